This design comes from an exercise in tuning for small area, a short achievable clock period and few clock cycles per item on the open sky130 flow, not from production work.
RTL that was checked went through simulation tests only; none was proved equivalent to the original.
The runs stand in the order in which they began. Some may have run side by side, so a run need not build on the results above it, and the first need not be the original design.
Not every run is shown, and edits may drop behaviour that the tests do not exercise.
The RTL of runs 2 to 7, 19 and 26 was laid out without a check of its function.

[flow/run.sh]
#!/bin/bash
# synth_recipe.tcl (not shown) runs the flow's synth.tcl, then flattens the netlist and writes it again
# the make line also repeats each setting of config.mk as NAME=value (left out here)
make -C /OpenROAD-flow-scripts/flow DESIGN_CONFIG=/design/flow/config.mk WORK_HOME=/design/flow/orfs CLKGATE_MAP_FILE= SYNTH_SCRIPT=/design/flow/synth_recipe.tcl finish
[flow/constraint.sdc]
create_clock -name core_clock -period 32.0 [get_ports {clk}]
set_input_delay 6.4000 -clock core_clock [delete_from_list [all_inputs] [get_ports {clk}]]
set_output_delay 6.4000 -clock core_clock [all_outputs]
set_load 0.01 [all_outputs]
[flow/design.v]
module rs_encoder (
    input  wire [127:0] data,     
    output wire [31:0]  check     
);
    localparam [7:0] G3 = 8'h0f, G2 = 8'h36, G1 = 8'h78, G0 = 8'h40;
    function automatic [7:0] gf_mul(input [7:0] a, input [7:0] b);
        integer i;
        reg [7:0] p, aa;
        begin
            p  = 8'h00;
            aa = a;
            for (i = 0; i < 8; i = i + 1) begin
                if (b[i]) p = p ^ aa;
                aa = {aa[6:0], 1'b0} ^ (aa[7] ? 8'h1d : 8'h00);
            end
            gf_mul = p;
        end
    endfunction
    reg [7:0] r3, r2, r1, r0, fb;
    integer d;
    always @* begin
        r3 = 8'h00; r2 = 8'h00; r1 = 8'h00; r0 = 8'h00;
        for (d = 0; d < 16; d = d + 1) begin
            fb = data[8*d +: 8] ^ r3;
            r3 = r2 ^ gf_mul(fb, G3);
            r2 = r1 ^ gf_mul(fb, G2);
            r1 = r0 ^ gf_mul(fb, G1);
            r0 = gf_mul(fb, G0);
        end
    end
    assign check = {r0, r1, r2, r3};
endmodule
module rs_cw_check (
    input  wire [159:0] cw,         
    output wire         zero,       
    output reg          single,     
    output reg  [4:0]   pos,        
    output wire [7:0]   err,        
    output wire         poison      
);
    localparam [31:0] POISON_SYN = {8'h3e, 8'hea, 8'h48, 8'h00};
    function automatic [7:0] gf_mul(input [7:0] a, input [7:0] b);
        integer i;
        reg [7:0] p, aa;
        begin
            p  = 8'h00;
            aa = a;
            for (i = 0; i < 8; i = i + 1) begin
                if (b[i]) p = p ^ aa;
                aa = {aa[6:0], 1'b0} ^ (aa[7] ? 8'h1d : 8'h00);
            end
            gf_mul = p;
        end
    endfunction
    function automatic [7:0] gf_inv(input [7:0] a);
        begin
            case (a)
            8'h00: gf_inv = 8'h00;
            8'h01: gf_inv = 8'h01;
            8'h02: gf_inv = 8'h8e;
            8'h03: gf_inv = 8'hf4;
            8'h04: gf_inv = 8'h47;
            8'h05: gf_inv = 8'ha7;
            8'h06: gf_inv = 8'h7a;
            8'h07: gf_inv = 8'hba;
            8'h08: gf_inv = 8'had;
            8'h09: gf_inv = 8'h9d;
            8'h0a: gf_inv = 8'hdd;
            8'h0b: gf_inv = 8'h98;
            8'h0c: gf_inv = 8'h3d;
            8'h0d: gf_inv = 8'haa;
            8'h0e: gf_inv = 8'h5d;
            8'h0f: gf_inv = 8'h96;
            8'h10: gf_inv = 8'hd8;
            8'h11: gf_inv = 8'h72;
            8'h12: gf_inv = 8'hc0;
            8'h13: gf_inv = 8'h58;
            8'h14: gf_inv = 8'he0;
            8'h15: gf_inv = 8'h3e;
            8'h16: gf_inv = 8'h4c;
            8'h17: gf_inv = 8'h66;
            8'h18: gf_inv = 8'h90;
            8'h19: gf_inv = 8'hde;
            8'h1a: gf_inv = 8'h55;
            8'h1b: gf_inv = 8'h80;
            8'h1c: gf_inv = 8'ha0;
            8'h1d: gf_inv = 8'h83;
            8'h1e: gf_inv = 8'h4b;
            8'h1f: gf_inv = 8'h2a;
            8'h20: gf_inv = 8'h6c;
            8'h21: gf_inv = 8'hed;
            8'h22: gf_inv = 8'h39;
            8'h23: gf_inv = 8'h51;
            8'h24: gf_inv = 8'h60;
            8'h25: gf_inv = 8'h56;
            8'h26: gf_inv = 8'h2c;
            8'h27: gf_inv = 8'h8a;
            8'h28: gf_inv = 8'h70;
            8'h29: gf_inv = 8'hd0;
            8'h2a: gf_inv = 8'h1f;
            8'h2b: gf_inv = 8'h4a;
            8'h2c: gf_inv = 8'h26;
            8'h2d: gf_inv = 8'h8b;
            8'h2e: gf_inv = 8'h33;
            8'h2f: gf_inv = 8'h6e;
            8'h30: gf_inv = 8'h48;
            8'h31: gf_inv = 8'h89;
            8'h32: gf_inv = 8'h6f;
            8'h33: gf_inv = 8'h2e;
            8'h34: gf_inv = 8'ha4;
            8'h35: gf_inv = 8'hc3;
            8'h36: gf_inv = 8'h40;
            8'h37: gf_inv = 8'h5e;
            8'h38: gf_inv = 8'h50;
            8'h39: gf_inv = 8'h22;
            8'h3a: gf_inv = 8'hcf;
            8'h3b: gf_inv = 8'ha9;
            8'h3c: gf_inv = 8'hab;
            8'h3d: gf_inv = 8'h0c;
            8'h3e: gf_inv = 8'h15;
            8'h3f: gf_inv = 8'he1;
            8'h40: gf_inv = 8'h36;
            8'h41: gf_inv = 8'h5f;
            8'h42: gf_inv = 8'hf8;
            8'h43: gf_inv = 8'hd5;
            8'h44: gf_inv = 8'h92;
            8'h45: gf_inv = 8'h4e;
            8'h46: gf_inv = 8'ha6;
            8'h47: gf_inv = 8'h04;
            8'h48: gf_inv = 8'h30;
            8'h49: gf_inv = 8'h88;
            8'h4a: gf_inv = 8'h2b;
            8'h4b: gf_inv = 8'h1e;
            8'h4c: gf_inv = 8'h16;
            8'h4d: gf_inv = 8'h67;
            8'h4e: gf_inv = 8'h45;
            8'h4f: gf_inv = 8'h93;
            8'h50: gf_inv = 8'h38;
            8'h51: gf_inv = 8'h23;
            8'h52: gf_inv = 8'h68;
            8'h53: gf_inv = 8'h8c;
            8'h54: gf_inv = 8'h81;
            8'h55: gf_inv = 8'h1a;
            8'h56: gf_inv = 8'h25;
            8'h57: gf_inv = 8'h61;
            8'h58: gf_inv = 8'h13;
            8'h59: gf_inv = 8'hc1;
            8'h5a: gf_inv = 8'hcb;
            8'h5b: gf_inv = 8'h63;
            8'h5c: gf_inv = 8'h97;
            8'h5d: gf_inv = 8'h0e;
            8'h5e: gf_inv = 8'h37;
            8'h5f: gf_inv = 8'h41;
            8'h60: gf_inv = 8'h24;
            8'h61: gf_inv = 8'h57;
            8'h62: gf_inv = 8'hca;
            8'h63: gf_inv = 8'h5b;
            8'h64: gf_inv = 8'hb9;
            8'h65: gf_inv = 8'hc4;
            8'h66: gf_inv = 8'h17;
            8'h67: gf_inv = 8'h4d;
            8'h68: gf_inv = 8'h52;
            8'h69: gf_inv = 8'h8d;
            8'h6a: gf_inv = 8'hef;
            8'h6b: gf_inv = 8'hb3;
            8'h6c: gf_inv = 8'h20;
            8'h6d: gf_inv = 8'hec;
            8'h6e: gf_inv = 8'h2f;
            8'h6f: gf_inv = 8'h32;
            8'h70: gf_inv = 8'h28;
            8'h71: gf_inv = 8'hd1;
            8'h72: gf_inv = 8'h11;
            8'h73: gf_inv = 8'hd9;
            8'h74: gf_inv = 8'he9;
            8'h75: gf_inv = 8'hfb;
            8'h76: gf_inv = 8'hda;
            8'h77: gf_inv = 8'h79;
            8'h78: gf_inv = 8'hdb;
            8'h79: gf_inv = 8'h77;
            8'h7a: gf_inv = 8'h06;
            8'h7b: gf_inv = 8'hbb;
            8'h7c: gf_inv = 8'h84;
            8'h7d: gf_inv = 8'hcd;
            8'h7e: gf_inv = 8'hfe;
            8'h7f: gf_inv = 8'hfc;
            8'h80: gf_inv = 8'h1b;
            8'h81: gf_inv = 8'h54;
            8'h82: gf_inv = 8'ha1;
            8'h83: gf_inv = 8'h1d;
            8'h84: gf_inv = 8'h7c;
            8'h85: gf_inv = 8'hcc;
            8'h86: gf_inv = 8'he4;
            8'h87: gf_inv = 8'hb0;
            8'h88: gf_inv = 8'h49;
            8'h89: gf_inv = 8'h31;
            8'h8a: gf_inv = 8'h27;
            8'h8b: gf_inv = 8'h2d;
            8'h8c: gf_inv = 8'h53;
            8'h8d: gf_inv = 8'h69;
            8'h8e: gf_inv = 8'h02;
            8'h8f: gf_inv = 8'hf5;
            8'h90: gf_inv = 8'h18;
            8'h91: gf_inv = 8'hdf;
            8'h92: gf_inv = 8'h44;
            8'h93: gf_inv = 8'h4f;
            8'h94: gf_inv = 8'h9b;
            8'h95: gf_inv = 8'hbc;
            8'h96: gf_inv = 8'h0f;
            8'h97: gf_inv = 8'h5c;
            8'h98: gf_inv = 8'h0b;
            8'h99: gf_inv = 8'hdc;
            8'h9a: gf_inv = 8'hbd;
            8'h9b: gf_inv = 8'h94;
            8'h9c: gf_inv = 8'hac;
            8'h9d: gf_inv = 8'h09;
            8'h9e: gf_inv = 8'hc7;
            8'h9f: gf_inv = 8'ha2;
            8'ha0: gf_inv = 8'h1c;
            8'ha1: gf_inv = 8'h82;
            8'ha2: gf_inv = 8'h9f;
            8'ha3: gf_inv = 8'hc6;
            8'ha4: gf_inv = 8'h34;
            8'ha5: gf_inv = 8'hc2;
            8'ha6: gf_inv = 8'h46;
            8'ha7: gf_inv = 8'h05;
            8'ha8: gf_inv = 8'hce;
            8'ha9: gf_inv = 8'h3b;
            8'haa: gf_inv = 8'h0d;
            8'hab: gf_inv = 8'h3c;
            8'hac: gf_inv = 8'h9c;
            8'had: gf_inv = 8'h08;
            8'hae: gf_inv = 8'hbe;
            8'haf: gf_inv = 8'hb7;
            8'hb0: gf_inv = 8'h87;
            8'hb1: gf_inv = 8'he5;
            8'hb2: gf_inv = 8'hee;
            8'hb3: gf_inv = 8'h6b;
            8'hb4: gf_inv = 8'heb;
            8'hb5: gf_inv = 8'hf2;
            8'hb6: gf_inv = 8'hbf;
            8'hb7: gf_inv = 8'haf;
            8'hb8: gf_inv = 8'hc5;
            8'hb9: gf_inv = 8'h64;
            8'hba: gf_inv = 8'h07;
            8'hbb: gf_inv = 8'h7b;
            8'hbc: gf_inv = 8'h95;
            8'hbd: gf_inv = 8'h9a;
            8'hbe: gf_inv = 8'hae;
            8'hbf: gf_inv = 8'hb6;
            8'hc0: gf_inv = 8'h12;
            8'hc1: gf_inv = 8'h59;
            8'hc2: gf_inv = 8'ha5;
            8'hc3: gf_inv = 8'h35;
            8'hc4: gf_inv = 8'h65;
            8'hc5: gf_inv = 8'hb8;
            8'hc6: gf_inv = 8'ha3;
            8'hc7: gf_inv = 8'h9e;
            8'hc8: gf_inv = 8'hd2;
            8'hc9: gf_inv = 8'hf7;
            8'hca: gf_inv = 8'h62;
            8'hcb: gf_inv = 8'h5a;
            8'hcc: gf_inv = 8'h85;
            8'hcd: gf_inv = 8'h7d;
            8'hce: gf_inv = 8'ha8;
            8'hcf: gf_inv = 8'h3a;
            8'hd0: gf_inv = 8'h29;
            8'hd1: gf_inv = 8'h71;
            8'hd2: gf_inv = 8'hc8;
            8'hd3: gf_inv = 8'hf6;
            8'hd4: gf_inv = 8'hf9;
            8'hd5: gf_inv = 8'h43;
            8'hd6: gf_inv = 8'hd7;
            8'hd7: gf_inv = 8'hd6;
            8'hd8: gf_inv = 8'h10;
            8'hd9: gf_inv = 8'h73;
            8'hda: gf_inv = 8'h76;
            8'hdb: gf_inv = 8'h78;
            8'hdc: gf_inv = 8'h99;
            8'hdd: gf_inv = 8'h0a;
            8'hde: gf_inv = 8'h19;
            8'hdf: gf_inv = 8'h91;
            8'he0: gf_inv = 8'h14;
            8'he1: gf_inv = 8'h3f;
            8'he2: gf_inv = 8'he6;
            8'he3: gf_inv = 8'hf0;
            8'he4: gf_inv = 8'h86;
            8'he5: gf_inv = 8'hb1;
            8'he6: gf_inv = 8'he2;
            8'he7: gf_inv = 8'hf1;
            8'he8: gf_inv = 8'hfa;
            8'he9: gf_inv = 8'h74;
            8'hea: gf_inv = 8'hf3;
            8'heb: gf_inv = 8'hb4;
            8'hec: gf_inv = 8'h6d;
            8'hed: gf_inv = 8'h21;
            8'hee: gf_inv = 8'hb2;
            8'hef: gf_inv = 8'h6a;
            8'hf0: gf_inv = 8'he3;
            8'hf1: gf_inv = 8'he7;
            8'hf2: gf_inv = 8'hb5;
            8'hf3: gf_inv = 8'hea;
            8'hf4: gf_inv = 8'h03;
            8'hf5: gf_inv = 8'h8f;
            8'hf6: gf_inv = 8'hd3;
            8'hf7: gf_inv = 8'hc9;
            8'hf8: gf_inv = 8'h42;
            8'hf9: gf_inv = 8'hd4;
            8'hfa: gf_inv = 8'he8;
            8'hfb: gf_inv = 8'h75;
            8'hfc: gf_inv = 8'h7f;
            8'hfd: gf_inv = 8'hff;
            8'hfe: gf_inv = 8'h7e;
            8'hff: gf_inv = 8'hfd;
            endcase
        end
    endfunction
    reg [7:0] s0, s1, s2, s3;
    integer d;
    always @* begin
        s0 = 8'h00; s1 = 8'h00; s2 = 8'h00; s3 = 8'h00;
        for (d = 0; d < 20; d = d + 1) begin
            s0 = s0 ^ cw[8*d +: 8];
            s1 = gf_mul(s1, 8'h02) ^ cw[8*d +: 8];
            s2 = gf_mul(s2, 8'h04) ^ cw[8*d +: 8];
            s3 = gf_mul(s3, 8'h08) ^ cw[8*d +: 8];
        end
    end
    assign zero   = ({s3, s2, s1, s0} == 32'h0);
    assign poison = ({s3, s2, s1, s0} == POISON_SYN);
    assign err    = s0;
    reg [7:0] x, apow;
    reg       in_range;
    integer k;
    always @* begin
        x        = gf_mul(s1, gf_inv(s0));
        in_range = 1'b0;
        pos      = 5'd0;
        apow     = 8'h01;
        for (k = 0; k < 20; k = k + 1) begin
            if (x == apow) begin
                in_range = 1'b1;
                pos      = 5'd19 - k[4:0];
            end
            apow = gf_mul(apow, 8'h02);
        end
        single = (s0 != 8'h00) && in_range &&
                 (s2 == gf_mul(x, s1)) && (s3 == gf_mul(x, s2));
    end
endmodule
module dmc_line_decoder (
    input  wire         clk,
    input  wire         rst,           
    input  wire         in_valid,
    output wire         in_ready,
    input  wire [639:0] in_line,       
    output reg          out_valid,
    output reg  [511:0] out_data,      
    output reg  [127:0] out_check,     
    output reg  [1:0]   out_class,     
    output reg  [4:0]   out_dev        
);
    localparam [1:0] CLEAN = 2'd0, CORRECTED = 2'd1, POISONED = 2'd2, UNCORRECTABLE = 2'd3;
    localparam [31:0] MARK = 32'h00ff00ff;
    assign in_ready = 1'b1;
    reg         line_valid;
    reg [639:0] line;
    always @(posedge clk) begin
        if (rst) line_valid <= 1'b0;
        else     line_valid <= in_valid;
        if (in_valid) line <= in_line;
    end
    wire [3:0]  cw_zero, cw_single, cw_poison;
    wire [19:0] cw_pos;
    wire [31:0] cw_err;
    genvar w;
    generate
        for (w = 0; w < 4; w = w + 1) begin : g_cw
            rs_cw_check u_check (
                .cw     (line[160*w +: 160]),
                .zero   (cw_zero[w]),
                .single (cw_single[w]),
                .pos    (cw_pos[5*w +: 5]),
                .err    (cw_err[8*w +: 8]),
                .poison (cw_poison[w])
            );
        end
    endgenerate
    reg       clean, corrected, poisoned, same_dev, seen;
    reg [4:0] dev;
    integer i;
    always @* begin
        clean     = &cw_zero;
        same_dev  = 1'b1;
        seen      = 1'b0;
        dev       = 5'd0;
        for (i = 0; i < 4; i = i + 1) begin
            if (!cw_zero[i]) begin
                if (!cw_single[i])
                    same_dev = 1'b0;
                else if (!seen) begin
                    seen = 1'b1;
                    dev  = cw_pos[5*i +: 5];
                end else if (cw_pos[5*i +: 5] != dev)
                    same_dev = 1'b0;
            end
        end
        corrected = !clean && same_dev;
        poisoned  = &cw_poison;
    end
    wire [1:0] cls = clean     ? CLEAN :
                     corrected ? CORRECTED :
                     poisoned  ? POISONED : UNCORRECTABLE;
    reg [511:0] data;
    integer cw, d;
    always @* begin
        for (cw = 0; cw < 4; cw = cw + 1)
            for (d = 0; d < 16; d = d + 1)
                data[8*(16*cw+d) +: 8] = line[8*(20*cw+d) +: 8] ^
                    ((corrected && !cw_zero[cw] && dev == d[4:0]) ? cw_err[8*cw +: 8] : 8'h00);
    end
    wire [127:0] check;
    generate
        for (w = 0; w < 4; w = w + 1) begin : g_enc
            wire [31:0] enc;
            rs_encoder u_enc (.data(data[128*w +: 128]), .check(enc));
            assign check[32*w +: 32] = enc ^ (cls[1] ? MARK : 32'h0);
        end
    endgenerate
    always @(posedge clk) begin
        if (rst) out_valid <= 1'b0;
        else     out_valid <= line_valid;
        if (line_valid) begin
            out_data  <= data;
            out_check <= check;
            out_class <= cls;
            out_dev   <= corrected ? dev : 5'd0;
        end
    end
endmodule
[flow/config.mk]
export PLATFORM = sky130hd
export DESIGN_NAME = dmc_line_decoder
export DESIGN_NICKNAME = dmc_line_decoder
export VERILOG_FILES = /design/flow/design.v
export SDC_FILE = /design/flow/constraint.sdc
export NUM_CORES = 4
export LEC_CHECK = 0
export CAP_MARGIN = 20
export CORE_MARGIN = 2
export CORE_UTILIZATION = 40
export SLEW_MARGIN = 20
==> flow_metrics.tcl, run 1 <==
set metrics [dict create \
    design_area_sq_mm 0.2239 \
    setup_violations 0 \
    crit_path_max_fanout 43 \
    synth_seq_area_share_pct 19.44 \
    grt_pass1_vias 136300 \
    cts_made_buffers 164 \
    path_class "reg2reg" \
    syn_area_sq_mm 0.1990 \
    required_ns 32.63 \
    avgViaCountPerCell 5.656 \
    io_buffers 1290 \
    finalSetupTns_ns 0 \
    rows 259 \
    critPathArrivalTime_ns 30.65 \
    initial_utilization_pct 40.09 \
    synth.largest_area_cell "xnor2_1" \
    num_vias 139600 \
    cpMostUsedCell "xnor3_1" \
    worst_setup_path_end_kind "flop" \
    rsz0062_at_grt "false" \
    fin_crit_ns 30.02 \
    gr-total-overflow 0 \
    postCtsSetupBuffers 0 \
    grt_use_total_pct 31.54 \
    slowest_delay_ns 0.90 \
    yosysMostFrequentCell "xnor2_1" \
    min_period_over_period_pct 93.81 \
    fin_nets 18550 \
    avgSynthCellArea_sq_um 11.59 \
    hold_path_class "reg2reg" \
    antenna_found_initial 82 \
    core_sq_mm 0.4965 \
    grt_max_degree 115 \
    clock_skew_ns 0.06578 \
    outcome "finished clean" \
    drv_cap 0 \
    worst_path_max_delay_cell "xnor3_1" \
    dp_hpwl_mm 660.1 \
    synth_common_cells "xnor2_1 (5,739), xnor3_1 (2,014), xor2_1 (1,597)" \
    ys_ff_latch 1289 \
    synth.distinct_cells 122 \
    ctsResizeCount 0 \
    synth_area_leaders "xnor2_1 (25%), xnor3_1 (23%), edfxtp_1 (19%), xor2_1 (7.0%), xor3_1 (4.0%)" \
    slew-limit-headroom_pct 14.01 \
    grt_pass1_wl_mm 1121 \
    pin_count 1292 \
    routedWlPerCell_microns 33.34 \
    slew_viol_final 0 \
    ys_warn_count 3 \
    routed_wl_mm 822.9 \
    cts_tree "built" \
    dpl_cell_area_sq_mm 0.2184 \
    tightestPinTransition_ns 1.281 \
    clk_pin_slew_ns 0.07 \
    drt_first_iter_violations 18360 \
    drc_errors 0 \
    chipWidth_microns 709.4 \
    place_congestion 1.013 \
    synth_cells 17170 \
    synthFlopType "edfxtp_1" \
    die_h_microns 709.4 \
    synth_edf_count 1287 \
    cts-root-buf "clkbuf_16" \
    area_delta_synth_final_pct 12.49 \
    crit_family "XOR/XNOR gates" \
    cts_buffer_depth 4 \
    synthArstFlopShare_pct 0 \
    max_freq_mhz 33.31 \
    htree_num_levels 4 \
    drt_pass1_iterations 9 \
    antenna_left 0 \
    cts_sinks 1289 \
    clk_latency_ns 0.92 \
    drive_gt1_share_pct 7.955 \
    startpoint_type "flop" \
    synth_top_cell_area_share_pct 25.26 \
    dieArea_sq_mm 0.5032 \
    cp_num_buf_inv 2 \
    finalHoldViolCount 0 \
    ctsHoldBuffers 0 \
]
stage by stage:
stage	worst slack, ns	hold slack [ns]	utilization (%)	std cells
2_1_floorplan	8.752	0.6286	-	17170
3_3_place_gp	2.536	0.7644	44.00	24340
6_report	1.979	0.7821	45.09	24680
3_5_place_dp	2.494	0.7697	44.00	24340
5_1_grt	1.105	0.8012	45.08	24660
4_1_cts	2.391	0.7865	45.07	24640
cell type report:
| class | instances | area (sq um) |
|---|---|---|
| Antenna cell | 40 | 100.1 |
| Fill cell | 46050 | 272600 |
| Tap cell | 6655 | 8327 |
| Timing Repair Buffer | 1641 | 15630 |
| Sequential cell | 1289 | 38690 |
| Multi-Input combinational cell | 14590 | 155200 |
| Clock inverter | 108 | 1054 |
| Clock buffer | 190 | 4244 |
| Inverter | 168 | 631.9 |
flip-flops by register name, indices dropped and copies added, names as in the netlist:
signal,flops
line_valid,1
out_check,128
out_dev,5
out_data,512
out_class,2
line,640
out_valid,1
layer usage:
layer / GRT usage, % / up-vias / share of wire, %
met5: 0 / - / 0.037
met4: 14.37 / 44 / 5.5
met3: 6.200 / 1548 / 9.7
met2: 48.62 / 8408 / 44
met1: 42.80 / 69920 / 41
li1: - / 59700 / -
cells by family (layout without fill, tap and decap cells):
logic type | Yosys count | count (layout) | share of synthesized area [%]
AND/OR/NAND/NOR | 2679 | 2679 | 6.059
other | 1 | 41 | 0.001884
flip-flops | 1289 | 1289 | 19.44
AO/OA/AOI/OAI | 1386 | 1386 | 4.913
buffers and inverters | 1292 | 2107 | 2.988
multiplexers | 146 | 146 | 0.7815
XOR/XNOR | 10330 | 10330 | 65.48
adder cells (fa/ha/maj) | 53 | 53 | 0.3332
worst register-to-register path: cells and delay by family, from the launching register on:
kind / cells / cell delay (ns)
flip-flops: 1 / 0.70
AND/OR/NAND/NOR: 11 / 4.36
buffers and inverters: 2 / 0.92
XOR/XNOR: 41 / 20.45
AO/OA/AOI/OAI: 6 / 2.48
adder cells (fa/ha/maj): 1 / 0.82
cell usage in the layout, fill, tap and decap left out, types with 55 or more instances in the layout:
| cell | n |
|---|---|
| inv_1 | 135 |
| a211oi_1 | 68 |
| nand2b_1 | 55 |
| nor2_1 | 677 |
| xnor2_4 | 64 |
| nand2_1 | 1026 |
| xor2_1 | 1578 |
| nand4_1 | 73 |
| nor3_1 | 215 |
| a31oi_1 | 70 |
| nand3_1 | 271 |
| mux2i_1 | 125 |
| xnor3_2 | 161 |
| xnor2_1 | 5714 |
| xnor3_1 | 2008 |
| o21ai_0 | 222 |
| nor2b_1 | 57 |
| clkdlybuf4s50_1 | 1289 |
| clkbuf_16 | 166 |
| o22ai_1 | 55 |
| xnor2_2 | 280 |
| xor2_2 | 122 |
| buf_4 | 345 |
| a21oi_1 | 279 |
| edfxtp_1 | 1287 |
| o211ai_1 | 90 |
| xor3_1 | 337 |
final timing paths:
path | start | to | slack [ns] | depth (start not counted)
max | line[321] | out_check[67] | 1.98 | 61
min | line[334] | out_data[270] | 0.78 | 2
max reg2reg | line[321] | out_check[67] | 1.98 | 61
min reg2reg | line[334] | out_data[270] | 0.78 | 2
Testbench counts, summed over its fixed seeds: cycles 16,016, items 16,000.
Power of run 1 is left out: the tool's default activity adds up to more than one toggle a clock period on the data nets, which glitch-free logic cannot reach.
==> run 2, diff against run 1 <==
==> flow/design.v (replaced) <==
module rs_encoder (
    input  wire [159:0] cw,      
    output wire [31:0]  rem      
);
    wire rt0 = cw[110] ^ cw[36];
    wire rt1 = cw[125] ^ cw[7];
    wire rt2 = cw[21] ^ cw[23];
    wire rt3 = cw[108] ^ cw[32];
    wire rt4 = cw[118] ^ cw[20];
    wire rt5 = cw[11] ^ cw[69];
    wire rt6 = cw[112] ^ cw[12];
    wire rt7 = cw[13] ^ cw[71];
    wire rt8 = cw[15] ^ cw[66];
    wire rt9 = cw[17] ^ cw[24];
    wire rt10 = cw[25] ^ cw[41];
    wire rt11 = cw[104] ^ cw[38];
    wire rt12 = cw[109] ^ cw[58];
    wire rt13 = cw[10] ^ cw[113];
    wire rt14 = cw[111] ^ cw[81];
    wire rt15 = cw[115] ^ cw[29];
    wire rt16 = cw[119] ^ cw[14];
    wire rt17 = cw[123] ^ cw[5];
    wire rt18 = cw[124] ^ cw[6];
    wire rt19 = cw[19] ^ cw[30];
    wire rt20 = cw[22] ^ cw[88];
    wire rt21 = cw[46] ^ rt0;
    wire rt22 = cw[106] ^ cw[34];
    wire rt23 = cw[117] ^ cw[31];
    wire rt24 = cw[122] ^ cw[39];
    wire rt25 = cw[16] ^ cw[37];
    wire rt26 = cw[40] ^ cw[54];
    wire rt27 = cw[83] ^ rt1;
    wire rt28 = cw[89] ^ rt2;
    wire rt29 = cw[107] ^ cw[68];
    wire rt30 = cw[114] ^ cw[42];
    wire rt31 = cw[116] ^ cw[72];
    wire rt32 = cw[126] ^ cw[64];
    wire rt33 = cw[18] ^ cw[45];
    wire rt34 = cw[1] ^ cw[80];
    wire rt35 = cw[2] ^ cw[82];
    wire rt36 = cw[47] ^ cw[59];
    wire rt37 = cw[50] ^ cw[75];
    wire rt38 = cw[70] ^ rt6;
    wire rt39 = cw[105] ^ cw[57];
    wire rt40 = cw[28] ^ cw[86];
    wire rt41 = cw[35] ^ cw[56];
    wire rt42 = cw[43] ^ cw[48];
    wire rt43 = cw[60] ^ cw[85];
    wire rt44 = cw[67] ^ cw[73];
    wire rt45 = cw[79] ^ cw[84];
    wire rt46 = cw[78] ^ rt4;
    wire rt47 = cw[90] ^ rt20;
    wire rt48 = cw[0] ^ cw[4];
    wire rt49 = cw[121] ^ cw[3];
    wire rt50 = cw[44] ^ cw[65];
    wire rt51 = cw[53] ^ cw[76];
    wire rt52 = cw[77] ^ cw[9];
    wire rt53 = cw[120] ^ rt8;
    wire rt54 = cw[26] ^ rt14;
    wire rt55 = cw[33] ^ rt5;
    wire rt56 = cw[51] ^ rt7;
    wire rt57 = cw[87] ^ rt15;
    wire rt58 = rt26 ^ rt9;
    wire rt59 = cw[127] ^ cw[91];
    wire rt60 = cw[49] ^ cw[95];
    wire rt61 = cw[52] ^ rt10;
    wire rt62 = cw[55] ^ rt33;
    wire rt63 = cw[96] ^ rt16;
    wire rt64 = rt17 ^ rt19;
    wire rt65 = cw[103] ^ cw[63];
    wire rt66 = cw[27] ^ rt3;
    wire rt67 = cw[61] ^ rt22;
    wire rt68 = cw[62] ^ rt13;
    wire rt69 = cw[8] ^ rt42;
    wire rt70 = cw[94] ^ rt18;
    wire rt71 = rt30 ^ rt45;
    wire rt72 = rt11 ^ rt27;
    wire rt73 = rt21 ^ rt25;
    wire rt74 = rt35 ^ rt53;
    wire rt75 = cw[92] ^ rt34;
    wire rt76 = cw[93] ^ rt12;
    wire rt77 = cw[99] ^ rt37;
    wire rt78 = rt29 ^ rt31;
    wire rt79 = rt28 ^ rt60;
    wire rt80 = rt32 ^ rt47;
    wire rt81 = rt36 ^ rt38;
    wire rt82 = rt40 ^ rt46;
    wire rt83 = cw[101] ^ cw[74];
    wire rt84 = cw[100] ^ rt24;
    wire rt85 = rt18 ^ rt50;
    wire rt86 = rt23 ^ rt39;
    wire rt87 = rt41 ^ rt44;
    wire rt88 = rt51 ^ rt56;
    wire rt89 = cw[102] ^ cw[75];
    wire rt90 = cw[97] ^ cw[9];
    wire rt91 = cw[60] ^ rt24;
    wire rt92 = rt43 ^ rt59;
    wire rt93 = cw[16] ^ rt85;
    wire rt94 = cw[65] ^ rt67;
    wire rt95 = cw[97] ^ rt71;
    wire rt96 = rt48 ^ rt54;
    wire rt97 = rt52 ^ rt58;
    wire rt98 = rt69 ^ rt78;
    wire rt99 = rt49 ^ rt72;
    wire rt100 = cw[109] ^ cw[57];
    wire rt101 = cw[110] ^ cw[27];
    wire rt102 = cw[118] ^ cw[126];
    wire rt103 = cw[119] ^ cw[83];
    wire rt104 = cw[17] ^ cw[82];
    wire rt105 = cw[35] ^ cw[98];
    wire rt106 = cw[3] ^ cw[84];
    wire rt107 = cw[41] ^ cw[74];
    wire rt108 = cw[31] ^ rt36;
    wire rt109 = cw[58] ^ rt90;
    wire rt110 = cw[95] ^ rt22;
    wire rt111 = rt100 ^ rt83;
    wire rt112 = cw[105] ^ rt84;
    wire rt113 = cw[114] ^ rt75;
    wire rt114 = cw[11] ^ rt57;
    wire rt115 = cw[127] ^ rt63;
    wire rt116 = cw[12] ^ rt61;
    wire rt117 = cw[34] ^ rt55;
    wire rt118 = cw[40] ^ rt64;
    wire rt119 = cw[48] ^ rt62;
    wire rt120 = cw[55] ^ rt70;
    wire rt121 = cw[66] ^ rt63;
    wire rt122 = rt10 ^ rt86;
    wire rt123 = rt68 ^ rt87;
    wire rt124 = cw[22] ^ rt82;
    wire rt125 = cw[62] ^ rt80;
    wire rt126 = cw[72] ^ rt74;
    wire rt127 = rt3 ^ rt73;
    wire rt128 = rt65 ^ rt81;
    wire rt129 = cw[100] ^ cw[51];
    wire rt130 = cw[103] ^ cw[10];
    wire rt131 = cw[104] ^ cw[1];
    wire rt132 = cw[106] ^ cw[73];
    wire rt133 = cw[107] ^ cw[116];
    wire rt134 = cw[115] ^ cw[77];
    wire rt135 = cw[117] ^ cw[19];
    wire rt136 = cw[122] ^ cw[6];
    wire rt137 = cw[14] ^ cw[20];
    wire rt138 = cw[18] ^ cw[42];
    wire rt139 = cw[23] ^ cw[89];
    wire rt140 = cw[28] ^ cw[36];
    wire rt141 = cw[29] ^ cw[61];
    wire rt142 = cw[30] ^ cw[47];
    wire rt143 = cw[37] ^ cw[67];
    wire rt144 = cw[38] ^ cw[46];
    wire rt145 = cw[52] ^ cw[81];
    wire rt146 = cw[76] ^ cw[85];
    wire rt147 = cw[80] ^ cw[94];
    wire rt148 = cw[0] ^ rt41;
    wire rt149 = cw[102] ^ rt5;
    wire rt150 = cw[122] ^ rt89;
    wire rt151 = cw[13] ^ rt12;
    wire rt152 = cw[25] ^ rt29;
    wire rt153 = cw[26] ^ rt8;
    wire rt154 = cw[39] ^ rt13;
    wire rt155 = cw[45] ^ rt30;
    wire rt156 = cw[49] ^ rt107;
    wire rt157 = cw[4] ^ rt1;
    wire rt158 = cw[50] ^ rt32;
    wire rt159 = cw[56] ^ rt16;
    wire rt160 = cw[64] ^ rt20;
    wire rt161 = cw[7] ^ rt23;
    wire rt162 = cw[86] ^ rt37;
    wire rt163 = cw[88] ^ rt19;
    wire rt164 = cw[90] ^ rt9;
    wire rt165 = cw[98] ^ rt43;
    wire rt166 = rt0 ^ rt48;
    wire rt167 = rt101 ^ rt7;
    wire rt168 = rt106 ^ rt39;
    wire rt169 = rt132 ^ rt52;
    wire rt170 = rt15 ^ rt17;
    wire rt171 = cw[101] ^ rt77;
    wire rt172 = cw[124] ^ rt38;
    wire rt173 = cw[44] ^ rt66;
    wire rt174 = cw[59] ^ rt62;
    wire rt175 = cw[79] ^ rt57;
    wire rt176 = cw[87] ^ rt28;
    wire rt177 = cw[92] ^ rt66;
    wire rt178 = cw[93] ^ rt27;
    wire rt179 = cw[96] ^ rt21;
    wire rt180 = rt103 ^ rt55;
    wire rt181 = rt111 ^ rt47;
    wire rt182 = rt131 ^ rt92;
    wire rt183 = rt4 ^ rt54;
    wire rt184 = rt58 ^ rt68;
    wire rt185 = rt105 ^ rt74;
    wire rt186 = rt11 ^ rt93;
    wire rt187 = rt117 ^ rt79;
    wire rt188 = rt12 ^ rt88;
    wire rt189 = rt139 ^ rt95;
    wire rt190 = rt143 ^ rt94;
    wire rt191 = rt171 ^ rt98;
    wire rt192 = rt64 ^ rt97;
    wire rt193 = rt126 ^ rt144;
    wire rt194 = rt34 ^ rt99;
    wire rt195 = cw[110] ^ cw[8];
    wire rt196 = cw[111] ^ cw[63];
    wire rt197 = cw[112] ^ cw[24];
    wire rt198 = cw[112] ^ cw[71];
    wire rt199 = cw[113] ^ cw[120];
    wire rt200 = cw[117] ^ cw[63];
    wire rt201 = cw[121] ^ cw[20];
    wire rt202 = cw[123] ^ cw[19];
    wire rt203 = cw[123] ^ cw[70];
    wire rt204 = cw[125] ^ cw[52];
    wire rt205 = cw[12] ^ cw[96];
    wire rt206 = cw[15] ^ cw[50];
    wire rt207 = cw[21] ^ cw[89];
    wire rt208 = cw[23] ^ cw[78];
    wire rt209 = cw[2] ^ cw[59];
    wire rt210 = cw[32] ^ cw[33];
    wire rt211 = cw[42] ^ cw[73];
    wire rt212 = cw[43] ^ cw[91];
    wire rt213 = cw[4] ^ cw[80];
    wire rt214 = cw[5] ^ cw[77];
    wire rt215 = cw[68] ^ cw[74];
    wire rt216 = cw[68] ^ cw[87];
    wire rt217 = cw[108] ^ rt25;
    wire rt218 = cw[10] ^ rt2;
    wire rt219 = cw[113] ^ rt33;
    wire rt220 = cw[15] ^ rt102;
    wire rt221 = cw[26] ^ rt23;
    wire rt222 = cw[31] ^ rt146;
    wire rt223 = cw[33] ^ rt35;
    wire rt224 = cw[34] ^ rt31;
    wire rt225 = cw[38] ^ rt6;
    wire rt226 = cw[43] ^ rt5;
    wire rt227 = cw[46] ^ rt138;
    wire rt228 = cw[47] ^ rt24;
    wire rt229 = cw[51] ^ rt201;
    wire rt230 = cw[53] ^ rt145;
    wire rt231 = cw[53] ^ rt3;
    wire rt232 = cw[55] ^ rt43;
    wire rt233 = cw[66] ^ rt11;
    wire rt234 = cw[80] ^ rt204;
    wire rt235 = cw[84] ^ rt206;
    wire rt236 = cw[85] ^ rt26;
    wire rt237 = cw[88] ^ rt65;
    wire rt238 = cw[8] ^ rt14;
    wire rt239 = cw[93] ^ rt59;
    wire rt240 = cw[98] ^ rt140;
    wire rt241 = rt1 ^ rt215;
    wire rt242 = rt10 ^ rt141;
    wire rt243 = rt104 ^ rt44;
    wire rt244 = rt130 ^ rt51;
    wire rt245 = rt133 ^ rt89;
    wire rt246 = rt134 ^ rt40;
    wire rt247 = rt135 ^ rt41;
    wire rt248 = rt136 ^ rt2;
    wire rt249 = rt142 ^ rt50;
    wire rt250 = rt147 ^ rt19;
    wire rt251 = rt198 ^ rt44;
    wire rt252 = rt25 ^ rt60;
    wire rt253 = rt29 ^ rt49;
    wire rt254 = rt3 ^ rt37;
    wire rt255 = rt49 ^ rt65;
    wire rt256 = cw[107] ^ rt56;
    wire rt257 = cw[115] ^ rt167;
    wire rt258 = cw[116] ^ rt76;
    wire rt259 = cw[1] ^ rt108;
    wire rt260 = cw[29] ^ rt109;
    wire rt261 = cw[30] ^ rt46;
    wire rt262 = cw[81] ^ rt75;
    wire rt263 = cw[82] ^ rt108;
    wire rt264 = cw[94] ^ rt69;
    wire rt265 = rt0 ^ rt152;
    wire rt266 = rt110 ^ rt84;
    wire rt267 = rt129 ^ rt163;
    wire rt268 = rt13 ^ rt164;
    wire rt269 = rt148 ^ rt35;
    wire rt270 = rt149 ^ rt31;
    wire rt271 = rt150 ^ rt160;
    wire rt272 = rt151 ^ rt166;
    wire rt273 = rt153 ^ rt155;
    wire rt274 = rt154 ^ rt38;
    wire rt275 = rt156 ^ rt70;
    wire rt276 = rt158 ^ rt56;
    wire rt277 = rt159 ^ rt51;
    wire rt278 = rt161 ^ rt207;
    wire rt279 = rt165 ^ rt168;
    wire rt280 = rt169 ^ rt210;
    wire rt281 = rt170 ^ rt77;
    wire rt282 = rt196 ^ rt46;
    wire rt283 = rt225 ^ rt61;
    wire rt284 = rt230 ^ rt86;
    wire rt285 = rt241 ^ rt76;
    wire rt286 = rt242 ^ rt9;
    wire rt287 = rt248 ^ rt45;
    wire rt288 = rt254 ^ rt71;
    wire rt289 = rt28 ^ rt42;
    wire rt290 = rt55 ^ rt91;
    wire rt291 = cw[44] ^ rt72;
    wire rt292 = cw[45] ^ rt79;
    wire rt293 = cw[57] ^ rt81;
    wire rt294 = cw[6] ^ rt113;
    wire rt295 = cw[7] ^ rt115;
    wire rt296 = cw[9] ^ rt112;
    wire rt297 = rt113 ^ rt80;
    wire rt298 = rt114 ^ rt178;
    wire rt299 = rt115 ^ rt67;
    wire rt300 = rt116 ^ rt120;
    wire rt301 = rt116 ^ rt184;
    wire rt302 = rt118 ^ rt282;
    wire rt303 = rt119 ^ rt162;
    wire rt304 = rt119 ^ rt82;
    wire rt305 = rt120 ^ rt257;
    wire rt306 = rt121 ^ rt240;
    wire rt307 = rt122 ^ rt274;
    wire rt308 = rt122 ^ rt96;
    wire rt309 = rt123 ^ rt202;
    wire rt310 = rt172 ^ rt243;
    wire rt311 = rt175 ^ rt91;
    wire rt312 = rt177 ^ rt252;
    wire rt313 = rt179 ^ rt261;
    wire rt314 = rt181 ^ rt216;
    wire rt315 = rt183 ^ rt95;
    wire rt316 = rt219 ^ rt96;
    wire rt317 = rt246 ^ rt88;
    wire rt318 = rt256 ^ rt73;
    wire rt319 = rt260 ^ rt275;
    wire rt320 = cw[18] ^ rt125;
    wire rt321 = cw[76] ^ rt124;
    wire rt322 = rt124 ^ rt7;
    wire rt323 = rt127 ^ rt233;
    wire rt324 = rt128 ^ rt17;
    wire rt325 = rt128 ^ rt186;
    wire rt326 = rt185 ^ rt211;
    wire rt327 = rt187 ^ rt212;
    wire rt328 = rt188 ^ rt205;
    wire rt329 = rt191 ^ rt21;
    wire rt330 = rt306 ^ rt98;
    wire rt331 = rt319 ^ rt77;
    wire rt332 = rt190 ^ rt193;
    wire rt333 = cw[14] ^ cw[152];
    wire rt334 = cw[40] ^ cw[5];
    wire rt335 = cw[62] ^ cw[65];
    wire rt336 = cw[83] ^ rt197;
    wire rt337 = rt209 ^ rt333;
    wire rt338 = rt334 ^ rt335;
    wire rt339 = rt40 ^ rt220;
    wire rt340 = rt247 ^ rt336;
    wire rt341 = rt337 ^ rt338;
    wire rt342 = rt76 ^ rt112;
    wire rt343 = rt114 ^ rt182;
    wire rt344 = rt280 ^ rt339;
    wire rt345 = rt340 ^ rt341;
    wire rt346 = rt189 ^ rt316;
    wire rt347 = rt318 ^ rt342;
    wire rt348 = rt343 ^ rt344;
    wire rt349 = rt345 ^ rt346;
    wire rt350 = rt347 ^ rt348;
    wire rt351 = rt349 ^ rt350;
    wire rt352 = cw[153] ^ cw[86];
    wire rt353 = rt133 ^ rt352;
    wire rt354 = rt36 ^ rt8;
    wire rt355 = rt83 ^ rt223;
    wire rt356 = rt353 ^ rt354;
    wire rt357 = rt57 ^ rt66;
    wire rt358 = rt264 ^ rt268;
    wire rt359 = rt279 ^ rt283;
    wire rt360 = rt355 ^ rt356;
    wire rt361 = rt357 ^ rt73;
    wire rt362 = rt294 ^ rt299;
    wire rt363 = rt302 ^ rt358;
    wire rt364 = rt359 ^ rt360;
    wire rt365 = rt361 ^ rt362;
    wire rt366 = rt363 ^ rt364;
    wire rt367 = rt365 ^ rt366;
    wire rt368 = cw[105] ^ cw[154];
    wire rt369 = cw[99] ^ rt106;
    wire rt370 = rt214 ^ rt32;
    wire rt371 = rt368 ^ rt4;
    wire rt372 = rt150 ^ rt21;
    wire rt373 = rt224 ^ rt231;
    wire rt374 = rt251 ^ rt369;
    wire rt375 = rt370 ^ rt371;
    wire rt376 = rt259 ^ rt267;
    wire rt377 = rt286 ^ rt372;
    wire rt378 = rt373 ^ rt374;
    wire rt379 = rt375 ^ rt186;
    wire rt380 = rt292 ^ rt295;
    wire rt381 = rt376 ^ rt377;
    wire rt382 = rt378 ^ rt379;
    wire rt383 = rt380 ^ rt381;
    wire rt384 = rt382 ^ rt383;
    wire rt385 = cw[103] ^ cw[114];
    wire rt386 = cw[155] ^ cw[58];
    wire rt387 = cw[90] ^ cw[91];
    wire rt388 = rt145 ^ rt385;
    wire rt389 = rt386 ^ rt387;
    wire rt390 = rt83 ^ rt388;
    wire rt391 = rt389 ^ rt121;
    wire rt392 = rt259 ^ rt265;
    wire rt393 = rt276 ^ rt287;
    wire rt394 = rt390 ^ rt192;
    wire rt395 = rt298 ^ rt391;
    wire rt396 = rt392 ^ rt393;
    wire rt397 = rt321 ^ rt394;
    wire rt398 = rt395 ^ rt396;
    wire rt399 = rt397 ^ rt398;
    wire rt400 = cw[106] ^ cw[156];
    wire rt401 = cw[24] ^ cw[82];
    wire rt402 = rt400 ^ rt401;
    wire rt403 = rt48 ^ rt155;
    wire rt404 = rt231 ^ rt245;
    wire rt405 = rt402 ^ rt64;
    wire rt406 = rt76 ^ rt123;
    wire rt407 = rt179 ^ rt180;
    wire rt408 = rt262 ^ rt278;
    wire rt409 = rt403 ^ rt404;
    wire rt410 = rt405 ^ rt296;
    wire rt411 = rt300 ^ rt406;
    wire rt412 = rt407 ^ rt408;
    wire rt413 = rt409 ^ rt322;
    wire rt414 = rt410 ^ rt411;
    wire rt415 = rt412 ^ rt413;
    wire rt416 = rt414 ^ rt415;
    wire rt417 = cw[104] ^ cw[13];
    wire rt418 = cw[157] ^ cw[54];
    wire rt419 = rt23 ^ rt34;
    wire rt420 = rt417 ^ rt418;
    wire rt421 = rt110 ^ rt152;
    wire rt422 = rt218 ^ rt223;
    wire rt423 = rt419 ^ rt420;
    wire rt424 = rt69 ^ rt70;
    wire rt425 = rt181 ^ rt277;
    wire rt426 = rt421 ^ rt422;
    wire rt427 = rt423 ^ rt424;
    wire rt428 = rt127 ^ rt298;
    wire rt429 = rt315 ^ rt425;
    wire rt430 = rt426 ^ rt427;
    wire rt431 = rt324 ^ rt428;
    wire rt432 = rt429 ^ rt430;
    wire rt433 = rt431 ^ rt432;
    wire rt434 = cw[158] ^ cw[22];
    wire rt435 = rt12 ^ rt142;
    wire rt436 = rt16 ^ rt199;
    wire rt437 = rt434 ^ rt6;
    wire rt438 = rt217 ^ rt220;
    wire rt439 = rt245 ^ rt435;
    wire rt440 = rt436 ^ rt437;
    wire rt441 = rt54 ^ rt269;
    wire rt442 = rt279 ^ rt438;
    wire rt443 = rt439 ^ rt440;
    wire rt444 = rt97 ^ rt291;
    wire rt445 = rt305 ^ rt441;
    wire rt446 = rt442 ^ rt443;
    wire rt447 = rt327 ^ rt444;
    wire rt448 = rt445 ^ rt446;
    wire rt449 = rt447 ^ rt448;
    wire rt450 = cw[103] ^ cw[111];
    wire rt451 = cw[159] ^ cw[35];
    wire rt452 = cw[8] ^ cw[95];
    wire rt453 = cw[99] ^ rt104;
    wire rt454 = rt146 ^ rt208;
    wire rt455 = rt31 ^ rt40;
    wire rt456 = rt450 ^ rt451;
    wire rt457 = rt452 ^ rt235;
    wire rt458 = rt453 ^ rt454;
    wire rt459 = rt455 ^ rt456;
    wire rt460 = rt173 ^ rt174;
    wire rt461 = rt272 ^ rt457;
    wire rt462 = rt458 ^ rt459;
    wire rt463 = rt297 ^ rt299;
    wire rt464 = rt307 ^ rt460;
    wire rt465 = rt461 ^ rt462;
    wire rt466 = rt99 ^ rt463;
    wire rt467 = rt464 ^ rt465;
    wire rt468 = rt466 ^ rt467;
    wire rt469 = cw[104] ^ cw[126];
    wire rt470 = cw[144] ^ cw[20];
    wire rt471 = cw[53] ^ cw[61];
    wire rt472 = cw[63] ^ cw[74];
    wire rt473 = rt209 ^ rt469;
    wire rt474 = rt470 ^ rt471;
    wire rt475 = rt472 ^ rt27;
    wire rt476 = rt47 ^ rt473;
    wire rt477 = rt474 ^ rt71;
    wire rt478 = rt177 ^ rt290;
    wire rt479 = rt475 ^ rt476;
    wire rt480 = rt477 ^ rt79;
    wire rt481 = rt93 ^ rt308;
    wire rt482 = rt309 ^ rt478;
    wire rt483 = rt479 ^ rt480;
    wire rt484 = rt330 ^ rt481;
    wire rt485 = rt482 ^ rt483;
    wire rt486 = rt484 ^ rt485;
    wire rt487 = cw[145] ^ cw[37];
    wire rt488 = cw[49] ^ cw[56];
    wire rt489 = cw[72] ^ cw[96];
    wire rt490 = rt140 ^ rt200;
    wire rt491 = rt26 ^ rt4;
    wire rt492 = rt487 ^ rt488;
    wire rt493 = rt489 ^ rt90;
    wire rt494 = rt168 ^ rt490;
    wire rt495 = rt491 ^ rt492;
    wire rt496 = rt493 ^ rt55;
    wire rt497 = rt67 ^ rt173;
    wire rt498 = rt182 ^ rt273;
    wire rt499 = rt281 ^ rt285;
    wire rt500 = rt289 ^ rt494;
    wire rt501 = rt495 ^ rt496;
    wire rt502 = rt125 ^ rt310;
    wire rt503 = rt497 ^ rt498;
    wire rt504 = rt499 ^ rt500;
    wire rt505 = rt501 ^ rt502;
    wire rt506 = rt503 ^ rt504;
    wire rt507 = rt505 ^ rt506;
    wire rt508 = cw[11] ^ cw[146];
    wire rt509 = cw[14] ^ cw[25];
    wire rt510 = rt15 ^ rt203;
    wire rt511 = rt508 ^ rt509;
    wire rt512 = rt161 ^ rt250;
    wire rt513 = rt510 ^ rt511;
    wire rt514 = rt92 ^ rt266;
    wire rt515 = rt512 ^ rt513;
    wire rt516 = rt303 ^ rt315;
    wire rt517 = rt514 ^ rt515;
    wire rt518 = rt323 ^ rt328;
    wire rt519 = rt516 ^ rt517;
    wire rt520 = rt518 ^ rt519;
    wire rt521 = cw[147] ^ cw[73];
    wire rt522 = rt102 ^ rt136;
    wire rt523 = rt200 ^ rt213;
    wire rt524 = rt43 ^ rt5;
    wire rt525 = rt521 ^ rt249;
    wire rt526 = rt522 ^ rt523;
    wire rt527 = rt524 ^ rt525;
    wire rt528 = rt526 ^ rt72;
    wire rt529 = rt126 ^ rt127;
    wire rt530 = rt189 ^ rt301;
    wire rt531 = rt314 ^ rt317;
    wire rt532 = rt527 ^ rt528;
    wire rt533 = rt529 ^ rt530;
    wire rt534 = rt531 ^ rt532;
    wire rt535 = rt533 ^ rt534;
    wire rt536 = cw[120] ^ cw[148];
    wire rt537 = cw[21] ^ cw[2];
    wire rt538 = rt11 ^ rt214;
    wire rt539 = rt536 ^ rt537;
    wire rt540 = rt234 ^ rt247;
    wire rt541 = rt253 ^ rt538;
    wire rt542 = rt539 ^ rt62;
    wire rt543 = rt85 ^ rt92;
    wire rt544 = rt175 ^ rt184;
    wire rt545 = rt271 ^ rt272;
    wire rt546 = rt540 ^ rt541;
    wire rt547 = rt542 ^ rt543;
    wire rt548 = rt82 ^ rt293;
    wire rt549 = rt312 ^ rt544;
    wire rt550 = rt545 ^ rt546;
    wire rt551 = rt547 ^ rt548;
    wire rt552 = rt549 ^ rt550;
    wire rt553 = rt551 ^ rt552;
    wire rt554 = cw[149] ^ cw[65];
    wire rt555 = cw[79] ^ rt199;
    wire rt556 = rt39 ^ rt554;
    wire rt557 = rt157 ^ rt158;
    wire rt558 = rt238 ^ rt255;
    wire rt559 = rt555 ^ rt556;
    wire rt560 = rt118 ^ rt174;
    wire rt561 = rt176 ^ rt258;
    wire rt562 = rt277 ^ rt286;
    wire rt563 = rt290 ^ rt557;
    wire rt564 = rt558 ^ rt559;
    wire rt565 = rt294 ^ rt560;
    wire rt566 = rt561 ^ rt562;
    wire rt567 = rt563 ^ rt564;
    wire rt568 = rt322 ^ rt323;
    wire rt569 = rt565 ^ rt566;
    wire rt570 = rt567 ^ rt568;
    wire rt571 = rt569 ^ rt570;
    wire rt572 = cw[150] ^ cw[33];
    wire rt573 = rt195 ^ rt2;
    wire rt574 = rt30 ^ rt572;
    wire rt575 = rt229 ^ rt573;
    wire rt576 = rt574 ^ rt70;
    wire rt577 = rt76 ^ rt575;
    wire rt578 = rt576 ^ rt81;
    wire rt579 = rt192 ^ rt295;
    wire rt580 = rt308 ^ rt311;
    wire rt581 = rt577 ^ rt578;
    wire rt582 = rt320 ^ rt579;
    wire rt583 = rt580 ^ rt581;
    wire rt584 = rt332 ^ rt582;
    wire rt585 = rt583 ^ rt584;
    wire rt586 = cw[151] ^ cw[32];
    wire rt587 = cw[95] ^ rt138;
    wire rt588 = rt197 ^ rt586;
    wire rt589 = rt59 ^ rt109;
    wire rt590 = rt153 ^ rt160;
    wire rt591 = rt587 ^ rt588;
    wire rt592 = rt61 ^ rt78;
    wire rt593 = rt91 ^ rt123;
    wire rt594 = rt263 ^ rt289;
    wire rt595 = rt589 ^ rt590;
    wire rt596 = rt591 ^ rt592;
    wire rt597 = rt94 ^ rt302;
    wire rt598 = rt305 ^ rt593;
    wire rt599 = rt594 ^ rt595;
    wire rt600 = rt596 ^ rt194;
    wire rt601 = rt597 ^ rt598;
    wire rt602 = rt599 ^ rt600;
    wire rt603 = rt601 ^ rt602;
    wire rt604 = cw[136] ^ rt137;
    wire rt605 = rt14 ^ rt162;
    wire rt606 = rt167 ^ rt222;
    wire rt607 = rt224 ^ rt226;
    wire rt608 = rt604 ^ rt61;
    wire rt609 = rt75 ^ rt269;
    wire rt610 = rt605 ^ rt606;
    wire rt611 = rt607 ^ rt608;
    wire rt612 = rt80 ^ rt189;
    wire rt613 = rt192 ^ rt609;
    wire rt614 = rt610 ^ rt611;
    wire rt615 = rt325 ^ rt612;
    wire rt616 = rt613 ^ rt614;
    wire rt617 = rt615 ^ rt616;
    wire rt618 = cw[137] ^ cw[36];
    wire rt619 = cw[3] ^ cw[78];
    wire rt620 = rt137 ^ rt42;
    wire rt621 = rt618 ^ rt619;
    wire rt622 = rt164 ^ rt54;
    wire rt623 = rt62 ^ rt620;
    wire rt624 = rt621 ^ rt176;
    wire rt625 = rt178 ^ rt182;
    wire rt626 = rt622 ^ rt623;
    wire rt627 = rt93 ^ rt307;
    wire rt628 = rt317 ^ rt624;
    wire rt629 = rt625 ^ rt626;
    wire rt630 = rt326 ^ rt627;
    wire rt631 = rt628 ^ rt629;
    wire rt632 = rt630 ^ rt631;
    wire rt633 = cw[105] ^ cw[138];
    wire rt634 = cw[35] ^ cw[69];
    wire rt635 = cw[91] ^ rt633;
    wire rt636 = rt634 ^ rt222;
    wire rt637 = rt53 ^ rt635;
    wire rt638 = rt176 ^ rt636;
    wire rt639 = rt637 ^ rt190;
    wire rt640 = rt313 ^ rt316;
    wire rt641 = rt638 ^ rt194;
    wire rt642 = rt324 ^ rt331;
    wire rt643 = rt639 ^ rt640;
    wire rt644 = rt641 ^ rt642;
    wire rt645 = rt643 ^ rt644;
    wire rt646 = cw[123] ^ cw[139];
    wire rt647 = cw[67] ^ rt50;
    wire rt648 = rt646 ^ rt110;
    wire rt649 = rt157 ^ rt165;
    wire rt650 = rt226 ^ rt229;
    wire rt651 = rt237 ^ rt28;
    wire rt652 = rt647 ^ rt78;
    wire rt653 = rt121 ^ rt648;
    wire rt654 = rt649 ^ rt650;
    wire rt655 = rt651 ^ rt652;
    wire rt656 = rt73 ^ rt296;
    wire rt657 = rt301 ^ rt653;
    wire rt658 = rt654 ^ rt655;
    wire rt659 = rt656 ^ rt657;
    wire rt660 = rt658 ^ rt659;
    wire rt661 = cw[140] ^ rt101;
    wire rt662 = rt137 ^ rt52;
    wire rt663 = rt163 ^ rt217;
    wire rt664 = rt221 ^ rt236;
    wire rt665 = rt244 ^ rt251;
    wire rt666 = rt661 ^ rt662;
    wire rt667 = rt174 ^ rt262;
    wire rt668 = rt287 ^ rt663;
    wire rt669 = rt664 ^ rt665;
    wire rt670 = rt666 ^ rt74;
    wire rt671 = rt94 ^ rt191;
    wire rt672 = rt667 ^ rt668;
    wire rt673 = rt669 ^ rt670;
    wire rt674 = rt671 ^ rt672;
    wire rt675 = rt673 ^ rt674;
    wire rt676 = cw[109] ^ cw[141];
    wire rt677 = cw[16] ^ cw[83];
    wire rt678 = cw[93] ^ rt129;
    wire rt679 = rt676 ^ rt677;
    wire rt680 = rt149 ^ rt156;
    wire rt681 = rt232 ^ rt238;
    wire rt682 = rt253 ^ rt678;
    wire rt683 = rt679 ^ rt173;
    wire rt684 = rt278 ^ rt680;
    wire rt685 = rt681 ^ rt682;
    wire rt686 = rt97 ^ rt309;
    wire rt687 = rt683 ^ rt684;
    wire rt688 = rt685 ^ rt193;
    wire rt689 = rt321 ^ rt686;
    wire rt690 = rt687 ^ rt688;
    wire rt691 = rt689 ^ rt690;
    wire rt692 = cw[142] ^ cw[40];
    wire rt693 = rt141 ^ rt147;
    wire rt694 = rt52 ^ rt692;
    wire rt695 = rt166 ^ rt218;
    wire rt696 = rt228 ^ rt255;
    wire rt697 = rt61 ^ rt693;
    wire rt698 = rt694 ^ rt180;
    wire rt699 = rt288 ^ rt695;
    wire rt700 = rt696 ^ rt697;
    wire rt701 = rt304 ^ rt310;
    wire rt702 = rt314 ^ rt698;
    wire rt703 = rt699 ^ rt700;
    wire rt704 = rt701 ^ rt702;
    wire rt705 = rt703 ^ rt704;
    wire rt706 = cw[125] ^ cw[143];
    wire rt707 = cw[24] ^ cw[68];
    wire rt708 = cw[70] ^ cw[78];
    wire rt709 = cw[85] ^ rt103;
    wire rt710 = rt107 ^ rt195;
    wire rt711 = rt25 ^ rt34;
    wire rt712 = rt45 ^ rt706;
    wire rt713 = rt707 ^ rt708;
    wire rt714 = rt227 ^ rt57;
    wire rt715 = rt68 ^ rt709;
    wire rt716 = rt710 ^ rt711;
    wire rt717 = rt712 ^ rt713;
    wire rt718 = rt118 ^ rt271;
    wire rt719 = rt714 ^ rt715;
    wire rt720 = rt716 ^ rt717;
    wire rt721 = rt96 ^ rt718;
    wire rt722 = rt719 ^ rt720;
    wire rt723 = rt327 ^ rt328;
    wire rt724 = rt721 ^ rt722;
    wire rt725 = rt723 ^ rt724;
    wire rt726 = cw[128] ^ cw[52];
    wire rt727 = rt102 ^ rt105;
    wire rt728 = rt14 ^ rt16;
    wire rt729 = rt33 ^ rt59;
    wire rt730 = rt726 ^ rt244;
    wire rt731 = rt58 ^ rt727;
    wire rt732 = rt728 ^ rt729;
    wire rt733 = rt114 ^ rt267;
    wire rt734 = rt285 ^ rt288;
    wire rt735 = rt730 ^ rt731;
    wire rt736 = rt732 ^ rt79;
    wire rt737 = rt293 ^ rt733;
    wire rt738 = rt734 ^ rt735;
    wire rt739 = rt736 ^ rt737;
    wire rt740 = rt738 ^ rt332;
    wire rt741 = rt739 ^ rt740;
    wire rt742 = cw[113] ^ cw[127];
    wire rt743 = cw[129] ^ cw[20];
    wire rt744 = cw[39] ^ cw[54];
    wire rt745 = cw[89] ^ cw[92];
    wire rt746 = rt134 ^ rt49;
    wire rt747 = rt742 ^ rt743;
    wire rt748 = rt744 ^ rt745;
    wire rt749 = rt232 ^ rt250;
    wire rt750 = rt53 ^ rt746;
    wire rt751 = rt747 ^ rt748;
    wire rt752 = rt87 ^ rt180;
    wire rt753 = rt263 ^ rt283;
    wire rt754 = rt749 ^ rt750;
    wire rt755 = rt751 ^ rt188;
    wire rt756 = rt752 ^ rt753;
    wire rt757 = rt754 ^ rt320;
    wire rt758 = rt329 ^ rt755;
    wire rt759 = rt756 ^ rt757;
    wire rt760 = rt758 ^ rt759;
    wire rt761 = cw[119] ^ cw[121];
    wire rt762 = cw[130] ^ rt32;
    wire rt763 = rt48 ^ rt761;
    wire rt764 = rt151 ^ rt169;
    wire rt765 = rt221 ^ rt237;
    wire rt766 = rt762 ^ rt763;
    wire rt767 = rt268 ^ rt270;
    wire rt768 = rt764 ^ rt765;
    wire rt769 = rt766 ^ rt185;
    wire rt770 = rt291 ^ rt303;
    wire rt771 = rt311 ^ rt313;
    wire rt772 = rt767 ^ rt768;
    wire rt773 = rt769 ^ rt770;
    wire rt774 = rt771 ^ rt772;
    wire rt775 = rt773 ^ rt774;
    wire rt776 = cw[131] ^ cw[64];
    wire rt777 = cw[97] ^ rt208;
    wire rt778 = rt776 ^ rt58;
    wire rt779 = rt66 ^ rt777;
    wire rt780 = rt258 ^ rt265;
    wire rt781 = rt266 ^ rt281;
    wire rt782 = rt284 ^ rt778;
    wire rt783 = rt779 ^ rt780;
    wire rt784 = rt781 ^ rt782;
    wire rt785 = rt194 ^ rt326;
    wire rt786 = rt783 ^ rt784;
    wire rt787 = rt785 ^ rt786;
    wire rt788 = cw[132] ^ cw[17];
    wire rt789 = cw[28] ^ cw[61];
    wire rt790 = cw[64] ^ rt130;
    wire rt791 = rt135 ^ rt203;
    wire rt792 = rt213 ^ rt39;
    wire rt793 = rt788 ^ rt789;
    wire rt794 = rt228 ^ rt239;
    wire rt795 = rt57 ^ rt63;
    wire rt796 = rt790 ^ rt791;
    wire rt797 = rt792 ^ rt793;
    wire rt798 = rt273 ^ rt794;
    wire rt799 = rt795 ^ rt796;
    wire rt800 = rt797 ^ rt187;
    wire rt801 = rt300 ^ rt798;
    wire rt802 = rt799 ^ rt99;
    wire rt803 = rt329 ^ rt800;
    wire rt804 = rt801 ^ rt802;
    wire rt805 = rt803 ^ rt804;
    wire rt806 = cw[117] ^ cw[133];
    wire rt807 = rt22 ^ rt806;
    wire rt808 = rt109 ^ rt157;
    wire rt809 = rt170 ^ rt227;
    wire rt810 = rt235 ^ rt249;
    wire rt811 = rt807 ^ rt87;
    wire rt812 = rt112 ^ rt172;
    wire rt813 = rt183 ^ rt264;
    wire rt814 = rt270 ^ rt808;
    wire rt815 = rt809 ^ rt810;
    wire rt816 = rt811 ^ rt88;
    wire rt817 = rt125 ^ rt312;
    wire rt818 = rt812 ^ rt813;
    wire rt819 = rt814 ^ rt815;
    wire rt820 = rt816 ^ rt817;
    wire rt821 = rt818 ^ rt819;
    wire rt822 = rt820 ^ rt821;
    wire rt823 = cw[118] ^ cw[134];
    wire rt824 = cw[27] ^ rt104;
    wire rt825 = rt13 ^ rt23;
    wire rt826 = rt823 ^ rt111;
    wire rt827 = rt148 ^ rt234;
    wire rt828 = rt236 ^ rt239;
    wire rt829 = rt64 ^ rt824;
    wire rt830 = rt825 ^ rt276;
    wire rt831 = rt280 ^ rt826;
    wire rt832 = rt827 ^ rt828;
    wire rt833 = rt829 ^ rt292;
    wire rt834 = rt830 ^ rt831;
    wire rt835 = rt832 ^ rt325;
    wire rt836 = rt330 ^ rt833;
    wire rt837 = rt834 ^ rt835;
    wire rt838 = rt836 ^ rt837;
    wire rt839 = cw[102] ^ cw[108];
    wire rt840 = cw[127] ^ cw[135];
    wire rt841 = cw[17] ^ cw[60];
    wire rt842 = rt44 ^ rt50;
    wire rt843 = rt8 ^ rt839;
    wire rt844 = rt840 ^ rt841;
    wire rt845 = rt154 ^ rt159;
    wire rt846 = rt27 ^ rt842;
    wire rt847 = rt843 ^ rt844;
    wire rt848 = rt117 ^ rt284;
    wire rt849 = rt845 ^ rt846;
    wire rt850 = rt847 ^ rt297;
    wire rt851 = rt304 ^ rt318;
    wire rt852 = rt848 ^ rt849;
    wire rt853 = rt331 ^ rt850;
    wire rt854 = rt851 ^ rt852;
    wire rt855 = rt853 ^ rt854;
    assign rem[0] = rt351;
    assign rem[1] = rt367;
    assign rem[2] = rt384;
    assign rem[3] = rt399;
    assign rem[4] = rt416;
    assign rem[5] = rt433;
    assign rem[6] = rt449;
    assign rem[7] = rt468;
    assign rem[8] = rt486;
    assign rem[9] = rt507;
    assign rem[10] = rt520;
    assign rem[11] = rt535;
    assign rem[12] = rt553;
    assign rem[13] = rt571;
    assign rem[14] = rt585;
    assign rem[15] = rt603;
    assign rem[16] = rt617;
    assign rem[17] = rt632;
    assign rem[18] = rt645;
    assign rem[19] = rt660;
    assign rem[20] = rt675;
    assign rem[21] = rt691;
    assign rem[22] = rt705;
    assign rem[23] = rt725;
    assign rem[24] = rt741;
    assign rem[25] = rt760;
    assign rem[26] = rt775;
    assign rem[27] = rt787;
    assign rem[28] = rt805;
    assign rem[29] = rt822;
    assign rem[30] = rt838;
    assign rem[31] = rt855;
endmodule
module rs_cw_check (
    input  wire [31:0]  rem,        
    output wire         zero,       
    output wire         single,     
    output wire [19:0]  loc,        
    output wire [7:0]   err,        
    output wire         poison      
);
    wire sy0 = rem[23] ^ rem[30];
    wire sy1 = rem[15] ^ rem[22];
    wire sy2 = rem[21] ^ rem[27];
    wire sy3 = rem[14] ^ rem[20];
    wire sy4 = rem[29] ^ sy0;
    wire sy5 = rem[26] ^ rem[31];
    wire sy6 = rem[13] ^ rem[18];
    wire sy7 = rem[19] ^ rem[24];
    wire sy8 = rem[22] ^ rem[28];
    wire sy9 = rem[10] ^ rem[26];
    wire sy10 = rem[25] ^ rem[31];
    wire sy11 = rem[11] ^ sy1;
    wire sy12 = rem[15] ^ sy3;
    wire sy13 = rem[0] ^ rem[29];
    wire sy14 = rem[14] ^ rem[22];
    wire sy15 = rem[14] ^ rem[28];
    wire sy16 = rem[15] ^ rem[31];
    wire sy17 = rem[17] ^ rem[23];
    wire sy18 = rem[20] ^ rem[27];
    wire sy19 = rem[21] ^ rem[5];
    wire sy20 = rem[25] ^ rem[9];
    wire sy21 = rem[28] ^ rem[4];
    wire sy22 = rem[12] ^ sy8;
    wire sy23 = rem[16] ^ sy1;
    wire sy24 = rem[26] ^ sy2;
    wire sy25 = rem[30] ^ sy3;
    wire sy26 = rem[8] ^ sy5;
    wire sy27 = sy6 ^ sy7;
    wire sy28 = rem[18] ^ sy4;
    wire sy29 = rem[3] ^ sy4;
    wire sy30 = sy11 ^ sy2;
    wire sy31 = rem[0] ^ rem[16];
    wire sy32 = rem[24] ^ rem[8];
    wire sy33 = sy31 ^ sy32;
    wire sy34 = rem[17] ^ rem[1];
    wire sy35 = sy20 ^ sy34;
    wire sy36 = rem[18] ^ rem[2];
    wire sy37 = sy36 ^ sy9;
    wire sy38 = rem[11] ^ rem[19];
    wire sy39 = rem[27] ^ rem[3];
    wire sy40 = sy38 ^ sy39;
    wire sy41 = rem[12] ^ rem[20];
    wire sy42 = sy21 ^ sy41;
    wire sy43 = rem[13] ^ rem[29];
    wire sy44 = sy19 ^ sy43;
    wire sy45 = rem[30] ^ rem[6];
    wire sy46 = sy14 ^ sy45;
    wire sy47 = rem[23] ^ rem[7];
    wire sy48 = sy16 ^ sy47;
    wire sy49 = sy1 ^ sy13;
    wire sy50 = rem[1] ^ rem[8];
    wire sy51 = sy0 ^ sy50;
    wire sy52 = rem[29] ^ rem[2];
    wire sy53 = rem[31] ^ rem[9];
    wire sy54 = sy52 ^ sy53;
    wire sy55 = sy23 ^ sy54;
    wire sy56 = rem[10] ^ rem[17];
    wire sy57 = rem[24] ^ sy1;
    wire sy58 = sy56 ^ sy57;
    wire sy59 = sy29 ^ sy58;
    wire sy60 = rem[4] ^ sy10;
    wire sy61 = sy11 ^ sy60;
    wire sy62 = sy28 ^ sy61;
    wire sy63 = rem[12] ^ rem[19];
    wire sy64 = rem[5] ^ sy0;
    wire sy65 = sy5 ^ sy63;
    wire sy66 = sy64 ^ sy65;
    wire sy67 = rem[13] ^ rem[31];
    wire sy68 = rem[6] ^ sy18;
    wire sy69 = sy67 ^ sy68;
    wire sy70 = rem[21] ^ rem[7];
    wire sy71 = sy15 ^ sy70;
    wire sy72 = rem[0] ^ sy5;
    wire sy73 = sy25 ^ sy72;
    wire sy74 = rem[1] ^ sy16;
    wire sy75 = sy2 ^ sy74;
    wire sy76 = rem[2] ^ sy8;
    wire sy77 = sy25 ^ sy26;
    wire sy78 = sy76 ^ sy77;
    wire sy79 = rem[9] ^ sy12;
    wire sy80 = sy24 ^ sy29;
    wire sy81 = sy79 ^ sy80;
    wire sy82 = sy2 ^ sy21;
    wire sy83 = sy3 ^ sy9;
    wire sy84 = sy23 ^ sy82;
    wire sy85 = sy83 ^ sy84;
    wire sy86 = rem[28] ^ rem[29];
    wire sy87 = rem[5] ^ sy17;
    wire sy88 = sy86 ^ sy87;
    wire sy89 = sy30 ^ sy88;
    wire sy90 = rem[24] ^ rem[6];
    wire sy91 = sy90 ^ sy22;
    wire sy92 = sy28 ^ sy91;
    wire sy93 = rem[13] ^ rem[19];
    wire sy94 = rem[7] ^ sy10;
    wire sy95 = sy93 ^ sy4;
    wire sy96 = sy94 ^ sy95;
    wire sy97 = rem[23] ^ rem[27];
    wire sy98 = sy13 ^ sy6;
    wire sy99 = sy8 ^ sy97;
    wire sy100 = sy98 ^ sy99;
    wire sy101 = rem[1] ^ sy15;
    wire sy102 = sy7 ^ sy101;
    wire sy103 = sy4 ^ sy102;
    wire sy104 = rem[28] ^ rem[2];
    wire sy105 = sy0 ^ sy1;
    wire sy106 = sy10 ^ sy104;
    wire sy107 = sy18 ^ sy6;
    wire sy108 = sy105 ^ sy106;
    wire sy109 = sy107 ^ sy108;
    wire sy110 = rem[3] ^ sy14;
    wire sy111 = sy2 ^ sy110;
    wire sy112 = sy26 ^ sy27;
    wire sy113 = sy111 ^ sy112;
    wire sy114 = rem[29] ^ rem[4];
    wire sy115 = sy114 ^ sy20;
    wire sy116 = sy115 ^ sy12;
    wire sy117 = sy27 ^ sy116;
    wire sy118 = rem[25] ^ rem[30];
    wire sy119 = sy118 ^ sy19;
    wire sy120 = sy7 ^ sy9;
    wire sy121 = sy119 ^ sy12;
    wire sy122 = sy120 ^ sy121;
    wire sy123 = rem[16] ^ rem[20];
    wire sy124 = rem[25] ^ rem[6];
    wire sy125 = sy123 ^ sy124;
    wire sy126 = sy5 ^ sy125;
    wire sy127 = sy126 ^ sy30;
    wire sy128 = rem[7] ^ sy17;
    wire sy129 = sy128 ^ sy22;
    wire sy130 = sy24 ^ sy129;
    wire [7:0] s0, s1, s2, s3;
    assign s0[0] = sy33;
    assign s0[1] = sy35;
    assign s0[2] = sy37;
    assign s0[3] = sy40;
    assign s0[4] = sy42;
    assign s0[5] = sy44;
    assign s0[6] = sy46;
    assign s0[7] = sy48;
    assign s1[0] = sy49;
    assign s1[1] = sy51;
    assign s1[2] = sy55;
    assign s1[3] = sy59;
    assign s1[4] = sy62;
    assign s1[5] = sy66;
    assign s1[6] = sy69;
    assign s1[7] = sy71;
    assign s2[0] = sy73;
    assign s2[1] = sy75;
    assign s2[2] = sy78;
    assign s2[3] = sy81;
    assign s2[4] = sy85;
    assign s2[5] = sy89;
    assign s2[6] = sy92;
    assign s2[7] = sy96;
    assign s3[0] = sy100;
    assign s3[1] = sy103;
    assign s3[2] = sy109;
    assign s3[3] = sy113;
    assign s3[4] = sy117;
    assign s3[5] = sy122;
    assign s3[6] = sy127;
    assign s3[7] = sy130;
    assign zero   = (rem == 32'h0);
    assign poison = (rem == 32'hff00ff00);
    assign err    = s0;
    wire   nz0    = |s0;
    wire lc0 = s0[6] ^ s0[7];
    wire lc1 = s0[4] ^ s0[5];
    wire lc2 = s0[2] ^ s0[3];
    wire lc3 = s0[0] ^ s0[1];
    wire lc4 = lc0 ^ s0[1];
    wire lc5 = lc1 ^ s0[6];
    wire lc6 = s0[1] ^ s0[7];
    wire lc7 = lc1 ^ s0[3];
    wire lc8 = lc2 ^ s0[4];
    wire lc9 = s0[0] ^ s0[5];
    wire lc10 = s0[3] ^ s0[6];
    wire lc11 = lc3 ^ s0[5];
    wire lc12 = s0[0] ^ s0[7];
    wire lc13 = s0[5] ^ s0[7];
    wire lc14 = lc0 ^ s0[2];
    wire lc15 = lc4 ^ s0[4];
    wire lc16 = lc0 ^ s0[3];
    wire lc17 = lc3 ^ s0[2];
    wire lc18 = s0[2] ^ s1[2];
    wire lc19 = s0[3] ^ s0[7];
    wire lc20 = lc12 ^ s0[4];
    wire lc21 = lc13 ^ s0[2];
    wire lc22 = lc2 ^ lc6;
    wire lc23 = lc16 ^ lc9;
    wire lc24 = lc17 ^ s0[6];
    wire lc25 = lc4 ^ s0[5];
    wire lc26 = lc5 ^ s0[0];
    wire lc27 = lc5 ^ s0[2];
    wire lc28 = s0[4] ^ s1[2];
    wire lc29 = lc1 ^ s1[3];
    wire lc30 = lc7 ^ s0[1];
    wire lc31 = s0[3] ^ s1[3];
    wire lc32 = s0[6] ^ s1[2];
    wire lc33 = lc1 ^ lc18;
    wire lc34 = lc2 ^ s1[3];
    wire lc35 = lc8 ^ s0[0];
    wire lc36 = s0[2] ^ s1[3];
    wire lc37 = s0[3] ^ s1[2];
    wire lc38 = lc10 ^ s1[2];
    wire lc39 = lc2 ^ lc32;
    wire lc40 = lc2 ^ s0[1];
    wire lc41 = lc11 ^ s1[3];
    wire lc42 = s0[0] ^ s1[0];
    wire lc43 = s0[1] ^ s1[1];
    wire lc44 = s0[4] ^ s1[4];
    wire lc45 = s0[5] ^ s1[5];
    wire lc46 = s0[6] ^ s1[6];
    wire lc47 = s0[7] ^ s1[7];
    wire lc48 = s0[7] ^ s1[0];
    wire lc49 = s0[0] ^ s1[1];
    wire lc50 = s1[2] ^ lc6;
    wire lc51 = s0[7] ^ lc36;
    wire lc52 = s1[4] ^ lc19;
    wire lc53 = s0[4] ^ s1[5];
    wire lc54 = s0[5] ^ s1[6];
    wire lc55 = s0[6] ^ s1[7];
    wire lc56 = s0[6] ^ s1[0];
    wire lc57 = s0[7] ^ s1[1];
    wire lc58 = s0[0] ^ lc32;
    wire lc59 = s1[3] ^ lc4;
    wire lc60 = s1[4] ^ lc14;
    wire lc61 = s1[5] ^ lc19;
    wire lc62 = s0[4] ^ s1[6];
    wire lc63 = s0[5] ^ s1[7];
    wire lc64 = s0[5] ^ s1[0];
    wire lc65 = s0[6] ^ s1[1];
    wire lc66 = s1[2] ^ lc13;
    wire lc67 = s0[6] ^ s1[3];
    wire lc68 = lc67 ^ lc9;
    wire lc69 = s1[4] ^ lc25;
    wire lc70 = s1[5] ^ lc14;
    wire lc71 = s1[6] ^ lc19;
    wire lc72 = s0[4] ^ s1[7];
    wire lc73 = s0[4] ^ s1[0];
    wire lc74 = s0[5] ^ s1[1];
    wire lc75 = s0[6] ^ lc28;
    wire lc76 = s0[7] ^ lc29;
    wire lc77 = s1[4] ^ lc26;
    wire lc78 = s1[5] ^ lc25;
    wire lc79 = s1[6] ^ lc14;
    wire lc80 = s1[7] ^ lc19;
    wire lc81 = s1[0] ^ lc19;
    wire lc82 = s0[4] ^ s1[1];
    wire lc83 = lc13 ^ lc37;
    wire lc84 = s0[4] ^ s1[3];
    wire lc85 = lc84 ^ lc16;
    wire lc86 = s1[4] ^ lc7;
    wire lc87 = s1[5] ^ lc26;
    wire lc88 = s1[6] ^ lc25;
    wire lc89 = s1[7] ^ lc14;
    wire lc90 = s1[0] ^ lc14;
    wire lc91 = s1[1] ^ lc19;
    wire lc92 = lc28 ^ lc14;
    wire lc93 = s0[5] ^ s0[6];
    wire lc94 = lc93 ^ lc34;
    wire lc95 = s1[4] ^ lc8;
    wire lc96 = s1[5] ^ lc7;
    wire lc97 = s1[6] ^ lc26;
    wire lc98 = s1[7] ^ lc25;
    wire lc99 = s1[0] ^ lc25;
    wire lc100 = s1[1] ^ lc14;
    wire lc101 = s0[1] ^ s0[5];
    wire lc102 = lc101 ^ lc38;
    wire lc103 = s0[1] ^ s0[2];
    wire lc104 = lc103 ^ lc29;
    wire lc105 = s1[4] ^ lc22;
    wire lc106 = s1[5] ^ lc8;
    wire lc107 = s1[6] ^ lc7;
    wire lc108 = s1[7] ^ lc26;
    wire lc109 = s1[0] ^ lc26;
    wire lc110 = s1[1] ^ lc25;
    wire lc111 = lc12 ^ lc33;
    wire lc112 = s0[4] ^ lc3;
    wire lc113 = lc31 ^ lc112;
    wire lc114 = s1[4] ^ lc24;
    wire lc115 = s1[5] ^ lc22;
    wire lc116 = s1[6] ^ lc8;
    wire lc117 = s1[7] ^ lc7;
    wire lc118 = s1[0] ^ lc7;
    wire lc119 = s1[1] ^ lc26;
    wire lc120 = lc37 ^ lc15;
    wire lc121 = lc12 ^ lc34;
    wire lc122 = s1[4] ^ lc11;
    wire lc123 = s1[5] ^ lc24;
    wire lc124 = s1[6] ^ lc22;
    wire lc125 = s1[7] ^ lc8;
    wire lc126 = s1[0] ^ lc8;
    wire lc127 = s1[1] ^ lc7;
    wire lc128 = lc9 ^ lc39;
    wire lc129 = lc36 ^ lc4;
    wire lc130 = s1[4] ^ lc20;
    wire lc131 = s1[5] ^ lc11;
    wire lc132 = s1[6] ^ lc24;
    wire lc133 = s1[7] ^ lc22;
    wire lc134 = s1[0] ^ lc22;
    wire lc135 = s1[1] ^ lc8;
    wire lc136 = lc6 ^ lc33;
    wire lc137 = lc0 ^ lc41;
    wire lc138 = s1[4] ^ lc10;
    wire lc139 = s1[5] ^ lc20;
    wire lc140 = s1[6] ^ lc11;
    wire lc141 = s1[7] ^ lc24;
    wire lc142 = s1[0] ^ lc24;
    wire lc143 = s1[1] ^ lc22;
    wire lc144 = lc10 ^ lc28;
    wire lc145 = lc3 ^ lc144;
    wire lc146 = s0[0] ^ lc0;
    wire lc147 = lc146 ^ lc29;
    wire lc148 = s1[4] ^ lc21;
    wire lc149 = s1[5] ^ lc10;
    wire lc150 = s1[6] ^ lc20;
    wire lc151 = s1[7] ^ lc11;
    wire lc152 = s1[0] ^ lc11;
    wire lc153 = s1[1] ^ lc24;
    wire lc154 = s0[7] ^ s1[2];
    wire lc155 = lc154 ^ lc2;
    wire lc156 = lc9 ^ lc155;
    wire lc157 = lc31 ^ lc5;
    wire lc158 = s1[4] ^ lc15;
    wire lc159 = s1[5] ^ lc21;
    wire lc160 = s1[6] ^ lc10;
    wire lc161 = s1[7] ^ lc20;
    wire lc162 = s1[0] ^ lc20;
    wire lc163 = s1[1] ^ lc11;
    wire lc164 = lc18 ^ lc15;
    wire lc165 = lc2 ^ lc29;
    wire lc166 = s1[4] ^ lc23;
    wire lc167 = s1[5] ^ lc15;
    wire lc168 = s1[6] ^ lc21;
    wire lc169 = s1[7] ^ lc10;
    wire lc170 = s1[0] ^ lc10;
    wire lc171 = s1[1] ^ lc20;
    wire lc172 = lc11 ^ lc38;
    wire lc173 = s1[3] ^ lc6;
    wire lc174 = lc173 ^ lc8;
    wire lc175 = s1[4] ^ lc27;
    wire lc176 = s1[5] ^ lc23;
    wire lc177 = s1[6] ^ lc15;
    wire lc178 = s1[7] ^ lc21;
    wire lc179 = s1[0] ^ lc21;
    wire lc180 = s1[1] ^ lc10;
    wire lc181 = s0[0] ^ lc33;
    wire lc182 = lc0 ^ lc3;
    wire lc183 = lc182 ^ lc34;
    wire lc184 = s1[4] ^ lc30;
    wire lc185 = s1[5] ^ lc27;
    wire lc186 = s1[6] ^ lc23;
    wire lc187 = s1[7] ^ lc15;
    wire lc188 = s1[0] ^ lc15;
    wire lc189 = s1[1] ^ lc21;
    wire lc190 = s0[3] ^ lc28;
    wire lc191 = lc6 ^ lc190;
    wire lc192 = lc14 ^ lc41;
    wire lc193 = s1[4] ^ lc35;
    wire lc194 = s1[5] ^ lc30;
    wire lc195 = s1[6] ^ lc27;
    wire lc196 = s1[7] ^ lc23;
    wire lc197 = s1[0] ^ lc23;
    wire lc198 = s1[1] ^ lc15;
    wire lc199 = s0[0] ^ lc39;
    wire lc200 = s1[3] ^ lc3;
    wire lc201 = lc200 ^ lc5;
    wire lc202 = s1[4] ^ lc40;
    wire lc203 = s1[5] ^ lc35;
    wire lc204 = s1[6] ^ lc30;
    wire lc205 = s1[7] ^ lc27;
    wire lc206 = s1[0] ^ lc27;
    wire lc207 = s1[1] ^ lc23;
    wire lc208 = s0[5] ^ lc18;
    wire lc209 = lc6 ^ lc208;
    wire lc210 = s0[0] ^ s1[3];
    wire lc211 = lc210 ^ lc7;
    wire lc212 = s1[4] ^ lc17;
    wire lc213 = s1[5] ^ lc40;
    wire lc214 = s1[6] ^ lc35;
    wire lc215 = s1[7] ^ lc30;
    assign loc[0] = nz0 & ~(lc42 | lc43 | lc18 | lc31 | lc44 | lc45 | lc46 | lc47);
    assign loc[1] = nz0 & ~(lc48 | lc49 | lc50 | lc51 | lc52 | lc53 | lc54 | lc55);
    assign loc[2] = nz0 & ~(lc56 | lc57 | lc58 | lc59 | lc60 | lc61 | lc62 | lc63);
    assign loc[3] = nz0 & ~(lc64 | lc65 | lc66 | lc68 | lc69 | lc70 | lc71 | lc72);
    assign loc[4] = nz0 & ~(lc73 | lc74 | lc75 | lc76 | lc77 | lc78 | lc79 | lc80);
    assign loc[5] = nz0 & ~(lc81 | lc82 | lc83 | lc85 | lc86 | lc87 | lc88 | lc89);
    assign loc[6] = nz0 & ~(lc90 | lc91 | lc92 | lc94 | lc95 | lc96 | lc97 | lc98);
    assign loc[7] = nz0 & ~(lc99 | lc100 | lc102 | lc104 | lc105 | lc106 | lc107 | lc108);
    assign loc[8] = nz0 & ~(lc109 | lc110 | lc111 | lc113 | lc114 | lc115 | lc116 | lc117);
    assign loc[9] = nz0 & ~(lc118 | lc119 | lc120 | lc121 | lc122 | lc123 | lc124 | lc125);
    assign loc[10] = nz0 & ~(lc126 | lc127 | lc128 | lc129 | lc130 | lc131 | lc132 | lc133);
    assign loc[11] = nz0 & ~(lc134 | lc135 | lc136 | lc137 | lc138 | lc139 | lc140 | lc141);
    assign loc[12] = nz0 & ~(lc142 | lc143 | lc145 | lc147 | lc148 | lc149 | lc150 | lc151);
    assign loc[13] = nz0 & ~(lc152 | lc153 | lc156 | lc157 | lc158 | lc159 | lc160 | lc161);
    assign loc[14] = nz0 & ~(lc162 | lc163 | lc164 | lc165 | lc166 | lc167 | lc168 | lc169);
    assign loc[15] = nz0 & ~(lc170 | lc171 | lc172 | lc174 | lc175 | lc176 | lc177 | lc178);
    assign loc[16] = nz0 & ~(lc179 | lc180 | lc181 | lc183 | lc184 | lc185 | lc186 | lc187);
    assign loc[17] = nz0 & ~(lc188 | lc189 | lc191 | lc192 | lc193 | lc194 | lc195 | lc196);
    assign loc[18] = nz0 & ~(lc197 | lc198 | lc199 | lc201 | lc202 | lc203 | lc204 | lc205);
    assign loc[19] = nz0 & ~(lc206 | lc207 | lc209 | lc211 | lc212 | lc213 | lc214 | lc215);
    wire s0s2_0_0 = s0[0] & s2[0];
    wire s0s2_0_1 = s0[0] & s2[1];
    wire s0s2_0_2 = s0[0] & s2[2];
    wire s0s2_0_3 = s0[0] & s2[3];
    wire s0s2_0_4 = s0[0] & s2[4];
    wire s0s2_0_5 = s0[0] & s2[5];
    wire s0s2_0_6 = s0[0] & s2[6];
    wire s0s2_0_7 = s0[0] & s2[7];
    wire s0s2_1_0 = s0[1] & s2[0];
    wire s0s2_1_1 = s0[1] & s2[1];
    wire s0s2_1_2 = s0[1] & s2[2];
    wire s0s2_1_3 = s0[1] & s2[3];
    wire s0s2_1_4 = s0[1] & s2[4];
    wire s0s2_1_5 = s0[1] & s2[5];
    wire s0s2_1_6 = s0[1] & s2[6];
    wire s0s2_1_7 = s0[1] & s2[7];
    wire s0s2_2_0 = s0[2] & s2[0];
    wire s0s2_2_1 = s0[2] & s2[1];
    wire s0s2_2_2 = s0[2] & s2[2];
    wire s0s2_2_3 = s0[2] & s2[3];
    wire s0s2_2_4 = s0[2] & s2[4];
    wire s0s2_2_5 = s0[2] & s2[5];
    wire s0s2_2_6 = s0[2] & s2[6];
    wire s0s2_2_7 = s0[2] & s2[7];
    wire s0s2_3_0 = s0[3] & s2[0];
    wire s0s2_3_1 = s0[3] & s2[1];
    wire s0s2_3_2 = s0[3] & s2[2];
    wire s0s2_3_3 = s0[3] & s2[3];
    wire s0s2_3_4 = s0[3] & s2[4];
    wire s0s2_3_5 = s0[3] & s2[5];
    wire s0s2_3_6 = s0[3] & s2[6];
    wire s0s2_3_7 = s0[3] & s2[7];
    wire s0s2_4_0 = s0[4] & s2[0];
    wire s0s2_4_1 = s0[4] & s2[1];
    wire s0s2_4_2 = s0[4] & s2[2];
    wire s0s2_4_3 = s0[4] & s2[3];
    wire s0s2_4_4 = s0[4] & s2[4];
    wire s0s2_4_5 = s0[4] & s2[5];
    wire s0s2_4_6 = s0[4] & s2[6];
    wire s0s2_4_7 = s0[4] & s2[7];
    wire s0s2_5_0 = s0[5] & s2[0];
    wire s0s2_5_1 = s0[5] & s2[1];
    wire s0s2_5_2 = s0[5] & s2[2];
    wire s0s2_5_3 = s0[5] & s2[3];
    wire s0s2_5_4 = s0[5] & s2[4];
    wire s0s2_5_5 = s0[5] & s2[5];
    wire s0s2_5_6 = s0[5] & s2[6];
    wire s0s2_5_7 = s0[5] & s2[7];
    wire s0s2_6_0 = s0[6] & s2[0];
    wire s0s2_6_1 = s0[6] & s2[1];
    wire s0s2_6_2 = s0[6] & s2[2];
    wire s0s2_6_3 = s0[6] & s2[3];
    wire s0s2_6_4 = s0[6] & s2[4];
    wire s0s2_6_5 = s0[6] & s2[5];
    wire s0s2_6_6 = s0[6] & s2[6];
    wire s0s2_6_7 = s0[6] & s2[7];
    wire s0s2_7_0 = s0[7] & s2[0];
    wire s0s2_7_1 = s0[7] & s2[1];
    wire s0s2_7_2 = s0[7] & s2[2];
    wire s0s2_7_3 = s0[7] & s2[3];
    wire s0s2_7_4 = s0[7] & s2[4];
    wire s0s2_7_5 = s0[7] & s2[5];
    wire s0s2_7_6 = s0[7] & s2[6];
    wire s0s2_7_7 = s0[7] & s2[7];
    wire q1_0 = s0s2_5_7 ^ s0s2_6_6;
    wire q1_1 = s0s2_7_5 ^ s1[6];
    wire q1_2 = q1_0 ^ q1_1;
    wire q1_3 = s0s2_1_7 ^ s0s2_2_6;
    wire q1_4 = s0s2_2_7 ^ s0s2_3_6;
    wire q1_5 = s0s2_3_5 ^ s0s2_4_4;
    wire q1_6 = s0s2_3_7 ^ s0s2_4_6;
    wire q1_7 = s0s2_4_5 ^ s0s2_5_4;
    wire q1_8 = s0s2_4_7 ^ s0s2_5_6;
    wire q1_9 = s0s2_5_3 ^ s0s2_6_2;
    wire q1_10 = s0s2_5_5 ^ s0s2_6_4;
    wire q1_11 = s0s2_6_3 ^ s0s2_7_2;
    wire q1_12 = s0s2_6_5 ^ s0s2_7_4;
    wire q1_13 = s0s2_6_7 ^ s0s2_7_6;
    wire q1_14 = s0s2_7_1 ^ s1[4];
    wire q1_15 = s0s2_7_3 ^ s1[5];
    wire q1_16 = q1_10 ^ q1_15;
    wire q1_17 = q1_11 ^ q1_4;
    wire q1_18 = q1_12 ^ q1_8;
    wire q1_19 = q1_14 ^ q1_3;
    wire q1_20 = q1_5 ^ q1_9;
    wire q1_21 = q1_16 ^ q1_6;
    wire q1_22 = q1_17 ^ q1_7;
    wire q1_23 = q1_19 ^ q1_20;
    wire q1_24 = s0s2_7_7 ^ s1[7];
    wire q1_25 = q1_13 ^ q1_2;
    wire q1_26 = q1_18 ^ q1_2;
    wire q1_27 = q1_21 ^ q1_22;
    wire q1_28 = q1_23 ^ q1_24;
    wire q1_29 = s0s2_0_0 ^ s1[0];
    wire q1_30 = q1_29 ^ q1_25;
    wire q1_31 = q1_28 ^ q1_30;
    wire q1_32 = s0s2_0_1 ^ s0s2_1_0;
    wire q1_33 = q1_13 ^ q1_24;
    wire q1_34 = q1_32 ^ q1_33;
    wire q1_35 = q1_22 ^ q1_34;
    wire q1_36 = s0s2_0_2 ^ s0s2_1_1;
    wire q1_37 = s0s2_2_0 ^ s1[1];
    wire q1_38 = q1_36 ^ q1_37;
    wire q1_39 = q1_38 ^ q1_21;
    wire q1_40 = q1_23 ^ q1_25;
    wire q1_41 = q1_39 ^ q1_40;
    wire q1_42 = s0s2_0_3 ^ s0s2_1_2;
    wire q1_43 = s0s2_2_1 ^ s0s2_3_0;
    wire q1_44 = q1_42 ^ q1_43;
    wire q1_45 = q1_44 ^ q1_22;
    wire q1_46 = q1_23 ^ q1_26;
    wire q1_47 = q1_45 ^ q1_46;
    wire q1_48 = s0s2_0_4 ^ s0s2_1_3;
    wire q1_49 = s0s2_2_2 ^ s0s2_3_1;
    wire q1_50 = s0s2_4_0 ^ s1[2];
    wire q1_51 = q1_48 ^ q1_49;
    wire q1_52 = q1_50 ^ q1_51;
    wire q1_53 = q1_52 ^ q1_27;
    wire q1_54 = q1_28 ^ q1_53;
    wire q1_55 = s0s2_0_5 ^ s0s2_1_4;
    wire q1_56 = s0s2_2_3 ^ s0s2_3_2;
    wire q1_57 = s0s2_4_1 ^ s0s2_5_0;
    wire q1_58 = q1_55 ^ q1_56;
    wire q1_59 = q1_57 ^ q1_18;
    wire q1_60 = q1_58 ^ q1_59;
    wire q1_61 = q1_27 ^ q1_60;
    wire q1_62 = s0s2_0_6 ^ s0s2_1_5;
    wire q1_63 = s0s2_2_4 ^ s0s2_3_3;
    wire q1_64 = s0s2_4_2 ^ s0s2_5_1;
    wire q1_65 = s0s2_6_0 ^ s1[3];
    wire q1_66 = q1_62 ^ q1_63;
    wire q1_67 = q1_64 ^ q1_65;
    wire q1_68 = q1_66 ^ q1_67;
    wire q1_69 = q1_21 ^ q1_26;
    wire q1_70 = q1_68 ^ q1_69;
    wire q1_71 = s0s2_0_7 ^ s0s2_1_6;
    wire q1_72 = s0s2_2_5 ^ s0s2_3_4;
    wire q1_73 = s0s2_4_3 ^ s0s2_5_2;
    wire q1_74 = s0s2_6_1 ^ s0s2_7_0;
    wire q1_75 = q1_71 ^ q1_72;
    wire q1_76 = q1_73 ^ q1_74;
    wire q1_77 = q1_18 ^ q1_75;
    wire q1_78 = q1_76 ^ q1_25;
    wire q1_79 = q1_77 ^ q1_78;
    wire q1 = ~(q1_31 | q1_35 | q1_41 | q1_47 | q1_54 | q1_61 | q1_70 | q1_79);
    wire s1s3_0_0 = s1[0] & s3[0];
    wire s1s3_0_1 = s1[0] & s3[1];
    wire s1s3_0_2 = s1[0] & s3[2];
    wire s1s3_0_3 = s1[0] & s3[3];
    wire s1s3_0_4 = s1[0] & s3[4];
    wire s1s3_0_5 = s1[0] & s3[5];
    wire s1s3_0_6 = s1[0] & s3[6];
    wire s1s3_0_7 = s1[0] & s3[7];
    wire s1s3_1_0 = s1[1] & s3[0];
    wire s1s3_1_1 = s1[1] & s3[1];
    wire s1s3_1_2 = s1[1] & s3[2];
    wire s1s3_1_3 = s1[1] & s3[3];
    wire s1s3_1_4 = s1[1] & s3[4];
    wire s1s3_1_5 = s1[1] & s3[5];
    wire s1s3_1_6 = s1[1] & s3[6];
    wire s1s3_1_7 = s1[1] & s3[7];
    wire s1s3_2_0 = s1[2] & s3[0];
    wire s1s3_2_1 = s1[2] & s3[1];
    wire s1s3_2_2 = s1[2] & s3[2];
    wire s1s3_2_3 = s1[2] & s3[3];
    wire s1s3_2_4 = s1[2] & s3[4];
    wire s1s3_2_5 = s1[2] & s3[5];
    wire s1s3_2_6 = s1[2] & s3[6];
    wire s1s3_2_7 = s1[2] & s3[7];
    wire s1s3_3_0 = s1[3] & s3[0];
    wire s1s3_3_1 = s1[3] & s3[1];
    wire s1s3_3_2 = s1[3] & s3[2];
    wire s1s3_3_3 = s1[3] & s3[3];
    wire s1s3_3_4 = s1[3] & s3[4];
    wire s1s3_3_5 = s1[3] & s3[5];
    wire s1s3_3_6 = s1[3] & s3[6];
    wire s1s3_3_7 = s1[3] & s3[7];
    wire s1s3_4_0 = s1[4] & s3[0];
    wire s1s3_4_1 = s1[4] & s3[1];
    wire s1s3_4_2 = s1[4] & s3[2];
    wire s1s3_4_3 = s1[4] & s3[3];
    wire s1s3_4_4 = s1[4] & s3[4];
    wire s1s3_4_5 = s1[4] & s3[5];
    wire s1s3_4_6 = s1[4] & s3[6];
    wire s1s3_4_7 = s1[4] & s3[7];
    wire s1s3_5_0 = s1[5] & s3[0];
    wire s1s3_5_1 = s1[5] & s3[1];
    wire s1s3_5_2 = s1[5] & s3[2];
    wire s1s3_5_3 = s1[5] & s3[3];
    wire s1s3_5_4 = s1[5] & s3[4];
    wire s1s3_5_5 = s1[5] & s3[5];
    wire s1s3_5_6 = s1[5] & s3[6];
    wire s1s3_5_7 = s1[5] & s3[7];
    wire s1s3_6_0 = s1[6] & s3[0];
    wire s1s3_6_1 = s1[6] & s3[1];
    wire s1s3_6_2 = s1[6] & s3[2];
    wire s1s3_6_3 = s1[6] & s3[3];
    wire s1s3_6_4 = s1[6] & s3[4];
    wire s1s3_6_5 = s1[6] & s3[5];
    wire s1s3_6_6 = s1[6] & s3[6];
    wire s1s3_6_7 = s1[6] & s3[7];
    wire s1s3_7_0 = s1[7] & s3[0];
    wire s1s3_7_1 = s1[7] & s3[1];
    wire s1s3_7_2 = s1[7] & s3[2];
    wire s1s3_7_3 = s1[7] & s3[3];
    wire s1s3_7_4 = s1[7] & s3[4];
    wire s1s3_7_5 = s1[7] & s3[5];
    wire s1s3_7_6 = s1[7] & s3[6];
    wire s1s3_7_7 = s1[7] & s3[7];
    wire q2_0 = s1s3_5_7 ^ s1s3_6_6;
    wire q2_1 = s1s3_7_5 ^ s2[6];
    wire q2_2 = q2_0 ^ q2_1;
    wire q2_3 = s1s3_1_7 ^ s1s3_2_6;
    wire q2_4 = s1s3_2_7 ^ s1s3_3_6;
    wire q2_5 = s1s3_3_5 ^ s1s3_4_4;
    wire q2_6 = s1s3_3_7 ^ s1s3_4_6;
    wire q2_7 = s1s3_4_5 ^ s1s3_5_4;
    wire q2_8 = s1s3_4_7 ^ s1s3_5_6;
    wire q2_9 = s1s3_5_3 ^ s1s3_6_2;
    wire q2_10 = s1s3_5_5 ^ s1s3_6_4;
    wire q2_11 = s1s3_6_3 ^ s1s3_7_2;
    wire q2_12 = s1s3_6_5 ^ s1s3_7_4;
    wire q2_13 = s1s3_6_7 ^ s1s3_7_6;
    wire q2_14 = s1s3_7_1 ^ s2[4];
    wire q2_15 = s1s3_7_3 ^ s2[5];
    wire q2_16 = q2_10 ^ q2_15;
    wire q2_17 = q2_11 ^ q2_4;
    wire q2_18 = q2_12 ^ q2_8;
    wire q2_19 = q2_14 ^ q2_3;
    wire q2_20 = q2_5 ^ q2_9;
    wire q2_21 = q2_16 ^ q2_6;
    wire q2_22 = q2_17 ^ q2_7;
    wire q2_23 = q2_19 ^ q2_20;
    wire q2_24 = s1s3_7_7 ^ s2[7];
    wire q2_25 = q2_13 ^ q2_2;
    wire q2_26 = q2_18 ^ q2_2;
    wire q2_27 = q2_21 ^ q2_22;
    wire q2_28 = q2_23 ^ q2_24;
    wire q2_29 = s1s3_0_0 ^ s2[0];
    wire q2_30 = q2_29 ^ q2_25;
    wire q2_31 = q2_28 ^ q2_30;
    wire q2_32 = s1s3_0_1 ^ s1s3_1_0;
    wire q2_33 = q2_13 ^ q2_24;
    wire q2_34 = q2_32 ^ q2_33;
    wire q2_35 = q2_22 ^ q2_34;
    wire q2_36 = s1s3_0_2 ^ s1s3_1_1;
    wire q2_37 = s1s3_2_0 ^ s2[1];
    wire q2_38 = q2_36 ^ q2_37;
    wire q2_39 = q2_38 ^ q2_21;
    wire q2_40 = q2_23 ^ q2_25;
    wire q2_41 = q2_39 ^ q2_40;
    wire q2_42 = s1s3_0_3 ^ s1s3_1_2;
    wire q2_43 = s1s3_2_1 ^ s1s3_3_0;
    wire q2_44 = q2_42 ^ q2_43;
    wire q2_45 = q2_44 ^ q2_22;
    wire q2_46 = q2_23 ^ q2_26;
    wire q2_47 = q2_45 ^ q2_46;
    wire q2_48 = s1s3_0_4 ^ s1s3_1_3;
    wire q2_49 = s1s3_2_2 ^ s1s3_3_1;
    wire q2_50 = s1s3_4_0 ^ s2[2];
    wire q2_51 = q2_48 ^ q2_49;
    wire q2_52 = q2_50 ^ q2_51;
    wire q2_53 = q2_52 ^ q2_27;
    wire q2_54 = q2_28 ^ q2_53;
    wire q2_55 = s1s3_0_5 ^ s1s3_1_4;
    wire q2_56 = s1s3_2_3 ^ s1s3_3_2;
    wire q2_57 = s1s3_4_1 ^ s1s3_5_0;
    wire q2_58 = q2_55 ^ q2_56;
    wire q2_59 = q2_57 ^ q2_18;
    wire q2_60 = q2_58 ^ q2_59;
    wire q2_61 = q2_27 ^ q2_60;
    wire q2_62 = s1s3_0_6 ^ s1s3_1_5;
    wire q2_63 = s1s3_2_4 ^ s1s3_3_3;
    wire q2_64 = s1s3_4_2 ^ s1s3_5_1;
    wire q2_65 = s1s3_6_0 ^ s2[3];
    wire q2_66 = q2_62 ^ q2_63;
    wire q2_67 = q2_64 ^ q2_65;
    wire q2_68 = q2_66 ^ q2_67;
    wire q2_69 = q2_21 ^ q2_26;
    wire q2_70 = q2_68 ^ q2_69;
    wire q2_71 = s1s3_0_7 ^ s1s3_1_6;
    wire q2_72 = s1s3_2_5 ^ s1s3_3_4;
    wire q2_73 = s1s3_4_3 ^ s1s3_5_2;
    wire q2_74 = s1s3_6_1 ^ s1s3_7_0;
    wire q2_75 = q2_71 ^ q2_72;
    wire q2_76 = q2_73 ^ q2_74;
    wire q2_77 = q2_18 ^ q2_75;
    wire q2_78 = q2_76 ^ q2_25;
    wire q2_79 = q2_77 ^ q2_78;
    wire q2 = ~(q2_31 | q2_35 | q2_41 | q2_47 | q2_54 | q2_61 | q2_70 | q2_79);
    assign single = (|loc) & q1 & q2;
endmodule
module dmc_line_decoder (
    input  wire         clk,
    input  wire         rst,           
    input  wire         in_valid,
    output wire         in_ready,
    input  wire [639:0] in_line,       
    output reg          out_valid,
    output reg  [511:0] out_data,      
    output reg  [127:0] out_check,     
    output reg  [1:0]   out_class,     
    output reg  [4:0]   out_dev        
);
    assign in_ready = 1'b1;
    reg         line_valid;
    reg [639:0] line;
    always @(posedge clk) begin
        if (rst) line_valid <= 1'b0;
        else     line_valid <= in_valid;
        line <= in_line;
    end
    wire [127:0] rem;
    wire [3:0]   cw_zero, cw_single, cw_poison;
    wire [79:0]  cw_loc;
    wire [31:0]  cw_err;
    genvar w;
    generate
        for (w = 0; w < 4; w = w + 1) begin : g_cw
            rs_encoder u_rem (.cw(line[160*w +: 160]), .rem(rem[32*w +: 32]));
            rs_cw_check u_check (
                .rem    (rem[32*w +: 32]),
                .zero   (cw_zero[w]),
                .single (cw_single[w]),
                .loc    (cw_loc[20*w +: 20]),
                .err    (cw_err[8*w +: 8]),
                .poison (cw_poison[w])
            );
        end
    endgenerate
    wire [19:0] loc = cw_loc[0 +: 20] | cw_loc[20 +: 20] | cw_loc[40 +: 20] | cw_loc[60 +: 20];
    reg  two;
    integer i, j;
    always @* begin
        two = 1'b0;
        for (i = 0; i < 20; i = i + 1)
            for (j = i + 1; j < 20; j = j + 1)
                two = two | (loc[i] & loc[j]);
    end
    wire clean     = &cw_zero;
    wire all_ok    = &(cw_zero | cw_single);
    wire corrected = !clean && all_ok && !two;
    wire poisoned  = &cw_poison;
    wire bad       = !clean && !corrected;              
    wire [1:0] cls = {bad, !clean && (corrected || !poisoned)};
    reg [4:0] dev;
    integer k;
    always @* begin
        dev = 5'd0;
        for (k = 0; k < 20; k = k + 1)
            if (loc[k]) dev = dev | (5'd19 - k[4:0]);
    end
    reg [511:0] data;
    integer cw, d;
    always @* begin
        for (cw = 0; cw < 4; cw = cw + 1)
            for (d = 0; d < 16; d = d + 1)
                data[8*(16*cw+d) +: 8] = line[8*(20*cw+d) +: 8] ^
                    ((corrected && loc[19-d]) ? cw_err[8*cw +: 8] : 8'h00);
    end
    wire use_rem = bad || (corrected && |loc[3:0]);
    reg [127:0] check;
    integer m;
    always @* begin
        for (cw = 0; cw < 4; cw = cw + 1)
            for (m = 0; m < 4; m = m + 1)
                check[8*(4*cw+m) +: 8] = line[8*(20*cw+16+m) +: 8] ^
                    (use_rem ? rem[8*(4*cw+3-m) +: 8] : 8'h00) ^
                    ((bad && (m == 0 || m == 2)) ? 8'hff : 8'h00);
    end
    always @(posedge clk) begin
        if (rst) out_valid <= 1'b0;
        else     out_valid <= line_valid;
        out_data  <= data;
        out_check <= check;
        out_class <= cls;
        out_dev   <= corrected ? dev : 5'd0;
    end
endmodule
==> flow_metrics.tcl, run 2 <==
set metrics [dict create \
    finalSetupTns_ns 0 \
    routedWlPerCell_microns 42.49 \
    chipWidth_microns 514.6 \
    layout_common_cells "xnor2_1 (2,439), xor2_1 (1,338), clkdlybuf4s50_1 (1,290)" \
    drv_cap 0 \
    cts_buffer_depth 4 \
    finalHoldViolCount 0 \
    initial_utilization_pct 40.19 \
    drive_gt1_share_pct 8.914 \
    fin_crit_ns 13.93 \
    setup_violations 0 \
    outcome "finished clean" \
    dieArea_sq_mm 0.2648 \
    rsz0062_at_grt "false" \
    synth_seq_area_share_pct 24.74 \
    tightestPinTransition_ns 1.259 \
    startpoint_type "flop" \
    ys_ff_latch 1289 \
    drc_errors 0 \
    synth_top_cell_area_share_pct 24.74 \
    crit_path_max_fanout 36 \
    synth_cells 9446 \
    top_register "line" \
    synthArstFlopShare_pct 0 \
    avgSynthCellArea_sq_um 11.04 \
    avgViaCountPerCell 5.710 \
    ctsHoldBuffers 0 \
    routed_wl_mm 596.2 \
    place_congestion 1.109 \
    core_sq_mm 0.2595 \
    cp_num_buf_inv 4 \
    yosysMostFrequentCell "xnor2_1" \
    cpMostUsedCell "xnor3_1" \
    synth_area_leaders "dfxtp_1 (25%), xnor3_1 (24%), xnor2_1 (21%), xor2_1 (11%), nor2_1 (3.4%)" \
    min_period_over_period_pct 43.52 \
    gr-total-overflow 0 \
    io_buffers 1290 \
    clk_pin_slew_ns 0.06 \
    final_common_cell "xnor2_1" \
    area_delta_synth_final_pct 21.15 \
    reg_top3 "line x640, out_data x512, out_check x128" \
    required_ns 32.67 \
    critPathArrivalTime_ns 14.60 \
    drt_pass1_iterations 5 \
    antenna_left 0 \
    hold_path_class "reg2reg" \
    postCtsSetupBuffers 0 \
    worst_path_max_delay_cell "dfxtp_1" \
    num_vias 80110 \
    grt_pass1_vias 77060 \
    htree_num_levels 4 \
    clock_skew_ns 0.07353 \
    cts_sinks 1289 \
    drt_first_iter_violations 11710 \
    synth.largest_area_cell "dfxtp_1" \
    ctsResizeCount 0 \
    antenna_found_initial 67 \
    cts-root-buf "clkbuf_16" \
    syn_area_sq_mm 0.1043 \
    cts_tree "built" \
    dp_hpwl_mm 477.6 \
    grt_use_total_pct 43.62 \
    synth_common_cells "xnor2_1 (2,471), xor2_1 (1,350), dfxtp_1 (1,289)" \
    slew-limit-headroom_pct 15.31 \
    fin_nets 11160 \
    worst_setup_path_end_kind "flop" \
    die_h_microns 514.6 \
    max_freq_mhz 71.80 \
    ys_warn_count 1 \
    synth_edf_count 0 \
    cts_made_buffers 152 \
    grt_max_degree 58 \
    slowest_delay_ns 1.07 \
    pin_count 1292 \
    path_class "reg2reg" \
    synth.distinct_cells 87 \
    crit_family "XOR/XNOR gates" \
    clk_latency_ns 0.89 \
    grt_pass1_wl_mm 764.9 \
    synthFlopType "dfxtp_1" \
    slew_viol_final 0 \
    largest_register_ffs 640 \
    rows 187 \
]
run 2: changes by cell type in the layout (fill, tap and decap cells not counted), moves of 221 or more:
cell / before / now
nor2_1: 677 / 954
nand2_1: 1026 / 170
xnor3_1: 2008 / 1104
dfxtp_1: 1 / 1288
xnor2_1: 5714 / 2439
xor2_1: 1578 / 1338
edfxtp_1: 1287 / 0
xor3_1: 337 / 116
run 2: cell type report:
cell class	count	area, sq um
Fill cell	23490	133100
Inverter	51	191.4
Antenna cell	27	67.56
Clock buffer	210	4274
Clock inverter	51	559.3
Multi-Input combinational cell	7375	75750
Sequential cell	1289	25810
Timing Repair Buffer	1625	15440
Tap cell	3402	4257
run 2: final timing paths:
check / depth (start not counted) / to / from / slack [ns]
worst max-delay path: 26 / out_data[463] / line[403] / 18.07
worst min-delay path: 1 / out_valid / line_valid / 0.45
worst max register to register: 26 / out_data[463] / line[403] / 18.07
worst min register to register: 1 / out_valid / line_valid / 0.45
run 2: per-layer routing:
layer / routed length [microns] / share of wire (%) / GRT usage, %
met5: 191 / 0.032 / 0
met3: 68240 / 11 / 13.07
met4: 37490 / 6.3 / 23.20
met1: 239300 / 40 / 57.46
met2: 251000 / 42 / 64.03
run 2: worst reg2reg max path: stages, from the launching register on:
cell,delay [ns]
dfxtp_1,1.07
xnor3_1,0.95
xnor3_1,0.55
xnor2_1,0.33
xnor3_1,0.39
xnor3_1,0.78
xor2_1,0.44
xnor2_2,0.17
buf_4,0.32
inv_2,0.05
buf_4,0.32
ha_1,0.82
xnor3_1,0.78
xnor2_1,0.90
and3b_1,0.27
o2111ai_1,0.44
o2111a_1,0.57
nand3_1,0.27
or3_1,0.48
nor4_2,0.39
a31oi_1,0.13
a221oi_1,0.43
o2111ai_4,0.58
or2_4,0.65
buf_4,0.46
nor2_1,0.31
xor2_1,0.90
run 2: logic make-up after synthesis:
family | synth area share [%]
other cells | 0.003596
simple gates | 8.329
buf+inv | 3.353
fa+ha+maj | 0.2639
xor+xnor | 60.60
compound gates | 1.588
flops | 24.74
mux | 1.124
run 2: stage by stage:
step / hold WS, ns / utilization (%) / cell area [sq um] / worst slack, ns / std cells
detailed placement: 0.4375 / 46.79 / 121400 / 18.41 / 13740
global route: 0.4839 / 48.68 / 126300 / 18.00 / 14020
CTS: 0.4491 / 48.66 / 126300 / 18.36 / 14000
floorplan: 0.4138 / - / 104300 / 22.38 / 9446
global placement: 0.4314 / 46.73 / 121300 / 17.51 / 13740
finish: 0.4532 / 48.69 / 126400 / 18.07 / 14030
Power of run 2 is left out for the same reason.
==> run 3, diff against run 2 <==
--- a/flow/design.v
+++ b/flow/design.v
@@ -1636,10 +1636,41 @@
     wire [19:0] loc = cw_loc[0 +: 20] | cw_loc[20 +: 20] | cw_loc[40 +: 20] | cw_loc[60 +: 20];
-    reg  two;
-    integer i, j;
-    always @* begin
-        two = 1'b0;
-        for (i = 0; i < 20; i = i + 1)
-            for (j = i + 1; j < 20; j = j + 1)
-                two = two | (loc[i] & loc[j]);
-    end
+    wire any0 = loc[0] | loc[1];
+    wire two0 = (loc[0] & loc[1]);
+    wire any1 = loc[2] | loc[3];
+    wire two1 = (loc[2] & loc[3]);
+    wire any2 = loc[4] | loc[5];
+    wire two2 = (loc[4] & loc[5]);
+    wire any3 = loc[6] | loc[7];
+    wire two3 = (loc[6] & loc[7]);
+    wire any4 = loc[8] | loc[9];
+    wire two4 = (loc[8] & loc[9]);
+    wire any5 = loc[10] | loc[11];
+    wire two5 = (loc[10] & loc[11]);
+    wire any6 = loc[12] | loc[13];
+    wire two6 = (loc[12] & loc[13]);
+    wire any7 = loc[14] | loc[15];
+    wire two7 = (loc[14] & loc[15]);
+    wire any8 = loc[16] | loc[17];
+    wire two8 = (loc[16] & loc[17]);
+    wire any9 = loc[18] | loc[19];
+    wire two9 = (loc[18] & loc[19]);
+    wire any10 = any0 | any1;
+    wire two10 = (any0 & any1) | two0 | two1;
+    wire any11 = any2 | any3;
+    wire two11 = (any2 & any3) | two2 | two3;
+    wire any12 = any4 | any5;
+    wire two12 = (any4 & any5) | two4 | two5;
+    wire any13 = any6 | any7;
+    wire two13 = (any6 & any7) | two6 | two7;
+    wire any14 = any8 | any9;
+    wire two14 = (any8 & any9) | two8 | two9;
+    wire any15 = any10 | any11;
+    wire two15 = (any10 & any11) | two10 | two11;
+    wire any16 = any12 | any13;
+    wire two16 = (any12 & any13) | two12 | two13;
+    wire any17 = any15 | any16;
+    wire two17 = (any15 & any16) | two15 | two16;
+    wire any18 = any17 | any14;
+    wire two18 = (any17 & any14) | two17 | two14;
+    wire two = two18;
     wire clean     = &cw_zero;
--- a/flow/config.mk
+++ b/flow/config.mk
@@ -7,5 +7,5 @@
 export LEC_CHECK = 0
-export CAP_MARGIN = 20
+export CAP_MARGIN = 70
 export CORE_MARGIN = 2
 export CORE_UTILIZATION = 40
-export SLEW_MARGIN = 20
+export SLEW_MARGIN = 70
==> flow_metrics.tcl, run 3 <==
set metrics [dict create \
    crit_path_max_fanout 50 \
    synth_edf_count 0 \
    ys_ff_latch 1289 \
    pin_count 1292 \
    initial_utilization_pct 40.18 \
    top_register "line" \
    tightestPinTransition_ns 0.5227 \
    avgSynthCellArea_sq_um 10.93 \
    synth_cells 9527 \
    fin_crit_ns 11.10 \
    postCtsSetupBuffers 0 \
    required_ns 32.74 \
    grt_pass1_wl_mm 774.2 \
    clock_skew_ns 0.07026 \
    slew-limit-headroom_pct 64.92 \
    drive_gt1_share_pct 22.75 \
    drv_cap 0 \
    drt_first_iter_violations 12280 \
    outcome "finished clean" \
    synth.distinct_cells 90 \
    rsz0062_at_grt "false" \
    grt_use_total_pct 43.89 \
    min_period_over_period_pct 34.68 \
    startpoint_type "flop" \
    cts_sinks 1289 \
    cts_made_buffers 142 \
    yosysMostFrequentCell "xnor2_1" \
    chipWidth_microns 514.3 \
    gr-total-overflow 0 \
    hold_path_class "reg2reg" \
    cpMostUsedCell "xnor2_1" \
    ctsResizeCount 0 \
    htree_num_levels 4 \
    area_delta_synth_final_pct 32.69 \
    synth.largest_area_cell "xnor2_1" \
    routedWlPerCell_microns 41.57 \
    synthFlopType "dfxtp_1" \
    routed_wl_mm 597.1 \
    finalSetupTns_ns 0 \
    antenna_left 0 \
    final_common_cell "xnor2_1" \
    reg_top3 "line x640, out_data x512, out_check x128" \
    slowest_delay_ns 0.66 \
    rows 187 \
    place_congestion 1.070 \
    clk_latency_ns 0.86 \
    synth_seq_area_share_pct 24.77 \
    max_freq_mhz 90.12 \
    synth_area_leaders "xnor2_1 (25%), dfxtp_1 (25%), xnor3_1 (23%), xor2_1 (7.1%), xor3_1 (3.4%)" \
    fin_nets 11500 \
    slew_viol_final 0 \
    fill_cells 21900 \
    cts_buffer_depth 3 \
    synth_top_cell_area_share_pct 25.02 \
    num_vias 83760 \
    layout_common_cells "xnor2_1 (2,366), clkdlybuf4s50_1 (1,290), dfxtp_1 (966)" \
    io_buffers 1290 \
    dp_hpwl_mm 485.6 \
    clk_pin_slew_ns 0.07 \
    ys_warn_count 1 \
    core_sq_mm 0.2592 \
    grt_max_degree 62 \
    drt_pass1_iterations 7 \
    worst_setup_path_end_kind "flop" \
    finalHoldViolCount 0 \
    avgViaCountPerCell 5.831 \
    setup_violations 0 \
    cts-root-buf "clkbuf_16" \
    ctsHoldBuffers 0 \
    grt_pass1_vias 80330 \
    cts_tree "built" \
    path_class "reg2reg" \
    drc_errors 0 \
    worst_path_max_delay_cell "xnor3_2" \
    synth_common_cells "xnor2_1 (2,976), dfxtp_1 (1,289), xnor3_1 (1,056)" \
    die_h_microns 514.3 \
    antenna_found_initial 34 \
    dieArea_sq_mm 0.2645 \
    synthArstFlopShare_pct 0 \
    syn_area_sq_mm 0.1042 \
    critPathArrivalTime_ns 11.83 \
    largest_register_ffs 640 \
]
==> run 3: through the flow <==
stage,instances,setup WS [ns],util (%),hold slack (ns),instance area (sq um)
3_5_place_dp,14080,21.24,50.76,0.4316,131600
4_1_cts,14340,21.18,52.70,0.4348,136600
3_3_place_gp,13770,17.16,46.82,0.4197,121400
2_1_floorplan,9527,23.74,-,0.4138,104200
5_1_grt,14360,20.84,53.32,0.4645,138200
6_report,14360,20.90,53.32,0.4247,138200
==> run 3: worst paths after layout <==
kind                            cells after the start  slack (ns)            end       start
worst max-delay path                               33       20.90  out_data[293]   line[598]
worst min-delay path                                1        0.42      out_valid  line_valid
worst max register to register                     33       20.90  out_data[293]   line[598]
worst min register to register                      1        0.42      out_valid  line_valid
==> run 3: logic make-up (layout without fill, tap and decap cells) <==
group | Yosys count | after routing | synth area share, %
other | 1 | 7 | 0.003600
adders and majority gates | 22 | 22 | 0.2594
muxes | 58 | 58 | 0.5681
AOI/OAI and AO/OA | 331 | 331 | 2.053
DFF | 1289 | 1289 | 24.77
xor gates and xnor gates | 5131 | 5131 | 60.25
and+or+nand+nor | 1833 | 1833 | 8.650
buffers and inverters | 862 | 2291 | 3.442
==> run 3: metal layers <==
metal,wire length (microns),global-route usage [%],vias up
met1,229900,56.29,42330
li1,-,-,33730
met5,141,0,-
met2,257700,66.50,6233
met4,40150,23.18,20
met3,69280,13.03,1451
==> run 3: worst max-delay path: cells and delay by family (launching register included) <==
kind,cells,cell delay (ns)
flip-flops,1,0.55
adder cells (fa/ha/maj),1,0.59
AND/OR/NAND/NOR,6,1.27
XOR/XNOR,12,4.41
buffers and inverters,10,2.63
AO/OA/AOI/OAI,4,1.28
==> run 3: layout make-up <==
| cell class | instances | area [sq um] | share of cell area, % |
|---|---|---|---|
| multi-input combinational | 7376 | 83780 | 60.61 |
| sequential | 1289 | 26300 | 19.03 |
| timing repair buffer | 1972 | 18610 | 13.46 |
| tap | 3402 | 4257 | 3.079 |
| clock buffer | 181 | 3890 | 2.814 |
| clock inverter | 80 | 1124 | 0.8128 |
| inverter | 58 | 254.0 | 0.1837 |
| antenna | 6 | 15.01 | 0.01086 |
Power of run 3 is left out for the same reason.
==> run 4, diff against run 3 <==
==> flow/flow/run.sh (new file) <==
#!/bin/bash
# Layout flow: the standard synthesis and layout, with the port buffers made
# from buf_2 cells and timing repair asked to leave setup slack of
# SETUP_MARGIN ns at the design's clock period (so it sizes and buffers the
# logic for a shorter achieved period). Each step's output goes to its own log.
set -uo pipefail
SETUP_MARGIN=${SETUP_MARGIN:-24}
bash standard.sh synth > synth.log 2>&1 || exit 1
bash standard.sh "BUFFER_PORTS_ARGS=-buffer_cell sky130_fd_sc_hd__buf_2" \
    SETUP_SLACK_MARGIN=$SETUP_MARGIN finish > layout.log 2>&1
==> flow/standard.sh (new file) <==
#!/bin/bash
# synth_recipe.tcl (not shown) runs the flow's synth.tcl, then flattens the netlist and writes it again
# the make line also repeats each setting of config.mk as NAME=value (left out here)
make -C /OpenROAD-flow-scripts/flow DESIGN_CONFIG=/design/flow/config.mk WORK_HOME=/design/flow/orfs CLKGATE_MAP_FILE= SYNTH_SCRIPT=/design/flow/synth_recipe.tcl "${@:-finish}"
--- a/flow/config.mk
+++ b/flow/config.mk
@@ -7,5 +7,5 @@
 export LEC_CHECK = 0
-export CAP_MARGIN = 70
+export CAP_MARGIN = 20
 export CORE_MARGIN = 2
 export CORE_UTILIZATION = 40
-export SLEW_MARGIN = 70
+export SLEW_MARGIN = 20
removed: flow/run.sh
==> flow_metrics.tcl, run 4 <==
set metrics [dict create \
    grt_pass1_vias 82330 \
    crit_path_max_fanout 7 \
    htree_num_levels 4 \
    layout_common_cells "xnor2_1 (2,396), buf_2 (1,290), dfxtp_1 (908)" \
    ys_ff_latch 1289 \
    cts_tree "built" \
    syn_area_sq_mm 0.1042 \
    ys_warn_count 1 \
    antenna_found_initial 47 \
    cts-root-buf "clkbuf_16" \
    drt_pass1_iterations 6 \
    synth.largest_area_cell "xnor2_1" \
    synth.distinct_cells 90 \
    avgViaCountPerCell 5.941 \
    place_congestion 1.040 \
    grt_pass1_wl_mm 773.4 \
    drt_first_iter_violations 12190 \
    grt_max_degree 101 \
    min_period_over_period_pct 26.37 \
    synthArstFlopShare_pct 0 \
    rsz0062_at_grt "true" \
    gr-total-overflow 0 \
    fin_crit_ns 8.439 \
    worst_setup_path_end_kind "flop" \
    rows 187 \
    required_ns 32.75 \
    synth_cells 9527 \
    grt_use_total_pct 43.51 \
    synth_edf_count 0 \
    synthFlopType "dfxtp_1" \
    io_buffers 1290 \
    area_delta_synth_final_pct 38.50 \
    antenna_left 0 \
    critPathArrivalTime_ns 9.19 \
    chipWidth_microns 514.3 \
    die_h_microns 514.3 \
    routedWlPerCell_microns 41.35 \
    design_area_sq_mm 0.1443 \
    cts_made_buffers 149 \
    core_sq_mm 0.2592 \
    startpoint_type "flop" \
    final_common_cell "xnor2_1" \
    path_class "reg2reg" \
    pin_count 1292 \
    finalSetupTns_ns 0 \
    hold_path_class "reg2reg" \
    multi_input_area_sq_mm 0.08915 \
    setup_violations 0 \
    avgSynthCellArea_sq_um 10.93 \
    outcome "failed layout checks" \
    final_core_util_pct 55.66 \
    tightestPinTransition_ns 1.527 \
    clk_pin_slew_ns 0.06 \
    initial_utilization_pct 40.18 \
    fill_cells 21780 \
    top_register "line" \
    drive_gt1_share_pct 43.25 \
    drv_cap 1 \
    clk_latency_ns 0.88 \
    slew_viol_final 67 \
    dpl_cell_area_sq_mm 0.1146 \
    dieArea_sq_mm 0.2645 \
    max_freq_mhz 118.5 \
    largest_register_ffs 640 \
    fin_nets 12010 \
    drc_errors 0 \
    yosysMostFrequentCell "xnor2_1" \
    cts_buffer_depth 4 \
    finalHoldViolCount 0 \
    so_faults "capacitance limit, slew limit" \
    reg_top3 "line x640, out_data x512, out_check x128" \
    dp_hpwl_mm 441.2 \
    regArea_sq_mm 0.02664 \
    ctsHoldBuffers 0 \
    synth_common_cells "xnor2_1 (2,976), dfxtp_1 (1,289), xnor3_1 (1,056)" \
    synth_top_cell_area_share_pct 25.02 \
    routed_wl_mm 614.8 \
    slew-limit-headroom_pct -1.806 \
    synth_area_leaders "xnor2_1 (25%), dfxtp_1 (25%), xnor3_1 (23%), xor2_1 (7.1%), xor3_1 (3.4%)" \
    cts_sinks 1289 \
    synth_seq_area_share_pct 24.77 \
    clock_skew_ns 0.08828 \
    num_vias 88320 \
]
run 4: per-layer routing:
layer	global-route usage, %	wire, microns
met5	0	184
met4	27.45	53700
met3	11.46	73440
met2	63.88	255300
met1	56.74	232100
run 4: final cells by class:
cell class / count / area share [%]
multi-input cells: 7384 / 61.78
flip-flops and latches: 1289 / 18.46
well taps: 3402 / 2.950
clock inverters: 57 / 0.4735
clock buffers: 196 / 2.895
diodes: 15 / 0.02601
inverters: 58 / 0.2428
repair buffers: 2465 / 13.17
run 4: final timing paths:
path / start / endpoint / slack [ns] / depth (start not counted)
max: line[44] / out_data[437] / 23.56 / 26
min: line_valid / out_valid / 0.45 / 1
max reg2reg: line[44] / out_data[437] / 23.56 / 26
min reg2reg: line_valid / out_valid / 0.45 / 1
run 4: logic make-up (layout without fill, tap and decap cells):
logic type,count (synthesis),after routing,share of synthesized area (%)
AO/OA/AOI/OAI,331,333,2.053
XOR/XNOR,5131,5133,60.25
adder cells (fa/ha/maj),22,22,0.2594
buffers and inverters,862,2776,3.442
flip-flops,1289,1289,24.77
multiplexers,58,58,0.5681
other,1,16,0.003600
AND/OR/NAND/NOR,1833,1837,8.650
run 4: worst max-delay path, stage by stage, from the launching register on:
cell       delay, ns
dfxtp_4         0.42
xnor2_1         0.67
xnor2_1         0.34
xnor2_1         0.28
xnor3_1         0.41
xnor3_2         0.55
xnor2_4         0.27
xor3_1          0.47
xnor2_4         0.26
nor2_1          0.10
xnor2_2         0.24
xnor2_1         0.15
xor3_1          0.43
xnor2_1         0.15
or3_4           0.39
a222oi_1        0.83
o2111ai_4       0.25
buf_6           0.19
a221o_4         0.44
nor2_4          0.16
buf_12          0.18
buf_6           0.12
buf_12          0.13
buf_12          0.15
clkbuf_16       0.20
nand3_4         0.19
xnor2_4         0.25
run 4: through the flow:
stage	setup slack (ns)	hold WS, ns	std cells
2_1_floorplan	24.01	0.4138	9527
3_3_place_gp	18.69	0.4303	13730
3_5_place_dp	18.39	0.4417	13730
4_1_cts	23.89	0.4473	14540
5_1_grt	23.54	0.4554	14860
6_report	23.56	0.4496	14870
run 4: repair_timing:
action,4_1_cts,5_1_grt
gates resized for setup,1982,1170
pin swaps,376,524
cloned,42,61
setup endpoints to repair,666,648
setup buffers,515,254
Power of run 4 is left out for the same reason.
==> run 5, diff against run 4 <==
--- a/flow/flow/run.sh
+++ b/flow/flow/run.sh
@@ -6,3 +6,3 @@
 set -uo pipefail
-SETUP_MARGIN=${SETUP_MARGIN:-24}
+SETUP_MARGIN=${SETUP_MARGIN:-20}
 bash standard.sh synth > synth.log 2>&1 || exit 1
==> flow_metrics.tcl, run 5 <==
set metrics [dict create \
    startpoint_type "flop" \
    pin_count 1292 \
    antenna_left 0 \
    synthArstFlopShare_pct 0 \
    synth_cells 9527 \
    layout_common_cells "xnor2_1 (2,926), buf_2 (1,290), dfxtp_1 (1,284)" \
    drt_first_iter_violations 11850 \
    cts_sinks 1289 \
    avgSynthCellArea_sq_um 10.93 \
    synth.distinct_cells 90 \
    cts_tree "built" \
    rrSetupSlack_ns 19.84 \
    clock_skew_ns 0.09083 \
    grt_pass1_wl_mm 752.0 \
    clk_pin_slew_ns 0.06 \
    worst_setup_path_end_kind "flop" \
    r2r-start "line[590]" \
    synth_top_cell_area_share_pct 25.02 \
    cts_buffer_depth 4 \
    rows 187 \
    synth_edf_count 0 \
    drive_gt1_share_pct 20.50 \
    grt_use_total_pct 42.38 \
    num_vias 82180 \
    cts_made_buffers 143 \
    chipWidth_microns 514.3 \
    gr-total-overflow 0 \
    slew_viol_final 0 \
    reg_top3 "line x640, out_data x512, out_check x128" \
    antenna_found_initial 42 \
    clk_latency_ns 0.87 \
    dieArea_sq_mm 0.2645 \
    synth_simple_gate_area_share_pct 8.650 \
    final_core_util_pct 46.55 \
    largest_register_ffs 640 \
    yosysMostFrequentCell "xnor2_1" \
    synth_compound_area_share_pct 2.053 \
    crit_path_max_fanout 30 \
    synthMuxAreaShare_pct 0.5681 \
    tightestPinTransition_ns 1.245 \
    max_freq_mhz 82.24 \
    grt_max_degree 99 \
    initial_utilization_pct 40.18 \
    synth_comb_area_leader "XOR/XNOR gates" \
    synth_area_leaders "xnor2_1 (25%), dfxtp_1 (25%), xnor3_1 (23%), xor2_1 (7.1%), xor3_1 (3.4%)" \
    final_common_cell "xnor2_1" \
    synth.largest_area_cell "xnor2_1" \
    fin_nets 11200 \
    dp_hpwl_mm 460.9 \
    synth_fa_ha_area_share_pct 0.2594 \
    drt_pass1_iterations 6 \
    synthXorXnorAreaFrac_pct 60.25 \
    ys_warn_count 1 \
    worstSetupStartpoint "line[590]" \
    finalSetupTns_ns 0 \
    place_congestion 1.098 \
    fin_crit_ns 12.16 \
    rsz0062_at_grt "false" \
    r2r-end "out_data[69]" \
    r2r_cells 26 \
    top_register "line" \
    finalHoldViolCount 0 \
    drc_errors 0 \
    synthFlopType "dfxtp_1" \
    synth_common_cells "xnor2_1 (2,976), dfxtp_1 (1,289), xnor3_1 (1,056)" \
    area_delta_synth_final_pct 15.85 \
    setup_violations 0 \
    routed_wl_mm 580.4 \
    htree_num_levels 4 \
    avgViaCountPerCell 5.843 \
    hold_path_class "reg2reg" \
    critPathArrivalTime_ns 12.91 \
    synth_seq_area_share_pct 24.77 \
    crit_end "out_data[69]" \
    path_class "reg2reg" \
    slew-limit-headroom_pct 16.99 \
    drv_cap 0 \
    min_period_over_period_pct 38.00 \
    grt_pass1_vias 79110 \
    required_ns 32.75 \
    routedWlPerCell_microns 41.26 \
    cts-root-buf "clkbuf_16" \
    ctsHoldBuffers 0 \
    fin_ws_ns 19.84 \
    die_h_microns 514.3 \
    ys_ff_latch 1289 \
    syn_area_sq_mm 0.1042 \
    io_buffers 1290 \
    core_sq_mm 0.2592 \
    dp_slack_ns 17.70 \
    outcome "finished clean" \
]
==> run 5: cell counts after synthesis <==
No cell type changed its count.
==> run 5: repair_timing <==
action	in CTS	in global routing
endpoints found under the setup margin	646	251
cloned	2	0
gates resized for setup	30	23
setup buffers	7	0
pin swaps	1	0
==> run 5: worst min path at each step <==
| stage | end | slack (ns) | cells past startpoint | start |
|---|---|---|---|---|
| after floorplan | out_valid | 0.41 | 1 | line_valid |
| after global placement | out_valid | 0.42 | 1 | line_valid |
| after detailed placement | out_valid | 0.45 | 1 | line_valid |
| after CTS | out_valid | 0.46 | 1 | line_valid |
| after global routing | out_valid | 0.48 | 1 | line_valid |
| final | out_valid | 0.46 | 1 | line_valid |
==> run 5: per-layer routing <==
metal	vias to the layer above	global-route usage (%)	share of wire, %
met5	-	0.3288	0.038
met3	1381	9.751	11
met4	18	23.96	7.0
met1	41410	54.90	39
li1	33140	-	-
met2	6227	64.89	43
==> run 5: final cells by class <==
class | instances | area, sq um
Fill cell | 23990 | 138600
Multi-Input combinational cell | 7377 | 75830
Sequential cell | 1289 | 25810
Timing Repair Buffer | 1670 | 9432
Tap cell | 3402 | 4257
Clock buffer | 188 | 4096
Clock inverter | 65 | 1001
Inverter | 58 | 224.0
Antenna cell | 16 | 40.04
==> run 5: logic make-up after synthesis <==
family | count (synthesis)
compound gates | 331
other cells | 1
fa+ha+maj | 22
xor+xnor | 5131
simple gates | 1833
mux | 58
buf+inv | 862
flops | 1289
==> run 5: critical path: stages, from the launching register on <==
cell and delay, ns:
dfxtp_1 0.67, xor3_1 0.81, xnor2_1 0.77, xnor3_1 0.61, xnor3_1 0.44, xnor3_1 0.71, xnor2_1 0.37, xnor2_2 0.15
inv_1 0.07, buf_4 0.26, ha_2 0.62, xnor3_1 0.63, xnor2_1 0.44, xnor2_1 0.12, or4_1 0.54, nor4bb_2 0.57
nor4_1 0.11, nand4_1 0.46, o211ai_1 0.17, nor4_2 0.48, a21boi_2 0.33, a221oi_4 0.43, buf_6 0.49, nand3_4 0.51
buf_4 0.54, nor2_1 0.39, xor2_1 0.19
==> run 5: stage by stage <==
step	cells	hold slack (ns)	cell area (sq um)
after floorplan	9527	0.4138	104200
after global placement	13780	0.4218	115000
after detailed placement	13790	0.4456	115100
after CTS	14050	0.4572	120500
after global routing	14050	0.4771	120700
final	14070	0.4561	120700
Power of run 5 is left out for the same reason.
==> run 6, diff against run 5 <==
==> flow/flow/run.sh (replaced) <==
#!/bin/bash
# Layout flow: the standard flow's synthesis with an area-oriented ABC mapping script
# (flow/synth.tcl, flow/abc.script), then the standard layout with the port
# buffers made from buf_2 cells and timing repair asked to leave setup slack
# of SETUP_MARGIN ns at the design's clock period, so that it sizes and
# buffers the logic for a shorter achieved period. Each step logs on its own.
set -uo pipefail
SETUP_MARGIN=${SETUP_MARGIN:-24}
export FLOW_ABC_SCRIPT=$PWD/flow/abc.script
export FLOW_ABC_D_PS=${FLOW_ABC_D_PS:-6000}
bash standard.sh SYNTH_SCRIPT=$PWD/flow/synth.tcl synth > synth.log 2>&1 || exit 1
bash standard.sh "BUFFER_PORTS_ARGS=-buffer_cell sky130_fd_sc_hd__buf_2" \
    SETUP_SLACK_MARGIN=$SETUP_MARGIN finish > layout.log 2>&1
==> flow/flow/abc.script (new file) <==
&get -n
&st
&dch
&nf -R 1000
&put
topo
stime -c
==> flow/flow/synth.tcl (new file) <==
# The standard flow's synthesis script (synth_recipe.tcl), with ABC's technology mapping
# run from abc.script beside this file, at a delay target of ABC_D_PS.
# Everything else, registers included, is as in the standard synthesis.
proc synth {args} { yosys synth -nofsm -noshare {*}$args }
proc abc {args} {
  set i [lsearch -exact $args -script]
  if { $i >= 0 } { lset args [expr {$i + 1}] $::env(FLOW_ABC_SCRIPT) }
  set j [lsearch -exact $args -D]
  if { $j >= 0 } { lset args [expr {$j + 1}] $::env(FLOW_ABC_D_PS) }
  yosys abc {*}$args
}
source $::env(SCRIPTS_DIR)/synth.tcl
# left out here: clear keep_hierarchy, flatten, clean up, hide names made inside functions, write 1_2_yosys.v
==> flow_metrics.tcl, run 6 <==
set metrics [dict create \
    synthMuxAreaShare_pct 0.06021 \
    path_class "reg2reg" \
    finalHoldViolCount 0 \
    routed_wl_mm 527.0 \
    dieArea_sq_mm 0.2219 \
    routedWlPerCell_microns 35.50 \
    fin_nets 12530 \
    outcome "finished clean" \
    critPathArrivalTime_ns 9.22 \
    pin_count 1292 \
    dpl_cell_area_sq_mm 0.1027 \
    use_met2_pct 65.59 \
    largest_register_ffs 640 \
    rows 171 \
    worst_setup_path_end_kind "flop" \
    worst_path_max_delay_cell "or4_4" \
    rsz0062_at_grt "true" \
    grt_use_total_pct 43.70 \
    synth_comb_area_leader "XOR/XNOR gates" \
    clk_pin_slew_ns 0.06 \
    io_buffers 1290 \
    synth_fa_ha_area_share_pct 0.2867 \
    top_register "line" \
    globalRoute.busiestLayer "met2" \
    ctsHoldBuffers 0 \
    num_vias 81690 \
    max_freq_mhz 117.2 \
    clk_latency_ns 0.83 \
    synth.distinct_cells 46 \
    fin_crit_ns 8.533 \
    startpoint_type "flop" \
    grt_pass1_wl_mm 668.9 \
    required_ns 32.69 \
    synth_compound_area_share_pct 1.242 \
    synth_cells 9194 \
    gr-usage-met3_pct 11.24 \
    ys_ff_latch 1289 \
    layout_common_cells "xnor2_1 (3,351), buf_2 (1,290), xor2_1 (1,034)" \
    yosysMostFrequentCell "xnor2_1" \
    fin_ws_ns 23.47 \
    grt_pass1_vias 78820 \
    dp_hpwl_mm 389.1 \
    fill_cells 17330 \
    core_sq_mm 0.2170 \
    slew-limit-headroom_pct 25.75 \
    synth_common_cells "xnor2_1 (4,511), xor2_1 (1,488), dfxtp_1 (1,289)" \
    setup_violations 0 \
    antenna_found_initial 35 \
    synth_edf_count 0 \
    synth_seq_area_share_pct 29.57 \
    drv_cap 0 \
    crit_path_max_fanout 27 \
    die_h_microns 471.1 \
    crit_family "simple AND/OR/NAND/NOR gates" \
    slowest_delay_ns 0.59 \
    drt_pass1_iterations 6 \
    synth_area_leaders "xnor2_1 (45%), dfxtp_1 (30%), xor2_1 (15%), nand2_1 (2.9%), nor2_1 (2.4%)" \
    finalSetupTns_ns 0 \
    cts_buffer_depth 3 \
    grt.met1_usage_pct 56.08 \
    area_delta_synth_final_pct 57.08 \
    place_congestion 1.076 \
    slew_viol_final 0 \
    avgViaCountPerCell 5.503 \
    tightestPinTransition_ns 1.104 \
    synth_simple_gate_area_share_pct 8.083 \
    gr-total-overflow 0 \
    drc_errors 0 \
    initial_utilization_pct 40.23 \
    drive_gt1_share_pct 42.90 \
    synth_top_cell_area_share_pct 45.27 \
    synth.largest_area_cell "xnor2_1" \
    clock_skew_ns 0.04430 \
    hold_path_class "reg2reg" \
    min_period_over_period_pct 26.67 \
    cpMostUsedCell "buf_4" \
    cts_tree "built" \
    reg_top3 "line x640, out_data x512, out_check x128" \
    cts-root-buf "clkbuf_16" \
    drt_first_iter_violations 10010 \
    chipWidth_microns 471.1 \
    ys_warn_count 1 \
    grt_max_degree 41 \
    avgSynthCellArea_sq_um 9.493 \
    synthArstFlopShare_pct 0 \
    syn_area_sq_mm 0.08727 \
    design_area_sq_mm 0.1371 \
    synthXorXnorAreaFrac_pct 60.46 \
    htree_num_levels 4 \
    final_common_cell "xnor2_1" \
    cp_num_buf_inv 9 \
    synthFlopType "dfxtp_1" \
    cts_made_buffers 135 \
    antenna_left 0 \
    dp_slack_ns 18.50 \
    cts_sinks 1289 \
]
[run 6: layout make-up]
type	instances	area, sq um	share of cell area [%]
multi-input combinational	7844	82530	60.20
sequential	1289	26570	19.38
timing repair buffer	2531	19400	14.15
clock buffer	194	3921	2.860
tap	2854	3571	2.605
clock inverter	47	605.6	0.4417
inverter	67	409.1	0.2984
antenna	18	45.04	0.03286
timing repair inverter	2	36.28	0.02647
[run 6: logic make-up (layout without fill, tap and decap cells)]
logic type               after synthesis  after routing
multiplexers                           5              5
AND/OR/NAND/NOR                     1627           1634
buffers and inverters                 68           2841
other                                  1             19
flip-flops                          1289           1289
AO/OA/AOI/OAI                        175            175
XOR/XNOR                            6009           6009
adder cells (fa/ha/maj)               20             20
[run 6: final timing paths]
check / start / to / cells past startpoint / slack (ns)
hold / removal: line_valid / out_valid / 1 / 0.46
setup reg to reg: line[240] / out_data[504] / 34 / 23.47
setup / recovery: line[240] / out_data[504] / 34 / 23.47
hold reg to reg: line_valid / out_valid / 1 / 0.46
[run 6: per-stage QoR]
stage,hold slack (ns),cells,util (%)
after floorplan,0.4138,9194,-
after global placement,0.4208,13580,47.28
after detailed placement,0.4533,13590,47.32
after CTS,0.4615,14470,59.03
after global routing,0.4738,14840,63.18
final,0.4605,14850,63.19
[run 6: repair_timing]
item	4_1_cts	5_1_grt
setup endpoints to repair	647	643
resized for setup	2196	940
setup buffers	619	330
pin swaps	356	325
gates cloned	20	32
[run 6: layer usage]
layer | part of all wire, % | vias to the layer above
met3 | 12 | 1612
met4 | 8.5 | 26
met2 | 42 | 5836
met1 | 38 | 40220
li1 | - | 34000
met5 | 0.057 | -
[run 6: worst reg2reg max path, delay by kind of cell (launching register included)]
kind	cells	cell delay, ns
compound gates	2	0.30
xor+xnor	12	2.78
buf+inv	9	1.73
flops	1	0.30
simple gates	11	3.29
Power of run 6 is left out for the same reason.
==> run 7, diff against run 6 <==
--- a/flow/flow/run.sh
+++ b/flow/flow/run.sh
@@ -7,3 +7,3 @@
 set -uo pipefail
-SETUP_MARGIN=${SETUP_MARGIN:-24}
+SETUP_MARGIN=${SETUP_MARGIN:-22}
 export FLOW_ABC_SCRIPT=$PWD/flow/abc.script
@@ -12,2 +12,2 @@
 bash standard.sh "BUFFER_PORTS_ARGS=-buffer_cell sky130_fd_sc_hd__buf_2" \
-    SETUP_SLACK_MARGIN=$SETUP_MARGIN finish > layout.log 2>&1
+    SETUP_SLACK_MARGIN=$SETUP_MARGIN SLEW_MARGIN=40 CAP_MARGIN=40 finish > layout.log 2>&1
==> flow_metrics.tcl, run 7 <==
set metrics [dict create \
    whs_path_depth 1 \
    top_register "line" \
    routedWlPerCell_microns 35.88 \
    clock_skew_ns 0.06101 \
    io_buffers 1290 \
    initial_utilization_pct 40.23 \
    ys_warn_count 1 \
    synth_seq_area_share_pct 29.57 \
    r2r-start "line[425]" \
    crit_path_max_fanout 27 \
    gr-usage-met3_pct 13.40 \
    layoutNonFillerInstCount 14080 \
    use_met2_pct 63.99 \
    rsz0062_at_grt "false" \
    path_class "reg2reg" \
    syn_area_sq_mm 0.08727 \
    dp_slack_ns 18.68 \
    avgViaCountPerCell 5.493 \
    fin_nets 11760 \
    ctsHoldBuffers 0 \
    grt_use_total_pct 43.54 \
    synthArstFlopShare_pct 0 \
    largest_register_ffs 640 \
    chipWidth_microns 471.1 \
    crit_family "XOR/XNOR gates" \
    slew-limit-headroom_pct 28.39 \
    dp_hpwl_mm 410.8 \
    routed_wl_mm 505.0 \
    grt_max_degree 38 \
    grt_pass1_vias 74510 \
    required_ns 32.66 \
    placed_cells 13660 \
    slowest_delay_ns 1.05 \
    core_sq_mm 0.2170 \
    ys_ff_latch 1289 \
    r2r_cells 31 \
    fin_crit_ns 10.12 \
    htree_num_levels 4 \
    worstHoldStart "line_valid" \
    finalHoldViolCount 0 \
    final_common_cell "xnor2_1" \
    reg_top3 "line x640, out_data x512, out_check x128" \
    min_to "out_valid" \
    r2r-end "out_data[352]" \
    tightestPinTransition_ns 1.067 \
    drt_pass1_iterations 6 \
    place_congestion 1.098 \
    grt_pass1_wl_mm 659.7 \
    setup_violations 0 \
    min_period_over_period_pct 31.62 \
    synth.largest_area_cell "xnor2_1" \
    fill_cells 19590 \
    synth_top_cell_area_share_pct 45.27 \
    die_h_microns 471.1 \
    antenna_left 0 \
    worst_path_max_delay_cell "or4_2" \
    synth_area_leaders "xnor2_1 (45%), dfxtp_1 (30%), xor2_1 (15%), nand2_1 (2.9%), nor2_1 (2.4%)" \
    startpoint_type "flop" \
    hold_path_class "reg2reg" \
    drt_first_iter_violations 9855 \
    antenna_found_initial 41 \
    worst_setup_path_end_kind "flop" \
    rows 171 \
    clk_latency_ns 0.85 \
    drc_errors 0 \
    area_delta_synth_final_pct 32.90 \
    cts_sinks 1289 \
    synthFlopType "dfxtp_1" \
    max_freq_mhz 98.82 \
    cts_made_buffers 138 \
    synth_edf_count 0 \
    critPathArrivalTime_ns 10.78 \
    cts_tree "built" \
    cp_num_buf_inv 6 \
    synth_cells 9194 \
    yosysMostFrequentCell "xnor2_1" \
    cts-root-buf "clkbuf_16" \
    synth_common_cells "xnor2_1 (4,511), xor2_1 (1,488), dfxtp_1 (1,289)" \
    outcome "finished clean" \
    cpMostUsedCell "xnor2_1" \
    synth.distinct_cells 46 \
    gr-total-overflow 0 \
    cts_buffer_depth 3 \
    avgSynthCellArea_sq_um 9.493 \
    hold_ws_ns 0.4410 \
    finalSetupTns_ns 0 \
    drv_cap 0 \
    fin_ws_ns 21.88 \
    globalRoute.busiestLayer "met2" \
    rrSetupSlack_ns 21.88 \
    pin_count 1292 \
    grt.met1_usage_pct 57.32 \
    drive_gt1_share_pct 27.53 \
    layout_common_cells "xnor2_1 (3,910), buf_2 (1,290), xor2_1 (1,249)" \
    num_vias 77320 \
    slew_viol_final 0 \
    dieArea_sq_mm 0.2219 \
    clk_pin_slew_ns 0.06 \
]
[run 7: cell count changes in the layout (fill, tap and decap cells not counted), moves of 94 or more]
cell and change:
xnor2_4 -234, xor2_1 +215, xor2_4 -148, xnor2_1 +559
buf_4 -512, nand2_1 +174, buf_12 -140, dfxtp_4 -108
dfxtp_1 +222, nand2_2 -94, xnor2_2 -325, dfxtp_2 -114
[run 7: cell families (layout without fill, tap and decap cells)]
| group | count (synthesis) | after routing | share of synthesized area, % |
|---|---|---|---|
| other | 1 | 16 | 0.004297 |
| DFF | 1289 | 1289 | 29.57 |
| buffers and inverters | 68 | 2079 | 0.2968 |
| AOI/OAI and AO/OA | 175 | 175 | 1.242 |
| xor gates and xnor gates | 6009 | 6009 | 60.46 |
| adders and majority gates | 20 | 20 | 0.2867 |
| and+or+nand+nor | 1627 | 1629 | 8.083 |
| muxes | 5 | 5 | 0.06021 |
[run 7: repair_timing]
item                       4_1_cts  5_1_grt
pin swaps                       33       51
setup buffers                   49       99
setup endpoints to repair      647      473
cloned                           2        3
resized for setup              627      481
[run 7: routing by layer]
metal / up-vias / share of wire, %
met5: - / 0.049
met4: 14 / 6.2
met3: 1144 / 12
met2: 5472 / 42
met1: 38200 / 40
li1: 32490 / -
[run 7: stage by stage]
| stage | instance area (sq um) | utilization, % |
|---|---|---|
| detailed placement | 102000 | 47.02 |
| global placement | 100700 | 46.41 |
| floorplan | 87590 | - |
| finish | 116000 | 53.46 |
| global route | 116000 | 53.45 |
| CTS | 111500 | 51.41 |
[run 7: worst max-delay path by stage]
| stage | depth (start not counted) | startpoint | end |
|---|---|---|---|
| global route | 37 | line[15] | out_check[29] |
| CTS | 36 | line[505] | out_check[63] |
| detailed placement | 32 | line[241] | out_check[63] |
| floorplan | 30 | line[196] | out_check[104] |
| finish | 31 | line[425] | out_data[352] |
| global placement | 32 | line[236] | out_check[9] |
[run 7: layout make-up]
cell class              instances  area, sq um  share of cell area [%]
repair buffers               1760        10550                   9.094
flip-flops and latches       1289        26020                   22.43
multi-input cells            7839        70650                   60.91
well taps                    2854         3571                   3.079
diodes                         15        37.54                 0.03236
clock buffers                 193         3971                   3.424
inverters                      67        335.3                  0.2891
clock inverters                59        854.6                  0.7368
[run 7: worst reg2reg max path, delay by kind of cell (launching register included)]
kind,cells,cell delay [ns]
and+or+nand+nor,10,3.11
DFF,1,0.66
xor gates and xnor gates,13,3.79
buffers and inverters,6,1.70
adders and majority gates,1,0.46
AOI/OAI and AO/OA,1,0.22
Power of run 7 is left out for the same reason.
==> run 8, diff against run 7 <==
--- a/flow/design.v
+++ b/flow/design.v
@@ -1610,4 +1610,12 @@
     assign in_ready = 1'b1;
+    wire [127:0] in_rem;
+    genvar w;
+    generate
+        for (w = 0; w < 4; w = w + 1) begin : g_rem
+            rs_encoder u_rem (.cw(in_line[160*w +: 160]), .rem(in_rem[32*w +: 32]));
+        end
+    endgenerate
     reg         line_valid;
     reg [639:0] line;
+    reg [127:0] rem;
     always @(posedge clk) begin
@@ -1616,4 +1624,4 @@
         line <= in_line;
+        rem  <= in_rem;
     end
-    wire [127:0] rem;
     wire [3:0]   cw_zero, cw_single, cw_poison;
@@ -1621,6 +1629,4 @@
     wire [31:0]  cw_err;
-    genvar w;
     generate
         for (w = 0; w < 4; w = w + 1) begin : g_cw
-            rs_encoder u_rem (.cw(line[160*w +: 160]), .rem(rem[32*w +: 32]));
             rs_cw_check u_check (
@@ -1635,45 +1641,15 @@
     endgenerate
+    reg same;
+    integer i, j;
+    always @* begin
+        same = 1'b1;
+        for (i = 0; i < 4; i = i + 1)
+            for (j = i + 1; j < 4; j = j + 1)
+                same = same & (cw_zero[i] | cw_zero[j] |
+                               |(cw_loc[20*i +: 20] & cw_loc[20*j +: 20]));
+    end
     wire [19:0] loc = cw_loc[0 +: 20] | cw_loc[20 +: 20] | cw_loc[40 +: 20] | cw_loc[60 +: 20];
-    wire any0 = loc[0] | loc[1];
-    wire two0 = (loc[0] & loc[1]);
-    wire any1 = loc[2] | loc[3];
-    wire two1 = (loc[2] & loc[3]);
-    wire any2 = loc[4] | loc[5];
-    wire two2 = (loc[4] & loc[5]);
-    wire any3 = loc[6] | loc[7];
-    wire two3 = (loc[6] & loc[7]);
-    wire any4 = loc[8] | loc[9];
-    wire two4 = (loc[8] & loc[9]);
-    wire any5 = loc[10] | loc[11];
-    wire two5 = (loc[10] & loc[11]);
-    wire any6 = loc[12] | loc[13];
-    wire two6 = (loc[12] & loc[13]);
-    wire any7 = loc[14] | loc[15];
-    wire two7 = (loc[14] & loc[15]);
-    wire any8 = loc[16] | loc[17];
-    wire two8 = (loc[16] & loc[17]);
-    wire any9 = loc[18] | loc[19];
-    wire two9 = (loc[18] & loc[19]);
-    wire any10 = any0 | any1;
-    wire two10 = (any0 & any1) | two0 | two1;
-    wire any11 = any2 | any3;
-    wire two11 = (any2 & any3) | two2 | two3;
-    wire any12 = any4 | any5;
-    wire two12 = (any4 & any5) | two4 | two5;
-    wire any13 = any6 | any7;
-    wire two13 = (any6 & any7) | two6 | two7;
-    wire any14 = any8 | any9;
-    wire two14 = (any8 & any9) | two8 | two9;
-    wire any15 = any10 | any11;
-    wire two15 = (any10 & any11) | two10 | two11;
-    wire any16 = any12 | any13;
-    wire two16 = (any12 & any13) | two12 | two13;
-    wire any17 = any15 | any16;
-    wire two17 = (any15 & any16) | two15 | two16;
-    wire any18 = any17 | any14;
-    wire two18 = (any17 & any14) | two17 | two14;
-    wire two = two18;
     wire clean     = &cw_zero;
     wire all_ok    = &(cw_zero | cw_single);
-    wire corrected = !clean && all_ok && !two;
+    wire corrected = !clean && all_ok && same;
     wire poisoned  = &cw_poison;
--- a/flow/flow/run.sh
+++ b/flow/flow/run.sh
@@ -7,3 +7,3 @@
 set -uo pipefail
-SETUP_MARGIN=${SETUP_MARGIN:-22}
+SETUP_MARGIN=${SETUP_MARGIN:-24}
 export FLOW_ABC_SCRIPT=$PWD/flow/abc.script
@@ -12,2 +12,2 @@
 bash standard.sh "BUFFER_PORTS_ARGS=-buffer_cell sky130_fd_sc_hd__buf_2" \
-    SETUP_SLACK_MARGIN=$SETUP_MARGIN SLEW_MARGIN=40 CAP_MARGIN=40 finish > layout.log 2>&1
+    SETUP_SLACK_MARGIN=$SETUP_MARGIN SLEW_MARGIN=20 CAP_MARGIN=20 finish > layout.log 2>&1
==> flow_metrics.tcl, run 8 <==
set metrics [dict create \
    outcome "finished clean" \
    clk_latency_ns 0.89 \
    dp_hpwl_mm 414.8 \
    rows 174 \
    layout_common_cells "xnor2_1 (4,254), dfxtp_1 (1,384), buf_2 (1,276)" \
    fin_nets 11720 \
    synthFlopType "dfxtp_1" \
    hold_path_class "reg2reg" \
    chipWidth_microns 479.4 \
    drive_gt1_share_pct 22.47 \
    slew-limit-headroom_pct 15.61 \
    top_register "line" \
    cts_sinks 1417 \
    dp_slack_ns 21.87 \
    finalHoldViolCount 0 \
    use_met2_pct 65.98 \
    area_delta_synth_final_pct 27.99 \
    avgViaCountPerCell 5.440 \
    place_congestion 1.096 \
    synth_cells 9371 \
    required_ns 32.74 \
    clk_pin_slew_ns 0.06 \
    pin_count 1292 \
    globalRoute.busiestLayer "met2" \
    clock_skew_ns 0.08492 \
    finalSetupTns_ns 0 \
    critPathArrivalTime_ns 8.99 \
    cts_tree "built" \
    gr-total-overflow 0 \
    slowest_delay_ns 0.57 \
    die_h_microns 479.4 \
    num_vias 77300 \
    setup_violations 0 \
    max_freq_mhz 121.2 \
    path_cells "buf_2 -> xor2_1 -> xnor2_2 -> xor2_1 -> xnor2_1 -> xnor2_1 -> xor2_2 -> xnor3_1" \
    worst_path_max_delay_cell "xnor2_2" \
    synth_top_cell_area_share_pct 45.12 \
    initial_utilization_pct 40.23 \
    ys_warn_count 1 \
    grt.met1_usage_pct 55.91 \
    worst_setup_path_end_kind "flop" \
    grt_use_total_pct 43.47 \
    synth_area_leaders "xnor2_1 (45%), dfxtp_1 (31%), xor2_1 (13%), nand2_1 (3.4%), nor2_1 (1.9%)" \
    rsz0062_at_grt "true" \
    cp_num_buf_inv 1 \
    antenna_left 0 \
    cts_made_buffers 153 \
    avgSynthCellArea_sq_um 9.646 \
    antenna_found_initial 91 \
    htree_num_levels 4 \
    path_class "in2reg" \
    reg_top3 "line x640, out_data x512" \
    fin_crit_ns 8.250 \
    dieArea_sq_mm 0.2298 \
    drc_errors 0 \
    gr-usage-met3_pct 9.924 \
    routed_wl_mm 517.0 \
    startpoint_type "primary input" \
    min_period_over_period_pct 25.78 \
    synthArstFlopShare_pct 0 \
    grt_max_degree 69 \
    drt_first_iter_violations 9410 \
    ctsHoldBuffers 0 \
    cts-root-buf "clkbuf_16" \
    tightestPinTransition_ns 1.266 \
    synth_seq_area_share_pct 31.38 \
    synth.largest_area_cell "xnor2_1" \
    syn_area_sq_mm 0.09039 \
    final_common_cell "xnor2_1" \
    io_buffers 1290 \
    slew_viol_final 0 \
    crit_family "XOR/XNOR gates" \
    largest_register_ffs 640 \
    yosysMostFrequentCell "xnor2_1" \
    grt_pass1_wl_mm 679.4 \
    fin_ws_ns 23.75 \
    core_sq_mm 0.2247 \
    drt_pass1_iterations 8 \
    synth.distinct_cells 50 \
    crit_path_max_fanout 4 \
    grt_pass1_vias 75490 \
    cts_buffer_depth 3 \
    synth_edf_count 0 \
    synth_common_cells "xnor2_1 (4,657), dfxtp_1 (1,417), xor2_1 (1,350)" \
    final_core_util_pct 51.49 \
    drv_cap 0 \
    routedWlPerCell_microns 36.38 \
    ys_ff_latch 1417 \
]
run 8: worst paths after layout:
path / to / depth (start not counted) / slack, ns / startpoint
worst max-delay path: rem[82] / 8 / 23.75 / in_line[417]
worst min-delay path: out_data[9] / 1 / 0.39 / line[9]
worst max register to register: out_data[185] / 20 / 23.80 / rem[79]
worst min register to register: out_data[9] / 1 / 0.39 / line[9]
run 8: cells by family after synthesis:
kind of cell,synth area share [%]
AOI/OAI and AO/OA,1.716
xor gates and xnor gates,58.70
adders and majority gates,0.2076
buffers and inverters,0.1993
DFF,31.38
muxes,0.04430
other,0.004149
and+or+nand+nor,7.743
run 8: metrics by stage:
step           std cells  hold WS [ns]  area (sq um)
6_report           14210        0.3930        115700
2_1_floorplan       9371        0.4125         93200
4_1_cts            14150        0.4061        113800
3_3_place_gp       13830        0.4147        105400
5_1_grt            14190        0.4034        115600
3_5_place_dp       13830        0.4183        105600
run 8: repair_timing:
item / CTS / global route
cloned: 3 / 0
pin swaps: 26 / 21
setup buffers: 39 / 29
gates resized for setup: 320 / 184
setup endpoints to repair: 793 / 525
run 8: worst register-to-register path, stage by stage (launching register included):
cell and delay [ns]:
dfxtp_1 0.77, xnor2_1 0.33, xnor2_2 0.22, buf_4 0.54, nor2_1 0.19, nor2_2 0.51
xnor2_1 0.49, xor2_1 0.20, nor4_1 0.57, nand4_1 0.18, nor3_1 0.92, a222oi_1 0.36
nand3_1 0.18, nor3_1 0.06, nor3_1 0.49, o2111ai_4 0.31, buf_4 0.36, nor2_4 0.51
buf_8 0.51, nand2_1 0.27, xnor2_1 0.15
run 8: cell type report:
type	count	area [sq um]
multi-input cells	7910	69270
clock buffers	202	4263
flip-flops and latches	1417	28410
inverters	46	183.9
repair buffers	1538	8638
fillers	20940	109000
diodes	31	77.57
clock inverters	74	1104
well taps	2992	3744
run 8: metal layers:
metal	up-vias	share of wire [%]
met1	38240	40
met5	-	0.025
met4	22	7.3
li1	32750	-
met2	5029	43
met3	1259	9.7
Testbench counts for the RTL of run 8, summed over its fixed seeds: cycles 16,016, items 16,000.
Power of run 8 is left out for the same reason.
==> run 9, diff against run 8 <==
--- a/flow/flow/run.sh
+++ b/flow/flow/run.sh
@@ -7,3 +7,3 @@
 set -uo pipefail
-SETUP_MARGIN=${SETUP_MARGIN:-24}
+SETUP_MARGIN=${SETUP_MARGIN:-23}
 export FLOW_ABC_SCRIPT=$PWD/flow/abc.script
@@ -12,2 +12,2 @@
 bash standard.sh "BUFFER_PORTS_ARGS=-buffer_cell sky130_fd_sc_hd__buf_2" \
-    SETUP_SLACK_MARGIN=$SETUP_MARGIN SLEW_MARGIN=20 CAP_MARGIN=20 finish > layout.log 2>&1
+    SETUP_SLACK_MARGIN=$SETUP_MARGIN SLEW_MARGIN=40 CAP_MARGIN=40 finish > layout.log 2>&1
==> flow_metrics.tcl, run 9 <==
set metrics [dict create \
    path_class "in2reg" \
    pin_count 1292 \
    synthArstFlopShare_pct 0 \
    finalHoldViolCount 0 \
    slew-limit-headroom_pct 32.02 \
    clk_latency_ns 0.85 \
    ys_warn_count 1 \
    cts-root-buf "clkbuf_16" \
    gr-total-overflow 0 \
    cts_tree "built" \
    io_buffers 1290 \
    largest_register_ffs 640 \
    hold_path_class "reg2reg" \
    synth_top_cell_area_share_pct 45.12 \
    dp_hpwl_mm 400.3 \
    crit_path_max_fanout 4 \
    antenna_left 0 \
    synth_cells 9371 \
    tightestPinTransition_ns 1.012 \
    clk_pin_slew_ns 0.06 \
    grt_pass1_wl_mm 652.4 \
    routedWlPerCell_microns 34.87 \
    rsz0062_at_grt "true" \
    min_period_over_period_pct 28.15 \
    yosysMostFrequentCell "xnor2_1" \
    fin_nets 11720 \
    clock_skew_ns 0.05971 \
    synthFlopType "dfxtp_1" \
    avgViaCountPerCell 5.377 \
    synth_seq_area_share_pct 31.38 \
    grt_pass1_vias 74760 \
    required_ns 32.67 \
    max_freq_mhz 111.0 \
    top_register "line" \
    area_delta_synth_final_pct 21.59 \
    grt_max_degree 60 \
    drv_cap 0 \
    rows 174 \
    drt_first_iter_violations 9371 \
    htree_num_levels 4 \
    die_h_microns 479.4 \
    drt_pass1_iterations 8 \
    cts_buffer_depth 3 \
    grt_use_total_pct 41.35 \
    place_congestion 1.058 \
    startpoint_type "primary input" \
    worst_setup_path_end_kind "flop" \
    drive_gt1_share_pct 18.15 \
    setup_violations 0 \
    syn_area_sq_mm 0.09039 \
    avgSynthCellArea_sq_um 9.646 \
    ctsHoldBuffers 0 \
    cts_sinks 1417 \
    cts_made_buffers 149 \
    synth.largest_area_cell "xnor2_1" \
    critPathArrivalTime_ns 9.68 \
    chipWidth_microns 479.4 \
    synth_edf_count 0 \
    drc_errors 0 \
    synth.distinct_cells 50 \
    layout_common_cells "xnor2_1 (4,499), dfxtp_1 (1,413), xor2_1 (1,309)" \
    routed_wl_mm 494.9 \
    finalSetupTns_ns 0 \
    initial_utilization_pct 40.23 \
    fin_crit_ns 9.008 \
    synth_common_cells "xnor2_1 (4,657), dfxtp_1 (1,417), xor2_1 (1,350)" \
    antenna_found_initial 58 \
    final_common_cell "xnor2_1" \
    dieArea_sq_mm 0.2298 \
    core_sq_mm 0.2247 \
    final_core_util_pct 48.92 \
    rrSetupSlack_ns 23.13 \
    slew_viol_final 0 \
    num_vias 76320 \
    ys_ff_latch 1417 \
    synth_area_leaders "xnor2_1 (45%), dfxtp_1 (31%), xor2_1 (13%), nand2_1 (3.4%), nor2_1 (1.9%)" \
    reg_top3 "line x640, out_data x512" \
    outcome "finished clean" \
]
## run 9: worst paths after layout
path / cells past startpoint / start / endpoint
worst max register to register: 21 / rem[88] / out_check[17]
worst min-delay path: 1 / line[457] / out_check[73]
worst max-delay path: 9 / in_line[386] / rem[78]
worst min register to register: 1 / line[457] / out_check[73]
## run 9: kinds of logic (layout without fill, tap and decap cells)
kind of cell    after synthesis  after routing  synth area share (%)
xor+xnor                   6027           6027                 58.70
fa+ha+maj                    15             15                0.2076
compound gates              225            225                 1.716
flops                      1417           1417                 31.38
buf+inv                      47           1855                0.1993
other cells                   1             20              0.004149
simple gates               1635           1638                 7.743
mux                           4              4               0.04430
## run 9: metal layers
metal	vias up	wire, microns	GRT usage (%)
met5	-	115	0
met4	16	27870	19.74
met3	1012	46030	8.715
met2	4641	215900	63.44
met1	37830	205000	55.14
li1	32820	-	-
## run 9: cell type report
cell class | instances | area, sq um
fillers | 21410 | 114800
inverters | 46 | 176.4
well taps | 2992 | 3744
clock inverters | 77 | 1099
repair buffers | 1540 | 8587
flip-flops and latches | 1417 | 28370
diodes | 19 | 47.55
clock buffers | 192 | 4050
multi-input cells | 7910 | 63840
## run 9: per-stage QoR
step / hold slack [ns] / area, sq um / cells / setup slack (ns)
after floorplan: 0.4125 / 90420 / 9371 / 23.27
after global placement: 0.4149 / 103100 / 13880 / 21.66
after detailed placement: 0.4185 / 104400 / 13900 / 22.30
after CTS: 0.3937 / 109600 / 14170 / 22.93
after global routing: 0.4135 / 109900 / 14180 / 23.00
final: 0.4047 / 109900 / 14190 / 22.99
## run 9: timing repair
action | CTS | global route
endpoints found under the setup margin | 266 | 126
gates resized for setup | 4 | 16
pin swaps | 3 | 1
cloned | 2 | 1
setup buffers | 1 | 0
## run 9: critical path, stage by stage
cell and delay [ns]:
buf_2 0.22, xor2_1 0.65, xnor2_1 0.39, xnor2_1 0.47
xnor2_1 0.23, xnor2_1 0.45, xor2_1 0.29, xnor2_1 0.16
xnor3_1 0.41
Power of run 9 is left out for the same reason.
==> run 10, diff against run 9 <==
==> flow/flow/run.sh (replaced) <==
#!/bin/bash
# Layout flow: the standard flow's synthesis with an area-oriented ABC mapping script
# (flow/synth.tcl, flow/abc.script), then the standard layout with the port
# buffers made from PORT_BUF cells and timing repair asked to leave setup
# slack of SETUP_MARGIN ns at the design's clock period, so that it sizes and
# buffers the logic for a shorter achieved period. flow/params.sh may change
# these settings. Each step writes its output to a log of its own.
set -uo pipefail
SETUP_MARGIN=24
SLEWCAP=40
PORT_BUF=sky130_fd_sc_hd__buf_2
EXTRA=()
if [[ -f flow/params.sh ]]; then source flow/params.sh; fi
export FLOW_ABC_SCRIPT=$PWD/flow/abc.script
export FLOW_ABC_D_PS=6000
bash standard.sh SYNTH_SCRIPT=$PWD/flow/synth.tcl synth > synth.log 2>&1 || exit 1
bash standard.sh "BUFFER_PORTS_ARGS=-buffer_cell $PORT_BUF" \
    SETUP_SLACK_MARGIN=$SETUP_MARGIN SLEW_MARGIN=$SLEWCAP CAP_MARGIN=$SLEWCAP \
    "${EXTRA[@]}" finish > layout.log 2>&1
==> flow/flow/params.sh (new file) <==
EXTRA=(CORE_UTILIZATION=65)
==> flow_metrics.tcl, run 10 <==
set metrics [dict create \
    outcome "finished clean" \
    drive_gt1_share_pct 22.11 \
    initial_utilization_pct 65.58 \
    rows 136 \
    chipWidth_microns 376.9 \
    drt_first_iter_violations 16470 \
    grt_use_total_pct 62.35 \
    grt_pass1_wl_mm 621.2 \
    dieArea_sq_mm 0.1421 \
    clk_latency_ns 0.86 \
    crit_path_max_fanout 21 \
    die_h_microns 376.9 \
    cts_buffer_depth 3 \
    slew_viol_final 0 \
    hold_path_class "reg2reg" \
    reg_top3 "line x640, out_data x512" \
    worstHoldStart "line[528]" \
    synth_cells 9371 \
    cts-root-buf "clkbuf_16" \
    synth_area_leaders "xnor2_1 (45%), dfxtp_1 (31%), xor2_1 (13%), nand2_1 (3.4%), nor2_1 (1.9%)" \
    grt_max_degree 62 \
    final_core_util_pct 81.74 \
    io_buffers 1290 \
    layout_common_cells "xnor2_1 (4,254), dfxtp_1 (1,353), buf_2 (1,281)" \
    drc_errors 0 \
    layoutNonFillerInstCount 12990 \
    num_vias 86870 \
    synthArstFlopShare_pct 0 \
    cpMostUsedCell "xnor2_1" \
    gr-usage-met3_pct 38.39 \
    rrSetupSlack_ns 23.63 \
    cp_num_buf_inv 4 \
    use_met2_pct 81.96 \
    min_period_over_period_pct 26.16 \
    cts_made_buffers 142 \
    worst_path_max_delay_cell "nor4_1" \
    synth_common_cells "xnor2_1 (4,657), dfxtp_1 (1,417), xor2_1 (1,350)" \
    area_delta_synth_final_pct 24.64 \
    crit_family "simple AND/OR/NAND/NOR gates" \
    slowest_delay_ns 0.77 \
    max_freq_mhz 119.5 \
    placed_cells 12600 \
    pin_count 1292 \
    cts_sinks 1417 \
    path_class "reg2reg" \
    path_depth 22 \
    r2r-end "out_data[442]" \
    grt_pass1_vias 81520 \
    globalRoute.busiestLayer "met2" \
    synth.distinct_cells 50 \
    clk_pin_slew_ns 0.09 \
    ys_ff_latch 1417 \
    required_ns 32.73 \
    antenna_found_initial 109 \
    min_to "out_data[432]" \
    htree_num_levels 4 \
    r2r-start "rem[23]" \
    cts_tree "built" \
    rsz0062_at_grt "true" \
    synth_seq_area_share_pct 31.38 \
    hold_ws_ns 0.4094 \
    whs_path_depth 1 \
    worst_setup_path_end_kind "flop" \
    yosysMostFrequentCell "xnor2_1" \
    synth.largest_area_cell "xnor2_1" \
    finalSetupTns_ns 0 \
    top_register "line" \
    antenna_left 0 \
    tightestPinTransition_ns 1.109 \
    slew-limit-headroom_pct 25.54 \
    r2r_cells 22 \
    routedWlPerCell_microns 36.17 \
    fin_nets 11660 \
    core_sq_mm 0.1378 \
    synth_top_cell_area_share_pct 45.12 \
    grt.met1_usage_pct 69.19 \
    setup_violations 0 \
    avgViaCountPerCell 6.686 \
    dp_hpwl_mm 348.1 \
    routed_wl_mm 469.9 \
    largest_register_ffs 640 \
    drv_cap 0 \
    clock_skew_ns 0.04326 \
    startpoint_type "flop" \
    synth_edf_count 0 \
    synthFlopType "dfxtp_1" \
    critPathArrivalTime_ns 9.10 \
    path_cells "xor2_1 -> xnor2_1 -> xnor2_1 -> xnor2_2 -> buf_4 -> xnor2_1 -> a2111oi_0 -> nand3_1 -> nor3_2 -> or4_1 -> nor4_1 -> nand4_1 -> nand4_1 -> nor4_1 -> o221a_1 -> o2111ai_4 -> buf_4 -> nor2_4 -> buf_16 -> buf_4 -> nand2_1 -> xnor2_1" \
    place_congestion 1.283 \
    final_common_cell "xnor2_1" \
    finalHoldViolCount 0 \
    avgSynthCellArea_sq_um 9.646 \
    syn_area_sq_mm 0.09039 \
    gr-total-overflow 0 \
    fin_crit_ns 8.370 \
    ys_warn_count 1 \
    drt_pass1_iterations 22 \
]
-- run 10: cell counts after synthesis --
No cell type changed its count.
-- run 10: area by class of cell --
type,instances,area [sq um]
Multi-Input combinational cell,7908,68520
Sequential cell,1417,28450
Fill cell,8090,25160
Timing Repair Buffer,1485,8175
Clock buffer,190,4005
Tap cell,1794,2245
Clock inverter,64,874.6
Antenna cell,88,220.2
Inverter,46,182.7
-- run 10: cells by family after synthesis --
group | synth area share (%)
other | 0.004149
muxes | 0.04430
and+or+nand+nor | 7.743
adders and majority gates | 0.2076
buffers and inverters | 0.1993
DFF | 31.38
AOI/OAI and AO/OA | 1.716
xor gates and xnor gates | 58.70
-- run 10: repair_timing --
action                                  CTS  global route
gates resized for setup                 163           220
setup buffers                            18            34
pin swaps                                10            21
endpoints found under the setup margin  771           702
hold buffers                              0             0
hold endpoints to repair                  0             0
cloned                                    0             1
-- run 10: per-stage QoR --
stage | worst slack (ns) | area [sq um]
2_1_floorplan | 23.80 | 93200
3_3_place_gp | 21.64 | 103500
3_5_place_dp | 22.37 | 104200
4_1_cts | 23.96 | 110200
5_1_grt | 23.80 | 112600
6_report | 23.63 | 112700
-- run 10: metal layers --
layer | vias up | wire, microns
met5 | - | 1487
met4 | 88 | 55390
met3 | 3705 | 91370
met2 | 9963 | 174600
met1 | 40430 | 147000
li1 | 32690 | -
-- run 10: how the worst max path moves through the flow --
stage               slack (ns)       endpoint    startpoint
global placement         21.64   out_check[4]       rem[60]
CTS                      23.96       rem[124]  in_line[523]
floorplan                23.80       rem[110]  in_line[495]
finish                   23.63  out_data[442]       rem[23]
global route             23.80        rem[38]  in_line[183]
detailed placement       22.37  out_data[388]       rem[60]
Power of run 10 is left out for the same reason.
==> run 11, diff against run 10 <==
==> flow/flow/params.sh (replaced) <==
PORT_BUF=sky130_fd_sc_hd__buf_1
EXTRA=(CORE_UTILIZATION=65)
==> flow_metrics.tcl, run 11 <==
set metrics [dict create \
    ys_ff_latch 1417 \
    cts_sinks 1417 \
    htree_num_levels 4 \
    gr-total-overflow 32 \
    synth_common_cells "xnor2_1 (4,657), dfxtp_1 (1,417), xor2_1 (1,350)" \
    syn_area_sq_mm 0.09039 \
    synthArstFlopShare_pct 0 \
    synth_area_leaders "xnor2_1 (45%), dfxtp_1 (31%), xor2_1 (13%), nand2_1 (3.4%), nor2_1 (1.9%)" \
    pin_count 1292 \
    die_h_microns 376.9 \
    antenna_found_initial 83 \
    worstEndpointGrtRepair "rem[119]$_DFF_P_/D" \
    synth_edf_count 0 \
    avgSynthCellArea_sq_um 9.646 \
    yosysMostFrequentCell "xnor2_1" \
    grt_max_degree 71 \
    stop_stage "global routing" \
    place_congestion 1.264 \
    synthFlopType "dfxtp_1" \
    synth.distinct_cells 50 \
    synth_seq_area_share_pct 31.38 \
    chipWidth_microns 376.9 \
    outcome "stopped before the end" \
    error "[ERROR GRT-0232] Routing congestion too high. Check the congestion heatmap in the GUI." \
    ys_warn_count 1 \
    rows 136 \
    synth.largest_area_cell "xnor2_1" \
    endpoint_type "register data pin" \
    cts_buffer_depth 3 \
    synth_top_cell_area_share_pct 45.12 \
    dp_hpwl_mm 357.7 \
    grt_use_total_pct 74.39 \
    initial_utilization_pct 65.58 \
    cts_made_buffers 140 \
    io_buffers 1290 \
    synth_cells 9371 \
    cts-root-buf "clkbuf_16" \
    ctsHoldBuffers 0 \
]
-- run 11: cell counts after synthesis --
Identical to the previous run, type by type.
-- run 11: how the worst max path moves through the flow --
stage	slack, ns	end	cells past startpoint
detailed placement	22.25	out_data[388]	22
CTS	23.83	rem[96]	8
floorplan	23.80	rem[110]	8
global placement	21.67	out_data[409]	21
-- run 11: logic make-up after synthesis --
kind of cell,share of synthesized area (%)
adders and majority gates,0.2076
buffers and inverters,0.1993
and+or+nand+nor,7.743
xor gates and xnor gates,58.70
muxes,0.04430
other,0.004149
AOI/OAI and AO/OA,1.716
DFF,31.38
-- run 11: repair_timing --
action	4_1_cts
resized for setup	443
pin swaps	17
setup endpoints to repair	805
setup buffers	22
-- run 11: metrics by stage --
step	worst slack, ns	instance area (sq um)	cells	utilization (%)	hold WS, ns
CTS	23.83	110300	12920	80.02	0.4023
detailed placement	22.25	102900	12650	74.67	0.4187
floorplan	23.80	93200	9371	-	0.4125
global placement	21.67	102300	12640	74.23	0.4146
-- run 11: metal layers --
layer  GRT overflow  global-route usage [%]
met5              0                   34.85
met4             15                   69.00
met3              0                   60.01
met1              0                   76.73
met2             17                   89.02
==> run 12, diff against run 11 <==
==> flow/flow/run.sh (replaced) <==
#!/bin/bash
# Layout flow: the standard flow's synthesis with an area-oriented ABC mapping script
# (flow/synth.tcl, flow/abc.script), then the standard layout with the port
# buffers made from buf_2 cells and timing repair asked to leave setup slack
# of SETUP_MARGIN ns at the design's clock period, so that it sizes and
# buffers the logic for a shorter achieved period. Each step logs on its own.
set -uo pipefail
SETUP_MARGIN=${SETUP_MARGIN:-24}
export FLOW_ABC_SCRIPT=$PWD/flow/abc.script
export FLOW_ABC_D_PS=${FLOW_ABC_D_PS:-6000}
bash standard.sh SYNTH_SCRIPT=$PWD/flow/synth.tcl synth > synth.log 2>&1 || exit 1
bash standard.sh "BUFFER_PORTS_ARGS=-buffer_cell sky130_fd_sc_hd__buf_2" \
    SETUP_SLACK_MARGIN=$SETUP_MARGIN SLEW_MARGIN=40 CAP_MARGIN=40 finish > layout.log 2>&1
removed: flow/flow/params.sh
==> flow_metrics.tcl, run 12 <==
set metrics [dict create \
    outcome "finished clean" \
    cpMostUsedCell "xnor2_1" \
    worst_setup_path_end_kind "flop" \
    r2r-end "out_data[118]" \
    synthArstFlopShare_pct 0 \
    fin_nets 11730 \
    synth_area_leaders "xnor2_1 (45%), dfxtp_1 (31%), xor2_1 (13%), nand2_1 (3.4%), nor2_1 (1.9%)" \
    r2r_cells 21 \
    layout_common_cells "xnor2_1 (4,194), dfxtp_1 (1,378), buf_2 (1,277)" \
    place_congestion 1.096 \
    grt_pass1_wl_mm 675.2 \
    avgSynthCellArea_sq_um 9.646 \
    pin_count 1292 \
    rrSetupSlack_ns 23.96 \
    synth_common_cells "xnor2_1 (4,657), dfxtp_1 (1,417), xor2_1 (1,350)" \
    ys_warn_count 1 \
    clk_latency_ns 0.85 \
    min_period_over_period_pct 25.50 \
    avgViaCountPerCell 5.443 \
    synth_cells 9371 \
    slowest_delay_ns 0.44 \
    max_freq_mhz 122.6 \
    rows 174 \
    area_delta_synth_final_pct 29.18 \
    slew_viol_final 0 \
    drv_cap 0 \
    gr-total-overflow 0 \
    reg_top3 "line x640, out_data x512" \
    ctsHoldBuffers 0 \
    htree_num_levels 4 \
    grt_pass1_vias 75600 \
    dp_hpwl_mm 416.3 \
    startpoint_type "primary input" \
    die_h_microns 479.4 \
    final_common_cell "xnor2_1" \
    core_sq_mm 0.2247 \
    cts-root-buf "clkbuf_16" \
    cts_made_buffers 153 \
    drt_first_iter_violations 9708 \
    routedWlPerCell_microns 36.16 \
    cts_tree "built" \
    syn_area_sq_mm 0.09039 \
    yosysMostFrequentCell "xnor2_1" \
    r2r-start "rem[86]" \
    synth_seq_area_share_pct 31.38 \
    largest_register_ffs 640 \
    routed_wl_mm 513.6 \
    finalSetupTns_ns 0 \
    synthFlopType "dfxtp_1" \
    fin_crit_ns 8.160 \
    fill_cells 20780 \
    worstHoldStart "line[447]" \
    clock_skew_ns 0.07711 \
    antenna_left 0 \
    grt_use_total_pct 43.14 \
    setup_violations 0 \
    cp_num_buf_inv 1 \
    required_ns 32.67 \
    path_cells "buf_2 -> xor2_2 -> xnor2_1 -> xnor2_1 -> xnor2_1 -> xor2_2 -> xnor2_1 -> xnor2_1" \
    drive_gt1_share_pct 23.24 \
    path_class "in2reg" \
    hold_path_class "reg2reg" \
    critPathArrivalTime_ns 8.83 \
    worst_path_max_delay_cell "xor2_2" \
    min_to "out_data[383]" \
    crit_path_max_fanout 4 \
    num_vias 77310 \
    chipWidth_microns 479.4 \
    clk_pin_slew_ns 0.06 \
    whs_path_depth 1 \
    synth_edf_count 0 \
    grt_max_degree 69 \
    initial_utilization_pct 40.23 \
    antenna_found_initial 91 \
    synth.largest_area_cell "xnor2_1" \
    crit_family "XOR/XNOR gates" \
    tightestPinTransition_ns 0.9804 \
    synth_top_cell_area_share_pct 45.12 \
    slew-limit-headroom_pct 34.42 \
    cts_buffer_depth 3 \
    rsz0062_at_grt "true" \
    top_register "line" \
    dieArea_sq_mm 0.2298 \
    finalHoldViolCount 0 \
    synth.distinct_cells 50 \
    ys_ff_latch 1417 \
    drc_errors 0 \
    io_buffers 1290 \
    cts_sinks 1417 \
    drt_pass1_iterations 6 \
]
-- run 12: how the worst max path moves through the flow --
stage | start | end | slack, ns | cells after the start
2_1_floorplan | in_line[495] | rem[110] | 23.80 | 8
3_3_place_gp | rem[60] | out_data[348] | 21.62 | 20
3_5_place_dp | in_line[523] | rem[124] | 22.24 | 8
4_1_cts | in_line[586] | rem[110] | 23.88 | 8
5_1_grt | in_line[20] | rem[31] | 23.88 | 8
6_report | in_line[370] | rem[92] | 23.84 | 8
-- run 12: layer usage --
layer / global-route usage, % / part of all wire, % / vias up
met5: 0.2900 / 0.063 / -
met1: 55.24 / 40 / 38250
met3: 10.52 / 9.7 / 1298
met2: 65.52 / 43 / 4994
met4: 25.84 / 7.4 / 36
li1: - / - / 32730
-- run 12: cell families (layout without fill, tap and decap cells) --
group	after synthesis	count (layout)	synth area share (%)
adder cells (fa/ha/maj)	15	15	0.2076
XOR/XNOR	6027	6027	58.70
AO/OA/AOI/OAI	225	225	1.716
AND/OR/NAND/NOR	1635	1635	7.743
multiplexers	4	4	0.04430
other	1	25	0.004149
flip-flops	1417	1417	31.38
buffers and inverters	47	1864	0.1993
-- run 12: layout make-up --
class	instances	area (sq um)	area share [%]
flip-flops and latches	1417	28420	24.33
inverters	46	177.7	0.1521
repair buffers	1542	8852	7.581
clock buffers	211	4297	3.679
diodes	24	60.06	0.05143
well taps	2992	3744	3.206
multi-input cells	7907	70070	60.00
clock inverters	65	1161	0.9943
-- run 12: through the flow --
stage	hold WS (ns)	instance area [sq um]	setup slack [ns]	std cells	util, %
finish	0.3910	116800	23.84	14200	51.97
global placement	0.4147	105400	21.62	13830	46.92
floorplan	0.4125	93200	23.80	9371	-
detailed placement	0.4184	106400	22.24	13840	47.37
CTS	0.3820	114500	23.88	14150	50.97
global route	0.3951	116700	23.88	14190	51.96
-- run 12: timing repair --
action / CTS / global route
pin swaps: 18 / 28
endpoints found under the setup margin: 768 / 508
setup buffers: 30 / 31
resized for setup: 299 / 216
Power of run 12 is left out for the same reason.
## Run 13: large edit since run 12, in outline
flow/design.v: 1691 -> 1672 lines; modules unchanged: 2
  rs_encoder: edited, 893 -> 874 lines, shown in part
==> module rs_encoder, changes in run 13, first 53 of 1730 lines <==
@@ -5,858 +5,839 @@
     wire rt0 = cw[110] ^ cw[36];
-    wire rt1 = cw[125] ^ cw[7];
-    wire rt2 = cw[21] ^ cw[23];
-    wire rt3 = cw[108] ^ cw[32];
-    wire rt4 = cw[118] ^ cw[20];
+    wire rt1 = cw[21] ^ cw[23];
+    wire rt2 = cw[125] ^ cw[7];
+    wire rt3 = cw[118] ^ cw[20];
+    wire rt4 = cw[108] ^ cw[32];
     wire rt5 = cw[11] ^ cw[69];
-    wire rt6 = cw[112] ^ cw[12];
-    wire rt7 = cw[13] ^ cw[71];
-    wire rt8 = cw[15] ^ cw[66];
-    wire rt9 = cw[17] ^ cw[24];
-    wire rt10 = cw[25] ^ cw[41];
-    wire rt11 = cw[104] ^ cw[38];
-    wire rt12 = cw[109] ^ cw[58];
-    wire rt13 = cw[10] ^ cw[113];
-    wire rt14 = cw[111] ^ cw[81];
-    wire rt15 = cw[115] ^ cw[29];
-    wire rt16 = cw[119] ^ cw[14];
-    wire rt17 = cw[123] ^ cw[5];
-    wire rt18 = cw[124] ^ cw[6];
-    wire rt19 = cw[19] ^ cw[30];
-    wire rt20 = cw[22] ^ cw[88];
-    wire rt21 = cw[46] ^ rt0;
-    wire rt22 = cw[106] ^ cw[34];
-    wire rt23 = cw[117] ^ cw[31];
-    wire rt24 = cw[122] ^ cw[39];
-    wire rt25 = cw[16] ^ cw[37];
-    wire rt26 = cw[40] ^ cw[54];
-    wire rt27 = cw[83] ^ rt1;
-    wire rt28 = cw[89] ^ rt2;
-    wire rt29 = cw[107] ^ cw[68];
-    wire rt30 = cw[114] ^ cw[42];
-    wire rt31 = cw[116] ^ cw[72];
-    wire rt32 = cw[126] ^ cw[64];
-    wire rt33 = cw[18] ^ cw[45];
-    wire rt34 = cw[1] ^ cw[80];
-    wire rt35 = cw[2] ^ cw[82];
-    wire rt36 = cw[47] ^ cw[59];
-    wire rt37 = cw[50] ^ cw[75];
-    wire rt38 = cw[70] ^ rt6;
-    wire rt39 = cw[105] ^ cw[57];
-    wire rt40 = cw[28] ^ cw[86];
-    wire rt41 = cw[35] ^ cw[56];
-    wire rt42 = cw[43] ^ cw[48];
-    wire rt43 = cw[60] ^ cw[85];
-    wire rt44 = cw[67] ^ cw[73];
-    wire rt45 = cw[79] ^ cw[84];
-    wire rt46 = cw[78] ^ rt4;
-    wire rt47 = cw[90] ^ rt20;
==> flow/flow/run.sh (replaced) <==
#!/bin/bash
# Layout flow: the standard flow's synthesis with an area-oriented ABC mapping script
# (flow/synth.tcl, flow/abc.script), then the standard layout with the port
# buffers made from PORT_BUF cells and timing repair asked to leave setup
# slack of SETUP_MARGIN ns at the design's clock period, so that it sizes and
# buffers the logic for a shorter achieved period. flow/params.sh may change
# these settings. Each step writes its output to a log of its own.
set -uo pipefail
SETUP_MARGIN=24
SLEWCAP=40
PORT_BUF=sky130_fd_sc_hd__buf_2
EXTRA=()
if [[ -f flow/params.sh ]]; then source flow/params.sh; fi
export FLOW_ABC_SCRIPT=$PWD/flow/abc.script
export FLOW_ABC_D_PS=6000
bash standard.sh SYNTH_SCRIPT=$PWD/flow/synth.tcl synth > synth.log 2>&1 || exit 1
bash standard.sh "BUFFER_PORTS_ARGS=-buffer_cell $PORT_BUF" \
    SETUP_SLACK_MARGIN=$SETUP_MARGIN SLEW_MARGIN=$SLEWCAP CAP_MARGIN=$SLEWCAP \
    "${EXTRA[@]}" finish > layout.log 2>&1
==> flow/flow/params.sh (new file) <==
PORT_BUF=sky130_fd_sc_hd__buf_1
EXTRA=(CORE_UTILIZATION=50)
==> flow_metrics.tcl, run 13 <==
set metrics [dict create \
    rsz0062_at_grt "true" \
    grt_pass1_wl_mm 615.5 \
    grt_use_total_pct 48.27 \
    drive_gt1_share_pct 15.03 \
    clock_skew_ns 0.06138 \
    grt_pass1_vias 77760 \
    drv_cap 0 \
    path_class "in2reg" \
    largest_register_ffs 640 \
    die_h_microns 427.6 \
    clk_latency_ns 0.86 \
    worst_setup_path_end_kind "flop" \
    critPathArrivalTime_ns 8.82 \
    synth_edf_count 0 \
    routed_wl_mm 460.7 \
    outcome "finished clean" \
    ys_warn_count 1 \
    cts_buffer_depth 3 \
    cts_sinks 1417 \
    htree_num_levels 4 \
    antenna_left 0 \
    antenna_found_initial 37 \
    synth_seq_area_share_pct 31.62 \
    min_period_over_period_pct 25.43 \
    setup_violations 0 \
    cts_tree "built" \
    avgViaCountPerCell 5.868 \
    finalHoldViolCount 0 \
    initial_utilization_pct 50.28 \
    routedWlPerCell_microns 33.94 \
    rows 155 \
    tightestPinTransition_ns 0.9772 \
    synthArstFlopShare_pct 0 \
    synth.distinct_cells 48 \
    cts_made_buffers 145 \
    fin_crit_ns 8.138 \
    synth_area_leaders "xnor2_1 (45%), dfxtp_1 (32%), xor2_1 (13%), nand2_1 (3.4%), nor2_1 (1.9%)" \
    dieArea_sq_mm 0.1828 \
    dp_hpwl_mm 360.3 \
    slew_viol_final 0 \
    final_core_util_pct 64.36 \
    slew-limit-headroom_pct 34.39 \
    num_vias 79640 \
    ys_ff_latch 1417 \
    layout_common_cells "xnor2_1 (4,058), dfxtp_1 (1,404), xor2_1 (1,041)" \
    syn_area_sq_mm 0.08971 \
    r2r-start "rem[114]" \
    gr-total-overflow 0 \
    final_common_cell "xnor2_1" \
    synthFlopType "dfxtp_1" \
    synth_common_cells "xnor2_1 (4,560), dfxtp_1 (1,417), xor2_1 (1,309)" \
    worstHoldStart "line[9]" \
    worstSetupStartpoint "in_line[174]" \
    drt_pass1_iterations 9 \
    yosysMostFrequentCell "xnor2_1" \
    pin_count 1292 \
    synth_cells 9301 \
    drt_first_iter_violations 10980 \
    max_freq_mhz 122.9 \
    finalSetupTns_ns 0 \
    grt_max_degree 69 \
    synth_top_cell_area_share_pct 44.52 \
    synth.largest_area_cell "xnor2_1" \
    area_delta_synth_final_pct 28.01 \
    chipWidth_microns 427.6 \
    cts-root-buf "clkbuf_16" \
    place_congestion 1.105 \
    startpoint_type "primary input" \
    hold_path_class "reg2reg" \
    io_buffers 1290 \
    top_register "line" \
    reg_top3 "line x640, out_data x512" \
    drc_errors 0 \
    crit_path_max_fanout 4 \
    required_ns 32.68 \
    avgSynthCellArea_sq_um 9.646 \
    fin_nets 11750 \
    clk_pin_slew_ns 0.07 \
    core_sq_mm 0.1784 \
]
==> run 13: cell count changes after synthesis, sizes merged, moves of 11 or more <==
cell   delta
nand4    -13
nand3    +11
xor2     -41
xnor2    -97
nor2     +12
nor3     -29
a21oi    +22
==> run 13: timing repair <==
item	in CTS	in global routing
setup buffers	41	65
resized for setup	499	287
cloned	0	1
pin swaps	38	33
setup endpoints to repair	714	587
hold buffers	0	0
==> run 13: stage by stage <==
stage | cells | area (sq um) | hold WS (ns) | setup WS (ns)
3_3_place_gp | 13170 | 103100 | 0.4139 | 22.08
6_report | 13570 | 114800 | 0.3929 | 23.86
5_1_grt | 13560 | 114800 | 0.4100 | 23.89
4_1_cts | 13490 | 112200 | 0.3985 | 23.85
2_1_floorplan | 9301 | 92900 | 0.4125 | 23.80
3_5_place_dp | 13190 | 103900 | 0.4179 | 22.53
==> run 13: worst max-delay path: stages <==
cell and delay, ns:
buf_2 0.32, xor2_2 0.22, xnor2_2 0.43, xor2_1 0.52, xnor2_1 0.27, xnor2_1 0.16, xnor3_1 0.48
==> run 13: logic make-up after synthesis <==
| kind of cell | count (synthesis) | share of synthesized area, % |
|---|---|---|
| DFF | 1417 | 31.62 |
| adders and majority gates | 15 | 0.2092 |
| xor gates and xnor gates | 5894 | 57.92 |
| buffers and inverters | 46 | 0.1966 |
| and+or+nand+nor | 1635 | 7.816 |
| other | 1 | 0.004180 |
| muxes | 3 | 0.03347 |
| AOI/OAI and AO/OA | 290 | 2.197 |
==> run 13: area by class of cell <==
cell class	instances	area (sq um)
Antenna cell	16	40.04
Clock buffer	190	4049
Clock inverter	71	973.4
Fill cell	13730	63580
Inverter	45	196.4
Multi-Input combinational cell	7839	69960
Sequential cell	1417	28380
Tap cell	2355	2947
Timing Repair Buffer	1640	8292
==> run 13: path summary, 6_finish.rpt <==
kind | to | slack (ns) | depth (start not counted)
worst max-delay path | rem[45] | 23.86 | 7
worst min-delay path | out_data[9] | 0.39 | 1
worst max register to register | out_data[350] | 23.94 | 23
worst min register to register | out_data[9] | 0.39 | 1
==> run 13: metal layers <==
metal | global-route usage, % | share of wire (%) | vias up
met5 | 0 | 0.016 | -
met2 | 71.59 | 42 | 6377
li1 | - | - | 32790
met3 | 13.85 | 12 | 1936
met4 | 34.04 | 8.6 | 8
met1 | 60.15 | 37 | 38530
Testbench counts for the RTL of run 13, summed over its fixed seeds: cycles 16,016, items 16,000.
Power of run 13 is left out for the same reason.
==> run 14, diff against run 13 <==
==> flow/flow/params.sh (replaced) <==
PORT_BUF=sky130_fd_sc_hd__buf_1
EXTRA=(CORE_UTILIZATION=50 "CTS_BUF_LIST=sky130_fd_sc_hd__clkbuf_8" REMOVE_ABC_BUFFERS=1)
==> flow_metrics.tcl, run 14 <==
set metrics [dict create \
    avgViaCountPerCell 5.729 \
    clk_pin_slew_ns 0.07 \
    chipWidth_microns 427.6 \
    routedWlPerCell_microns 32.80 \
    grt_pass1_wl_mm 599.4 \
    ys_ff_latch 1417 \
    antenna_found_initial 25 \
    finalHoldViolCount 0 \
    io_buffers 1290 \
    synth.largest_area_cell "xnor2_1" \
    cts_made_buffers 218 \
    max_freq_mhz 122.9 \
    synth_common_cells "xnor2_1 (4,560), dfxtp_1 (1,417), xor2_1 (1,309)" \
    globalRoute.busiestLayer "met2" \
    htree_num_levels 4 \
    ctsHoldBuffers 0 \
    grt.met1_usage_pct 58.85 \
    crit_path_max_fanout 4 \
    grt_use_total_pct 46.83 \
    layout_common_cells "xnor2_1 (4,190), dfxtp_1 (1,364), xor2_1 (1,130)" \
    worst_path_max_delay_cell "xor2_2" \
    cts_sinks 1417 \
    worst_setup_path_end_kind "flop" \
    clk_latency_ns 1.06 \
    gr-total-overflow 0 \
    grt_pass1_vias 76250 \
    cts-root-buf "clkbuf_8" \
    yosysMostFrequentCell "xnor2_1" \
    fin_crit_ns 8.139 \
    synthArstFlopShare_pct 0 \
    setup_violations 0 \
    startpoint_type "primary input" \
    avgSynthCellArea_sq_um 9.646 \
    largest_register_ffs 640 \
    r2r-end "out_data[276]" \
    drc_errors 0 \
    final_common_cell "xnor2_1" \
    synth_area_leaders "xnor2_1 (45%), dfxtp_1 (32%), xor2_1 (13%), nand2_1 (3.4%), nor2_1 (1.9%)" \
    slowest_delay_ns 0.51 \
    path_cells "buf_1 -> xor2_2 -> xor2_1 -> xnor2_1 -> xnor2_1 -> xnor2_1 -> xnor2_1 -> xnor3_1" \
    core_sq_mm 0.1784 \
    outcome "failed layout checks" \
    cts_buffer_depth 3 \
    fin_nets 11730 \
    cts_tree "built" \
    top_register "line" \
    clock_skew_ns 0.08830 \
    hold_ws_ns 0.3891 \
    dieArea_sq_mm 0.1828 \
    synth_cells 9301 \
    so_faults "capacitance limit, slew limit" \
    slew-limit-headroom_pct -16.61 \
    syn_area_sq_mm 0.08971 \
    die_h_microns 427.6 \
    antenna_left 0 \
    drt_first_iter_violations 10410 \
    r2r-start "rem[26]" \
    dp_hpwl_mm 353.8 \
    routed_wl_mm 446.9 \
    area_delta_synth_final_pct 23.19 \
    place_congestion 1.118 \
    num_vias 78050 \
    synth_edf_count 0 \
    slew_viol_final 3 \
    required_ns 32.91 \
    tightestPinTransition_ns 1.731 \
    reg_top3 "line x640, out_data x512" \
    rrSetupSlack_ns 23.92 \
    ys_warn_count 1 \
    synth_top_cell_area_share_pct 44.52 \
    path_class "in2reg" \
    finalSetupTns_ns 0 \
    drt_pass1_iterations 9 \
    r2r_cells 21 \
    gr-usage-met3_pct 13.06 \
    use_met2_pct 70.21 \
    worstHoldStart "line[460]" \
    pin_count 1292 \
    cpMostUsedCell "xnor2_1" \
    grt_max_degree 66 \
    synthFlopType "dfxtp_1" \
    hold_path_class "reg2reg" \
    whs_path_depth 1 \
    synth_seq_area_share_pct 31.62 \
    critPathArrivalTime_ns 9.05 \
    min_period_over_period_pct 25.43 \
    min_to "out_check[76]" \
    initial_utilization_pct 50.28 \
    drive_gt1_share_pct 13.92 \
    synth.distinct_cells 48 \
    rows 155 \
    drv_cap 1 \
    rsz0062_at_grt "true" \
]
## run 14: cell count changes in the layout (fill, tap and decap cells not counted), moves of 23 or more
cell       before   now
buf_1        1038   993
buf_4         309   243
buf_6           8    38
clkbuf_16     146     0
clkbuf_8       23   270
dfxtp_1      1404  1364
dfxtp_4         0    23
inv_1           0    61
xnor2_1      4058  4190
xnor2_2       369   336
xnor2_4       133    34
xor2_1       1041  1130
xor2_4        103    31
## run 14: worst max-delay path by stage
| stage | end | start |
|---|---|---|
| after floorplan | out_check[0] | rem[60] |
| after global placement | out_check[1] | rem[60] |
| after detailed placement | rem[114] | in_line[516] |
| after CTS | out_check[70] | out_check[70] |
| after global routing | out_check[70] | out_check[70] |
| final | rem[79] | in_line[372] |
## run 14: timing repair
action,4_1_cts,5_1_grt
hold endpoints to repair,0,0
setup buffers,11,18
gates cloned,1,2
gates resized for setup,623,302
setup endpoints to repair,945,473
pin swaps,15,13
## run 14: layer usage
layer  vias up  routed length, microns
met5         -                      59
met4         6                   36500
met3      1628                   51990
met2      5846                  190700
met1     37750                  167600
li1      32820                       -
## run 14: layout make-up
cell class,instances,area [sq um]
fillers,15160,67900
flip-flops and latches,1417,28490
inverters,45,197.7
multi-input cells,7841,66470
well taps,2355,2947
clock inverters,132,1141
diodes,18,45.04
repair buffers,1546,7518
clock buffers,270,3716
## run 14: stage by stage
stage	util (%)	area [sq um]	std cells	setup WS, ns
finish	61.94	110500	13620	23.86
detailed placement	56.42	100700	13170	22.16
floorplan	-	89710	9300	19.94
CTS	60.72	108300	13590	23.92
global placement	55.94	99810	13160	20.64
global route	61.93	110500	13610	23.94
## run 14: kinds of logic after synthesis
logic type                 share of synthesized area (%)
other                                           0.004180
AOI/OAI and AO/OA                                  2.197
xor gates and xnor gates                           57.92
muxes                                            0.03347
adders and majority gates                         0.2092
DFF                                                31.62
buffers and inverters                             0.1966
and+or+nand+nor                                    7.816
## run 14: worst max-delay path: cells and delay by family
family / cells / cell delay, ns
buffers and inverters: 1 / 0.44
xor gates and xnor gates: 7 / 2.19
Power of run 14 is left out for the same reason.
==> run 15, diff against run 14 <==
--- a/flow/flow/run.sh
+++ b/flow/flow/run.sh
@@ -1,4 +1,4 @@
 #!/bin/bash
-# Layout flow: the standard flow's synthesis with an area-oriented ABC mapping script
-# (flow/synth.tcl, flow/abc.script), then the standard layout with the port
+# Layout flow: the standard synthesis (standard.sh synth, unchanged),
+# then the standard layout with the port
 # buffers made from PORT_BUF cells and timing repair asked to leave setup
@@ -13,5 +13,3 @@
 if [[ -f flow/params.sh ]]; then source flow/params.sh; fi
-export FLOW_ABC_SCRIPT=$PWD/flow/abc.script
-export FLOW_ABC_D_PS=6000
-bash standard.sh SYNTH_SCRIPT=$PWD/flow/synth.tcl synth > synth.log 2>&1 || exit 1
+bash standard.sh synth > synth.log 2>&1 || exit 1
 bash standard.sh "BUFFER_PORTS_ARGS=-buffer_cell $PORT_BUF" \
==> flow/flow/params.sh (replaced) <==
PORT_BUF=sky130_fd_sc_hd__buf_1
EXTRA=(CORE_UTILIZATION=50)
removed: flow/flow/abc.script
removed: flow/flow/synth.tcl
==> flow_metrics.tcl, run 15 <==
set metrics [dict create \
    outcome "finished clean" \
    finalSetupTns_ns 0 \
    path_class "in2reg" \
    drive_gt1_share_pct 14.18 \
    synth_edf_count 0 \
    ys_ff_latch 1417 \
    cts-root-buf "clkbuf_16" \
    cts_made_buffers 145 \
    synth_top_cell_area_share_pct 39.66 \
    routed_wl_mm 509.6 \
    synth_seq_area_share_pct 28.78 \
    synth.largest_area_cell "xnor2_1" \
    synth.distinct_cells 86 \
    grt_pass1_vias 81300 \
    top_register "line" \
    gr-total-overflow 0 \
    die_h_microns 448.0 \
    max_freq_mhz 120.4 \
    yosysMostFrequentCell "xnor2_1" \
    fill_cells 16310 \
    slew-limit-headroom_pct 35.15 \
    avgSynthCellArea_sq_um 9.701 \
    grt_use_total_pct 48.97 \
    slew_viol_final 0 \
    fin_crit_ns 8.304 \
    min_period_over_period_pct 25.95 \
    routedWlPerCell_microns 36.07 \
    htree_num_levels 4 \
    avgViaCountPerCell 6.014 \
    clk_latency_ns 0.87 \
    ctsHoldBuffers 0 \
    synthArstFlopShare_pct 0 \
    ys_warn_count 1 \
    syn_area_sq_mm 0.09856 \
    dieArea_sq_mm 0.2007 \
    area_delta_synth_final_pct 22.02 \
    pin_count 1292 \
    critPathArrivalTime_ns 8.98 \
    antenna_left 0 \
    largest_register_ffs 640 \
    synth_area_leaders "xnor2_1 (40%), dfxtp_1 (29%), xor2_1 (9.0%), xnor3_1 (6.0%), nand3_1 (2.4%)" \
    drc_errors 0 \
    final_common_cell "xnor2_1" \
    finalHoldViolCount 0 \
    hold_ws_ns 0.3710 \
    startpoint_type "primary input" \
    chipWidth_microns 448.0 \
    dp_hpwl_mm 405.0 \
    rrSetupSlack_ns 24.08 \
    setup_violations 0 \
    core_sq_mm 0.1954 \
    crit_path_max_fanout 4 \
    place_congestion 1.210 \
    drv_cap 0 \
    num_vias 84960 \
    reg_top3 "line x640, out_data x512" \
    synth_cells 10160 \
    cts_buffer_depth 3 \
    layout_common_cells "xnor2_1 (4,030), dfxtp_1 (1,399), buf_1 (1,020)" \
    fin_nets 12030 \
    synth_common_cells "xnor2_1 (4,463), dfxtp_1 (1,417), xor2_1 (1,017)" \
    antenna_found_initial 55 \
    final_core_util_pct 61.55 \
    rsz0062_at_grt "true" \
    initial_utilization_pct 50.44 \
    hold_path_class "reg2reg" \
    grt_max_degree 101 \
    synthFlopType "dfxtp_1" \
    tightestPinTransition_ns 0.9728 \
    drt_pass1_iterations 8 \
    drt_first_iter_violations 12700 \
    cts_sinks 1417 \
    clk_pin_slew_ns 0.06 \
    rows 162 \
    grt_pass1_wl_mm 676.1 \
    worst_setup_path_end_kind "flop" \
    clock_skew_ns 0.08120 \
    cts_tree "built" \
    io_buffers 1290 \
    required_ns 32.68 \
]
==> run 15: final timing paths <==
kind / from / endpoint / cells past startpoint
setup / recovery: in_line[518] / rem[111] / 8
setup reg to reg: rem[84] / out_data[324] / 22
hold / removal: line[513] / out_data[417] / 1
hold reg to reg: line[513] / out_data[417] / 1
==> run 15: cells by family (layout without fill, tap and decap cells) <==
logic type               after synthesis  count (layout)  share of synthesized area (%)
XOR/XNOR                            5817            5817                          56.22
AND/OR/NAND/NOR                     1892            1892                          9.384
flip-flops                          1417            1417                          28.78
buffers and inverters                579            1902                          2.397
AO/OA/AOI/OAI                        394             394                          2.560
multiplexers                          45              45                         0.4621
adder cells (fa/ha/maj)               15              15                         0.1904
other                                  1              21                       0.003805
==> run 15: metal layers <==
layer	part of all wire [%]	wire (microns)	vias to the layer above	track usage, %
li1	-	-	34880	-
met1	36	183500	41180	60.40
met2	42	212200	7016	71.17
met3	13	65390	1862	15.32
met4	9.5	48260	22	37.29
met5	0.045	227	-	0.2165
==> run 15: final cells by class <==
type                       instances  area [sq um]  share of cell area, %
tap                             2624          3283                  2.730
antenna                           20         50.05                0.04161
inverter                          32         125.1                 0.1040
clock buffer                     193          4150                  3.451
sequential                      1417         28390                  23.60
timing repair buffer            1614          7950                  6.610
multi-input combinational       8164         75370                  62.66
clock inverter                    63         955.9                 0.7948
==> run 15: repair_timing <==
action,in CTS,in global routing
gates resized for setup,354,272
setup buffers,16,47
hold endpoints to repair,0,0
endpoints found under the setup margin,774,361
pin swaps,13,28
==> run 15: per-stage QoR <==
stage                     instances  worst slack (ns)  instance area [sq um]
final                         14130             23.70                 120300
after global routing          14120             23.91                 120200
after CTS                     14060             23.79                 118000
after detailed placement      13790             22.33                 110900
after global placement        13780             22.18                 110300
after floorplan               10160             23.82                 102100
==> run 15: worst max-delay path: stages <==
cell	delay, ns
buf_2	0.33
xor2_4	0.58
xnor2_1	0.28
xnor2_1	0.41
xor2_1	0.14
xnor2_1	0.48
xnor2_1	0.15
xnor2_1	0.15
Power of run 15 is left out for the same reason.
==> run 16, diff against run 15 <==
==> flow/flow/run.sh (replaced) <==
#!/bin/bash
# Layout flow. Synthesis: SYNTH=own runs the standard flow's synthesis script with an
# area-oriented ABC mapping (flow/synth.tcl, flow/abc.script); SYNTH=standard
# runs the standard synthesis unchanged. Layout: the standard layout, with the
# port buffers made from PORT_BUF cells and timing repair asked to leave
# setup slack of SETUP_MARGIN ns at the design's clock period, so that it
# sizes and buffers the logic for a shorter achieved period. After each try,
# flow/check.tcl counts max-slew and max-capacitance violations on the final
# layout; if there are any, global and detailed routing run again with
# larger repair margins. flow/params.sh may change these settings.
# Each step writes its output to a log of its own.
set -uo pipefail
SYNTH=standard
SETUP_MARGIN=24
SLEWCAP=40
PORT_BUF=sky130_fd_sc_hd__buf_1
EXTRA=()
if [[ -f flow/params.sh ]]; then source flow/params.sh; fi
export RESULTS=$PWD/orfs/results/sky130hd/dmc_line_decoder/base
if [[ $SYNTH == own ]]; then
  export FLOW_ABC_SCRIPT=$PWD/flow/abc.script
  export FLOW_ABC_D_PS=6000
  bash standard.sh SYNTH_SCRIPT=$PWD/flow/synth.tcl synth > synth.log 2>&1 || exit 1
else
  bash standard.sh synth > synth.log 2>&1 || exit 1
fi
try=0
for sc in $SLEWCAP 60 80; do
  try=$((try + 1))
  if (( try > 1 )); then
    bash standard.sh clean_route clean_finish > clean_$try.log 2>&1
  fi
  bash standard.sh "BUFFER_PORTS_ARGS=-buffer_cell $PORT_BUF" \
      SETUP_SLACK_MARGIN=$SETUP_MARGIN SLEW_MARGIN=$sc CAP_MARGIN=$sc \
      "${EXTRA[@]}" finish > layout_$try.log 2>&1 || continue
  openroad -no_init -exit flow/check.tcl > check_$try.log 2>&1
  if grep -q "^CHECK slew 0 cap 0 " check_$try.log; then break; fi
done
==> flow/flow/check.tcl (new file) <==
# Counts max-slew and max-capacitance violations and prints the worst setup
# slack of ORFS's final layout, with its own extracted parasitics.
read_db $::env(RESULTS)/6_final.odb
read_liberty $::env(FLOW_HOME)/platforms/sky130hd/lib/sky130_fd_sc_hd__tt_025C_1v80.lib
read_sdc $::env(RESULTS)/6_final.sdc
read_spef $::env(RESULTS)/6_final.spef
set_propagated_clock [all_clocks]
puts "CHECK slew [sta::max_slew_violation_count] cap [sta::max_capacitance_violation_count] setup_ws [worst_slack -max]"
==> flow/flow/params.sh (replaced) <==
SYNTH=standard
EXTRA=(CORE_UTILIZATION=50 "CTS_BUF_LIST=sky130_fd_sc_hd__clkbuf_8" REMOVE_ABC_BUFFERS=1)
==> flow_metrics.tcl, run 16 <==
set metrics [dict create \
    synth_seq_area_share_pct 28.78 \
    slew-limit-headroom_pct 34.89 \
    avgSynthCellArea_sq_um 9.701 \
    required_ns 32.89 \
    rows 162 \
    io_buffers 1290 \
    setup_violations 0 \
    gr-total-overflow 0 \
    synth_common_cells "xnor2_1 (4,463), dfxtp_1 (1,417), xor2_1 (1,017)" \
    place_congestion 1.128 \
    hold_path_class "reg2reg" \
    core_sq_mm 0.1954 \
    rsz0062_at_grt "true" \
    wl_met2_mm 206.1 \
    worst_setup_path_end_kind "flop" \
    cts_buffer_depth 3 \
    pin_count 1292 \
    drc_errors 0 \
    antenna_found_initial 35 \
    drv_cap 0 \
    finalSetupTns_ns 0 \
    synth_edf_count 0 \
    fin_crit_ns 8.128 \
    routedWlPerCell_microns 34.33 \
    largest_register_ffs 640 \
    die_h_microns 448.0 \
    clk_pin_slew_ns 0.07 \
    synthFlopType "dfxtp_1" \
    chipWidth_microns 448.0 \
    synth.distinct_cells 86 \
    cts_sinks 1417 \
    initial_utilization_pct 50.44 \
    path_class "in2reg" \
    area_delta_synth_final_pct 18.55 \
    cts_made_buffers 222 \
    clock_skew_ns 0.08609 \
    wl_met3_mm 62.52 \
    num_vias 84640 \
    dieArea_sq_mm 0.2007 \
    cts_tree "built" \
    synth.largest_area_cell "xnor2_1" \
    fin_nets 12120 \
    worst_path_max_delay_cell "buf_1" \
    min_period_over_period_pct 25.40 \
    grt_use_total_pct 46.90 \
    max_freq_mhz 123.0 \
    synth_top_cell_area_share_pct 39.66 \
    antenna_left 0 \
    synth_cells 10160 \
    drive_gt1_share_pct 13.28 \
    dp_hpwl_mm 380.9 \
    syn_area_sq_mm 0.09856 \
    grt_pass1_wl_mm 654.0 \
    crit_path_max_fanout 4 \
    outcome "finished clean" \
    layout_common_cells "xnor2_1 (4,183), dfxtp_1 (1,380), buf_1 (1,014)" \
    drt-met1-wl_mm 188.2 \
    grt_max_degree 104 \
    avgViaCountPerCell 5.929 \
    cts-root-buf "clkbuf_8" \
    drt_first_iter_violations 12930 \
    top_layer "met5" \
    slowest_delay_ns 0.50 \
    yosysMostFrequentCell "xnor2_1" \
    routed_wl_mm 490.1 \
    path_cells "buf_1 -> xor2_1 -> buf_4 -> xnor2_2 -> xor2_1 -> xnor2_2 -> xor2_1 -> xnor2_1 -> xnor2_1 -> xnor2_1" \
    tightestPinTransition_ns 0.9697 \
    critPathArrivalTime_ns 9.02 \
    grt_pass1_vias 80340 \
    reg_top3 "line x640, out_data x512" \
    finalHoldViolCount 0 \
    final_common_cell "xnor2_1" \
    top_register "line" \
    drt_pass1_iterations 10 \
    startpoint_type "primary input" \
    synth_area_leaders "xnor2_1 (40%), dfxtp_1 (29%), xor2_1 (9.0%), xnor3_1 (6.0%), nand3_1 (2.4%)" \
    slew_viol_final 0 \
    ctsHoldBuffers 0 \
    ys_ff_latch 1417 \
    synthArstFlopShare_pct 0 \
    clk_latency_ns 1.08 \
    htree_num_levels 4 \
    ys_warn_count 1 \
]
-- run 16: cell count changes in the layout (fill, tap and decap cells not counted), moves of 14 or more --
cell	before	now
xnor2_1	4030	4183
dfxtp_1	1399	1380
xor2_1	802	859
clkbuf_16	146	2
buf_4	295	313
buf_2	158	203
xnor2_2	342	279
xor2_4	93	33
clkbuf_2	107	52
inv_1	19	81
dfxtp_2	18	32
clkbuf_1	15	0
clkbuf_8	33	275
xnor2_4	123	33
-- run 16: layout make-up --
class	instances	area, sq um
timing repair buffer	1619	8004
sequential	1417	28430
multi-input combinational	8165	72150
inverter	32	125.1
clock inverter	124	1027
fill	16980	78550
antenna	19	47.55
clock buffer	275	3785
tap	2624	3283
-- run 16: timing repair --
item | in CTS | in global routing
gates resized for setup | 505 | 190
gates cloned | 1 | 2
setup buffers | 13 | 11
endpoints found under the setup margin | 883 | 434
endpoints found under the hold margin | 0 | 0
pin swaps | 10 | 5
-- run 16: stage by stage --
stage                     setup slack [ns]  instances  hold WS, ns  util [%]  cell area (sq um)
after detailed placement             22.19      13830       0.4152     55.47             108400
after global placement               21.23      13820       0.4125     54.94             107400
final                                23.87      14280       0.3795     59.80             116900
after floorplan                      19.50       9613       0.4095         -              96320
after CTS                            23.95      14240       0.3739     59.05             115400
after global routing                 23.87      14260       0.3879     59.79             116800
-- run 16: worst paths after layout --
path                start             to  slack, ns  depth (start not counted)
max          in_line[335]        rem[85]      23.87                         10
min             line[498]  out_data[402]       0.38                          1
max reg2reg       rem[21]    out_data[8]      23.95                         24
min reg2reg     line[498]  out_data[402]       0.38                          1
-- run 16: critical path, delay by kind of cell --
| family | cells | cell delay (ns) |
|---|---|---|
| XOR/XNOR | 8 | 1.87 |
| buffers and inverters | 2 | 0.71 |
-- run 16: cells by family (layout without fill, tap and decap cells) --
group	after synthesis	in the layout	synth area share, %
buffers and inverters	579	2050	2.397
DFF	1417	1417	28.78
other	1	20	0.003805
AOI/OAI and AO/OA	394	395	2.560
and+or+nand+nor	1892	1892	9.384
xor gates and xnor gates	5817	5817	56.22
adders and majority gates	15	15	0.1904
muxes	45	45	0.4621
-- run 16: metal layers --
layer | up-vias | GRT usage [%]
met4 | 16 | 25.06
met2 | 6826 | 69.28
met3 | 1551 | 12.98
met1 | 41190 | 62.05
met5 | - | 0
li1 | 35060 | -
Power of run 16 is left out for the same reason.
==> run 17, diff against run 16 <==
==> flow/flow/params.sh (replaced) <==
SYNTH=standard
SETUP_MARGIN=24.4
EXTRA=(CORE_UTILIZATION=50 "CTS_BUF_LIST=sky130_fd_sc_hd__clkbuf_8" REMOVE_ABC_BUFFERS=1)
==> flow_metrics.tcl, run 17 <==
set metrics [dict create \
    synthArstFlopShare_pct 0 \
    r2r-end "out_data[267]" \
    cp_num_buf_inv 1 \
    min_to "out_data[402]" \
    synth_top_cell_area_share_pct 39.66 \
    synthFlopType "dfxtp_1" \
    slew-limit-headroom_pct 37.05 \
    drive_gt1_share_pct 27.66 \
    cts_tree "built" \
    startpoint_type "flop" \
    htree_num_levels 4 \
    worstHoldStart "line[498]" \
    setup_violations 0 \
    slew_viol_final 0 \
    gr-total-overflow 0 \
    synth_cells 10160 \
    finalHoldViolCount 0 \
    reg_top3 "line x640, out_data x512" \
    num_vias 86130 \
    clock_skew_ns 0.07991 \
    chipWidth_microns 448.0 \
    synth.distinct_cells 86 \
    layout_common_cells "xnor2_1 (3,924), dfxtp_1 (907), xor2_1 (753)" \
    die_h_microns 448.0 \
    antenna_left 0 \
    largest_register_ffs 640 \
    fin_nets 12250 \
    path_depth 1 \
    synth_seq_area_share_pct 28.78 \
    synth_edf_count 0 \
    grt_use_total_pct 47.74 \
    grt_pass1_vias 82380 \
    yosysMostFrequentCell "xnor2_1" \
    drt_first_iter_violations 13010 \
    rrSetupSlack_ns 24.38 \
    drt_pass1_iterations 6 \
    grt_max_degree 76 \
    required_ns 25.60 \
    syn_area_sq_mm 0.09856 \
    worst_path_max_delay_cell "dfxtp_4" \
    ys_warn_count 1 \
    slowest_delay_ns 0.41 \
    top_register "line" \
    synth_common_cells "xnor2_1 (4,463), dfxtp_1 (1,417), xor2_1 (1,017)" \
    fin_crit_ns 7.983 \
    antenna_found_initial 38 \
    path_class "reg2out" \
    rsz0062_at_grt "true" \
    drv_cap 0 \
    crit_family "flip-flops" \
    cts_made_buffers 222 \
    pin_count 1292 \
    min_period_over_period_pct 24.95 \
    cts_sinks 1417 \
    cts_buffer_depth 3 \
    final_common_cell "xnor2_1" \
    clk_latency_ns 1.07 \
    whs_path_depth 1 \
    worst_setup_path_end_kind "primary output" \
    routed_wl_mm 500.6 \
    drc_errors 0 \
    area_delta_synth_final_pct 29.98 \
    grt_pass1_wl_mm 666.0 \
    avgSynthCellArea_sq_um 9.701 \
    routedWlPerCell_microns 34.74 \
    cts-root-buf "clkbuf_8" \
    critPathArrivalTime_ns 1.58 \
    outcome "finished clean" \
    rows 162 \
    max_freq_mhz 125.3 \
    r2r-start "rem[31]" \
    hold_path_class "reg2reg" \
    finalSetupTns_ns 0 \
    dieArea_sq_mm 0.2007 \
    dp_hpwl_mm 380.9 \
    path_cells "buf_6" \
    crit_path_max_fanout 1 \
    tightestPinTransition_ns 0.9442 \
    synth.largest_area_cell "xnor2_1" \
    place_congestion 1.128 \
    synth_area_leaders "xnor2_1 (40%), dfxtp_1 (29%), xor2_1 (9.0%), xnor3_1 (6.0%), nand3_1 (2.4%)" \
    core_sq_mm 0.1954 \
    avgViaCountPerCell 5.977 \
    initial_utilization_pct 50.44 \
    ys_ff_latch 1417 \
    io_buffers 1290 \
    clk_pin_slew_ns 0.07 \
    r2r_cells 21 \
    hold_ws_ns 0.3641 \
]
==> run 17: final cells by class <==
cell class | instances | area (sq um)
Timing Repair Buffer | 1756 | 13230
Clock buffer | 275 | 3785
Inverter | 32 | 135.1
Sequential cell | 1417 | 29020
Clock inverter | 124 | 1027
Multi-Input combinational cell | 8165 | 77590
Tap cell | 2624 | 3283
Antenna cell | 17 | 42.54
Fill cell | 15350 | 67280
==> run 17: cell families (layout without fill, tap and decap cells) <==
family	count (synthesis)	in the layout	share of synthesized area, %
xor+xnor	5817	5817	56.22
simple gates	1892	1892	9.384
flops	1417	1417	28.78
buf+inv	579	2187	2.397
compound gates	394	395	2.560
mux	45	45	0.4621
fa+ha+maj	15	15	0.1904
other cells	1	18	0.003805
==> run 17: repair_timing <==
action	in CTS	in global routing
gates resized for setup	2360	736
setup endpoints to repair	1420	1148
hold buffers	0	0
endpoints found under the hold margin	0	0
gates cloned	4	0
setup buffers	60	99
pin swaps	51	84
==> run 17: per-layer routing <==
metal,share of wire [%],up-vias,global-route usage [%]
met5,0.025,-,0
met4,7.3,18,27.71
met3,13,1703,14.45
met2,42,7014,70.06
met1,37,42030,61.97
li1,-,35360,-
==> run 17: how the worst max path moves through the flow <==
stage                          endpoint  slack [ns]     startpoint
final                     out_data[509]       24.02  out_data[509]
after global routing      out_data[509]       23.99  out_data[509]
after CTS                 out_data[509]       23.99  out_data[509]
after detailed placement       rem[109]       22.19   in_line[502]
after global placement    out_data[349]       21.23       rem[106]
after floorplan           out_data[104]       19.50       rem[122]
==> run 17: stage by stage <==
stage | instances | cell area (sq um) | setup slack, ns | util (%)
2_1_floorplan | 9613 | 96320 | 19.50 | -
3_3_place_gp | 13820 | 107400 | 21.23 | 54.94
3_5_place_dp | 13830 | 108400 | 22.19 | 55.47
4_1_cts | 14290 | 123000 | 23.99 | 62.94
5_1_grt | 14400 | 128100 | 23.99 | 65.55
6_report | 14410 | 128100 | 24.02 | 65.57
Power of run 17 is left out for the same reason.
==> run 18, diff against run 17 <==
==> flow/design.v (replaced) <==
module rs_encoder (
    input  wire [127:0] data,     
    output wire [31:0]  check     
);
    wire et0 = data[110] ^ data[36];
    wire et1 = data[125] ^ data[7];
    wire et2 = data[21] ^ data[23];
    wire et3 = data[118] ^ data[20];
    wire et4 = data[11] ^ data[69];
    wire et5 = data[108] ^ data[32];
    wire et6 = data[12] ^ data[70];
    wire et7 = data[13] ^ data[71];
    wire et8 = data[17] ^ data[57];
    wire et9 = data[24] ^ data[40];
    wire et10 = data[25] ^ data[41];
    wire et11 = data[15] ^ data[66];
    wire et12 = data[14] ^ data[6];
    wire et13 = data[112] ^ data[47];
    wire et14 = data[29] ^ data[46];
    wire et15 = data[30] ^ data[38];
    wire et16 = data[19] ^ data[59];
    wire et17 = data[72] ^ data[88];
    wire et18 = data[18] ^ data[58];
    wire et19 = data[113] ^ data[60];
    wire et20 = data[123] ^ data[5];
    wire et21 = data[109] ^ data[82];
    wire et22 = data[111] ^ data[81];
    wire et23 = data[80] ^ et0;
    wire et24 = data[119] ^ data[33];
    wire et25 = data[106] ^ data[34];
    wire et26 = data[22] ^ data[56];
    wire et27 = data[115] ^ data[42];
    wire et28 = data[104] ^ data[89];
    wire et29 = data[117] ^ data[73];
    wire et30 = data[10] ^ data[68];
    wire et31 = data[31] ^ data[83];
    wire et32 = data[16] ^ data[37];
    wire et33 = data[122] ^ data[39];
    wire et34 = data[50] ^ data[75];
    wire et35 = data[126] ^ data[64];
    wire et36 = data[114] ^ data[84];
    wire et37 = data[124] ^ et2;
    wire et38 = data[105] ^ et1;
    wire et39 = data[28] ^ data[45];
    wire et40 = data[107] ^ data[116];
    wire et41 = data[67] ^ data[9];
    wire et42 = data[78] ^ data[86];
    wire et43 = data[79] ^ data[87];
    wire et44 = data[43] ^ data[48];
    wire et45 = et3 ^ et5;
    wire et46 = data[1] ^ et20;
    wire et47 = data[65] ^ et16;
    wire et48 = data[54] ^ data[85];
    wire et49 = data[2] ^ data[77];
    wire et50 = data[0] ^ data[4];
    wire et51 = data[121] ^ data[3];
    wire et52 = data[35] ^ data[44];
    wire et53 = data[53] ^ data[76];
    wire et54 = data[51] ^ et7;
    wire et55 = data[120] ^ et11;
    wire et56 = data[127] ^ et8;
    wire et57 = et13 ^ et15;
    wire et58 = data[26] ^ et27;
    wire et59 = et26 ^ et4;
    wire et60 = et14 ^ et18;
    wire et61 = data[49] ^ data[95];
    wire et62 = data[8] ^ et24;
    wire et63 = data[90] ^ et36;
    wire et64 = data[55] ^ et42;
    wire et65 = data[52] ^ et9;
    wire et66 = data[91] ^ et6;
    wire et67 = data[61] ^ et10;
    wire et68 = et28 ^ et37;
    wire et69 = data[94] ^ et23;
    wire et70 = data[63] ^ data[74];
    wire et71 = data[62] ^ et19;
    wire et72 = et17 ^ et35;
    wire et73 = data[27] ^ et52;
    wire et74 = data[93] ^ et21;
    wire et75 = et22 ^ et60;
    wire et76 = data[103] ^ data[96];
    wire et77 = et12 ^ et44;
    wire et78 = data[99] ^ et34;
    wire et79 = et25 ^ et41;
    wire et80 = et32 ^ et53;
    wire et81 = et29 ^ et31;
    wire et82 = data[92] ^ et59;
    wire et83 = et39 ^ et64;
    wire et84 = et30 ^ et40;
    wire et85 = data[100] ^ et33;
    wire et86 = et30 ^ et43;
    wire et87 = et48 ^ et49;
    wire et88 = et33 ^ et67;
    wire et89 = data[97] ^ et46;
    wire et90 = et63 ^ et70;
    wire et91 = et56 ^ et66;
    wire et92 = et47 ^ et57;
    wire et93 = et38 ^ et68;
    wire et94 = data[102] ^ data[75];
    wire et95 = data[38] ^ et51;
    wire et96 = et54 ^ et58;
    wire et97 = data[96] ^ et45;
    wire et98 = et61 ^ et73;
    wire et99 = data[101] ^ et77;
    wire et100 = data[116] ^ et72;
    wire et101 = data[52] ^ et69;
    wire et102 = data[119] ^ data[17];
    wire et103 = data[104] ^ data[13];
    wire et104 = data[110] ^ data[80];
    wire et105 = data[2] ^ data[98];
    wire et106 = data[118] ^ data[126];
    wire et107 = data[112] ^ data[1];
    wire et108 = data[46] ^ data[89];
    wire et109 = et0 ^ et102;
    wire et110 = data[12] ^ et40;
    wire et111 = data[113] ^ et50;
    wire et112 = data[20] ^ et10;
    wire et113 = data[10] ^ et19;
    wire et114 = data[83] ^ et4;
    wire et115 = data[34] ^ et12;
    wire et116 = data[95] ^ et25;
    wire et117 = data[16] ^ et22;
    wire et118 = data[53] ^ et81;
    wire et119 = et13 ^ et45;
    wire et120 = et17 ^ et65;
    wire et121 = data[90] ^ et55;
    wire et122 = data[88] ^ et86;
    wire et123 = data[54] ^ et74;
    wire et124 = et62 ^ et99;
    wire et125 = data[124] ^ et82;
    wire et126 = et75 ^ et96;
    wire et127 = data[31] ^ et92;
    wire et128 = data[100] ^ data[51];
    wire et129 = data[35] ^ data[78];
    wire et130 = data[30] ^ data[62];
    wire et131 = data[122] ^ data[22];
    wire et132 = data[4] ^ data[65];
    wire et133 = data[29] ^ data[58];
    wire et134 = data[106] ^ data[9];
    wire et135 = data[73] ^ data[77];
    wire et136 = data[105] ^ data[7];
    wire et137 = data[23] ^ data[86];
    wire et138 = data[41] ^ data[74];
    wire et139 = data[11] ^ data[25];
    wire et140 = data[50] ^ data[66];
    wire et141 = data[37] ^ data[61];
    wire et142 = data[123] ^ data[19];
    wire et143 = data[109] ^ data[85];
    wire et144 = data[26] ^ data[45];
    wire et145 = data[85] ^ data[87];
    wire et146 = data[27] ^ data[82];
    wire et147 = data[127] ^ data[55];
    wire et148 = et43 ^ et50;
    wire et149 = data[59] ^ et31;
    wire et150 = data[107] ^ et32;
    wire et151 = et24 ^ et41;
    wire et152 = data[117] ^ et103;
    wire et153 = et1 ^ et3;
    wire et154 = data[103] ^ et6;
    wire et155 = data[14] ^ et36;
    wire et156 = data[98] ^ et76;
    wire et157 = et137 ^ et28;
    wire et158 = data[84] ^ et94;
    wire et159 = data[63] ^ et7;
    wire et160 = data[115] ^ et21;
    wire et161 = et105 ^ et5;
    wire et162 = data[40] ^ et29;
    wire et163 = data[103] ^ et2;
    wire et164 = data[68] ^ et133;
    wire et165 = data[97] ^ et29;
    wire et166 = data[48] ^ et34;
    wire et167 = et140 ^ et35;
    wire et168 = data[76] ^ et76;
    wire et169 = et23 ^ et38;
    wire et170 = et71 ^ et84;
    wire et171 = et71 ^ et87;
    wire et172 = data[64] ^ et95;
    wire et173 = data[96] ^ et62;
    wire et174 = et27 ^ et55;
    wire et175 = data[115] ^ et65;
    wire et176 = et110 ^ et57;
    wire et177 = et11 ^ et78;
    wire et178 = et15 ^ et80;
    wire et179 = data[94] ^ et79;
    wire et180 = et148 ^ et49;
    wire et181 = data[101] ^ et54;
    wire et182 = data[114] ^ et88;
    wire et183 = data[3] ^ et97;
    wire et184 = data[36] ^ et91;
    wire et185 = data[81] ^ et118;
    wire et186 = data[39] ^ et83;
    wire et187 = et58 ^ et89;
    wire et188 = et119 ^ et122;
    wire et189 = et126 ^ et85;
    wire et190 = et124 ^ et14;
    wire et191 = et101 ^ et151;
    wire et192 = data[32] ^ data[91];
    wire et193 = data[111] ^ data[92];
    wire et194 = data[121] ^ data[51];
    wire et195 = data[15] ^ data[83];
    wire et196 = data[122] ^ data[5];
    wire et197 = data[45] ^ data[67];
    wire et198 = data[66] ^ data[79];
    wire et199 = data[0] ^ data[9];
    wire et200 = data[84] ^ data[8];
    wire et201 = data[60] ^ data[62];
    wire et202 = data[3] ^ data[98];
    wire et203 = data[4] ^ data[93];
    wire et204 = data[109] ^ data[120];
    wire et205 = data[44] ^ data[49];
    wire et206 = data[11] ^ data[35];
    wire et207 = data[21] ^ data[6];
    wire et208 = data[15] ^ data[50];
    wire et209 = data[28] ^ data[47];
    wire et210 = data[102] ^ data[90];
    wire et211 = data[30] ^ data[81];
    wire et212 = data[17] ^ data[76];
    wire et213 = data[12] ^ data[44];
    wire et214 = data[108] ^ data[55];
    wire et215 = et135 ^ et51;
    wire et216 = data[89] ^ et61;
    wire et217 = data[7] ^ et142;
    wire et218 = et147 ^ et18;
    wire et219 = data[24] ^ et52;
    wire et220 = data[6] ^ et51;
    wire et221 = data[107] ^ et139;
    wire et222 = et143 ^ et9;
    wire et223 = data[72] ^ et39;
    wire et224 = et1 ^ et106;
    wire et225 = et131 ^ et2;
    wire et226 = et207 ^ et94;
    wire et227 = et19 ^ et8;
    wire et228 = et11 ^ et146;
    wire et229 = data[35] ^ et108;
    wire et230 = data[22] ^ et21;
    wire et231 = et31 ^ et44;
    wire et232 = data[79] ^ et104;
    wire et233 = data[18] ^ et107;
    wire et234 = et132 ^ et213;
    wire et235 = data[58] ^ et7;
    wire et236 = et106 ^ et195;
    wire et237 = et12 ^ et9;
    wire et238 = et128 ^ et197;
    wire et239 = data[43] ^ et32;
    wire et240 = data[33] ^ et39;
    wire et241 = data[63] ^ et4;
    wire et242 = data[20] ^ et17;
    wire et243 = et208 ^ et6;
    wire et244 = data[65] ^ et3;
    wire et245 = data[19] ^ et130;
    wire et246 = data[64] ^ et104;
    wire et247 = et16 ^ et42;
    wire et248 = data[42] ^ et50;
    wire et249 = data[24] ^ et136;
    wire et250 = data[56] ^ et134;
    wire et251 = et112 ^ et53;
    wire et252 = data[82] ^ et117;
    wire et253 = data[27] ^ et164;
    wire et254 = et63 ^ et73;
    wire et255 = et167 ^ et46;
    wire et256 = et129 ^ et220;
    wire et257 = data[1] ^ et115;
    wire et258 = et193 ^ et67;
    wire et259 = et154 ^ et37;
    wire et260 = et48 ^ et72;
    wire et261 = et113 ^ et219;
    wire et262 = et111 ^ et66;
    wire et263 = et115 ^ et199;
    wire et264 = data[28] ^ et117;
    wire et265 = et144 ^ et55;
    wire et266 = et152 ^ et26;
    wire et267 = et163 ^ et47;
    wire et268 = et210 ^ et38;
    wire et269 = data[8] ^ et95;
    wire et270 = data[117] ^ et58;
    wire et271 = et224 ^ et86;
    wire et272 = et59 ^ et74;
    wire et273 = data[10] ^ et111;
    wire et274 = et214 ^ et87;
    wire et275 = et162 ^ et84;
    wire et276 = et156 ^ et241;
    wire et277 = et149 ^ et168;
    wire et278 = et150 ^ et47;
    wire et279 = data[102] ^ et81;
    wire et280 = et157 ^ et165;
    wire et281 = data[104] ^ et116;
    wire et282 = data[34] ^ et114;
    wire et283 = et200 ^ et80;
    wire et284 = et141 ^ et79;
    wire et285 = et155 ^ et206;
    wire et286 = et109 ^ et153;
    wire et287 = et218 ^ et231;
    wire et288 = et114 ^ et8;
    wire et289 = et113 ^ et56;
    wire et290 = et245 ^ et46;
    wire et291 = et62 ^ et82;
    wire et292 = et204 ^ et83;
    wire et293 = et255 ^ et43;
    wire et294 = data[57] ^ et90;
    wire et295 = et100 ^ et243;
    wire et296 = data[95] ^ et170;
    wire et297 = et171 ^ et23;
    wire et298 = data[23] ^ et169;
    wire et299 = et181 ^ et209;
    wire et300 = et265 ^ et78;
    wire et301 = et120 ^ et92;
    wire et302 = et248 ^ et88;
    wire et303 = et123 ^ et75;
    wire et304 = et121 ^ et180;
    wire et305 = et177 ^ et205;
    wire et306 = data[26] ^ et98;
    wire et307 = et145 ^ et69;
    wire et308 = et160 ^ et176;
    wire et309 = et179 ^ et20;
    wire et310 = et174 ^ et271;
    wire et311 = data[16] ^ et68;
    wire et312 = et175 ^ et247;
    wire et313 = et279 ^ et64;
    wire et314 = et288 ^ et90;
    wire et315 = et172 ^ et91;
    wire et316 = data[125] ^ et98;
    wire et317 = et65 ^ et89;
    wire et318 = et120 ^ et234;
    wire et319 = et121 ^ et251;
    wire et320 = data[114] ^ et125;
    wire et321 = data[29] ^ et188;
    wire et322 = et183 ^ et90;
    wire et323 = et77 ^ et93;
    wire et324 = et182 ^ et203;
    wire et325 = et100 ^ et127;
    wire et326 = et284 ^ et93;
    wire et327 = et185 ^ et85;
    wire et328 = et191 ^ et320;
    wire et329 = data[119] ^ data[74];
    wire et330 = et141 ^ et25;
    wire et331 = et329 ^ et34;
    wire et332 = et53 ^ et161;
    wire et333 = et163 ^ et216;
    wire et334 = et238 ^ et330;
    wire et335 = et331 ^ et285;
    wire et336 = et332 ^ et333;
    wire et337 = et334 ^ et91;
    wire et338 = et301 ^ et303;
    wire et339 = et310 ^ et335;
    wire et340 = et336 ^ et337;
    wire et341 = et338 ^ et339;
    wire et342 = et340 ^ et341;
    wire et343 = data[39] ^ data[67];
    wire et344 = data[68] ^ et16;
    wire et345 = et343 ^ et215;
    wire et346 = et229 ^ et344;
    wire et347 = et71 ^ et78;
    wire et348 = et181 ^ et260;
    wire et349 = et287 ^ et345;
    wire et350 = et346 ^ et347;
    wire et351 = et101 ^ et291;
    wire et352 = et308 ^ et319;
    wire et353 = et348 ^ et349;
    wire et354 = et350 ^ et351;
    wire et355 = et352 ^ et353;
    wire et356 = et354 ^ et355;
    wire et357 = data[121] ^ et103;
    wire et358 = et134 ^ et144;
    wire et359 = et15 ^ et33;
    wire et360 = et160 ^ et166;
    wire et361 = et357 ^ et358;
    wire et362 = et359 ^ et60;
    wire et363 = et100 ^ et261;
    wire et364 = et276 ^ et286;
    wire et365 = et360 ^ et361;
    wire et366 = et362 ^ et304;
    wire et367 = et313 ^ et363;
    wire et368 = et364 ^ et365;
    wire et369 = et366 ^ et367;
    wire et370 = et368 ^ et369;
    wire et371 = data[25] ^ et129;
    wire et372 = et40 ^ et8;
    wire et373 = et161 ^ et371;
    wire et374 = et372 ^ et78;
    wire et375 = et123 ^ et172;
    wire et376 = et174 ^ et253;
    wire et377 = et281 ^ et373;
    wire et378 = et374 ^ et298;
    wire et379 = et317 ^ et375;
    wire et380 = et376 ^ et377;
    wire et381 = et327 ^ et378;
    wire et382 = et379 ^ et380;
    wire et383 = et381 ^ et382;
    wire et384 = data[47] ^ data[55];
    wire et385 = data[87] ^ et142;
    wire et386 = et384 ^ et61;
    wire et387 = et76 ^ et223;
    wire et388 = et385 ^ et386;
    wire et389 = et84 ^ et177;
    wire et390 = et270 ^ et282;
    wire et391 = et387 ^ et388;
    wire et392 = et101 ^ et315;
    wire et393 = et389 ^ et390;
    wire et394 = et391 ^ et93;
    wire et395 = et190 ^ et324;
    wire et396 = et392 ^ et393;
    wire et397 = et394 ^ et395;
    wire et398 = et396 ^ et397;
    wire et399 = et130 ^ et132;
    wire et400 = et44 ^ et165;
    wire et401 = et399 ^ et119;
    wire et402 = et268 ^ et283;
    wire et403 = et400 ^ et98;
    wire et404 = et125 ^ et295;
    wire et405 = et309 ^ et401;
    wire et406 = et402 ^ et403;
    wire et407 = et189 ^ et404;
    wire et408 = et405 ^ et406;
    wire et409 = et407 ^ et408;
    wire et410 = data[0] ^ data[113];
    wire et411 = data[118] ^ data[32];
    wire et412 = data[52] ^ data[77];
    wire et413 = data[80] ^ et20;
    wire et414 = et410 ^ et411;
    wire et415 = et412 ^ et48;
    wire et416 = et70 ^ et156;
    wire et417 = et167 ^ et223;
    wire et418 = et250 ^ et413;
    wire et419 = et414 ^ et415;
    wire et420 = et54 ^ et74;
    wire et421 = et275 ^ et416;
    wire et422 = et417 ^ et418;
    wire et423 = et419 ^ et420;
    wire et424 = et124 ^ et127;
    wire et425 = et184 ^ et311;
    wire et426 = et316 ^ et421;
    wire et427 = et422 ^ et423;
    wire et428 = et424 ^ et425;
    wire et429 = et426 ^ et427;
    wire et430 = et428 ^ et429;
    wire et431 = data[108] ^ data[48];
    wire et432 = data[88] ^ data[97];
    wire et433 = et138 ^ et35;
    wire et434 = et431 ^ et432;
    wire et435 = et150 ^ et244;
    wire et436 = et433 ^ et434;
    wire et437 = et54 ^ et60;
    wire et438 = et257 ^ et268;
    wire et439 = et289 ^ et435;
    wire et440 = et436 ^ et437;
    wire et441 = et185 ^ et186;
    wire et442 = et305 ^ et438;
    wire et443 = et439 ^ et440;
    wire et444 = et441 ^ et442;
    wire et445 = et443 ^ et328;
    wire et446 = et444 ^ et445;
    wire et447 = data[42] ^ data[43];
    wire et448 = et212 ^ et34;
    wire et449 = et447 ^ et112;
    wire et450 = et154 ^ et157;
    wire et451 = et159 ^ et232;
    wire et452 = et448 ^ et87;
    wire et453 = et252 ^ et254;
    wire et454 = et263 ^ et449;
    wire et455 = et450 ^ et451;
    wire et456 = et452 ^ et125;
    wire et457 = et317 ^ et453;
    wire et458 = et454 ^ et455;
    wire et459 = et325 ^ et456;
    wire et460 = et457 ^ et458;
    wire et461 = et459 ^ et460;
    wire et462 = data[65] ^ data[93];
    wire et463 = et145 ^ et202;
    wire et464 = et462 ^ et49;
    wire et465 = et233 ^ et463;
    wire et466 = et464 ^ et81;
    wire et467 = et252 ^ et261;
    wire et468 = et465 ^ et466;
    wire et469 = et96 ^ et184;
    wire et470 = et186 ^ et319;
    wire et471 = et467 ^ et468;
    wire et472 = et323 ^ et469;
    wire et473 = et470 ^ et471;
    wire et474 = et472 ^ et473;
    wire et475 = data[41] ^ data[49];
    wire et476 = data[69] ^ et475;
    wire et477 = et70 ^ et244;
    wire et478 = et476 ^ et57;
    wire et479 = et256 ^ et262;
    wire et480 = et277 ^ et477;
    wire et481 = et478 ^ et75;
    wire et482 = et89 ^ et300;
    wire et483 = et307 ^ et479;
    wire et484 = et480 ^ et481;
    wire et485 = et326 ^ et482;
    wire et486 = et483 ^ et484;
    wire et487 = et485 ^ et486;
    wire et488 = data[123] ^ data[14];
    wire et489 = data[66] ^ et108;
    wire et490 = et194 ^ et2;
    wire et491 = et48 ^ et488;
    wire et492 = et109 ^ et112;
    wire et493 = et239 ^ et38;
    wire et494 = et489 ^ et490;
    wire et495 = et491 ^ et79;
    wire et496 = et85 ^ et276;
    wire et497 = et492 ^ et493;
    wire et498 = et494 ^ et495;
    wire et499 = et296 ^ et318;
    wire et500 = et496 ^ et497;
    wire et501 = et498 ^ et499;
    wire et502 = et500 ^ et501;
    wire et503 = data[122] ^ data[31];
    wire et504 = data[61] ^ data[71];
    wire et505 = data[92] ^ et146;
    wire et506 = et211 ^ et503;
    wire et507 = et504 ^ et232;
    wire et508 = et233 ^ et242;
    wire et509 = et505 ^ et506;
    wire et510 = et79 ^ et267;
    wire et511 = et274 ^ et275;
    wire et512 = et283 ^ et507;
    wire et513 = et508 ^ et509;
    wire et514 = et99 ^ et300;
    wire et515 = et510 ^ et511;
    wire et516 = et512 ^ et513;
    wire et517 = et514 ^ et515;
    wire et518 = et516 ^ et517;
    wire et519 = data[107] ^ data[21];
    wire et520 = data[49] ^ data[72];
    wire et521 = et108 ^ et128;
    wire et522 = et138 ^ et212;
    wire et523 = et30 ^ et41;
    wire et524 = et519 ^ et520;
    wire et525 = et9 ^ et217;
    wire et526 = et45 ^ et521;
    wire et527 = et522 ^ et523;
    wire et528 = et524 ^ et55;
    wire et529 = et73 ^ et171;
    wire et530 = et264 ^ et269;
    wire et531 = et272 ^ et525;
    wire et532 = et526 ^ et527;
    wire et533 = et528 ^ et313;
    wire et534 = et529 ^ et530;
    wire et535 = et531 ^ et532;
    wire et536 = et533 ^ et534;
    wire et537 = et535 ^ et536;
    wire et538 = data[101] ^ data[18];
    wire et539 = data[40] ^ et538;
    wire et540 = et166 ^ et215;
    wire et541 = et230 ^ et539;
    wire et542 = et259 ^ et540;
    wire et543 = et541 ^ et83;
    wire et544 = et302 ^ et314;
    wire et545 = et542 ^ et543;
    wire et546 = et191 ^ et321;
    wire et547 = et544 ^ et545;
    wire et548 = et546 ^ et547;
    wire et549 = data[125] ^ data[43];
    wire et550 = data[78] ^ et138;
    wire et551 = et549 ^ et158;
    wire et552 = et216 ^ et222;
    wire et553 = et225 ^ et246;
    wire et554 = et550 ^ et80;
    wire et555 = et122 ^ et173;
    wire et556 = et262 ^ et282;
    wire et557 = et290 ^ et551;
    wire et558 = et552 ^ et553;
    wire et559 = et554 ^ et126;
    wire et560 = et555 ^ et556;
    wire et561 = et557 ^ et558;
    wire et562 = et559 ^ et560;
    wire et563 = et561 ^ et562;
    wire et564 = data[123] ^ data[126];
    wire et565 = data[36] ^ data[67];
    wire et566 = et198 ^ et564;
    wire et567 = et565 ^ et161;
    wire et568 = et242 ^ et47;
    wire et569 = et566 ^ et118;
    wire et570 = et170 ^ et173;
    wire et571 = et264 ^ et567;
    wire et572 = et568 ^ et82;
    wire et573 = et294 ^ et302;
    wire et574 = et306 ^ et569;
    wire et575 = et570 ^ et571;
    wire et576 = et572 ^ et323;
    wire et577 = et573 ^ et574;
    wire et578 = et575 ^ et576;
    wire et579 = et577 ^ et578;
    wire et580 = data[112] ^ et201;
    wire et581 = et44 ^ et162;
    wire et582 = et240 ^ et580;
    wire et583 = et253 ^ et260;
    wire et584 = et272 ^ et581;
    wire et585 = et582 ^ et184;
    wire et586 = et187 ^ et305;
    wire et587 = et583 ^ et584;
    wire et588 = et322 ^ et326;
    wire et589 = et585 ^ et586;
    wire et590 = et587 ^ et588;
    wire et591 = et589 ^ et590;
    wire et592 = data[117] ^ data[31];
    wire et593 = data[45] ^ data[60];
    wire et594 = data[86] ^ data[97];
    wire et595 = et139 ^ et143;
    wire et596 = et147 ^ et198;
    wire et597 = et592 ^ et593;
    wire et598 = et594 ^ et155;
    wire et599 = et166 ^ et217;
    wire et600 = et595 ^ et596;
    wire et601 = et597 ^ et66;
    wire et602 = et178 ^ et281;
    wire et603 = et598 ^ et599;
    wire et604 = et600 ^ et601;
    wire et605 = et69 ^ et97;
    wire et606 = et602 ^ et603;
    wire et607 = et604 ^ et605;
    wire et608 = et189 ^ et606;
    wire et609 = et607 ^ et608;
    wire et610 = data[46] ^ data[6];
    wire et611 = et10 ^ et131;
    wire et612 = et21 ^ et5;
    wire et613 = et610 ^ et611;
    wire et614 = et612 ^ et178;
    wire et615 = et280 ^ et613;
    wire et616 = et297 ^ et299;
    wire et617 = et310 ^ et314;
    wire et618 = et318 ^ et614;
    wire et619 = et615 ^ et616;
    wire et620 = et617 ^ et618;
    wire et621 = et619 ^ et620;
    wire et622 = data[124] ^ data[92];
    wire et623 = et18 ^ et196;
    wire et624 = et50 ^ et622;
    wire et625 = et226 ^ et623;
    wire et626 = et624 ^ et175;
    wire et627 = et266 ^ et278;
    wire et628 = et625 ^ et292;
    wire et629 = et297 ^ et315;
    wire et630 = et316 ^ et626;
    wire et631 = et627 ^ et321;
    wire et632 = et628 ^ et629;
    wire et633 = et630 ^ et631;
    wire et634 = et632 ^ et633;
    wire et635 = data[116] ^ et28;
    wire et636 = et51 ^ et159;
    wire et637 = et227 ^ et237;
    wire et638 = et45 ^ et635;
    wire et639 = et169 ^ et178;
    wire et640 = et267 ^ et636;
    wire et641 = et637 ^ et638;
    wire et642 = et75 ^ et291;
    wire et643 = et292 ^ et293;
    wire et644 = et639 ^ et640;
    wire et645 = et641 ^ et324;
    wire et646 = et642 ^ et643;
    wire et647 = et644 ^ et645;
    wire et648 = et646 ^ et647;
    wire et649 = data[110] ^ data[20];
    wire et650 = data[22] ^ data[37];
    wire et651 = et136 ^ et194;
    wire et652 = et201 ^ et6;
    wire et653 = et649 ^ et650;
    wire et654 = et237 ^ et37;
    wire et655 = et56 ^ et651;
    wire et656 = et652 ^ et653;
    wire et657 = et72 ^ et173;
    wire et658 = et270 ^ et654;
    wire et659 = et655 ^ et656;
    wire et660 = et127 ^ et182;
    wire et661 = et303 ^ et304;
    wire et662 = et309 ^ et657;
    wire et663 = et658 ^ et659;
    wire et664 = et660 ^ et661;
    wire et665 = et662 ^ et663;
    wire et666 = et664 ^ et665;
    wire et667 = data[111] ^ data[73];
    wire et668 = et192 ^ et26;
    wire et669 = et667 ^ et153;
    wire et670 = et159 ^ et228;
    wire et671 = et246 ^ et668;
    wire et672 = et179 ^ et256;
    wire et673 = et287 ^ et669;
    wire et674 = et670 ^ et671;
    wire et675 = et68 ^ et88;
    wire et676 = et187 ^ et296;
    wire et677 = et301 ^ et672;
    wire et678 = et673 ^ et674;
    wire et679 = et675 ^ et676;
    wire et680 = et677 ^ et678;
    wire et681 = et679 ^ et680;
    wire et682 = data[105] ^ data[127];
    wire et683 = data[5] ^ data[93];
    wire et684 = et0 ^ et107;
    wire et685 = et192 ^ et682;
    wire et686 = et683 ^ et222;
    wire et687 = et236 ^ et240;
    wire et688 = et250 ^ et684;
    wire et689 = et685 ^ et71;
    wire et690 = et180 ^ et278;
    wire et691 = et280 ^ et285;
    wire et692 = et686 ^ et687;
    wire et693 = et688 ^ et689;
    wire et694 = et690 ^ et691;
    wire et695 = et692 ^ et693;
    wire et696 = et189 ^ et694;
    wire et697 = et695 ^ et696;
    wire et698 = data[105] ^ et105;
    wire et699 = et25 ^ et32;
    wire et700 = et228 ^ et46;
    wire et701 = et698 ^ et699;
    wire et702 = et176 ^ et258;
    wire et703 = et289 ^ et700;
    wire et704 = et701 ^ et307;
    wire et705 = et312 ^ et702;
    wire et706 = et703 ^ et190;
    wire et707 = et322 ^ et704;
    wire et708 = et705 ^ et706;
    wire et709 = et707 ^ et708;
    wire et710 = data[127] ^ data[44];
    wire et711 = data[53] ^ data[71];
    wire et712 = data[99] ^ et135;
    wire et713 = et14 ^ et196;
    wire et714 = et61 ^ et710;
    wire et715 = et711 ^ et109;
    wire et716 = et158 ^ et238;
    wire et717 = et249 ^ et67;
    wire et718 = et712 ^ et713;
    wire et719 = et714 ^ et257;
    wire et720 = et715 ^ et716;
    wire et721 = et717 ^ et718;
    wire et722 = et183 ^ et311;
    wire et723 = et719 ^ et720;
    wire et724 = et721 ^ et325;
    wire et725 = et722 ^ et723;
    wire et726 = et724 ^ et725;
    wire et727 = data[54] ^ data[74];
    wire et728 = data[77] ^ data[91];
    wire et729 = data[93] ^ data[9];
    wire et730 = et12 ^ et211;
    wire et731 = et31 ^ et727;
    wire et732 = et728 ^ et729;
    wire et733 = et164 ^ et168;
    wire et734 = et221 ^ et225;
    wire et735 = et63 ^ et730;
    wire et736 = et731 ^ et732;
    wire et737 = et286 ^ et733;
    wire et738 = et734 ^ et735;
    wire et739 = et736 ^ et293;
    wire et740 = et299 ^ et312;
    wire et741 = et737 ^ et738;
    wire et742 = et739 ^ et740;
    wire et743 = et741 ^ et742;
    wire et744 = data[106] ^ data[42];
    wire et745 = et10 ^ et744;
    wire et746 = et110 ^ et226;
    wire et747 = et229 ^ et235;
    wire et748 = et249 ^ et74;
    wire et749 = et745 ^ et273;
    wire et750 = et290 ^ et746;
    wire et751 = et747 ^ et748;
    wire et752 = et83 ^ et97;
    wire et753 = et749 ^ et750;
    wire et754 = et751 ^ et752;
    wire et755 = et327 ^ et753;
    wire et756 = et754 ^ et328;
    wire et757 = et755 ^ et756;
    wire et758 = data[2] ^ et1;
    wire et759 = et22 ^ et116;
    wire et760 = et149 ^ et221;
    wire et761 = et758 ^ et80;
    wire et762 = et123 ^ et259;
    wire et763 = et266 ^ et69;
    wire et764 = et759 ^ et760;
    wire et765 = et761 ^ et187;
    wire et766 = et188 ^ et294;
    wire et767 = et762 ^ et763;
    wire et768 = et764 ^ et190;
    wire et769 = et765 ^ et766;
    wire et770 = et767 ^ et768;
    wire et771 = et769 ^ et770;
    wire et772 = data[110] ^ data[120];
    wire et773 = data[91] ^ data[94];
    wire et774 = et202 ^ et22;
    wire et775 = et24 ^ et772;
    wire et776 = et773 ^ et9;
    wire et777 = et158 ^ et227;
    wire et778 = et235 ^ et236;
    wire et779 = et239 ^ et59;
    wire et780 = et774 ^ et775;
    wire et781 = et776 ^ et263;
    wire et782 = et274 ^ et777;
    wire et783 = et778 ^ et779;
    wire et784 = et780 ^ et306;
    wire et785 = et308 ^ et781;
    wire et786 = et782 ^ et783;
    wire et787 = et93 ^ et784;
    wire et788 = et785 ^ et786;
    wire et789 = et787 ^ et788;
    wire et790 = data[119] ^ data[14];
    wire et791 = data[85] ^ data[99];
    wire et792 = et107 ^ et18;
    wire et793 = et5 ^ et790;
    wire et794 = et791 ^ et116;
    wire et795 = et152 ^ et230;
    wire et796 = et56 ^ et792;
    wire et797 = et793 ^ et254;
    wire et798 = et258 ^ et269;
    wire et799 = et273 ^ et277;
    wire et800 = et794 ^ et795;
    wire et801 = et796 ^ et186;
    wire et802 = et295 ^ et298;
    wire et803 = et797 ^ et798;
    wire et804 = et799 ^ et800;
    wire et805 = et801 ^ et802;
    wire et806 = et803 ^ et804;
    wire et807 = et805 ^ et806;
    assign check[0] = et342;
    assign check[1] = et356;
    assign check[2] = et370;
    assign check[3] = et383;
    assign check[4] = et398;
    assign check[5] = et409;
    assign check[6] = et430;
    assign check[7] = et446;
    assign check[8] = et461;
    assign check[9] = et474;
    assign check[10] = et487;
    assign check[11] = et502;
    assign check[12] = et518;
    assign check[13] = et537;
    assign check[14] = et548;
    assign check[15] = et563;
    assign check[16] = et579;
    assign check[17] = et591;
    assign check[18] = et609;
    assign check[19] = et621;
    assign check[20] = et634;
    assign check[21] = et648;
    assign check[22] = et666;
    assign check[23] = et681;
    assign check[24] = et697;
    assign check[25] = et709;
    assign check[26] = et726;
    assign check[27] = et743;
    assign check[28] = et757;
    assign check[29] = et771;
    assign check[30] = et789;
    assign check[31] = et807;
endmodule
module rs_cw_check (
    input  wire [31:0]  rem,        
    output wire         zero,       
    output wire         single,     
    output wire [19:0]  loc,        
    output wire [7:0]   err,        
    output wire         poison      
);
    wire sy0 = rem[23] ^ rem[30];
    wire sy1 = rem[15] ^ rem[22];
    wire sy2 = rem[21] ^ rem[27];
    wire sy3 = rem[14] ^ rem[20];
    wire sy4 = rem[29] ^ sy0;
    wire sy5 = rem[26] ^ rem[31];
    wire sy6 = rem[13] ^ rem[18];
    wire sy7 = rem[19] ^ rem[24];
    wire sy8 = rem[22] ^ rem[28];
    wire sy9 = rem[10] ^ rem[26];
    wire sy10 = rem[25] ^ rem[31];
    wire sy11 = rem[11] ^ sy1;
    wire sy12 = rem[15] ^ sy3;
    wire sy13 = rem[0] ^ rem[29];
    wire sy14 = rem[14] ^ rem[22];
    wire sy15 = rem[14] ^ rem[28];
    wire sy16 = rem[15] ^ rem[31];
    wire sy17 = rem[17] ^ rem[23];
    wire sy18 = rem[20] ^ rem[27];
    wire sy19 = rem[21] ^ rem[5];
    wire sy20 = rem[25] ^ rem[9];
    wire sy21 = rem[28] ^ rem[4];
    wire sy22 = rem[12] ^ sy8;
    wire sy23 = rem[16] ^ sy1;
    wire sy24 = rem[26] ^ sy2;
    wire sy25 = rem[30] ^ sy3;
    wire sy26 = rem[8] ^ sy5;
    wire sy27 = sy6 ^ sy7;
    wire sy28 = rem[18] ^ sy4;
    wire sy29 = rem[3] ^ sy4;
    wire sy30 = sy11 ^ sy2;
    wire sy31 = rem[0] ^ rem[16];
    wire sy32 = rem[24] ^ rem[8];
    wire sy33 = sy31 ^ sy32;
    wire sy34 = rem[17] ^ rem[1];
    wire sy35 = sy20 ^ sy34;
    wire sy36 = rem[18] ^ rem[2];
    wire sy37 = sy36 ^ sy9;
    wire sy38 = rem[11] ^ rem[19];
    wire sy39 = rem[27] ^ rem[3];
    wire sy40 = sy38 ^ sy39;
    wire sy41 = rem[12] ^ rem[20];
    wire sy42 = sy21 ^ sy41;
    wire sy43 = rem[13] ^ rem[29];
    wire sy44 = sy19 ^ sy43;
    wire sy45 = rem[30] ^ rem[6];
    wire sy46 = sy14 ^ sy45;
    wire sy47 = rem[23] ^ rem[7];
    wire sy48 = sy16 ^ sy47;
    wire sy49 = sy1 ^ sy13;
    wire sy50 = rem[1] ^ rem[8];
    wire sy51 = sy0 ^ sy50;
    wire sy52 = rem[29] ^ rem[2];
    wire sy53 = rem[31] ^ rem[9];
    wire sy54 = sy52 ^ sy53;
    wire sy55 = sy23 ^ sy54;
    wire sy56 = rem[10] ^ rem[17];
    wire sy57 = rem[24] ^ sy1;
    wire sy58 = sy56 ^ sy57;
    wire sy59 = sy29 ^ sy58;
    wire sy60 = rem[4] ^ sy10;
    wire sy61 = sy11 ^ sy60;
    wire sy62 = sy28 ^ sy61;
    wire sy63 = rem[12] ^ rem[19];
    wire sy64 = rem[5] ^ sy0;
    wire sy65 = sy5 ^ sy63;
    wire sy66 = sy64 ^ sy65;
    wire sy67 = rem[13] ^ rem[31];
    wire sy68 = rem[6] ^ sy18;
    wire sy69 = sy67 ^ sy68;
    wire sy70 = rem[21] ^ rem[7];
    wire sy71 = sy15 ^ sy70;
    wire sy72 = rem[0] ^ sy5;
    wire sy73 = sy25 ^ sy72;
    wire sy74 = rem[1] ^ sy16;
    wire sy75 = sy2 ^ sy74;
    wire sy76 = rem[2] ^ sy8;
    wire sy77 = sy25 ^ sy26;
    wire sy78 = sy76 ^ sy77;
    wire sy79 = rem[9] ^ sy12;
    wire sy80 = sy24 ^ sy29;
    wire sy81 = sy79 ^ sy80;
    wire sy82 = sy2 ^ sy21;
    wire sy83 = sy3 ^ sy9;
    wire sy84 = sy23 ^ sy82;
    wire sy85 = sy83 ^ sy84;
    wire sy86 = rem[28] ^ rem[29];
    wire sy87 = rem[5] ^ sy17;
    wire sy88 = sy86 ^ sy87;
    wire sy89 = sy30 ^ sy88;
    wire sy90 = rem[24] ^ rem[6];
    wire sy91 = sy90 ^ sy22;
    wire sy92 = sy28 ^ sy91;
    wire sy93 = rem[13] ^ rem[19];
    wire sy94 = rem[7] ^ sy10;
    wire sy95 = sy93 ^ sy4;
    wire sy96 = sy94 ^ sy95;
    wire sy97 = rem[23] ^ rem[27];
    wire sy98 = sy13 ^ sy6;
    wire sy99 = sy8 ^ sy97;
    wire sy100 = sy98 ^ sy99;
    wire sy101 = rem[1] ^ sy15;
    wire sy102 = sy7 ^ sy101;
    wire sy103 = sy4 ^ sy102;
    wire sy104 = rem[28] ^ rem[2];
    wire sy105 = sy0 ^ sy1;
    wire sy106 = sy10 ^ sy104;
    wire sy107 = sy18 ^ sy6;
    wire sy108 = sy105 ^ sy106;
    wire sy109 = sy107 ^ sy108;
    wire sy110 = rem[3] ^ sy14;
    wire sy111 = sy2 ^ sy110;
    wire sy112 = sy26 ^ sy27;
    wire sy113 = sy111 ^ sy112;
    wire sy114 = rem[29] ^ rem[4];
    wire sy115 = sy114 ^ sy20;
    wire sy116 = sy115 ^ sy12;
    wire sy117 = sy27 ^ sy116;
    wire sy118 = rem[25] ^ rem[30];
    wire sy119 = sy118 ^ sy19;
    wire sy120 = sy7 ^ sy9;
    wire sy121 = sy119 ^ sy12;
    wire sy122 = sy120 ^ sy121;
    wire sy123 = rem[16] ^ rem[20];
    wire sy124 = rem[25] ^ rem[6];
    wire sy125 = sy123 ^ sy124;
    wire sy126 = sy5 ^ sy125;
    wire sy127 = sy126 ^ sy30;
    wire sy128 = rem[7] ^ sy17;
    wire sy129 = sy128 ^ sy22;
    wire sy130 = sy24 ^ sy129;
    wire [7:0] s0, s1, s2, s3;
    assign s0[0] = sy33;
    assign s0[1] = sy35;
    assign s0[2] = sy37;
    assign s0[3] = sy40;
    assign s0[4] = sy42;
    assign s0[5] = sy44;
    assign s0[6] = sy46;
    assign s0[7] = sy48;
    assign s1[0] = sy49;
    assign s1[1] = sy51;
    assign s1[2] = sy55;
    assign s1[3] = sy59;
    assign s1[4] = sy62;
    assign s1[5] = sy66;
    assign s1[6] = sy69;
    assign s1[7] = sy71;
    assign s2[0] = sy73;
    assign s2[1] = sy75;
    assign s2[2] = sy78;
    assign s2[3] = sy81;
    assign s2[4] = sy85;
    assign s2[5] = sy89;
    assign s2[6] = sy92;
    assign s2[7] = sy96;
    assign s3[0] = sy100;
    assign s3[1] = sy103;
    assign s3[2] = sy109;
    assign s3[3] = sy113;
    assign s3[4] = sy117;
    assign s3[5] = sy122;
    assign s3[6] = sy127;
    assign s3[7] = sy130;
    assign zero   = (rem == 32'h0);
    assign poison = (rem == 32'hff00ff00);
    assign err    = s0;
    wire   nz0    = |s0;
    wire lc0 = s0[6] ^ s0[7];
    wire lc1 = s0[4] ^ s0[5];
    wire lc2 = s0[2] ^ s0[3];
    wire lc3 = s0[0] ^ s0[1];
    wire lc4 = lc0 ^ s0[1];
    wire lc5 = lc1 ^ s0[6];
    wire lc6 = s0[1] ^ s0[7];
    wire lc7 = lc1 ^ s0[3];
    wire lc8 = lc2 ^ s0[4];
    wire lc9 = s0[0] ^ s0[5];
    wire lc10 = s0[3] ^ s0[6];
    wire lc11 = lc3 ^ s0[5];
    wire lc12 = s0[0] ^ s0[7];
    wire lc13 = s0[5] ^ s0[7];
    wire lc14 = lc0 ^ s0[2];
    wire lc15 = lc4 ^ s0[4];
    wire lc16 = lc0 ^ s0[3];
    wire lc17 = lc3 ^ s0[2];
    wire lc18 = s0[2] ^ s1[2];
    wire lc19 = s0[3] ^ s0[7];
    wire lc20 = lc12 ^ s0[4];
    wire lc21 = lc13 ^ s0[2];
    wire lc22 = lc2 ^ lc6;
    wire lc23 = lc16 ^ lc9;
    wire lc24 = lc17 ^ s0[6];
    wire lc25 = lc4 ^ s0[5];
    wire lc26 = lc5 ^ s0[0];
    wire lc27 = lc5 ^ s0[2];
    wire lc28 = s0[4] ^ s1[2];
    wire lc29 = lc1 ^ s1[3];
    wire lc30 = lc7 ^ s0[1];
    wire lc31 = s0[3] ^ s1[3];
    wire lc32 = s0[6] ^ s1[2];
    wire lc33 = lc1 ^ lc18;
    wire lc34 = lc2 ^ s1[3];
    wire lc35 = lc8 ^ s0[0];
    wire lc36 = s0[2] ^ s1[3];
    wire lc37 = s0[3] ^ s1[2];
    wire lc38 = lc10 ^ s1[2];
    wire lc39 = lc2 ^ lc32;
    wire lc40 = lc2 ^ s0[1];
    wire lc41 = lc11 ^ s1[3];
    wire lc42 = s0[0] ^ s1[0];
    wire lc43 = s0[1] ^ s1[1];
    wire lc44 = s0[4] ^ s1[4];
    wire lc45 = s0[5] ^ s1[5];
    wire lc46 = s0[6] ^ s1[6];
    wire lc47 = s0[7] ^ s1[7];
    wire lc48 = s0[7] ^ s1[0];
    wire lc49 = s0[0] ^ s1[1];
    wire lc50 = s1[2] ^ lc6;
    wire lc51 = s0[7] ^ lc36;
    wire lc52 = s1[4] ^ lc19;
    wire lc53 = s0[4] ^ s1[5];
    wire lc54 = s0[5] ^ s1[6];
    wire lc55 = s0[6] ^ s1[7];
    wire lc56 = s0[6] ^ s1[0];
    wire lc57 = s0[7] ^ s1[1];
    wire lc58 = s0[0] ^ lc32;
    wire lc59 = s1[3] ^ lc4;
    wire lc60 = s1[4] ^ lc14;
    wire lc61 = s1[5] ^ lc19;
    wire lc62 = s0[4] ^ s1[6];
    wire lc63 = s0[5] ^ s1[7];
    wire lc64 = s0[5] ^ s1[0];
    wire lc65 = s0[6] ^ s1[1];
    wire lc66 = s1[2] ^ lc13;
    wire lc67 = s0[6] ^ s1[3];
    wire lc68 = lc67 ^ lc9;
    wire lc69 = s1[4] ^ lc25;
    wire lc70 = s1[5] ^ lc14;
    wire lc71 = s1[6] ^ lc19;
    wire lc72 = s0[4] ^ s1[7];
    wire lc73 = s0[4] ^ s1[0];
    wire lc74 = s0[5] ^ s1[1];
    wire lc75 = s0[6] ^ lc28;
    wire lc76 = s0[7] ^ lc29;
    wire lc77 = s1[4] ^ lc26;
    wire lc78 = s1[5] ^ lc25;
    wire lc79 = s1[6] ^ lc14;
    wire lc80 = s1[7] ^ lc19;
    wire lc81 = s1[0] ^ lc19;
    wire lc82 = s0[4] ^ s1[1];
    wire lc83 = lc13 ^ lc37;
    wire lc84 = s0[4] ^ s1[3];
    wire lc85 = lc84 ^ lc16;
    wire lc86 = s1[4] ^ lc7;
    wire lc87 = s1[5] ^ lc26;
    wire lc88 = s1[6] ^ lc25;
    wire lc89 = s1[7] ^ lc14;
    wire lc90 = s1[0] ^ lc14;
    wire lc91 = s1[1] ^ lc19;
    wire lc92 = lc28 ^ lc14;
    wire lc93 = s0[5] ^ s0[6];
    wire lc94 = lc93 ^ lc34;
    wire lc95 = s1[4] ^ lc8;
    wire lc96 = s1[5] ^ lc7;
    wire lc97 = s1[6] ^ lc26;
    wire lc98 = s1[7] ^ lc25;
    wire lc99 = s1[0] ^ lc25;
    wire lc100 = s1[1] ^ lc14;
    wire lc101 = s0[1] ^ s0[5];
    wire lc102 = lc101 ^ lc38;
    wire lc103 = s0[1] ^ s0[2];
    wire lc104 = lc103 ^ lc29;
    wire lc105 = s1[4] ^ lc22;
    wire lc106 = s1[5] ^ lc8;
    wire lc107 = s1[6] ^ lc7;
    wire lc108 = s1[7] ^ lc26;
    wire lc109 = s1[0] ^ lc26;
    wire lc110 = s1[1] ^ lc25;
    wire lc111 = lc12 ^ lc33;
    wire lc112 = s0[4] ^ lc3;
    wire lc113 = lc31 ^ lc112;
    wire lc114 = s1[4] ^ lc24;
    wire lc115 = s1[5] ^ lc22;
    wire lc116 = s1[6] ^ lc8;
    wire lc117 = s1[7] ^ lc7;
    wire lc118 = s1[0] ^ lc7;
    wire lc119 = s1[1] ^ lc26;
    wire lc120 = lc37 ^ lc15;
    wire lc121 = lc12 ^ lc34;
    wire lc122 = s1[4] ^ lc11;
    wire lc123 = s1[5] ^ lc24;
    wire lc124 = s1[6] ^ lc22;
    wire lc125 = s1[7] ^ lc8;
    wire lc126 = s1[0] ^ lc8;
    wire lc127 = s1[1] ^ lc7;
    wire lc128 = lc9 ^ lc39;
    wire lc129 = lc36 ^ lc4;
    wire lc130 = s1[4] ^ lc20;
    wire lc131 = s1[5] ^ lc11;
    wire lc132 = s1[6] ^ lc24;
    wire lc133 = s1[7] ^ lc22;
    wire lc134 = s1[0] ^ lc22;
    wire lc135 = s1[1] ^ lc8;
    wire lc136 = lc6 ^ lc33;
    wire lc137 = lc0 ^ lc41;
    wire lc138 = s1[4] ^ lc10;
    wire lc139 = s1[5] ^ lc20;
    wire lc140 = s1[6] ^ lc11;
    wire lc141 = s1[7] ^ lc24;
    wire lc142 = s1[0] ^ lc24;
    wire lc143 = s1[1] ^ lc22;
    wire lc144 = lc10 ^ lc28;
    wire lc145 = lc3 ^ lc144;
    wire lc146 = s0[0] ^ lc0;
    wire lc147 = lc146 ^ lc29;
    wire lc148 = s1[4] ^ lc21;
    wire lc149 = s1[5] ^ lc10;
    wire lc150 = s1[6] ^ lc20;
    wire lc151 = s1[7] ^ lc11;
    wire lc152 = s1[0] ^ lc11;
    wire lc153 = s1[1] ^ lc24;
    wire lc154 = s0[7] ^ s1[2];
    wire lc155 = lc154 ^ lc2;
    wire lc156 = lc9 ^ lc155;
    wire lc157 = lc31 ^ lc5;
    wire lc158 = s1[4] ^ lc15;
    wire lc159 = s1[5] ^ lc21;
    wire lc160 = s1[6] ^ lc10;
    wire lc161 = s1[7] ^ lc20;
    wire lc162 = s1[0] ^ lc20;
    wire lc163 = s1[1] ^ lc11;
    wire lc164 = lc18 ^ lc15;
    wire lc165 = lc2 ^ lc29;
    wire lc166 = s1[4] ^ lc23;
    wire lc167 = s1[5] ^ lc15;
    wire lc168 = s1[6] ^ lc21;
    wire lc169 = s1[7] ^ lc10;
    wire lc170 = s1[0] ^ lc10;
    wire lc171 = s1[1] ^ lc20;
    wire lc172 = lc11 ^ lc38;
    wire lc173 = s1[3] ^ lc6;
    wire lc174 = lc173 ^ lc8;
    wire lc175 = s1[4] ^ lc27;
    wire lc176 = s1[5] ^ lc23;
    wire lc177 = s1[6] ^ lc15;
    wire lc178 = s1[7] ^ lc21;
    wire lc179 = s1[0] ^ lc21;
    wire lc180 = s1[1] ^ lc10;
    wire lc181 = s0[0] ^ lc33;
    wire lc182 = lc0 ^ lc3;
    wire lc183 = lc182 ^ lc34;
    wire lc184 = s1[4] ^ lc30;
    wire lc185 = s1[5] ^ lc27;
    wire lc186 = s1[6] ^ lc23;
    wire lc187 = s1[7] ^ lc15;
    wire lc188 = s1[0] ^ lc15;
    wire lc189 = s1[1] ^ lc21;
    wire lc190 = s0[3] ^ lc28;
    wire lc191 = lc6 ^ lc190;
    wire lc192 = lc14 ^ lc41;
    wire lc193 = s1[4] ^ lc35;
    wire lc194 = s1[5] ^ lc30;
    wire lc195 = s1[6] ^ lc27;
    wire lc196 = s1[7] ^ lc23;
    wire lc197 = s1[0] ^ lc23;
    wire lc198 = s1[1] ^ lc15;
    wire lc199 = s0[0] ^ lc39;
    wire lc200 = s1[3] ^ lc3;
    wire lc201 = lc200 ^ lc5;
    wire lc202 = s1[4] ^ lc40;
    wire lc203 = s1[5] ^ lc35;
    wire lc204 = s1[6] ^ lc30;
    wire lc205 = s1[7] ^ lc27;
    wire lc206 = s1[0] ^ lc27;
    wire lc207 = s1[1] ^ lc23;
    wire lc208 = s0[5] ^ lc18;
    wire lc209 = lc6 ^ lc208;
    wire lc210 = s0[0] ^ s1[3];
    wire lc211 = lc210 ^ lc7;
    wire lc212 = s1[4] ^ lc17;
    wire lc213 = s1[5] ^ lc40;
    wire lc214 = s1[6] ^ lc35;
    wire lc215 = s1[7] ^ lc30;
    assign loc[0] = nz0 & ~(lc42 | lc43 | lc18 | lc31 | lc44 | lc45 | lc46 | lc47);
    assign loc[1] = nz0 & ~(lc48 | lc49 | lc50 | lc51 | lc52 | lc53 | lc54 | lc55);
    assign loc[2] = nz0 & ~(lc56 | lc57 | lc58 | lc59 | lc60 | lc61 | lc62 | lc63);
    assign loc[3] = nz0 & ~(lc64 | lc65 | lc66 | lc68 | lc69 | lc70 | lc71 | lc72);
    assign loc[4] = nz0 & ~(lc73 | lc74 | lc75 | lc76 | lc77 | lc78 | lc79 | lc80);
    assign loc[5] = nz0 & ~(lc81 | lc82 | lc83 | lc85 | lc86 | lc87 | lc88 | lc89);
    assign loc[6] = nz0 & ~(lc90 | lc91 | lc92 | lc94 | lc95 | lc96 | lc97 | lc98);
    assign loc[7] = nz0 & ~(lc99 | lc100 | lc102 | lc104 | lc105 | lc106 | lc107 | lc108);
    assign loc[8] = nz0 & ~(lc109 | lc110 | lc111 | lc113 | lc114 | lc115 | lc116 | lc117);
    assign loc[9] = nz0 & ~(lc118 | lc119 | lc120 | lc121 | lc122 | lc123 | lc124 | lc125);
    assign loc[10] = nz0 & ~(lc126 | lc127 | lc128 | lc129 | lc130 | lc131 | lc132 | lc133);
    assign loc[11] = nz0 & ~(lc134 | lc135 | lc136 | lc137 | lc138 | lc139 | lc140 | lc141);
    assign loc[12] = nz0 & ~(lc142 | lc143 | lc145 | lc147 | lc148 | lc149 | lc150 | lc151);
    assign loc[13] = nz0 & ~(lc152 | lc153 | lc156 | lc157 | lc158 | lc159 | lc160 | lc161);
    assign loc[14] = nz0 & ~(lc162 | lc163 | lc164 | lc165 | lc166 | lc167 | lc168 | lc169);
    assign loc[15] = nz0 & ~(lc170 | lc171 | lc172 | lc174 | lc175 | lc176 | lc177 | lc178);
    assign loc[16] = nz0 & ~(lc179 | lc180 | lc181 | lc183 | lc184 | lc185 | lc186 | lc187);
    assign loc[17] = nz0 & ~(lc188 | lc189 | lc191 | lc192 | lc193 | lc194 | lc195 | lc196);
    assign loc[18] = nz0 & ~(lc197 | lc198 | lc199 | lc201 | lc202 | lc203 | lc204 | lc205);
    assign loc[19] = nz0 & ~(lc206 | lc207 | lc209 | lc211 | lc212 | lc213 | lc214 | lc215);
    wire s0s2_0_0 = s0[0] & s2[0];
    wire s0s2_0_1 = s0[0] & s2[1];
    wire s0s2_0_2 = s0[0] & s2[2];
    wire s0s2_0_3 = s0[0] & s2[3];
    wire s0s2_0_4 = s0[0] & s2[4];
    wire s0s2_0_5 = s0[0] & s2[5];
    wire s0s2_0_6 = s0[0] & s2[6];
    wire s0s2_0_7 = s0[0] & s2[7];
    wire s0s2_1_0 = s0[1] & s2[0];
    wire s0s2_1_1 = s0[1] & s2[1];
    wire s0s2_1_2 = s0[1] & s2[2];
    wire s0s2_1_3 = s0[1] & s2[3];
    wire s0s2_1_4 = s0[1] & s2[4];
    wire s0s2_1_5 = s0[1] & s2[5];
    wire s0s2_1_6 = s0[1] & s2[6];
    wire s0s2_1_7 = s0[1] & s2[7];
    wire s0s2_2_0 = s0[2] & s2[0];
    wire s0s2_2_1 = s0[2] & s2[1];
    wire s0s2_2_2 = s0[2] & s2[2];
    wire s0s2_2_3 = s0[2] & s2[3];
    wire s0s2_2_4 = s0[2] & s2[4];
    wire s0s2_2_5 = s0[2] & s2[5];
    wire s0s2_2_6 = s0[2] & s2[6];
    wire s0s2_2_7 = s0[2] & s2[7];
    wire s0s2_3_0 = s0[3] & s2[0];
    wire s0s2_3_1 = s0[3] & s2[1];
    wire s0s2_3_2 = s0[3] & s2[2];
    wire s0s2_3_3 = s0[3] & s2[3];
    wire s0s2_3_4 = s0[3] & s2[4];
    wire s0s2_3_5 = s0[3] & s2[5];
    wire s0s2_3_6 = s0[3] & s2[6];
    wire s0s2_3_7 = s0[3] & s2[7];
    wire s0s2_4_0 = s0[4] & s2[0];
    wire s0s2_4_1 = s0[4] & s2[1];
    wire s0s2_4_2 = s0[4] & s2[2];
    wire s0s2_4_3 = s0[4] & s2[3];
    wire s0s2_4_4 = s0[4] & s2[4];
    wire s0s2_4_5 = s0[4] & s2[5];
    wire s0s2_4_6 = s0[4] & s2[6];
    wire s0s2_4_7 = s0[4] & s2[7];
    wire s0s2_5_0 = s0[5] & s2[0];
    wire s0s2_5_1 = s0[5] & s2[1];
    wire s0s2_5_2 = s0[5] & s2[2];
    wire s0s2_5_3 = s0[5] & s2[3];
    wire s0s2_5_4 = s0[5] & s2[4];
    wire s0s2_5_5 = s0[5] & s2[5];
    wire s0s2_5_6 = s0[5] & s2[6];
    wire s0s2_5_7 = s0[5] & s2[7];
    wire s0s2_6_0 = s0[6] & s2[0];
    wire s0s2_6_1 = s0[6] & s2[1];
    wire s0s2_6_2 = s0[6] & s2[2];
    wire s0s2_6_3 = s0[6] & s2[3];
    wire s0s2_6_4 = s0[6] & s2[4];
    wire s0s2_6_5 = s0[6] & s2[5];
    wire s0s2_6_6 = s0[6] & s2[6];
    wire s0s2_6_7 = s0[6] & s2[7];
    wire s0s2_7_0 = s0[7] & s2[0];
    wire s0s2_7_1 = s0[7] & s2[1];
    wire s0s2_7_2 = s0[7] & s2[2];
    wire s0s2_7_3 = s0[7] & s2[3];
    wire s0s2_7_4 = s0[7] & s2[4];
    wire s0s2_7_5 = s0[7] & s2[5];
    wire s0s2_7_6 = s0[7] & s2[6];
    wire s0s2_7_7 = s0[7] & s2[7];
    wire q1_0 = s0s2_5_7 ^ s0s2_6_6;
    wire q1_1 = s0s2_7_5 ^ s1[6];
    wire q1_2 = q1_0 ^ q1_1;
    wire q1_3 = s0s2_1_7 ^ s0s2_2_6;
    wire q1_4 = s0s2_2_7 ^ s0s2_3_6;
    wire q1_5 = s0s2_3_5 ^ s0s2_4_4;
    wire q1_6 = s0s2_3_7 ^ s0s2_4_6;
    wire q1_7 = s0s2_4_5 ^ s0s2_5_4;
    wire q1_8 = s0s2_4_7 ^ s0s2_5_6;
    wire q1_9 = s0s2_5_3 ^ s0s2_6_2;
    wire q1_10 = s0s2_5_5 ^ s0s2_6_4;
    wire q1_11 = s0s2_6_3 ^ s0s2_7_2;
    wire q1_12 = s0s2_6_5 ^ s0s2_7_4;
    wire q1_13 = s0s2_6_7 ^ s0s2_7_6;
    wire q1_14 = s0s2_7_1 ^ s1[4];
    wire q1_15 = s0s2_7_3 ^ s1[5];
    wire q1_16 = q1_10 ^ q1_15;
    wire q1_17 = q1_11 ^ q1_4;
    wire q1_18 = q1_12 ^ q1_8;
    wire q1_19 = q1_14 ^ q1_3;
    wire q1_20 = q1_5 ^ q1_9;
    wire q1_21 = q1_16 ^ q1_6;
    wire q1_22 = q1_17 ^ q1_7;
    wire q1_23 = q1_19 ^ q1_20;
    wire q1_24 = s0s2_7_7 ^ s1[7];
    wire q1_25 = q1_13 ^ q1_2;
    wire q1_26 = q1_18 ^ q1_2;
    wire q1_27 = q1_21 ^ q1_22;
    wire q1_28 = q1_23 ^ q1_24;
    wire q1_29 = s0s2_0_0 ^ s1[0];
    wire q1_30 = q1_29 ^ q1_25;
    wire q1_31 = q1_28 ^ q1_30;
    wire q1_32 = s0s2_0_1 ^ s0s2_1_0;
    wire q1_33 = q1_13 ^ q1_24;
    wire q1_34 = q1_32 ^ q1_33;
    wire q1_35 = q1_22 ^ q1_34;
    wire q1_36 = s0s2_0_2 ^ s0s2_1_1;
    wire q1_37 = s0s2_2_0 ^ s1[1];
    wire q1_38 = q1_36 ^ q1_37;
    wire q1_39 = q1_38 ^ q1_21;
    wire q1_40 = q1_23 ^ q1_25;
    wire q1_41 = q1_39 ^ q1_40;
    wire q1_42 = s0s2_0_3 ^ s0s2_1_2;
    wire q1_43 = s0s2_2_1 ^ s0s2_3_0;
    wire q1_44 = q1_42 ^ q1_43;
    wire q1_45 = q1_44 ^ q1_22;
    wire q1_46 = q1_23 ^ q1_26;
    wire q1_47 = q1_45 ^ q1_46;
    wire q1_48 = s0s2_0_4 ^ s0s2_1_3;
    wire q1_49 = s0s2_2_2 ^ s0s2_3_1;
    wire q1_50 = s0s2_4_0 ^ s1[2];
    wire q1_51 = q1_48 ^ q1_49;
    wire q1_52 = q1_50 ^ q1_51;
    wire q1_53 = q1_52 ^ q1_27;
    wire q1_54 = q1_28 ^ q1_53;
    wire q1_55 = s0s2_0_5 ^ s0s2_1_4;
    wire q1_56 = s0s2_2_3 ^ s0s2_3_2;
    wire q1_57 = s0s2_4_1 ^ s0s2_5_0;
    wire q1_58 = q1_55 ^ q1_56;
    wire q1_59 = q1_57 ^ q1_18;
    wire q1_60 = q1_58 ^ q1_59;
    wire q1_61 = q1_27 ^ q1_60;
    wire q1_62 = s0s2_0_6 ^ s0s2_1_5;
    wire q1_63 = s0s2_2_4 ^ s0s2_3_3;
    wire q1_64 = s0s2_4_2 ^ s0s2_5_1;
    wire q1_65 = s0s2_6_0 ^ s1[3];
    wire q1_66 = q1_62 ^ q1_63;
    wire q1_67 = q1_64 ^ q1_65;
    wire q1_68 = q1_66 ^ q1_67;
    wire q1_69 = q1_21 ^ q1_26;
    wire q1_70 = q1_68 ^ q1_69;
    wire q1_71 = s0s2_0_7 ^ s0s2_1_6;
    wire q1_72 = s0s2_2_5 ^ s0s2_3_4;
    wire q1_73 = s0s2_4_3 ^ s0s2_5_2;
    wire q1_74 = s0s2_6_1 ^ s0s2_7_0;
    wire q1_75 = q1_71 ^ q1_72;
    wire q1_76 = q1_73 ^ q1_74;
    wire q1_77 = q1_18 ^ q1_75;
    wire q1_78 = q1_76 ^ q1_25;
    wire q1_79 = q1_77 ^ q1_78;
    wire q1 = ~(q1_31 | q1_35 | q1_41 | q1_47 | q1_54 | q1_61 | q1_70 | q1_79);
    wire s1s3_0_0 = s1[0] & s3[0];
    wire s1s3_0_1 = s1[0] & s3[1];
    wire s1s3_0_2 = s1[0] & s3[2];
    wire s1s3_0_3 = s1[0] & s3[3];
    wire s1s3_0_4 = s1[0] & s3[4];
    wire s1s3_0_5 = s1[0] & s3[5];
    wire s1s3_0_6 = s1[0] & s3[6];
    wire s1s3_0_7 = s1[0] & s3[7];
    wire s1s3_1_0 = s1[1] & s3[0];
    wire s1s3_1_1 = s1[1] & s3[1];
    wire s1s3_1_2 = s1[1] & s3[2];
    wire s1s3_1_3 = s1[1] & s3[3];
    wire s1s3_1_4 = s1[1] & s3[4];
    wire s1s3_1_5 = s1[1] & s3[5];
    wire s1s3_1_6 = s1[1] & s3[6];
    wire s1s3_1_7 = s1[1] & s3[7];
    wire s1s3_2_0 = s1[2] & s3[0];
    wire s1s3_2_1 = s1[2] & s3[1];
    wire s1s3_2_2 = s1[2] & s3[2];
    wire s1s3_2_3 = s1[2] & s3[3];
    wire s1s3_2_4 = s1[2] & s3[4];
    wire s1s3_2_5 = s1[2] & s3[5];
    wire s1s3_2_6 = s1[2] & s3[6];
    wire s1s3_2_7 = s1[2] & s3[7];
    wire s1s3_3_0 = s1[3] & s3[0];
    wire s1s3_3_1 = s1[3] & s3[1];
    wire s1s3_3_2 = s1[3] & s3[2];
    wire s1s3_3_3 = s1[3] & s3[3];
    wire s1s3_3_4 = s1[3] & s3[4];
    wire s1s3_3_5 = s1[3] & s3[5];
    wire s1s3_3_6 = s1[3] & s3[6];
    wire s1s3_3_7 = s1[3] & s3[7];
    wire s1s3_4_0 = s1[4] & s3[0];
    wire s1s3_4_1 = s1[4] & s3[1];
    wire s1s3_4_2 = s1[4] & s3[2];
    wire s1s3_4_3 = s1[4] & s3[3];
    wire s1s3_4_4 = s1[4] & s3[4];
    wire s1s3_4_5 = s1[4] & s3[5];
    wire s1s3_4_6 = s1[4] & s3[6];
    wire s1s3_4_7 = s1[4] & s3[7];
    wire s1s3_5_0 = s1[5] & s3[0];
    wire s1s3_5_1 = s1[5] & s3[1];
    wire s1s3_5_2 = s1[5] & s3[2];
    wire s1s3_5_3 = s1[5] & s3[3];
    wire s1s3_5_4 = s1[5] & s3[4];
    wire s1s3_5_5 = s1[5] & s3[5];
    wire s1s3_5_6 = s1[5] & s3[6];
    wire s1s3_5_7 = s1[5] & s3[7];
    wire s1s3_6_0 = s1[6] & s3[0];
    wire s1s3_6_1 = s1[6] & s3[1];
    wire s1s3_6_2 = s1[6] & s3[2];
    wire s1s3_6_3 = s1[6] & s3[3];
    wire s1s3_6_4 = s1[6] & s3[4];
    wire s1s3_6_5 = s1[6] & s3[5];
    wire s1s3_6_6 = s1[6] & s3[6];
    wire s1s3_6_7 = s1[6] & s3[7];
    wire s1s3_7_0 = s1[7] & s3[0];
    wire s1s3_7_1 = s1[7] & s3[1];
    wire s1s3_7_2 = s1[7] & s3[2];
    wire s1s3_7_3 = s1[7] & s3[3];
    wire s1s3_7_4 = s1[7] & s3[4];
    wire s1s3_7_5 = s1[7] & s3[5];
    wire s1s3_7_6 = s1[7] & s3[6];
    wire s1s3_7_7 = s1[7] & s3[7];
    wire q2_0 = s1s3_5_7 ^ s1s3_6_6;
    wire q2_1 = s1s3_7_5 ^ s2[6];
    wire q2_2 = q2_0 ^ q2_1;
    wire q2_3 = s1s3_1_7 ^ s1s3_2_6;
    wire q2_4 = s1s3_2_7 ^ s1s3_3_6;
    wire q2_5 = s1s3_3_5 ^ s1s3_4_4;
    wire q2_6 = s1s3_3_7 ^ s1s3_4_6;
    wire q2_7 = s1s3_4_5 ^ s1s3_5_4;
    wire q2_8 = s1s3_4_7 ^ s1s3_5_6;
    wire q2_9 = s1s3_5_3 ^ s1s3_6_2;
    wire q2_10 = s1s3_5_5 ^ s1s3_6_4;
    wire q2_11 = s1s3_6_3 ^ s1s3_7_2;
    wire q2_12 = s1s3_6_5 ^ s1s3_7_4;
    wire q2_13 = s1s3_6_7 ^ s1s3_7_6;
    wire q2_14 = s1s3_7_1 ^ s2[4];
    wire q2_15 = s1s3_7_3 ^ s2[5];
    wire q2_16 = q2_10 ^ q2_15;
    wire q2_17 = q2_11 ^ q2_4;
    wire q2_18 = q2_12 ^ q2_8;
    wire q2_19 = q2_14 ^ q2_3;
    wire q2_20 = q2_5 ^ q2_9;
    wire q2_21 = q2_16 ^ q2_6;
    wire q2_22 = q2_17 ^ q2_7;
    wire q2_23 = q2_19 ^ q2_20;
    wire q2_24 = s1s3_7_7 ^ s2[7];
    wire q2_25 = q2_13 ^ q2_2;
    wire q2_26 = q2_18 ^ q2_2;
    wire q2_27 = q2_21 ^ q2_22;
    wire q2_28 = q2_23 ^ q2_24;
    wire q2_29 = s1s3_0_0 ^ s2[0];
    wire q2_30 = q2_29 ^ q2_25;
    wire q2_31 = q2_28 ^ q2_30;
    wire q2_32 = s1s3_0_1 ^ s1s3_1_0;
    wire q2_33 = q2_13 ^ q2_24;
    wire q2_34 = q2_32 ^ q2_33;
    wire q2_35 = q2_22 ^ q2_34;
    wire q2_36 = s1s3_0_2 ^ s1s3_1_1;
    wire q2_37 = s1s3_2_0 ^ s2[1];
    wire q2_38 = q2_36 ^ q2_37;
    wire q2_39 = q2_38 ^ q2_21;
    wire q2_40 = q2_23 ^ q2_25;
    wire q2_41 = q2_39 ^ q2_40;
    wire q2_42 = s1s3_0_3 ^ s1s3_1_2;
    wire q2_43 = s1s3_2_1 ^ s1s3_3_0;
    wire q2_44 = q2_42 ^ q2_43;
    wire q2_45 = q2_44 ^ q2_22;
    wire q2_46 = q2_23 ^ q2_26;
    wire q2_47 = q2_45 ^ q2_46;
    wire q2_48 = s1s3_0_4 ^ s1s3_1_3;
    wire q2_49 = s1s3_2_2 ^ s1s3_3_1;
    wire q2_50 = s1s3_4_0 ^ s2[2];
    wire q2_51 = q2_48 ^ q2_49;
    wire q2_52 = q2_50 ^ q2_51;
    wire q2_53 = q2_52 ^ q2_27;
    wire q2_54 = q2_28 ^ q2_53;
    wire q2_55 = s1s3_0_5 ^ s1s3_1_4;
    wire q2_56 = s1s3_2_3 ^ s1s3_3_2;
    wire q2_57 = s1s3_4_1 ^ s1s3_5_0;
    wire q2_58 = q2_55 ^ q2_56;
    wire q2_59 = q2_57 ^ q2_18;
    wire q2_60 = q2_58 ^ q2_59;
    wire q2_61 = q2_27 ^ q2_60;
    wire q2_62 = s1s3_0_6 ^ s1s3_1_5;
    wire q2_63 = s1s3_2_4 ^ s1s3_3_3;
    wire q2_64 = s1s3_4_2 ^ s1s3_5_1;
    wire q2_65 = s1s3_6_0 ^ s2[3];
    wire q2_66 = q2_62 ^ q2_63;
    wire q2_67 = q2_64 ^ q2_65;
    wire q2_68 = q2_66 ^ q2_67;
    wire q2_69 = q2_21 ^ q2_26;
    wire q2_70 = q2_68 ^ q2_69;
    wire q2_71 = s1s3_0_7 ^ s1s3_1_6;
    wire q2_72 = s1s3_2_5 ^ s1s3_3_4;
    wire q2_73 = s1s3_4_3 ^ s1s3_5_2;
    wire q2_74 = s1s3_6_1 ^ s1s3_7_0;
    wire q2_75 = q2_71 ^ q2_72;
    wire q2_76 = q2_73 ^ q2_74;
    wire q2_77 = q2_18 ^ q2_75;
    wire q2_78 = q2_76 ^ q2_25;
    wire q2_79 = q2_77 ^ q2_78;
    wire q2 = ~(q2_31 | q2_35 | q2_41 | q2_47 | q2_54 | q2_61 | q2_70 | q2_79);
    assign single = (|loc) & q1 & q2;
endmodule
module dmc_line_decoder (
    input  wire         clk,
    input  wire         rst,           
    input  wire         in_valid,
    output wire         in_ready,
    input  wire [639:0] in_line,       
    output reg          out_valid,
    output reg  [511:0] out_data,      
    output reg  [127:0] out_check,     
    output reg  [1:0]   out_class,     
    output reg  [4:0]   out_dev        
);
    assign in_ready = 1'b1;
    wire [127:0] in_enc;
    genvar w;
    generate
        for (w = 0; w < 4; w = w + 1) begin : g_enc
            rs_encoder u_enc (.data(in_line[160*w +: 128]), .check(in_enc[32*w +: 32]));
        end
    endgenerate
    reg         line_valid;
    reg [639:0] line;
    reg [127:0] enc;
    always @(posedge clk) begin
        if (rst) line_valid <= 1'b0;
        else     line_valid <= in_valid;
        line <= in_line;
        enc  <= in_enc;
    end
    reg [127:0] rem;
    integer n, b;
    always @* begin
        for (n = 0; n < 4; n = n + 1)
            for (b = 0; b < 4; b = b + 1)
                rem[8*(4*n+b) +: 8] = line[8*(20*n+19-b) +: 8] ^ enc[8*(4*n+3-b) +: 8];
    end
    wire [3:0]   cw_zero, cw_single, cw_poison;
    wire [79:0]  cw_loc;
    wire [31:0]  cw_err;
    generate
        for (w = 0; w < 4; w = w + 1) begin : g_cw
            rs_cw_check u_check (
                .rem    (rem[32*w +: 32]),
                .zero   (cw_zero[w]),
                .single (cw_single[w]),
                .loc    (cw_loc[20*w +: 20]),
                .err    (cw_err[8*w +: 8]),
                .poison (cw_poison[w])
            );
        end
    endgenerate
    reg same;
    integer i, j;
    always @* begin
        same = 1'b1;
        for (i = 0; i < 4; i = i + 1)
            for (j = i + 1; j < 4; j = j + 1)
                same = same & (cw_zero[i] | cw_zero[j] |
                               |(cw_loc[20*i +: 20] & cw_loc[20*j +: 20]));
    end
    wire [19:0] loc = cw_loc[0 +: 20] | cw_loc[20 +: 20] | cw_loc[40 +: 20] | cw_loc[60 +: 20];
    wire clean     = &cw_zero;
    wire all_ok    = &(cw_zero | cw_single);
    wire corrected = !clean && all_ok && same;
    wire poisoned  = &cw_poison;
    wire bad       = !clean && !corrected;              
    wire [1:0] cls = {bad, !clean && (corrected || !poisoned)};
    reg [4:0] dev;
    integer k;
    always @* begin
        dev = 5'd0;
        for (k = 0; k < 20; k = k + 1)
            if (loc[k]) dev = dev | (5'd19 - k[4:0]);
    end
    reg [511:0] data;
    integer cw, d;
    always @* begin
        for (cw = 0; cw < 4; cw = cw + 1)
            for (d = 0; d < 16; d = d + 1)
                data[8*(16*cw+d) +: 8] = line[8*(20*cw+d) +: 8] ^
                    ((corrected && loc[19-d]) ? cw_err[8*cw +: 8] : 8'h00);
    end
    wire use_enc = bad || (corrected && |loc[3:0]);
    reg [127:0] check;
    integer m;
    always @* begin
        for (cw = 0; cw < 4; cw = cw + 1)
            for (m = 0; m < 4; m = m + 1)
                check[8*(4*cw+m) +: 8] =
                    (use_enc ? enc[8*(4*cw+m) +: 8] : line[8*(20*cw+16+m) +: 8]) ^
                    ((bad && (m == 0 || m == 2)) ? 8'hff : 8'h00);
    end
    always @(posedge clk) begin
        if (rst) out_valid <= 1'b0;
        else     out_valid <= line_valid;
        out_data  <= data;
        out_check <= check;
        out_class <= cls;
        out_dev   <= corrected ? dev : 5'd0;
    end
endmodule
==> flow/flow/run.sh (replaced) <==
#!/bin/bash
# Layout flow: the standard synthesis (standard.sh synth, unchanged), then the
# standard layout with the port buffers made from PORT_BUF cells and timing
# repair asked to leave setup slack of SETUP_MARGIN ns at the design's clock
# period, so that it sizes and buffers the logic for a shorter achieved
# period. After each try, flow/check.tcl counts max-slew and max-capacitance
# violations on the final layout; if there are any, global and detailed
# routing run again with larger repair margins. flow/params.sh may change
# these settings. Each step writes its output to a log of its own.
set -uo pipefail
SETUP_MARGIN=24
SLEWCAP=40
PORT_BUF=sky130_fd_sc_hd__buf_1
EXTRA=()
if [[ -f flow/params.sh ]]; then source flow/params.sh; fi
export RESULTS=$PWD/orfs/results/sky130hd/dmc_line_decoder/base
bash standard.sh synth > synth.log 2>&1 || exit 1
try=0
for sc in $SLEWCAP 60 80; do
  try=$((try + 1))
  if (( try > 1 )); then
    bash standard.sh clean_route clean_finish > clean_$try.log 2>&1
  fi
  bash standard.sh "BUFFER_PORTS_ARGS=-buffer_cell $PORT_BUF" \
      SETUP_SLACK_MARGIN=$SETUP_MARGIN SLEW_MARGIN=$sc CAP_MARGIN=$sc \
      "${EXTRA[@]}" finish > layout_$try.log 2>&1 || continue
  openroad -no_init -exit flow/check.tcl > check_$try.log 2>&1
  if grep -q "^CHECK slew 0 cap 0 " check_$try.log; then break; fi
done
==> flow/flow/params.sh (replaced) <==
EXTRA=(CORE_UTILIZATION=50 "CTS_BUF_LIST=sky130_fd_sc_hd__clkbuf_8" REMOVE_ABC_BUFFERS=1)
==> flow_metrics.tcl, run 18 <==
set metrics [dict create \
    yosysMostFrequentCell "xnor2_1" \
    worst_setup_path_end_kind "flop" \
    synth.largest_area_cell "xnor2_1" \
    synth.distinct_cells 90 \
    slew-limit-headroom_pct 33.18 \
    largest_register_ffs 640 \
    drive_gt1_share_pct 13.25 \
    required_ns 32.91 \
    dieArea_sq_mm 0.2006 \
    fin_nets 12070 \
    synth_seq_area_share_pct 28.80 \
    finalHoldViolCount 0 \
    synth_area_leaders "xnor2_1 (33%), dfxtp_1 (29%), xor2_1 (12%), xnor3_1 (6.6%), nor3_1 (2.9%)" \
    synth_cells 10010 \
    top_register "line" \
    core_sq_mm 0.1954 \
    synth_edf_count 0 \
    clk_pin_slew_ns 0.07 \
    antenna_found_initial 43 \
    grt_max_degree 99 \
    initial_utilization_pct 50.41 \
    synthFlopType "dfxtp_1" \
    syn_area_sq_mm 0.09850 \
    cts_buffer_depth 3 \
    synth_top_cell_area_share_pct 33.23 \
    grt_pass1_vias 80680 \
    tightestPinTransition_ns 1.002 \
    whs_path_depth 1 \
    avgViaCountPerCell 5.844 \
    dp_hpwl_mm 376.0 \
    min_period_over_period_pct 25.54 \
    routedWlPerCell_microns 33.45 \
    cts_tree "built" \
    synthArstFlopShare_pct 0 \
    synth_common_cells "xnor2_1 (3,737), dfxtp_1 (1,417), xor2_1 (1,378)" \
    rsz0062_at_grt "true" \
    critPathArrivalTime_ns 9.08 \
    ys_ff_latch 1417 \
    gr-total-overflow 0 \
    cts_sinks 1417 \
    rrSetupSlack_ns 24.12 \
    finalSetupTns_ns 0 \
    place_congestion 1.107 \
    grt_use_total_pct 45.85 \
    hold_path_class "reg2reg" \
    startpoint_type "primary input" \
    antenna_left 0 \
    ys_warn_count 1 \
    rows 162 \
    avgSynthCellArea_sq_um 9.840 \
    routed_wl_mm 476.7 \
    setup_violations 0 \
    cts_made_buffers 223 \
    htree_num_levels 4 \
    die_h_microns 447.9 \
    io_buffers 1290 \
    r2r_cells 20 \
    final_common_cell "xnor2_1" \
    drt_first_iter_violations 10480 \
    reg_top3 "line x640, out_data x512" \
    cts-root-buf "clkbuf_8" \
    clk_latency_ns 1.05 \
    layout_common_cells "xnor2_1 (3,484), dfxtp_1 (1,369), xor2_1 (1,254)" \
    outcome "finished clean" \
    drt_pass1_iterations 6 \
    fill_cells 16830 \
    drc_errors 0 \
    clock_skew_ns 0.08736 \
    path_class "in2reg" \
    num_vias 83280 \
    pin_count 1292 \
    crit_path_max_fanout 5 \
    fin_crit_ns 8.172 \
    drv_cap 0 \
    grt_pass1_wl_mm 642.4 \
    slew_viol_final 0 \
    area_delta_synth_final_pct 18.77 \
    chipWidth_microns 447.9 \
    max_freq_mhz 122.4 \
]
[run 18: changes by cell type after synthesis, sizes merged, moves of 82 or more]
| cell | delta |
|---|---|
| xnor2 | -667 |
| o211ai | +82 |
| nor2 | +174 |
| nand2 | -125 |
| nor3 | +352 |
| xor2 | +370 |
| nand3 | -361 |
[run 18: logic make-up after synthesis]
group	count (synthesis)	synth area share (%)
AOI/OAI and AO/OA	490	3.408
xor gates and xnor gates	5538	54.58
adders and majority gates	15	0.1905
buffers and inverters	496	2.109
DFF	1417	28.80
muxes	121	1.330
other	1	0.003807
and+or+nand+nor	1932	9.575
[run 18: metal layers]
metal  global-route usage (%)  share of wire, %  wire, microns
met1                    57.12                38         179900
met2                    70.15                43         206800
met3                    11.79                11          51430
met4                    29.80               8.1          38470
met5                        0             0.016             78
[run 18: cell type report]
type	instances	area, sq um	area share (%)
flip-flops and latches	1417	28510	24.37
clock inverters	121	949.7	0.8117
multi-input cells	8097	72060	61.59
repair buffers	1630	8014	6.850
well taps	2624	3283	2.806
diodes	33	82.58	0.07058
inverters	42	172.7	0.1476
clock buffers	285	3923	3.353
[run 18: final timing paths]
check                  endpoint         start
setup / recovery       enc[102]  in_line[554]
hold / removal     out_data[55]      line[55]
setup reg to reg  out_data[506]       enc[45]
hold reg to reg    out_data[55]      line[55]
[run 18: metrics by stage]
step           std cells  utilization (%)  cell area [sq um]  hold slack [ns]  worst slack [ns]
2_1_floorplan       9556                -              96580           0.4095             7.850
3_3_place_gp       13770            55.00             107500           0.4103             21.53
3_5_place_dp       13780            55.47             108400           0.4135             22.16
4_1_cts            14190            59.08             115400           0.3850             23.97
5_1_grt            14230            59.85             116900           0.3954             23.92
6_report           14250            59.87             117000           0.3841             23.83
[run 18: worst max-delay path: stages]
cell     delay (ns)
buf_1          0.66
xnor2_1        0.28
xor2_1         0.60
xnor3_1        0.49
xnor2_2        0.29
xnor2_1        0.19
xnor2_1        0.15
[run 18: repair_timing]
item	4_1_cts	5_1_grt
hold buffers	0	0
resized for setup	486	179
pin swaps	6	14
setup endpoints to repair	882	553
setup buffers	9	20
Testbench counts for the RTL of run 18, summed over its fixed seeds: cycles 16,016, items 16,000.
Power of run 18 is left out for the same reason.
==> run 19, diff against run 18 <==
--- a/flow/design.v
+++ b/flow/design.v
@@ -97,5 +97,5 @@
     wire et92 = et47 ^ et57;
-    wire et93 = et38 ^ et68;
-    wire et94 = data[102] ^ data[75];
-    wire et95 = data[38] ^ et51;
+    wire et93 = data[102] ^ data[75];
+    wire et94 = data[38] ^ et51;
+    wire et95 = data[101] ^ et62;
     wire et96 = et54 ^ et58;
@@ -103,330 +103,330 @@
     wire et98 = et61 ^ et73;
-    wire et99 = data[101] ^ et77;
+    wire et99 = et38 ^ et78;
     wire et100 = data[116] ^ et72;
-    wire et101 = data[52] ^ et69;
-    wire et102 = data[119] ^ data[17];
-    wire et103 = data[104] ^ data[13];
-    wire et104 = data[110] ^ data[80];
-    wire et105 = data[2] ^ data[98];
-    wire et106 = data[118] ^ data[126];
-    wire et107 = data[112] ^ data[1];
-    wire et108 = data[46] ^ data[89];
-    wire et109 = et0 ^ et102;
-    wire et110 = data[12] ^ et40;
-    wire et111 = data[113] ^ et50;
-    wire et112 = data[20] ^ et10;
-    wire et113 = data[10] ^ et19;
-    wire et114 = data[83] ^ et4;
-    wire et115 = data[34] ^ et12;
-    wire et116 = data[95] ^ et25;
-    wire et117 = data[16] ^ et22;
-    wire et118 = data[53] ^ et81;
+    wire et101 = data[104] ^ data[13];
+    wire et102 = data[12] ^ data[46];
+    wire et103 = data[119] ^ data[17];
+    wire et104 = data[2] ^ data[98];
+    wire et105 = data[118] ^ data[126];
+    wire et106 = data[112] ^ data[1];
+    wire et107 = data[110] ^ data[80];
+    wire et108 = et10 ^ et102;
+    wire et109 = data[113] ^ et50;
+    wire et110 = data[10] ^ et19;
+    wire et111 = et0 ^ et103;
+    wire et112 = data[83] ^ et4;
+    wire et113 = data[34] ^ et12;
+    wire et114 = data[95] ^ et25;
+    wire et115 = data[16] ^ et22;
+    wire et116 = data[53] ^ et81;
+    wire et117 = et77 ^ et84;
+    wire et118 = et55 ^ et74;
     wire et119 = et13 ^ et45;
-    wire et120 = et17 ^ et65;
-    wire et121 = data[90] ^ et55;
+    wire et120 = et1 ^ et65;
+    wire et121 = et17 ^ et71;
     wire et122 = data[88] ^ et86;
-    wire et123 = data[54] ^ et74;
-    wire et124 = et62 ^ et99;
-    wire et125 = data[124] ^ et82;
-    wire et126 = et75 ^ et96;
-    wire et127 = data[31] ^ et92;
-    wire et128 = data[100] ^ data[51];
-    wire et129 = data[35] ^ data[78];
-    wire et130 = data[30] ^ data[62];
-    wire et131 = data[122] ^ data[22];
-    wire et132 = data[4] ^ data[65];
-    wire et133 = data[29] ^ data[58];
-    wire et134 = data[106] ^ data[9];
-    wire et135 = data[73] ^ data[77];
-    wire et136 = data[105] ^ data[7];
-    wire et137 = data[23] ^ data[86];
-    wire et138 = data[41] ^ data[74];
-    wire et139 = data[11] ^ data[25];
-    wire et140 = data[50] ^ data[66];
-    wire et141 = data[37] ^ data[61];
-    wire et142 = data[123] ^ data[19];
-    wire et143 = data[109] ^ data[85];
-    wire et144 = data[26] ^ data[45];
-    wire et145 = data[85] ^ data[87];
-    wire et146 = data[27] ^ data[82];
-    wire et147 = data[127] ^ data[55];
+    wire et123 = data[58] ^ data[81];
+    wire et124 = data[100] ^ data[51];
+    wire et125 = data[106] ^ data[9];
+    wire et126 = data[29] ^ data[68];
+    wire et127 = data[20] ^ data[82];
+    wire et128 = data[64] ^ data[78];
+    wire et129 = data[73] ^ data[77];
+    wire et130 = data[30] ^ data[84];
+    wire et131 = data[123] ^ data[19];
+    wire et132 = data[23] ^ data[86];
+    wire et133 = data[41] ^ data[49];
+    wire et134 = data[31] ^ data[45];
+    wire et135 = data[11] ^ data[54];
+    wire et136 = data[101] ^ data[22];
+    wire et137 = data[39] ^ data[90];
+    wire et138 = data[4] ^ data[65];
+    wire et139 = data[114] ^ data[52];
+    wire et140 = data[85] ^ data[87];
+    wire et141 = data[107] ^ data[74];
+    wire et142 = data[127] ^ data[55];
+    wire et143 = data[35] ^ data[6];
+    wire et144 = data[105] ^ data[7];
+    wire et145 = data[109] ^ data[85];
+    wire et146 = data[50] ^ data[66];
+    wire et147 = data[37] ^ data[61];
     wire et148 = et43 ^ et50;
-    wire et149 = data[59] ^ et31;
-    wire et150 = data[107] ^ et32;
-    wire et151 = et24 ^ et41;
-    wire et152 = data[117] ^ et103;
-    wire et153 = et1 ^ et3;
+    wire et149 = data[122] ^ et2;
+    wire et150 = et29 ^ et39;
+    wire et151 = data[115] ^ et32;
+    wire et152 = et24 ^ et41;
+    wire et153 = et104 ^ et5;
     wire et154 = data[103] ^ et6;
-    wire et155 = data[14] ^ et36;
-    wire et156 = data[98] ^ et76;
-    wire et157 = et137 ^ et28;
-    wire et158 = data[84] ^ et94;
+    wire et155 = data[48] ^ et34;
+    wire et156 = et3 ^ et76;
+    wire et157 = et146 ^ et35;
+    wire et158 = data[14] ^ et36;
     wire et159 = data[63] ^ et7;
-    wire et160 = data[115] ^ et21;
-    wire et161 = et105 ^ et5;
-    wire et162 = data[40] ^ et29;
-    wire et163 = data[103] ^ et2;
-    wire et164 = data[68] ^ et133;
-    wire et165 = data[97] ^ et29;
-    wire et166 = data[48] ^ et34;
-    wire et167 = et140 ^ et35;
-    wire et168 = data[76] ^ et76;
-    wire et169 = et23 ^ et38;
-    wire et170 = et71 ^ et84;
-    wire et171 = et71 ^ et87;
-    wire et172 = data[64] ^ et95;
-    wire et173 = data[96] ^ et62;
-    wire et174 = et27 ^ et55;
-    wire et175 = data[115] ^ et65;
-    wire et176 = et110 ^ et57;
-    wire et177 = et11 ^ et78;
-    wire et178 = et15 ^ et80;
-    wire et179 = data[94] ^ et79;
-    wire et180 = et148 ^ et49;
-    wire et181 = data[101] ^ et54;
-    wire et182 = data[114] ^ et88;
-    wire et183 = data[3] ^ et97;
-    wire et184 = data[36] ^ et91;
-    wire et185 = data[81] ^ et118;
-    wire et186 = data[39] ^ et83;
-    wire et187 = et58 ^ et89;
-    wire et188 = et119 ^ et122;
-    wire et189 = et126 ^ et85;
-    wire et190 = et124 ^ et14;
-    wire et191 = et101 ^ et151;
-    wire et192 = data[32] ^ data[91];
-    wire et193 = data[111] ^ data[92];
-    wire et194 = data[121] ^ data[51];
-    wire et195 = data[15] ^ data[83];
-    wire et196 = data[122] ^ data[5];
-    wire et197 = data[45] ^ data[67];
-    wire et198 = data[66] ^ data[79];
-    wire et199 = data[0] ^ data[9];
-    wire et200 = data[84] ^ data[8];
-    wire et201 = data[60] ^ data[62];
-    wire et202 = data[3] ^ data[98];
-    wire et203 = data[4] ^ data[93];
-    wire et204 = data[109] ^ data[120];
-    wire et205 = data[44] ^ data[49];
-    wire et206 = data[11] ^ data[35];
-    wire et207 = data[21] ^ data[6];
-    wire et208 = data[15] ^ data[50];
-    wire et209 = data[28] ^ data[47];
-    wire et210 = data[102] ^ data[90];
-    wire et211 = data[30] ^ data[81];
-    wire et212 = data[17] ^ data[76];
-    wire et213 = data[12] ^ data[44];
-    wire et214 = data[108] ^ data[55];
-    wire et215 = et135 ^ et51;
-    wire et216 = data[89] ^ et61;
-    wire et217 = data[7] ^ et142;
-    wire et218 = et147 ^ et18;
-    wire et219 = data[24] ^ et52;
-    wire et220 = data[6] ^ et51;
-    wire et221 = data[107] ^ et139;
-    wire et222 = et143 ^ et9;
-    wire et223 = data[72] ^ et39;
-    wire et224 = et1 ^ et106;
-    wire et225 = et131 ^ et2;
-    wire et226 = et207 ^ et94;
-    wire et227 = et19 ^ et8;
-    wire et228 = et11 ^ et146;
-    wire et229 = data[35] ^ et108;
-    wire et230 = data[22] ^ et21;
-    wire et231 = et31 ^ et44;
-    wire et232 = data[79] ^ et104;
-    wire et233 = data[18] ^ et107;
-    wire et234 = et132 ^ et213;
-    wire et235 = data[58] ^ et7;
-    wire et236 = et106 ^ et195;
-    wire et237 = et12 ^ et9;
-    wire et238 = et128 ^ et197;
-    wire et239 = data[43] ^ et32;
-    wire et240 = data[33] ^ et39;
-    wire et241 = data[63] ^ et4;
-    wire et242 = data[20] ^ et17;
-    wire et243 = et208 ^ et6;
-    wire et244 = data[65] ^ et3;
-    wire et245 = data[19] ^ et130;
-    wire et246 = data[64] ^ et104;
-    wire et247 = et16 ^ et42;
-    wire et248 = data[42] ^ et50;
-    wire et249 = data[24] ^ et136;
-    wire et250 = data[56] ^ et134;
-    wire et251 = et112 ^ et53;
-    wire et252 = data[82] ^ et117;
-    wire et253 = data[27] ^ et164;
-    wire et254 = et63 ^ et73;
-    wire et255 = et167 ^ et46;
-    wire et256 = et129 ^ et220;
-    wire et257 = data[1] ^ et115;
-    wire et258 = et193 ^ et67;
-    wire et259 = et154 ^ et37;
-    wire et260 = et48 ^ et72;
-    wire et261 = et113 ^ et219;
-    wire et262 = et111 ^ et66;
-    wire et263 = et115 ^ et199;
-    wire et264 = data[28] ^ et117;
-    wire et265 = et144 ^ et55;
-    wire et266 = et152 ^ et26;
-    wire et267 = et163 ^ et47;
-    wire et268 = et210 ^ et38;
-    wire et269 = data[8] ^ et95;
-    wire et270 = data[117] ^ et58;
-    wire et271 = et224 ^ et86;
-    wire et272 = et59 ^ et74;
-    wire et273 = data[10] ^ et111;
-    wire et274 = et214 ^ et87;
-    wire et275 = et162 ^ et84;
-    wire et276 = et156 ^ et241;
-    wire et277 = et149 ^ et168;
-    wire et278 = et150 ^ et47;
-    wire et279 = data[102] ^ et81;
-    wire et280 = et157 ^ et165;
-    wire et281 = data[104] ^ et116;
-    wire et282 = data[34] ^ et114;
-    wire et283 = et200 ^ et80;
-    wire et284 = et141 ^ et79;
-    wire et285 = et155 ^ et206;
-    wire et286 = et109 ^ et153;
-    wire et287 = et218 ^ et231;
-    wire et288 = et114 ^ et8;
-    wire et289 = et113 ^ et56;
-    wire et290 = et245 ^ et46;
-    wire et291 = et62 ^ et82;
-    wire et292 = et204 ^ et83;
-    wire et293 = et255 ^ et43;
-    wire et294 = data[57] ^ et90;
-    wire et295 = et100 ^ et243;
-    wire et296 = data[95] ^ et170;
-    wire et297 = et171 ^ et23;
-    wire et298 = data[23] ^ et169;
-    wire et299 = et181 ^ et209;
-    wire et300 = et265 ^ et78;
-    wire et301 = et120 ^ et92;
-    wire et302 = et248 ^ et88;
-    wire et303 = et123 ^ et75;
-    wire et304 = et121 ^ et180;
-    wire et305 = et177 ^ et205;
-    wire et306 = data[26] ^ et98;
-    wire et307 = et145 ^ et69;
-    wire et308 = et160 ^ et176;
-    wire et309 = et179 ^ et20;
-    wire et310 = et174 ^ et271;
-    wire et311 = data[16] ^ et68;
-    wire et312 = et175 ^ et247;
-    wire et313 = et279 ^ et64;
-    wire et314 = et288 ^ et90;
-    wire et315 = et172 ^ et91;
-    wire et316 = data[125] ^ et98;
-    wire et317 = et65 ^ et89;
-    wire et318 = et120 ^ et234;
-    wire et319 = et121 ^ et251;
-    wire et320 = data[114] ^ et125;
-    wire et321 = data[29] ^ et188;
-    wire et322 = et183 ^ et90;
-    wire et323 = et77 ^ et93;
-    wire et324 = et182 ^ et203;
-    wire et325 = et100 ^ et127;
-    wire et326 = et284 ^ et93;
-    wire et327 = et185 ^ et85;
-    wire et328 = et191 ^ et320;
-    wire et329 = data[119] ^ data[74];
-    wire et330 = et141 ^ et25;
-    wire et331 = et329 ^ et34;
-    wire et332 = et53 ^ et161;
-    wire et333 = et163 ^ et216;
-    wire et334 = et238 ^ et330;
-    wire et335 = et331 ^ et285;
-    wire et336 = et332 ^ et333;
-    wire et337 = et334 ^ et91;
-    wire et338 = et301 ^ et303;
-    wire et339 = et310 ^ et335;
-    wire et340 = et336 ^ et337;
-    wire et341 = et338 ^ et339;
-    wire et342 = et340 ^ et341;
-    wire et343 = data[39] ^ data[67];
-    wire et344 = data[68] ^ et16;
-    wire et345 = et343 ^ et215;
-    wire et346 = et229 ^ et344;
-    wire et347 = et71 ^ et78;
-    wire et348 = et181 ^ et260;
-    wire et349 = et287 ^ et345;
+    wire et160 = data[59] ^ et31;
+    wire et161 = data[27] ^ et11;
+    wire et162 = et21 ^ et8;
+    wire et163 = data[117] ^ et101;
+    wire et164 = et132 ^ et28;
+    wire et165 = data[96] ^ et62;
+    wire et166 = et29 ^ et80;
+    wire et167 = data[89] ^ et108;
+    wire et168 = data[98] ^ et38;
+    wire et169 = data[26] ^ et55;
+    wire et170 = data[62] ^ et79;
+    wire et171 = data[76] ^ et63;
+    wire et172 = data[25] ^ et114;
+    wire et173 = data[97] ^ et85;
+    wire et174 = et148 ^ et49;
+    wire et175 = et40 ^ et57;
+    wire et176 = et23 ^ et94;
+    wire et177 = data[90] ^ data[94];
+    wire et178 = data[4] ^ data[93];
+    wire et179 = data[0] ^ data[31];
+    wire et180 = data[3] ^ data[84];
+    wire et181 = data[111] ^ data[92];
+    wire et182 = data[40] ^ data[52];
+    wire et183 = data[32] ^ data[56];
+    wire et184 = data[74] ^ data[89];
+    wire et185 = data[36] ^ data[3];
+    wire et186 = data[66] ^ data[79];
+    wire et187 = data[121] ^ data[63];
+    wire et188 = data[122] ^ data[6];
+    wire et189 = data[20] ^ data[51];
+    wire et190 = data[117] ^ data[60];
+    wire et191 = data[1] ^ data[44];
+    wire et192 = data[124] ^ data[21];
+    wire et193 = data[19] ^ data[62];
+    wire et194 = data[102] ^ data[124];
+    wire et195 = data[91] ^ data[94];
+    wire et196 = data[35] ^ data[67];
+    wire et197 = data[15] ^ data[83];
+    wire et198 = data[91] ^ data[93];
+    wire et199 = data[109] ^ data[120];
+    wire et200 = data[15] ^ data[8];
+    wire et201 = data[108] ^ data[81];
+    wire et202 = data[127] ^ data[5];
+    wire et203 = data[43] ^ data[9];
+    wire et204 = data[28] ^ data[47];
+    wire et205 = data[22] ^ et6;
+    wire et206 = et31 ^ et44;
+    wire et207 = data[115] ^ et21;
+    wire et208 = data[103] ^ et17;
+    wire et209 = data[44] ^ et48;
+    wire et210 = et129 ^ et51;
+    wire et211 = data[50] ^ et200;
+    wire et212 = et192 ^ et93;
+    wire et213 = data[24] ^ et144;
+    wire et214 = data[42] ^ et50;
+    wire et215 = et187 ^ et4;
+    wire et216 = data[45] ^ et147;
+    wire et217 = data[76] ^ et133;
+    wire et218 = et107 ^ et130;
+    wire et219 = data[11] ^ et145;
+    wire et220 = data[114] ^ et12;
+    wire et221 = et124 ^ et61;
+    wire et222 = data[18] ^ et127;
+    wire et223 = data[98] ^ et125;
+    wire et224 = data[72] ^ et131;
+    wire et225 = data[34] ^ et61;
+    wire et226 = data[65] ^ et137;
+    wire et227 = et180 ^ et93;
+    wire et228 = et197 ^ et9;
+    wire et229 = et105 ^ et27;
+    wire et230 = data[14] ^ et76;
+    wire et231 = et16 ^ et42;
+    wire et232 = et123 ^ et126;
+    wire et233 = et196 ^ et53;
+    wire et234 = data[71] ^ et134;
+    wire et235 = data[24] ^ et52;
+    wire et236 = et18 ^ et26;
+    wire et237 = et11 ^ et139;
+    wire et238 = et143 ^ et51;
+    wire et239 = et136 ^ et204;
+    wire et240 = et177 ^ et20;
+    wire et241 = et113 ^ et87;
+    wire et242 = data[95] ^ et84;
+    wire et243 = et231 ^ et46;
+    wire et244 = et238 ^ et79;
+    wire et245 = et54 ^ et55;
+    wire et246 = et106 ^ et222;
+    wire et247 = et211 ^ et38;
+    wire et248 = et109 ^ et66;
+    wire et249 = et14 ^ et67;
+    wire et250 = et47 ^ et87;
+    wire et251 = data[17] ^ et73;
+    wire et252 = data[28] ^ et115;
+    wire et253 = et46 ^ et9;
+    wire et254 = data[10] ^ et109;
+    wire et255 = et110 ^ et140;
+    wire et256 = et142 ^ et206;
+    wire et257 = data[82] ^ et161;
+    wire et258 = et111 ^ et156;
+    wire et259 = et58 ^ et74;
+    wire et260 = et154 ^ et37;
+    wire et261 = et15 ^ et80;
+    wire et262 = et157 ^ et43;
+    wire et263 = et112 ^ et225;
+    wire et264 = data[107] ^ et163;
+    wire et265 = data[12] ^ et151;
+    wire et266 = et10 ^ et115;
+    wire et267 = et40 ^ et85;
+    wire et268 = et229 ^ et86;
+    wire et269 = et112 ^ et162;
+    wire et270 = et158 ^ et219;
+    wire et271 = et150 ^ et183;
+    wire et272 = data[58] ^ et59;
+    wire et273 = et105 ^ et228;
+    wire et274 = et141 ^ et54;
+    wire et275 = data[102] ^ et81;
+    wire et276 = et107 ^ et159;
+    wire et277 = et181 ^ et56;
+    wire et278 = et224 ^ et94;
+    wire et279 = et113 ^ et191;
+    wire et280 = et149 ^ et218;
+    wire et281 = et110 ^ et60;
+    wire et282 = et38 ^ et47;
+    wire et283 = data[119] ^ et135;
+    wire et284 = et184 ^ et2;
+    wire et285 = et25 ^ et34;
+    wire et286 = et153 ^ et158;
+    wire et287 = et208 ^ et216;
+    wire et288 = et221 ^ et233;
+    wire et289 = et283 ^ et284;
+    wire et290 = et285 ^ et118;
+    wire et291 = et120 ^ et268;
+    wire et292 = et286 ^ et287;
+    wire et293 = et288 ^ et289;
+    wire et294 = et75 ^ et91;
+    wire et295 = et92 ^ et290;
+    wire et296 = et291 ^ et292;
+    wire et297 = et293 ^ et294;
+    wire et298 = et295 ^ et296;
+    wire et299 = et297 ^ et298;
+    wire et300 = data[20] ^ data[52];
+    wire et301 = data[68] ^ et137;
+    wire et302 = et16 ^ et18;
+    wire et303 = et300 ^ et48;
+    wire et304 = et207 ^ et210;
+    wire et305 = et233 ^ et301;
+    wire et306 = et302 ^ et303;
+    wire et307 = et71 ^ et72;
+    wire et308 = et78 ^ et167;
+    wire et309 = et175 ^ et245;
+    wire et310 = et256 ^ et304;
+    wire et311 = et305 ^ et306;
+    wire et312 = et307 ^ et69;
+    wire et313 = et82 ^ et95;
+    wire et314 = et308 ^ et309;
+    wire et315 = et310 ^ et311;
+    wire et316 = et312 ^ et313;
+    wire et317 = et314 ^ et315;
+    wire et318 = et316 ^ et317;
+    wire et319 = data[45] ^ data[90];
+    wire et320 = et1 ^ et101;
+    wire et321 = et15 ^ et319;
+    wire et322 = et33 ^ et155;
+    wire et323 = et207 ^ et215;
+    wire et324 = et223 ^ et235;
+    wire et325 = et320 ^ et321;
+    wire et326 = et64 ^ et100;
+    wire et327 = et169 ^ et174;
+    wire et328 = et258 ^ et275;
+    wire et329 = et281 ^ et322;
+    wire et330 = et323 ^ et324;
+    wire et331 = et325 ^ et326;
+    wire et332 = et327 ^ et328;
+    wire et333 = et329 ^ et330;
+    wire et334 = et331 ^ et332;
+    wire et335 = et333 ^ et334;
+    wire et336 = data[104] ^ data[23];
+    wire et337 = data[27] ^ data[35];
+    wire et338 = data[54] ^ et128;
+    wire et339 = et27 ^ et336;
+    wire et340 = et337 ^ et8;
+    wire et341 = et153 ^ et232;
+    wire et342 = et338 ^ et339;
+    wire et343 = et340 ^ et65;
+    wire et344 = et116 ^ et118;
+    wire et345 = et172 ^ et176;
+    wire et346 = et267 ^ et341;
+    wire et347 = et342 ^ et343;
+    wire et348 = et89 ^ et99;
+    wire et349 = et344 ^ et345;
     wire et350 = et346 ^ et347;
-    wire et351 = et101 ^ et291;
-    wire et352 = et308 ^ et319;
-    wire et353 = et348 ^ et349;
-    wire et354 = et350 ^ et351;
-    wire et355 = et352 ^ et353;
-    wire et356 = et354 ^ et355;
-    wire et357 = data[121] ^ et103;
-    wire et358 = et134 ^ et144;
-    wire et359 = et15 ^ et33;
-    wire et360 = et160 ^ et166;
-    wire et361 = et357 ^ et358;
-    wire et362 = et359 ^ et60;
-    wire et363 = et100 ^ et261;
-    wire et364 = et276 ^ et286;
-    wire et365 = et360 ^ et361;
-    wire et366 = et362 ^ et304;
-    wire et367 = et313 ^ et363;
-    wire et368 = et364 ^ et365;
-    wire et369 = et366 ^ et367;
-    wire et370 = et368 ^ et369;
-    wire et371 = data[25] ^ et129;
-    wire et372 = et40 ^ et8;
-    wire et373 = et161 ^ et371;
-    wire et374 = et372 ^ et78;
-    wire et375 = et123 ^ et172;
-    wire et376 = et174 ^ et253;
-    wire et377 = et281 ^ et373;
-    wire et378 = et374 ^ et298;
-    wire et379 = et317 ^ et375;
-    wire et380 = et376 ^ et377;
-    wire et381 = et327 ^ et378;
-    wire et382 = et379 ^ et380;
-    wire et383 = et381 ^ et382;
-    wire et384 = data[47] ^ data[55];
-    wire et385 = data[87] ^ et142;
-    wire et386 = et384 ^ et61;
-    wire et387 = et76 ^ et223;
-    wire et388 = et385 ^ et386;
-    wire et389 = et84 ^ et177;
-    wire et390 = et270 ^ et282;
-    wire et391 = et387 ^ et388;
-    wire et392 = et101 ^ et315;
-    wire et393 = et389 ^ et390;
-    wire et394 = et391 ^ et93;
-    wire et395 = et190 ^ et324;
-    wire et396 = et392 ^ et393;
-    wire et397 = et394 ^ et395;
-    wire et398 = et396 ^ et397;
-    wire et399 = et130 ^ et132;
-    wire et400 = et44 ^ et165;
-    wire et401 = et399 ^ et119;
-    wire et402 = et268 ^ et283;
-    wire et403 = et400 ^ et98;
-    wire et404 = et125 ^ et295;
-    wire et405 = et309 ^ et401;
-    wire et406 = et402 ^ et403;
-    wire et407 = et189 ^ et404;
-    wire et408 = et405 ^ et406;
-    wire et409 = et407 ^ et408;
-    wire et410 = data[0] ^ data[113];
-    wire et411 = data[118] ^ data[32];
-    wire et412 = data[52] ^ data[77];
-    wire et413 = data[80] ^ et20;
-    wire et414 = et410 ^ et411;
-    wire et415 = et412 ^ et48;
-    wire et416 = et70 ^ et156;
-    wire et417 = et167 ^ et223;
-    wire et418 = et250 ^ et413;
-    wire et419 = et414 ^ et415;
-    wire et420 = et54 ^ et74;
-    wire et421 = et275 ^ et416;
-    wire et422 = et417 ^ et418;
-    wire et423 = et419 ^ et420;
-    wire et424 = et124 ^ et127;
-    wire et425 = et184 ^ et311;
-    wire et426 = et316 ^ et421;
+    wire et351 = et348 ^ et349;
+    wire et352 = et350 ^ et351;
+    wire et353 = data[117] ^ data[47];
+    wire et354 = data[55] ^ data[64];
+    wire et355 = data[87] ^ et14;
+    wire et356 = et178 ^ et353;
+    wire et357 = et354 ^ et39;
+    wire et358 = et76 ^ et237;
+    wire et359 = et355 ^ et356;
+    wire et360 = et357 ^ et58;
+    wire et361 = et117 ^ et263;
+    wire et362 = et278 ^ et358;
+    wire et363 = et359 ^ et360;
+    wire et364 = et68 ^ et69;
+    wire et365 = et88 ^ et91;
+    wire et366 = et95 ^ et99;
+    wire et367 = et361 ^ et362;
+    wire et368 = et363 ^ et364;
+    wire et369 = et365 ^ et366;
+    wire et370 = et367 ^ et368;
+    wire et371 = et369 ^ et370;
+    wire et372 = et130 ^ et138;
+    wire et373 = et194 ^ et44;
+    wire et374 = et6 ^ et240;
+    wire et375 = et372 ^ et373;
+    wire et376 = et100 ^ et119;
+    wire et377 = et166 ^ et170;
+    wire et378 = et173 ^ et247;
+    wire et379 = et374 ^ et375;
+    wire et380 = et75 ^ et82;
+    wire et381 = et96 ^ et98;
+    wire et382 = et376 ^ et377;
+    wire et383 = et378 ^ et379;
+    wire et384 = et380 ^ et381;
+    wire et385 = et382 ^ et383;
+    wire et386 = et384 ^ et385;
+    wire et387 = data[113] ^ data[118];
+    wire et388 = data[125] ^ data[16];
+    wire et389 = data[36] ^ data[72];
+    wire et390 = data[77] ^ data[80];
+    wire et391 = et179 ^ et182;
+    wire et392 = et20 ^ et387;
+    wire et393 = et388 ^ et389;
+    wire et394 = et390 ^ et48;
+    wire et395 = et70 ^ et76;
+    wire et396 = et157 ^ et223;
+    wire et397 = et391 ^ et392;
+    wire et398 = et393 ^ et394;
+    wire et399 = et395 ^ et54;
+    wire et400 = et74 ^ et117;
+    wire et401 = et271 ^ et396;
+    wire et402 = et397 ^ et398;
+    wire et403 = et399 ^ et68;
+    wire et404 = et91 ^ et92;
+    wire et405 = et95 ^ et98;
+    wire et406 = et400 ^ et401;
+    wire et407 = et402 ^ et403;
+    wire et408 = et404 ^ et405;
+    wire et409 = et406 ^ et407;
+    wire et410 = et408 ^ et409;
+    wire et411 = data[48] ^ data[88];
+    wire et412 = data[97] ^ et133;
+    wire et413 = et194 ^ et201;
+    wire et414 = et3 ^ et32;
+    wire et415 = et35 ^ et411;
+    wire et416 = et152 ^ et226;
+    wire et417 = et237 ^ et412;
+    wire et418 = et413 ^ et414;
+    wire et419 = et415 ^ et56;
+    wire et420 = et116 ^ et274;
+    wire et421 = et279 ^ et281;
+    wire et422 = et416 ^ et417;
+    wire et423 = et418 ^ et419;
+    wire et424 = et69 ^ et82;
+    wire et425 = et83 ^ et99;
+    wire et426 = et420 ^ et421;
     wire et427 = et422 ^ et423;
@@ -435,312 +435,312 @@
     wire et430 = et428 ^ et429;
-    wire et431 = data[108] ^ data[48];
-    wire et432 = data[88] ^ data[97];
-    wire et433 = et138 ^ et35;
-    wire et434 = et431 ^ et432;
-    wire et435 = et150 ^ et244;
-    wire et436 = et433 ^ et434;
-    wire et437 = et54 ^ et60;
-    wire et438 = et257 ^ et268;
-    wire et439 = et289 ^ et435;
-    wire et440 = et436 ^ et437;
-    wire et441 = et185 ^ et186;
-    wire et442 = et305 ^ et438;
-    wire et443 = et439 ^ et440;
-    wire et444 = et441 ^ et442;
-    wire et445 = et443 ^ et328;
-    wire et446 = et444 ^ et445;
-    wire et447 = data[42] ^ data[43];
-    wire et448 = et212 ^ et34;
-    wire et449 = et447 ^ et112;
-    wire et450 = et154 ^ et157;
-    wire et451 = et159 ^ et232;
-    wire et452 = et448 ^ et87;
-    wire et453 = et252 ^ et254;
-    wire et454 = et263 ^ et449;
-    wire et455 = et450 ^ et451;
-    wire et456 = et452 ^ et125;
-    wire et457 = et317 ^ et453;
-    wire et458 = et454 ^ et455;
-    wire et459 = et325 ^ et456;
-    wire et460 = et457 ^ et458;
-    wire et461 = et459 ^ et460;
-    wire et462 = data[65] ^ data[93];
-    wire et463 = et145 ^ et202;
-    wire et464 = et462 ^ et49;
-    wire et465 = et233 ^ et463;
-    wire et466 = et464 ^ et81;
-    wire et467 = et252 ^ et261;
-    wire et468 = et465 ^ et466;
-    wire et469 = et96 ^ et184;
-    wire et470 = et186 ^ et319;
-    wire et471 = et467 ^ et468;
-    wire et472 = et323 ^ et469;
-    wire et473 = et470 ^ et471;
-    wire et474 = et472 ^ et473;
-    wire et475 = data[41] ^ data[49];
-    wire et476 = data[69] ^ et475;
-    wire et477 = et70 ^ et244;
-    wire et478 = et476 ^ et57;
-    wire et479 = et256 ^ et262;
-    wire et480 = et277 ^ et477;
-    wire et481 = et478 ^ et75;
-    wire et482 = et89 ^ et300;
-    wire et483 = et307 ^ et479;
-    wire et484 = et480 ^ et481;
-    wire et485 = et326 ^ et482;
-    wire et486 = et483 ^ et484;
-    wire et487 = et485 ^ et486;
-    wire et488 = data[123] ^ data[14];
-    wire et489 = data[66] ^ et108;
-    wire et490 = et194 ^ et2;
-    wire et491 = et48 ^ et488;
-    wire et492 = et109 ^ et112;
-    wire et493 = et239 ^ et38;
-    wire et494 = et489 ^ et490;
-    wire et495 = et491 ^ et79;
-    wire et496 = et85 ^ et276;
-    wire et497 = et492 ^ et493;
-    wire et498 = et494 ^ et495;
-    wire et499 = et296 ^ et318;
-    wire et500 = et496 ^ et497;
-    wire et501 = et498 ^ et499;
-    wire et502 = et500 ^ et501;
-    wire et503 = data[122] ^ data[31];
-    wire et504 = data[61] ^ data[71];
-    wire et505 = data[92] ^ et146;
-    wire et506 = et211 ^ et503;
-    wire et507 = et504 ^ et232;
-    wire et508 = et233 ^ et242;
-    wire et509 = et505 ^ et506;
-    wire et510 = et79 ^ et267;
-    wire et511 = et274 ^ et275;
-    wire et512 = et283 ^ et507;
+    wire et431 = data[124] ^ data[42];
+    wire et432 = data[79] ^ et127;
+    wire et433 = et179 ^ et203;
+    wire et434 = et34 ^ et431;
+    wire et435 = et154 ^ et164;
+    wire et436 = et432 ^ et433;
+    wire et437 = et434 ^ et65;
+    wire et438 = et100 ^ et171;
+    wire et439 = et241 ^ et251;
+    wire et440 = et266 ^ et276;
+    wire et441 = et435 ^ et436;
+    wire et442 = et437 ^ et82;
+    wire et443 = et89 ^ et92;
+    wire et444 = et438 ^ et439;
+    wire et445 = et440 ^ et441;
+    wire et446 = et442 ^ et443;
+    wire et447 = et444 ^ et445;
+    wire et448 = et446 ^ et447;
+    wire et449 = data[93] ^ et185;
+    wire et450 = et49 ^ et53;
+    wire et451 = et226 ^ et235;
+    wire et452 = et449 ^ et450;
+    wire et453 = et55 ^ et77;
+    wire et454 = et81 ^ et168;
+    wire et455 = et246 ^ et255;
+    wire et456 = et266 ^ et451;
+    wire et457 = et452 ^ et453;
+    wire et458 = et68 ^ et83;
+    wire et459 = et91 ^ et96;
+    wire et460 = et454 ^ et455;
+    wire et461 = et456 ^ et457;
+    wire et462 = et458 ^ et459;
+    wire et463 = et460 ^ et461;
+    wire et464 = et462 ^ et463;
+    wire et465 = data[65] ^ data[69];
+    wire et466 = data[78] ^ et140;
+    wire et467 = et465 ^ et70;
+    wire et468 = et156 ^ et160;
+    wire et469 = et216 ^ et217;
+    wire et470 = et466 ^ et467;
+    wire et471 = et57 ^ et169;
+    wire et472 = et244 ^ et248;
+    wire et473 = et468 ^ et469;
+    wire et474 = et470 ^ et68;
+    wire et475 = et69 ^ et75;
+    wire et476 = et89 ^ et99;
+    wire et477 = et471 ^ et472;
+    wire et478 = et473 ^ et474;
+    wire et479 = et475 ^ et476;
+    wire et480 = et477 ^ et478;
+    wire et481 = et479 ^ et480;
+    wire et482 = data[123] ^ data[43];
+    wire et483 = data[66] ^ et138;
+    wire et484 = et189 ^ et2;
+    wire et485 = et32 ^ et482;
+    wire et486 = et111 ^ et209;
+    wire et487 = et215 ^ et230;
+    wire et488 = et483 ^ et484;
+    wire et489 = et485 ^ et65;
+    wire et490 = et79 ^ et85;
+    wire et491 = et121 ^ et167;
+    wire et492 = et168 ^ et242;
+    wire et493 = et486 ^ et487;
+    wire et494 = et488 ^ et489;
+    wire et495 = et490 ^ et491;
+    wire et496 = et492 ^ et493;
+    wire et497 = et494 ^ et495;
+    wire et498 = et496 ^ et497;
+    wire et499 = data[101] ^ data[27];
+    wire et500 = data[40] ^ data[55];
+    wire et501 = data[61] ^ data[79];
+    wire et502 = data[8] ^ data[92];
+    wire et503 = et201 ^ et499;
+    wire et504 = et500 ^ et501;
+    wire et505 = et502 ^ et208;
+    wire et506 = et234 ^ et503;
+    wire et507 = et504 ^ et78;
+    wire et508 = et79 ^ et117;
+    wire et509 = et166 ^ et169;
+    wire et510 = et246 ^ et250;
+    wire et511 = et280 ^ et505;
+    wire et512 = et506 ^ et507;
     wire et513 = et508 ^ et509;
-    wire et514 = et99 ^ et300;
-    wire et515 = et510 ^ et511;
-    wire et516 = et512 ^ et513;
-    wire et517 = et514 ^ et515;
-    wire et518 = et516 ^ et517;
-    wire et519 = data[107] ^ data[21];
-    wire et520 = data[49] ^ data[72];
-    wire et521 = et108 ^ et128;
-    wire et522 = et138 ^ et212;
-    wire et523 = et30 ^ et41;
+    wire et514 = et510 ^ et511;
+    wire et515 = et512 ^ et513;
+    wire et516 = et514 ^ et515;
+    wire et517 = data[21] ^ data[46];
+    wire et518 = data[7] ^ data[89];
+    wire et519 = data[8] ^ et124;
+    wire et520 = et141 ^ et30;
+    wire et521 = et41 ^ et517;
+    wire et522 = et518 ^ et9;
+    wire et523 = et217 ^ et45;
     wire et524 = et519 ^ et520;
-    wire et525 = et9 ^ et217;
-    wire et526 = et45 ^ et521;
-    wire et527 = et522 ^ et523;
-    wire et528 = et524 ^ et55;
-    wire et529 = et73 ^ et171;
-    wire et530 = et264 ^ et269;
-    wire et531 = et272 ^ et525;
+    wire et525 = et521 ^ et522;
+    wire et526 = et59 ^ et64;
+    wire et527 = et71 ^ et87;
+    wire et528 = et118 ^ et251;
+    wire et529 = et252 ^ et275;
+    wire et530 = et278 ^ et523;
+    wire et531 = et524 ^ et525;
     wire et532 = et526 ^ et527;
-    wire et533 = et528 ^ et313;
-    wire et534 = et529 ^ et530;
-    wire et535 = et531 ^ et532;
-    wire et536 = et533 ^ et534;
-    wire et537 = et535 ^ et536;
-    wire et538 = data[101] ^ data[18];
-    wire et539 = data[40] ^ et538;
-    wire et540 = et166 ^ et215;
-    wire et541 = et230 ^ et539;
-    wire et542 = et259 ^ et540;
-    wire et543 = et541 ^ et83;
-    wire et544 = et302 ^ et314;
-    wire et545 = et542 ^ et543;
-    wire et546 = et191 ^ et321;
-    wire et547 = et544 ^ et545;
-    wire et548 = et546 ^ et547;
-    wire et549 = data[125] ^ data[43];
-    wire et550 = data[78] ^ et138;
-    wire et551 = et549 ^ et158;
-    wire et552 = et216 ^ et222;
-    wire et553 = et225 ^ et246;
-    wire et554 = et550 ^ et80;
-    wire et555 = et122 ^ et173;
-    wire et556 = et262 ^ et282;
-    wire et557 = et290 ^ et551;
-    wire et558 = et552 ^ et553;
-    wire et559 = et554 ^ et126;
-    wire et560 = et555 ^ et556;
-    wire et561 = et557 ^ et558;
-    wire et562 = et559 ^ et560;
-    wire et563 = et561 ^ et562;
-    wire et564 = data[123] ^ data[126];
-    wire et565 = data[36] ^ data[67];
-    wire et566 = et198 ^ et564;
-    wire et567 = et565 ^ et161;
-    wire et568 = et242 ^ et47;
-    wire et569 = et566 ^ et118;
-    wire et570 = et170 ^ et173;
-    wire et571 = et264 ^ et567;
-    wire et572 = et568 ^ et82;
-    wire et573 = et294 ^ et302;
-    wire et574 = et306 ^ et569;
-    wire et575 = et570 ^ et571;
-    wire et576 = et572 ^ et323;
-    wire et577 = et573 ^ et574;
-    wire et578 = et575 ^ et576;
-    wire et579 = et577 ^ et578;
-    wire et580 = data[112] ^ et201;
-    wire et581 = et44 ^ et162;
-    wire et582 = et240 ^ et580;
-    wire et583 = et253 ^ et260;
-    wire et584 = et272 ^ et581;
-    wire et585 = et582 ^ et184;
-    wire et586 = et187 ^ et305;
-    wire et587 = et583 ^ et584;
-    wire et588 = et322 ^ et326;
-    wire et589 = et585 ^ et586;
-    wire et590 = et587 ^ et588;
-    wire et591 = et589 ^ et590;
-    wire et592 = data[117] ^ data[31];
-    wire et593 = data[45] ^ data[60];
-    wire et594 = data[86] ^ data[97];
-    wire et595 = et139 ^ et143;
-    wire et596 = et147 ^ et198;
-    wire et597 = et592 ^ et593;
-    wire et598 = et594 ^ et155;
-    wire et599 = et166 ^ et217;
+    wire et533 = et528 ^ et529;
+    wire et534 = et530 ^ et531;
+    wire et535 = et532 ^ et533;
+    wire et536 = et534 ^ et535;
+    wire et537 = data[18] ^ data[29];
+    wire et538 = et136 ^ et182;
+    wire et539 = et537 ^ et152;
+    wire et540 = et155 ^ et210;
+    wire et541 = et214 ^ et538;
+    wire et542 = et119 ^ et122;
+    wire et543 = et260 ^ et269;
+    wire et544 = et539 ^ et540;
+    wire et545 = et541 ^ et69;
+    wire et546 = et83 ^ et88;
+    wire et547 = et90 ^ et542;
+    wire et548 = et543 ^ et544;
+    wire et549 = et545 ^ et546;
+    wire et550 = et547 ^ et548;
+    wire et551 = et549 ^ et550;
+    wire et552 = data[125] ^ data[22];
+    wire et553 = data[41] ^ data[43];
+    wire et554 = et128 ^ et145;
+    wire et555 = et184 ^ et193;
+    wire et556 = et552 ^ et553;
+    wire et557 = et93 ^ et554;
+    wire et558 = et555 ^ et556;
+    wire et559 = et80 ^ et122;
+    wire et560 = et165 ^ et248;
+    wire et561 = et253 ^ et263;
+    wire et562 = et280 ^ et557;
+    wire et563 = et558 ^ et75;
+    wire et564 = et96 ^ et559;
+    wire et565 = et560 ^ et561;
+    wire et566 = et562 ^ et563;
+    wire et567 = et564 ^ et565;
+    wire et568 = et566 ^ et567;
+    wire et569 = data[123] ^ data[126];
+    wire et570 = data[20] ^ data[26];
+    wire et571 = data[36] ^ data[57];
+    wire et572 = data[67] ^ et186;
+    wire et573 = et569 ^ et570;
+    wire et574 = et571 ^ et153;
+    wire et575 = et214 ^ et572;
+    wire et576 = et573 ^ et116;
+    wire et577 = et117 ^ et121;
+    wire et578 = et165 ^ et252;
+    wire et579 = et282 ^ et574;
+    wire et580 = et575 ^ et68;
+    wire et581 = et82 ^ et88;
+    wire et582 = et90 ^ et98;
+    wire et583 = et576 ^ et577;
+    wire et584 = et578 ^ et579;
+    wire et585 = et580 ^ et581;
+    wire et586 = et582 ^ et583;
+    wire et587 = et584 ^ et585;
+    wire et588 = et586 ^ et587;
+    wire et589 = data[112] ^ data[33];
+    wire et590 = data[40] ^ data[49];
+    wire et591 = data[60] ^ et126;
+    wire et592 = et147 ^ et185;
+    wire et593 = et44 ^ et589;
+    wire et594 = et590 ^ et150;
+    wire et595 = et161 ^ et209;
+    wire et596 = et591 ^ et592;
+    wire et597 = et593 ^ et72;
+    wire et598 = et170 ^ et259;
+    wire et599 = et272 ^ et594;
     wire et600 = et595 ^ et596;
-    wire et601 = et597 ^ et66;
-    wire et602 = et178 ^ et281;
-    wire et603 = et598 ^ et599;
-    wire et604 = et600 ^ et601;
-    wire et605 = et69 ^ et97;
-    wire et606 = et602 ^ et603;
-    wire et607 = et604 ^ et605;
-    wire et608 = et189 ^ et606;
+    wire et601 = et597 ^ et68;
+    wire et602 = et89 ^ et90;
+    wire et603 = et91 ^ et97;
+    wire et604 = et99 ^ et598;
+    wire et605 = et599 ^ et600;
+    wire et606 = et601 ^ et602;
+    wire et607 = et603 ^ et604;
+    wire et608 = et605 ^ et606;
     wire et609 = et607 ^ et608;
-    wire et610 = data[46] ^ data[6];
-    wire et611 = et10 ^ et131;
-    wire et612 = et21 ^ et5;
-    wire et613 = et610 ^ et611;
-    wire et614 = et612 ^ et178;
-    wire et615 = et280 ^ et613;
-    wire et616 = et297 ^ et299;
-    wire et617 = et310 ^ et314;
-    wire et618 = et318 ^ et614;
-    wire et619 = et615 ^ et616;
-    wire et620 = et617 ^ et618;
-    wire et621 = et619 ^ et620;
-    wire et622 = data[124] ^ data[92];
-    wire et623 = et18 ^ et196;
-    wire et624 = et50 ^ et622;
-    wire et625 = et226 ^ et623;
-    wire et626 = et624 ^ et175;
-    wire et627 = et266 ^ et278;
-    wire et628 = et625 ^ et292;
-    wire et629 = et297 ^ et315;
-    wire et630 = et316 ^ et626;
-    wire et631 = et627 ^ et321;
-    wire et632 = et628 ^ et629;
-    wire et633 = et630 ^ et631;
-    wire et634 = et632 ^ et633;
-    wire et635 = data[116] ^ et28;
-    wire et636 = et51 ^ et159;
-    wire et637 = et227 ^ et237;
-    wire et638 = et45 ^ et635;
-    wire et639 = et169 ^ et178;
-    wire et640 = et267 ^ et636;
+    wire et610 = data[104] ^ data[7];
+    wire et611 = data[86] ^ et131;
+    wire et612 = et134 ^ et142;
+    wire et613 = et186 ^ et190;
+    wire et614 = et610 ^ et155;
+    wire et615 = et611 ^ et612;
+    wire et616 = et613 ^ et66;
+    wire et617 = et172 ^ et173;
+    wire et618 = et261 ^ et270;
+    wire et619 = et614 ^ et615;
+    wire et620 = et616 ^ et69;
+    wire et621 = et75 ^ et96;
+    wire et622 = et97 ^ et617;
+    wire et623 = et618 ^ et619;
+    wire et624 = et620 ^ et621;
+    wire et625 = et622 ^ et623;
+    wire et626 = et624 ^ et625;
+    wire et627 = data[44] ^ data[97];
+    wire et628 = et138 ^ et15;
+    wire et629 = et188 ^ et5;
+    wire et630 = et627 ^ et108;
+    wire et631 = et164 ^ et23;
+    wire et632 = et239 ^ et628;
+    wire et633 = et629 ^ et87;
+    wire et634 = et120 ^ et121;
+    wire et635 = et166 ^ et245;
+    wire et636 = et268 ^ et269;
+    wire et637 = et630 ^ et631;
+    wire et638 = et632 ^ et633;
+    wire et639 = et90 ^ et634;
+    wire et640 = et635 ^ et636;
     wire et641 = et637 ^ et638;
-    wire et642 = et75 ^ et291;
-    wire et643 = et292 ^ et293;
-    wire et644 = et639 ^ et640;
-    wire et645 = et641 ^ et324;
-    wire et646 = et642 ^ et643;
-    wire et647 = et644 ^ et645;
-    wire et648 = et646 ^ et647;
-    wire et649 = data[110] ^ data[20];
-    wire et650 = data[22] ^ data[37];
-    wire et651 = et136 ^ et194;
-    wire et652 = et201 ^ et6;
-    wire et653 = et649 ^ et650;
-    wire et654 = et237 ^ et37;
-    wire et655 = et56 ^ et651;
-    wire et656 = et652 ^ et653;
-    wire et657 = et72 ^ et173;
-    wire et658 = et270 ^ et654;
-    wire et659 = et655 ^ et656;
-    wire et660 = et127 ^ et182;
-    wire et661 = et303 ^ et304;
-    wire et662 = et309 ^ et657;
-    wire et663 = et658 ^ et659;
-    wire et664 = et660 ^ et661;
-    wire et665 = et662 ^ et663;
-    wire et666 = et664 ^ et665;
-    wire et667 = data[111] ^ data[73];
-    wire et668 = et192 ^ et26;
-    wire et669 = et667 ^ et153;
-    wire et670 = et159 ^ et228;
-    wire et671 = et246 ^ et668;
-    wire et672 = et179 ^ et256;
-    wire et673 = et287 ^ et669;
-    wire et674 = et670 ^ et671;
-    wire et675 = et68 ^ et88;
-    wire et676 = et187 ^ et296;
-    wire et677 = et301 ^ et672;
-    wire et678 = et673 ^ et674;
-    wire et679 = et675 ^ et676;
-    wire et680 = et677 ^ et678;
-    wire et681 = et679 ^ et680;
-    wire et682 = data[105] ^ data[127];
-    wire et683 = data[5] ^ data[93];
-    wire et684 = et0 ^ et107;
-    wire et685 = et192 ^ et682;
-    wire et686 = et683 ^ et222;
-    wire et687 = et236 ^ et240;
-    wire et688 = et250 ^ et684;
-    wire et689 = et685 ^ et71;
-    wire et690 = et180 ^ et278;
-    wire et691 = et280 ^ et285;
-    wire et692 = et686 ^ et687;
-    wire et693 = et688 ^ et689;
-    wire et694 = et690 ^ et691;
-    wire et695 = et692 ^ et693;
-    wire et696 = et189 ^ et694;
-    wire et697 = et695 ^ et696;
-    wire et698 = data[105] ^ et105;
-    wire et699 = et25 ^ et32;
-    wire et700 = et228 ^ et46;
-    wire et701 = et698 ^ et699;
-    wire et702 = et176 ^ et258;
-    wire et703 = et289 ^ et700;
-    wire et704 = et701 ^ et307;
-    wire et705 = et312 ^ et702;
-    wire et706 = et703 ^ et190;
-    wire et707 = et322 ^ et704;
-    wire et708 = et705 ^ et706;
-    wire et709 = et707 ^ et708;
-    wire et710 = data[127] ^ data[44];
-    wire et711 = data[53] ^ data[71];
-    wire et712 = data[99] ^ et135;
-    wire et713 = et14 ^ et196;
-    wire et714 = et61 ^ et710;
-    wire et715 = et711 ^ et109;
-    wire et716 = et158 ^ et238;
-    wire et717 = et249 ^ et67;
-    wire et718 = et712 ^ et713;
-    wire et719 = et714 ^ et257;
-    wire et720 = et715 ^ et716;
-    wire et721 = et717 ^ et718;
-    wire et722 = et183 ^ et311;
-    wire et723 = et719 ^ et720;
-    wire et724 = et721 ^ et325;
-    wire et725 = et722 ^ et723;
-    wire et726 = et724 ^ et725;
-    wire et727 = data[54] ^ data[74];
-    wire et728 = data[77] ^ data[91];
-    wire et729 = data[93] ^ data[9];
-    wire et730 = et12 ^ et211;
-    wire et731 = et31 ^ et727;
-    wire et732 = et728 ^ et729;
-    wire et733 = et164 ^ et168;
-    wire et734 = et221 ^ et225;
-    wire et735 = et63 ^ et730;
-    wire et736 = et731 ^ et732;
-    wire et737 = et286 ^ et733;
-    wire et738 = et734 ^ et735;
-    wire et739 = et736 ^ et293;
-    wire et740 = et299 ^ et312;
+    wire et642 = et639 ^ et640;
+    wire et643 = et641 ^ et642;
+    wire et644 = data[125] ^ data[29];
+    wire et645 = data[5] ^ data[64];
+    wire et646 = data[92] ^ et188;
+    wire et647 = et199 ^ et50;
+    wire et648 = et644 ^ et645;
+    wire et649 = et151 ^ et212;
+    wire et650 = et236 ^ et646;
+    wire et651 = et647 ^ et648;
+    wire et652 = et65 ^ et71;
+    wire et653 = et119 ^ et122;
+    wire et654 = et176 ^ et250;
+    wire et655 = et264 ^ et649;
+    wire et656 = et650 ^ et651;
+    wire et657 = et652 ^ et83;
+    wire et658 = et91 ^ et98;
+    wire et659 = et653 ^ et654;
+    wire et660 = et655 ^ et656;
+    wire et661 = et657 ^ et658;
+    wire et662 = et659 ^ et660;
+    wire et663 = et661 ^ et662;
+    wire et664 = data[103] ^ data[116];
+    wire et665 = et178 ^ et19;
+    wire et666 = et199 ^ et2;
+    wire et667 = et28 ^ et51;
+    wire et668 = et664 ^ et8;
+    wire et669 = et159 ^ et220;
+    wire et670 = et23 ^ et45;
+    wire et671 = et62 ^ et665;
+    wire et672 = et666 ^ et667;
+    wire et673 = et668 ^ et253;
+    wire et674 = et261 ^ et262;
+    wire et675 = et282 ^ et669;
+    wire et676 = et670 ^ et671;
+    wire et677 = et672 ^ et75;
+    wire et678 = et82 ^ et83;
+    wire et679 = et88 ^ et673;
+    wire et680 = et674 ^ et675;
+    wire et681 = et676 ^ et677;
+    wire et682 = et678 ^ et679;
+    wire et683 = et680 ^ et681;
+    wire et684 = et682 ^ et683;
+    wire et685 = data[110] ^ data[121];
+    wire et686 = data[31] ^ data[37];
+    wire et687 = data[54] ^ et144;
+    wire et688 = et189 ^ et190;
+    wire et689 = et685 ^ et686;
+    wire et690 = et9 ^ et205;
+    wire et691 = et220 ^ et240;
+    wire et692 = et37 ^ et56;
+    wire et693 = et58 ^ et687;
+    wire et694 = et688 ^ et689;
+    wire et695 = et72 ^ et118;
+    wire et696 = et165 ^ et170;
+    wire et697 = et174 ^ et690;
+    wire et698 = et691 ^ et692;
+    wire et699 = et693 ^ et694;
+    wire et700 = et75 ^ et88;
+    wire et701 = et92 ^ et695;
+    wire et702 = et696 ^ et697;
+    wire et703 = et698 ^ et699;
+    wire et704 = et700 ^ et701;
+    wire et705 = et702 ^ et703;
+    wire et706 = et704 ^ et705;
+    wire et707 = data[111] ^ data[32];
+    wire et708 = data[73] ^ et128;
+    wire et709 = et195 ^ et3;
+    wire et710 = et707 ^ et236;
+    wire et711 = et58 ^ et708;
+    wire et712 = et709 ^ et120;
+    wire et713 = et121 ^ et242;
+    wire et714 = et244 ^ et256;
+    wire et715 = et257 ^ et276;
+    wire et716 = et68 ^ et710;
+    wire et717 = et711 ^ et88;
+    wire et718 = et89 ^ et92;
+    wire et719 = et712 ^ et713;
+    wire et720 = et714 ^ et715;
+    wire et721 = et716 ^ et717;
+    wire et722 = et718 ^ et719;
+    wire et723 = et720 ^ et721;
+    wire et724 = et722 ^ et723;
+    wire et725 = data[105] ^ data[107];
+    wire et726 = data[33] ^ data[35];
+    wire et727 = et0 ^ et106;
+    wire et728 = et125 ^ et198;
+    wire et729 = et202 ^ et32;
+    wire et730 = et725 ^ et726;
+    wire et731 = et164 ^ et47;
+    wire et732 = et71 ^ et727;
+    wire et733 = et728 ^ et729;
+    wire et734 = et730 ^ et173;
+    wire et735 = et174 ^ et270;
+    wire et736 = et271 ^ et273;
+    wire et737 = et731 ^ et732;
+    wire et738 = et733 ^ et75;
+    wire et739 = et96 ^ et734;
+    wire et740 = et735 ^ et736;
     wire et741 = et737 ^ et738;
@@ -748,98 +748,166 @@
     wire et743 = et741 ^ et742;
-    wire et744 = data[106] ^ data[42];
-    wire et745 = et10 ^ et744;
-    wire et746 = et110 ^ et226;
-    wire et747 = et229 ^ et235;
-    wire et748 = et249 ^ et74;
-    wire et749 = et745 ^ et273;
-    wire et750 = et290 ^ et746;
-    wire et751 = et747 ^ et748;
-    wire et752 = et83 ^ et97;
-    wire et753 = et749 ^ et750;
-    wire et754 = et751 ^ et752;
-    wire et755 = et327 ^ et753;
-    wire et756 = et754 ^ et328;
-    wire et757 = et755 ^ et756;
-    wire et758 = data[2] ^ et1;
-    wire et759 = et22 ^ et116;
-    wire et760 = et149 ^ et221;
-    wire et761 = et758 ^ et80;
-    wire et762 = et123 ^ et259;
-    wire et763 = et266 ^ et69;
-    wire et764 = et759 ^ et760;
-    wire et765 = et761 ^ et187;
-    wire et766 = et188 ^ et294;
+    wire et744 = data[105] ^ data[3];
+    wire et745 = et104 ^ et25;
+    wire et746 = et744 ^ et65;
+    wire et747 = et745 ^ et77;
+    wire et748 = et175 ^ et243;
+    wire et749 = et249 ^ et255;
+    wire et750 = et257 ^ et265;
+    wire et751 = et277 ^ et69;
+    wire et752 = et746 ^ et747;
+    wire et753 = et90 ^ et95;
+    wire et754 = et97 ^ et748;
+    wire et755 = et749 ^ et750;
+    wire et756 = et751 ^ et752;
+    wire et757 = et753 ^ et754;
+    wire et758 = et755 ^ et756;
+    wire et759 = et757 ^ et758;
+    wire et760 = data[122] ^ data[16];
+    wire et761 = data[53] ^ data[67];
+    wire et762 = data[99] ^ et129;
+    wire et763 = et202 ^ et760;
+    wire et764 = et761 ^ et111;
+    wire et765 = et213 ^ et221;
+    wire et766 = et227 ^ et234;
     wire et767 = et762 ^ et763;
-    wire et768 = et764 ^ et190;
-    wire et769 = et765 ^ et766;
-    wire et770 = et767 ^ et768;
-    wire et771 = et769 ^ et770;
-    wire et772 = data[110] ^ data[120];
-    wire et773 = data[91] ^ data[94];
-    wire et774 = et202 ^ et22;
-    wire et775 = et24 ^ et772;
-    wire et776 = et773 ^ et9;
-    wire et777 = et158 ^ et227;
-    wire et778 = et235 ^ et236;
-    wire et779 = et239 ^ et59;
-    wire et780 = et774 ^ et775;
-    wire et781 = et776 ^ et263;
-    wire et782 = et274 ^ et777;
-    wire et783 = et778 ^ et779;
-    wire et784 = et780 ^ et306;
-    wire et785 = et308 ^ et781;
-    wire et786 = et782 ^ et783;
-    wire et787 = et93 ^ et784;
-    wire et788 = et785 ^ et786;
-    wire et789 = et787 ^ et788;
-    wire et790 = data[119] ^ data[14];
-    wire et791 = data[85] ^ data[99];
-    wire et792 = et107 ^ et18;
-    wire et793 = et5 ^ et790;
-    wire et794 = et791 ^ et116;
-    wire et795 = et152 ^ et230;
-    wire et796 = et56 ^ et792;
-    wire et797 = et793 ^ et254;
-    wire et798 = et258 ^ et269;
-    wire et799 = et273 ^ et277;
-    wire et800 = et794 ^ et795;
-    wire et801 = et796 ^ et186;
-    wire et802 = et295 ^ et298;
-    wire et803 = et797 ^ et798;
-    wire et804 = et799 ^ et800;
-    wire et805 = et801 ^ et802;
-    wire et806 = et803 ^ et804;
-    wire et807 = et805 ^ et806;
-    assign check[0] = et342;
-    assign check[1] = et356;
-    assign check[2] = et370;
-    assign check[3] = et383;
-    assign check[4] = et398;
-    assign check[5] = et409;
-    assign check[6] = et430;
-    assign check[7] = et446;
-    assign check[8] = et461;
-    assign check[9] = et474;
-    assign check[10] = et487;
-    assign check[11] = et502;
-    assign check[12] = et518;
-    assign check[13] = et537;
-    assign check[14] = et548;
-    assign check[15] = et563;
-    assign check[16] = et579;
-    assign check[17] = et591;
-    assign check[18] = et609;
-    assign check[19] = et621;
-    assign check[20] = et634;
-    assign check[21] = et648;
-    assign check[22] = et666;
-    assign check[23] = et681;
-    assign check[24] = et697;
-    assign check[25] = et709;
-    assign check[26] = et726;
-    assign check[27] = et743;
-    assign check[28] = et757;
-    assign check[29] = et771;
-    assign check[30] = et789;
-    assign check[31] = et807;
+    wire et768 = et100 ^ et249;
+    wire et769 = et279 ^ et68;
+    wire et770 = et764 ^ et765;
+    wire et771 = et766 ^ et767;
+    wire et772 = et92 ^ et97;
+    wire et773 = et768 ^ et769;
+    wire et774 = et770 ^ et771;
+    wire et775 = et772 ^ et773;
+    wire et776 = et774 ^ et775;
+    wire et777 = data[115] ^ data[25];
+    wire et778 = data[30] ^ data[77];
+    wire et779 = data[9] ^ et12;
+    wire et780 = et135 ^ et198;
+    wire et781 = et31 ^ et777;
+    wire et782 = et778 ^ et149;
+    wire et783 = et232 ^ et239;
+    wire et784 = et779 ^ et780;
+    wire et785 = et781 ^ et120;
+    wire et786 = et171 ^ et243;
+    wire et787 = et258 ^ et262;
+    wire et788 = et274 ^ et782;
+    wire et789 = et783 ^ et784;
+    wire et790 = et785 ^ et786;
+    wire et791 = et787 ^ et788;
+    wire et792 = et789 ^ et790;
+    wire et793 = et791 ^ et792;
+    wire et794 = data[106] ^ data[30];
+    wire et795 = data[42] ^ et123;
+    wire et796 = et139 ^ et143;
+    wire et797 = et193 ^ et7;
+    wire et798 = et794 ^ et152;
+    wire et799 = et212 ^ et213;
+    wire et800 = et46 ^ et74;
+    wire et801 = et795 ^ et796;
+    wire et802 = et797 ^ et116;
+    wire et803 = et167 ^ et254;
+    wire et804 = et267 ^ et69;
+    wire et805 = et798 ^ et799;
+    wire et806 = et800 ^ et801;
+    wire et807 = et82 ^ et83;
+    wire et808 = et97 ^ et802;
+    wire et809 = et803 ^ et804;
+    wire et810 = et805 ^ et806;
+    wire et811 = et807 ^ et808;
+    wire et812 = et809 ^ et810;
+    wire et813 = et811 ^ et812;
+    wire et814 = data[2] ^ data[57];
+    wire et815 = et1 ^ et135;
+    wire et816 = et14 ^ et22;
+    wire et817 = et26 ^ et814;
+    wire et818 = et160 ^ et77;
+    wire et819 = et80 ^ et815;
+    wire et820 = et816 ^ et817;
+    wire et821 = et119 ^ et122;
+    wire et822 = et172 ^ et259;
+    wire et823 = et260 ^ et264;
+    wire et824 = et69 ^ et818;
+    wire et825 = et819 ^ et820;
+    wire et826 = et89 ^ et90;
+    wire et827 = et95 ^ et821;
+    wire et828 = et822 ^ et823;
+    wire et829 = et824 ^ et825;
+    wire et830 = et826 ^ et827;
+    wire et831 = et828 ^ et829;
+    wire et832 = et830 ^ et831;
+    wire et833 = data[0] ^ data[108];
+    wire et834 = data[110] ^ data[120];
+    wire et835 = data[26] ^ data[55];
+    wire et836 = et19 ^ et195;
+    wire et837 = et203 ^ et22;
+    wire et838 = et24 ^ et7;
+    wire et839 = et833 ^ et834;
+    wire et840 = et835 ^ et162;
+    wire et841 = et227 ^ et836;
+    wire et842 = et837 ^ et838;
+    wire et843 = et839 ^ et168;
+    wire et844 = et175 ^ et241;
+    wire et845 = et265 ^ et272;
+    wire et846 = et273 ^ et68;
+    wire et847 = et840 ^ et841;
+    wire et848 = et842 ^ et98;
+    wire et849 = et843 ^ et844;
+    wire et850 = et845 ^ et846;
+    wire et851 = et847 ^ et848;
+    wire et852 = et849 ^ et850;
+    wire et853 = et851 ^ et852;
+    wire et854 = data[119] ^ data[23];
+    wire et855 = data[39] ^ data[85];
+    wire et856 = data[99] ^ et106;
+    wire et857 = et18 ^ et21;
+    wire et858 = et5 ^ et854;
+    wire et859 = et855 ^ et114;
+    wire et860 = et160 ^ et163;
+    wire et861 = et205 ^ et230;
+    wire et862 = et67 ^ et73;
+    wire et863 = et856 ^ et857;
+    wire et864 = et858 ^ et100;
+    wire et865 = et171 ^ et176;
+    wire et866 = et247 ^ et254;
+    wire et867 = et277 ^ et83;
+    wire et868 = et859 ^ et860;
+    wire et869 = et861 ^ et862;
+    wire et870 = et863 ^ et864;
+    wire et871 = et865 ^ et866;
+    wire et872 = et867 ^ et868;
+    wire et873 = et869 ^ et870;
+    wire et874 = et871 ^ et872;
+    wire et875 = et873 ^ et874;
+    assign check[0] = et299;
+    assign check[1] = et318;
+    assign check[2] = et335;
+    assign check[3] = et352;
+    assign check[4] = et371;
+    assign check[5] = et386;
+    assign check[6] = et410;
+    assign check[7] = et430;
+    assign check[8] = et448;
+    assign check[9] = et464;
+    assign check[10] = et481;
+    assign check[11] = et498;
+    assign check[12] = et516;
+    assign check[13] = et536;
+    assign check[14] = et551;
+    assign check[15] = et568;
+    assign check[16] = et588;
+    assign check[17] = et609;
+    assign check[18] = et626;
+    assign check[19] = et643;
+    assign check[20] = et663;
+    assign check[21] = et684;
+    assign check[22] = et706;
+    assign check[23] = et724;
+    assign check[24] = et743;
+    assign check[25] = et759;
+    assign check[26] = et776;
+    assign check[27] = et793;
+    assign check[28] = et813;
+    assign check[29] = et832;
+    assign check[30] = et853;
+    assign check[31] = et875;
 endmodule
==> flow_metrics.tcl, run 19 <==
set metrics [dict create \
    ctsHoldBuffers 0 \
    cts-root-buf "clkbuf_8" \
    final_common_cell "xnor2_1" \
    setup_violations 0 \
    ys_warn_count 1 \
    clk_latency_ns 1.07 \
    die_h_microns 446.8 \
    path_class "in2reg" \
    worstSetupStartpoint "in_line[45]" \
    min_period_over_period_pct 25.55 \
    grt_pass1_vias 78660 \
    routedWlPerCell_microns 32.49 \
    routed_wl_mm 458.6 \
    cts_buffer_depth 3 \
    dieArea_sq_mm 0.1996 \
    drc_errors 0 \
    largest_register_ffs 640 \
    rows 162 \
    max_freq_mhz 122.3 \
    hold_path_class "reg2reg" \
    initial_utilization_pct 50.32 \
    fin_nets 11940 \
    grt_max_degree 101 \
    area_delta_synth_final_pct 19.08 \
    finalSetupTns_ns 0 \
    layout_common_cells "xnor2_1 (4,043), dfxtp_1 (1,361), buf_1 (986)" \
    clk_pin_slew_ns 0.07 \
    avgViaCountPerCell 5.803 \
    synth_seq_area_share_pct 28.94 \
    rrSetupSlack_ns 24.01 \
    synth_cells 9907 \
    dp_hpwl_mm 358.8 \
    cts_tree "built" \
    synthFlopType "dfxtp_1" \
    ys_ff_latch 1417 \
    synthArstFlopShare_pct 0 \
    io_buffers 1290 \
    yosysMostFrequentCell "xnor2_1" \
    slew_viol_final 0 \
    crit_path_max_fanout 5 \
    fin_crit_ns 8.177 \
    outcome "finished clean" \
    crit_end "enc[18]" \
    tightestPinTransition_ns 1.007 \
    synth_top_cell_area_share_pct 38.65 \
    synth_area_leaders "xnor2_1 (39%), dfxtp_1 (29%), xor2_1 (7.8%), xnor3_1 (6.4%), nand3_1 (3.0%)" \
    r2r_cells 21 \
    antenna_found_initial 44 \
    pin_count 1292 \
    chipWidth_microns 446.8 \
    synth_edf_count 0 \
    drive_gt1_share_pct 14.15 \
    place_congestion 1.102 \
    core_sq_mm 0.1948 \
    avgSynthCellArea_sq_um 9.894 \
    worst_setup_path_end_kind "flop" \
    required_ns 32.85 \
    htree_num_levels 4 \
    finalHoldViolCount 0 \
    gr-total-overflow 0 \
    r2r-start "enc[38]" \
    fill_cells 16890 \
    num_vias 81930 \
    rsz0062_at_grt "true" \
    synth.distinct_cells 88 \
    grt_pass1_wl_mm 618.5 \
    synth_common_cells "xnor2_1 (4,325), dfxtp_1 (1,417), xor2_1 (875)" \
    top_register "line" \
    startpoint_type "primary input" \
    reg_top3 "line x640, out_data x512" \
    clock_skew_ns 0.1135 \
    antenna_left 0 \
    drt_pass1_iterations 8 \
    cts_made_buffers 224 \
    drv_cap 0 \
    syn_area_sq_mm 0.09802 \
    synth.largest_area_cell "xnor2_1" \
    drt_first_iter_violations 10350 \
    r2r-end "out_data[145]" \
    grt_use_total_pct 44.05 \
    critPathArrivalTime_ns 9.02 \
    cts_sinks 1417 \
    slew-limit-headroom_pct 32.87 \
]
==> run 19: what timing repair did <==
action | 4_1_cts | 5_1_grt
setup endpoints to repair | 966 | 703
gates resized for setup | 588 | 234
pin swaps | 1 | 11
setup buffers | 7 | 13
gates cloned | 3 | 0
==> run 19: worst max-delay path, stage by stage <==
cell and delay, ns:
buf_1 0.54, xnor2_4 0.29, xnor2_1 0.21, xnor2_1 0.36, xnor2_1 0.28, xnor2_1 0.15, xnor2_1 0.55, xnor2_1 0.23
==> run 19: cells by family after synthesis <==
kind of cell	count (synthesis)	share of synthesized area, %
adders and majority gates	15	0.1915
AOI/OAI and AO/OA	440	3.241
buffers and inverters	501	2.228
xor gates and xnor gates	5578	54.77
DFF	1417	28.94
and+or+nand+nor	1834	9.293
muxes	121	1.333
other	1	0.003826
==> run 19: per-stage QoR <==
step	std cells	area [sq um]	hold WS [ns]	util, %	setup WS (ns)
after CTS	14080	115000	0.3373	59.01	23.92
final	14120	116700	0.3738	59.92	23.82
after global placement	13650	106900	0.4153	54.90	21.47
after floorplan	9452	96010	0.4138	-	5.858
after global routing	14100	116700	0.3727	59.90	23.96
after detailed placement	13660	107700	0.4192	55.28	21.78
==> run 19: final cells by class <==
cell class / instances / area (sq um) / area share [%]
tap: 2624 / 3283 / 2.813
inverter: 46 / 190.2 / 0.1629
antenna: 22 / 55.05 / 0.04717
clock buffer: 277 / 3812 / 3.266
sequential: 1417 / 28490 / 24.41
clock inverter: 135 / 1050 / 0.8994
timing repair buffer: 1608 / 8053 / 6.899
multi-input combinational: 7989 / 71780 / 61.50
==> run 19: per-layer routing <==
| metal | part of all wire [%] | track usage (%) | wire length, microns | vias to the layer above |
|---|---|---|---|---|
| li1 | - | - | - | 34870 |
| met1 | 38 | 56.78 | 175700 | 40010 |
| met2 | 44 | 67.70 | 200500 | 5652 |
| met3 | 11 | 10.81 | 51910 | 1361 |
| met4 | 6.6 | 23.81 | 30280 | 30 |
| met5 | 0.043 | 0.04884 | 196 | - |
==> run 19: how the worst min path moves through the flow <==
| stage | start | slack, ns | depth (start not counted) | end |
|---|---|---|---|---|
| finish | line[42] | 0.37 | 1 | out_data[42] |
| CTS | line[42] | 0.34 | 1 | out_data[42] |
| detailed placement | line[330] | 0.42 | 1 | out_data[266] |
| floorplan | line[101] | 0.41 | 1 | out_data[101] |
| global route | line[42] | 0.37 | 1 | out_data[42] |
| global placement | line[59] | 0.42 | 1 | out_data[59] |
Power of run 19 is left out for the same reason.
==> run 20, diff against run 19 <==
==> flow/design.v: back to that of run 18 <==
==> flow/flow/params.sh (replaced) <==
EXTRA=(CORE_UTILIZATION=50 "CTS_BUF_LIST=sky130_fd_sc_hd__clkbuf_8" REMOVE_ABC_BUFFERS=1 CTS_CLUSTER_SIZE=20)
==> flow_metrics.tcl, run 20 <==
set metrics [dict create \
    layout_common_cells "xnor2_1 (3,479), dfxtp_1 (1,368), xor2_1 (1,254)" \
    path_class "in2reg" \
    max_freq_mhz 121.8 \
    r2r-end "out_data[506]" \
    synth_area_leaders "xnor2_1 (33%), dfxtp_1 (29%), xor2_1 (12%), xnor3_1 (6.6%), nor3_1 (2.9%)" \
    chipWidth_microns 447.9 \
    worst_setup_path_end_kind "flop" \
    rrSetupSlack_ns 24.05 \
    avgViaCountPerCell 5.832 \
    startpoint_type "primary input" \
    antenna_found_initial 43 \
    area_delta_synth_final_pct 18.90 \
    slowest_delay_ns 0.59 \
    synth_seq_area_share_pct 28.80 \
    critPathArrivalTime_ns 9.06 \
    synth_common_cells "xnor2_1 (3,737), dfxtp_1 (1,417), xor2_1 (1,378)" \
    placed_cells 13780 \
    r2r_cells 20 \
    final_core_util_pct 59.94 \
    dieArea_sq_mm 0.2006 \
    gr-total-overflow 0 \
    worstHoldStart "line[55]" \
    initial_utilization_pct 50.41 \
    grt_max_degree 99 \
    synth.distinct_cells 90 \
    synth_edf_count 0 \
    grt_pass1_vias 80680 \
    num_vias 83150 \
    io_buffers 1290 \
    synth_cells 10010 \
    cts_sinks 1417 \
    clk_latency_ns 1.05 \
    r2r-start "enc[45]" \
    avgSynthCellArea_sq_um 9.840 \
    whs_path_depth 1 \
    largest_register_ffs 640 \
    cpMostUsedCell "xnor2_1" \
    yosysMostFrequentCell "xnor2_1" \
    cts-root-buf "clkbuf_8" \
    clock_skew_ns 0.08690 \
    tightestPinTransition_ns 0.9932 \
    hold_path_class "reg2reg" \
    rows 162 \
    crit_path_max_fanout 5 \
    min_to "out_data[55]" \
    top_register "line" \
    cp_num_buf_inv 1 \
    cts_tree "built" \
    slew_viol_final 0 \
    final_common_cell "xnor2_1" \
    reg_top3 "line x640, out_data x512" \
    ys_ff_latch 1417 \
    routed_wl_mm 476.8 \
    hold_ws_ns 0.3896 \
    synth_top_cell_area_share_pct 33.23 \
    pin_count 1292 \
    dp_hpwl_mm 376.0 \
    min_period_over_period_pct 25.65 \
    synthArstFlopShare_pct 0 \
    rsz0062_at_grt "true" \
    antenna_left 0 \
    fin_nets 12070 \
    path_depth 8 \
    outcome "finished clean" \
    clk_pin_slew_ns 0.07 \
    synth.largest_area_cell "xnor2_1" \
    drt_pass1_iterations 6 \
    ys_warn_count 1 \
    crit_family "XOR/XNOR gates" \
    finalHoldViolCount 0 \
    required_ns 32.86 \
    finalSetupTns_ns 0 \
    drive_gt1_share_pct 13.34 \
    htree_num_levels 4 \
    core_sq_mm 0.1954 \
    grt_use_total_pct 45.86 \
    cts_made_buffers 223 \
    cts_buffer_depth 3 \
    worst_path_max_delay_cell "buf_1" \
    place_congestion 1.107 \
    drv_cap 0 \
    die_h_microns 447.9 \
    setup_violations 0 \
    routedWlPerCell_microns 33.44 \
    drc_errors 0 \
    slew-limit-headroom_pct 33.79 \
    syn_area_sq_mm 0.09850 \
    synthFlopType "dfxtp_1" \
    fin_crit_ns 8.207 \
    layoutNonFillerInstCount 14260 \
    grt_pass1_wl_mm 642.6 \
    drt_first_iter_violations 10340 \
    path_cells "buf_1 -> xnor2_1 -> xor2_1 -> xnor2_1 -> xnor2_1 -> xnor2_1 -> xnor2_1 -> xnor2_1" \
]
-- run 20: worst register-to-register path, delay by kind of cell (launching register included) --
kind,cells,cell delay (ns)
AO/OA/AOI/OAI,3,0.85
XOR/XNOR,7,2.83
adder cells (fa/ha/maj),1,0.49
buffers and inverters,3,0.86
flip-flops,1,0.56
AND/OR/NAND/NOR,6,2.14
-- run 20: per-layer routing --
metal	vias to the layer above	part of all wire [%]	GRT usage [%]
li1	35250	-	-
met1	40590	38	57.01
met2	5764	43	70.18
met3	1530	11	12.02
met4	16	7.9	29.76
met5	-	0.070	0
-- run 20: what timing repair did --
item,in CTS,in global routing
gates cloned,0,0
pin swaps,6,11
hold buffers,0,0
setup endpoints to repair,883,553
setup buffers,9,20
resized for setup,488,189
-- run 20: stage by stage --
| step | cell area, sq um | setup WS (ns) |
|---|---|---|
| after global placement | 107500 | 21.53 |
| final | 117100 | 23.79 |
| after global routing | 117000 | 23.93 |
| after floorplan | 96580 | 7.850 |
| after CTS | 115500 | 23.97 |
| after detailed placement | 108400 | 22.16 |
-- run 20: kinds of logic (layout without fill, tap and decap cells) --
group,count (synthesis),count (layout),share of synthesized area (%)
adders and majority gates,15,15,0.1905
other,1,45,0.003807
xor gates and xnor gates,5538,5538,54.58
muxes,121,121,1.330
DFF,1417,1417,28.80
buffers and inverters,496,2077,2.109
AOI/OAI and AO/OA,490,490,3.408
and+or+nand+nor,1932,1932,9.575
-- run 20: cell type report --
cell class,count,area (sq um)
antenna,44,110.1
tap,2624,3283
inverter,42,172.7
sequential,1417,28510
timing repair buffer,1630,8034
fill,16810,78280
clock buffer,286,3936
clock inverter,119,942.2
multi-input combinational,8097,72130
-- run 20: worst max path at each step --
stage                       start  slack, ns       endpoint
global placement        line[309]      21.53  out_data[488]
finish               in_line[583]      23.79       enc[127]
floorplan                enc[109]       7.85   out_check[0]
CTS                 out_check[39]      23.97  out_check[39]
global route         in_line[569]      23.93       enc[102]
detailed placement   in_line[218]      22.16        enc[47]
Testbench counts for the RTL of run 20, summed over its fixed seeds: cycles 16,016, items 16,000.
Power of run 20 is left out for the same reason.
==> run 21, diff against run 20 <==
==> flow/flow/params.sh (replaced) <==
SETUP_MARGIN=23.7
EXTRA=(CORE_UTILIZATION=50 "CTS_BUF_LIST=sky130_fd_sc_hd__clkbuf_8" REMOVE_ABC_BUFFERS=1)
==> flow_metrics.tcl, run 21 <==
set metrics [dict create \
    synthFlopType "dfxtp_1" \
    rsz0062_at_grt "true" \
    chipWidth_microns 447.9 \
    worstSetupStartpoint "in_line[350]" \
    dieArea_sq_mm 0.2006 \
    cpMostUsedCell "xnor2_1" \
    worst_path_max_delay_cell "xnor2_1" \
    drt_pass1_iterations 6 \
    fill_cells 17050 \
    slowest_delay_ns 0.74 \
    cts_made_buffers 223 \
    r2r_cells 19 \
    antenna_left 0 \
    syn_area_sq_mm 0.09850 \
    crit_end "enc[87]" \
    synth_seq_area_share_pct 28.80 \
    drc_errors 0 \
    drive_gt1_share_pct 9.556 \
    grt_max_degree 99 \
    crit_path_max_fanout 5 \
    synth_area_leaders "xnor2_1 (33%), dfxtp_1 (29%), xor2_1 (12%), xnor3_1 (6.6%), nor3_1 (2.9%)" \
    fin_crit_ns 8.412 \
    area_delta_synth_final_pct 16.31 \
    cts_tree "built" \
    core_sq_mm 0.1954 \
    critPathArrivalTime_ns 9.30 \
    cp_num_buf_inv 2 \
    routed_wl_mm 475.1 \
    synth.largest_area_cell "xnor2_1" \
    synthArstFlopShare_pct 0 \
    ys_ff_latch 1417 \
    largest_register_ffs 640 \
    grt_pass1_vias 80400 \
    avgSynthCellArea_sq_um 9.840 \
    rows 162 \
    drv_cap 0 \
    r2r-start "enc[87]" \
    clk_pin_slew_ns 0.07 \
    synth_top_cell_area_share_pct 33.23 \
    max_freq_mhz 118.9 \
    synth.distinct_cells 90 \
    setup_violations 0 \
    antenna_found_initial 45 \
    synth_edf_count 0 \
    path_depth 8 \
    slew_viol_final 0 \
    final_common_cell "xnor2_1" \
    worst_setup_path_end_kind "flop" \
    path_cells "buf_1 -> buf_4 -> xnor2_1 -> xnor2_2 -> xnor2_1 -> xnor2_1 -> xnor3_1 -> xnor2_1" \
    grt_pass1_wl_mm 640.9 \
    yosysMostFrequentCell "xnor2_1" \
    synth_common_cells "xnor2_1 (3,737), dfxtp_1 (1,417), xor2_1 (1,378)" \
    ctsHoldBuffers 0 \
    die_h_microns 447.9 \
    cts_sinks 1417 \
    hold_path_class "reg2reg" \
    top_register "line" \
    slew-limit-headroom_pct 34.42 \
    min_period_over_period_pct 26.29 \
    fin_nets 12050 \
    startpoint_type "primary input" \
    layout_common_cells "xnor2_1 (3,599), dfxtp_1 (1,416), xor2_1 (1,323)" \
    rrSetupSlack_ns 23.78 \
    synth_cells 10010 \
    clock_skew_ns 0.07953 \
    io_buffers 1290 \
    avgViaCountPerCell 5.818 \
    clk_latency_ns 1.04 \
    finalHoldViolCount 0 \
    ys_warn_count 1 \
    gr-total-overflow 0 \
    crit_family "XOR/XNOR gates" \
    num_vias 82770 \
    reg_top3 "line x640, out_data x512" \
    place_congestion 1.107 \
    tightestPinTransition_ns 0.9837 \
    grt_use_total_pct 45.74 \
    routedWlPerCell_microns 33.40 \
    cts-root-buf "clkbuf_8" \
    cts_buffer_depth 3 \
    r2r-end "out_data[360]" \
    path_class "in2reg" \
    pin_count 1292 \
    finalSetupTns_ns 0 \
    drt_first_iter_violations 10230 \
    required_ns 32.89 \
    initial_utilization_pct 50.41 \
    htree_num_levels 4 \
    dp_hpwl_mm 376.0 \
    outcome "finished clean" \
]
==> run 21: area by class of cell <==
type	count	area, sq um	area share (%)
multi-input combinational	8097	70360	61.41
inverter	42	167.7	0.1463
clock inverter	121	949.7	0.8289
antenna	27	67.56	0.05897
sequential	1417	28370	24.76
tap	2624	3283	2.866
timing repair buffer	1612	7451	6.504
clock buffer	285	3923	3.424
==> run 21: cell families (layout without fill, tap and decap cells) <==
family	count (synthesis)	count (layout)	synth area share (%)
DFF	1417	1417	28.80
adders and majority gates	15	15	0.1905
xor gates and xnor gates	5538	5538	54.58
AOI/OAI and AO/OA	490	490	3.408
muxes	121	121	1.330
buffers and inverters	496	2060	2.109
and+or+nand+nor	1932	1932	9.575
other	1	28	0.003807
==> run 21: worst min path at each step <==
stage,slack (ns),end,startpoint,cells past startpoint
3_3_place_gp,0.41,out_data[196],line[228],1
3_5_place_dp,0.41,out_data[13],line[13],1
2_1_floorplan,0.41,out_data[0],line[0],1
4_1_cts,0.39,out_data[457],line[553],1
6_report,0.39,out_data[55],line[55],1
5_1_grt,0.40,out_data[1],line[1],1
==> run 21: through the flow <==
step           instances  hold slack, ns  utilization (%)  worst slack, ns  instance area (sq um)
5_1_grt            14210          0.3978            58.61            23.63                 114500
3_3_place_gp       13770          0.4103            55.00            21.53                 107500
2_1_floorplan       9556          0.4095                -            7.850                  96580
3_5_place_dp       13780          0.4135            55.47            22.16                 108400
4_1_cts            14190          0.3850            58.21            23.63                 113700
6_report           14230          0.3874            58.63            23.59                 114600
==> run 21: timing repair <==
action	CTS	global route
setup buffers	2	7
pin swaps	2	6
endpoints found under the setup margin	680	476
gates resized for setup	67	67
==> run 21: worst reg2reg max path: stages, from the launching register on <==
cell and delay, ns:
dfxtp_1 0.43, xnor2_4 0.77, xnor2_4 0.21, xnor2_2 0.59, buf_4 0.47, xnor3_1 0.43
or3_1 0.36, a2111oi_0 0.43, nand4_1 0.54, inv_1 0.40, or4_1 0.17, or4_1 0.18
o31ai_2 0.12, o41ai_4 0.64, nand4_1 0.29, or2_4 0.46, buf_12 0.30, buf_12 0.36
nor3_1 0.46, xor2_2 0.47
==> run 21: per-layer routing <==
metal,vias to the layer above,routed length [microns],GRT usage (%)
met5,-,94,0
met2,5530,205800,69.91
li1,35210,-,-
met3,1471,50700,12.38
met1,40540,180800,56.69
met4,16,37800,29.61
Power of run 21 is left out for the same reason.
==> run 22, diff against run 21 <==
==> flow/flow/params.sh (replaced) <==
EXTRA=(CORE_UTILIZATION=50 "CTS_BUF_LIST=sky130_fd_sc_hd__clkbuf_8" REMOVE_ABC_BUFFERS=1 GPL_TIMING_DRIVEN=1)
==> flow_metrics.tcl, run 22 <==
set metrics [dict create \
    gr-usage-met3_pct 11.79 \
    dp_hpwl_mm 376.0 \
    slew_viol_final 0 \
    cpMostUsedCell "xnor2_1" \
    drv_cap 0 \
    routedWlPerCell_microns 33.45 \
    critPathArrivalTime_ns 9.08 \
    area_delta_synth_final_pct 18.77 \
    core_sq_mm 0.1954 \
    synth.largest_area_cell "xnor2_1" \
    worst_setup_path_end_kind "flop" \
    finalSetupTns_ns 0 \
    min_period_over_period_pct 25.54 \
    use_met2_pct 70.15 \
    grt.met1_usage_pct 57.12 \
    initial_utilization_pct 50.41 \
    syn_area_sq_mm 0.09850 \
    path_class "in2reg" \
    max_freq_mhz 122.4 \
    cts_tree "built" \
    synth_top_cell_area_share_pct 33.23 \
    globalRoute.busiestLayer "met2" \
    synth.distinct_cells 90 \
    synthFlopType "dfxtp_1" \
    chipWidth_microns 447.9 \
    num_vias 83280 \
    grt_max_degree 99 \
    rsz0062_at_grt "true" \
    dieArea_sq_mm 0.2006 \
    cts_made_buffers 223 \
    final_common_cell "xnor2_1" \
    synth_seq_area_share_pct 28.80 \
    yosysMostFrequentCell "xnor2_1" \
    tightestPinTransition_ns 1.002 \
    synth_cells 10010 \
    pin_count 1292 \
    cts_buffer_depth 3 \
    place_congestion 1.107 \
    drive_gt1_share_pct 13.25 \
    avgSynthCellArea_sq_um 9.840 \
    ys_warn_count 1 \
    synthArstFlopShare_pct 0 \
    gr-total-overflow 0 \
    grt_pass1_vias 80680 \
    clock_skew_ns 0.08736 \
    rows 162 \
    largest_register_ffs 640 \
    path_cells "buf_1 -> xnor2_1 -> xor2_1 -> xnor3_1 -> xnor2_2 -> xnor2_1 -> xnor2_1" \
    clk_latency_ns 1.05 \
    worst_path_max_delay_cell "buf_1" \
    required_ns 32.91 \
    antenna_left 0 \
    ys_ff_latch 1417 \
    rrSetupSlack_ns 24.12 \
    die_h_microns 447.9 \
    slew-limit-headroom_pct 33.18 \
    synth_edf_count 0 \
    layout_common_cells "xnor2_1 (3,484), dfxtp_1 (1,369), xor2_1 (1,254)" \
    drt_pass1_iterations 6 \
    io_buffers 1290 \
    drc_errors 0 \
    finalHoldViolCount 0 \
    synth_area_leaders "xnor2_1 (33%), dfxtp_1 (29%), xor2_1 (12%), xnor3_1 (6.6%), nor3_1 (2.9%)" \
    dpl_cell_area_sq_mm 0.1084 \
    design_area_sq_mm 0.1170 \
    avgViaCountPerCell 5.844 \
    top_register "line" \
    fin_ws_ns 23.83 \
    fin_nets 12070 \
    startpoint_type "primary input" \
    synth_common_cells "xnor2_1 (3,737), dfxtp_1 (1,417), xor2_1 (1,378)" \
    outcome "finished clean" \
    routed_wl_mm 476.7 \
    final_core_util_pct 59.87 \
    setup_violations 0 \
    antenna_found_initial 43 \
    clk_pin_slew_ns 0.07 \
    grt_pass1_wl_mm 642.4 \
    reg_top3 "line x640, out_data x512" \
    fin_crit_ns 8.172 \
    dp_slack_ns 22.16 \
    cts-root-buf "clkbuf_8" \
    grt_use_total_pct 45.85 \
    hold_path_class "reg2reg" \
    drt_first_iter_violations 10480 \
    slowest_delay_ns 0.66 \
    cts_sinks 1417 \
    crit_path_max_fanout 5 \
    htree_num_levels 4 \
]
-- run 22: cell counts after synthesis --
Identical to the previous run, type by type.
-- run 22: metal layers --
layer,share of wire [%],up-vias
li1,-,35240
met1,38,40800
met2,43,5693
met3,11,1527
met4,8.1,14
met5,0.016,-
-- run 22: cell type report --
cell class | instances | area (sq um)
diodes | 33 | 82.58
clock buffers | 285 | 3923
clock inverters | 121 | 949.7
fillers | 16830 | 78400
inverters | 42 | 172.7
multi-input cells | 8097 | 72060
flip-flops and latches | 1417 | 28510
well taps | 2624 | 3283
repair buffers | 1630 | 8014
-- run 22: repair_timing --
| item | CTS | global route |
|---|---|---|
| hold buffers | 0 | 0 |
| resized for setup | 486 | 179 |
| pin swaps | 6 | 14 |
| setup buffers | 9 | 20 |
| setup endpoints to repair | 882 | 553 |
-- run 22: metrics by stage --
stage          hold WS, ns  instances
5_1_grt             0.3954      14230
4_1_cts             0.3850      14190
6_report            0.3841      14250
2_1_floorplan       0.4095       9556
3_3_place_gp        0.4103      13770
3_5_place_dp        0.4135      13780
-- run 22: worst max-delay path: cells and delay by family --
| family | cells | cell delay (ns) |
|---|---|---|
| buf+inv | 1 | 0.66 |
| xor+xnor | 6 | 2.00 |
-- run 22: cell families (layout without fill, tap and decap cells) --
kind of cell | Yosys count | count (layout) | synth area share (%)
xor gates and xnor gates | 5538 | 5538 | 54.58
and+or+nand+nor | 1932 | 1932 | 9.575
muxes | 121 | 121 | 1.330
AOI/OAI and AO/OA | 490 | 490 | 3.408
DFF | 1417 | 1417 | 28.80
other | 1 | 34 | 0.003807
adders and majority gates | 15 | 15 | 0.1905
buffers and inverters | 496 | 2078 | 2.109
-- run 22: final timing paths --
path                start             to  cells past startpoint
max reg2reg       enc[45]  out_data[506]                     20
min              line[55]   out_data[55]                      1
min reg2reg      line[55]   out_data[55]                      1
max          in_line[554]       enc[102]                      7
Power of run 22 is left out for the same reason.
==> run 23, diff against run 22 <==
==> flow/flow/params.sh (replaced) <==
EXTRA=(CORE_UTILIZATION=50 "CTS_BUF_LIST=sky130_fd_sc_hd__clkbuf_4" REMOVE_ABC_BUFFERS=1)
==> flow_metrics.tcl, run 23 <==
set metrics [dict create \
    outcome "finished clean" \
    grt_use_total_pct 46.42 \
    chipWidth_microns 447.9 \
    rsz0062_at_grt "true" \
    pin_count 1292 \
    avgSynthCellArea_sq_um 9.840 \
    crit_family "flip-flops" \
    dpl_cell_area_sq_mm 0.1084 \
    setup_violations 0 \
    globalRoute.busiestLayer "met2" \
    worst_path_max_delay_cell "dfxtp_4" \
    gr-usage-met3_pct 12.68 \
    synth_common_cells "xnor2_1 (3,737), dfxtp_1 (1,417), xor2_1 (1,378)" \
    routed_wl_mm 486.7 \
    cts_tree "built" \
    synth_edf_count 0 \
    drc_errors 0 \
    slew-limit-headroom_pct 30.21 \
    largest_register_ffs 640 \
    ctsHoldBuffers 0 \
    cts_sinks 1417 \
    area_delta_synth_final_pct 20.82 \
    place_congestion 1.107 \
    initial_utilization_pct 50.41 \
    htree_num_levels 5 \
    synth_area_leaders "xnor2_1 (33%), dfxtp_1 (29%), xor2_1 (12%), xnor3_1 (6.6%), nor3_1 (2.9%)" \
    clk_pin_slew_ns 0.07 \
    synth_top_cell_area_share_pct 33.23 \
    design_area_sq_mm 0.1190 \
    tightestPinTransition_ns 1.047 \
    ys_warn_count 1 \
    dp_hpwl_mm 376.0 \
    drt_pass1_iterations 9 \
    slew_viol_final 0 \
    crit_path_max_fanout 1 \
    synth_seq_area_share_pct 28.80 \
    use_met2_pct 71.46 \
    synth.distinct_cells 90 \
    finalHoldViolCount 0 \
    finalSetupTns_ns 0 \
    die_h_microns 447.9 \
    fin_nets 12200 \
    grt_pass1_vias 83040 \
    cts-root-buf "clkbuf_4" \
    routedWlPerCell_microns 33.60 \
    dp_slack_ns 22.16 \
    yosysMostFrequentCell "xnor2_1" \
    clock_skew_ns 0.2377 \
    min_period_over_period_pct 26.38 \
    top_register "line" \
    avgViaCountPerCell 5.855 \
    grt_max_degree 99 \
    drv_cap 0 \
    required_ns 25.60 \
    final_common_cell "xnor2_1" \
    reg_top3 "line x640, out_data x512" \
    drt_first_iter_violations 10750 \
    max_freq_mhz 118.5 \
    path_cells "buf_6" \
    clk_latency_ns 1.48 \
    synthArstFlopShare_pct 0 \
    synth_cells 10010 \
    grt_pass1_wl_mm 652.5 \
    path_class "reg2out" \
    hold_path_class "reg2reg" \
    antenna_found_initial 57 \
    cp_num_buf_inv 1 \
    io_buffers 1290 \
    num_vias 84810 \
    ys_ff_latch 1417 \
    drive_gt1_share_pct 20.75 \
    grt.met1_usage_pct 56.99 \
    core_sq_mm 0.1954 \
    gr-total-overflow 0 \
    synthFlopType "dfxtp_1" \
    cts_made_buffers 370 \
    layout_common_cells "xnor2_1 (3,608), xor2_1 (1,327), dfxtp_1 (926)" \
    rows 162 \
    cts_buffer_depth 4 \
    slowest_delay_ns 0.43 \
    critPathArrivalTime_ns 2.04 \
    syn_area_sq_mm 0.09850 \
    antenna_left 0 \
    fin_ws_ns 23.56 \
    worst_setup_path_end_kind "primary output" \
    fin_crit_ns 8.442 \
    synth.largest_area_cell "xnor2_1" \
    dieArea_sq_mm 0.2006 \
    startpoint_type "flop" \
    final_core_util_pct 60.91 \
]
==> run 23: metal layers <==
metal	part of all wire [%]	wire length [microns]	vias up
met3	11	53190	1609
met5	0.037	180	-
met2	44	212500	6085
met1	37	182100	41390
met4	7.9	38610	24
li1	-	-	35700
==> run 23: area by class of cell <==
class                   instances  area [sq um]
multi-input cells            8097         70300
inverters                      42         170.2
repair buffers               1616         11380
flip-flops and latches       1417         29100
clock buffers                 521          3911
clock inverters               131         770.7
diodes                         36         90.09
fillers                     16260         76390
well taps                    2624          3283
==> run 23: worst paths after layout <==
path | from | to | slack, ns | cells past startpoint
max | out_data[344] | out_data[344] | 23.56 | 1
min | line[328] | out_data[264] | 0.31 | 1
max reg2reg | enc[95] | out_data[488] | 23.98 | 19
min reg2reg | line[328] | out_data[264] | 0.31 | 1
==> run 23: timing repair <==
item                                    4_1_cts  5_1_grt
endpoints found under the setup margin     1326     1108
pin swaps                                     4        4
setup buffers                                 5        7
resized for setup                          1553      352
==> run 23: cell families after synthesis <==
family                     after synthesis  share of synthesized area (%)
adders and majority gates               15                         0.1905
buffers and inverters                  496                          2.109
AOI/OAI and AO/OA                      490                          3.408
DFF                                   1417                          28.80
xor gates and xnor gates              5538                          54.58
and+or+nand+nor                       1932                          9.575
muxes                                  121                          1.330
other                                    1                       0.003807
==> run 23: through the flow <==
| step | instances | hold WS (ns) |
|---|---|---|
| 6_report | 14480 | 0.3070 |
| 5_1_grt | 14470 | 0.3126 |
| 4_1_cts | 14440 | 0.3040 |
| 3_5_place_dp | 13780 | 0.4135 |
| 3_3_place_gp | 13770 | 0.4103 |
| 2_1_floorplan | 9556 | 0.4095 |
Power of run 23 is left out for the same reason.
==> run 24, diff against run 23 <==
==> flow/flow/params.sh (replaced) <==
SLEWCAP=20
EXTRA=(CORE_UTILIZATION=50 "CTS_BUF_LIST=sky130_fd_sc_hd__clkbuf_8" REMOVE_ABC_BUFFERS=1)
==> flow_metrics.tcl, run 24 <==
set metrics [dict create \
    outcome "finished clean" \
    slew-limit-headroom_pct 15.94 \
    cp_num_buf_inv 2 \
    min_period_over_period_pct 25.44 \
    avgSynthCellArea_sq_um 9.840 \
    crit_path_max_fanout 5 \
    path_cells "buf_1 -> xnor2_1 -> buf_4 -> xnor2_1 -> xnor2_1 -> xnor2_1 -> xnor2_1 -> xnor2_1 -> xnor2_1" \
    worst_path_max_delay_cell "xnor2_1" \
    layoutNonFillerInstCount 14260 \
    cts_sinks 1417 \
    gr-total-overflow 0 \
    synth_cells 10010 \
    synth.largest_area_cell "xnor2_1" \
    rows 162 \
    largest_register_ffs 640 \
    drive_gt1_share_pct 13.57 \
    crit_end "enc[98]" \
    antenna_left 0 \
    area_delta_synth_final_pct 18.77 \
    drt_pass1_iterations 8 \
    yosysMostFrequentCell "xnor2_1" \
    finalHoldViolCount 0 \
    setup_violations 0 \
    final_common_cell "xnor2_1" \
    initial_utilization_pct 50.41 \
    synth_seq_area_share_pct 28.80 \
    slowest_delay_ns 0.69 \
    routedWlPerCell_microns 33.47 \
    rrSetupSlack_ns 24.00 \
    synth_area_leaders "xnor2_1 (33%), dfxtp_1 (29%), xor2_1 (12%), xnor3_1 (6.6%), nor3_1 (2.9%)" \
    synth_common_cells "xnor2_1 (3,737), dfxtp_1 (1,417), xor2_1 (1,378)" \
    top_register "line" \
    place_congestion 1.107 \
    grt_pass1_vias 80530 \
    fin_nets 12080 \
    synthFlopType "dfxtp_1" \
    routed_wl_mm 477.3 \
    finalSetupTns_ns 0 \
    synth_edf_count 0 \
    worst_setup_path_end_kind "flop" \
    ys_warn_count 1 \
    max_freq_mhz 122.8 \
    whs_path_depth 1 \
    drc_errors 0 \
    cts_made_buffers 223 \
    layout_common_cells "xnor2_1 (3,516), dfxtp_1 (1,346), xor2_1 (1,256)" \
    path_depth 9 \
    avgViaCountPerCell 5.852 \
    hold_path_class "reg2reg" \
    path_class "in2reg" \
    rsz0062_at_grt "true" \
    chipWidth_microns 447.9 \
    clk_pin_slew_ns 0.07 \
    slew_viol_final 0 \
    num_vias 83470 \
    io_buffers 1290 \
    crit_family "XOR/XNOR gates" \
    die_h_microns 447.9 \
    reg_top3 "line x640, out_data x512" \
    dpl_cell_area_sq_mm 0.1075 \
    grt_use_total_pct 45.87 \
    synthArstFlopShare_pct 0 \
    dp_hpwl_mm 375.3 \
    synth_top_cell_area_share_pct 33.23 \
    design_area_sq_mm 0.1170 \
    antenna_found_initial 61 \
    pin_count 1292 \
    cts-root-buf "clkbuf_8" \
    startpoint_type "primary input" \
    worstSetupStartpoint "in_line[555]" \
    tightestPinTransition_ns 1.249 \
    r2r-end "out_data[506]" \
    required_ns 32.92 \
    dieArea_sq_mm 0.2006 \
    cts_tree "built" \
    clock_skew_ns 0.09763 \
    cpMostUsedCell "xnor2_1" \
    placed_cells 13770 \
    cts_buffer_depth 3 \
    fin_crit_ns 8.140 \
    ys_ff_latch 1417 \
    core_sq_mm 0.1954 \
    htree_num_levels 4 \
    drt_first_iter_violations 10670 \
    clk_latency_ns 1.05 \
    r2r-start "enc[43]" \
    drv_cap 0 \
    synth.distinct_cells 90 \
    grt_max_degree 99 \
    grt_pass1_wl_mm 642.5 \
    critPathArrivalTime_ns 9.06 \
    r2r_cells 17 \
    syn_area_sq_mm 0.09850 \
]
-- run 24: cell counts after synthesis --
Identical to the previous run, type by type.
-- run 24: metal layers --
| metal | share of wire (%) | global-route usage, % | vias to the layer above |
|---|---|---|---|
| met3 | 11 | 11.22 | 1544 |
| met1 | 38 | 57.51 | 40730 |
| met5 | 0.027 | 0 | - |
| li1 | - | - | 35220 |
| met4 | 8.0 | 28.85 | 20 |
| met2 | 43 | 70.64 | 5955 |
-- run 24: area by class of cell --
cell class              instances  area [sq um]
repair buffers               1638          8234
clock buffers                 287          3950
inverters                      42         175.2
multi-input cells            8097         71620
flip-flops and latches       1417         28550
fillers                     16710         78410
well taps                    2624          3283
clock inverters               124          1085
diodes                         34         85.08
-- run 24: worst min-delay path by stage --
stage | startpoint | to
4_1_cts | line[553] | out_data[457]
2_1_floorplan | line[0] | out_data[0]
5_1_grt | line[328] | out_data[264]
3_3_place_gp | line[228] | out_data[196]
6_report | line[328] | out_data[264]
3_5_place_dp | line[13] | out_data[13]
-- run 24: through the flow --
step / util [%] / hold WS [ns] / setup WS (ns)
6_report: 59.87 / 0.3631 / 23.86
2_1_floorplan: - / 0.4095 / 7.850
3_5_place_dp: 55.01 / 0.4135 / 21.53
4_1_cts: 59.05 / 0.3564 / 23.92
3_3_place_gp: 55.00 / 0.4103 / 21.53
5_1_grt: 59.84 / 0.3817 / 23.94
-- run 24: what timing repair did --
action | 4_1_cts | 5_1_grt
hold buffers | 0 | 0
resized for setup | 662 | 197
setup endpoints to repair | 943 | 610
setup buffers | 11 | 34
pin swaps | 6 | 16
-- run 24: cells by family after synthesis --
| group | after synthesis | share of synthesized area, % |
|---|---|---|
| xor gates and xnor gates | 5538 | 54.58 |
| and+or+nand+nor | 1932 | 9.575 |
| DFF | 1417 | 28.80 |
| buffers and inverters | 496 | 2.109 |
| AOI/OAI and AO/OA | 490 | 3.408 |
| muxes | 121 | 1.330 |
| adders and majority gates | 15 | 0.1905 |
| other | 1 | 0.003807 |
Power of run 24 is left out for the same reason.
==> run 25, diff against run 24 <==
==> flow/flow/params.sh (replaced) <==
SLEWCAP=20
SETUP_MARGIN=24.15
EXTRA=(CORE_UTILIZATION=50 "CTS_BUF_LIST=sky130_fd_sc_hd__clkbuf_8" REMOVE_ABC_BUFFERS=1)
==> flow_metrics.tcl, run 25 <==
set metrics [dict create \
    synth_edf_count 0 \
    drc_errors 0 \
    drt_first_iter_violations 10990 \
    grt_max_degree 99 \
    clock_skew_ns 0.1016 \
    synthArstFlopShare_pct 0 \
    setup_violations 0 \
    gr-usage-met3_pct 11.87 \
    pin_count 1292 \
    cp_num_buf_inv 1 \
    startpoint_type "flop" \
    use_met2_pct 71.00 \
    crit_family "flip-flops" \
    ys_ff_latch 1417 \
    synth_seq_area_share_pct 28.80 \
    cts_buffer_depth 3 \
    fin_crit_ns 8.024 \
    dp_hpwl_mm 375.3 \
    tightestPinTransition_ns 1.264 \
    cts-root-buf "clkbuf_8" \
    drt_pass1_iterations 8 \
    num_vias 84050 \
    rows 162 \
    drv_cap 0 \
    routedWlPerCell_microns 34.04 \
    regArea_sq_mm 0.02910 \
    core_sq_mm 0.1954 \
    worst_path_max_delay_cell "dfxtp_4" \
    finalHoldViolCount 0 \
    required_ns 25.60 \
    synthFlopType "dfxtp_1" \
    largest_register_ffs 640 \
    finalSetupTns_ns 0 \
    cts_sinks 1417 \
    grt.met1_usage_pct 57.64 \
    final_common_cell "xnor2_1" \
    outcome "finished clean" \
    synth.largest_area_cell "xnor2_1" \
    fill_cells 15790 \
    reg_top3 "line x640, out_data x512" \
    crit_path_max_fanout 1 \
    worst_setup_path_end_kind "primary output" \
    avgViaCountPerCell 5.897 \
    slew_viol_final 0 \
    min_period_over_period_pct 25.08 \
    globalRoute.busiestLayer "met2" \
    ys_warn_count 1 \
    area_delta_synth_final_pct 24.48 \
    top_register "line" \
    routed_wl_mm 485.1 \
    grt_pass1_wl_mm 650.7 \
    rsz0062_at_grt "true" \
    synth_cells 10010 \
    slowest_delay_ns 0.43 \
    slew-limit-headroom_pct 14.93 \
    hold_path_class "reg2reg" \
    path_cells "buf_6" \
    multi_input_area_sq_mm 0.07335 \
    grt_use_total_pct 46.39 \
    synth_area_leaders "xnor2_1 (33%), dfxtp_1 (29%), xor2_1 (12%), xnor3_1 (6.6%), nor3_1 (2.9%)" \
    drive_gt1_share_pct 23.22 \
    yosysMostFrequentCell "xnor2_1" \
    avgSynthCellArea_sq_um 9.840 \
    dieArea_sq_mm 0.2006 \
    hold_ws_ns 0.3601 \
    fin_nets 12080 \
    max_freq_mhz 124.6 \
    synth.distinct_cells 90 \
    ctsHoldBuffers 0 \
    gr-total-overflow 0 \
    cts_tree "built" \
    antenna_left 0 \
    critPathArrivalTime_ns 1.62 \
    initial_utilization_pct 50.41 \
    io_buffers 1290 \
    cts_made_buffers 223 \
    layout_common_cells "xnor2_1 (3,411), xor2_1 (1,218), dfxtp_1 (931)" \
    clk_pin_slew_ns 0.07 \
    place_congestion 1.107 \
    clk_latency_ns 1.05 \
    die_h_microns 447.9 \
    path_class "reg2out" \
    synth_common_cells "xnor2_1 (3,737), dfxtp_1 (1,417), xor2_1 (1,378)" \
    grt_pass1_vias 81860 \
    syn_area_sq_mm 0.09850 \
    htree_num_levels 4 \
    synth_top_cell_area_share_pct 33.23 \
    chipWidth_microns 447.9 \
    antenna_found_initial 54 \
]
run 25: metal layers:
metal	part of all wire [%]	wire (microns)	up-vias
li1	-	-	35230
met1	37	179300	41100
met2	44	211300	6011
met3	11	53820	1684
met4	8.3	40420	31
met5	0.061	295	-
run 25: worst paths after layout:
kind,cells past startpoint,to,slack [ns],startpoint
hold reg to reg,1,out_data[264],0.36,line[328]
setup reg to reg,18,out_data[499],24.12,enc[87]
setup / recovery,1,out_data[494],23.98,out_data[494]
hold / removal,1,out_data[264],0.36,line[328]
run 25: stage by stage:
| step | area (sq um) | util (%) | instances | worst slack (ns) |
|---|---|---|---|---|
| floorplan | 96580 | - | 9556 | 7.850 |
| global placement | 107500 | 55.00 | 13770 | 21.53 |
| detailed placement | 107500 | 55.01 | 13770 | 21.53 |
| CTS | 119400 | 61.11 | 14210 | 23.94 |
| global route | 122600 | 62.74 | 14240 | 23.96 |
| finish | 122600 | 62.75 | 14250 | 23.98 |
run 25: what timing repair did:
item / in CTS / in global routing
setup endpoints to repair: 1423 / 1170
resized for setup: 1962 / 578
pin swaps: 17 / 22
setup buffers: 26 / 20
cloned: 0 / 1
run 25: cell families after synthesis:
kind of cell / count (synthesis) / share of synthesized area (%)
XOR/XNOR: 5538 / 54.58
AND/OR/NAND/NOR: 1932 / 9.575
flip-flops: 1417 / 28.80
buffers and inverters: 496 / 2.109
AO/OA/AOI/OAI: 490 / 3.408
multiplexers: 121 / 1.330
adder cells (fa/ha/maj): 15 / 0.1905
other: 1 / 0.003807
run 25: layout make-up:
cell class                 count  area share, %
tap                         2624          2.678
timing repair buffer        1639          9.474
sequential                  1417          23.73
antenna                       21        0.04286
clock buffer                 287          3.221
multi-input combinational   8098          59.82
clock inverter               124         0.8847
inverter                      42         0.1449
Power of run 25 is left out for the same reason.
==> run 26, diff against run 25 <==
--- a/flow/design.v
+++ b/flow/design.v
@@ -1600,15 +1600,45 @@
     endgenerate
-    reg same;
-    integer i, j;
-    always @* begin
-        same = 1'b1;
-        for (i = 0; i < 4; i = i + 1)
-            for (j = i + 1; j < 4; j = j + 1)
-                same = same & (cw_zero[i] | cw_zero[j] |
-                               |(cw_loc[20*i +: 20] & cw_loc[20*j +: 20]));
-    end
     wire [19:0] loc = cw_loc[0 +: 20] | cw_loc[20 +: 20] | cw_loc[40 +: 20] | cw_loc[60 +: 20];
+    wire any0 = loc[0] | loc[1];
+    wire two0 = (loc[0] & loc[1]);
+    wire any1 = loc[2] | loc[3];
+    wire two1 = (loc[2] & loc[3]);
+    wire any2 = loc[4] | loc[5];
+    wire two2 = (loc[4] & loc[5]);
+    wire any3 = loc[6] | loc[7];
+    wire two3 = (loc[6] & loc[7]);
+    wire any4 = loc[8] | loc[9];
+    wire two4 = (loc[8] & loc[9]);
+    wire any5 = loc[10] | loc[11];
+    wire two5 = (loc[10] & loc[11]);
+    wire any6 = loc[12] | loc[13];
+    wire two6 = (loc[12] & loc[13]);
+    wire any7 = loc[14] | loc[15];
+    wire two7 = (loc[14] & loc[15]);
+    wire any8 = loc[16] | loc[17];
+    wire two8 = (loc[16] & loc[17]);
+    wire any9 = loc[18] | loc[19];
+    wire two9 = (loc[18] & loc[19]);
+    wire any10 = any0 | any1;
+    wire two10 = (any0 & any1) | two0 | two1;
+    wire any11 = any2 | any3;
+    wire two11 = (any2 & any3) | two2 | two3;
+    wire any12 = any4 | any5;
+    wire two12 = (any4 & any5) | two4 | two5;
+    wire any13 = any6 | any7;
+    wire two13 = (any6 & any7) | two6 | two7;
+    wire any14 = any8 | any9;
+    wire two14 = (any8 & any9) | two8 | two9;
+    wire any15 = any10 | any11;
+    wire two15 = (any10 & any11) | two10 | two11;
+    wire any16 = any12 | any13;
+    wire two16 = (any12 & any13) | two12 | two13;
+    wire any17 = any15 | any16;
+    wire two17 = (any15 & any16) | two15 | two16;
+    wire any18 = any17 | any14;
+    wire two18 = (any17 & any14) | two17 | two14;
+    wire two = two18;
     wire clean     = &cw_zero;
     wire all_ok    = &(cw_zero | cw_single);
-    wire corrected = !clean && all_ok && same;
+    wire corrected = !clean && all_ok && !two;
     wire poisoned  = &cw_poison;
==> flow/flow/params.sh (replaced) <==
SLEWCAP=20
EXTRA=(CORE_UTILIZATION=50 "CTS_BUF_LIST=sky130_fd_sc_hd__clkbuf_8" REMOVE_ABC_BUFFERS=1)
==> flow_metrics.tcl, run 26 <==
set metrics [dict create \
    synth_edf_count 0 \
    worstHoldStart "line[126]" \
    avgSynthCellArea_sq_um 10.14 \
    rsz0062_at_grt "true" \
    crit_path_max_fanout 4 \
    path_cells "buf_1 -> xor2_1 -> xnor2_1 -> xor2_1 -> xnor2_1 -> xnor3_1 -> xnor2_1 -> xnor2_1 -> xnor2_1" \
    dieArea_sq_mm 0.2053 \
    fin_crit_ns 8.141 \
    drt_pass1_iterations 6 \
    top_register "line" \
    antenna_left 0 \
    grt_pass1_wl_mm 629.9 \
    grt_use_total_pct 43.62 \
    slew-limit-headroom_pct 18.45 \
    cp_num_buf_inv 1 \
    die_h_microns 453.1 \
    synth_seq_area_share_pct 28.13 \
    min_period_over_period_pct 25.44 \
    finalSetupTns_ns 0 \
    gr-total-overflow 0 \
    cts-root-buf "clkbuf_8" \
    crit_family "XOR/XNOR gates" \
    dpl_cell_area_sq_mm 0.1094 \
    tightestPinTransition_ns 1.223 \
    num_vias 81240 \
    cpMostUsedCell "xnor2_1" \
    drv_cap 0 \
    routed_wl_mm 466.8 \
    final_core_util_pct 59.43 \
    r2r-end "out_data[380]" \
    hold_path_class "reg2reg" \
    chipWidth_microns 453.1 \
    drive_gt1_share_pct 18.25 \
    worst_setup_path_end_kind "flop" \
    avgViaCountPerCell 5.742 \
    finalHoldViolCount 0 \
    cts_made_buffers 225 \
    routedWlPerCell_microns 32.99 \
    min_to "out_data[126]" \
    ys_warn_count 1 \
    setup_violations 0 \
    cts_tree "built" \
    worst_path_max_delay_cell "xnor3_1" \
    dp_slack_ns 21.21 \
    synth_top_cell_area_share_pct 32.85 \
    r2r-start "enc[87]" \
    required_ns 32.88 \
    synth_cells 9945 \
    fin_ws_ns 23.86 \
    yosysMostFrequentCell "xnor2_1" \
    synthFlopType "dfxtp_1" \
    critPathArrivalTime_ns 9.02 \
    slew_viol_final 0 \
    outcome "finished clean" \
    initial_utilization_pct 50.41 \
    startpoint_type "primary input" \
    cts_sinks 1417 \
    whs_path_depth 1 \
    htree_num_levels 4 \
    path_depth 9 \
    largest_register_ffs 640 \
    final_common_cell "xnor2_1" \
    clk_latency_ns 1.05 \
    grt_pass1_vias 79620 \
    max_freq_mhz 122.8 \
    synth_common_cells "xnor2_1 (3,782), dfxtp_1 (1,417), xor2_1 (1,406)" \
    rows 164 \
    synth.distinct_cells 87 \
    cts_buffer_depth 3 \
    drc_errors 0 \
    reg_top3 "line x640, out_data x512" \
    slowest_delay_ns 0.54 \
    clock_skew_ns 0.07040 \
    io_buffers 1290 \
    dp_hpwl_mm 359.8 \
    r2r_cells 22 \
    rrSetupSlack_ns 24.21 \
    synthArstFlopShare_pct 0 \
    fill_cells 17220 \
    drt_first_iter_violations 9565 \
    ys_ff_latch 1417 \
    core_sq_mm 0.2001 \
    area_delta_synth_final_pct 17.90 \
    fin_nets 11970 \
    layout_common_cells "xnor2_1 (3,517), dfxtp_1 (1,375), xor2_1 (1,273)" \
    path_class "in2reg" \
    antenna_found_initial 34 \
    synth_area_leaders "xnor2_1 (33%), dfxtp_1 (28%), xor2_1 (12%), xnor3_1 (6.1%), nor3_2 (4.9%)" \
    design_area_sq_mm 0.1189 \
    place_congestion 1.072 \
    synth.largest_area_cell "xnor2_1" \
    pin_count 1292 \
    syn_area_sq_mm 0.1008 \
    clk_pin_slew_ns 0.06 \
    grt_max_degree 75 \
]
-- run 26: worst max path at each step --
stage	from	to	slack, ns
2_1_floorplan	enc[38]	out_check[0]	0.70
3_3_place_gp	enc[45]	out_data[487]	21.40
3_5_place_dp	enc[45]	out_data[495]	21.21
4_1_cts	in_line[429]	enc[93]	23.87
5_1_grt	in_line[589]	enc[102]	23.84
6_report	in_line[536]	enc[102]	23.86
-- run 26: layout make-up --
type                    instances  area [sq um]  area share (%)
multi-input cells            8026         73860           62.12
clock buffers                 287          3950           3.322
diodes                          5         12.51         0.01052
flip-flops and latches       1417         28440           23.92
clock inverters               117          1125          0.9460
well taps                    2656          3323           2.795
repair buffers               1604          8029           6.753
inverters                      37         153.9          0.1294
-- run 26: cells by family (layout without fill, tap and decap cells) --
| family | after synthesis | count (layout) | share of synthesized area [%] |
|---|---|---|---|
| buf+inv | 503 | 2045 | 2.432 |
| mux | 126 | 126 | 1.342 |
| compound gates | 377 | 377 | 2.427 |
| flops | 1417 | 1417 | 28.13 |
| simple gates | 1906 | 1907 | 11.71 |
| xor+xnor | 5592 | 5592 | 53.68 |
| fa+ha+maj | 23 | 23 | 0.2779 |
| other cells | 1 | 6 | 0.003718 |
-- run 26: per-stage QoR --
step	instances	hold WS, ns
CTS	14130	0.3608
detailed placement	13710	0.4140
finish	14150	0.3767
floorplan	9479	0.4095
global placement	13710	0.4112
global route	14150	0.3912
-- run 26: layer usage --
metal | wire length [microns] | up-vias | global-route usage [%] | part of all wire (%)
met5 | 89 | - | 0 | 0.019
met4 | 30970 | 14 | 23.74 | 6.6
met3 | 50270 | 1261 | 11.75 | 11
met2 | 203800 | 5257 | 66.80 | 44
met1 | 181700 | 40070 | 55.68 | 39
li1 | - | 34640 | - | -
-- run 26: timing repair --
| action | 4_1_cts | 5_1_grt |
|---|---|---|
| hold endpoints to repair | 0 | 0 |
| hold buffers | 0 | 0 |
| gates cloned | 3 | 3 |
| endpoints found under the setup margin | 970 | 475 |
| gates resized for setup | 637 | 227 |
| pin swaps | 8 | 4 |
| setup buffers | 15 | 8 |
Power of run 26 is left out for the same reason.
==> run 27, diff against run 26 <==
--- a/flow/design.v
+++ b/flow/design.v
@@ -1600,45 +1600,15 @@
     endgenerate
+    reg same;
+    integer i, j;
+    always @* begin
+        same = 1'b1;
+        for (i = 0; i < 4; i = i + 1)
+            for (j = i + 1; j < 4; j = j + 1)
+                same = same & (cw_zero[i] | cw_zero[j] |
+                               |(cw_loc[20*i +: 20] & cw_loc[20*j +: 20]));
+    end
     wire [19:0] loc = cw_loc[0 +: 20] | cw_loc[20 +: 20] | cw_loc[40 +: 20] | cw_loc[60 +: 20];
-    wire any0 = loc[0] | loc[1];
-    wire two0 = (loc[0] & loc[1]);
-    wire any1 = loc[2] | loc[3];
-    wire two1 = (loc[2] & loc[3]);
-    wire any2 = loc[4] | loc[5];
-    wire two2 = (loc[4] & loc[5]);
-    wire any3 = loc[6] | loc[7];
-    wire two3 = (loc[6] & loc[7]);
-    wire any4 = loc[8] | loc[9];
-    wire two4 = (loc[8] & loc[9]);
-    wire any5 = loc[10] | loc[11];
-    wire two5 = (loc[10] & loc[11]);
-    wire any6 = loc[12] | loc[13];
-    wire two6 = (loc[12] & loc[13]);
-    wire any7 = loc[14] | loc[15];
-    wire two7 = (loc[14] & loc[15]);
-    wire any8 = loc[16] | loc[17];
-    wire two8 = (loc[16] & loc[17]);
-    wire any9 = loc[18] | loc[19];
-    wire two9 = (loc[18] & loc[19]);
-    wire any10 = any0 | any1;
-    wire two10 = (any0 & any1) | two0 | two1;
-    wire any11 = any2 | any3;
-    wire two11 = (any2 & any3) | two2 | two3;
-    wire any12 = any4 | any5;
-    wire two12 = (any4 & any5) | two4 | two5;
-    wire any13 = any6 | any7;
-    wire two13 = (any6 & any7) | two6 | two7;
-    wire any14 = any8 | any9;
-    wire two14 = (any8 & any9) | two8 | two9;
-    wire any15 = any10 | any11;
-    wire two15 = (any10 & any11) | two10 | two11;
-    wire any16 = any12 | any13;
-    wire two16 = (any12 & any13) | two12 | two13;
-    wire any17 = any15 | any16;
-    wire two17 = (any15 & any16) | two15 | two16;
-    wire any18 = any17 | any14;
-    wire two18 = (any17 & any14) | two17 | two14;
-    wire two = two18;
     wire clean     = &cw_zero;
     wire all_ok    = &(cw_zero | cw_single);
-    wire corrected = !clean && all_ok && !two;
+    wire corrected = !clean && all_ok && same;
     wire poisoned  = &cw_poison;
==> flow/flow/params.sh (replaced) <==
SLEWCAP=20
EXTRA=(CORE_UTILIZATION=45 "CTS_BUF_LIST=sky130_fd_sc_hd__clkbuf_8" REMOVE_ABC_BUFFERS=1)
==> flow_metrics.tcl, run 27 <==
set metrics [dict create \
    synth_area_leaders "xnor2_1 (33%), dfxtp_1 (29%), xor2_1 (12%), xnor3_1 (6.6%), nor3_1 (2.9%)" \
    largest_register_ffs 640 \
    worst_setup_path_end_kind "flop" \
    area_delta_synth_final_pct 20.23 \
    globalRoute.busiestLayer "met2" \
    startpoint_type "primary input" \
    layout_common_cells "xnor2_1 (3,461), dfxtp_1 (1,324), xor2_1 (1,250)" \
    syn_area_sq_mm 0.09850 \
    clock_skew_ns 0.09544 \
    synthMuxAreaShare_pct 1.330 \
    hold_path_class "reg2reg" \
    drive_gt1_share_pct 15.36 \
    setup_violations 0 \
    fill_cells 19790 \
    max_freq_mhz 122.5 \
    synth_edf_count 0 \
    synth_fa_ha_area_share_pct 0.1905 \
    outcome "finished clean" \
    synth_seq_area_share_pct 28.80 \
    avgViaCountPerCell 5.703 \
    synthXorXnorAreaFrac_pct 54.58 \
    slew_viol_final 0 \
    slew-limit-headroom_pct 17.19 \
    finalSetupTns_ns 0 \
    synthFlopType "dfxtp_1" \
    cts_made_buffers 225 \
    required_ns 32.92 \
    chipWidth_microns 471.9 \
    use_met2_pct 66.25 \
    grt_use_total_pct 42.77 \
    avgSynthCellArea_sq_um 9.840 \
    cts_tree "built" \
    die_h_microns 471.9 \
    yosysMostFrequentCell "xnor2_1" \
    rrSetupSlack_ns 23.94 \
    gr-total-overflow 0 \
    tightestPinTransition_ns 1.233 \
    worstHoldStart "line[513]" \
    rows 171 \
    drt_first_iter_violations 9666 \
    synth_compound_area_share_pct 3.408 \
    reg_top3 "line x640, out_data x512" \
    grt_max_degree 101 \
    initial_utilization_pct 45.31 \
    dieArea_sq_mm 0.2226 \
    synth_comb_area_leader "XOR/XNOR gates" \
    fin_nets 12050 \
    synthArstFlopShare_pct 0 \
    path_class "in2reg" \
    cts-root-buf "clkbuf_8" \
    num_vias 82420 \
    routed_wl_mm 495.4 \
    top_register "line" \
    critPathArrivalTime_ns 9.08 \
    fin_crit_ns 8.161 \
    drt_pass1_iterations 6 \
    synth_common_cells "xnor2_1 (3,737), dfxtp_1 (1,417), xor2_1 (1,378)" \
    antenna_found_initial 62 \
    io_buffers 1290 \
    synth_cells 10010 \
    cts_buffer_depth 3 \
    crit_path_max_fanout 4 \
    gr-usage-met3_pct 9.443 \
    drc_errors 0 \
    drv_cap 0 \
    routedWlPerCell_microns 34.28 \
    synth_top_cell_area_share_pct 33.23 \
    pin_count 1292 \
    multi_input_area_sq_mm 0.07267 \
    antenna_left 0 \
    synth.largest_area_cell "xnor2_1" \
    core_sq_mm 0.2174 \
    synth.distinct_cells 90 \
    worstSetupStartpoint "in_line[121]" \
    regArea_sq_mm 0.02861 \
    clk_latency_ns 1.06 \
    dp_hpwl_mm 389.4 \
    place_congestion 1.071 \
    ys_ff_latch 1417 \
    grt_pass1_wl_mm 664.9 \
    ctsHoldBuffers 0 \
    grt_pass1_vias 80210 \
    finalHoldViolCount 0 \
    r2r-start "enc[77]" \
    clk_pin_slew_ns 0.07 \
    htree_num_levels 4 \
    grt.met1_usage_pct 55.28 \
    synth_simple_gate_area_share_pct 9.575 \
    min_period_over_period_pct 25.50 \
    final_common_cell "xnor2_1" \
    cts_sinks 1417 \
    ys_warn_count 1 \
    rsz0062_at_grt "true" \
]
-- run 27: cell count changes in the layout (fill, tap and decap cells not counted), moves of 29 or more --
cell      previous run  this run
nor3_2             497        10
nor3_1             100       568
buf_1              991       916
nor3b_1             73         7
and3b_1              4        64
xnor2_1           3517      3461
dfxtp_1           1375      1324
dfxtp_4              9        49
buf_2              215       253
a311oi_1             2        31
nand3_1             77       106
-- run 27: layout make-up --
type / count / share of cell area [%]
antenna: 25 / 0.05282
clock buffer: 295 / 3.428
clock inverter: 115 / 1.032
inverter: 42 / 0.1458
multi-input combinational: 8099 / 61.36
sequential: 1417 / 24.15
tap: 2854 / 3.015
timing repair buffer: 1605 / 6.814
-- run 27: kinds of logic after synthesis --
family | Yosys count
buffers and inverters | 496
adders and majority gates | 15
other | 1
muxes | 121
AOI/OAI and AO/OA | 490
and+or+nand+nor | 1932
xor gates and xnor gates | 5538
DFF | 1417
-- run 27: worst paths after layout --
kind,end,depth (start not counted)
worst max-delay path,enc[23],8
worst min-delay path,out_data[417],1
worst max register to register,out_data[278],20
worst min register to register,out_data[417],1
-- run 27: worst max-delay path: stages --
cell	delay [ns]
buf_1	0.45
xor2_2	0.43
xnor2_1	0.15
xnor2_1	0.54
xnor2_1	0.17
xnor2_1	0.49
xnor2_1	0.16
xnor2_1	0.27
-- run 27: metal layers --
layer | vias to the layer above | part of all wire (%)
met5 | - | 0.030
li1 | 35190 | -
met4 | 24 | 6.6
met2 | 5387 | 44
met3 | 1180 | 10
met1 | 40640 | 39
-- run 27: metrics by stage --
step	util [%]	worst slack, ns	instances	hold slack, ns	instance area (sq um)
after detailed placement	49.48	21.10	13970	0.4135	107600
after global routing	54.47	23.89	14440	0.3881	118400
after floorplan	-	7.850	9556	0.4095	96580
after global placement	49.44	19.58	13970	0.4114	107500
after CTS	53.67	23.87	14400	0.3694	116700
final	54.48	23.84	14450	0.3647	118400
-- run 27: timing repair --
action,4_1_cts,5_1_grt
gates cloned,2,0
resized for setup,865,242
endpoints found under the hold margin,0,0
pin swaps,15,17
setup buffers,22,24
setup endpoints to repair,1003,577
Testbench counts for the RTL of run 27, summed over its fixed seeds: cycles 16,016, items 16,000.
Power of run 27 is left out for the same reason.
==> run 28, diff against run 27 <==
==> flow/flow/params.sh (replaced) <==
SLEWCAP=20
EXTRA=(CORE_UTILIZATION=50 "CTS_BUF_LIST=sky130_fd_sc_hd__clkbuf_8" REMOVE_ABC_BUFFERS=1 PLACE_DENSITY=0.7)
==> flow_metrics.tcl, run 28 <==
set metrics [dict create \
    grt_use_total_pct 46.74 \
    chipWidth_microns 447.9 \
    crit_end "enc[53]" \
    pin_count 1292 \
    finalHoldViolCount 0 \
    cts_sinks 1417 \
    cts_made_buffers 220 \
    drt_pass1_iterations 9 \
    drv_cap 0 \
    routed_wl_mm 487.1 \
    synth_edf_count 0 \
    place_congestion 1.129 \
    r2r_cells 20 \
    slew_viol_final 0 \
    tightestPinTransition_ns 1.214 \
    fill_cells 16760 \
    initial_utilization_pct 50.41 \
    core_sq_mm 0.1954 \
    fin_crit_ns 8.234 \
    worst_path_max_delay_cell "xor2_1" \
    area_delta_synth_final_pct 18.87 \
    max_freq_mhz 121.5 \
    routedWlPerCell_microns 34.29 \
    cts_buffer_depth 3 \
    reg_top3 "line x640, out_data x512" \
    min_period_over_period_pct 25.73 \
    clk_latency_ns 1.08 \
    rsz0062_at_grt "true" \
    largest_register_ffs 640 \
    fin_nets 12030 \
    grt_pass1_wl_mm 652.5 \
    ys_warn_count 1 \
    avgViaCountPerCell 5.925 \
    setup_violations 0 \
    startpoint_type "primary input" \
    slowest_delay_ns 0.44 \
    dieArea_sq_mm 0.2006 \
    synth_area_leaders "xnor2_1 (33%), dfxtp_1 (29%), xor2_1 (12%), xnor3_1 (6.6%), nor3_1 (2.9%)" \
    dp_hpwl_mm 378.0 \
    gr-total-overflow 0 \
    clk_pin_slew_ns 0.06 \
    outcome "finished clean" \
    r2r-end "out_data[132]" \
    top_register "line" \
    cpMostUsedCell "xnor2_1" \
    num_vias 84150 \
    htree_num_levels 4 \
    antenna_found_initial 60 \
    antenna_left 0 \
    path_class "in2reg" \
    rows 162 \
    synth.largest_area_cell "xnor2_1" \
    synth_common_cells "xnor2_1 (3,737), dfxtp_1 (1,417), xor2_1 (1,378)" \
    crit_path_max_fanout 5 \
    drc_errors 0 \
    slew-limit-headroom_pct 19.10 \
    hold_path_class "reg2reg" \
    worstSetupStartpoint "in_line[270]" \
    rrSetupSlack_ns 23.88 \
    synth_seq_area_share_pct 28.80 \
    r2r-start "enc[12]" \
    layout_common_cells "xnor2_1 (3,499), dfxtp_1 (1,313), xor2_1 (1,264)" \
    required_ns 32.87 \
    io_buffers 1290 \
    grt_max_degree 102 \
    worst_setup_path_end_kind "flop" \
    die_h_microns 447.9 \
    synthFlopType "dfxtp_1" \
    syn_area_sq_mm 0.09850 \
    synth_cells 10010 \
    ys_ff_latch 1417 \
    yosysMostFrequentCell "xnor2_1" \
    synth.distinct_cells 90 \
    grt_pass1_vias 81420 \
    synthArstFlopShare_pct 0 \
    cts-root-buf "clkbuf_8" \
    finalSetupTns_ns 0 \
    ctsHoldBuffers 0 \
    clock_skew_ns 0.09188 \
    drt_first_iter_violations 11560 \
    critPathArrivalTime_ns 9.11 \
    synth_top_cell_area_share_pct 33.23 \
    path_cells "buf_1 -> xnor2_1 -> buf_4 -> xor2_2 -> xor2_1 -> xor2_1 -> xnor2_1 -> xnor2_1 -> xnor3_1" \
    drive_gt1_share_pct 14.48 \
    avgSynthCellArea_sq_um 9.840 \
    final_common_cell "xnor2_1" \
    cts_tree "built" \
]
-- run 28: cell count changes in the layout (fill, tap and decap cells not counted), sizes merged, moves of 3 or more --
cell	delta
buf	+10
clkdlybuf4s15	-3
clkinvlp	+3
inv	+15
diode	+4
clkbuf	-52
bufinv	-7
clkinv	+8
-- run 28: critical path: cells and delay by family --
| family | cells | cell delay [ns] |
|---|---|---|
| XOR/XNOR | 7 | 2.03 |
| buffers and inverters | 2 | 0.65 |
-- run 28: through the flow --
stage / hold slack (ns) / instances / area, sq um / utilization [%] / setup WS [ns]
2_1_floorplan: 0.4095 / 9556 / 96580 / - / 7.850
3_3_place_gp: 0.4106 / 13750 / 107300 / 54.94 / 22.09
3_5_place_dp: 0.4135 / 13750 / 107400 / 54.97 / 22.23
4_1_cts: 0.4077 / 14160 / 115500 / 59.09 / 23.84
5_1_grt: 0.4183 / 14190 / 117100 / 59.91 / 23.86
6_report: 0.4078 / 14200 / 117100 / 59.92 / 23.77
-- run 28: kinds of logic (layout without fill, tap and decap cells) --
group	count (synthesis)	in the layout	synth area share, %
adder cells (fa/ha/maj)	15	15	0.1905
buffers and inverters	496	2034	2.109
other	1	30	0.003807
AO/OA/AOI/OAI	490	490	3.408
multiplexers	121	121	1.330
AND/OR/NAND/NOR	1932	1934	9.575
XOR/XNOR	5538	5538	54.58
flip-flops	1417	1417	28.80
-- run 28: cell type report --
| cell class | count | area (sq um) | share of cell area [%] |
|---|---|---|---|
| sequential | 1417 | 28640 | 24.46 |
| clock inverter | 134 | 1162 | 0.9927 |
| clock buffer | 266 | 3661 | 3.127 |
| timing repair buffer | 1592 | 8305 | 7.094 |
| inverter | 42 | 162.7 | 0.1389 |
| multi-input combinational | 8099 | 71800 | 61.32 |
| tap | 2624 | 3283 | 2.804 |
| antenna | 29 | 72.57 | 0.06198 |
-- run 28: repair_timing --
item | in CTS | in global routing
setup endpoints to repair | 1044 | 732
pin swaps | 5 | 8
cloned | 4 | 0
setup buffers | 3 | 14
hold endpoints to repair | 0 | 0
gates resized for setup | 838 | 217
-- run 28: worst min-delay path by stage --
stage,to,startpoint,slack (ns),cells after the start
2_1_floorplan,out_data[0],line[0],0.41,1
3_3_place_gp,out_data[131],line[163],0.41,1
3_5_place_dp,out_data[184],line[216],0.41,1
4_1_cts,out_data[153],line[185],0.41,1
5_1_grt,out_data[495],line[591],0.42,1
6_report,out_data[495],line[591],0.41,1
-- run 28: metal layers --
layer  share of wire (%)  up-vias  track usage, %
li1                    -    35170               -
met1                  37    40970           57.74
met2                  43     6312           70.71
met3                  11     1651           13.07
met4                 8.4       36           31.65
met5               0.045        -               0
Power of run 28 is left out for the same reason.

==> port drivers added, routing unchanged <==
The flow's constraints put no driver on any port. The routed layouts listed below were extracted and timed again, unchanged, in two steps.
Step 1: set_driving_cell puts a clkbuf_16 on clk and a buf_2 on each other input, an assumption about the parent block.
Step 2 moves the port delays by t, midway between the first and last clock arrival at a register: inputs arrive t later, outputs are due t later. That takes back most of the time a late clock gives input paths.
Three values: ideal, step 1, step 2; two values: the first two.
run	shift t [ns]	slack for setup (ns)	worst setup path at the end	clock arrival spread, ns
run 1	1.004	1.979 / 1.979 / 1.979	register to register	0.066 / 0.066
run 2	0.951	18.073 / 18.073 / 18.073	register to register	0.075 / 0.075
run 3	0.942	20.904 / 20.904 / 20.904	register to register	0.070 / 0.070
run 4	0.928	23.561 / 23.561 / 23.561	register to register	0.088 / 0.089
run 5	0.941	19.840 / 19.840 / 19.840	register to register	0.091 / 0.091
run 6	0.907	23.467 / 23.467 / 23.467	register to register	0.046 / 0.046
run 7	0.930	21.881 / 21.881 / 21.881	register to register	0.061 / 0.061
run 8	0.938	23.750 / 23.795 / 22.878	input to register	0.095 / 0.094
run 9	0.932	22.992 / 23.078 / 22.146	input to register	0.062 / 0.062
run 10	0.942	23.630 / 23.630 / 22.853	input to register	0.044 / 0.044
run 12	0.914	23.840 / 23.904 / 23.004	input to register	0.078 / 0.077
run 13	0.929	23.862 / 23.931 / 23.001	input to register	0.064 / 0.063
run 14	1.127	23.861 / 23.875 / 22.818	input to register	0.088 / 0.088
run 15	0.925	23.696 / 23.757 / 22.832	input to register	0.082 / 0.082
run 16	1.138	23.872 / 23.902 / 22.765	input to register	0.095 / 0.095
run 17	1.127	24.017 / 23.917 / 23.225	input to register	0.086 / 0.087
run 18	1.103	23.828 / 23.888 / 22.785	input to register	0.092 / 0.091
run 19	1.113	23.823 / 23.894 / 22.782	input to register	0.114 / 0.113
run 20	1.095	23.793 / 23.825 / 22.731	input to register	0.091 / 0.091
run 21	1.099	23.588 / 23.638 / 22.539	input to register	0.085 / 0.085
run 22	1.103	23.828 / 23.888 / 22.785	input to register	0.092 / 0.091
run 23	1.458	23.558 / 23.461 / 22.492	input to register	0.240 / 0.239
run 24	1.110	23.860 / 23.873 / 22.830	input to register	0.100 / 0.100
run 25	1.100	23.976 / 23.879 / 22.970	input to register	0.106 / 0.106
run 26	1.110	23.859 / 23.889 / 22.780	input to register	0.075 / 0.075
run 27	1.119	23.839 / 23.922 / 22.802	input to register	0.096 / 0.095
run 28	1.133	23.766 / 23.839 / 22.706	input to register	0.092 / 0.092
The setup slack of run 16, which loses most, moves by +0.030 ns with the drivers and by -1.107 ns with both steps.
